Background: an optimization exercise with open tools, aiming at small area and a short achievable clock period. Do not read the settings as production practice. At most, simulation tests tie the RTL to the original design; equivalence was not proved. Runs are listed by start time; runs that overlapped did not see each other's results, and the first one shown may already differ from the original design. The series may have gaps, and a smaller design here may also do less where the tests do not look. No functional check of the RTL was part of runs 5, 7 to 14 and 17 to 23.

[run.sh]
#!/bin/bash
# synth_recipe.tcl (not shown) runs the flow's synth.tcl, then flattens the netlist and writes it again
# the make line also repeats each setting of config.mk as NAME=value (left out here)
make -C /OpenROAD-flow-scripts/flow DESIGN_CONFIG=/design/flow/config.mk WORK_HOME=/design/flow/orfs CLKGATE_MAP_FILE= SYNTH_SCRIPT=/design/flow/synth_recipe.tcl finish
[config.mk]
export PLATFORM = sky130hd
export DESIGN_NAME = rate_ctl
export DESIGN_NICKNAME = rate_ctl
export VERILOG_FILES = /design/flow/design.v
export SDC_FILE = /design/flow/constraint.sdc
export NUM_CORES = 4
export LEC_CHECK = 0
export CAP_MARGIN = 20
export CORE_MARGIN = 2
export CORE_UTILIZATION = 40
export PLACE_DENSITY = 0.6
export SLEW_MARGIN = 20
[constraint.sdc]
create_clock -name core_clock -period 20.0 [get_ports {clk}]
set_input_delay 4.0000 -clock core_clock [delete_from_list [all_inputs] [get_ports {clk}]]
set_output_delay 4.0000 -clock core_clock [all_outputs]
set_load 0.01 [all_outputs]
[design.v]
module half_stage (
    input  wire               clk,
    input  wire               rst,
    input  wire               minphase,
    input  wire               in_valid,
    input  wire signed [17:0] in_data,
    output reg                out_valid,
    output reg  signed [17:0] out_data
);
    localparam integer TAPS = 19;
    reg signed [17:0] x [0:TAPS-1];
    reg               odd;       
    reg               calc;      
    integer t;
    always @(posedge clk) begin
        if (rst) begin
            for (t = 0; t < TAPS; t = t + 1)
                x[t] <= 18'sd0;
            odd  <= 1'b0;
            calc <= 1'b0;
        end else begin
            calc <= in_valid && !odd;
            if (in_valid) begin
                x[0] <= in_data;
                for (t = 1; t < TAPS; t = t + 1)
                    x[t] <= x[t-1];
                odd <= !odd;
            end
        end
    end
    wire signed [39:0] sum_lin =
          40'sd498    * x[0]
        - 40'sd1520   * x[2]
        + 40'sd4181   * x[4]
        - 40'sd10578  * x[6]
        + 40'sd40187  * x[8]
        + 40'sd65536  * x[9]
        + 40'sd40187  * x[10]
        - 40'sd10578  * x[12]
        + 40'sd4181   * x[14]
        - 40'sd1520   * x[16]
        + 40'sd498    * x[18];
    wire signed [39:0] sum_min =
          40'sd22000  * x[0]
        + 40'sd38000  * x[1]
        + 40'sd36000  * x[2]
        + 40'sd22000  * x[3]
        + 40'sd9000   * x[4]
        + 40'sd2500   * x[5]
        + 40'sd1572   * x[6];
    wire signed [39:0] sum = minphase ? sum_min : sum_lin;
    wire signed [22:0] q    = sum[39:17];
    wire        [16:0] frac = sum[16:0];
    wire               up   = (frac > 17'h10000) || (frac == 17'h10000 && q[0]);
    wire signed [22:0] r    = q + {22'd0, up};
    wire signed [17:0] y = (r > 23'sd131071)  ? 18'sd131071 :
                           (r < -23'sd131072) ? -18'sd131072 : r[17:0];
    always @(posedge clk) begin
        if (rst) begin
            out_valid <= 1'b0;
            out_data  <= 18'sd0;
        end else begin
            out_valid <= calc;
            if (calc)
                out_data <= y;
        end
    end
endmodule
module rate_ctl (
    input  wire               clk,
    input  wire               rst,         
    input  wire [1:0]         rate_sel,    
    input  wire               minphase,    
    input  wire               in_valid,
    input  wire signed [17:0] in_data,
    output reg                out_valid,
    output reg  signed [17:0] out_data
);
    wire               v1, v2, v3;
    wire signed [17:0] d1, d2, d3;
    half_stage s1 (.clk(clk), .rst(rst), .minphase(minphase),
                   .in_valid(in_valid), .in_data(in_data),
                   .out_valid(v1), .out_data(d1));
    half_stage s2 (.clk(clk), .rst(rst), .minphase(minphase),
                   .in_valid(v1), .in_data(d1),
                   .out_valid(v2), .out_data(d2));
    half_stage s3 (.clk(clk), .rst(rst), .minphase(minphase),
                   .in_valid(v2), .in_data(d2),
                   .out_valid(v3), .out_data(d3));
    reg               sel_valid;
    reg signed [17:0] sel_data;
    always @(*) begin
        case (rate_sel)
            2'd0:    begin sel_valid = in_valid; sel_data = in_data; end
            2'd1:    begin sel_valid = v1;       sel_data = d1;      end
            2'd2:    begin sel_valid = v2;       sel_data = d2;      end
            default: begin sel_valid = v3;       sel_data = d3;      end
        endcase
    end
    always @(posedge clk) begin
        if (rst) begin
            out_valid <= 1'b0;
            out_data  <= 18'sd0;
        end else begin
            out_valid <= sel_valid;
            if (sel_valid)
                out_data <= sel_data;
        end
    end
endmodule
==> metrics.md, run 1 <==
| Metric | Value |
|---|---|
| Post-DP Area | `297,000 µm²` |
| Share of cells above drive strength 1 | `2.93%` |
| Setup bufs post-CTS | `0` |
| CTS tree | `built` |
| Grt ovf | `0` |
| Adder-Cell Fraction of Synth Area | `56.7%` |
| Wirelength per Cell | `20.5 µm` |
| Final ANT Viol Nets | `0` |
| Final Critical Period | `14.05 ns` |
| Post-route clock period utilization | `70.2%` |
| Clock-pin slew on the worst setup and hold paths | `0.06 ns` |
| CP max stage cell | `a2111oi_1` |
| R2r endpoint | `s1.out_data[1]$_SDFFE_PP0P_` |
| First-pass GRT wire length | `1280 mm` |
| Synth top area share | `35.1%` |
| Critical Path Max Stage Delay | `0.81 ns` |
| Vias/cell | `4.98` |
| CP Launch Type | `register` |
| Relative slew slack | `10.3%` |
| Total core area | `708,000 µm²` |
| Cts bufs inserted | `173` |
| Routability congestion estimate from global placement | `0.976` |
| Combinational family with the most area after synthesis | `adder cells` |
| Top cell by count, worst path | `fa_1` |
| Flop2flop setup slack | `5.95 ns` |
| Port Buffers | `42` |
| Iteration-0 DRC Markers | `11,900` |
| Hold_sp | `s3.odd$_SDFFE_PP0P_` |
| Max FO, Critical Path | `17` |
| CTS Buffer Depth | `4` |
| Final hold viol count | `0` |
| Site Rows | `309` |
| Post-Synthesis Cells | `30,400` |
| DP Wirelength | `717 mm` |
| Initial Util | `40.2%` |
| Vias post-DR | `200,000` |
| Critical path type | `register to register` |
| Number of synthesized flops with an enable pin | `0` |
| H-tree depth | `4` |
| Drt pass-1 iters | `8` |
| Setup Skew | `0.0644 ns` |
| Post-synthesis xor/xnor area fraction | `5.11%` |
| Final wirelength | `824 mm` |
| I/O Pins | `43` |
| Most used flip-flop cell after synthesis | `dfxtp_1` |
| Outcome | `finished clean` |
| WP data required | `20.78 ns` |
| Initial antenna violation count | `19` |
| Synthesized cell area | `285,000 µm²` |
| Vias in the first global route | `210,000` |
| Area Overhead vs Synth | `6.61%` |
| Compound-gate portion of the synthesized area | `6.90%` |
| Max cap viols | `0` |
| Syn. warnings | `3` |
| CTS Root Cell | `clkbuf_16` |
| Cell variety after synth | `110` |
| Post-Route Setup TNS | `0 ns` |
| Final Cell Area | `303,000 µm²` |
| # hold bufs at CTS | `0` |
| Post-CTS sizing | `0` |
| Sequential-to-total area share from yosys stat | `7.79%` |
| Arrival time worst endpoint | `14.83 ns` |
| Largest net degree at the start of global routing | `171` |
| Ys async rst share | `0%` |
| Simple-Gate Fraction of Synth Area | `7.26%` |
| Synth top area cells | `fa_1, ha_1, inv_1` |
| Finish-stage setup viols | `0` |
| Synth area leader | `fa_1` |
| Worst Hold Class | `register to register` |
| Synth Register Bits | `1,108` |
| Reg-to-Reg Start | `s1.x[8][8]$_SDFFE_PP0P_` |
| Fmax | `0.0712 GHz` |
| R2r worst-path depth | `45` |
| Worst setup EP type | `register` |
| Final #Nets | `40,400` |
| Sink Count | `1,108` |
| Max-slew violations | `0` |
| Worst-Margin Slew | `1.35 ns` |
| Post-synthesis mux area share | `4.29%` |
| DIE AREA | `718,000 µm²` |
| Hold EP | `s3.calc$_SDFF_PP0_` |
| RSZ-0062 raised after global routing | `false` |
| Hold Path Depth | `1` |
| Die height | `847 µm` |
| Chip Width | `847 µm` |
| Residual DRC | `0` |
| Mean Syn Cell Area | `9.36 µm²` |
| Total Routing Usage GR | `23.2%` |
| Clock insertion delay at the later pin of the skew report | `1.00 ns` |
[cell families after synthesis]
| family | count (synthesis) |
|---|---|
| and+or+nand+nor | 4487 |
| adders and majority gates | 9907 |
| AOI/OAI and AO/OA | 3033 |
| muxes | 1191 |
| xor gates and xnor gates | 1659 |
| DFF | 1108 |
| buffers and inverters | 9028 |
[worst max path at each step]
stage | start | end | slack (ns)
5_1_grt | s2.x[10][6]$_SDFFE_PP0P_ | s2.out_data[14]$_SDFFE_PP0P_ | 5.30
6_report | s1.x[8][8]$_SDFFE_PP0P_ | s1.out_data[1]$_SDFFE_PP0P_ | 5.95
3_3_place_gp | s1.x[8][7]$_SDFFE_PP0P_ | s1.out_data[16]$_SDFFE_PP0P_ | 5.60
4_1_cts | s1.x[8][8]$_SDFFE_PP0P_ | s1.out_data[1]$_SDFFE_PP0P_ | 6.14
3_5_place_dp | s1.x[8][8]$_SDFFE_PP0P_ | s1.out_data[1]$_SDFFE_PP0P_ | 6.20
2_1_floorplan | s1.x[8][7]$_SDFFE_PP0P_ | s1.out_data[10]$_SDFFE_PP0P_ | 7.91
[synth_stat cells (all sizes together) (54+ instances only)]
library cell,count
nor2b,169
o21ai,621
o211ai,69
nor2,1946
or3,135
nand2,802
a211o,54
a21oi,917
a21o,322
xor2,608
o21bai,144
o21a,135
and3,139
xnor2,1051
nor3,384
ha,4918
a31oi,112
buf,124
nand2b,171
dfxtp,1108
fa,4989
a21boi,117
a211oi,82
mux2i,1145
or2,194
inv,8658
clkbuf,242
nand3,309
[state kept, by name, indices dropped and copies added (netlist names), 18 cells and up]
name,flops
s1.x,342
s2.x,342
s3.x,342
out_data,18
s1.out_data,18
s2.out_data,18
s3.out_data,18
[layout by cell type, fill, tap and decap left out, types with 193 or more instances in the layout]
cell | Yosys | routed
inv_1 | 8658 | 8655
fa_1 | 4989 | 4989
ha_1 | 4918 | 4918
nor2_1 | 1945 | 1945
mux2i_1 | 1145 | 1145
dfxtp_1 | 1108 | 1094
xnor2_1 | 1051 | 1049
a21oi_1 | 915 | 915
nand2_1 | 800 | 800
xor2_1 | 608 | 606
o21ai_0 | 605 | 604
nor3_1 | 380 | 380
a21o_1 | 322 | 322
nand3_1 | 308 | 308
buf_4 | 3 | 237
or2_2 | 193 | 193
[critical path, delay by kind of cell, from the launching register on]
| kind | cells | cell delay (ns) |
|---|---|---|
| AOI/OAI and AO/OA | 15 | 3.97 |
| xor gates and xnor gates | 2 | 0.46 |
| adders and majority gates | 13 | 5.97 |
| buffers and inverters | 7 | 0.57 |
| DFF | 1 | 0.61 |
| muxes | 1 | 0.46 |
| and+or+nand+nor | 7 | 1.82 |
[per-stage QoR]
stage	hold WS, ns	cells	utilization (%)	setup WS [ns]
after floorplan	0.420	30400	-	7.91
after global placement	0.427	39800	42.0	5.60
after detailed placement	0.433	39800	42.0	6.20
after CTS	0.447	40100	42.8	6.14
after global routing	0.455	40100	42.8	5.30
final	0.450	40100	42.8	5.95
[routing by layer]
layer	part of all wire, %	global-route usage, %
met5	0.0025	0
met4	4.6	8.63
met3	4.8	2.78
met2	45	37.3
met1	46	32.3
[area by class of cell]
type | instances | area [µm²]
diodes | 13 | 32.5
clock buffers | 198 | 4560
clock inverters | 114 | 1410
fillers | 69600 | 405000
inverters | 8662 | 32500
multi-input cells | 20300 | 228000
flip-flops and latches | 1108 | 22200
well taps | 9485 | 11900
repair buffers | 284 | 2290
Power of run 1 is not shown: the default activity estimate is doubtful for this run.
==> run 2: changes to the inputs <==
==> design.v (replaced) <==
module hb_sum (
    input  wire cfg,
    input  wire [18:0] X1,
    input  wire [20:0] X2,
    input  wire [18:0] X3,
    input  wire [18:0] X4,
    input  wire [18:0] X5,
    input  wire [17:0] X6,
    output wire [35:0] S0,
    output wire [35:0] S1
);
    wire t0 = (~cfg & X3[0]);
    wire t1 = (~cfg & ~X5[0]);
    wire t2 = ~cfg;
    wire t3 = (~cfg & X1[0]);
    wire t4 = (~cfg & X3[1]);
    wire t5 = (~cfg & ~X4[0]);
    wire t6 = (~cfg & ~X5[1]);
    wire t7 = ~cfg;
    wire t8 = (cfg ? X4[0] : X1[1]);
    wire t9 = (cfg ? X5[0] : X3[2]);
    wire t10 = (~cfg & X3[0]);
    wire t11 = (~cfg & ~X4[1]);
    wire t12 = (~cfg & ~X5[2]);
    wire t13 = (~cfg & ~X5[0]);
    wire t14 = ~cfg;
    wire t15 = (cfg ? X2[0] : X1[2]);
    wire t16 = (cfg ? X4[1] : X3[3]);
    wire t17 = (cfg ? X5[1] : X3[1]);
    wire t18 = (~cfg & ~X4[2]);
    wire t19 = (~cfg & ~X5[3]);
    wire t20 = (~cfg & ~X5[1]);
    wire t21 = ~X1[0];
    wire t22 = (cfg ? X2[1] : X1[3]);
    wire t23 = (cfg ? ~X3[0] : X2[0]);
    wire t24 = (cfg ? X4[2] : X3[4]);
    wire t25 = (cfg ? X5[2] : X3[2]);
    wire t26 = (~cfg & X3[0]);
    wire t27 = (~cfg & ~X4[3]);
    wire t28 = (~cfg & ~X4[0]);
    wire t29 = (~cfg & ~X5[4]);
    wire t30 = (~cfg & ~X5[2]);
    wire t31 = ~X1[1];
    wire t32 = (cfg ? X2[2] : X1[4]);
    wire t33 = (cfg ? X2[0] : X2[1]);
    wire t34 = (cfg ? ~X3[1] : X3[5]);
    wire t35 = (cfg ? X4[3] : X3[3]);
    wire t36 = (cfg ? X5[3] : X3[1]);
    wire t37 = (cfg ? X5[0] : ~X4[4]);
    wire t38 = (~cfg & ~X4[1]);
    wire t39 = (~cfg & ~X5[5]);
    wire t40 = (~cfg & ~X5[3]);
    wire t41 = 1'b1;
    wire t42 = ~X1[2];
    wire t43 = ~X4[0];
    wire t44 = (cfg ? X2[3] : X1[5]);
    wire t45 = (cfg ? X2[1] : X2[2]);
    wire t46 = (cfg ? ~X3[2] : X3[6]);
    wire t47 = (cfg ? X4[4] : X3[4]);
    wire t48 = (cfg ? X5[4] : X3[2]);
    wire t49 = (cfg ? X5[1] : X3[0]);
    wire t50 = (~cfg & ~X4[5]);
    wire t51 = (~cfg & ~X4[2]);
    wire t52 = (~cfg & ~X5[6]);
    wire t53 = (~cfg & ~X5[4]);
    wire t54 = 1'b1;
    wire t55 = ~X1[3];
    wire t56 = ~X4[1];
    wire t57 = (cfg ? X2[4] : X1[6]);
    wire t58 = (cfg ? X2[2] : X2[3]);
    wire t59 = (cfg ? ~X3[3] : X3[7]);
    wire t60 = (cfg ? X3[0] : X3[5]);
    wire t61 = (cfg ? X4[5] : X3[3]);
    wire t62 = (cfg ? X5[5] : X3[1]);
    wire t63 = (cfg ? X5[2] : ~X4[6]);
    wire t64 = (~cfg & ~X4[3]);
    wire t65 = (~cfg & ~X5[7]);
    wire t66 = (~cfg & ~X5[5]);
    wire t67 = ~X1[4];
    wire t68 = ~X4[2];
    wire t69 = (cfg ? X2[5] : X1[7]);
    wire t70 = (cfg ? X2[3] : X2[4]);
    wire t71 = (cfg ? X2[0] : X3[8]);
    wire t72 = (cfg ? ~X3[4] : X3[6]);
    wire t73 = (cfg ? X3[1] : X3[4]);
    wire t74 = (cfg ? X4[6] : X3[2]);
    wire t75 = (cfg ? X5[6] : ~X4[7]);
    wire t76 = (cfg ? X5[3] : ~X4[4]);
    wire t77 = (~cfg & ~X4[0]);
    wire t78 = (~cfg & ~X5[8]);
    wire t79 = (~cfg & ~X5[6]);
    wire t80 = (~cfg & X5[0]);
    wire t81 = ~cfg;
    wire t82 = ~X1[5];
    wire t83 = X1[0];
    wire t84 = ~X4[3];
    wire t85 = (cfg ? X2[6] : X1[8]);
    wire t86 = (cfg ? X2[4] : X2[5]);
    wire t87 = (cfg ? X2[1] : ~X2[0]);
    wire t88 = (cfg ? X2[0] : X3[9]);
    wire t89 = (cfg ? ~X3[5] : X3[7]);
    wire t90 = (cfg ? X3[2] : X3[5]);
    wire t91 = (cfg ? X4[7] : X3[3]);
    wire t92 = (cfg ? X4[0] : ~X4[8]);
    wire t93 = (cfg ? X5[7] : ~X4[5]);
    wire t94 = (cfg ? X5[4] : ~X4[1]);
    wire t95 = (cfg ? X5[0] : ~X5[9]);
    wire t96 = (~cfg & ~X5[7]);
    wire t97 = (~cfg & X5[1]);
    wire t98 = ~cfg;
    wire t99 = ~X1[6];
    wire t100 = X1[1];
    wire t101 = ~X4[4];
    wire t102 = (cfg ? X1[0] : X1[9]);
    wire t103 = (cfg ? X2[7] : X2[6]);
    wire t104 = (cfg ? X2[5] : ~X2[1]);
    wire t105 = (cfg ? X2[2] : ~X2[0]);
    wire t106 = (cfg ? X2[1] : X3[10]);
    wire t107 = (cfg ? ~X3[6] : X3[8]);
    wire t108 = (cfg ? X3[3] : X3[6]);
    wire t109 = (cfg ? X3[0] : X3[4]);
    wire t110 = (cfg ? X4[8] : ~X4[9]);
    wire t111 = (cfg ? X4[1] : ~X4[6]);
    wire t112 = (cfg ? X5[8] : ~X4[2]);
    wire t113 = (cfg ? X5[5] : ~X5[10]);
    wire t114 = (cfg ? X5[1] : ~X5[8]);
    wire t115 = (cfg ? X5[0] : X5[2]);
    wire t116 = (~cfg & ~X5[0]);
    wire t117 = ~X1[7];
    wire t118 = X1[2];
    wire t119 = ~X4[5];
    wire t120 = (cfg ? X1[1] : X1[10]);
    wire t121 = (cfg ? X2[8] : X2[7]);
    wire t122 = (cfg ? X2[6] : ~X2[2]);
    wire t123 = (cfg ? X2[3] : ~X2[1]);
    wire t124 = (cfg ? X2[2] : X3[11]);
    wire t125 = (cfg ? ~X3[7] : X3[9]);
    wire t126 = (cfg ? X3[4] : X3[7]);
    wire t127 = (cfg ? X3[1] : X3[5]);
    wire t128 = (cfg ? X4[9] : ~X4[10]);
    wire t129 = (cfg ? X4[2] : ~X4[7]);
    wire t130 = (cfg ? X4[0] : ~X4[3]);
    wire t131 = (cfg ? X5[9] : ~X4[0]);
    wire t132 = (cfg ? X5[6] : ~X5[11]);
    wire t133 = (cfg ? X5[2] : ~X5[9]);
    wire t134 = (cfg ? X5[1] : X5[3]);
    wire t135 = (~cfg & ~X5[1]);
    wire t136 = ~X1[8];
    wire t137 = X1[3];
    wire t138 = X3[0];
    wire t139 = ~X4[6];
    wire t140 = (cfg ? X1[2] : X1[11]);
    wire t141 = (cfg ? X1[0] : X2[8]);
    wire t142 = (cfg ? X2[9] : ~X2[3]);
    wire t143 = (cfg ? X2[7] : ~X2[2]);
    wire t144 = (cfg ? X2[4] : X3[12]);
    wire t145 = (cfg ? X2[3] : X3[10]);
    wire t146 = (cfg ? ~X3[8] : X3[8]);
    wire t147 = (cfg ? X3[5] : X3[6]);
    wire t148 = (cfg ? X3[2] : ~X4[11]);
    wire t149 = (cfg ? X4[10] : ~X4[8]);
    wire t150 = (cfg ? X4[3] : ~X4[4]);
    wire t151 = (cfg ? X4[1] : ~X4[1]);
    wire t152 = (cfg ? X5[10] : ~X5[12]);
    wire t153 = (cfg ? X5[7] : ~X5[10]);
    wire t154 = (cfg ? X5[3] : X5[4]);
    wire t155 = (cfg ? X5[2] : ~X5[2]);
    wire t156 = ~cfg;
    wire t157 = ~X1[9];
    wire t158 = X1[4];
    wire t159 = X3[1];
    wire t160 = ~X4[7];
    wire t161 = (cfg ? X1[3] : X1[12]);
    wire t162 = (cfg ? X1[1] : X2[9]);
    wire t163 = (cfg ? X2[10] : ~X2[4]);
    wire t164 = (cfg ? X2[8] : ~X2[3]);
    wire t165 = (cfg ? X2[5] : X3[13]);
    wire t166 = (cfg ? X2[4] : X3[11]);
    wire t167 = (cfg ? X2[0] : X3[9]);
    wire t168 = (cfg ? ~X3[9] : X3[7]);
    wire t169 = (cfg ? X3[6] : ~X4[12]);
    wire t170 = (cfg ? X3[3] : ~X4[9]);
    wire t171 = (cfg ? X4[11] : ~X4[5]);
    wire t172 = (cfg ? X4[4] : ~X4[2]);
    wire t173 = (cfg ? X4[2] : ~X4[0]);
    wire t174 = (cfg ? X5[11] : ~X5[13]);
    wire t175 = (cfg ? X5[8] : ~X5[11]);
    wire t176 = (cfg ? X5[4] : X5[5]);
    wire t177 = (cfg ? X5[3] : ~X5[3]);
    wire t178 = (~cfg & X5[0]);
    wire t179 = ~cfg;
    wire t180 = ~X1[10];
    wire t181 = X1[5];
    wire t182 = X3[2];
    wire t183 = ~X4[8];
    wire t184 = (cfg ? X1[4] : X1[13]);
    wire t185 = (cfg ? X1[2] : X2[10]);
    wire t186 = (cfg ? X1[0] : ~X2[5]);
    wire t187 = (cfg ? X2[11] : ~X2[4]);
    wire t188 = (cfg ? X2[9] : X3[14]);
    wire t189 = (cfg ? X2[6] : X3[12]);
    wire t190 = (cfg ? X2[5] : X3[10]);
    wire t191 = (cfg ? X2[1] : X3[8]);
    wire t192 = (cfg ? ~X3[10] : ~X4[13]);
    wire t193 = (cfg ? X3[7] : ~X4[10]);
    wire t194 = (cfg ? X3[4] : ~X4[6]);
    wire t195 = (cfg ? X4[12] : ~X4[3]);
    wire t196 = (cfg ? X4[5] : ~X4[1]);
    wire t197 = (cfg ? X4[3] : ~X5[14]);
    wire t198 = (cfg ? X5[12] : ~X5[12]);
    wire t199 = (cfg ? X5[9] : X5[6]);
    wire t200 = (cfg ? X5[5] : ~X5[4]);
    wire t201 = (cfg ? X5[4] : X5[1]);
    wire t202 = ~X1[11];
    wire t203 = X1[6];
    wire t204 = X3[3];
    wire t205 = ~X4[9];
    wire t206 = (cfg ? X1[5] : X1[14]);
    wire t207 = (cfg ? X1[3] : X2[11]);
    wire t208 = (cfg ? X1[1] : ~X2[6]);
    wire t209 = (cfg ? X2[12] : ~X2[5]);
    wire t210 = (cfg ? X2[10] : X3[15]);
    wire t211 = (cfg ? X2[7] : X3[13]);
    wire t212 = (cfg ? X2[6] : X3[11]);
    wire t213 = (cfg ? X2[2] : X3[9]);
    wire t214 = (cfg ? ~X3[11] : ~X4[14]);
    wire t215 = (cfg ? X3[8] : ~X4[11]);
    wire t216 = (cfg ? X3[5] : ~X4[7]);
    wire t217 = (cfg ? X3[0] : ~X4[4]);
    wire t218 = (cfg ? X4[13] : ~X4[2]);
    wire t219 = (cfg ? X4[6] : ~X5[15]);
    wire t220 = (cfg ? X4[4] : ~X5[13]);
    wire t221 = (cfg ? X5[13] : X5[7]);
    wire t222 = (cfg ? X5[10] : ~X5[5]);
    wire t223 = (cfg ? X5[6] : X5[2]);
    wire t224 = (cfg ? X5[5] : X5[0]);
    wire t225 = ~X1[12];
    wire t226 = X1[7];
    wire t227 = X3[4];
    wire t228 = ~X4[10];
    wire t229 = (cfg ? X1[6] : X1[15]);
    wire t230 = (cfg ? X1[4] : X2[12]);
    wire t231 = (cfg ? X1[2] : ~X2[7]);
    wire t232 = (cfg ? X2[13] : ~X2[6]);
    wire t233 = (cfg ? X2[11] : X3[16]);
    wire t234 = (cfg ? X2[8] : X3[14]);
    wire t235 = (cfg ? X2[7] : X3[12]);
    wire t236 = (cfg ? X2[3] : X3[10]);
    wire t237 = (cfg ? ~X3[12] : ~X4[15]);
    wire t238 = (cfg ? X3[9] : ~X4[12]);
    wire t239 = (cfg ? X3[6] : ~X4[8]);
    wire t240 = (cfg ? X3[1] : ~X4[5]);
    wire t241 = (cfg ? X4[14] : ~X4[3]);
    wire t242 = (cfg ? X4[7] : ~X5[16]);
    wire t243 = (cfg ? X4[5] : ~X5[14]);
    wire t244 = (cfg ? X5[14] : X5[8]);
    wire t245 = (cfg ? X5[11] : ~X5[6]);
    wire t246 = (cfg ? X5[7] : X5[3]);
    wire t247 = (cfg ? X5[6] : X5[1]);
    wire t248 = (~cfg & X6[0]);
    wire t249 = 1'b1;
    wire t250 = ~X1[13];
    wire t251 = X1[8];
    wire t252 = X3[5];
    wire t253 = ~X4[11];
    wire t254 = (cfg ? X1[7] : X1[16]);
    wire t255 = (cfg ? X1[5] : X2[13]);
    wire t256 = (cfg ? X1[3] : ~X2[8]);
    wire t257 = (cfg ? X2[14] : ~X2[7]);
    wire t258 = (cfg ? X2[12] : X3[17]);
    wire t259 = (cfg ? X2[9] : X3[15]);
    wire t260 = (cfg ? X2[8] : X3[13]);
    wire t261 = (cfg ? X2[4] : X3[11]);
    wire t262 = (cfg ? ~X3[13] : ~X4[16]);
    wire t263 = (cfg ? X3[10] : ~X4[13]);
    wire t264 = (cfg ? X3[7] : ~X4[9]);
    wire t265 = (cfg ? X3[2] : ~X4[6]);
    wire t266 = (cfg ? X4[15] : ~X4[4]);
    wire t267 = (cfg ? X4[8] : ~X5[17]);
    wire t268 = (cfg ? X4[6] : ~X5[15]);
    wire t269 = (cfg ? X5[15] : X5[9]);
    wire t270 = (cfg ? X5[12] : ~X5[7]);
    wire t271 = (cfg ? X5[8] : X5[4]);
    wire t272 = (cfg ? X5[7] : X5[2]);
    wire t273 = (~cfg & X6[1]);
    wire t274 = ~X1[14];
    wire t275 = X1[9];
    wire t276 = X3[6];
    wire t277 = ~X4[12];
    wire t278 = (cfg ? X1[8] : X1[17]);
    wire t279 = (cfg ? X1[6] : X2[14]);
    wire t280 = (cfg ? X1[4] : ~X2[9]);
    wire t281 = (cfg ? X2[15] : ~X2[8]);
    wire t282 = (cfg ? X2[13] : ~X3[18]);
    wire t283 = (cfg ? X2[10] : X3[16]);
    wire t284 = (cfg ? X2[9] : X3[14]);
    wire t285 = (cfg ? X2[5] : X3[12]);
    wire t286 = (cfg ? ~X3[14] : ~X4[17]);
    wire t287 = (cfg ? X3[11] : ~X4[14]);
    wire t288 = (cfg ? X3[8] : ~X4[10]);
    wire t289 = (cfg ? X3[3] : ~X4[7]);
    wire t290 = (cfg ? X4[16] : ~X4[5]);
    wire t291 = (cfg ? X4[9] : X5[18]);
    wire t292 = (cfg ? X4[7] : ~X5[16]);
    wire t293 = (cfg ? X5[16] : X5[10]);
    wire t294 = (cfg ? X5[13] : ~X5[8]);
    wire t295 = (cfg ? X5[9] : X5[5]);
    wire t296 = (cfg ? X5[8] : X5[3]);
    wire t297 = (~cfg & X6[2]);
    wire t298 = ~X1[15];
    wire t299 = X1[10];
    wire t300 = X3[7];
    wire t301 = ~X4[13];
    wire t302 = ~X5[17];
    wire t303 = (cfg ? X1[9] : ~X1[18]);
    wire t304 = (cfg ? X1[7] : X2[15]);
    wire t305 = (cfg ? X1[5] : ~X2[10]);
    wire t306 = (cfg ? X2[16] : ~X2[9]);
    wire t307 = (cfg ? X2[14] : X3[17]);
    wire t308 = (cfg ? X2[11] : X3[15]);
    wire t309 = (cfg ? X2[10] : X3[13]);
    wire t310 = (cfg ? X2[6] : X4[18]);
    wire t311 = (cfg ? ~X3[15] : ~X4[15]);
    wire t312 = (cfg ? X3[12] : ~X4[11]);
    wire t313 = (cfg ? X3[9] : ~X4[8]);
    wire t314 = (cfg ? X3[4] : ~X4[6]);
    wire t315 = (cfg ? ~X4[17] : X5[11]);
    wire t316 = (cfg ? X4[10] : ~X5[9]);
    wire t317 = (cfg ? X4[8] : X5[6]);
    wire t318 = (cfg ? X5[14] : X5[4]);
    wire t319 = (cfg ? X5[10] : X6[3]);
    wire t320 = (cfg & X5[9]);
    wire t321 = ~cfg;
    wire t322 = ~X1[16];
    wire t323 = X1[11];
    wire t324 = X3[8];
    wire t325 = ~X4[14];
    wire t326 = (cfg ? X1[10] : X2[16]);
    wire t327 = (cfg ? X1[8] : ~X2[11]);
    wire t328 = (cfg ? X1[6] : ~X2[10]);
    wire t329 = (cfg ? X2[17] : ~X3[18]);
    wire t330 = (cfg ? X2[15] : X3[16]);
    wire t331 = (cfg ? X2[12] : X3[14]);
    wire t332 = (cfg ? X2[11] : ~X4[16]);
    wire t333 = (cfg ? X2[7] : ~X4[12]);
    wire t334 = (cfg ? ~X3[16] : ~X4[9]);
    wire t335 = (cfg ? X3[13] : ~X4[7]);
    wire t336 = (cfg ? X3[10] : X5[18]);
    wire t337 = (cfg ? X3[5] : X5[12]);
    wire t338 = (cfg ? X4[11] : ~X5[10]);
    wire t339 = (cfg ? X4[9] : X5[7]);
    wire t340 = (cfg ? X5[15] : X5[5]);
    wire t341 = (cfg ? X5[11] : X6[4]);
    wire t342 = (cfg & X5[10]);
    wire t343 = cfg;
    wire t344 = ~X1[17];
    wire t345 = X1[12];
    wire t346 = X3[17];
    wire t347 = X3[9];
    wire t348 = ~X4[15];
    wire t349 = (cfg ? X1[11] : X2[17]);
    wire t350 = (cfg ? X1[9] : ~X2[12]);
    wire t351 = (cfg ? X1[7] : ~X2[11]);
    wire t352 = (cfg ? X2[18] : X3[15]);
    wire t353 = (cfg ? X2[16] : ~X4[17]);
    wire t354 = (cfg ? X2[13] : ~X4[13]);
    wire t355 = (cfg ? X2[12] : ~X4[10]);
    wire t356 = (cfg ? X2[8] : ~X4[8]);
    wire t357 = (cfg ? X3[14] : X5[13]);
    wire t358 = (cfg ? X3[11] : ~X5[11]);
    wire t359 = (cfg ? X3[6] : X5[8]);
    wire t360 = (cfg ? X4[12] : X5[6]);
    wire t361 = (cfg ? X4[10] : X6[5]);
    wire t362 = (cfg & X5[16]);
    wire t363 = (cfg & X5[12]);
    wire t364 = (cfg & X5[11]);
    wire t365 = X1[18];
    wire t366 = X1[13];
    wire t367 = X3[10];
    wire t368 = ~X4[16];
    wire t369 = (cfg ? X1[12] : ~X2[18]);
    wire t370 = (cfg ? X1[10] : ~X2[13]);
    wire t371 = (cfg ? X1[8] : ~X2[12]);
    wire t372 = (cfg ? X2[19] : ~X3[18]);
    wire t373 = (cfg ? X2[17] : X3[16]);
    wire t374 = (cfg ? X2[14] : X4[18]);
    wire t375 = (cfg ? X2[13] : ~X4[14]);
    wire t376 = (cfg ? X2[9] : ~X4[11]);
    wire t377 = (cfg ? X3[15] : ~X4[9]);
    wire t378 = (cfg ? X3[12] : X5[14]);
    wire t379 = (cfg ? X3[7] : ~X5[12]);
    wire t380 = (cfg ? X4[13] : X5[9]);
    wire t381 = (cfg ? X4[11] : X5[7]);
    wire t382 = (cfg ? ~X5[17] : X6[6]);
    wire t383 = (cfg & X5[13]);
    wire t384 = (cfg & X5[12]);
    wire t385 = 1'b1;
    wire t386 = X1[14];
    wire t387 = X3[11];
    wire t388 = (cfg ? X1[13] : ~X2[14]);
    wire t389 = (cfg ? X1[11] : ~X2[13]);
    wire t390 = (cfg ? X1[9] : X3[17]);
    wire t391 = (cfg ? ~X2[20] : ~X4[17]);
    wire t392 = (cfg ? X2[18] : ~X4[15]);
    wire t393 = (cfg ? X2[15] : ~X4[12]);
    wire t394 = (cfg ? X2[14] : ~X4[10]);
    wire t395 = (cfg ? X2[10] : X5[15]);
    wire t396 = (cfg ? X3[16] : ~X5[13]);
    wire t397 = (cfg ? X3[13] : X5[10]);
    wire t398 = (cfg ? X3[8] : X5[8]);
    wire t399 = (cfg ? X4[17] : X6[7]);
    wire t400 = (cfg & X4[14]);
    wire t401 = (cfg & X4[12]);
    wire t402 = (cfg & X5[14]);
    wire t403 = (cfg & X5[13]);
    wire t404 = ~cfg;
    wire t405 = X1[15];
    wire t406 = X3[12];
    wire t407 = (cfg ? X1[14] : ~X2[15]);
    wire t408 = (cfg ? X1[12] : ~X2[14]);
    wire t409 = (cfg ? X1[10] : ~X3[18]);
    wire t410 = (cfg ? X2[19] : X4[18]);
    wire t411 = (cfg ? X2[16] : ~X4[16]);
    wire t412 = (cfg ? X2[15] : ~X4[13]);
    wire t413 = (cfg ? X2[11] : ~X4[11]);
    wire t414 = (cfg ? ~X3[17] : X5[16]);
    wire t415 = (cfg ? X3[14] : ~X5[14]);
    wire t416 = (cfg ? X3[9] : X5[11]);
    wire t417 = (cfg ? X4[15] : X5[9]);
    wire t418 = (cfg ? X4[13] : X6[8]);
    wire t419 = (cfg & X5[15]);
    wire t420 = (cfg & X5[14]);
    wire t421 = cfg;
    wire t422 = X1[16];
    wire t423 = X3[13];
    wire t424 = (cfg ? X1[15] : ~X2[16]);
    wire t425 = (cfg ? X1[13] : ~X2[15]);
    wire t426 = (cfg ? X1[11] : ~X4[17]);
    wire t427 = (cfg ? ~X2[20] : ~X4[14]);
    wire t428 = (cfg ? X2[17] : ~X4[12]);
    wire t429 = (cfg ? X2[16] : X5[17]);
    wire t430 = (cfg ? X2[12] : ~X5[15]);
    wire t431 = (cfg ? X3[15] : X5[12]);
    wire t432 = (cfg ? X3[10] : X5[10]);
    wire t433 = (cfg ? X4[16] : X6[9]);
    wire t434 = (cfg & X4[14]);
    wire t435 = (cfg & X5[16]);
    wire t436 = (cfg & X5[15]);
    wire t437 = cfg;
    wire t438 = X1[17];
    wire t439 = X3[14];
    wire t440 = (cfg ? X1[16] : ~X2[17]);
    wire t441 = (cfg ? X1[14] : ~X2[16]);
    wire t442 = (cfg ? X1[12] : X4[18]);
    wire t443 = (cfg ? X2[18] : ~X4[15]);
    wire t444 = (cfg ? X2[17] : ~X4[13]);
    wire t445 = (cfg ? X2[13] : ~X5[18]);
    wire t446 = (cfg ? X3[16] : ~X5[16]);
    wire t447 = (cfg ? X3[11] : X5[13]);
    wire t448 = (cfg ? ~X4[17] : X5[11]);
    wire t449 = (cfg ? X4[15] : X6[10]);
    wire t450 = (cfg & ~X5[17]);
    wire t451 = (cfg & X5[16]);
    wire t452 = ~cfg;
    wire t453 = ~X1[18];
    wire t454 = X2[18];
    wire t455 = X3[15];
    wire t456 = ~X5[17];
    wire t457 = (cfg ? X1[17] : ~X2[17]);
    wire t458 = (cfg ? X1[15] : ~X4[16]);
    wire t459 = (cfg ? X1[13] : ~X4[14]);
    wire t460 = (cfg ? X2[19] : X5[14]);
    wire t461 = (cfg ? X2[14] : X5[12]);
    wire t462 = (cfg ? ~X3[17] : X6[11]);
    wire t463 = (cfg & X3[12]);
    wire t464 = (cfg & X4[16]);
    wire t465 = cfg;
    wire t466 = X3[16];
    wire t467 = ~X4[17];
    wire t468 = (cfg ? ~X1[18] : X2[18]);
    wire t469 = (cfg ? X1[16] : ~X4[15]);
    wire t470 = (cfg ? X1[14] : X5[18]);
    wire t471 = (cfg ? ~X2[20] : X5[15]);
    wire t472 = (cfg ? X2[19] : X5[13]);
    wire t473 = (cfg ? X2[15] : X6[12]);
    wire t474 = (cfg & X3[13]);
    wire t475 = (cfg ? X1[17] : X3[17]);
    wire t476 = (cfg ? X1[15] : X4[18]);
    wire t477 = (cfg ? ~X2[20] : ~X4[16]);
    wire t478 = (cfg ? X2[16] : X5[16]);
    wire t479 = (cfg ? ~X3[17] : X5[14]);
    wire t480 = (cfg ? X3[14] : X6[13]);
    wire t481 = 1'b1;
    wire t482 = (cfg ? ~X1[18] : ~X3[18]);
    wire t483 = (cfg ? X1[16] : ~X4[17]);
    wire t484 = (cfg ? X2[17] : X5[17]);
    wire t485 = (cfg ? X3[15] : X5[15]);
    wire t486 = (~cfg & X6[14]);
    wire t487 = ~cfg;
    wire t488 = (cfg ? X1[17] : X4[18]);
    wire t489 = (cfg ? X2[18] : ~X5[18]);
    wire t490 = (cfg ? X3[16] : X5[16]);
    wire t491 = (~cfg & X6[15]);
    wire t492 = (cfg ? ~X1[18] : X5[17]);
    wire t493 = (cfg ? X2[19] : X6[16]);
    wire t494 = (cfg & ~X3[17]);
    wire t495 = cfg;
    wire t496 = (cfg ? ~X2[20] : ~X5[18]);
    wire t497 = (~cfg & ~X6[17]);
    wire t498 = 1'b1;
    wire t499 = 1'b1;
    wire s500 = t136 ^ t137 ^ t138;
    wire c500 = (t136 & t137) | (t136 & t138) | (t137 & t138);
    wire s501 = t157 ^ t158 ^ t159;
    wire c501 = (t157 & t158) | (t157 & t159) | (t158 & t159);
    wire s502 = t160 ^ t161 ^ t162;
    wire c502 = (t160 & t161) | (t160 & t162) | (t161 & t162);
    wire s503 = t163 ^ t164;
    wire c503 = t163 & t164;
    wire s504 = t180 ^ t181 ^ t182;
    wire c504 = (t180 & t181) | (t180 & t182) | (t181 & t182);
    wire s505 = t183 ^ t184 ^ t185;
    wire c505 = (t183 & t184) | (t183 & t185) | (t184 & t185);
    wire s506 = t186 ^ t187 ^ t188;
    wire c506 = (t186 & t187) | (t186 & t188) | (t187 & t188);
    wire s507 = t202 ^ t203 ^ t204;
    wire c507 = (t202 & t203) | (t202 & t204) | (t203 & t204);
    wire s508 = t205 ^ t206 ^ t207;
    wire c508 = (t205 & t206) | (t205 & t207) | (t206 & t207);
    wire s509 = t208 ^ t209 ^ t210;
    wire c509 = (t208 & t209) | (t208 & t210) | (t209 & t210);
    wire s510 = t211 ^ t212;
    wire c510 = t211 & t212;
    wire s511 = t225 ^ t226 ^ t227;
    wire c511 = (t225 & t226) | (t225 & t227) | (t226 & t227);
    wire s512 = t228 ^ t229 ^ t230;
    wire c512 = (t228 & t229) | (t228 & t230) | (t229 & t230);
    wire s513 = t231 ^ t232 ^ t233;
    wire c513 = (t231 & t232) | (t231 & t233) | (t232 & t233);
    wire s514 = t234 ^ t235 ^ t236;
    wire c514 = (t234 & t235) | (t234 & t236) | (t235 & t236);
    wire s515 = t237 ^ t238 ^ t239;
    wire c515 = (t237 & t238) | (t237 & t239) | (t238 & t239);
    wire s516 = t250 ^ t251 ^ t252;
    wire c516 = (t250 & t251) | (t250 & t252) | (t251 & t252);
    wire s517 = t253 ^ t254 ^ t255;
    wire c517 = (t253 & t254) | (t253 & t255) | (t254 & t255);
    wire s518 = t256 ^ t257 ^ t258;
    wire c518 = (t256 & t257) | (t256 & t258) | (t257 & t258);
    wire s519 = t259 ^ t260 ^ t261;
    wire c519 = (t259 & t260) | (t259 & t261) | (t260 & t261);
    wire s520 = t262 ^ t263 ^ t264;
    wire c520 = (t262 & t263) | (t262 & t264) | (t263 & t264);
    wire s521 = t274 ^ t275 ^ t276;
    wire c521 = (t274 & t275) | (t274 & t276) | (t275 & t276);
    wire s522 = t277 ^ t278 ^ t279;
    wire c522 = (t277 & t278) | (t277 & t279) | (t278 & t279);
    wire s523 = t280 ^ t281 ^ t282;
    wire c523 = (t280 & t281) | (t280 & t282) | (t281 & t282);
    wire s524 = t283 ^ t284 ^ t285;
    wire c524 = (t283 & t284) | (t283 & t285) | (t284 & t285);
    wire s525 = t286 ^ t287 ^ t288;
    wire c525 = (t286 & t287) | (t286 & t288) | (t287 & t288);
    wire s526 = t298 ^ t299 ^ t300;
    wire c526 = (t298 & t299) | (t298 & t300) | (t299 & t300);
    wire s527 = t301 ^ t302 ^ t303;
    wire c527 = (t301 & t302) | (t301 & t303) | (t302 & t303);
    wire s528 = t304 ^ t305 ^ t306;
    wire c528 = (t304 & t305) | (t304 & t306) | (t305 & t306);
    wire s529 = t307 ^ t308 ^ t309;
    wire c529 = (t307 & t308) | (t307 & t309) | (t308 & t309);
    wire s530 = t310 ^ t311 ^ t312;
    wire c530 = (t310 & t311) | (t310 & t312) | (t311 & t312);
    wire s531 = t322 ^ t323 ^ t324;
    wire c531 = (t322 & t323) | (t322 & t324) | (t323 & t324);
    wire s532 = t325 ^ t326 ^ t327;
    wire c532 = (t325 & t326) | (t325 & t327) | (t326 & t327);
    wire s533 = t328 ^ t329 ^ t330;
    wire c533 = (t328 & t329) | (t328 & t330) | (t329 & t330);
    wire s534 = t331 ^ t332 ^ t333;
    wire c534 = (t331 & t332) | (t331 & t333) | (t332 & t333);
    wire s535 = t344 ^ t345 ^ t346;
    wire c535 = (t344 & t345) | (t344 & t346) | (t345 & t346);
    wire s536 = t347 ^ t348 ^ t349;
    wire c536 = (t347 & t348) | (t347 & t349) | (t348 & t349);
    wire s537 = t350 ^ t351 ^ t352;
    wire c537 = (t350 & t351) | (t350 & t352) | (t351 & t352);
    wire s538 = t365 ^ t366 ^ t367;
    wire c538 = (t365 & t366) | (t365 & t367) | (t366 & t367);
    wire s539 = t368 ^ t369 ^ t370;
    wire c539 = (t368 & t369) | (t368 & t370) | (t369 & t370);
    wire s540 = t371 ^ t372;
    wire c540 = t371 & t372;
    wire s541 = t386 ^ t387 ^ t388;
    wire c541 = (t386 & t387) | (t386 & t388) | (t387 & t388);
    wire s542 = t389 ^ t390;
    wire c542 = t389 & t390;
    wire s543 = t67 ^ t68 ^ t69;
    wire c543 = (t67 & t68) | (t67 & t69) | (t68 & t69);
    wire s544 = t82 ^ t83 ^ t84;
    wire c544 = (t82 & t83) | (t82 & t84) | (t83 & t84);
    wire s545 = t85 ^ t86 ^ t87;
    wire c545 = (t85 & t86) | (t85 & t87) | (t86 & t87);
    wire s546 = t88 ^ t89;
    wire c546 = t88 & t89;
    wire s547 = t99 ^ t100 ^ t101;
    wire c547 = (t99 & t100) | (t99 & t101) | (t100 & t101);
    wire s548 = t102 ^ t103 ^ t104;
    wire c548 = (t102 & t103) | (t102 & t104) | (t103 & t104);
    wire s549 = t105 ^ t106 ^ t107;
    wire c549 = (t105 & t106) | (t105 & t107) | (t106 & t107);
    wire s550 = t108 ^ t109 ^ t110;
    wire c550 = (t108 & t109) | (t108 & t110) | (t109 & t110);
    wire s551 = t117 ^ t118 ^ t119;
    wire c551 = (t117 & t118) | (t117 & t119) | (t118 & t119);
    wire s552 = t120 ^ t121 ^ t122;
    wire c552 = (t120 & t121) | (t120 & t122) | (t121 & t122);
    wire s553 = t123 ^ t124 ^ t125;
    wire c553 = (t123 & t124) | (t123 & t125) | (t124 & t125);
    wire s554 = t126 ^ t127 ^ t128;
    wire c554 = (t126 & t127) | (t126 & t128) | (t127 & t128);
    wire s555 = t129 ^ t130 ^ t131;
    wire c555 = (t129 & t130) | (t129 & t131) | (t130 & t131);
    wire s556 = s500 ^ t139 ^ t140;
    wire c556 = (s500 & t139) | (s500 & t140) | (t139 & t140);
    wire s557 = t141 ^ t142 ^ t143;
    wire c557 = (t141 & t142) | (t141 & t143) | (t142 & t143);
    wire s558 = t144 ^ t145 ^ t146;
    wire c558 = (t144 & t145) | (t144 & t146) | (t145 & t146);
    wire s559 = t147 ^ t148 ^ t149;
    wire c559 = (t147 & t148) | (t147 & t149) | (t148 & t149);
    wire s560 = t150 ^ t151 ^ t152;
    wire c560 = (t150 & t151) | (t150 & t152) | (t151 & t152);
    wire s561 = t153 ^ t154;
    wire c561 = t153 & t154;
    wire s562 = c500 ^ s501 ^ s502;
    wire c562 = (c500 & s501) | (c500 & s502) | (s501 & s502);
    wire s563 = s503 ^ t165 ^ t166;
    wire c563 = (s503 & t165) | (s503 & t166) | (t165 & t166);
    wire s564 = t167 ^ t168 ^ t169;
    wire c564 = (t167 & t168) | (t167 & t169) | (t168 & t169);
    wire s565 = t170 ^ t171 ^ t172;
    wire c565 = (t170 & t171) | (t170 & t172) | (t171 & t172);
    wire s566 = t173 ^ t174 ^ t175;
    wire c566 = (t173 & t174) | (t173 & t175) | (t174 & t175);
    wire s567 = t176 ^ t177 ^ t178;
    wire c567 = (t176 & t177) | (t176 & t178) | (t177 & t178);
    wire s568 = c501 ^ c502 ^ c503;
    wire c568 = (c501 & c502) | (c501 & c503) | (c502 & c503);
    wire s569 = s504 ^ s505 ^ s506;
    wire c569 = (s504 & s505) | (s504 & s506) | (s505 & s506);
    wire s570 = t189 ^ t190 ^ t191;
    wire c570 = (t189 & t190) | (t189 & t191) | (t190 & t191);
    wire s571 = t192 ^ t193 ^ t194;
    wire c571 = (t192 & t193) | (t192 & t194) | (t193 & t194);
    wire s572 = t195 ^ t196 ^ t197;
    wire c572 = (t195 & t196) | (t195 & t197) | (t196 & t197);
    wire s573 = t198 ^ t199 ^ t200;
    wire c573 = (t198 & t199) | (t198 & t200) | (t199 & t200);
    wire s574 = c504 ^ c505 ^ c506;
    wire c574 = (c504 & c505) | (c504 & c506) | (c505 & c506);
    wire s575 = s507 ^ s508 ^ s509;
    wire c575 = (s507 & s508) | (s507 & s509) | (s508 & s509);
    wire s576 = s510 ^ t213 ^ t214;
    wire c576 = (s510 & t213) | (s510 & t214) | (t213 & t214);
    wire s577 = t215 ^ t216 ^ t217;
    wire c577 = (t215 & t216) | (t215 & t217) | (t216 & t217);
    wire s578 = t218 ^ t219 ^ t220;
    wire c578 = (t218 & t219) | (t218 & t220) | (t219 & t220);
    wire s579 = t221 ^ t222 ^ t223;
    wire c579 = (t221 & t222) | (t221 & t223) | (t222 & t223);
    wire s580 = c507 ^ c508 ^ c509;
    wire c580 = (c507 & c508) | (c507 & c509) | (c508 & c509);
    wire s581 = c510 ^ s511 ^ s512;
    wire c581 = (c510 & s511) | (c510 & s512) | (s511 & s512);
    wire s582 = s513 ^ s514 ^ s515;
    wire c582 = (s513 & s514) | (s513 & s515) | (s514 & s515);
    wire s583 = t240 ^ t241 ^ t242;
    wire c583 = (t240 & t241) | (t240 & t242) | (t241 & t242);
    wire s584 = t243 ^ t244 ^ t245;
    wire c584 = (t243 & t244) | (t243 & t245) | (t244 & t245);
    wire s585 = t246 ^ t247 ^ t248;
    wire c585 = (t246 & t247) | (t246 & t248) | (t247 & t248);
    wire s586 = c511 ^ c512 ^ c513;
    wire c586 = (c511 & c512) | (c511 & c513) | (c512 & c513);
    wire s587 = c514 ^ c515 ^ s516;
    wire c587 = (c514 & c515) | (c514 & s516) | (c515 & s516);
    wire s588 = s517 ^ s518 ^ s519;
    wire c588 = (s517 & s518) | (s517 & s519) | (s518 & s519);
    wire s589 = s520 ^ t265 ^ t266;
    wire c589 = (s520 & t265) | (s520 & t266) | (t265 & t266);
    wire s590 = t267 ^ t268 ^ t269;
    wire c590 = (t267 & t268) | (t267 & t269) | (t268 & t269);
    wire s591 = t270 ^ t271 ^ t272;
    wire c591 = (t270 & t271) | (t270 & t272) | (t271 & t272);
    wire s592 = c516 ^ c517 ^ c518;
    wire c592 = (c516 & c517) | (c516 & c518) | (c517 & c518);
    wire s593 = c519 ^ c520 ^ s521;
    wire c593 = (c519 & c520) | (c519 & s521) | (c520 & s521);
    wire s594 = s522 ^ s523 ^ s524;
    wire c594 = (s522 & s523) | (s522 & s524) | (s523 & s524);
    wire s595 = s525 ^ t289 ^ t290;
    wire c595 = (s525 & t289) | (s525 & t290) | (t289 & t290);
    wire s596 = t291 ^ t292 ^ t293;
    wire c596 = (t291 & t292) | (t291 & t293) | (t292 & t293);
    wire s597 = t294 ^ t295 ^ t296;
    wire c597 = (t294 & t295) | (t294 & t296) | (t295 & t296);
    wire s598 = c521 ^ c522 ^ c523;
    wire c598 = (c521 & c522) | (c521 & c523) | (c522 & c523);
    wire s599 = c524 ^ c525 ^ s526;
    wire c599 = (c524 & c525) | (c524 & s526) | (c525 & s526);
    wire s600 = s527 ^ s528 ^ s529;
    wire c600 = (s527 & s528) | (s527 & s529) | (s528 & s529);
    wire s601 = s530 ^ t313 ^ t314;
    wire c601 = (s530 & t313) | (s530 & t314) | (t313 & t314);
    wire s602 = t315 ^ t316 ^ t317;
    wire c602 = (t315 & t316) | (t315 & t317) | (t316 & t317);
    wire s603 = t318 ^ t319 ^ t320;
    wire c603 = (t318 & t319) | (t318 & t320) | (t319 & t320);
    wire s604 = c526 ^ c527 ^ c528;
    wire c604 = (c526 & c527) | (c526 & c528) | (c527 & c528);
    wire s605 = c529 ^ c530 ^ s531;
    wire c605 = (c529 & c530) | (c529 & s531) | (c530 & s531);
    wire s606 = s532 ^ s533 ^ s534;
    wire c606 = (s532 & s533) | (s532 & s534) | (s533 & s534);
    wire s607 = t334 ^ t335 ^ t336;
    wire c607 = (t334 & t335) | (t334 & t336) | (t335 & t336);
    wire s608 = t337 ^ t338 ^ t339;
    wire c608 = (t337 & t338) | (t337 & t339) | (t338 & t339);
    wire s609 = t340 ^ t341 ^ t342;
    wire c609 = (t340 & t341) | (t340 & t342) | (t341 & t342);
    wire s610 = c531 ^ c532 ^ c533;
    wire c610 = (c531 & c532) | (c531 & c533) | (c532 & c533);
    wire s611 = c534 ^ s535 ^ s536;
    wire c611 = (c534 & s535) | (c534 & s536) | (s535 & s536);
    wire s612 = s537 ^ t353 ^ t354;
    wire c612 = (s537 & t353) | (s537 & t354) | (t353 & t354);
    wire s613 = t355 ^ t356 ^ t357;
    wire c613 = (t355 & t356) | (t355 & t357) | (t356 & t357);
    wire s614 = t358 ^ t359 ^ t360;
    wire c614 = (t358 & t359) | (t358 & t360) | (t359 & t360);
    wire s615 = t361 ^ t362 ^ t363;
    wire c615 = (t361 & t362) | (t361 & t363) | (t362 & t363);
    wire s616 = c535 ^ c536 ^ c537;
    wire c616 = (c535 & c536) | (c535 & c537) | (c536 & c537);
    wire s617 = s538 ^ s539 ^ s540;
    wire c617 = (s538 & s539) | (s538 & s540) | (s539 & s540);
    wire s618 = t373 ^ t374 ^ t375;
    wire c618 = (t373 & t374) | (t373 & t375) | (t374 & t375);
    wire s619 = t376 ^ t377 ^ t378;
    wire c619 = (t376 & t377) | (t376 & t378) | (t377 & t378);
    wire s620 = t379 ^ t380 ^ t381;
    wire c620 = (t379 & t380) | (t379 & t381) | (t380 & t381);
    wire s621 = t382 ^ t383 ^ t384;
    wire c621 = (t382 & t383) | (t382 & t384) | (t383 & t384);
    wire s622 = c538 ^ c539 ^ c540;
    wire c622 = (c538 & c539) | (c538 & c540) | (c539 & c540);
    wire s623 = s541 ^ s542 ^ t391;
    wire c623 = (s541 & s542) | (s541 & t391) | (s542 & t391);
    wire s624 = t392 ^ t393 ^ t394;
    wire c624 = (t392 & t393) | (t392 & t394) | (t393 & t394);
    wire s625 = t395 ^ t396 ^ t397;
    wire c625 = (t395 & t396) | (t395 & t397) | (t396 & t397);
    wire s626 = t398 ^ t399 ^ t400;
    wire c626 = (t398 & t399) | (t398 & t400) | (t399 & t400);
    wire s627 = t401 ^ t402 ^ t403;
    wire c627 = (t401 & t402) | (t401 & t403) | (t402 & t403);
    wire s628 = c541 ^ c542 ^ t405;
    wire c628 = (c541 & c542) | (c541 & t405) | (c542 & t405);
    wire s629 = t406 ^ t407 ^ t408;
    wire c629 = (t406 & t407) | (t406 & t408) | (t407 & t408);
    wire s630 = t409 ^ t410 ^ t411;
    wire c630 = (t409 & t410) | (t409 & t411) | (t410 & t411);
    wire s631 = t412 ^ t413 ^ t414;
    wire c631 = (t412 & t413) | (t412 & t414) | (t413 & t414);
    wire s632 = t415 ^ t416 ^ t417;
    wire c632 = (t415 & t416) | (t415 & t417) | (t416 & t417);
    wire s633 = t418 ^ t419 ^ t420;
    wire c633 = (t418 & t419) | (t418 & t420) | (t419 & t420);
    wire s634 = t422 ^ t423 ^ t424;
    wire c634 = (t422 & t423) | (t422 & t424) | (t423 & t424);
    wire s635 = t425 ^ t426 ^ t427;
    wire c635 = (t425 & t426) | (t425 & t427) | (t426 & t427);
    wire s636 = t428 ^ t429 ^ t430;
    wire c636 = (t428 & t429) | (t428 & t430) | (t429 & t430);
    wire s637 = t431 ^ t432 ^ t433;
    wire c637 = (t431 & t432) | (t431 & t433) | (t432 & t433);
    wire s638 = t434 ^ t435;
    wire c638 = t434 & t435;
    wire s639 = t438 ^ t439 ^ t440;
    wire c639 = (t438 & t439) | (t438 & t440) | (t439 & t440);
    wire s640 = t441 ^ t442 ^ t443;
    wire c640 = (t441 & t442) | (t441 & t443) | (t442 & t443);
    wire s641 = t444 ^ t445 ^ t446;
    wire c641 = (t444 & t445) | (t444 & t446) | (t445 & t446);
    wire s642 = t447 ^ t448;
    wire c642 = t447 & t448;
    wire s643 = t453 ^ t454 ^ t455;
    wire c643 = (t453 & t454) | (t453 & t455) | (t454 & t455);
    wire s644 = t456 ^ t457 ^ t458;
    wire c644 = (t456 & t457) | (t456 & t458) | (t457 & t458);
    wire s645 = t21 ^ t22;
    wire c645 = t21 & t22;
    wire s646 = t31 ^ t32 ^ t33;
    wire c646 = (t31 & t32) | (t31 & t33) | (t32 & t33);
    wire s647 = t34 ^ t35;
    wire c647 = t34 & t35;
    wire s648 = t42 ^ t43 ^ t44;
    wire c648 = (t42 & t43) | (t42 & t44) | (t43 & t44);
    wire s649 = t45 ^ t46 ^ t47;
    wire c649 = (t45 & t46) | (t45 & t47) | (t46 & t47);
    wire s650 = t48 ^ t49 ^ t50;
    wire c650 = (t48 & t49) | (t48 & t50) | (t49 & t50);
    wire s651 = t55 ^ t56 ^ t57;
    wire c651 = (t55 & t56) | (t55 & t57) | (t56 & t57);
    wire s652 = t58 ^ t59 ^ t60;
    wire c652 = (t58 & t59) | (t58 & t60) | (t59 & t60);
    wire s653 = t61 ^ t62 ^ t63;
    wire c653 = (t61 & t62) | (t61 & t63) | (t62 & t63);
    wire s654 = s543 ^ t70 ^ t71;
    wire c654 = (s543 & t70) | (s543 & t71) | (t70 & t71);
    wire s655 = t72 ^ t73 ^ t74;
    wire c655 = (t72 & t73) | (t72 & t74) | (t73 & t74);
    wire s656 = t75 ^ t76 ^ t77;
    wire c656 = (t75 & t76) | (t75 & t77) | (t76 & t77);
    wire s657 = t78 ^ t79;
    wire c657 = t78 & t79;
    wire s658 = c543 ^ s544 ^ s545;
    wire c658 = (c543 & s544) | (c543 & s545) | (s544 & s545);
    wire s659 = s546 ^ t90 ^ t91;
    wire c659 = (s546 & t90) | (s546 & t91) | (t90 & t91);
    wire s660 = t92 ^ t93 ^ t94;
    wire c660 = (t92 & t93) | (t92 & t94) | (t93 & t94);
    wire s661 = t95 ^ t96 ^ t97;
    wire c661 = (t95 & t96) | (t95 & t97) | (t96 & t97);
    wire s662 = c544 ^ c545 ^ c546;
    wire c662 = (c544 & c545) | (c544 & c546) | (c545 & c546);
    wire s663 = s547 ^ s548 ^ s549;
    wire c663 = (s547 & s548) | (s547 & s549) | (s548 & s549);
    wire s664 = s550 ^ t111 ^ t112;
    wire c664 = (s550 & t111) | (s550 & t112) | (t111 & t112);
    wire s665 = t113 ^ t114 ^ t115;
    wire c665 = (t113 & t114) | (t113 & t115) | (t114 & t115);
    wire s666 = c547 ^ c548 ^ c549;
    wire c666 = (c547 & c548) | (c547 & c549) | (c548 & c549);
    wire s667 = c550 ^ s551 ^ s552;
    wire c667 = (c550 & s551) | (c550 & s552) | (s551 & s552);
    wire s668 = s553 ^ s554 ^ s555;
    wire c668 = (s553 & s554) | (s553 & s555) | (s554 & s555);
    wire s669 = t132 ^ t133 ^ t134;
    wire c669 = (t132 & t133) | (t132 & t134) | (t133 & t134);
    wire s670 = c551 ^ c552 ^ c553;
    wire c670 = (c551 & c552) | (c551 & c553) | (c552 & c553);
    wire s671 = c554 ^ c555 ^ s556;
    wire c671 = (c554 & c555) | (c554 & s556) | (c555 & s556);
    wire s672 = s557 ^ s558 ^ s559;
    wire c672 = (s557 & s558) | (s557 & s559) | (s558 & s559);
    wire s673 = s560 ^ s561 ^ t155;
    wire c673 = (s560 & s561) | (s560 & t155) | (s561 & t155);
    wire s674 = c556 ^ c557 ^ c558;
    wire c674 = (c556 & c557) | (c556 & c558) | (c557 & c558);
    wire s675 = c559 ^ c560 ^ c561;
    wire c675 = (c559 & c560) | (c559 & c561) | (c560 & c561);
    wire s676 = s562 ^ s563 ^ s564;
    wire c676 = (s562 & s563) | (s562 & s564) | (s563 & s564);
    wire s677 = s565 ^ s566 ^ s567;
    wire c677 = (s565 & s566) | (s565 & s567) | (s566 & s567);
    wire s678 = c562 ^ c563 ^ c564;
    wire c678 = (c562 & c563) | (c562 & c564) | (c563 & c564);
    wire s679 = c565 ^ c566 ^ c567;
    wire c679 = (c565 & c566) | (c565 & c567) | (c566 & c567);
    wire s680 = s568 ^ s569 ^ s570;
    wire c680 = (s568 & s569) | (s568 & s570) | (s569 & s570);
    wire s681 = s571 ^ s572 ^ s573;
    wire c681 = (s571 & s572) | (s571 & s573) | (s572 & s573);
    wire s682 = c568 ^ c569 ^ c570;
    wire c682 = (c568 & c569) | (c568 & c570) | (c569 & c570);
    wire s683 = c571 ^ c572 ^ c573;
    wire c683 = (c571 & c572) | (c571 & c573) | (c572 & c573);
    wire s684 = s574 ^ s575 ^ s576;
    wire c684 = (s574 & s575) | (s574 & s576) | (s575 & s576);
    wire s685 = s577 ^ s578 ^ s579;
    wire c685 = (s577 & s578) | (s577 & s579) | (s578 & s579);
    wire s686 = c574 ^ c575 ^ c576;
    wire c686 = (c574 & c575) | (c574 & c576) | (c575 & c576);
    wire s687 = c577 ^ c578 ^ c579;
    wire c687 = (c577 & c578) | (c577 & c579) | (c578 & c579);
    wire s688 = s580 ^ s581 ^ s582;
    wire c688 = (s580 & s581) | (s580 & s582) | (s581 & s582);
    wire s689 = s583 ^ s584 ^ s585;
    wire c689 = (s583 & s584) | (s583 & s585) | (s584 & s585);
    wire s690 = c580 ^ c581 ^ c582;
    wire c690 = (c580 & c581) | (c580 & c582) | (c581 & c582);
    wire s691 = c583 ^ c584 ^ c585;
    wire c691 = (c583 & c584) | (c583 & c585) | (c584 & c585);
    wire s692 = s586 ^ s587 ^ s588;
    wire c692 = (s586 & s587) | (s586 & s588) | (s587 & s588);
    wire s693 = s589 ^ s590 ^ s591;
    wire c693 = (s589 & s590) | (s589 & s591) | (s590 & s591);
    wire s694 = c586 ^ c587 ^ c588;
    wire c694 = (c586 & c587) | (c586 & c588) | (c587 & c588);
    wire s695 = c589 ^ c590 ^ c591;
    wire c695 = (c589 & c590) | (c589 & c591) | (c590 & c591);
    wire s696 = s592 ^ s593 ^ s594;
    wire c696 = (s592 & s593) | (s592 & s594) | (s593 & s594);
    wire s697 = s595 ^ s596 ^ s597;
    wire c697 = (s595 & s596) | (s595 & s597) | (s596 & s597);
    wire s698 = c592 ^ c593 ^ c594;
    wire c698 = (c592 & c593) | (c592 & c594) | (c593 & c594);
    wire s699 = c595 ^ c596 ^ c597;
    wire c699 = (c595 & c596) | (c595 & c597) | (c596 & c597);
    wire s700 = s598 ^ s599 ^ s600;
    wire c700 = (s598 & s599) | (s598 & s600) | (s599 & s600);
    wire s701 = s601 ^ s602 ^ s603;
    wire c701 = (s601 & s602) | (s601 & s603) | (s602 & s603);
    wire s702 = c598 ^ c599 ^ c600;
    wire c702 = (c598 & c599) | (c598 & c600) | (c599 & c600);
    wire s703 = c601 ^ c602 ^ c603;
    wire c703 = (c601 & c602) | (c601 & c603) | (c602 & c603);
    wire s704 = s604 ^ s605 ^ s606;
    wire c704 = (s604 & s605) | (s604 & s606) | (s605 & s606);
    wire s705 = s607 ^ s608 ^ s609;
    wire c705 = (s607 & s608) | (s607 & s609) | (s608 & s609);
    wire s706 = c604 ^ c605 ^ c606;
    wire c706 = (c604 & c605) | (c604 & c606) | (c605 & c606);
    wire s707 = c607 ^ c608 ^ c609;
    wire c707 = (c607 & c608) | (c607 & c609) | (c608 & c609);
    wire s708 = s610 ^ s611 ^ s612;
    wire c708 = (s610 & s611) | (s610 & s612) | (s611 & s612);
    wire s709 = s613 ^ s614 ^ s615;
    wire c709 = (s613 & s614) | (s613 & s615) | (s614 & s615);
    wire s710 = c610 ^ c611 ^ c612;
    wire c710 = (c610 & c611) | (c610 & c612) | (c611 & c612);
    wire s711 = c613 ^ c614 ^ c615;
    wire c711 = (c613 & c614) | (c613 & c615) | (c614 & c615);
    wire s712 = s616 ^ s617 ^ s618;
    wire c712 = (s616 & s617) | (s616 & s618) | (s617 & s618);
    wire s713 = s619 ^ s620 ^ s621;
    wire c713 = (s619 & s620) | (s619 & s621) | (s620 & s621);
    wire s714 = c616 ^ c617 ^ c618;
    wire c714 = (c616 & c617) | (c616 & c618) | (c617 & c618);
    wire s715 = c619 ^ c620 ^ c621;
    wire c715 = (c619 & c620) | (c619 & c621) | (c620 & c621);
    wire s716 = s622 ^ s623 ^ s624;
    wire c716 = (s622 & s623) | (s622 & s624) | (s623 & s624);
    wire s717 = s625 ^ s626 ^ s627;
    wire c717 = (s625 & s626) | (s625 & s627) | (s626 & s627);
    wire s718 = c622 ^ c623 ^ c624;
    wire c718 = (c622 & c623) | (c622 & c624) | (c623 & c624);
    wire s719 = c625 ^ c626 ^ c627;
    wire c719 = (c625 & c626) | (c625 & c627) | (c626 & c627);
    wire s720 = s628 ^ s629 ^ s630;
    wire c720 = (s628 & s629) | (s628 & s630) | (s629 & s630);
    wire s721 = s631 ^ s632 ^ s633;
    wire c721 = (s631 & s632) | (s631 & s633) | (s632 & s633);
    wire s722 = c628 ^ c629 ^ c630;
    wire c722 = (c628 & c629) | (c628 & c630) | (c629 & c630);
    wire s723 = c631 ^ c632 ^ c633;
    wire c723 = (c631 & c632) | (c631 & c633) | (c632 & c633);
    wire s724 = s634 ^ s635 ^ s636;
    wire c724 = (s634 & s635) | (s634 & s636) | (s635 & s636);
    wire s725 = s637 ^ s638 ^ t436;
    wire c725 = (s637 & s638) | (s637 & t436) | (s638 & t436);
    wire s726 = c634 ^ c635 ^ c636;
    wire c726 = (c634 & c635) | (c634 & c636) | (c635 & c636);
    wire s727 = c637 ^ c638 ^ s639;
    wire c727 = (c637 & c638) | (c637 & s639) | (c638 & s639);
    wire s728 = s640 ^ s641 ^ s642;
    wire c728 = (s640 & s641) | (s640 & s642) | (s641 & s642);
    wire s729 = t449 ^ t450 ^ t451;
    wire c729 = (t449 & t450) | (t449 & t451) | (t450 & t451);
    wire s730 = c639 ^ c640 ^ c641;
    wire c730 = (c639 & c640) | (c639 & c641) | (c640 & c641);
    wire s731 = c642 ^ s643 ^ s644;
    wire c731 = (c642 & s643) | (c642 & s644) | (s643 & s644);
    wire s732 = t459 ^ t460 ^ t461;
    wire c732 = (t459 & t460) | (t459 & t461) | (t460 & t461);
    wire s733 = t462 ^ t463 ^ t464;
    wire c733 = (t462 & t463) | (t462 & t464) | (t463 & t464);
    wire s734 = c643 ^ c644 ^ t466;
    wire c734 = (c643 & c644) | (c643 & t466) | (c644 & t466);
    wire s735 = t467 ^ t468 ^ t469;
    wire c735 = (t467 & t468) | (t467 & t469) | (t468 & t469);
    wire s736 = t470 ^ t471 ^ t472;
    wire c736 = (t470 & t471) | (t470 & t472) | (t471 & t472);
    wire s737 = t475 ^ t476;
    wire c737 = t475 & t476;
    wire s738 = t8 ^ t9;
    wire c738 = t8 & t9;
    wire s739 = t15 ^ t16;
    wire c739 = t15 & t16;
    wire s740 = s645 ^ t23 ^ t24;
    wire c740 = (s645 & t23) | (s645 & t24) | (t23 & t24);
    wire s741 = t25 ^ t26 ^ t27;
    wire c741 = (t25 & t26) | (t25 & t27) | (t26 & t27);
    wire s742 = c645 ^ s646 ^ s647;
    wire c742 = (c645 & s646) | (c645 & s647) | (s646 & s647);
    wire s743 = t36 ^ t37 ^ t38;
    wire c743 = (t36 & t37) | (t36 & t38) | (t37 & t38);
    wire s744 = t39 ^ t40;
    wire c744 = t39 & t40;
    wire s745 = c646 ^ c647 ^ s648;
    wire c745 = (c646 & c647) | (c646 & s648) | (c647 & s648);
    wire s746 = s649 ^ s650 ^ t51;
    wire c746 = (s649 & s650) | (s649 & t51) | (s650 & t51);
    wire s747 = t52 ^ t53 ^ t54;
    wire c747 = (t52 & t53) | (t52 & t54) | (t53 & t54);
    wire s748 = c648 ^ c649 ^ c650;
    wire c748 = (c648 & c649) | (c648 & c650) | (c649 & c650);
    wire s749 = s651 ^ s652 ^ s653;
    wire c749 = (s651 & s652) | (s651 & s653) | (s652 & s653);
    wire s750 = t64 ^ t65 ^ t66;
    wire c750 = (t64 & t65) | (t64 & t66) | (t65 & t66);
    wire s751 = c651 ^ c652 ^ c653;
    wire c751 = (c651 & c652) | (c651 & c653) | (c652 & c653);
    wire s752 = s654 ^ s655 ^ s656;
    wire c752 = (s654 & s655) | (s654 & s656) | (s655 & s656);
    wire s753 = s657 ^ t80 ^ t81;
    wire c753 = (s657 & t80) | (s657 & t81) | (t80 & t81);
    wire s754 = c654 ^ c655 ^ c656;
    wire c754 = (c654 & c655) | (c654 & c656) | (c655 & c656);
    wire s755 = c657 ^ s658 ^ s659;
    wire c755 = (c657 & s658) | (c657 & s659) | (s658 & s659);
    wire s756 = s660 ^ s661 ^ t98;
    wire c756 = (s660 & s661) | (s660 & t98) | (s661 & t98);
    wire s757 = c658 ^ c659 ^ c660;
    wire c757 = (c658 & c659) | (c658 & c660) | (c659 & c660);
    wire s758 = c661 ^ s662 ^ s663;
    wire c758 = (c661 & s662) | (c661 & s663) | (s662 & s663);
    wire s759 = s664 ^ s665 ^ t116;
    wire c759 = (s664 & s665) | (s664 & t116) | (s665 & t116);
    wire s760 = c662 ^ c663 ^ c664;
    wire c760 = (c662 & c663) | (c662 & c664) | (c663 & c664);
    wire s761 = c665 ^ s666 ^ s667;
    wire c761 = (c665 & s666) | (c665 & s667) | (s666 & s667);
    wire s762 = s668 ^ s669 ^ t135;
    wire c762 = (s668 & s669) | (s668 & t135) | (s669 & t135);
    wire s763 = c666 ^ c667 ^ c668;
    wire c763 = (c666 & c667) | (c666 & c668) | (c667 & c668);
    wire s764 = c669 ^ s670 ^ s671;
    wire c764 = (c669 & s670) | (c669 & s671) | (s670 & s671);
    wire s765 = s672 ^ s673 ^ t156;
    wire c765 = (s672 & s673) | (s672 & t156) | (s673 & t156);
    wire s766 = c670 ^ c671 ^ c672;
    wire c766 = (c670 & c671) | (c670 & c672) | (c671 & c672);
    wire s767 = c673 ^ s674 ^ s675;
    wire c767 = (c673 & s674) | (c673 & s675) | (s674 & s675);
    wire s768 = s676 ^ s677 ^ t179;
    wire c768 = (s676 & s677) | (s676 & t179) | (s677 & t179);
    wire s769 = c674 ^ c675 ^ c676;
    wire c769 = (c674 & c675) | (c674 & c676) | (c675 & c676);
    wire s770 = c677 ^ s678 ^ s679;
    wire c770 = (c677 & s678) | (c677 & s679) | (s678 & s679);
    wire s771 = s680 ^ s681 ^ t201;
    wire c771 = (s680 & s681) | (s680 & t201) | (s681 & t201);
    wire s772 = c678 ^ c679 ^ c680;
    wire c772 = (c678 & c679) | (c678 & c680) | (c679 & c680);
    wire s773 = c681 ^ s682 ^ s683;
    wire c773 = (c681 & s682) | (c681 & s683) | (s682 & s683);
    wire s774 = s684 ^ s685 ^ t224;
    wire c774 = (s684 & s685) | (s684 & t224) | (s685 & t224);
    wire s775 = c682 ^ c683 ^ c684;
    wire c775 = (c682 & c683) | (c682 & c684) | (c683 & c684);
    wire s776 = c685 ^ s686 ^ s687;
    wire c776 = (c685 & s686) | (c685 & s687) | (s686 & s687);
    wire s777 = s688 ^ s689 ^ t249;
    wire c777 = (s688 & s689) | (s688 & t249) | (s689 & t249);
    wire s778 = c686 ^ c687 ^ c688;
    wire c778 = (c686 & c687) | (c686 & c688) | (c687 & c688);
    wire s779 = c689 ^ s690 ^ s691;
    wire c779 = (c689 & s690) | (c689 & s691) | (s690 & s691);
    wire s780 = s692 ^ s693 ^ t273;
    wire c780 = (s692 & s693) | (s692 & t273) | (s693 & t273);
    wire s781 = c690 ^ c691 ^ c692;
    wire c781 = (c690 & c691) | (c690 & c692) | (c691 & c692);
    wire s782 = c693 ^ s694 ^ s695;
    wire c782 = (c693 & s694) | (c693 & s695) | (s694 & s695);
    wire s783 = s696 ^ s697 ^ t297;
    wire c783 = (s696 & s697) | (s696 & t297) | (s697 & t297);
    wire s784 = c694 ^ c695 ^ c696;
    wire c784 = (c694 & c695) | (c694 & c696) | (c695 & c696);
    wire s785 = c697 ^ s698 ^ s699;
    wire c785 = (c697 & s698) | (c697 & s699) | (s698 & s699);
    wire s786 = s700 ^ s701 ^ t321;
    wire c786 = (s700 & s701) | (s700 & t321) | (s701 & t321);
    wire s787 = c698 ^ c699 ^ c700;
    wire c787 = (c698 & c699) | (c698 & c700) | (c699 & c700);
    wire s788 = c701 ^ s702 ^ s703;
    wire c788 = (c701 & s702) | (c701 & s703) | (s702 & s703);
    wire s789 = s704 ^ s705 ^ t343;
    wire c789 = (s704 & s705) | (s704 & t343) | (s705 & t343);
    wire s790 = c702 ^ c703 ^ c704;
    wire c790 = (c702 & c703) | (c702 & c704) | (c703 & c704);
    wire s791 = c705 ^ s706 ^ s707;
    wire c791 = (c705 & s706) | (c705 & s707) | (s706 & s707);
    wire s792 = s708 ^ s709 ^ t364;
    wire c792 = (s708 & s709) | (s708 & t364) | (s709 & t364);
    wire s793 = c706 ^ c707 ^ c708;
    wire c793 = (c706 & c707) | (c706 & c708) | (c707 & c708);
    wire s794 = c709 ^ s710 ^ s711;
    wire c794 = (c709 & s710) | (c709 & s711) | (s710 & s711);
    wire s795 = s712 ^ s713 ^ t385;
    wire c795 = (s712 & s713) | (s712 & t385) | (s713 & t385);
    wire s796 = c710 ^ c711 ^ c712;
    wire c796 = (c710 & c711) | (c710 & c712) | (c711 & c712);
    wire s797 = c713 ^ s714 ^ s715;
    wire c797 = (c713 & s714) | (c713 & s715) | (s714 & s715);
    wire s798 = s716 ^ s717 ^ t404;
    wire c798 = (s716 & s717) | (s716 & t404) | (s717 & t404);
    wire s799 = c714 ^ c715 ^ c716;
    wire c799 = (c714 & c715) | (c714 & c716) | (c715 & c716);
    wire s800 = c717 ^ s718 ^ s719;
    wire c800 = (c717 & s718) | (c717 & s719) | (s718 & s719);
    wire s801 = s720 ^ s721 ^ t421;
    wire c801 = (s720 & s721) | (s720 & t421) | (s721 & t421);
    wire s802 = c718 ^ c719 ^ c720;
    wire c802 = (c718 & c719) | (c718 & c720) | (c719 & c720);
    wire s803 = c721 ^ s722 ^ s723;
    wire c803 = (c721 & s722) | (c721 & s723) | (s722 & s723);
    wire s804 = s724 ^ s725 ^ t437;
    wire c804 = (s724 & s725) | (s724 & t437) | (s725 & t437);
    wire s805 = c722 ^ c723 ^ c724;
    wire c805 = (c722 & c723) | (c722 & c724) | (c723 & c724);
    wire s806 = c725 ^ s726 ^ s727;
    wire c806 = (c725 & s726) | (c725 & s727) | (s726 & s727);
    wire s807 = s728 ^ s729 ^ t452;
    wire c807 = (s728 & s729) | (s728 & t452) | (s729 & t452);
    wire s808 = c726 ^ c727 ^ c728;
    wire c808 = (c726 & c727) | (c726 & c728) | (c727 & c728);
    wire s809 = c729 ^ s730 ^ s731;
    wire c809 = (c729 & s730) | (c729 & s731) | (s730 & s731);
    wire s810 = s732 ^ s733 ^ t465;
    wire c810 = (s732 & s733) | (s732 & t465) | (s733 & t465);
    wire s811 = c730 ^ c731 ^ c732;
    wire c811 = (c730 & c731) | (c730 & c732) | (c731 & c732);
    wire s812 = c733 ^ s734 ^ s735;
    wire c812 = (c733 & s734) | (c733 & s735) | (s734 & s735);
    wire s813 = s736 ^ t473 ^ t474;
    wire c813 = (s736 & t473) | (s736 & t474) | (t473 & t474);
    wire s814 = c734 ^ c735 ^ c736;
    wire c814 = (c734 & c735) | (c734 & c736) | (c735 & c736);
    wire s815 = s737 ^ t477 ^ t478;
    wire c815 = (s737 & t477) | (s737 & t478) | (t477 & t478);
    wire s816 = t479 ^ t480 ^ t481;
    wire c816 = (t479 & t480) | (t479 & t481) | (t480 & t481);
    wire s817 = c737 ^ t482 ^ t483;
    wire c817 = (c737 & t482) | (c737 & t483) | (t482 & t483);
    wire s818 = t484 ^ t485 ^ t486;
    wire c818 = (t484 & t485) | (t484 & t486) | (t485 & t486);
    wire s819 = t3 ^ t4;
    wire c819 = t3 & t4;
    wire s820 = s738 ^ t10 ^ t11;
    wire c820 = (s738 & t10) | (s738 & t11) | (t10 & t11);
    wire s821 = t12 ^ t13;
    wire c821 = t12 & t13;
    wire s822 = c738 ^ s739 ^ t17;
    wire c822 = (c738 & s739) | (c738 & t17) | (s739 & t17);
    wire s823 = t18 ^ t19 ^ t20;
    wire c823 = (t18 & t19) | (t18 & t20) | (t19 & t20);
    wire s824 = c739 ^ s740 ^ s741;
    wire c824 = (c739 & s740) | (c739 & s741) | (s740 & s741);
    wire s825 = t28 ^ t29 ^ t30;
    wire c825 = (t28 & t29) | (t28 & t30) | (t29 & t30);
    wire s826 = c740 ^ c741 ^ s742;
    wire c826 = (c740 & c741) | (c740 & s742) | (c741 & s742);
    wire s827 = s743 ^ s744 ^ t41;
    wire c827 = (s743 & s744) | (s743 & t41) | (s744 & t41);
    wire s828 = c742 ^ c743 ^ c744;
    wire c828 = (c742 & c743) | (c742 & c744) | (c743 & c744);
    wire s829 = s745 ^ s746 ^ s747;
    wire c829 = (s745 & s746) | (s745 & s747) | (s746 & s747);
    wire s830 = c745 ^ c746 ^ c747;
    wire c830 = (c745 & c746) | (c745 & c747) | (c746 & c747);
    wire s831 = s748 ^ s749 ^ s750;
    wire c831 = (s748 & s749) | (s748 & s750) | (s749 & s750);
    wire s832 = c748 ^ c749 ^ c750;
    wire c832 = (c748 & c749) | (c748 & c750) | (c749 & c750);
    wire s833 = s751 ^ s752 ^ s753;
    wire c833 = (s751 & s752) | (s751 & s753) | (s752 & s753);
    wire s834 = c751 ^ c752 ^ c753;
    wire c834 = (c751 & c752) | (c751 & c753) | (c752 & c753);
    wire s835 = s754 ^ s755 ^ s756;
    wire c835 = (s754 & s755) | (s754 & s756) | (s755 & s756);
    wire s836 = c754 ^ c755 ^ c756;
    wire c836 = (c754 & c755) | (c754 & c756) | (c755 & c756);
    wire s837 = s757 ^ s758 ^ s759;
    wire c837 = (s757 & s758) | (s757 & s759) | (s758 & s759);
    wire s838 = c757 ^ c758 ^ c759;
    wire c838 = (c757 & c758) | (c757 & c759) | (c758 & c759);
    wire s839 = s760 ^ s761 ^ s762;
    wire c839 = (s760 & s761) | (s760 & s762) | (s761 & s762);
    wire s840 = c760 ^ c761 ^ c762;
    wire c840 = (c760 & c761) | (c760 & c762) | (c761 & c762);
    wire s841 = s763 ^ s764 ^ s765;
    wire c841 = (s763 & s764) | (s763 & s765) | (s764 & s765);
    wire s842 = c763 ^ c764 ^ c765;
    wire c842 = (c763 & c764) | (c763 & c765) | (c764 & c765);
    wire s843 = s766 ^ s767 ^ s768;
    wire c843 = (s766 & s767) | (s766 & s768) | (s767 & s768);
    wire s844 = c766 ^ c767 ^ c768;
    wire c844 = (c766 & c767) | (c766 & c768) | (c767 & c768);
    wire s845 = s769 ^ s770 ^ s771;
    wire c845 = (s769 & s770) | (s769 & s771) | (s770 & s771);
    wire s846 = c769 ^ c770 ^ c771;
    wire c846 = (c769 & c770) | (c769 & c771) | (c770 & c771);
    wire s847 = s772 ^ s773 ^ s774;
    wire c847 = (s772 & s773) | (s772 & s774) | (s773 & s774);
    wire s848 = c772 ^ c773 ^ c774;
    wire c848 = (c772 & c773) | (c772 & c774) | (c773 & c774);
    wire s849 = s775 ^ s776 ^ s777;
    wire c849 = (s775 & s776) | (s775 & s777) | (s776 & s777);
    wire s850 = c775 ^ c776 ^ c777;
    wire c850 = (c775 & c776) | (c775 & c777) | (c776 & c777);
    wire s851 = s778 ^ s779 ^ s780;
    wire c851 = (s778 & s779) | (s778 & s780) | (s779 & s780);
    wire s852 = c778 ^ c779 ^ c780;
    wire c852 = (c778 & c779) | (c778 & c780) | (c779 & c780);
    wire s853 = s781 ^ s782 ^ s783;
    wire c853 = (s781 & s782) | (s781 & s783) | (s782 & s783);
    wire s854 = c781 ^ c782 ^ c783;
    wire c854 = (c781 & c782) | (c781 & c783) | (c782 & c783);
    wire s855 = s784 ^ s785 ^ s786;
    wire c855 = (s784 & s785) | (s784 & s786) | (s785 & s786);
    wire s856 = c784 ^ c785 ^ c786;
    wire c856 = (c784 & c785) | (c784 & c786) | (c785 & c786);
    wire s857 = s787 ^ s788 ^ s789;
    wire c857 = (s787 & s788) | (s787 & s789) | (s788 & s789);
    wire s858 = c787 ^ c788 ^ c789;
    wire c858 = (c787 & c788) | (c787 & c789) | (c788 & c789);
    wire s859 = s790 ^ s791 ^ s792;
    wire c859 = (s790 & s791) | (s790 & s792) | (s791 & s792);
    wire s860 = c790 ^ c791 ^ c792;
    wire c860 = (c790 & c791) | (c790 & c792) | (c791 & c792);
    wire s861 = s793 ^ s794 ^ s795;
    wire c861 = (s793 & s794) | (s793 & s795) | (s794 & s795);
    wire s862 = c793 ^ c794 ^ c795;
    wire c862 = (c793 & c794) | (c793 & c795) | (c794 & c795);
    wire s863 = s796 ^ s797 ^ s798;
    wire c863 = (s796 & s797) | (s796 & s798) | (s797 & s798);
    wire s864 = c796 ^ c797 ^ c798;
    wire c864 = (c796 & c797) | (c796 & c798) | (c797 & c798);
    wire s865 = s799 ^ s800 ^ s801;
    wire c865 = (s799 & s800) | (s799 & s801) | (s800 & s801);
    wire s866 = c799 ^ c800 ^ c801;
    wire c866 = (c799 & c800) | (c799 & c801) | (c800 & c801);
    wire s867 = s802 ^ s803 ^ s804;
    wire c867 = (s802 & s803) | (s802 & s804) | (s803 & s804);
    wire s868 = c802 ^ c803 ^ c804;
    wire c868 = (c802 & c803) | (c802 & c804) | (c803 & c804);
    wire s869 = s805 ^ s806 ^ s807;
    wire c869 = (s805 & s806) | (s805 & s807) | (s806 & s807);
    wire s870 = c805 ^ c806 ^ c807;
    wire c870 = (c805 & c806) | (c805 & c807) | (c806 & c807);
    wire s871 = s808 ^ s809 ^ s810;
    wire c871 = (s808 & s809) | (s808 & s810) | (s809 & s810);
    wire s872 = c808 ^ c809 ^ c810;
    wire c872 = (c808 & c809) | (c808 & c810) | (c809 & c810);
    wire s873 = s811 ^ s812 ^ s813;
    wire c873 = (s811 & s812) | (s811 & s813) | (s812 & s813);
    wire s874 = c811 ^ c812 ^ c813;
    wire c874 = (c811 & c812) | (c811 & c813) | (c812 & c813);
    wire s875 = s814 ^ s815 ^ s816;
    wire c875 = (s814 & s815) | (s814 & s816) | (s815 & s816);
    wire s876 = c814 ^ c815 ^ c816;
    wire c876 = (c814 & c815) | (c814 & c816) | (c815 & c816);
    wire s877 = s817 ^ s818 ^ t487;
    wire c877 = (s817 & s818) | (s817 & t487) | (s818 & t487);
    wire s878 = c817 ^ c818 ^ t488;
    wire c878 = (c817 & c818) | (c817 & t488) | (c818 & t488);
    wire s879 = t489 ^ t490 ^ t491;
    wire c879 = (t489 & t490) | (t489 & t491) | (t490 & t491);
    wire s880 = t492 ^ t493 ^ t494;
    wire c880 = (t492 & t493) | (t492 & t494) | (t493 & t494);
    wire s881 = s819 ^ t5;
    wire c881 = s819 & t5;
    wire s882 = c819 ^ s820 ^ s821;
    wire c882 = (c819 & s820) | (c819 & s821) | (s820 & s821);
    wire s883 = c820 ^ c821 ^ s822;
    wire c883 = (c820 & c821) | (c820 & s822) | (c821 & s822);
    wire s884 = c822 ^ c823 ^ s824;
    wire c884 = (c822 & c823) | (c822 & s824) | (c823 & s824);
    wire s885 = c824 ^ c825 ^ s826;
    wire c885 = (c824 & c825) | (c824 & s826) | (c825 & s826);
    wire s886 = c826 ^ c827 ^ s828;
    wire c886 = (c826 & c827) | (c826 & s828) | (c827 & s828);
    wire s887 = c828 ^ c829 ^ s830;
    wire c887 = (c828 & c829) | (c828 & s830) | (c829 & s830);
    wire s888 = c830 ^ c831 ^ s832;
    wire c888 = (c830 & c831) | (c830 & s832) | (c831 & s832);
    wire s889 = c832 ^ c833 ^ s834;
    wire c889 = (c832 & c833) | (c832 & s834) | (c833 & s834);
    wire s890 = c834 ^ c835 ^ s836;
    wire c890 = (c834 & c835) | (c834 & s836) | (c835 & s836);
    wire s891 = c836 ^ c837 ^ s838;
    wire c891 = (c836 & c837) | (c836 & s838) | (c837 & s838);
    wire s892 = c838 ^ c839 ^ s840;
    wire c892 = (c838 & c839) | (c838 & s840) | (c839 & s840);
    wire s893 = c840 ^ c841 ^ s842;
    wire c893 = (c840 & c841) | (c840 & s842) | (c841 & s842);
    wire s894 = c842 ^ c843 ^ s844;
    wire c894 = (c842 & c843) | (c842 & s844) | (c843 & s844);
    wire s895 = c844 ^ c845 ^ s846;
    wire c895 = (c844 & c845) | (c844 & s846) | (c845 & s846);
    wire s896 = c846 ^ c847 ^ s848;
    wire c896 = (c846 & c847) | (c846 & s848) | (c847 & s848);
    wire s897 = c848 ^ c849 ^ s850;
    wire c897 = (c848 & c849) | (c848 & s850) | (c849 & s850);
    wire s898 = c850 ^ c851 ^ s852;
    wire c898 = (c850 & c851) | (c850 & s852) | (c851 & s852);
    wire s899 = c852 ^ c853 ^ s854;
    wire c899 = (c852 & c853) | (c852 & s854) | (c853 & s854);
    wire s900 = c854 ^ c855 ^ s856;
    wire c900 = (c854 & c855) | (c854 & s856) | (c855 & s856);
    wire s901 = c856 ^ c857 ^ s858;
    wire c901 = (c856 & c857) | (c856 & s858) | (c857 & s858);
    wire s902 = c858 ^ c859 ^ s860;
    wire c902 = (c858 & c859) | (c858 & s860) | (c859 & s860);
    wire s903 = c860 ^ c861 ^ s862;
    wire c903 = (c860 & c861) | (c860 & s862) | (c861 & s862);
    wire s904 = c862 ^ c863 ^ s864;
    wire c904 = (c862 & c863) | (c862 & s864) | (c863 & s864);
    wire s905 = c864 ^ c865 ^ s866;
    wire c905 = (c864 & c865) | (c864 & s866) | (c865 & s866);
    wire s906 = c866 ^ c867 ^ s868;
    wire c906 = (c866 & c867) | (c866 & s868) | (c867 & s868);
    wire s907 = c868 ^ c869 ^ s870;
    wire c907 = (c868 & c869) | (c868 & s870) | (c869 & s870);
    wire s908 = c870 ^ c871 ^ s872;
    wire c908 = (c870 & c871) | (c870 & s872) | (c871 & s872);
    wire s909 = c872 ^ c873 ^ s874;
    wire c909 = (c872 & c873) | (c872 & s874) | (c873 & s874);
    wire s910 = c874 ^ c875 ^ s876;
    wire c910 = (c874 & c875) | (c874 & s876) | (c875 & s876);
    wire s911 = c876 ^ c877 ^ s878;
    wire c911 = (c876 & c877) | (c876 & s878) | (c877 & s878);
    wire s912 = c878 ^ c879 ^ s880;
    wire c912 = (c878 & c879) | (c878 & s880) | (c879 & s880);
    wire s913 = c880 ^ t496 ^ t497;
    wire c913 = (c880 & t496) | (c880 & t497) | (t496 & t497);
    wire s914 = t0 ^ t1;
    wire c914 = t0 & t1;
    wire s915 = s881 ^ t6 ^ t7;
    wire c915 = (s881 & t6) | (s881 & t7) | (t6 & t7);
    wire s916 = c881 ^ s882 ^ t14;
    wire c916 = (c881 & s882) | (c881 & t14) | (s882 & t14);
    wire s917 = c882 ^ s883 ^ s823;
    wire c917 = (c882 & s883) | (c882 & s823) | (s883 & s823);
    wire s918 = c883 ^ s884 ^ s825;
    wire c918 = (c883 & s884) | (c883 & s825) | (s884 & s825);
    wire s919 = c884 ^ s885 ^ s827;
    wire c919 = (c884 & s885) | (c884 & s827) | (s885 & s827);
    wire s920 = c885 ^ s886 ^ s829;
    wire c920 = (c885 & s886) | (c885 & s829) | (s886 & s829);
    wire s921 = c886 ^ s887 ^ s831;
    wire c921 = (c886 & s887) | (c886 & s831) | (s887 & s831);
    wire s922 = c887 ^ s888 ^ s833;
    wire c922 = (c887 & s888) | (c887 & s833) | (s888 & s833);
    wire s923 = c888 ^ s889 ^ s835;
    wire c923 = (c888 & s889) | (c888 & s835) | (s889 & s835);
    wire s924 = c889 ^ s890 ^ s837;
    wire c924 = (c889 & s890) | (c889 & s837) | (s890 & s837);
    wire s925 = c890 ^ s891 ^ s839;
    wire c925 = (c890 & s891) | (c890 & s839) | (s891 & s839);
    wire s926 = c891 ^ s892 ^ s841;
    wire c926 = (c891 & s892) | (c891 & s841) | (s892 & s841);
    wire s927 = c892 ^ s893 ^ s843;
    wire c927 = (c892 & s893) | (c892 & s843) | (s893 & s843);
    wire s928 = c893 ^ s894 ^ s845;
    wire c928 = (c893 & s894) | (c893 & s845) | (s894 & s845);
    wire s929 = c894 ^ s895 ^ s847;
    wire c929 = (c894 & s895) | (c894 & s847) | (s895 & s847);
    wire s930 = c895 ^ s896 ^ s849;
    wire c930 = (c895 & s896) | (c895 & s849) | (s896 & s849);
    wire s931 = c896 ^ s897 ^ s851;
    wire c931 = (c896 & s897) | (c896 & s851) | (s897 & s851);
    wire s932 = c897 ^ s898 ^ s853;
    wire c932 = (c897 & s898) | (c897 & s853) | (s898 & s853);
    wire s933 = c898 ^ s899 ^ s855;
    wire c933 = (c898 & s899) | (c898 & s855) | (s899 & s855);
    wire s934 = c899 ^ s900 ^ s857;
    wire c934 = (c899 & s900) | (c899 & s857) | (s900 & s857);
    wire s935 = c900 ^ s901 ^ s859;
    wire c935 = (c900 & s901) | (c900 & s859) | (s901 & s859);
    wire s936 = c901 ^ s902 ^ s861;
    wire c936 = (c901 & s902) | (c901 & s861) | (s902 & s861);
    wire s937 = c902 ^ s903 ^ s863;
    wire c937 = (c902 & s903) | (c902 & s863) | (s903 & s863);
    wire s938 = c903 ^ s904 ^ s865;
    wire c938 = (c903 & s904) | (c903 & s865) | (s904 & s865);
    wire s939 = c904 ^ s905 ^ s867;
    wire c939 = (c904 & s905) | (c904 & s867) | (s905 & s867);
    wire s940 = c905 ^ s906 ^ s869;
    wire c940 = (c905 & s906) | (c905 & s869) | (s906 & s869);
    wire s941 = c906 ^ s907 ^ s871;
    wire c941 = (c906 & s907) | (c906 & s871) | (s907 & s871);
    wire s942 = c907 ^ s908 ^ s873;
    wire c942 = (c907 & s908) | (c907 & s873) | (s908 & s873);
    wire s943 = c908 ^ s909 ^ s875;
    wire c943 = (c908 & s909) | (c908 & s875) | (s909 & s875);
    wire s944 = c909 ^ s910 ^ s877;
    wire c944 = (c909 & s910) | (c909 & s877) | (s910 & s877);
    wire s945 = c910 ^ s911 ^ s879;
    wire c945 = (c910 & s911) | (c910 & s879) | (s911 & s879);
    wire s946 = c911 ^ s912 ^ t495;
    wire c946 = (c911 & s912) | (c911 & t495) | (s912 & t495);
    wire s947 = c912 ^ s913 ^ t498;
    wire c947 = (c912 & s913) | (c912 & t498) | (s913 & t498);
    assign S0 = {t499, c947, c946, c945, c944, c943, c942, c941, c940, c939, c938, c937, c936, c935, c934, c933, c932, c931, c930, c929, c928, c927, c926, c925, c924, c923, c922, c921, c920, c919, c918, c917, c916, c915, c914, s914};
    assign S1 = {1'b0, c913, s947, s946, s945, s944, s943, s942, s941, s940, s939, s938, s937, s936, s935, s934, s933, s932, s931, s930, s929, s928, s927, s926, s925, s924, s923, s922, s921, s920, s919, s918, s917, s916, s915, t2};
endmodule
module rate_ctl (
    input  wire               clk,
    input  wire               rst,         
    input  wire [1:0]         rate_sel,    
    input  wire               minphase,    
    input  wire               in_valid,
    input  wire signed [17:0] in_data,
    output reg                out_valid,
    output reg  signed [17:0] out_data
);
    reg        [17:0] in_q;
    reg               iv_q;
    reg               cfg;        
    reg        [1:0]  rs;         
    always @(posedge clk) begin
        in_q <= in_data;
        iv_q <= in_valid & ~rst;
        cfg  <= minphase;
        rs   <= rate_sel;
    end
    reg               vB;
    reg        [1:0]  tB;
    reg        [35:0] S0, S1;
    wire       [35:0] S   = S0 + S1;           
    wire              tie = (S[16:0] == 17'd0);
    wire       [18:0] r   = {S[35:18], S[17] & ~tie};
    wire       [17:0] y   = (r[18] != r[17]) ? {r[18], {17{~r[18]}}} : r[17:0];
    reg        [179:0] h1e;
    reg        [89:0]  h1o;
    reg                par1;
    reg        [3:0]   cnt1;
    reg                j1;
    wire               push1 = iv_q & (rs != 2'd0);
    always @(posedge clk) begin
        if (push1 & ~par1) h1e <= {h1e[161:0], in_q};
        if (push1 &  par1) h1o <= {h1o[71:0], in_q};
        if (rst) begin
            par1 <= 1'b0;
            cnt1 <= 4'd0;
            j1   <= 1'b0;
        end else begin
            par1 <= par1 ^ push1;
            if (push1 & ~par1 & (cnt1 != 4'd10)) cnt1 <= cnt1 + 4'd1;
            j1   <= push1 & ~par1;
        end
    end
    wire               push2 = vB & (tB == 2'd1) & rs[1];
    wire               push3 = vB & (tB == 2'd2) & (rs == 2'd3);
    reg        [179:0] h2e, h3e;
    reg        [89:0]  h2o, h3o;
    reg        [17:0]  h2p, h3p;
    reg                par2, par3;
    reg        [3:0]   cnt2, cnt3;
    reg                pend2, pend3;
    wire               iss1 = j1;
    wire               iss2 = pend2 & ~j1;
    wire               iss3 = pend3 & ~j1 & ~pend2;
    always @(posedge clk) begin
        if (push2 & ~par2) begin
            h2e <= {h2e[161:0], y};
            h2o <= {h2o[71:0], h2p};
        end
        if (push2 & par2) h2p <= y;
        if (push3 & ~par3) begin
            h3e <= {h3e[161:0], y};
            h3o <= {h3o[71:0], h3p};
        end
        if (push3 & par3) h3p <= y;
        if (rst) begin
            par2  <= 1'b0;
            par3  <= 1'b0;
            cnt2  <= 4'd0;
            cnt3  <= 4'd0;
            pend2 <= 1'b0;
            pend3 <= 1'b0;
        end else begin
            par2 <= par2 ^ push2;
            par3 <= par3 ^ push3;
            if (push2 & ~par2 & (cnt2 != 4'd10)) cnt2 <= cnt2 + 4'd1;
            if (push3 & ~par3 & (cnt3 != 4'd10)) cnt3 <= cnt3 + 4'd1;
            pend2 <= (pend2 & ~iss2) | (push2 & ~par2);
            pend3 <= (pend3 & ~iss3) | (push3 & ~par3);
        end
    end
    wire [17:0] ve [0:9];
    wire [17:0] vo [0:4];
    genvar j;
    generate
        for (j = 0; j < 10; j = j + 1) begin : g_e
            assign ve[j] = ({18{iss1 & (cnt1 > j)}} & h1e[18*j +: 18])
                         | ({18{iss2 & (cnt2 > j)}} & h2e[18*j +: 18])
                         | ({18{iss3 & (cnt3 > j)}} & h3e[18*j +: 18]);
        end
        for (j = 0; j < 5; j = j + 1) begin : g_o
            assign vo[j] = ({18{iss1 & (cnt1 > j + 1)}} & h1o[18*j +: 18])
                         | ({18{iss2 & (cnt2 > j + 1)}} & h2o[18*j +: 18])
                         | ({18{iss3 & (cnt3 > j + 1)}} & h3o[18*j +: 18]);
        end
    endgenerate
    wire signed [17:0] a1 = ve[0];
    wire signed [17:0] b1 = cfg ? vo[1] : ve[9];
    wire signed [19:0] a2 = cfg ? {ve[1], 2'b00} : {{2{ve[1][17]}}, ve[1]};
    wire signed [17:0] b2 = cfg ? ve[2] : ve[8];
    wire signed [17:0] a3 = cfg ? vo[0] : ve[2];
    wire signed [17:0] b3 = cfg ? 18'd0 : ve[7];
    wire signed [17:0] a4 = cfg ? vo[2] : ve[3];
    wire signed [17:0] b4 = cfg ? 18'd0 : ve[6];
    wire signed [17:0] a5 = cfg ? ve[3] : ve[4];
    wire signed [17:0] b5 = cfg ? 18'd0 : ve[5];
    reg               vA;
    reg        [1:0]  tA;
    reg signed [18:0] X1, X3, X4, X5;
    reg signed [20:0] X2;
    reg signed [17:0] X6;
    always @(posedge clk) begin
        X1 <= a1 + b1;
        X2 <= a2 + b2;
        X3 <= a3 + b3;
        X4 <= a4 + b4;
        X5 <= a5 + b5;
        X6 <= cfg ? 18'd0 : vo[4];
        tA <= iss1 ? 2'd1 : iss2 ? 2'd2 : 2'd3;
        if (rst) vA <= 1'b0;
        else     vA <= iss1 | iss2 | iss3;
    end
    wire [35:0] T0, T1;
    hb_sum u_sum (.cfg(cfg), .X1(X1), .X2(X2), .X3(X3), .X4(X4), .X5(X5),
                  .X6(X6), .S0(T0), .S1(T1));
    always @(posedge clk) begin
        S0 <= T0;
        S1 <= T1;
        tB <= tA;
        if (rst) vB <= 1'b0;
        else     vB <= vA;
    end
    always @(posedge clk) begin
        if (rst) begin
            out_valid <= 1'b0;
        end else if (rs == 2'd0) begin
            out_valid <= iv_q;
            out_data  <= in_q;
        end else begin
            out_valid <= vB & (tB == rs);
            if (vB & (tB == rs)) out_data <= y;
        end
    end
endmodule
==> metrics.md, run 2 <==
| Metric | Value |
|---|---|
| Sink Count | `1,096` |
| Worst path top cell family by delay | `adder cells` |
| Site Rows | `136` |
| CP max stage cell | `buf_4` |
| Vias post-DR | `36,600` |
| Max cap viols | `0` |
| Initial antenna violation count | `13` |
| Clock insertion delay at the later pin of the skew report | `0.73 ns` |
| Compound-gate portion of the synthesized area | `11.7%` |
| Synthesized cell area | `55,600 µm²` |
| Setup bufs post-CTS | `0` |
| Most common cell in the netlist | `edfxtp_1` |
| Iteration-0 DRC Markers | `5,270` |
| Area Overhead vs Synth | `11.5%` |
| Vias in the first global route | `37,400` |
| Top cell types by occurrence after synthesis | `edfxtp_1, inv_1, fa_1, a21oi_1, nand2_1` |
| Final wirelength | `186 mm` |
| Post-CTS sizing | `0` |
| Post-route clock period utilization | `30.6%` |
| Post-Route Setup TNS | `0 ns` |
| Top Registers | `h1e (180), h2e (180), h3e (180)` |
| Relative slew slack | `25.3%` |
| Die height | `377 µm` |
| Ys async rst share | `0%` |
| First-pass GRT wire length | `266 mm` |
| Total Routing Usage GR | `26.4%` |
| Largest net degree at the start of global routing | `195` |
| RSZ-0062 raised after global routing | `false` |
| Flop2flop setup slack | `13.88 ns` |
| DP Wirelength | `137 mm` |
| Final hold viol count | `0` |
| I/O Pins | `43` |
| Synth top area share | `46.7%` |
| Routability congestion estimate from global placement | `0.979` |
| Number of synthesized flops with an enable pin | `864` |
| CTS tree | `built` |
| Combinational family with the most area after synthesis | `adder cells` |
| Leading cell type in the layout, fill and taps excluded | `edfxtp_1` |
| Post-Synthesis Cells | `4,278` |
| Most used flip-flop cell after synthesis | `edfxtp_1` |
| Mean Syn Cell Area | `13.0 µm²` |
| Chip Width | `377 µm` |
| Wirelength per Cell | `29.9 µm` |
| Max FO, Critical Path | `194` |
| Top cell by count, worst path | `fa_1` |
| Synth area leader | `edfxtp_1` |
| Syn. warnings | `1` |
| Residual DRC | `0` |
| Share of cells above drive strength 1 | `6.86%` |
| Synth Register Bits | `1,096` |
| Arrival time worst endpoint | `6.66 ns` |
| Total core area | `138,000 µm²` |
| Post-synthesis xor/xnor area fraction | `1.62%` |
| Crit path cell chain | `buf_12 > buf_4 > nor2b_1 > a21oi_1 > fa_1 > fa_1 > inv_1 > fa_1 > inv_1 > fa_1 > fa_1 > inv_1 > fa_1` |
| Drt pass-1 iters | `9` |
| H-tree depth | `3` |
| Max-slew violations | `0` |
| Critical Path Max Stage Delay | `0.76 ns` |
| Worst setup EP type | `register` |
| Final #Nets | `4,967` |
| # hold bufs at CTS | `0` |
| DIE AREA | `142,000 µm²` |
| Simple-Gate Fraction of Synth Area | `6.36%` |
| Setup Skew | `0.0765 ns` |
| WP data required | `20.54 ns` |
| Initial Util | `40.4%` |
| Outcome | `finished clean` |
| Fmax | `0.163 GHz` |
| Adder-Cell Fraction of Synth Area | `19.5%` |
| Cell variety after synth | `85` |
| Grt ovf | `0` |
| Synth top area cells | `edfxtp_1, fa_1, dfxtp_1` |
| Critical path type | `register to register` |
| Clock-pin slew on the worst setup and hold paths | `0.06 ns` |
| Fill count | `12,500` |
| Sequential-to-total area share from yosys stat | `55.1%` |
| Vias/cell | `5.87` |
| Finish-stage setup viols | `0` |
| Worst-Margin Slew | `1.12 ns` |
| Cts bufs inserted | `111` |
| Critical path buffers and inverters | `5` |
| Most frequent cells in the layout | `edfxtp_1, inv_1, fa_1` |
| CP Launch Type | `register` |
| Final Critical Period | `6.12 ns` |
| Worst Hold Class | `register to register` |
| CTS Root Cell | `clkbuf_16` |
| Post-synthesis mux area share | `1.00%` |
| CTS Buffer Depth | `3` |
| Port Buffers | `42` |
| Final ANT Viol Nets | `0` |
==> run 2: layer usage <==
metal	wire length, µm	vias to the layer above	GRT usage (%)
met5	30	-	0
met4	8650	4	11.3
met3	18900	371	6.34
met2	86000	1930	41.9
met1	72900	18800	34.6
li1	-	15500	-
==> run 2: cells by family after synthesis <==
group           count (synthesis)
xor+xnor                      102
fa+ha+maj                     608
mux                            55
compound gates                923
flops                        1096
buf+inv                       698
simple gates                  796
==> run 2: final timing paths <==
kind	start	depth (start not counted)	to
max	cfg$_DFF_P_	13	S1[25]$_DFF_P_
min	tA[1]$_SDFF_PP0_	0	tB[1]$_DFF_P_
max reg2reg	cfg$_DFF_P_	13	S1[25]$_DFF_P_
min reg2reg	tA[1]$_SDFF_PP0_	0	tB[1]$_DFF_P_
==> run 2: worst reg2reg max path: cells and delay by family (launching register included) <==
kind                     cells  cell delay [ns]
buffers and inverters        5             1.77
AO/OA/AOI/OAI                1             0.25
adder cells (fa/ha/maj)      6             2.94
flip-flops                   1             0.63
AND/OR/NAND/NOR              1             0.41
==> run 2: final cells by class <==
type | instances | area [µm²] | area share, %
Antenna cell | 4 | 10.0 | 0.0162
Clock buffer | 159 | 3120 | 5.04
Clock inverter | 47 | 505 | 0.816
Inverter | 538 | 2020 | 3.27
Multi-Input combinational cell | 2484 | 22500 | 36.3
Sequential cell | 1096 | 30600 | 49.4
Tap cell | 1794 | 2240 | 3.62
Timing Repair Buffer | 107 | 946 | 1.53
==> run 2: through the flow <==
step | utilization [%] | instance area, µm² | hold WS (ns) | instances | worst slack [ns]
after floorplan | - | 55600 | 0.310 | 4278 | 10.82
after global placement | 42.3 | 58300 | 0.386 | 6018 | 13.70
after detailed placement | 42.4 | 58300 | 0.363 | 6019 | 13.64
after CTS | 45.0 | 61900 | 0.389 | 6225 | 13.98
after global routing | 45.0 | 61900 | 0.389 | 6225 | 13.67
final | 45.0 | 61900 | 0.381 | 6229 | 13.88
Power of run 2 is not shown: the default activity estimate is doubtful for this run.
==> run 3: changes to the inputs <==
--- a/design.v
+++ b/design.v
@@ -1,4 +1,4 @@
 module hb_sum (
-    input  wire cfg,
+    input  wire [3:0] cfg,
     input  wire [18:0] X1,
     input  wire [20:0] X2,
@@ -10,253 +10,253 @@
     output wire [35:0] S1
 );
-    wire t0 = (~cfg & X3[0]);
-    wire t1 = (~cfg & ~X5[0]);
-    wire t2 = ~cfg;
-    wire t3 = (~cfg & X1[0]);
-    wire t4 = (~cfg & X3[1]);
-    wire t5 = (~cfg & ~X4[0]);
-    wire t6 = (~cfg & ~X5[1]);
-    wire t7 = ~cfg;
-    wire t8 = (cfg ? X4[0] : X1[1]);
-    wire t9 = (cfg ? X5[0] : X3[2]);
-    wire t10 = (~cfg & X3[0]);
-    wire t11 = (~cfg & ~X4[1]);
-    wire t12 = (~cfg & ~X5[2]);
-    wire t13 = (~cfg & ~X5[0]);
-    wire t14 = ~cfg;
-    wire t15 = (cfg ? X2[0] : X1[2]);
-    wire t16 = (cfg ? X4[1] : X3[3]);
-    wire t17 = (cfg ? X5[1] : X3[1]);
-    wire t18 = (~cfg & ~X4[2]);
-    wire t19 = (~cfg & ~X5[3]);
-    wire t20 = (~cfg & ~X5[1]);
+    wire t0 = (~cfg[0] & X3[0]);
+    wire t1 = (~cfg[0] & ~X5[0]);
+    wire t2 = ~cfg[0];
+    wire t3 = (~cfg[0] & X1[0]);
+    wire t4 = (~cfg[0] & X3[1]);
+    wire t5 = (~cfg[0] & ~X4[0]);
+    wire t6 = (~cfg[0] & ~X5[1]);
+    wire t7 = ~cfg[0];
+    wire t8 = (cfg[0] ? X4[0] : X1[1]);
+    wire t9 = (cfg[0] ? X5[0] : X3[2]);
+    wire t10 = (~cfg[0] & X3[0]);
+    wire t11 = (~cfg[0] & ~X4[1]);
+    wire t12 = (~cfg[0] & ~X5[2]);
+    wire t13 = (~cfg[0] & ~X5[0]);
+    wire t14 = ~cfg[0];
+    wire t15 = (cfg[0] ? X2[0] : X1[2]);
+    wire t16 = (cfg[0] ? X4[1] : X3[3]);
+    wire t17 = (cfg[0] ? X5[1] : X3[1]);
+    wire t18 = (~cfg[0] & ~X4[2]);
+    wire t19 = (~cfg[0] & ~X5[3]);
+    wire t20 = (~cfg[0] & ~X5[1]);
     wire t21 = ~X1[0];
-    wire t22 = (cfg ? X2[1] : X1[3]);
-    wire t23 = (cfg ? ~X3[0] : X2[0]);
-    wire t24 = (cfg ? X4[2] : X3[4]);
-    wire t25 = (cfg ? X5[2] : X3[2]);
-    wire t26 = (~cfg & X3[0]);
-    wire t27 = (~cfg & ~X4[3]);
-    wire t28 = (~cfg & ~X4[0]);
-    wire t29 = (~cfg & ~X5[4]);
-    wire t30 = (~cfg & ~X5[2]);
+    wire t22 = (cfg[0] ? X2[1] : X1[3]);
+    wire t23 = (cfg[0] ? ~X3[0] : X2[0]);
+    wire t24 = (cfg[0] ? X4[2] : X3[4]);
+    wire t25 = (cfg[0] ? X5[2] : X3[2]);
+    wire t26 = (~cfg[0] & X3[0]);
+    wire t27 = (~cfg[0] & ~X4[3]);
+    wire t28 = (~cfg[0] & ~X4[0]);
+    wire t29 = (~cfg[0] & ~X5[4]);
+    wire t30 = (~cfg[0] & ~X5[2]);
     wire t31 = ~X1[1];
-    wire t32 = (cfg ? X2[2] : X1[4]);
-    wire t33 = (cfg ? X2[0] : X2[1]);
-    wire t34 = (cfg ? ~X3[1] : X3[5]);
-    wire t35 = (cfg ? X4[3] : X3[3]);
-    wire t36 = (cfg ? X5[3] : X3[1]);
-    wire t37 = (cfg ? X5[0] : ~X4[4]);
-    wire t38 = (~cfg & ~X4[1]);
-    wire t39 = (~cfg & ~X5[5]);
-    wire t40 = (~cfg & ~X5[3]);
+    wire t32 = (cfg[0] ? X2[2] : X1[4]);
+    wire t33 = (cfg[0] ? X2[0] : X2[1]);
+    wire t34 = (cfg[0] ? ~X3[1] : X3[5]);
+    wire t35 = (cfg[0] ? X4[3] : X3[3]);
+    wire t36 = (cfg[0] ? X5[3] : X3[1]);
+    wire t37 = (cfg[0] ? X5[0] : ~X4[4]);
+    wire t38 = (~cfg[0] & ~X4[1]);
+    wire t39 = (~cfg[0] & ~X5[5]);
+    wire t40 = (~cfg[0] & ~X5[3]);
     wire t41 = 1'b1;
     wire t42 = ~X1[2];
     wire t43 = ~X4[0];
-    wire t44 = (cfg ? X2[3] : X1[5]);
-    wire t45 = (cfg ? X2[1] : X2[2]);
-    wire t46 = (cfg ? ~X3[2] : X3[6]);
-    wire t47 = (cfg ? X4[4] : X3[4]);
-    wire t48 = (cfg ? X5[4] : X3[2]);
-    wire t49 = (cfg ? X5[1] : X3[0]);
-    wire t50 = (~cfg & ~X4[5]);
-    wire t51 = (~cfg & ~X4[2]);
-    wire t52 = (~cfg & ~X5[6]);
-    wire t53 = (~cfg & ~X5[4]);
+    wire t44 = (cfg[0] ? X2[3] : X1[5]);
+    wire t45 = (cfg[0] ? X2[1] : X2[2]);
+    wire t46 = (cfg[0] ? ~X3[2] : X3[6]);
+    wire t47 = (cfg[0] ? X4[4] : X3[4]);
+    wire t48 = (cfg[0] ? X5[4] : X3[2]);
+    wire t49 = (cfg[0] ? X5[1] : X3[0]);
+    wire t50 = (~cfg[0] & ~X4[5]);
+    wire t51 = (~cfg[0] & ~X4[2]);
+    wire t52 = (~cfg[0] & ~X5[6]);
+    wire t53 = (~cfg[0] & ~X5[4]);
     wire t54 = 1'b1;
     wire t55 = ~X1[3];
     wire t56 = ~X4[1];
-    wire t57 = (cfg ? X2[4] : X1[6]);
-    wire t58 = (cfg ? X2[2] : X2[3]);
-    wire t59 = (cfg ? ~X3[3] : X3[7]);
-    wire t60 = (cfg ? X3[0] : X3[5]);
-    wire t61 = (cfg ? X4[5] : X3[3]);
-    wire t62 = (cfg ? X5[5] : X3[1]);
-    wire t63 = (cfg ? X5[2] : ~X4[6]);
-    wire t64 = (~cfg & ~X4[3]);
-    wire t65 = (~cfg & ~X5[7]);
-    wire t66 = (~cfg & ~X5[5]);
+    wire t57 = (cfg[0] ? X2[4] : X1[6]);
+    wire t58 = (cfg[0] ? X2[2] : X2[3]);
+    wire t59 = (cfg[0] ? ~X3[3] : X3[7]);
+    wire t60 = (cfg[0] ? X3[0] : X3[5]);
+    wire t61 = (cfg[0] ? X4[5] : X3[3]);
+    wire t62 = (cfg[0] ? X5[5] : X3[1]);
+    wire t63 = (cfg[0] ? X5[2] : ~X4[6]);
+    wire t64 = (~cfg[0] & ~X4[3]);
+    wire t65 = (~cfg[0] & ~X5[7]);
+    wire t66 = (~cfg[0] & ~X5[5]);
     wire t67 = ~X1[4];
     wire t68 = ~X4[2];
-    wire t69 = (cfg ? X2[5] : X1[7]);
-    wire t70 = (cfg ? X2[3] : X2[4]);
-    wire t71 = (cfg ? X2[0] : X3[8]);
-    wire t72 = (cfg ? ~X3[4] : X3[6]);
-    wire t73 = (cfg ? X3[1] : X3[4]);
-    wire t74 = (cfg ? X4[6] : X3[2]);
-    wire t75 = (cfg ? X5[6] : ~X4[7]);
-    wire t76 = (cfg ? X5[3] : ~X4[4]);
-    wire t77 = (~cfg & ~X4[0]);
-    wire t78 = (~cfg & ~X5[8]);
-    wire t79 = (~cfg & ~X5[6]);
-    wire t80 = (~cfg & X5[0]);
-    wire t81 = ~cfg;
+    wire t69 = (cfg[0] ? X2[5] : X1[7]);
+    wire t70 = (cfg[0] ? X2[3] : X2[4]);
+    wire t71 = (cfg[0] ? X2[0] : X3[8]);
+    wire t72 = (cfg[0] ? ~X3[4] : X3[6]);
+    wire t73 = (cfg[0] ? X3[1] : X3[4]);
+    wire t74 = (cfg[0] ? X4[6] : X3[2]);
+    wire t75 = (cfg[0] ? X5[6] : ~X4[7]);
+    wire t76 = (cfg[0] ? X5[3] : ~X4[4]);
+    wire t77 = (~cfg[0] & ~X4[0]);
+    wire t78 = (~cfg[0] & ~X5[8]);
+    wire t79 = (~cfg[0] & ~X5[6]);
+    wire t80 = (~cfg[0] & X5[0]);
+    wire t81 = ~cfg[0];
     wire t82 = ~X1[5];
     wire t83 = X1[0];
     wire t84 = ~X4[3];
-    wire t85 = (cfg ? X2[6] : X1[8]);
-    wire t86 = (cfg ? X2[4] : X2[5]);
-    wire t87 = (cfg ? X2[1] : ~X2[0]);
-    wire t88 = (cfg ? X2[0] : X3[9]);
-    wire t89 = (cfg ? ~X3[5] : X3[7]);
-    wire t90 = (cfg ? X3[2] : X3[5]);
-    wire t91 = (cfg ? X4[7] : X3[3]);
-    wire t92 = (cfg ? X4[0] : ~X4[8]);
-    wire t93 = (cfg ? X5[7] : ~X4[5]);
-    wire t94 = (cfg ? X5[4] : ~X4[1]);
-    wire t95 = (cfg ? X5[0] : ~X5[9]);
-    wire t96 = (~cfg & ~X5[7]);
-    wire t97 = (~cfg & X5[1]);
-    wire t98 = ~cfg;
+    wire t85 = (cfg[1] ? X2[6] : X1[8]);
+    wire t86 = (cfg[1] ? X2[4] : X2[5]);
+    wire t87 = (cfg[1] ? X2[1] : ~X2[0]);
+    wire t88 = (cfg[1] ? X2[0] : X3[9]);
+    wire t89 = (cfg[1] ? ~X3[5] : X3[7]);
+    wire t90 = (cfg[1] ? X3[2] : X3[5]);
+    wire t91 = (cfg[1] ? X4[7] : X3[3]);
+    wire t92 = (cfg[1] ? X4[0] : ~X4[8]);
+    wire t93 = (cfg[1] ? X5[7] : ~X4[5]);
+    wire t94 = (cfg[1] ? X5[4] : ~X4[1]);
+    wire t95 = (cfg[1] ? X5[0] : ~X5[9]);
+    wire t96 = (~cfg[1] & ~X5[7]);
+    wire t97 = (~cfg[1] & X5[1]);
+    wire t98 = ~cfg[1];
     wire t99 = ~X1[6];
     wire t100 = X1[1];
     wire t101 = ~X4[4];
-    wire t102 = (cfg ? X1[0] : X1[9]);
-    wire t103 = (cfg ? X2[7] : X2[6]);
-    wire t104 = (cfg ? X2[5] : ~X2[1]);
-    wire t105 = (cfg ? X2[2] : ~X2[0]);
-    wire t106 = (cfg ? X2[1] : X3[10]);
-    wire t107 = (cfg ? ~X3[6] : X3[8]);
-    wire t108 = (cfg ? X3[3] : X3[6]);
-    wire t109 = (cfg ? X3[0] : X3[4]);
-    wire t110 = (cfg ? X4[8] : ~X4[9]);
-    wire t111 = (cfg ? X4[1] : ~X4[6]);
-    wire t112 = (cfg ? X5[8] : ~X4[2]);
-    wire t113 = (cfg ? X5[5] : ~X5[10]);
-    wire t114 = (cfg ? X5[1] : ~X5[8]);
-    wire t115 = (cfg ? X5[0] : X5[2]);
-    wire t116 = (~cfg & ~X5[0]);
+    wire t102 = (cfg[1] ? X1[0] : X1[9]);
+    wire t103 = (cfg[1] ? X2[7] : X2[6]);
+    wire t104 = (cfg[1] ? X2[5] : ~X2[1]);
+    wire t105 = (cfg[1] ? X2[2] : ~X2[0]);
+    wire t106 = (cfg[1] ? X2[1] : X3[10]);
+    wire t107 = (cfg[1] ? ~X3[6] : X3[8]);
+    wire t108 = (cfg[1] ? X3[3] : X3[6]);
+    wire t109 = (cfg[1] ? X3[0] : X3[4]);
+    wire t110 = (cfg[1] ? X4[8] : ~X4[9]);
+    wire t111 = (cfg[1] ? X4[1] : ~X4[6]);
+    wire t112 = (cfg[1] ? X5[8] : ~X4[2]);
+    wire t113 = (cfg[1] ? X5[5] : ~X5[10]);
+    wire t114 = (cfg[1] ? X5[1] : ~X5[8]);
+    wire t115 = (cfg[1] ? X5[0] : X5[2]);
+    wire t116 = (~cfg[1] & ~X5[0]);
     wire t117 = ~X1[7];
     wire t118 = X1[2];
     wire t119 = ~X4[5];
-    wire t120 = (cfg ? X1[1] : X1[10]);
-    wire t121 = (cfg ? X2[8] : X2[7]);
-    wire t122 = (cfg ? X2[6] : ~X2[2]);
-    wire t123 = (cfg ? X2[3] : ~X2[1]);
-    wire t124 = (cfg ? X2[2] : X3[11]);
-    wire t125 = (cfg ? ~X3[7] : X3[9]);
-    wire t126 = (cfg ? X3[4] : X3[7]);
-    wire t127 = (cfg ? X3[1] : X3[5]);
-    wire t128 = (cfg ? X4[9] : ~X4[10]);
-    wire t129 = (cfg ? X4[2] : ~X4[7]);
-    wire t130 = (cfg ? X4[0] : ~X4[3]);
-    wire t131 = (cfg ? X5[9] : ~X4[0]);
-    wire t132 = (cfg ? X5[6] : ~X5[11]);
-    wire t133 = (cfg ? X5[2] : ~X5[9]);
-    wire t134 = (cfg ? X5[1] : X5[3]);
-    wire t135 = (~cfg & ~X5[1]);
+    wire t120 = (cfg[1] ? X1[1] : X1[10]);
+    wire t121 = (cfg[1] ? X2[8] : X2[7]);
+    wire t122 = (cfg[1] ? X2[6] : ~X2[2]);
+    wire t123 = (cfg[1] ? X2[3] : ~X2[1]);
+    wire t124 = (cfg[1] ? X2[2] : X3[11]);
+    wire t125 = (cfg[1] ? ~X3[7] : X3[9]);
+    wire t126 = (cfg[1] ? X3[4] : X3[7]);
+    wire t127 = (cfg[1] ? X3[1] : X3[5]);
+    wire t128 = (cfg[1] ? X4[9] : ~X4[10]);
+    wire t129 = (cfg[1] ? X4[2] : ~X4[7]);
+    wire t130 = (cfg[1] ? X4[0] : ~X4[3]);
+    wire t131 = (cfg[1] ? X5[9] : ~X4[0]);
+    wire t132 = (cfg[1] ? X5[6] : ~X5[11]);
+    wire t133 = (cfg[1] ? X5[2] : ~X5[9]);
+    wire t134 = (cfg[1] ? X5[1] : X5[3]);
+    wire t135 = (~cfg[1] & ~X5[1]);
     wire t136 = ~X1[8];
     wire t137 = X1[3];
     wire t138 = X3[0];
     wire t139 = ~X4[6];
-    wire t140 = (cfg ? X1[2] : X1[11]);
-    wire t141 = (cfg ? X1[0] : X2[8]);
-    wire t142 = (cfg ? X2[9] : ~X2[3]);
-    wire t143 = (cfg ? X2[7] : ~X2[2]);
-    wire t144 = (cfg ? X2[4] : X3[12]);
-    wire t145 = (cfg ? X2[3] : X3[10]);
-    wire t146 = (cfg ? ~X3[8] : X3[8]);
-    wire t147 = (cfg ? X3[5] : X3[6]);
-    wire t148 = (cfg ? X3[2] : ~X4[11]);
-    wire t149 = (cfg ? X4[10] : ~X4[8]);
-    wire t150 = (cfg ? X4[3] : ~X4[4]);
-    wire t151 = (cfg ? X4[1] : ~X4[1]);
-    wire t152 = (cfg ? X5[10] : ~X5[12]);
-    wire t153 = (cfg ? X5[7] : ~X5[10]);
-    wire t154 = (cfg ? X5[3] : X5[4]);
-    wire t155 = (cfg ? X5[2] : ~X5[2]);
-    wire t156 = ~cfg;
+    wire t140 = (cfg[1] ? X1[2] : X1[11]);
+    wire t141 = (cfg[1] ? X1[0] : X2[8]);
+    wire t142 = (cfg[1] ? X2[9] : ~X2[3]);
+    wire t143 = (cfg[1] ? X2[7] : ~X2[2]);
+    wire t144 = (cfg[1] ? X2[4] : X3[12]);
+    wire t145 = (cfg[1] ? X2[3] : X3[10]);
+    wire t146 = (cfg[1] ? ~X3[8] : X3[8]);
+    wire t147 = (cfg[1] ? X3[5] : X3[6]);
+    wire t148 = (cfg[1] ? X3[2] : ~X4[11]);
+    wire t149 = (cfg[1] ? X4[10] : ~X4[8]);
+    wire t150 = (cfg[1] ? X4[3] : ~X4[4]);
+    wire t151 = (cfg[1] ? X4[1] : ~X4[1]);
+    wire t152 = (cfg[1] ? X5[10] : ~X5[12]);
+    wire t153 = (cfg[1] ? X5[7] : ~X5[10]);
+    wire t154 = (cfg[1] ? X5[3] : X5[4]);
+    wire t155 = (cfg[1] ? X5[2] : ~X5[2]);
+    wire t156 = ~cfg[1];
     wire t157 = ~X1[9];
     wire t158 = X1[4];
     wire t159 = X3[1];
     wire t160 = ~X4[7];
-    wire t161 = (cfg ? X1[3] : X1[12]);
-    wire t162 = (cfg ? X1[1] : X2[9]);
-    wire t163 = (cfg ? X2[10] : ~X2[4]);
-    wire t164 = (cfg ? X2[8] : ~X2[3]);
-    wire t165 = (cfg ? X2[5] : X3[13]);
-    wire t166 = (cfg ? X2[4] : X3[11]);
-    wire t167 = (cfg ? X2[0] : X3[9]);
-    wire t168 = (cfg ? ~X3[9] : X3[7]);
-    wire t169 = (cfg ? X3[6] : ~X4[12]);
-    wire t170 = (cfg ? X3[3] : ~X4[9]);
-    wire t171 = (cfg ? X4[11] : ~X4[5]);
-    wire t172 = (cfg ? X4[4] : ~X4[2]);
-    wire t173 = (cfg ? X4[2] : ~X4[0]);
-    wire t174 = (cfg ? X5[11] : ~X5[13]);
-    wire t175 = (cfg ? X5[8] : ~X5[11]);
-    wire t176 = (cfg ? X5[4] : X5[5]);
-    wire t177 = (cfg ? X5[3] : ~X5[3]);
-    wire t178 = (~cfg & X5[0]);
-    wire t179 = ~cfg;
+    wire t161 = (cfg[1] ? X1[3] : X1[12]);
+    wire t162 = (cfg[1] ? X1[1] : X2[9]);
+    wire t163 = (cfg[1] ? X2[10] : ~X2[4]);
+    wire t164 = (cfg[1] ? X2[8] : ~X2[3]);
+    wire t165 = (cfg[1] ? X2[5] : X3[13]);
+    wire t166 = (cfg[1] ? X2[4] : X3[11]);
+    wire t167 = (cfg[1] ? X2[0] : X3[9]);
+    wire t168 = (cfg[1] ? ~X3[9] : X3[7]);
+    wire t169 = (cfg[1] ? X3[6] : ~X4[12]);
+    wire t170 = (cfg[1] ? X3[3] : ~X4[9]);
+    wire t171 = (cfg[1] ? X4[11] : ~X4[5]);
+    wire t172 = (cfg[1] ? X4[4] : ~X4[2]);
+    wire t173 = (cfg[1] ? X4[2] : ~X4[0]);
+    wire t174 = (cfg[1] ? X5[11] : ~X5[13]);
+    wire t175 = (cfg[1] ? X5[8] : ~X5[11]);
+    wire t176 = (cfg[1] ? X5[4] : X5[5]);
+    wire t177 = (cfg[1] ? X5[3] : ~X5[3]);
+    wire t178 = (~cfg[1] & X5[0]);
+    wire t179 = ~cfg[1];
     wire t180 = ~X1[10];
     wire t181 = X1[5];
     wire t182 = X3[2];
     wire t183 = ~X4[8];
-    wire t184 = (cfg ? X1[4] : X1[13]);
-    wire t185 = (cfg ? X1[2] : X2[10]);
-    wire t186 = (cfg ? X1[0] : ~X2[5]);
-    wire t187 = (cfg ? X2[11] : ~X2[4]);
-    wire t188 = (cfg ? X2[9] : X3[14]);
-    wire t189 = (cfg ? X2[6] : X3[12]);
-    wire t190 = (cfg ? X2[5] : X3[10]);
-    wire t191 = (cfg ? X2[1] : X3[8]);
-    wire t192 = (cfg ? ~X3[10] : ~X4[13]);
-    wire t193 = (cfg ? X3[7] : ~X4[10]);
-    wire t194 = (cfg ? X3[4] : ~X4[6]);
-    wire t195 = (cfg ? X4[12] : ~X4[3]);
-    wire t196 = (cfg ? X4[5] : ~X4[1]);
-    wire t197 = (cfg ? X4[3] : ~X5[14]);
-    wire t198 = (cfg ? X5[12] : ~X5[12]);
-    wire t199 = (cfg ? X5[9] : X5[6]);
-    wire t200 = (cfg ? X5[5] : ~X5[4]);
-    wire t201 = (cfg ? X5[4] : X5[1]);
+    wire t184 = (cfg[1] ? X1[4] : X1[13]);
+    wire t185 = (cfg[1] ? X1[2] : X2[10]);
+    wire t186 = (cfg[1] ? X1[0] : ~X2[5]);
+    wire t187 = (cfg[1] ? X2[11] : ~X2[4]);
+    wire t188 = (cfg[1] ? X2[9] : X3[14]);
+    wire t189 = (cfg[1] ? X2[6] : X3[12]);
+    wire t190 = (cfg[1] ? X2[5] : X3[10]);
+    wire t191 = (cfg[1] ? X2[1] : X3[8]);
+    wire t192 = (cfg[1] ? ~X3[10] : ~X4[13]);
+    wire t193 = (cfg[1] ? X3[7] : ~X4[10]);
+    wire t194 = (cfg[1] ? X3[4] : ~X4[6]);
+    wire t195 = (cfg[1] ? X4[12] : ~X4[3]);
+    wire t196 = (cfg[1] ? X4[5] : ~X4[1]);
+    wire t197 = (cfg[1] ? X4[3] : ~X5[14]);
+    wire t198 = (cfg[1] ? X5[12] : ~X5[12]);
+    wire t199 = (cfg[1] ? X5[9] : X5[6]);
+    wire t200 = (cfg[1] ? X5[5] : ~X5[4]);
+    wire t201 = (cfg[1] ? X5[4] : X5[1]);
     wire t202 = ~X1[11];
     wire t203 = X1[6];
     wire t204 = X3[3];
     wire t205 = ~X4[9];
-    wire t206 = (cfg ? X1[5] : X1[14]);
-    wire t207 = (cfg ? X1[3] : X2[11]);
-    wire t208 = (cfg ? X1[1] : ~X2[6]);
-    wire t209 = (cfg ? X2[12] : ~X2[5]);
-    wire t210 = (cfg ? X2[10] : X3[15]);
-    wire t211 = (cfg ? X2[7] : X3[13]);
-    wire t212 = (cfg ? X2[6] : X3[11]);
-    wire t213 = (cfg ? X2[2] : X3[9]);
-    wire t214 = (cfg ? ~X3[11] : ~X4[14]);
-    wire t215 = (cfg ? X3[8] : ~X4[11]);
-    wire t216 = (cfg ? X3[5] : ~X4[7]);
-    wire t217 = (cfg ? X3[0] : ~X4[4]);
-    wire t218 = (cfg ? X4[13] : ~X4[2]);
-    wire t219 = (cfg ? X4[6] : ~X5[15]);
-    wire t220 = (cfg ? X4[4] : ~X5[13]);
-    wire t221 = (cfg ? X5[13] : X5[7]);
-    wire t222 = (cfg ? X5[10] : ~X5[5]);
-    wire t223 = (cfg ? X5[6] : X5[2]);
-    wire t224 = (cfg ? X5[5] : X5[0]);
+    wire t206 = (cfg[1] ? X1[5] : X1[14]);
+    wire t207 = (cfg[1] ? X1[3] : X2[11]);
+    wire t208 = (cfg[1] ? X1[1] : ~X2[6]);
+    wire t209 = (cfg[1] ? X2[12] : ~X2[5]);
+    wire t210 = (cfg[1] ? X2[10] : X3[15]);
+    wire t211 = (cfg[1] ? X2[7] : X3[13]);
+    wire t212 = (cfg[1] ? X2[6] : X3[11]);
+    wire t213 = (cfg[1] ? X2[2] : X3[9]);
+    wire t214 = (cfg[1] ? ~X3[11] : ~X4[14]);
+    wire t215 = (cfg[1] ? X3[8] : ~X4[11]);
+    wire t216 = (cfg[1] ? X3[5] : ~X4[7]);
+    wire t217 = (cfg[1] ? X3[0] : ~X4[4]);
+    wire t218 = (cfg[1] ? X4[13] : ~X4[2]);
+    wire t219 = (cfg[1] ? X4[6] : ~X5[15]);
+    wire t220 = (cfg[1] ? X4[4] : ~X5[13]);
+    wire t221 = (cfg[1] ? X5[13] : X5[7]);
+    wire t222 = (cfg[1] ? X5[10] : ~X5[5]);
+    wire t223 = (cfg[1] ? X5[6] : X5[2]);
+    wire t224 = (cfg[1] ? X5[5] : X5[0]);
     wire t225 = ~X1[12];
     wire t226 = X1[7];
     wire t227 = X3[4];
     wire t228 = ~X4[10];
-    wire t229 = (cfg ? X1[6] : X1[15]);
-    wire t230 = (cfg ? X1[4] : X2[12]);
-    wire t231 = (cfg ? X1[2] : ~X2[7]);
-    wire t232 = (cfg ? X2[13] : ~X2[6]);
-    wire t233 = (cfg ? X2[11] : X3[16]);
-    wire t234 = (cfg ? X2[8] : X3[14]);
-    wire t235 = (cfg ? X2[7] : X3[12]);
-    wire t236 = (cfg ? X2[3] : X3[10]);
-    wire t237 = (cfg ? ~X3[12] : ~X4[15]);
-    wire t238 = (cfg ? X3[9] : ~X4[12]);
-    wire t239 = (cfg ? X3[6] : ~X4[8]);
-    wire t240 = (cfg ? X3[1] : ~X4[5]);
-    wire t241 = (cfg ? X4[14] : ~X4[3]);
-    wire t242 = (cfg ? X4[7] : ~X5[16]);
-    wire t243 = (cfg ? X4[5] : ~X5[14]);
-    wire t244 = (cfg ? X5[14] : X5[8]);
-    wire t245 = (cfg ? X5[11] : ~X5[6]);
-    wire t246 = (cfg ? X5[7] : X5[3]);
-    wire t247 = (cfg ? X5[6] : X5[1]);
-    wire t248 = (~cfg & X6[0]);
+    wire t229 = (cfg[1] ? X1[6] : X1[15]);
+    wire t230 = (cfg[1] ? X1[4] : X2[12]);
+    wire t231 = (cfg[1] ? X1[2] : ~X2[7]);
+    wire t232 = (cfg[1] ? X2[13] : ~X2[6]);
+    wire t233 = (cfg[1] ? X2[11] : X3[16]);
+    wire t234 = (cfg[1] ? X2[8] : X3[14]);
+    wire t235 = (cfg[1] ? X2[7] : X3[12]);
+    wire t236 = (cfg[1] ? X2[3] : X3[10]);
+    wire t237 = (cfg[1] ? ~X3[12] : ~X4[15]);
+    wire t238 = (cfg[1] ? X3[9] : ~X4[12]);
+    wire t239 = (cfg[1] ? X3[6] : ~X4[8]);
+    wire t240 = (cfg[1] ? X3[1] : ~X4[5]);
+    wire t241 = (cfg[1] ? X4[14] : ~X4[3]);
+    wire t242 = (cfg[1] ? X4[7] : ~X5[16]);
+    wire t243 = (cfg[1] ? X4[5] : ~X5[14]);
+    wire t244 = (cfg[1] ? X5[14] : X5[8]);
+    wire t245 = (cfg[1] ? X5[11] : ~X5[6]);
+    wire t246 = (cfg[1] ? X5[7] : X5[3]);
+    wire t247 = (cfg[1] ? X5[6] : X5[1]);
+    wire t248 = (~cfg[1] & X6[0]);
     wire t249 = 1'b1;
     wire t250 = ~X1[13];
@@ -264,48 +264,48 @@
     wire t252 = X3[5];
     wire t253 = ~X4[11];
-    wire t254 = (cfg ? X1[7] : X1[16]);
-    wire t255 = (cfg ? X1[5] : X2[13]);
-    wire t256 = (cfg ? X1[3] : ~X2[8]);
-    wire t257 = (cfg ? X2[14] : ~X2[7]);
-    wire t258 = (cfg ? X2[12] : X3[17]);
-    wire t259 = (cfg ? X2[9] : X3[15]);
-    wire t260 = (cfg ? X2[8] : X3[13]);
-    wire t261 = (cfg ? X2[4] : X3[11]);
-    wire t262 = (cfg ? ~X3[13] : ~X4[16]);
-    wire t263 = (cfg ? X3[10] : ~X4[13]);
-    wire t264 = (cfg ? X3[7] : ~X4[9]);
-    wire t265 = (cfg ? X3[2] : ~X4[6]);
-    wire t266 = (cfg ? X4[15] : ~X4[4]);
-    wire t267 = (cfg ? X4[8] : ~X5[17]);
-    wire t268 = (cfg ? X4[6] : ~X5[15]);
-    wire t269 = (cfg ? X5[15] : X5[9]);
-    wire t270 = (cfg ? X5[12] : ~X5[7]);
-    wire t271 = (cfg ? X5[8] : X5[4]);
-    wire t272 = (cfg ? X5[7] : X5[2]);
-    wire t273 = (~cfg & X6[1]);
+    wire t254 = (cfg[1] ? X1[7] : X1[16]);
+    wire t255 = (cfg[1] ? X1[5] : X2[13]);
+    wire t256 = (cfg[1] ? X1[3] : ~X2[8]);
+    wire t257 = (cfg[1] ? X2[14] : ~X2[7]);
+    wire t258 = (cfg[1] ? X2[12] : X3[17]);
+    wire t259 = (cfg[1] ? X2[9] : X3[15]);
+    wire t260 = (cfg[1] ? X2[8] : X3[13]);
+    wire t261 = (cfg[1] ? X2[4] : X3[11]);
+    wire t262 = (cfg[1] ? ~X3[13] : ~X4[16]);
+    wire t263 = (cfg[1] ? X3[10] : ~X4[13]);
+    wire t264 = (cfg[1] ? X3[7] : ~X4[9]);
+    wire t265 = (cfg[1] ? X3[2] : ~X4[6]);
+    wire t266 = (cfg[1] ? X4[15] : ~X4[4]);
+    wire t267 = (cfg[1] ? X4[8] : ~X5[17]);
+    wire t268 = (cfg[1] ? X4[6] : ~X5[15]);
+    wire t269 = (cfg[1] ? X5[15] : X5[9]);
+    wire t270 = (cfg[1] ? X5[12] : ~X5[7]);
+    wire t271 = (cfg[1] ? X5[8] : X5[4]);
+    wire t272 = (cfg[1] ? X5[7] : X5[2]);
+    wire t273 = (~cfg[1] & X6[1]);
     wire t274 = ~X1[14];
     wire t275 = X1[9];
     wire t276 = X3[6];
     wire t277 = ~X4[12];
-    wire t278 = (cfg ? X1[8] : X1[17]);
-    wire t279 = (cfg ? X1[6] : X2[14]);
-    wire t280 = (cfg ? X1[4] : ~X2[9]);
-    wire t281 = (cfg ? X2[15] : ~X2[8]);
-    wire t282 = (cfg ? X2[13] : ~X3[18]);
-    wire t283 = (cfg ? X2[10] : X3[16]);
-    wire t284 = (cfg ? X2[9] : X3[14]);
-    wire t285 = (cfg ? X2[5] : X3[12]);
-    wire t286 = (cfg ? ~X3[14] : ~X4[17]);
-    wire t287 = (cfg ? X3[11] : ~X4[14]);
-    wire t288 = (cfg ? X3[8] : ~X4[10]);
-    wire t289 = (cfg ? X3[3] : ~X4[7]);
-    wire t290 = (cfg ? X4[16] : ~X4[5]);
-    wire t291 = (cfg ? X4[9] : X5[18]);
-    wire t292 = (cfg ? X4[7] : ~X5[16]);
-    wire t293 = (cfg ? X5[16] : X5[10]);
-    wire t294 = (cfg ? X5[13] : ~X5[8]);
-    wire t295 = (cfg ? X5[9] : X5[5]);
-    wire t296 = (cfg ? X5[8] : X5[3]);
-    wire t297 = (~cfg & X6[2]);
+    wire t278 = (cfg[2] ? X1[8] : X1[17]);
+    wire t279 = (cfg[2] ? X1[6] : X2[14]);
+    wire t280 = (cfg[2] ? X1[4] : ~X2[9]);
+    wire t281 = (cfg[2] ? X2[15] : ~X2[8]);
+    wire t282 = (cfg[2] ? X2[13] : ~X3[18]);
+    wire t283 = (cfg[2] ? X2[10] : X3[16]);
+    wire t284 = (cfg[2] ? X2[9] : X3[14]);
+    wire t285 = (cfg[2] ? X2[5] : X3[12]);
+    wire t286 = (cfg[2] ? ~X3[14] : ~X4[17]);
+    wire t287 = (cfg[2] ? X3[11] : ~X4[14]);
+    wire t288 = (cfg[2] ? X3[8] : ~X4[10]);
+    wire t289 = (cfg[2] ? X3[3] : ~X4[7]);
+    wire t290 = (cfg[2] ? X4[16] : ~X4[5]);
+    wire t291 = (cfg[2] ? X4[9] : X5[18]);
+    wire t292 = (cfg[2] ? X4[7] : ~X5[16]);
+    wire t293 = (cfg[2] ? X5[16] : X5[10]);
+    wire t294 = (cfg[2] ? X5[13] : ~X5[8]);
+    wire t295 = (cfg[2] ? X5[9] : X5[5]);
+    wire t296 = (cfg[2] ? X5[8] : X5[3]);
+    wire t297 = (~cfg[2] & X6[2]);
     wire t298 = ~X1[15];
     wire t299 = X1[10];
@@ -313,45 +313,45 @@
     wire t301 = ~X4[13];
     wire t302 = ~X5[17];
-    wire t303 = (cfg ? X1[9] : ~X1[18]);
-    wire t304 = (cfg ? X1[7] : X2[15]);
-    wire t305 = (cfg ? X1[5] : ~X2[10]);
-    wire t306 = (cfg ? X2[16] : ~X2[9]);
-    wire t307 = (cfg ? X2[14] : X3[17]);
-    wire t308 = (cfg ? X2[11] : X3[15]);
-    wire t309 = (cfg ? X2[10] : X3[13]);
-    wire t310 = (cfg ? X2[6] : X4[18]);
-    wire t311 = (cfg ? ~X3[15] : ~X4[15]);
-    wire t312 = (cfg ? X3[12] : ~X4[11]);
-    wire t313 = (cfg ? X3[9] : ~X4[8]);
-    wire t314 = (cfg ? X3[4] : ~X4[6]);
-    wire t315 = (cfg ? ~X4[17] : X5[11]);
-    wire t316 = (cfg ? X4[10] : ~X5[9]);
-    wire t317 = (cfg ? X4[8] : X5[6]);
-    wire t318 = (cfg ? X5[14] : X5[4]);
-    wire t319 = (cfg ? X5[10] : X6[3]);
-    wire t320 = (cfg & X5[9]);
-    wire t321 = ~cfg;
+    wire t303 = (cfg[2] ? X1[9] : ~X1[18]);
+    wire t304 = (cfg[2] ? X1[7] : X2[15]);
+    wire t305 = (cfg[2] ? X1[5] : ~X2[10]);
+    wire t306 = (cfg[2] ? X2[16] : ~X2[9]);
+    wire t307 = (cfg[2] ? X2[14] : X3[17]);
+    wire t308 = (cfg[2] ? X2[11] : X3[15]);
+    wire t309 = (cfg[2] ? X2[10] : X3[13]);
+    wire t310 = (cfg[2] ? X2[6] : X4[18]);
+    wire t311 = (cfg[2] ? ~X3[15] : ~X4[15]);
+    wire t312 = (cfg[2] ? X3[12] : ~X4[11]);
+    wire t313 = (cfg[2] ? X3[9] : ~X4[8]);
+    wire t314 = (cfg[2] ? X3[4] : ~X4[6]);
+    wire t315 = (cfg[2] ? ~X4[17] : X5[11]);
+    wire t316 = (cfg[2] ? X4[10] : ~X5[9]);
+    wire t317 = (cfg[2] ? X4[8] : X5[6]);
+    wire t318 = (cfg[2] ? X5[14] : X5[4]);
+    wire t319 = (cfg[2] ? X5[10] : X6[3]);
+    wire t320 = (cfg[2] & X5[9]);
+    wire t321 = ~cfg[2];
     wire t322 = ~X1[16];
     wire t323 = X1[11];
     wire t324 = X3[8];
     wire t325 = ~X4[14];
-    wire t326 = (cfg ? X1[10] : X2[16]);
-    wire t327 = (cfg ? X1[8] : ~X2[11]);
-    wire t328 = (cfg ? X1[6] : ~X2[10]);
-    wire t329 = (cfg ? X2[17] : ~X3[18]);
-    wire t330 = (cfg ? X2[15] : X3[16]);
-    wire t331 = (cfg ? X2[12] : X3[14]);
-    wire t332 = (cfg ? X2[11] : ~X4[16]);
-    wire t333 = (cfg ? X2[7] : ~X4[12]);
-    wire t334 = (cfg ? ~X3[16] : ~X4[9]);
-    wire t335 = (cfg ? X3[13] : ~X4[7]);
-    wire t336 = (cfg ? X3[10] : X5[18]);
-    wire t337 = (cfg ? X3[5] : X5[12]);
-    wire t338 = (cfg ? X4[11] : ~X5[10]);
-    wire t339 = (cfg ? X4[9] : X5[7]);
-    wire t340 = (cfg ? X5[15] : X5[5]);
-    wire t341 = (cfg ? X5[11] : X6[4]);
-    wire t342 = (cfg & X5[10]);
-    wire t343 = cfg;
+    wire t326 = (cfg[2] ? X1[10] : X2[16]);
+    wire t327 = (cfg[2] ? X1[8] : ~X2[11]);
+    wire t328 = (cfg[2] ? X1[6] : ~X2[10]);
+    wire t329 = (cfg[2] ? X2[17] : ~X3[18]);
+    wire t330 = (cfg[2] ? X2[15] : X3[16]);
+    wire t331 = (cfg[2] ? X2[12] : X3[14]);
+    wire t332 = (cfg[2] ? X2[11] : ~X4[16]);
+    wire t333 = (cfg[2] ? X2[7] : ~X4[12]);
+    wire t334 = (cfg[2] ? ~X3[16] : ~X4[9]);
+    wire t335 = (cfg[2] ? X3[13] : ~X4[7]);
+    wire t336 = (cfg[2] ? X3[10] : X5[18]);
+    wire t337 = (cfg[2] ? X3[5] : X5[12]);
+    wire t338 = (cfg[2] ? X4[11] : ~X5[10]);
+    wire t339 = (cfg[2] ? X4[9] : X5[7]);
+    wire t340 = (cfg[2] ? X5[15] : X5[5]);
+    wire t341 = (cfg[2] ? X5[11] : X6[4]);
+    wire t342 = (cfg[2] & X5[10]);
+    wire t343 = cfg[2];
     wire t344 = ~X1[17];
     wire t345 = X1[12];
@@ -359,153 +359,153 @@
     wire t347 = X3[9];
     wire t348 = ~X4[15];
-    wire t349 = (cfg ? X1[11] : X2[17]);
-    wire t350 = (cfg ? X1[9] : ~X2[12]);
-    wire t351 = (cfg ? X1[7] : ~X2[11]);
-    wire t352 = (cfg ? X2[18] : X3[15]);
-    wire t353 = (cfg ? X2[16] : ~X4[17]);
-    wire t354 = (cfg ? X2[13] : ~X4[13]);
-    wire t355 = (cfg ? X2[12] : ~X4[10]);
-    wire t356 = (cfg ? X2[8] : ~X4[8]);
-    wire t357 = (cfg ? X3[14] : X5[13]);
-    wire t358 = (cfg ? X3[11] : ~X5[11]);
-    wire t359 = (cfg ? X3[6] : X5[8]);
-    wire t360 = (cfg ? X4[12] : X5[6]);
-    wire t361 = (cfg ? X4[10] : X6[5]);
-    wire t362 = (cfg & X5[16]);
-    wire t363 = (cfg & X5[12]);
-    wire t364 = (cfg & X5[11]);
+    wire t349 = (cfg[2] ? X1[11] : X2[17]);
+    wire t350 = (cfg[2] ? X1[9] : ~X2[12]);
+    wire t351 = (cfg[2] ? X1[7] : ~X2[11]);
+    wire t352 = (cfg[2] ? X2[18] : X3[15]);
+    wire t353 = (cfg[2] ? X2[16] : ~X4[17]);
+    wire t354 = (cfg[2] ? X2[13] : ~X4[13]);
+    wire t355 = (cfg[2] ? X2[12] : ~X4[10]);
+    wire t356 = (cfg[2] ? X2[8] : ~X4[8]);
+    wire t357 = (cfg[2] ? X3[14] : X5[13]);
+    wire t358 = (cfg[2] ? X3[11] : ~X5[11]);
+    wire t359 = (cfg[2] ? X3[6] : X5[8]);
+    wire t360 = (cfg[2] ? X4[12] : X5[6]);
+    wire t361 = (cfg[2] ? X4[10] : X6[5]);
+    wire t362 = (cfg[2] & X5[16]);
+    wire t363 = (cfg[2] & X5[12]);
+    wire t364 = (cfg[2] & X5[11]);
     wire t365 = X1[18];
     wire t366 = X1[13];
     wire t367 = X3[10];
     wire t368 = ~X4[16];
-    wire t369 = (cfg ? X1[12] : ~X2[18]);
-    wire t370 = (cfg ? X1[10] : ~X2[13]);
-    wire t371 = (cfg ? X1[8] : ~X2[12]);
-    wire t372 = (cfg ? X2[19] : ~X3[18]);
-    wire t373 = (cfg ? X2[17] : X3[16]);
-    wire t374 = (cfg ? X2[14] : X4[18]);
-    wire t375 = (cfg ? X2[13] : ~X4[14]);
-    wire t376 = (cfg ? X2[9] : ~X4[11]);
-    wire t377 = (cfg ? X3[15] : ~X4[9]);
-    wire t378 = (cfg ? X3[12] : X5[14]);
-    wire t379 = (cfg ? X3[7] : ~X5[12]);
-    wire t380 = (cfg ? X4[13] : X5[9]);
-    wire t381 = (cfg ? X4[11] : X5[7]);
-    wire t382 = (cfg ? ~X5[17] : X6[6]);
-    wire t383 = (cfg & X5[13]);
-    wire t384 = (cfg & X5[12]);
+    wire t369 = (cfg[2] ? X1[12] : ~X2[18]);
+    wire t370 = (cfg[2] ? X1[10] : ~X2[13]);
+    wire t371 = (cfg[2] ? X1[8] : ~X2[12]);
+    wire t372 = (cfg[2] ? X2[19] : ~X3[18]);
+    wire t373 = (cfg[2] ? X2[17] : X3[16]);
+    wire t374 = (cfg[2] ? X2[14] : X4[18]);
+    wire t375 = (cfg[2] ? X2[13] : ~X4[14]);
+    wire t376 = (cfg[2] ? X2[9] : ~X4[11]);
+    wire t377 = (cfg[2] ? X3[15] : ~X4[9]);
+    wire t378 = (cfg[2] ? X3[12] : X5[14]);
+    wire t379 = (cfg[2] ? X3[7] : ~X5[12]);
+    wire t380 = (cfg[2] ? X4[13] : X5[9]);
+    wire t381 = (cfg[2] ? X4[11] : X5[7]);
+    wire t382 = (cfg[2] ? ~X5[17] : X6[6]);
+    wire t383 = (cfg[2] & X5[13]);
+    wire t384 = (cfg[2] & X5[12]);
     wire t385 = 1'b1;
     wire t386 = X1[14];
     wire t387 = X3[11];
-    wire t388 = (cfg ? X1[13] : ~X2[14]);
-    wire t389 = (cfg ? X1[11] : ~X2[13]);
-    wire t390 = (cfg ? X1[9] : X3[17]);
-    wire t391 = (cfg ? ~X2[20] : ~X4[17]);
-    wire t392 = (cfg ? X2[18] : ~X4[15]);
-    wire t393 = (cfg ? X2[15] : ~X4[12]);
-    wire t394 = (cfg ? X2[14] : ~X4[10]);
-    wire t395 = (cfg ? X2[10] : X5[15]);
-    wire t396 = (cfg ? X3[16] : ~X5[13]);
-    wire t397 = (cfg ? X3[13] : X5[10]);
-    wire t398 = (cfg ? X3[8] : X5[8]);
-    wire t399 = (cfg ? X4[17] : X6[7]);
-    wire t400 = (cfg & X4[14]);
-    wire t401 = (cfg & X4[12]);
-    wire t402 = (cfg & X5[14]);
-    wire t403 = (cfg & X5[13]);
-    wire t404 = ~cfg;
+    wire t388 = (cfg[2] ? X1[13] : ~X2[14]);
+    wire t389 = (cfg[2] ? X1[11] : ~X2[13]);
+    wire t390 = (cfg[2] ? X1[9] : X3[17]);
+    wire t391 = (cfg[2] ? ~X2[20] : ~X4[17]);
+    wire t392 = (cfg[2] ? X2[18] : ~X4[15]);
+    wire t393 = (cfg[2] ? X2[15] : ~X4[12]);
+    wire t394 = (cfg[2] ? X2[14] : ~X4[10]);
+    wire t395 = (cfg[2] ? X2[10] : X5[15]);
+    wire t396 = (cfg[2] ? X3[16] : ~X5[13]);
+    wire t397 = (cfg[2] ? X3[13] : X5[10]);
+    wire t398 = (cfg[2] ? X3[8] : X5[8]);
+    wire t399 = (cfg[2] ? X4[17] : X6[7]);
+    wire t400 = (cfg[2] & X4[14]);
+    wire t401 = (cfg[2] & X4[12]);
+    wire t402 = (cfg[2] & X5[14]);
+    wire t403 = (cfg[2] & X5[13]);
+    wire t404 = ~cfg[2];
     wire t405 = X1[15];
     wire t406 = X3[12];
-    wire t407 = (cfg ? X1[14] : ~X2[15]);
-    wire t408 = (cfg ? X1[12] : ~X2[14]);
-    wire t409 = (cfg ? X1[10] : ~X3[18]);
-    wire t410 = (cfg ? X2[19] : X4[18]);
-    wire t411 = (cfg ? X2[16] : ~X4[16]);
-    wire t412 = (cfg ? X2[15] : ~X4[13]);
-    wire t413 = (cfg ? X2[11] : ~X4[11]);
-    wire t414 = (cfg ? ~X3[17] : X5[16]);
-    wire t415 = (cfg ? X3[14] : ~X5[14]);
-    wire t416 = (cfg ? X3[9] : X5[11]);
-    wire t417 = (cfg ? X4[15] : X5[9]);
-    wire t418 = (cfg ? X4[13] : X6[8]);
-    wire t419 = (cfg & X5[15]);
-    wire t420 = (cfg & X5[14]);
-    wire t421 = cfg;
+    wire t407 = (cfg[2] ? X1[14] : ~X2[15]);
+    wire t408 = (cfg[2] ? X1[12] : ~X2[14]);
+    wire t409 = (cfg[2] ? X1[10] : ~X3[18]);
+    wire t410 = (cfg[2] ? X2[19] : X4[18]);
+    wire t411 = (cfg[2] ? X2[16] : ~X4[16]);
+    wire t412 = (cfg[2] ? X2[15] : ~X4[13]);
+    wire t413 = (cfg[2] ? X2[11] : ~X4[11]);
+    wire t414 = (cfg[2] ? ~X3[17] : X5[16]);
+    wire t415 = (cfg[2] ? X3[14] : ~X5[14]);
+    wire t416 = (cfg[2] ? X3[9] : X5[11]);
+    wire t417 = (cfg[2] ? X4[15] : X5[9]);
+    wire t418 = (cfg[2] ? X4[13] : X6[8]);
+    wire t419 = (cfg[2] & X5[15]);
+    wire t420 = (cfg[2] & X5[14]);
+    wire t421 = cfg[2];
     wire t422 = X1[16];
     wire t423 = X3[13];
-    wire t424 = (cfg ? X1[15] : ~X2[16]);
-    wire t425 = (cfg ? X1[13] : ~X2[15]);
-    wire t426 = (cfg ? X1[11] : ~X4[17]);
-    wire t427 = (cfg ? ~X2[20] : ~X4[14]);
-    wire t428 = (cfg ? X2[17] : ~X4[12]);
-    wire t429 = (cfg ? X2[16] : X5[17]);
-    wire t430 = (cfg ? X2[12] : ~X5[15]);
-    wire t431 = (cfg ? X3[15] : X5[12]);
-    wire t432 = (cfg ? X3[10] : X5[10]);
-    wire t433 = (cfg ? X4[16] : X6[9]);
-    wire t434 = (cfg & X4[14]);
-    wire t435 = (cfg & X5[16]);
-    wire t436 = (cfg & X5[15]);
-    wire t437 = cfg;
+    wire t424 = (cfg[2] ? X1[15] : ~X2[16]);
+    wire t425 = (cfg[2] ? X1[13] : ~X2[15]);
+    wire t426 = (cfg[2] ? X1[11] : ~X4[17]);
+    wire t427 = (cfg[2] ? ~X2[20] : ~X4[14]);
+    wire t428 = (cfg[2] ? X2[17] : ~X4[12]);
+    wire t429 = (cfg[2] ? X2[16] : X5[17]);
+    wire t430 = (cfg[2] ? X2[12] : ~X5[15]);
+    wire t431 = (cfg[2] ? X3[15] : X5[12]);
+    wire t432 = (cfg[2] ? X3[10] : X5[10]);
+    wire t433 = (cfg[2] ? X4[16] : X6[9]);
+    wire t434 = (cfg[2] & X4[14]);
+    wire t435 = (cfg[2] & X5[16]);
+    wire t436 = (cfg[2] & X5[15]);
+    wire t437 = cfg[2];
     wire t438 = X1[17];
     wire t439 = X3[14];
-    wire t440 = (cfg ? X1[16] : ~X2[17]);
-    wire t441 = (cfg ? X1[14] : ~X2[16]);
-    wire t442 = (cfg ? X1[12] : X4[18]);
-    wire t443 = (cfg ? X2[18] : ~X4[15]);
-    wire t444 = (cfg ? X2[17] : ~X4[13]);
-    wire t445 = (cfg ? X2[13] : ~X5[18]);
-    wire t446 = (cfg ? X3[16] : ~X5[16]);
-    wire t447 = (cfg ? X3[11] : X5[13]);
-    wire t448 = (cfg ? ~X4[17] : X5[11]);
-    wire t449 = (cfg ? X4[15] : X6[10]);
-    wire t450 = (cfg & ~X5[17]);
-    wire t451 = (cfg & X5[16]);
-    wire t452 = ~cfg;
+    wire t440 = (cfg[2] ? X1[16] : ~X2[17]);
+    wire t441 = (cfg[2] ? X1[14] : ~X2[16]);
+    wire t442 = (cfg[2] ? X1[12] : X4[18]);
+    wire t443 = (cfg[2] ? X2[18] : ~X4[15]);
+    wire t444 = (cfg[2] ? X2[17] : ~X4[13]);
+    wire t445 = (cfg[2] ? X2[13] : ~X5[18]);
+    wire t446 = (cfg[2] ? X3[16] : ~X5[16]);
+    wire t447 = (cfg[2] ? X3[11] : X5[13]);
+    wire t448 = (cfg[2] ? ~X4[17] : X5[11]);
+    wire t449 = (cfg[2] ? X4[15] : X6[10]);
+    wire t450 = (cfg[2] & ~X5[17]);
+    wire t451 = (cfg[2] & X5[16]);
+    wire t452 = ~cfg[2];
     wire t453 = ~X1[18];
     wire t454 = X2[18];
     wire t455 = X3[15];
     wire t456 = ~X5[17];
-    wire t457 = (cfg ? X1[17] : ~X2[17]);
-    wire t458 = (cfg ? X1[15] : ~X4[16]);
-    wire t459 = (cfg ? X1[13] : ~X4[14]);
-    wire t460 = (cfg ? X2[19] : X5[14]);
-    wire t461 = (cfg ? X2[14] : X5[12]);
-    wire t462 = (cfg ? ~X3[17] : X6[11]);
-    wire t463 = (cfg & X3[12]);
-    wire t464 = (cfg & X4[16]);
-    wire t465 = cfg;
+    wire t457 = (cfg[3] ? X1[17] : ~X2[17]);
+    wire t458 = (cfg[3] ? X1[15] : ~X4[16]);
+    wire t459 = (cfg[3] ? X1[13] : ~X4[14]);
+    wire t460 = (cfg[3] ? X2[19] : X5[14]);
+    wire t461 = (cfg[3] ? X2[14] : X5[12]);
+    wire t462 = (cfg[3] ? ~X3[17] : X6[11]);
+    wire t463 = (cfg[3] & X3[12]);
+    wire t464 = (cfg[3] & X4[16]);
+    wire t465 = cfg[3];
     wire t466 = X3[16];
     wire t467 = ~X4[17];
-    wire t468 = (cfg ? ~X1[18] : X2[18]);
-    wire t469 = (cfg ? X1[16] : ~X4[15]);
-    wire t470 = (cfg ? X1[14] : X5[18]);
-    wire t471 = (cfg ? ~X2[20] : X5[15]);
-    wire t472 = (cfg ? X2[19] : X5[13]);
-    wire t473 = (cfg ? X2[15] : X6[12]);
-    wire t474 = (cfg & X3[13]);
-    wire t475 = (cfg ? X1[17] : X3[17]);
-    wire t476 = (cfg ? X1[15] : X4[18]);
-    wire t477 = (cfg ? ~X2[20] : ~X4[16]);
-    wire t478 = (cfg ? X2[16] : X5[16]);
-    wire t479 = (cfg ? ~X3[17] : X5[14]);
-    wire t480 = (cfg ? X3[14] : X6[13]);
+    wire t468 = (cfg[3] ? ~X1[18] : X2[18]);
+    wire t469 = (cfg[3] ? X1[16] : ~X4[15]);
+    wire t470 = (cfg[3] ? X1[14] : X5[18]);
+    wire t471 = (cfg[3] ? ~X2[20] : X5[15]);
+    wire t472 = (cfg[3] ? X2[19] : X5[13]);
+    wire t473 = (cfg[3] ? X2[15] : X6[12]);
+    wire t474 = (cfg[3] & X3[13]);
+    wire t475 = (cfg[3] ? X1[17] : X3[17]);
+    wire t476 = (cfg[3] ? X1[15] : X4[18]);
+    wire t477 = (cfg[3] ? ~X2[20] : ~X4[16]);
+    wire t478 = (cfg[3] ? X2[16] : X5[16]);
+    wire t479 = (cfg[3] ? ~X3[17] : X5[14]);
+    wire t480 = (cfg[3] ? X3[14] : X6[13]);
     wire t481 = 1'b1;
-    wire t482 = (cfg ? ~X1[18] : ~X3[18]);
-    wire t483 = (cfg ? X1[16] : ~X4[17]);
-    wire t484 = (cfg ? X2[17] : X5[17]);
-    wire t485 = (cfg ? X3[15] : X5[15]);
-    wire t486 = (~cfg & X6[14]);
-    wire t487 = ~cfg;
-    wire t488 = (cfg ? X1[17] : X4[18]);
-    wire t489 = (cfg ? X2[18] : ~X5[18]);
-    wire t490 = (cfg ? X3[16] : X5[16]);
-    wire t491 = (~cfg & X6[15]);
-    wire t492 = (cfg ? ~X1[18] : X5[17]);
-    wire t493 = (cfg ? X2[19] : X6[16]);
-    wire t494 = (cfg & ~X3[17]);
-    wire t495 = cfg;
-    wire t496 = (cfg ? ~X2[20] : ~X5[18]);
-    wire t497 = (~cfg & ~X6[17]);
+    wire t482 = (cfg[3] ? ~X1[18] : ~X3[18]);
+    wire t483 = (cfg[3] ? X1[16] : ~X4[17]);
+    wire t484 = (cfg[3] ? X2[17] : X5[17]);
+    wire t485 = (cfg[3] ? X3[15] : X5[15]);
+    wire t486 = (~cfg[3] & X6[14]);
+    wire t487 = ~cfg[3];
+    wire t488 = (cfg[3] ? X1[17] : X4[18]);
+    wire t489 = (cfg[3] ? X2[18] : ~X5[18]);
+    wire t490 = (cfg[3] ? X3[16] : X5[16]);
+    wire t491 = (~cfg[3] & X6[15]);
+    wire t492 = (cfg[3] ? ~X1[18] : X5[17]);
+    wire t493 = (cfg[3] ? X2[19] : X6[16]);
+    wire t494 = (cfg[3] & ~X3[17]);
+    wire t495 = cfg[3];
+    wire t496 = (cfg[3] ? ~X2[20] : ~X5[18]);
+    wire t497 = (~cfg[3] & ~X6[17]);
     wire t498 = 1'b1;
     wire t499 = 1'b1;
@@ -1421,10 +1421,11 @@
     reg        [17:0] in_q;
     reg               iv_q;
-    reg               cfg;        
     reg        [1:0]  rs;         
+    reg        [3:0]  cfgc;
+    wire              cfg = cfgc[0];
     always @(posedge clk) begin
         in_q <= in_data;
         iv_q <= in_valid & ~rst;
-        cfg  <= minphase;
+        cfgc <= {cfgc[2:0], minphase};
         rs   <= rate_sel;
     end
@@ -1433,5 +1434,7 @@
     reg        [35:0] S0, S1;
     wire       [35:0] S   = S0 + S1;           
-    wire              tie = (S[16:0] == 17'd0);
+    wire       [16:0] zx  = S0[16:0] ^ S1[16:0];
+    wire       [16:0] zo  = {S0[15:0] | S1[15:0], 1'b0};
+    wire              tie = (zx == zo);
     wire       [18:0] r   = {S[35:18], S[17] & ~tie};
     wire       [17:0] y   = (r[18] != r[17]) ? {r[18], {17{~r[18]}}} : r[17:0];
@@ -1459,5 +1462,5 @@
     reg        [179:0] h2e, h3e;
     reg        [89:0]  h2o, h3o;
-    reg        [17:0]  h2p, h3p;
+    reg        [17:0]  h3p;
     reg                par2, par3;
     reg        [3:0]   cnt2, cnt3;
@@ -1467,9 +1470,6 @@
     wire               iss3 = pend3 & ~j1 & ~pend2;
     always @(posedge clk) begin
-        if (push2 & ~par2) begin
-            h2e <= {h2e[161:0], y};
-            h2o <= {h2o[71:0], h2p};
-        end
-        if (push2 & par2) h2p <= y;
+        if (push2 & ~par2) h2e <= {h2e[161:0], y};
+        if (push2 &  par2) h2o <= {h2o[71:0], y};
         if (push3 & ~par3) begin
             h3e <= {h3e[161:0], y};
@@ -1535,5 +1535,5 @@
     end
     wire [35:0] T0, T1;
-    hb_sum u_sum (.cfg(cfg), .X1(X1), .X2(X2), .X3(X3), .X4(X4), .X5(X5),
+    hb_sum u_sum (.cfg(cfgc), .X1(X1), .X2(X2), .X3(X3), .X4(X4), .X5(X5),
                   .X6(X6), .S0(T0), .S1(T1));
     always @(posedge clk) begin
==> metrics.md, run 3 <==
| Metric | Value |
|---|---|
| Setup Skew | `0.0430 ns` |
| Top cell by count, worst path | `fa_1` |
| CP max stage cell | `dfxtp_4` |
| Worst setup EP type | `register` |
| Routability congestion estimate from global placement | `0.974` |
| Initial Util | `40.3%` |
| Post-Synthesis Cells | `4,256` |
| Area Overhead vs Synth | `11.4%` |
| Combinational family with the most area after synthesis | `adder cells` |
| Final wirelength | `178 mm` |
| Most common cell in the netlist | `edfxtp_1` |
| Fmax | `0.170 GHz` |
| CTS Buffer Depth | `3` |
| Initial antenna violation count | `6` |
| Max FO, Critical Path | `74` |
| H-tree depth | `3` |
| Final ANT Viol Nets | `0` |
| Sequential-to-total area share from yosys stat | `54.4%` |
| Final Critical Period | `5.87 ns` |
| Worst-Margin Slew | `1.17 ns` |
| Post-Route Setup TNS | `0 ns` |
| Cell variety after synth | `81` |
| Critical path type | `register to register` |
| Share of cells above drive strength 1 | `7.24%` |
| Outcome | `finished clean` |
| Largest net degree at the start of global routing | `135` |
| Port Buffers | `42` |
| Synthesized cell area | `55,400 µm²` |
| Max-slew violations | `0` |
| Grt ovf | `0` |
| Total core area | `137,000 µm²` |
| Critical Path Max Stage Delay | `0.86 ns` |
| Clock-pin slew on the worst setup and hold paths | `0.06 ns` |
| Max cap viols | `0` |
| Fill count | `12,400` |
| I/O Pins | `43` |
| Post-synthesis xor/xnor area fraction | `1.77%` |
| Vias post-DR | `35,600` |
| Finish-stage setup viols | `0` |
| Final #Nets | `4,951` |
| Cts bufs inserted | `107` |
| Adder-Cell Fraction of Synth Area | `19.7%` |
| CTS tree | `built` |
| Most frequent cells in the layout | `edfxtp_1, inv_1, fa_1` |
| Crit path cell chain | `clkinv_1 > buf_4 > o21ai_0 > fa_1 > fa_1 > inv_1 > fa_1 > inv_1 > fa_1 > fa_1 > fa_1 > inv_1 > fa_1` |
| Clock insertion delay at the later pin of the skew report | `0.75 ns` |
| Iteration-0 DRC Markers | `5,019` |
| Compound-gate portion of the synthesized area | `11.7%` |
| Sink Count | `1,081` |
| RSZ-0062 raised after global routing | `false` |
| Critical path buffers and inverters | `5` |
| DP Wirelength | `129 mm` |
| Ys async rst share | `0%` |
| CP Launch Type | `register` |
| Simple-Gate Fraction of Synth Area | `5.10%` |
| Relative slew slack | `21.8%` |
| Residual DRC | `0` |
| CTS Root Cell | `clkbuf_16` |
| Vias in the first global route | `36,200` |
| Total Routing Usage GR | `25.2%` |
| Synth area leader | `edfxtp_1` |
| Post-synthesis mux area share | `2.18%` |
| Worst path top cell family by delay | `adder cells` |
| Setup bufs post-CTS | `0` |
| Drt pass-1 iters | `9` |
| # hold bufs at CTS | `0` |
| Syn. warnings | `1` |
| Final hold viol count | `0` |
| Worst Hold Class | `register to register` |
| Top Registers | `h1e (180), h2e (180), h3e (180)` |
| Site Rows | `136` |
| Arrival time worst endpoint | `6.46 ns` |
| Chip Width | `376 µm` |
| Post-route clock period utilization | `29.3%` |
| DIE AREA | `141,000 µm²` |
| Wirelength per Cell | `28.6 µm` |
| First-pass GRT wire length | `256 mm` |
| Synth top area share | `45.9%` |
| Synth Register Bits | `1,081` |
| Top cell types by occurrence after synthesis | `edfxtp_1, inv_1, fa_1, a21oi_1, nor2_1` |
| Vias/cell | `5.74` |
| Die height | `376 µm` |
| Mean Syn Cell Area | `13.0 µm²` |
| Number of synthesized flops with an enable pin | `846` |
| Most used flip-flop cell after synthesis | `edfxtp_1` |
| Synth top area cells | `edfxtp_1, fa_1, dfxtp_1` |
| WP data required | `20.59 ns` |
| Leading cell type in the layout, fill and taps excluded | `edfxtp_1` |
| Post-CTS sizing | `0` |
==> run 3: logic make-up (layout without fill, tap and decap cells) <==
kind of cell | Yosys count | count (layout)
XOR/XNOR | 112 | 112
other | 0 | 1
AND/OR/NAND/NOR | 658 | 658
flip-flops | 1081 | 1081
AO/OA/AOI/OAI | 920 | 920
adder cells (fa/ha/maj) | 616 | 616
buffers and inverters | 753 | 904
multiplexers | 116 | 116
==> run 3: metal layers <==
layer  part of all wire [%]  wire length [µm]  track usage, %  vias up
met1                     39             69900            33.8    18100
met5                  0.024                42               0        -
met3                     10             17800            5.42      346
met4                    4.5              7990            9.75        8
met2                     46             81800            40.2     1897
li1                       -                 -               -    15300
==> run 3: layout make-up <==
| type | count | area [µm²] | area share, % |
|---|---|---|---|
| inverter | 597 | 2240 | 3.63 |
| tap | 1794 | 2240 | 3.64 |
| sequential | 1081 | 30100 | 48.8 |
| timing repair buffer | 104 | 911 | 1.48 |
| antenna | 1 | 2.50 | 0.00405 |
| clock buffer | 143 | 2900 | 4.69 |
| multi-input combinational | 2422 | 22700 | 36.8 |
| clock inverter | 60 | 597 | 0.967 |
==> run 3: path summary, 6_finish.rpt <==
kind	start	endpoint	slack [ns]	cells after the start
setup / recovery	cfgc[1]$_DFF_P_	S1[19]$_DFF_P_	14.13	13
hold / removal	tA[1]$_SDFF_PP0_	tB[1]$_DFF_P_	0.37	0
setup reg to reg	cfgc[1]$_DFF_P_	S1[19]$_DFF_P_	14.13	13
hold reg to reg	tA[1]$_SDFF_PP0_	tB[1]$_DFF_P_	0.37	0
==> run 3: per-stage QoR <==
stage	setup WS (ns)	cell area, µm²	hold WS, ns	util, %	cells
5_1_grt	13.81	61700	0.365	44.9	6201
3_3_place_gp	14.17	58200	0.364	42.3	5997
6_report	14.13	61700	0.368	44.9	6202
4_1_cts	14.13	61700	0.362	44.9	6201
3_5_place_dp	14.16	58200	0.341	42.3	5998
2_1_floorplan	10.82	55400	0.310	-	4256
Power of run 3 is not shown: the default activity estimate is doubtful for this run.
==> run 4: changes to the inputs <==
--- a/config.mk
+++ b/config.mk
@@ -9,4 +9,5 @@
 export CORE_MARGIN = 2
 export CORE_UTILIZATION = 40
+export CTS_BUF_LIST = sky130_fd_sc_hd__clkbuf_4 sky130_fd_sc_hd__clkbuf_8
 export PLACE_DENSITY = 0.6
 export SLEW_MARGIN = 20
==> metrics.md, run 4 <==
| Metric | Value |
|---|---|
| Outcome | `finished clean` |
| Arrival time worst endpoint | `2.02 ns` |
| Max cap viols | `0` |
| Critical path buffers and inverters | `1` |
| Worst path depth | `1` |
| Total Routing Usage GR | `25.5%` |
| Site Rows | `136` |
| Initial antenna violation count | `7` |
| Top cell types by occurrence after synthesis | `edfxtp_1, inv_1, fa_1, a21oi_1, nor2_1` |
| Largest net degree at the start of global routing | `135` |
| Synth area leader | `edfxtp_1` |
| Synth Register Bits | `1,081` |
| Relative slew slack | `16.4%` |
| R2r endpoint | `S1[18]$_DFF_P_` |
| Chip Width | `376 µm` |
| Number of synthesized flops with an enable pin | `846` |
| Clock insertion delay at the later pin of the skew report | `0.90 ns` |
| Vias in the first global route | `37,000` |
| Most common cell in the netlist | `edfxtp_1` |
| Most frequent cells in the layout | `edfxtp_1, inv_1, fa_1` |
| Share of cells above drive strength 1 | `9.97%` |
| Setup bufs post-CTS | `0` |
| CTS Buffer Depth | `3` |
| Routability congestion estimate from global placement | `0.974` |
| Max FO, Critical Path | `1` |
| Mean Syn Cell Area | `13.0 µm²` |
| Sink Count | `1,081` |
| Residual DRC | `0` |
| Area Overhead vs Synth | `12.0%` |
| Flop2flop setup slack | `14.17 ns` |
| Cts bufs inserted | `172` |
| Vias/cell | `5.72` |
| Fmax | `0.166 GHz` |
| Clock-pin slew on the worst setup and hold paths | `0.06 ns` |
| First-pass GRT wire length | `258 mm` |
| Worst-Margin Slew | `1.25 ns` |
| Synth top area share | `45.9%` |
| Ys async rst share | `0%` |
| WP data required | `16.00 ns` |
| # hold bufs at CTS | `0` |
| Hold_sp | `tA[1]$_SDFF_PP0_` |
| Hold EP | `tB[1]$_DFF_P_` |
| Initial Util | `40.3%` |
| Critical path type | `register to output pin` |
| Drt pass-1 iters | `7` |
| Most used flip-flop cell after synthesis | `edfxtp_1` |
| Post-Synthesis Cells | `4,256` |
| Synth top area cells | `edfxtp_1, fa_1, dfxtp_1` |
| Port Buffers | `42` |
| RSZ-0062 raised after global routing | `false` |
| Syn. warnings | `1` |
| CP Launch Type | `register` |
| Post-DP Area | `58,200 µm²` |
| R2r worst-path depth | `13` |
| Max-slew violations | `0` |
| Setup Skew | `0.0501 ns` |
| Total core area | `137,000 µm²` |
| Final Critical Period | `6.02 ns` |
| I/O Pins | `43` |
| Final #Nets | `5,016` |
| Final ANT Viol Nets | `0` |
| Iteration-0 DRC Markers | `4,864` |
| Finish-stage setup viols | `0` |
| Top Registers | `h1e (180), h2e (180), h3e (180)` |
| Leading cell type in the layout, fill and taps excluded | `edfxtp_1` |
| Synthesized cell area | `55,400 µm²` |
| Die height | `376 µm` |
| DP Wirelength | `129 mm` |
| Post-Route Setup TNS | `0 ns` |
| Wirelength per Cell | `28.3 µm` |
| Worst path top cell family by delay | `buffers and inverters` |
| CTS Root Cell | `clkbuf_8` |
| Vias post-DR | `36,200` |
| Final Cell Area | `62,000 µm²` |
| Worst setup EP type | `output pin` |
| H-tree depth | `4` |
| DIE AREA | `141,000 µm²` |
| Worst Hold Class | `register to register` |
| Cell variety after synth | `81` |
| Grt ovf | `0` |
| Post-route clock period utilization | `30.1%` |
| Reg-to-Reg Start | `cfgc[1]$_DFF_P_` |
| CTS tree | `built` |
| Final hold viol count | `0` |
| Critical Path Max Stage Delay | `0.60 ns` |
| CP max stage cell | `clkdlybuf4s50_1` |
| Crit path cell chain | `clkdlybuf4s50_1` |
| Sequential-to-total area share from yosys stat | `54.4%` |
| Hold Path Depth | `0` |
| Final wirelength | `179 mm` |
| Post-CTS sizing | `0` |
==> run 4: through the flow <==
step | cells | util, % | hold WS (ns) | setup slack, ns
3_5_place_dp | 5998 | 42.3 | 0.341 | 14.16
2_1_floorplan | 4256 | - | 0.310 | 10.82
5_1_grt | 6319 | 45.1 | 0.370 | 13.84
3_3_place_gp | 5997 | 42.3 | 0.364 | 14.17
6_report | 6320 | 45.1 | 0.370 | 13.98
4_1_cts | 6317 | 45.1 | 0.362 | 13.96
==> run 4: layer usage <==
metal / up-vias / global-route usage [%] / share of wire (%)
met1: 18400 / 33.9 / 40
met4: 0 / 11.8 / 4.8
met2: 1902 / 40.0 / 46
met5: - / 0 / 0
li1: 15500 / - / -
met3: 361 / 5.38 / 9.4
==> run 4: area by class of cell <==
class / count / area, µm²
fill: 12400 / 75500
sequential: 1081 / 30100
multi-input combinational: 2422 / 22700
clock buffer: 245 / 3020
tap: 1794 / 2240
inverter: 597 / 2240
timing repair buffer: 104 / 911
clock inverter: 74 / 768
antenna: 3 / 7.51
==> run 4: cells by family (layout without fill, tap and decap cells) <==
family,Yosys count,after routing,synth area share (%)
adder cells (fa/ha/maj),616,616,19.7
flip-flops,1081,1081,54.4
AND/OR/NAND/NOR,658,658,5.10
buffers and inverters,753,1020,5.16
multiplexers,116,116,2.18
AO/OA/AOI/OAI,920,920,11.7
XOR/XNOR,112,112,1.77
other,0,3,0
==> run 4: how the worst max path moves through the flow <==
stage	from	end	slack, ns
finish	out_data[6]$_DFFE_PP_	out_data[6]	13.98
global route	cfgc[1]$_DFF_P_	S1[18]$_DFF_P_	13.84
CTS	out_data[6]$_DFFE_PP_	out_data[6]	13.96
detailed placement	rst	out_data[3]$_DFFE_PP_	14.16
global placement	rst	out_data[4]$_DFFE_PP_	14.17
floorplan	rs[0]$_DFF_P_	cnt3[2]$_SDFFE_PP0P_	10.82
==> run 4: worst register-to-register path: stages (launching register included) <==
cell      delay (ns)
dfxtp_4         0.85
clkinv_1        0.54
buf_4           0.43
o21ai_0         0.40
fa_1            0.48
fa_1            0.52
inv_1           0.05
fa_1            0.50
inv_1           0.07
fa_1            0.49
fa_1            0.40
fa_1            0.51
inv_1           0.05
fa_1            0.44
Power of run 4 is not shown: the default activity estimate is doubtful for this run.
## Run 5: large edit since run 4, in outline
design.v: 1557 -> 1561 lines; modules unchanged: 0
  hb_sum: edited, 1410 -> 1410 lines, shown in part
  rate_ctl: edited, 147 -> 151 lines
==> module hb_sum, changes in run 5, first 38 of 1670 lines <==
@@ -514,8 +514,8 @@
     wire s501 = t157 ^ t158 ^ t159;
     wire c501 = (t157 & t158) | (t157 & t159) | (t158 & t159);
-    wire s502 = t160 ^ t161 ^ t162;
-    wire c502 = (t160 & t161) | (t160 & t162) | (t161 & t162);
-    wire s503 = t163 ^ t164;
-    wire c503 = t163 & t164;
+    wire s502 = t160 ^ t178 ^ t179;
+    wire c502 = (t160 & t178) | (t160 & t179) | (t178 & t179);
+    wire s503 = t161 ^ t162;
+    wire c503 = t161 & t162;
     wire s504 = t180 ^ t181 ^ t182;
     wire c504 = (t180 & t181) | (t180 & t182) | (t181 & t182);
@@ -534,94 +534,94 @@
     wire s511 = t225 ^ t226 ^ t227;
     wire c511 = (t225 & t226) | (t225 & t227) | (t226 & t227);
-    wire s512 = t228 ^ t229 ^ t230;
-    wire c512 = (t228 & t229) | (t228 & t230) | (t229 & t230);
-    wire s513 = t231 ^ t232 ^ t233;
-    wire c513 = (t231 & t232) | (t231 & t233) | (t232 & t233);
-    wire s514 = t234 ^ t235 ^ t236;
-    wire c514 = (t234 & t235) | (t234 & t236) | (t235 & t236);
-    wire s515 = t237 ^ t238 ^ t239;
-    wire c515 = (t237 & t238) | (t237 & t239) | (t238 & t239);
+    wire s512 = t228 ^ t249 ^ t248;
+    wire c512 = (t228 & t249) | (t228 & t248) | (t249 & t248);
+    wire s513 = t229 ^ t230 ^ t231;
+    wire c513 = (t229 & t230) | (t229 & t231) | (t230 & t231);
+    wire s514 = t232 ^ t233 ^ t234;
+    wire c514 = (t232 & t233) | (t232 & t234) | (t233 & t234);
+    wire s515 = t235 ^ t236 ^ t237;
+    wire c515 = (t235 & t236) | (t235 & t237) | (t236 & t237);
     wire s516 = t250 ^ t251 ^ t252;
     wire c516 = (t250 & t251) | (t250 & t252) | (t251 & t252);
-    wire s517 = t253 ^ t254 ^ t255;
-    wire c517 = (t253 & t254) | (t253 & t255) | (t254 & t255);
-    wire s518 = t256 ^ t257 ^ t258;
-    wire c518 = (t256 & t257) | (t256 & t258) | (t257 & t258);
==> module rate_ctl, changes in run 5 <==
@@ -35,4 +35,5 @@
     reg                j1;
     wire               push1 = iv_q & (rs != 2'd0);
+    wire               new1  = push1 & ~par1;
     always @(posedge clk) begin
         if (push1 & ~par1) h1e <= {h1e[161:0], in_q};
@@ -45,5 +46,5 @@
             par1 <= par1 ^ push1;
             if (push1 & ~par1 & (cnt1 != 4'd10)) cnt1 <= cnt1 + 4'd1;
-            j1   <= push1 & ~par1;
+            j1   <= new1;
         end
     end
@@ -55,8 +56,11 @@
     reg                par2, par3;
     reg        [3:0]   cnt2, cnt3;
-    reg                pend2, pend3;
-    wire               iss1 = j1;
-    wire               iss2 = pend2 & ~j1;
-    wire               iss3 = pend3 & ~j1 & ~pend2;
+    reg                pend2, pend3;      
+    reg                iss2, iss3;        
+    wire               iss1  = j1;
+    wire               new2  = push2 & ~par2;
+    wire               new3  = push3 & ~par3;
+    wire               pend2n = (pend2 & ~iss2) | new2;
+    wire               pend3n = (pend3 & ~iss3) | new3;
     always @(posedge clk) begin
         if (push2 & ~par2) h2e <= {h2e[161:0], y};
@@ -74,4 +78,6 @@
             pend2 <= 1'b0;
             pend3 <= 1'b0;
+            iss2  <= 1'b0;
+            iss3  <= 1'b0;
         end else begin
             par2 <= par2 ^ push2;
@@ -79,6 +85,8 @@
             if (push2 & ~par2 & (cnt2 != 4'd10)) cnt2 <= cnt2 + 4'd1;
             if (push3 & ~par3 & (cnt3 != 4'd10)) cnt3 <= cnt3 + 4'd1;
-            pend2 <= (pend2 & ~iss2) | (push2 & ~par2);
-            pend3 <= (pend3 & ~iss3) | (push3 & ~par3);
+            pend2 <= pend2n;
+            pend3 <= pend3n;
+            iss2  <= pend2n & ~new1;
+            iss3  <= pend3n & ~new1 & ~pend2n;
         end
     end
@@ -134,14 +142,10 @@
         else     vB <= vA;
     end
+    wire              res = vB & (tB == rs);
     always @(posedge clk) begin
-        if (rst) begin
-            out_valid <= 1'b0;
-        end else if (rs == 2'd0) begin
-            out_valid <= iv_q;
-            out_data  <= in_q;
-        end else begin
-            out_valid <= vB & (tB == rs);
-            if (vB & (tB == rs)) out_data <= y;
-        end
+        if (rst)              out_valid <= 1'b0;
+        else if (rs == 2'd0)  out_valid <= iv_q;
+        else                  out_valid <= res;
+        out_data <= (rs == 2'd0) ? in_q : y;
     end
 endmodule
--- a/config.mk
+++ b/config.mk
@@ -6,8 +6,8 @@
 export NUM_CORES = 4
 export LEC_CHECK = 0
+export ABC_CLOCK_PERIOD_IN_PS = 5000
 export CAP_MARGIN = 20
 export CORE_MARGIN = 2
 export CORE_UTILIZATION = 40
-export CTS_BUF_LIST = sky130_fd_sc_hd__clkbuf_4 sky130_fd_sc_hd__clkbuf_8
 export PLACE_DENSITY = 0.6
 export SLEW_MARGIN = 20
==> metrics.md, run 5 <==
| Metric | Value |
|---|---|
| Clock insertion delay at the later pin of the skew report | `0.77 ns` |
| Syn. warnings | `1` |
| Cell variety after synth | `78` |
| Compound-gate portion of the synthesized area | `10.5%` |
| Synth area leader | `edfxtp_1` |
| Synth top area share | `45.0%` |
| Final ANT Viol Nets | `0` |
| Max cap viols | `0` |
| Number of synthesized flops with an enable pin | `828` |
| Top Registers | `h1e (180), h2e (180), h3e (180)` |
| Max FO, Critical Path | `1` |
| Clock-pin slew on the worst setup and hold paths | `0.06 ns` |
| Post-synthesis xor/xnor area fraction | `2.12%` |
| Grt ovf | `0` |
| Post-route clock period utilization | `28.3%` |
| Arrival time worst endpoint | `1.65 ns` |
| Largest net degree at the start of global routing | `158` |
| Post-Synthesis Cells | `4,215` |
| Critical path type | `register to output pin` |
| Final hold viol count | `0` |
| Reg-to-Reg Start | `cfgc[1]$_DFF_P_` |
| CP max stage cell | `clkdlybuf4s50_1` |
| Setup bufs post-CTS | `0` |
| Synth top area cells | `edfxtp_1, fa_1, dfxtp_1` |
| Final #Nets | `4,888` |
| Routability congestion estimate from global placement | `0.985` |
| CTS Buffer Depth | `3` |
| Final Critical Period | `5.65 ns` |
| Max-slew violations | `0` |
| Sink Count | `1,083` |
| Final wirelength | `175 mm` |
| Post-Route Setup TNS | `0 ns` |
| Most common cell in the netlist | `edfxtp_1` |
| Area Overhead vs Synth | `11.9%` |
| Cts bufs inserted | `112` |
| # hold bufs at CTS | `0` |
| Post-synthesis mux area share | `3.53%` |
| Worst Hold Class | `register to register` |
| Worst path top cell family by delay | `buffers and inverters` |
| Mean Syn Cell Area | `13.1 µm²` |
| Residual DRC | `0` |
| DP Wirelength | `127 mm` |
| Setup Skew | `0.0621 ns` |
| Simple-Gate Fraction of Synth Area | `4.91%` |
| Drt pass-1 iters | `9` |
| Top cell types by occurrence after synthesis | `edfxtp_1, inv_1, fa_1, dfxtp_1, a222oi_1` |
| Share of cells above drive strength 1 | `7.61%` |
| Finish-stage setup viols | `0` |
| Total Routing Usage GR | `24.7%` |
| Vias/cell | `5.68` |
| Iteration-0 DRC Markers | `5,142` |
| Outcome | `finished clean` |
| Die height | `376 µm` |
| Fmax | `0.177 GHz` |
| Most frequent cells in the layout | `edfxtp_1, inv_1, fa_1` |
| Sequential-to-total area share from yosys stat | `54.2%` |
| Crit path cell chain | `clkdlybuf4s50_1` |
| Chip Width | `376 µm` |
| I/O Pins | `43` |
| RSZ-0062 raised after global routing | `false` |
| CTS tree | `built` |
| CTS Root Cell | `clkbuf_16` |
| Initial antenna violation count | `11` |
| Adder-Cell Fraction of Synth Area | `19.3%` |
| Critical Path Max Stage Delay | `0.57 ns` |
| Critical path buffers and inverters | `1` |
| Relative slew slack | `16.9%` |
| Worst-Margin Slew | `1.25 ns` |
| Vias post-DR | `35,000` |
| Most used flip-flop cell after synthesis | `edfxtp_1` |
| Combinational family with the most area after synthesis | `adder cells` |
| Vias in the first global route | `35,500` |
| Synthesized cell area | `55,200 µm²` |
| Initial Util | `40.2%` |
| H-tree depth | `3` |
| Total core area | `137,000 µm²` |
| Wirelength per Cell | `28.4 µm` |
| Post-CTS sizing | `0` |
| Leading cell type in the layout, fill and taps excluded | `edfxtp_1` |
| Synth Register Bits | `1,083` |
| Ys async rst share | `0%` |
| Hold_sp | `tA[0]$_SDFF_PP1_` |
| WP data required | `16.00 ns` |
| Worst setup EP type | `output pin` |
| DIE AREA | `141,000 µm²` |
| Site Rows | `136` |
| CP Launch Type | `register` |
| Crit path launch | `out_data[4]$_DFF_P_` |
| Port Buffers | `42` |
| First-pass GRT wire length | `249 mm` |
[run 5: layout make-up]
cell class,count,area (µm²)
clock buffer,155,3180
fill,12300,75500
clock inverter,58,689
sequential,1083,30000
multi-input combinational,2340,22500
tap,1794,2240
antenna,4,10.0
timing repair buffer,93,828
inverter,631,2370
[run 5: cell families (layout without fill, tap and decap cells)]
group,count (synthesis),count (layout)
adder cells (fa/ha/maj),603,603
XOR/XNOR,134,134
AO/OA/AOI/OAI,802,802
flip-flops,1083,1083
buffers and inverters,792,937
multiplexers,191,191
other,0,4
AND/OR/NAND/NOR,610,610
[run 5: final timing paths]
path,end,slack (ns),cells past startpoint
worst max-delay path,out_data[4],14.35,1
worst min-delay path,tB[0]$_DFF_P_,0.33,0
worst max register to register,S1[18]$_DFF_P_,14.41,13
worst min register to register,tB[0]$_DFF_P_,0.33,0
[run 5: through the flow]
step                worst slack, ns  instances  hold WS (ns)  instance area, µm²  utilization (%)
floorplan                     10.82       4215         0.310               55200                -
global placement              14.49       5941         0.319               58000             42.2
detailed placement            14.51       5941         0.321               58000             42.2
CTS                           14.27       6154         0.320               61800             45.0
global route                  14.10       6156         0.326               61800             45.0
finish                        14.35       6158         0.327               61800             45.0
[run 5: layer usage]
layer	global-route usage, %	vias up	part of all wire, %
met5	0	-	0
met4	8.35	0	3.3
met3	4.51	263	8.7
met2	39.2	1683	46
met1	34.2	17900	42
li1	-	15100	-
Power of run 5 is not shown: the default activity estimate is doubtful for this run.
==> run 6: changes to the inputs <==
==> design.v: back to that of run 3 <==
--- a/config.mk
+++ b/config.mk
@@ -6,8 +6,10 @@
 export NUM_CORES = 4
 export LEC_CHECK = 0
-export ABC_CLOCK_PERIOD_IN_PS = 5000
 export CAP_MARGIN = 20
 export CORE_MARGIN = 2
 export CORE_UTILIZATION = 40
+export CTS_BUF_LIST = sky130_fd_sc_hd__clkbuf_8
+export CTS_CLUSTER_DIAMETER = 60
+export CTS_CLUSTER_SIZE = 14
 export PLACE_DENSITY = 0.6
 export SLEW_MARGIN = 20
==> metrics.md, run 6 <==
| Metric | Value |
|---|---|
| Arrival time worst endpoint | `1.96 ns` |
| CP max stage cell | `clkdlybuf4s50_1` |
| RSZ-0062 raised after global routing | `false` |
| Worst path top cell family by delay | `buffers and inverters` |
| Reg-to-Reg Start | `cfgc[1]$_DFF_P_` |
| Routability congestion estimate from global placement | `0.974` |
| Mean Syn Cell Area | `13.0 µm²` |
| Post-CTS sizing | `0` |
| CTS Root Cell | `clkbuf_8` |
| Max FO, Critical Path | `1` |
| Initial Util | `40.3%` |
| Met2 Usage GRT | `39.8%` |
| Cts bufs inserted | `100` |
| CP Launch Type | `register` |
| Relative slew slack | `19.0%` |
| Placed cell count | `5,998` |
| Sequential-to-total area share from yosys stat | `54.4%` |
| CTS Buffer Depth | `3` |
| Final Critical Period | `5.96 ns` |
| Clock insertion delay at the later pin of the skew report | `0.87 ns` |
| Total core area | `137,000 µm²` |
| Hold_sp | `tA[1]$_SDFF_PP0_` |
| Fmax | `0.168 GHz` |
| DIE AREA | `141,000 µm²` |
| Met3 GRT Util | `4.68%` |
| Iteration-0 DRC Markers | `4,879` |
| Top cell types by occurrence after synthesis | `edfxtp_1, inv_1, fa_1, a21oi_1, nor2_1` |
| Post-Route Setup TNS | `0 ns` |
| Site Rows | `136` |
| Synth top area share | `45.9%` |
| Vias post-DR | `35,500` |
| Chip Width | `376 µm` |
| Synth area leader | `edfxtp_1` |
| Worst-Margin Slew | `1.22 ns` |
| Share of cells above drive strength 1 | `6.82%` |
| R2r endpoint | `S1[18]$_DFF_P_` |
| Most Used Layer, Global Route | `met2` |
| # hold bufs at CTS | `0` |
| Most frequent cells in the layout | `edfxtp_1, inv_1, fa_1` |
| Met1 usage | `34.1%` |
| Final wirelength | `177 mm` |
| Setup bufs post-CTS | `0` |
| Initial antenna violation count | `6` |
| Ys async rst share | `0%` |
| Cell variety after synth | `81` |
| Crit path cell chain | `clkdlybuf4s50_1` |
| Die height | `376 µm` |
| Max cap viols | `0` |
| Critical path type | `register to output pin` |
| H-tree depth | `3` |
| Worst setup EP type | `output pin` |
| Grt ovf | `0` |
| Hold Path Depth | `0` |
| Leading cell type in the layout, fill and taps excluded | `edfxtp_1` |
| Top Registers | `h1e (180), h2e (180), h3e (180)` |
| Outcome | `finished clean` |
| Post-Synthesis Cells | `4,256` |
| Post-route insts no fill | `6,182` |
| Final hold viol count | `0` |
| Sink Count | `1,081` |
| Wirelength per Cell | `28.7 µm` |
| I/O Pins | `43` |
| R2r worst-path depth | `13` |
| Hold EP | `tB[1]$_DFF_P_` |
| Setup Skew | `0.0581 ns` |
| Max-slew violations | `0` |
| Most used flip-flop cell after synthesis | `edfxtp_1` |
| Worst Hold Class | `register to register` |
| Clock-pin slew on the worst setup and hold paths | `0.09 ns` |
| Area Overhead vs Synth | `8.73%` |
| Largest net degree at the start of global routing | `135` |
| Final #Nets | `4,944` |
| Critical path buffers and inverters | `1` |
| Synth Register Bits | `1,081` |
| CTS tree | `built` |
| Most common cell in the netlist | `edfxtp_1` |
| Worst hold margin | `0.368 ns` |
| Post-DP Area | `58,200 µm²` |
| Residual DRC | `0` |
| Syn. warnings | `1` |
| DP Wirelength | `129 mm` |
| Vias/cell | `5.74` |
| First-pass GRT wire length | `255 mm` |
| Final Cell Area | `60,200 µm²` |
| Finish-stage setup viols | `0` |
| Number of synthesized flops with an enable pin | `846` |
| Total Routing Usage GR | `25.2%` |
| Final ANT Viol Nets | `0` |
| Vias in the first global route | `36,100` |
| Synthesized cell area | `55,400 µm²` |
| Post-route clock period utilization | `29.8%` |
| Synth top area cells | `edfxtp_1, fa_1, dfxtp_1` |
| WP data required | `16.00 ns` |
| Port Buffers | `42` |
| Drt pass-1 iters | `9` |
| Critical Path Max Stage Delay | `0.59 ns` |
| Flop2flop setup slack | `14.15 ns` |
==> run 6: changes by cell type in the layout (fill, tap and decap cells not counted), sizes merged, moves of 19 or more <==
cell    change
a221oi     +35
a222oi     -88
clkbuf     -51
nand2      +23
a221o      +53
dfxtp      -20
nor2       +45
mux2i      -82
a21oi     +116
o21ai      -33
a32oi      +19
==> run 6: logic make-up (layout without fill, tap and decap cells) <==
family	after synthesis	count (layout)	synth area share, %
simple gates	658	658	5.10
other cells	0	4	0
xor+xnor	112	112	1.77
buf+inv	753	881	5.16
mux	116	116	2.18
compound gates	920	920	11.7
flops	1081	1081	54.4
fa+ha+maj	616	616	19.7
==> run 6: area by class of cell <==
type | instances | area [µm²]
fillers | 12500 | 77300
flip-flops and latches | 1081 | 30100
multi-input cells | 2422 | 22700
well taps | 1794 | 2240
inverters | 597 | 2240
clock buffers | 104 | 1430
repair buffers | 104 | 911
clock inverters | 76 | 567
diodes | 4 | 10.0
==> run 6: per-layer routing <==
layer  part of all wire (%)  vias to the layer above
li1                       -                    15300
met1                     40                    18000
met2                     46                     1852
met3                    9.3                      333
met4                    4.8                        0
met5                      0                        -
==> run 6: per-stage QoR <==
stage	setup slack, ns	utilization, %
after floorplan	10.82	-
after global placement	14.17	42.3
after detailed placement	14.16	42.3
after CTS	13.99	43.8
after global routing	13.84	43.8
final	14.04	43.8
==> run 6: how the worst max path moves through the flow <==
stage / from / endpoint / slack (ns) / cells past startpoint
global route: cfgc[1]$_DFF_P_ / S1[18]$_DFF_P_ / 13.84 / 13
detailed placement: rst / out_data[3]$_DFFE_PP_ / 14.16 / 3
global placement: rst / out_data[4]$_DFFE_PP_ / 14.17 / 3
CTS: out_data[6]$_DFFE_PP_ / out_data[6] / 13.99 / 1
finish: out_data[6]$_DFFE_PP_ / out_data[6] / 14.04 / 1
floorplan: rs[0]$_DFF_P_ / cnt3[2]$_SDFFE_PP0P_ / 10.82 / 7
Power of run 6 is not shown: the default activity estimate is doubtful for this run.
==> run 7: changes to the inputs <==
==> design.v: back to that of run 5 <==
==> flow/run.sh (new file) <==
#!/bin/bash
# Layout flow: the standard ORFS flow with two changes.
#  - the port buffers are buf_4 cells instead of the resizer's default pick;
#  - timing repair aims for a setup slack of SETUP_SLACK_MARGIN ns, well above 0,
#    so the design is sized for the shortest period it can reach. The clock and
#    constraints are the standard flow's, unchanged.
# Each tool's output goes to the ORFS logs under orfs/logs; the make output to
# standard.log in the work folder.
set -euo pipefail
cd "$(dirname "$0")/.."
export BUFFER_PORTS_ARGS="-buffer_cell sky130_fd_sc_hd__buf_4"
export SETUP_SLACK_MARGIN=$(cat flow/margin.txt)
bash standard.sh > standard.log 2>&1
==> flow/margin.txt (new file) <==
14.5
==> standard.sh (new file) <==
#!/bin/bash
# synth_recipe.tcl (not shown) runs the flow's synth.tcl, then flattens the netlist and writes it again
# the make line also repeats each setting of config.mk as NAME=value (left out here)
make -C /OpenROAD-flow-scripts/flow DESIGN_CONFIG=/design/flow/config.mk WORK_HOME=/design/flow/orfs CLKGATE_MAP_FILE= SYNTH_SCRIPT=/design/flow/synth_recipe.tcl "${@:-finish}"
--- a/config.mk
+++ b/config.mk
@@ -6,10 +6,8 @@
 export NUM_CORES = 4
 export LEC_CHECK = 0
+export ABC_CLOCK_PERIOD_IN_PS = 5000
 export CAP_MARGIN = 20
 export CORE_MARGIN = 2
 export CORE_UTILIZATION = 40
-export CTS_BUF_LIST = sky130_fd_sc_hd__clkbuf_8
-export CTS_CLUSTER_DIAMETER = 60
-export CTS_CLUSTER_SIZE = 14
 export PLACE_DENSITY = 0.6
 export SLEW_MARGIN = 20
removed: run.sh
==> metrics.md, run 7 <==
| Metric | Value |
|---|---|
| Vias in the first global route | `34,900` |
| Port Buffers | `42` |
| # hold bufs at CTS | `0` |
| CTS Root Cell | `clkbuf_16` |
| Worst Hold Class | `register to register` |
| Cts bufs inserted | `111` |
| Site Rows | `136` |
| Sink Count | `1,083` |
| Total Routing Usage GR | `24.5%` |
| Share of cells above drive strength 1 | `8.69%` |
| Synthesized cell area | `55,200 µm²` |
| Final hold viol count | `0` |
| Relative slew slack | `16.0%` |
| WP data required | `20.56 ns` |
| Fmax | `0.192 GHz` |
| Most common cell in the netlist | `edfxtp_1` |
| CTS tree | `built` |
| Vias/cell | `5.71` |
| Setup Skew | `0.0472 ns` |
| Arrival time worst endpoint | `5.77 ns` |
| Cell variety after synth | `78` |
| Worst-Margin Slew | `1.25 ns` |
| Max-slew violations | `0` |
| Number of synthesized flops with an enable pin | `828` |
| Mean Syn Cell Area | `13.1 µm²` |
| Total core area | `137,000 µm²` |
| Initial antenna violation count | `8` |
| Final ANT Viol Nets | `0` |
| Final wirelength | `175 mm` |
| Max cap viols | `0` |
| I/O Pins | `43` |
| Synth top area share | `45.0%` |
| Post-route clock period utilization | `26.1%` |
| Final #Nets | `4,906` |
| CTS Buffer Depth | `3` |
| Max FO, Critical Path | `37` |
| Finish-stage setup viols | `0` |
| Outcome | `finished clean` |
| Final Critical Period | `5.22 ns` |
| Area Overhead vs Synth | `11.8%` |
| Chip Width | `376 µm` |
| Sequential-to-total area share from yosys stat | `54.2%` |
| CP Launch Type | `register` |
| Ys async rst share | `0%` |
| DIE AREA | `141,000 µm²` |
| Synth Register Bits | `1,083` |
| Routability congestion estimate from global placement | `0.998` |
| RSZ-0062 raised after global routing | `false` |
| Vias post-DR | `35,200` |
| Largest net degree at the start of global routing | `79` |
| H-tree depth | `3` |
| Post-Route Setup TNS | `0 ns` |
| Synth top area cells | `edfxtp_1, fa_1, dfxtp_1` |
| Syn. warnings | `1` |
| Drt pass-1 iters | `8` |
| Leading cell type in the layout, fill and taps excluded | `edfxtp_1` |
| Worst setup EP type | `register` |
| Top Registers | `h1e (180), h2e (180), h3e (180)` |
| Diodes inserted | `0` |
| Synth area leader | `edfxtp_1` |
| Clock insertion delay at the later pin of the skew report | `0.72 ns` |
| Critical path type | `register to register` |
| Wirelength per Cell | `28.4 µm` |
| Residual DRC | `0` |
| Grt ovf | `0` |
| Top cell types by occurrence after synthesis | `edfxtp_1, inv_1, fa_1, dfxtp_1, a222oi_1` |
| Die height | `376 µm` |
| Most used flip-flop cell after synthesis | `edfxtp_1` |
| DP Wirelength | `130 mm` |
| Post-Synthesis Cells | `4,215` |
| First-pass GRT wire length | `249 mm` |
| Clock-pin slew on the worst setup and hold paths | `0.06 ns` |
| Most frequent cells in the layout | `edfxtp_1, inv_1, fa_1` |
| Initial Util | `40.2%` |
| Iteration-0 DRC Markers | `5,261` |
==> run 7: cell count changes after synthesis, moves of 19 or more <==
cell / delta
a221oi_1: -35
a32oi_1: -19
mux2i_1: +82
nand2_1: -23
inv_1: +32
nor2_1: -45
o21ai_0: +36
a222oi_1: +88
dfxtp_1: +20
a221o_1: -53
a21oi_1: -112
==> run 7: repair_timing <==
| item | 4_1_cts | 5_1_grt |
|---|---|---|
| gates resized for setup | 4 | 14 |
| pin swaps | 0 | 7 |
| setup buffers | 0 | 11 |
| setup endpoints to repair | 7 | 24 |
==> run 7: path summary, 6_finish.rpt <==
kind	startpoint	endpoint	slack (ns)	depth (start not counted)
worst max-delay path	cnt2[2]$_SDFFE_PP0P_	X5[18]$_DFF_P_	14.78	22
worst max register to register	cnt2[2]$_SDFFE_PP0P_	X5[18]$_DFF_P_	14.78	22
worst min-delay path	tA[0]$_SDFF_PP1_	tB[0]$_DFF_P_	0.34	0
worst min register to register	tA[0]$_SDFF_PP1_	tB[0]$_DFF_P_	0.34	0
==> run 7: cell families (layout without fill, tap and decap cells) <==
kind of cell / Yosys count / count (layout) / synth area share [%]
AO/OA/AOI/OAI: 802 / 802 / 10.5
XOR/XNOR: 134 / 134 / 2.12
adder cells (fa/ha/maj): 603 / 603 / 19.3
buffers and inverters: 792 / 950 / 5.40
flip-flops: 1083 / 1083 / 54.2
multiplexers: 191 / 191 / 3.53
AND/OR/NAND/NOR: 610 / 610 / 4.91
==> run 7: through the flow <==
stage	setup slack [ns]	instance area (µm²)	instances	hold slack, ns	util, %
finish	14.78	61800	6167	0.336	45.0
CTS	14.51	61600	6154	0.336	44.8
global route	14.54	61800	6167	0.344	45.0
floorplan	15.00	55300	4215	0.310	-
detailed placement	14.39	57900	5947	0.312	42.1
global placement	14.47	57900	5946	0.314	42.1
==> run 7: worst max-delay path, cell delays in order, from the launching register on <==
cell,delay (ns)
dfxtp_1,0.54
inv_1,0.21
a21oi_4,0.19
buf_8,0.33
a21boi_2,0.22
buf_4,0.33
inv_1,0.12
a31oi_4,0.15
clkbuf_8,0.36
a222oi_1,0.15
nor2_1,0.12
ha_1,0.18
inv_1,0.06
fa_1,0.45
nor2b_1,0.12
o21ai_0,0.14
a21boi_1,0.27
o211ai_1,0.16
a21oi_1,0.31
or3_1,0.21
nand2_1,0.09
nor3_1,0.18
o32ai_1,0.13
==> run 7: layout make-up <==
| cell class | count | area, µm² |
|---|---|---|
| timing repair buffer | 112 | 917 |
| clock inverter | 68 | 694 |
| sequential | 1083 | 30000 |
| multi-input combinational | 2340 | 22500 |
| clock buffer | 139 | 3000 |
| tap | 1794 | 2240 |
| fill | 12300 | 75600 |
| inverter | 631 | 2370 |
==> run 7: routing by layer <==
metal | track usage [%] | share of wire (%) | vias to the layer above
met5 | 0 | 0.022 | -
li1 | - | - | 15100
met4 | 7.71 | 3.2 | 6
met2 | 37.2 | 44 | 2097
met3 | 5.06 | 11 | 304
met1 | 35.3 | 42 | 17600
Power of run 7 is not shown: the default activity estimate is doubtful for this run.
--- run 8: outline of the changes from run 7 ---
design.v: 1561 -> 1553 lines; modules unchanged: 0
  hb_sum: edited, 1410 -> 1384 lines, shown in part
  hb_fa: new, 4 lines
  hb_ha: new, 4 lines
  hb_fix: new, 9 lines
  rate_ctl: edited, 151 -> 152 lines
==> module hb_sum as of run 8, first 55 of 1384 lines <==
module hb_sum (
    input  wire [2:0] cfg,
    input  wire [18:0] X1,
    input  wire [20:0] X2,
    input  wire [18:0] X3,
    input  wire [18:0] X4,
    input  wire [18:0] X5,
    input  wire [17:0] X6,
    output wire [35:0] P0,
    output wire [35:0] P1
);
    wire w0 = ~cfg[0] & X3[0];
    wire w1 = cfg[0] | X5[0];
    wire w2 = ~cfg[0] & X1[0];
    wire w3 = ~cfg[0] & X3[1];
    wire w4 = cfg[0] | X4[0];
    wire w5 = cfg[0] | X5[1];
    wire w6 = cfg[0] ? X5[0] : X3[0];
    wire w7 = cfg[0] ? X4[0] : X3[2];
    wire w8 = ~cfg[0] & X1[1];
    wire w9 = cfg[0] | X4[1];
    wire w10 = cfg[0] | X5[2];
    wire w11 = cfg[0] | X5[0];
    wire w12 = cfg[0] ? X5[1] : X3[1];
    wire w13 = cfg[0] ? X4[1] : X3[3];
    wire w14 = cfg[0] ? X2[0] : X1[2];
    wire w15 = cfg[0] | X4[2];
    wire w16 = cfg[0] | X5[3];
    wire w17 = cfg[0] | X5[1];
    wire w18 = cfg[0] ? X5[2] : X3[0];
    wire w19 = cfg[0] ? X4[2] : X3[2];
    wire w20 = cfg[0] ? X2[1] : X3[4];
    wire w21 = cfg[0] ? X3[0] : X5[2];
    wire w22 = ~cfg[0] & X1[3];
    wire w23 = ~cfg[0] & X2[0];
    wire w24 = cfg[0] | X4[3];
    wire w25 = cfg[0] | X4[0];
    wire w26 = cfg[0] | X5[4];
    wire w27 = cfg[0] ? X5[0] : X3[1];
    wire w28 = cfg[0] ? X5[3] : X3[3];
    wire w29 = cfg[0] ? X4[3] : X3[5];
    wire w30 = cfg[0] ? X2[0] : X2[1];
    wire w31 = cfg[0] ? X2[2] : X1[4];
    wire w32 = cfg[0] ? X3[1] : X5[3];
    wire w33 = cfg[0] | X4[4];
    wire w34 = cfg[0] | X4[1];
    wire w35 = cfg[0] | X5[5];
    wire w36 = cfg[0] ? X5[1] : X3[0];
    wire w37 = cfg[0] ? X5[4] : X3[2];
    wire w38 = cfg[0] ? X4[4] : X3[4];
    wire w39 = cfg[0] ? X2[1] : X3[6];
    wire w40 = cfg[0] ? X2[3] : X2[2];
    wire w41 = cfg[0] ? X3[2] : X5[4];
    wire w42 = ~cfg[0] & X1[5];
    wire w43 = cfg[0] | X4[5];
==> module hb_fa as of run 8 <==
module hb_fa (input wire a, input wire b, input wire c, output wire s, output wire co);
    assign s  = a ^ b ^ c;
    assign co = (a & b) | (a & c) | (b & c);
endmodule
==> module hb_ha as of run 8 <==
module hb_ha (input wire a, input wire b, output wire s, output wire co);
    assign s  = a ^ b;
    assign co = a & b;
endmodule
==> module hb_fix as of run 8 <==
module hb_fix (
    input  wire [35:0] P0,
    input  wire [35:0] P1,
    output wire [35:0] S0,
    output wire [35:0] S1
);
    assign S0 = P0 ^ 36'h000000000;
    assign S1 = P1 ^ 36'h000000000;
endmodule
==> module rate_ctl, changes in run 8 <==
@@ -9,18 +9,19 @@
     output reg  signed [17:0] out_data
 );
-    reg        [17:0] in_q;
-    reg               iv_q;
+    wire              acc = in_valid & ~rst;    
     reg        [1:0]  rs;         
-    reg        [3:0]  cfgc;
-    wire              cfg = cfgc[0];
+    reg               cfgh;
+    reg        [2:0]  cfgc;
+    wire              cfg = cfgh;
     always @(posedge clk) begin
-        in_q <= in_data;
-        iv_q <= in_valid & ~rst;
-        cfgc <= {cfgc[2:0], minphase};
+        if (rst) cfgh <= minphase;
+        cfgc <= {cfgc[1:0], minphase};
         rs   <= rate_sel;
     end
     reg               vB;
     reg        [1:0]  tB;
-    reg        [35:0] S0, S1;
+    reg        [35:0] P0, P1;                  
+    wire       [35:0] S0, S1;
+    hb_fix u_fix (.P0(P0), .P1(P1), .S0(S0), .S1(S1));
     wire       [35:0] S   = S0 + S1;           
     wire       [16:0] zx  = S0[16:0] ^ S1[16:0];
@@ -34,9 +35,9 @@
     reg        [3:0]   cnt1;
     reg                j1;
-    wire               push1 = iv_q & (rs != 2'd0);
+    wire               push1 = acc & (rs != 2'd0);
     wire               new1  = push1 & ~par1;
     always @(posedge clk) begin
-        if (push1 & ~par1) h1e <= {h1e[161:0], in_q};
-        if (push1 &  par1) h1o <= {h1o[71:0], in_q};
+        if (push1 & ~par1) h1e <= {h1e[161:0], in_data};
+        if (push1 &  par1) h1o <= {h1o[71:0], in_data};
         if (rst) begin
             par1 <= 1'b0;
@@ -134,8 +135,8 @@
     wire [35:0] T0, T1;
     hb_sum u_sum (.cfg(cfgc), .X1(X1), .X2(X2), .X3(X3), .X4(X4), .X5(X5),
-                  .X6(X6), .S0(T0), .S1(T1));
+                  .X6(X6), .P0(T0), .P1(T1));
     always @(posedge clk) begin
-        S0 <= T0;
-        S1 <= T1;
+        P0 <= T0;
+        P1 <= T1;
         tB <= tA;
         if (rst) vB <= 1'b0;
@@ -145,7 +146,7 @@
     always @(posedge clk) begin
         if (rst)              out_valid <= 1'b0;
-        else if (rs == 2'd0)  out_valid <= iv_q;
+        else if (rs == 2'd0)  out_valid <= in_valid;
         else                  out_valid <= res;
-        out_data <= (rs == 2'd0) ? in_q : y;
+        out_data <= (rs == 2'd0) ? in_data : y;
     end
 endmodule
==> flow/margin.txt (replaced) <==
15.2
--- a/config.mk
+++ b/config.mk
@@ -10,4 +10,8 @@
 export CORE_MARGIN = 2
 export CORE_UTILIZATION = 40
+export CTS_BUF_LIST = sky130_fd_sc_hd__clkbuf_8
+export CTS_CLUSTER_DIAMETER = 60
+export CTS_CLUSTER_SIZE = 14
 export PLACE_DENSITY = 0.6
 export SLEW_MARGIN = 20
+export SYNTH_HIERARCHICAL = 1
==> metrics.md, run 8 <==
| Metric | Value |
|---|---|
| Post-Route Setup TNS | `0 ns` |
| Reg-to-Reg Start | `X5[11]$_DFF_P_` |
| DIE AREA | `139,000 µm²` |
| Synth top area cells | `edfxtp_1, fa_1, dfxtp_1` |
| Share of cells above drive strength 1 | `11.2%` |
| Site Rows | `135` |
| Final Critical Period | `5.29 ns` |
| Total core area | `135,000 µm²` |
| Relative slew slack | `18.5%` |
| Critical Path Max Stage Delay | `0.34 ns` |
| Clock-pin slew on the worst setup and hold paths | `0.09 ns` |
| Clock insertion delay at the later pin of the skew report | `0.84 ns` |
| Post-route clock period utilization | `26.5%` |
| Synth Register Bits | `1,066` |
| Port Buffers | `42` |
| Final wirelength | `171 mm` |
| Residual DRC | `0` |
| Cts bufs inserted | `98` |
| WP data required | `16.00 ns` |
| Finish-stage setup viols | `0` |
| Sequential-to-total area share from yosys stat | `54.4%` |
| Leading cell type in the layout, fill and taps excluded | `edfxtp_1` |
| Routability congestion estimate from global placement | `0.974` |
| Number of synthesized flops with an enable pin | `829` |
| CTS Buffer Depth | `3` |
| Hold_sp | `tA[0]$_SDFF_PP1_` |
| Post-Synthesis Cells | `3,939` |
| Ys async rst share | `0%` |
| Crit path cell chain | `buf_6` |
| R2r endpoint | `P1[21]$_DFF_P_` |
| Final #Nets | `4,544` |
| Crit path launch | `out_data[15]$_DFF_P_` |
| Synth top area share | `45.7%` |
| Final hold viol count | `0` |
| Worst Setup EP | `out_data[15]` |
| Total Routing Usage GR | `23.8%` |
| Vias post-DR | `33,400` |
| Max-slew violations | `0` |
| First-pass GRT wire length | `238 mm` |
| Max FO, Critical Path | `1` |
| Setup Skew | `0.0538 ns` |
| CP max stage cell | `dfxtp_2` |
| Initial Util | `40.2%` |
| Vias/cell | `5.80` |
| Wirelength per Cell | `29.6 µm` |
| Critical path type | `register to output pin` |
| Worst path depth | `1` |
| Most used flip-flop cell after synthesis | `edfxtp_1` |
| Synth area leader | `edfxtp_1` |
| Flop2flop setup slack | `15.25 ns` |
| Top Registers | `h1e (180), h2e (180), h3e (180)` |
| Outcome | `finished clean` |
| Drt pass-1 iters | `6` |
| DP Wirelength | `124 mm` |
| Iteration-0 DRC Markers | `5,094` |
| Final ANT Viol Nets | `0` |
| Syn. warnings | `7` |
| Cell variety after synth | `81` |
| Most common cell in the netlist | `edfxtp_1` |
| Fmax | `0.189 GHz` |
| Arrival time worst endpoint | `1.29 ns` |
| RSZ-0062 raised after global routing | `true` |
| R2r worst-path depth | `9` |
| Area Overhead vs Synth | `8.53%` |
| Chip Width | `373 µm` |
| Most frequent cells in the layout | `edfxtp_1, fa_1, nand2_1` |
| Vias in the first global route | `33,100` |
| Worst path top cell family by delay | `flip-flops` |
| Top cell types by occurrence after synthesis | `edfxtp_1, fa_1, nand2_1, dfxtp_1, a222oi_1` |
| CP Launch Type | `register` |
| I/O Pins | `43` |
| Worst-Margin Slew | `1.22 ns` |
| Initial antenna violation count | `9` |
| Max cap viols | `0` |
| H-tree depth | `3` |
| Largest net degree at the start of global routing | `102` |
| Worst setup EP type | `output pin` |
| CTS Root Cell | `clkbuf_8` |
| Sink Count | `1,066` |
| Synthesized cell area | `54,400 µm²` |
| Critical path buffers and inverters | `1` |
| Worst Hold Class | `register to register` |
| Grt ovf | `0` |
| Mean Syn Cell Area | `13.8 µm²` |
| # hold bufs at CTS | `0` |
| Die height | `373 µm` |
| CTS tree | `built` |
==> run 8: cell types whose count changed after synthesis, moves of 25 or more <==
cell / before / now
a21oi_1: 199 / 166
buf_1: 29 / 4
buf_4: 0 / 153
clkbuf_1: 127 / 93
inv_1: 622 / 199
mux2i_1: 166 / 113
nand2_1: 217 / 301
nand2b_1: 14 / 59
o21ai_0: 154 / 191
==> run 8: modules after synthesis (local to each module, per instance) <==
module,flops+latches,cells
hb_fa,0,1
hb_sum,0,757
rate_ctl,1066,2667
hb_ha,0,1
hb_fix,0,72
==> run 8: how the worst min path moves through the flow <==
stage                               end  depth (start not counted)
after floorplan           tB[0]$_DFF_P_                          0
after global placement    tB[0]$_DFF_P_                          0
after detailed placement  tB[0]$_DFF_P_                          0
after CTS                 tB[0]$_DFF_P_                          0
after global routing      tB[0]$_DFF_P_                          0
final                     tB[0]$_DFF_P_                          0
==> run 8: area by class of cell <==
cell class / count / area [µm²]
sequential: 1066 / 29700
fill: 12100 / 76200
clock inverter: 75 / 529
multi-input combinational: 2386 / 22800
inverter: 208 / 807
timing repair buffer: 144 / 1600
tap: 1781 / 2230
clock buffer: 103 / 1420
antenna: 5 / 12.5
==> run 8: repair_timing <==
action	4_1_cts	5_1_grt
pin swaps	11	19
gates cloned	3	6
setup buffers	15	19
resized for setup	113	50
endpoints found under the setup margin	335	149
==> run 8: logic make-up (layout without fill, tap and decap cells) <==
family | after synthesis | after routing | synth area share (%)
AO/OA/AOI/OAI | 796 | 796 | 10.4
XOR/XNOR | 115 | 115 | 1.85
adder cells (fa/ha/maj) | 616 | 616 | 20.1
buffers and inverters | 488 | 530 | 4.58
flip-flops | 1066 | 1066 | 54.4
multiplexers | 138 | 138 | 2.65
other | 2 | 8 | 0.0138
AND/OR/NAND/NOR | 718 | 718 | 5.96
==> run 8: per-layer routing <==
metal  vias up  track usage [%]  routed length, µm
li1      14300                -                  -
met1     17100             35.2              73900
met2      1768             35.8              75200
met3       233             5.08              17300
met4         0             5.48               4330
met5         -                0                  0
==> run 8: stage by stage <==
step	setup WS, ns	instance area [µm²]	instances	utilization [%]	hold slack (ns)
after floorplan	13.73	54500	3940	-	0.310
after global placement	13.17	56000	5538	41.4	0.322
after detailed placement	13.13	56000	5539	41.4	0.313
after CTS	14.64	58600	5735	43.3	0.333
after global routing	14.64	59100	5766	43.7	0.351
final	14.71	59100	5768	43.7	0.333
Power of run 8 is not shown: the default activity estimate is doubtful for this run.
==> run 9: changes to the inputs <==
==> flow/margin.txt (replaced) <==
14.8
==> metrics.md, run 9 <==
| Metric | Value |
|---|---|
| Critical path buffers and inverters | `1` |
| RSZ-0062 raised after global routing | `true` |
| Fill count | `12,200` |
| Final Critical Period | `5.29 ns` |
| DP Wirelength | `122 mm` |
| Setup Skew | `0.0734 ns` |
| Ys async rst share | `0%` |
| Worst Hold Class | `register to register` |
| Synth top area cells | `edfxtp_1, fa_1, dfxtp_1` |
| Initial Util | `40.2%` |
| Chip Width | `373 µm` |
| Crit path cell chain | `buf_6` |
| WP data required | `16.00 ns` |
| Max-slew violations | `0` |
| Iteration-0 DRC Markers | `5,417` |
| Drt pass-1 iters | `10` |
| Die height | `373 µm` |
| H-tree depth | `3` |
| Syn. warnings | `7` |
| Final wirelength | `168 mm` |
| Initial antenna violation count | `4` |
| CP max stage cell | `dfxtp_2` |
| Most frequent cells in the layout | `edfxtp_1, fa_1, nand2_1` |
| Grt ovf | `0` |
| Number of synthesized flops with an enable pin | `829` |
| First-pass GRT wire length | `236 mm` |
| Flop2flop setup slack | `14.79 ns` |
| Final #Nets | `4,509` |
| Hold Path Depth | `0` |
| Largest net degree at the start of global routing | `162` |
| Vias in the first global route | `32,900` |
| Leading cell type in the layout, fill and taps excluded | `edfxtp_1` |
| R2r endpoint | `X1[18]$_DFF_P_` |
| Top Registers | `h1e (180), h2e (180), h3e (180)` |
| Final ANT Viol Nets | `0` |
| Synth Register Bits | `1,066` |
| Critical Path Max Stage Delay | `0.33 ns` |
| Worst-Margin Slew | `1.21 ns` |
| Synthesized cell area | `54,400 µm²` |
| Hold EP | `tB[0]$_DFF_P_` |
| Post-Route Setup TNS | `0 ns` |
| Reg-to-Reg Start | `cnt1[2]$_SDFFE_PP0P_` |
| Sink Count | `1,066` |
| Hold_sp | `tA[0]$_SDFF_PP1_` |
| Arrival time worst endpoint | `1.29 ns` |
| Fmax | `0.189 GHz` |
| Worst path top cell family by delay | `flip-flops` |
| Port Buffers | `42` |
| Max FO, Critical Path | `1` |
| Total core area | `135,000 µm²` |
| Site Rows | `135` |
| Mean Syn Cell Area | `13.8 µm²` |
| Critical path type | `register to output pin` |
| Synth top area share | `45.7%` |
| Sequential-to-total area share from yosys stat | `54.4%` |
| R2r worst-path depth | `19` |
| CTS tree | `built` |
| Routability congestion estimate from global placement | `0.991` |
| Finish-stage setup viols | `0` |
| Final hold viol count | `0` |
| Setup WS pre-CTS | `13.27 ns` |
| Area Overhead vs Synth | `7.01%` |
| Clock-pin slew on the worst setup and hold paths | `0.09 ns` |
| I/O Pins | `43` |
| Worst setup EP type | `output pin` |
| PnR worst setup slack | `14.71 ns` |
| Cts bufs inserted | `95` |
| DIE AREA | `139,000 µm²` |
| Wirelength per Cell | `29.3 µm` |
| Outcome | `finished clean` |
| Final Util | `43.1%` |
| Residual DRC | `0` |
| Cell variety after synth | `81` |
| CP Launch Type | `register` |
| Most used flip-flop cell after synthesis | `edfxtp_1` |
| Clock insertion delay at the later pin of the skew report | `0.85 ns` |
| CTS Buffer Depth | `3` |
| Max cap viols | `0` |
| Vias post-DR | `33,300` |
| # hold bufs at CTS | `0` |
| Vias/cell | `5.82` |
| Post-Synthesis Cells | `3,939` |
| Relative slew slack | `19.0%` |
| Top cell types by occurrence after synthesis | `edfxtp_1, fa_1, nand2_1, dfxtp_1, a222oi_1` |
| Synth area leader | `edfxtp_1` |
| CTS Root Cell | `clkbuf_8` |
| Post-route clock period utilization | `26.5%` |
| Total Routing Usage GR | `23.6%` |
| Most common cell in the netlist | `edfxtp_1` |
| Share of cells above drive strength 1 | `9.37%` |
run 9: how the worst max path moves through the flow:
stage | startpoint | end | cells past startpoint | slack (ns)
after floorplan | rst | cnt1[3]$_SDFFE_PP0P_ | 5 | 13.72
after global placement | rst | cnt1[0]$_SDFFE_PP0P_ | 7 | 13.18
after detailed placement | rst | cnt1[3]$_SDFFE_PP0P_ | 7 | 13.27
after CTS | out_data[16]$_DFF_P_ | out_data[16] | 1 | 14.63
after global routing | out_data[16]$_DFF_P_ | out_data[16] | 1 | 14.65
final | out_data[16]$_DFF_P_ | out_data[16] | 1 | 14.71
run 9: logic make-up after synthesis:
kind of cell / Yosys count / synth area share, %
DFF: 1066 / 54.4
buffers and inverters: 488 / 4.58
xor gates and xnor gates: 115 / 1.85
muxes: 138 / 2.65
and+or+nand+nor: 718 / 5.96
adders and majority gates: 616 / 20.1
other: 2 / 0.0138
AOI/OAI and AO/OA: 796 / 10.4
run 9: Yosys stat by module (local to each module, per instance):
| module | area (µm²) | times used | flops+latches |
|---|---|---|---|
| rate_ctl | 41200 | 1 | 1066 |
| hb_sum | 3950 | 1 | 0 |
| hb_fix | 541 | 1 | 0 |
| hb_fa | 20.0 | 424 | 0 |
| hb_ha | 12.5 | 19 | 0 |
run 9: metrics by stage:
| stage | area, µm² | hold WS, ns | cells |
|---|---|---|---|
| 3_5_place_dp | 56000 | 0.314 | 5535 |
| 2_1_floorplan | 54500 | 0.310 | 3940 |
| 5_1_grt | 58300 | 0.350 | 5724 |
| 3_3_place_gp | 56000 | 0.315 | 5534 |
| 4_1_cts | 58000 | 0.341 | 5710 |
| 6_report | 58300 | 0.339 | 5724 |
run 9: area by class of cell:
| cell class | count | area, µm² | area share, % |
|---|---|---|---|
| Antenna cell | 3 | 7.51 | 0.0129 |
| Clock buffer | 96 | 1320 | 2.27 |
| Multi-Input combinational cell | 2386 | 22700 | 38.9 |
| Clock inverter | 72 | 503 | 0.863 |
| Inverter | 208 | 788 | 1.35 |
| Tap cell | 1781 | 2230 | 3.82 |
| Sequential cell | 1066 | 29700 | 50.9 |
| Timing Repair Buffer | 112 | 1070 | 1.84 |
run 9: what timing repair did:
item / in CTS / in global routing
pin swaps: 4 / 6
setup buffers: 7 / 8
endpoints found under the setup margin: 280 / 176
resized for setup: 53 / 30
run 9: per-layer routing:
layer | vias up | part of all wire [%] | wire (µm) | global-route usage, %
li1 | 14200 | - | - | -
met1 | 17100 | 43 | 71300 | 34.7
met2 | 1823 | 45 | 74800 | 35.8
met3 | 240 | 10 | 16900 | 4.14
met4 | 2 | 2.7 | 4590 | 6.63
met5 | - | 0.0078 | 13 | 0
Power of run 9 is not shown: the default activity estimate is doubtful for this run.
==> run 10: changes to the inputs <==
--- a/config.mk
+++ b/config.mk
@@ -9,9 +9,9 @@
 export CAP_MARGIN = 20
 export CORE_MARGIN = 2
-export CORE_UTILIZATION = 40
+export CORE_UTILIZATION = 65
 export CTS_BUF_LIST = sky130_fd_sc_hd__clkbuf_8
 export CTS_CLUSTER_DIAMETER = 60
 export CTS_CLUSTER_SIZE = 14
-export PLACE_DENSITY = 0.6
+export PLACE_DENSITY = 0.75
 export SLEW_MARGIN = 20
 export SYNTH_HIERARCHICAL = 1
==> metrics.md, run 10 <==
| Metric | Value |
|---|---|
| Final Critical Period | `5.22 ns` |
| Routability congestion estimate from global placement | `1.06` |
| Setup Skew | `0.0541 ns` |
| Ys async rst share | `0%` |
| Sink Count | `1,066` |
| Post-Route Setup TNS | `0 ns` |
| Initial Util | `65.4%` |
| CP max stage cell | `dfxtp_2` |
| WP data required | `16.00 ns` |
| Worst hold margin | `0.330 ns` |
| Leading cell type in the layout, fill and taps excluded | `edfxtp_1` |
| Iteration-0 DRC Markers | `5,663` |
| Total Routing Usage GR | `38.8%` |
| Share of cells above drive strength 1 | `8.85%` |
| PnR worst setup slack | `14.78 ns` |
| Mean Syn Cell Area | `13.8 µm²` |
| Sequential-to-total area share from yosys stat | `54.4%` |
| # hold bufs at CTS | `0` |
| Port Buffers | `42` |
| Critical path buffers and inverters | `1` |
| Area Overhead vs Synth | `5.09%` |
| Max-slew violations | `0` |
| Clock insertion delay at the later pin of the skew report | `0.78 ns` |
| Final wirelength | `165 mm` |
| Initial antenna violation count | `6` |
| Crit path cell chain | `buf_6` |
| CP Launch Type | `register` |
| DIE AREA | `86,100 µm²` |
| Grt ovf | `0` |
| Max cap viols | `0` |
| CTS Buffer Depth | `3` |
| Synth top area cells | `edfxtp_1, fa_1, dfxtp_1` |
| Total core area | `83,300 µm²` |
| Most used flip-flop cell after synthesis | `edfxtp_1` |
| Syn. warnings | `7` |
| DP Wirelength | `119 mm` |
| Chip Width | `293 µm` |
| Post-route clock period utilization | `26.1%` |
| Critical path type | `register to output pin` |
| Synth top area share | `45.7%` |
| Most frequent cells in the layout | `edfxtp_1, fa_1, nand2_1` |
| Synthesized cell area | `54,400 µm²` |
| Post-Synthesis Cells | `3,939` |
| Relative slew slack | `13.0%` |
| Residual DRC | `0` |
| Top Registers | `h1e (180), h2e (180), h3e (180)` |
| Final ANT Viol Nets | `0` |
| Wirelength per Cell | `32.8 µm` |
| Cts bufs inserted | `92` |
| Arrival time worst endpoint | `1.22 ns` |
| RSZ-0062 raised after global routing | `true` |
| Synth area leader | `edfxtp_1` |
| CTS tree | `built` |
| CTS Root Cell | `clkbuf_8` |
| Vias/cell | `6.79` |
| Max FO, Critical Path | `1` |
| I/O Pins | `43` |
| Final #Nets | `4,495` |
| Worst setup EP type | `output pin` |
| Worst-Margin Slew | `1.31 ns` |
| Most common cell in the netlist | `edfxtp_1` |
| Worst Hold Class | `register to register` |
| Cell variety after synth | `81` |
| Finish-stage setup viols | `0` |
| First-pass GRT wire length | `234 mm` |
| Vias in the first global route | `34,100` |
| Die height | `293 µm` |
| Top cell types by occurrence after synthesis | `edfxtp_1, fa_1, nand2_1, dfxtp_1, a222oi_1` |
| Outcome | `finished clean` |
| Worst path top cell family by delay | `flip-flops` |
| Critical Path Max Stage Delay | `0.33 ns` |
| Setup WS pre-CTS | `13.73 ns` |
| Clock-pin slew on the worst setup and hold paths | `0.09 ns` |
| H-tree depth | `3` |
| Site Rows | `106` |
| Largest net degree at the start of global routing | `180` |
| Drt pass-1 iters | `10` |
| Final hold viol count | `0` |
| Number of synthesized flops with an enable pin | `829` |
| Vias post-DR | `34,100` |
| Synth Register Bits | `1,066` |
| Fmax | `0.192 GHz` |
run 10: cell counts after synthesis:
No cell type changed its count.
run 10: worst paths after layout:
| kind | from | to | slack [ns] | depth (start not counted) |
|---|---|---|---|---|
| setup / recovery | out_data[13]$_DFF_P_ | out_data[13] | 14.78 | 1 |
| hold / removal | tA[1]$_SDFF_PP0_ | tB[1]$_DFF_P_ | 0.33 | 0 |
| setup reg to reg | cnt3[3]$_SDFFE_PP0P_ | X2[13]$_DFF_P_ | 14.87 | 15 |
| hold reg to reg | tA[1]$_SDFF_PP0_ | tB[1]$_DFF_P_ | 0.33 | 0 |
run 10: logic make-up after synthesis:
logic type | Yosys count | synth area share (%)
fa+ha+maj | 616 | 20.1
flops | 1066 | 54.4
buf+inv | 488 | 4.58
xor+xnor | 115 | 1.85
mux | 138 | 2.65
compound gates | 796 | 10.4
simple gates | 718 | 5.96
other cells | 2 | 0.0138
run 10: final cells by class:
cell class	count	area, µm²
Clock inverter	79	449
Antenna cell	8	20.0
Timing Repair Buffer	101	997
Tap cell	1080	1350
Sequential cell	1066	29700
Multi-Input combinational cell	2386	22700
Inverter	208	783
Clock buffer	92	1270
Fill cell	5799	26100
run 10: per-stage QoR:
stage / util, % / instances / instance area [µm²]
after floorplan: - / 3940 / 54500
after global placement: 66.2 / 4834 / 55100
after detailed placement: 66.2 / 4835 / 55100
after CTS: 68.5 / 5008 / 57000
after global routing: 68.7 / 5014 / 57200
final: 68.7 / 5020 / 57200
run 10: per-layer routing:
metal / vias to the layer above / track usage (%) / share of wire [%]
li1: 14200 / - / -
met1: 17100 / 51.8 / 36
met2: 2314 / 58.8 / 45
met3: 461 / 9.44 / 12
met4: 4 / 22.3 / 6.7
met5: - / 0 / 0.057
run 10: per-module statistics from Yosys, one instance, submodules excluded:
module	cells	area (µm²)	flops+latches	times used
hb_fa	1	20.0	0	424
hb_fix	72	541	0	1
hb_ha	1	12.5	0	19
hb_sum	757	3950	0	1
rate_ctl	2667	41200	1066	1
run 10: timing repair:
| item | in CTS | in global routing |
|---|---|---|
| endpoints found under the hold margin | 0 | 0 |
| setup buffers | 1 | 3 |
| pin swaps | 2 | 6 |
| cloned | 1 | 0 |
| endpoints found under the setup margin | 293 | 97 |
| gates resized for setup | 49 | 25 |
Power of run 10 is not shown: the default activity estimate is doubtful for this run.
==> run 11: changes to the inputs <==
--- a/config.mk
+++ b/config.mk
@@ -10,7 +10,4 @@
 export CORE_MARGIN = 2
 export CORE_UTILIZATION = 65
-export CTS_BUF_LIST = sky130_fd_sc_hd__clkbuf_8
-export CTS_CLUSTER_DIAMETER = 60
-export CTS_CLUSTER_SIZE = 14
 export PLACE_DENSITY = 0.75
 export SLEW_MARGIN = 20
==> metrics.md, run 11 <==
| Metric | Value |
|---|---|
| Critical Path Max Stage Delay | `0.35 ns` |
| Vias/cell | `6.79` |
| Final wirelength | `167 mm` |
| DP Wirelength | `119 mm` |
| Leading cell type in the layout, fill and taps excluded | `edfxtp_1` |
| Post-Route Setup TNS | `0 ns` |
| RSZ-0062 raised after global routing | `false` |
| Compound-gate portion of the synthesized area | `10.4%` |
| Post-synthesis mux area share | `2.65%` |
| Synth Register Bits | `1,066` |
| Worst Hold Class | `register to register` |
| Worst setup EP type | `output pin` |
| Syn. warnings | `7` |
| Ys async rst share | `0%` |
| Initial Util | `65.4%` |
| Sequential-to-total area share from yosys stat | `54.4%` |
| R2r worst-path depth | `15` |
| Final #Nets | `4,508` |
| Vias post-DR | `34,200` |
| Synth top area cells | `edfxtp_1, fa_1, dfxtp_1` |
| WP data required | `16.00 ns` |
| Final hold viol count | `0` |
| Critical path type | `register to output pin` |
| Cell variety after synth | `81` |
| Die height | `293 µm` |
| Most frequent cells in the layout | `edfxtp_1, fa_1, nand2_1` |
| Relative slew slack | `19.6%` |
| Synth top area share | `45.7%` |
| Most used flip-flop cell after synthesis | `edfxtp_1` |
| CP max stage cell | `dfxtp_1` |
| Fmax | `0.194 GHz` |
| Outcome | `finished clean` |
| Simple-Gate Fraction of Synth Area | `5.96%` |
| Site Rows | `106` |
| Adder-Cell Fraction of Synth Area | `20.1%` |
| Worst-Margin Slew | `1.21 ns` |
| Critical path buffers and inverters | `1` |
| Total Routing Usage GR | `39.2%` |
| Largest net degree at the start of global routing | `180` |
| Grt ovf | `0` |
| Finish-stage setup viols | `0` |
| Synthesized cell area | `54,400 µm²` |
| Post-Synthesis Cells | `3,939` |
| DIE AREA | `86,100 µm²` |
| First-pass GRT wire length | `237 mm` |
| Setup Skew | `0.0421 ns` |
| Cts bufs inserted | `104` |
| Drt pass-1 iters | `10` |
| Wirelength per Cell | `33.1 µm` |
| I/O Pins | `43` |
| Max-slew violations | `0` |
| Mean Syn Cell Area | `13.8 µm²` |
| Top cell types by occurrence after synthesis | `edfxtp_1, fa_1, nand2_1, dfxtp_1, a222oi_1` |
| Worst path top cell family by delay | `flip-flops` |
| CP Launch Type | `register` |
| Top Registers | `h1e (180), h2e (180), h3e (180)` |
| Routability congestion estimate from global placement | `1.06` |
| Port Buffers | `42` |
| Final Cell Area | `59,100 µm²` |
| Iteration-0 DRC Markers | `5,330` |
| Most common cell in the netlist | `edfxtp_1` |
| Area Overhead vs Synth | `8.60%` |
| H-tree depth | `3` |
| CTS tree | `built` |
| # hold bufs at CTS | `0` |
| Total core area | `83,300 µm²` |
| Chip Width | `293 µm` |
| Post-synthesis xor/xnor area fraction | `1.85%` |
| Worst path depth | `1` |
| Final Critical Period | `5.16 ns` |
| Clock-pin slew on the worst setup and hold paths | `0.06 ns` |
| Clock insertion delay at the later pin of the skew report | `0.69 ns` |
| CTS Buffer Depth | `3` |
| Residual DRC | `0` |
| Share of cells above drive strength 1 | `10.2%` |
| Post-route insts no fill | `5,040` |
| Crit path cell chain | `buf_4` |
| Post-route clock period utilization | `25.8%` |
| Sink Count | `1,066` |
| Number of synthesized flops with an enable pin | `829` |
| Max cap viols | `0` |
| Final Util | `71.0%` |
| Arrival time worst endpoint | `1.16 ns` |
| Vias in the first global route | `34,400` |
| Initial antenna violation count | `10` |
| Final ANT Viol Nets | `0` |
| Max FO, Critical Path | `1` |
| Post-DP Area | `55,100 µm²` |
| Combinational family with the most area after synthesis | `adder cells` |
| Hold Path Depth | `0` |
| Placed cell count | `4,835` |
| CTS Root Cell | `clkbuf_16` |
| Synth area leader | `edfxtp_1` |
==> run 11: cell counts after synthesis <==
No cell type changed its count.
==> run 11: per-layer routing <==
metal	track usage [%]	up-vias	share of wire [%]	routed length, µm
met1	51.5	17200	36	60100
met5	0	-	0.033	55
li1	-	14300	-	-
met4	24.0	8	7.0	11600
met2	59.5	2339	45	75200
met3	9.73	483	12	19700
==> run 11: final cells by class <==
type / instances / area (µm²)
Clock buffer: 138 / 3010
Sequential cell: 1066 / 29600
Tap cell: 1080 / 1350
Fill cell: 5537 / 24200
Multi-Input combinational cell: 2386 / 22700
Timing Repair Buffer: 102 / 956
Clock inverter: 59 / 707
Inverter: 208 / 783
Antenna cell: 1 / 2.50
==> run 11: timing repair <==
item                                    4_1_cts  5_1_grt
pin swaps                                     3        4
endpoints found under the setup margin      288      173
gates resized for setup                      25       22
setup buffers                                 2        3
gates cloned                                  1        0
==> run 11: stage by stage <==
step                      setup WS (ns)  hold slack [ns]
after global routing              14.80            0.335
final                             14.84            0.327
after CTS                         14.80            0.331
after detailed placement          13.73            0.317
after floorplan                   13.72            0.310
after global placement            13.76            0.313
==> run 11: logic make-up (layout without fill, tap and decap cells) <==
logic type	count (synthesis)	in the layout
AOI/OAI and AO/OA	796	796
xor gates and xnor gates	115	115
adders and majority gates	616	616
buffers and inverters	488	507
DFF	1066	1066
muxes	138	138
other	2	4
and+or+nand+nor	718	718
==> run 11: final timing paths <==
path,from,to,slack (ns)
min,tA[1]$_SDFF_PP0_,tB[1]$_DFF_P_,0.33
max reg2reg,cnt3[3]$_SDFFE_PP0P_,X2[13]$_DFF_P_,14.88
max,out_data[12]$_DFF_P_,out_data[12],14.84
min reg2reg,tA[1]$_SDFF_PP0_,tB[1]$_DFF_P_,0.33
==> run 11: per-module statistics from Yosys, one instance, submodules excluded <==
module,times used,cells,flops+latches
hb_fix,1,72,0
hb_sum,1,757,0
hb_fa,424,1,0
rate_ctl,1,2667,1066
hb_ha,19,1,0
Power of run 11 is not shown: the default activity estimate is doubtful for this run.
==> run 12: changes to the inputs <==
--- a/design.v
+++ b/design.v
@@ -1391,4 +1391,348 @@
     assign co = a & b;
 endmodule
+module hb_add19 (input wire [18:0] a, input wire [18:0] b, output wire [18:0] s);
+    wire [18:0] p, g;
+    hb_ha h0 (.a(a[0]), .b(b[0]), .s(p[0]), .co(g[0]));
+    hb_ha h1 (.a(a[1]), .b(b[1]), .s(p[1]), .co(g[1]));
+    hb_ha h2 (.a(a[2]), .b(b[2]), .s(p[2]), .co(g[2]));
+    hb_ha h3 (.a(a[3]), .b(b[3]), .s(p[3]), .co(g[3]));
+    hb_ha h4 (.a(a[4]), .b(b[4]), .s(p[4]), .co(g[4]));
+    hb_ha h5 (.a(a[5]), .b(b[5]), .s(p[5]), .co(g[5]));
+    hb_ha h6 (.a(a[6]), .b(b[6]), .s(p[6]), .co(g[6]));
+    hb_ha h7 (.a(a[7]), .b(b[7]), .s(p[7]), .co(g[7]));
+    hb_ha h8 (.a(a[8]), .b(b[8]), .s(p[8]), .co(g[8]));
+    hb_ha h9 (.a(a[9]), .b(b[9]), .s(p[9]), .co(g[9]));
+    hb_ha h10 (.a(a[10]), .b(b[10]), .s(p[10]), .co(g[10]));
+    hb_ha h11 (.a(a[11]), .b(b[11]), .s(p[11]), .co(g[11]));
+    hb_ha h12 (.a(a[12]), .b(b[12]), .s(p[12]), .co(g[12]));
+    hb_ha h13 (.a(a[13]), .b(b[13]), .s(p[13]), .co(g[13]));
+    hb_ha h14 (.a(a[14]), .b(b[14]), .s(p[14]), .co(g[14]));
+    hb_ha h15 (.a(a[15]), .b(b[15]), .s(p[15]), .co(g[15]));
+    hb_ha h16 (.a(a[16]), .b(b[16]), .s(p[16]), .co(g[16]));
+    hb_ha h17 (.a(a[17]), .b(b[17]), .s(p[17]), .co(g[17]));
+    hb_ha h18 (.a(a[18]), .b(b[18]), .s(p[18]), .co(g[18]));
+    wire G0 = g[1] | (p[1] & g[0]);
+    wire P0 = p[1] & p[0];
+    wire G1 = g[3] | (p[3] & g[2]);
+    wire P1 = p[3] & p[2];
+    wire G2 = g[5] | (p[5] & g[4]);
+    wire P2 = p[5] & p[4];
+    wire G3 = g[7] | (p[7] & g[6]);
+    wire P3 = p[7] & p[6];
+    wire G4 = g[9] | (p[9] & g[8]);
+    wire P4 = p[9] & p[8];
+    wire G5 = g[11] | (p[11] & g[10]);
+    wire P5 = p[11] & p[10];
+    wire G6 = g[13] | (p[13] & g[12]);
+    wire P6 = p[13] & p[12];
+    wire G7 = g[15] | (p[15] & g[14]);
+    wire P7 = p[15] & p[14];
+    wire G8 = g[17] | (p[17] & g[16]);
+    wire P8 = p[17] & p[16];
+    wire G9 = G1 | (P1 & G0);
+    wire P9 = P1 & P0;
+    wire G10 = G3 | (P3 & G2);
+    wire P10 = P3 & P2;
+    wire G11 = G5 | (P5 & G4);
+    wire P11 = P5 & P4;
+    wire G12 = G7 | (P7 & G6);
+    wire P12 = P7 & P6;
+    wire G13 = G10 | (P10 & G9);
+    wire P13 = P10 & P9;
+    wire G14 = G12 | (P12 & G11);
+    wire P14 = P12 & P11;
+    wire G15 = G14 | (P14 & G13);
+    wire P15 = P14 & P13;
+    wire G16 = G11 | (P11 & G13);
+    wire P16 = P11 & P13;
+    wire G17 = G2 | (P2 & G9);
+    wire P17 = P2 & P9;
+    wire G18 = G4 | (P4 & G13);
+    wire P18 = P4 & P13;
+    wire G19 = G6 | (P6 & G16);
+    wire P19 = P6 & P16;
+    wire G20 = G8 | (P8 & G15);
+    wire P20 = P8 & P15;
+    wire G21 = g[2] | (p[2] & G0);
+    wire P21 = p[2] & P0;
+    wire G22 = g[4] | (p[4] & G9);
+    wire P22 = p[4] & P9;
+    wire G23 = g[6] | (p[6] & G17);
+    wire P23 = p[6] & P17;
+    wire G24 = g[8] | (p[8] & G13);
+    wire P24 = p[8] & P13;
+    wire G25 = g[10] | (p[10] & G18);
+    wire P25 = p[10] & P18;
+    wire G26 = g[12] | (p[12] & G16);
+    wire P26 = p[12] & P16;
+    wire G27 = g[14] | (p[14] & G19);
+    wire P27 = p[14] & P19;
+    wire G28 = g[16] | (p[16] & G15);
+    wire P28 = p[16] & P15;
+    wire G29 = g[18] | (p[18] & G20);
+    wire P29 = p[18] & P20;
+    assign s = p ^ {G20, G28, G15, G27, G19, G26, G16, G25, G18, G24, G13, G23, G17, G22, G9, G21, G0, g[0], 1'b0};
+endmodule
+module hb_add21 (input wire [20:0] a, input wire [20:0] b, output wire [20:0] s);
+    wire [20:0] p, g;
+    hb_ha h0 (.a(a[0]), .b(b[0]), .s(p[0]), .co(g[0]));
+    hb_ha h1 (.a(a[1]), .b(b[1]), .s(p[1]), .co(g[1]));
+    hb_ha h2 (.a(a[2]), .b(b[2]), .s(p[2]), .co(g[2]));
+    hb_ha h3 (.a(a[3]), .b(b[3]), .s(p[3]), .co(g[3]));
+    hb_ha h4 (.a(a[4]), .b(b[4]), .s(p[4]), .co(g[4]));
+    hb_ha h5 (.a(a[5]), .b(b[5]), .s(p[5]), .co(g[5]));
+    hb_ha h6 (.a(a[6]), .b(b[6]), .s(p[6]), .co(g[6]));
+    hb_ha h7 (.a(a[7]), .b(b[7]), .s(p[7]), .co(g[7]));
+    hb_ha h8 (.a(a[8]), .b(b[8]), .s(p[8]), .co(g[8]));
+    hb_ha h9 (.a(a[9]), .b(b[9]), .s(p[9]), .co(g[9]));
+    hb_ha h10 (.a(a[10]), .b(b[10]), .s(p[10]), .co(g[10]));
+    hb_ha h11 (.a(a[11]), .b(b[11]), .s(p[11]), .co(g[11]));
+    hb_ha h12 (.a(a[12]), .b(b[12]), .s(p[12]), .co(g[12]));
+    hb_ha h13 (.a(a[13]), .b(b[13]), .s(p[13]), .co(g[13]));
+    hb_ha h14 (.a(a[14]), .b(b[14]), .s(p[14]), .co(g[14]));
+    hb_ha h15 (.a(a[15]), .b(b[15]), .s(p[15]), .co(g[15]));
+    hb_ha h16 (.a(a[16]), .b(b[16]), .s(p[16]), .co(g[16]));
+    hb_ha h17 (.a(a[17]), .b(b[17]), .s(p[17]), .co(g[17]));
+    hb_ha h18 (.a(a[18]), .b(b[18]), .s(p[18]), .co(g[18]));
+    hb_ha h19 (.a(a[19]), .b(b[19]), .s(p[19]), .co(g[19]));
+    hb_ha h20 (.a(a[20]), .b(b[20]), .s(p[20]), .co(g[20]));
+    wire G0 = g[1] | (p[1] & g[0]);
+    wire P0 = p[1] & p[0];
+    wire G1 = g[3] | (p[3] & g[2]);
+    wire P1 = p[3] & p[2];
+    wire G2 = g[5] | (p[5] & g[4]);
+    wire P2 = p[5] & p[4];
+    wire G3 = g[7] | (p[7] & g[6]);
+    wire P3 = p[7] & p[6];
+    wire G4 = g[9] | (p[9] & g[8]);
+    wire P4 = p[9] & p[8];
+    wire G5 = g[11] | (p[11] & g[10]);
+    wire P5 = p[11] & p[10];
+    wire G6 = g[13] | (p[13] & g[12]);
+    wire P6 = p[13] & p[12];
+    wire G7 = g[15] | (p[15] & g[14]);
+    wire P7 = p[15] & p[14];
+    wire G8 = g[17] | (p[17] & g[16]);
+    wire P8 = p[17] & p[16];
+    wire G9 = g[19] | (p[19] & g[18]);
+    wire P9 = p[19] & p[18];
+    wire G10 = G1 | (P1 & G0);
+    wire P10 = P1 & P0;
+    wire G11 = G3 | (P3 & G2);
+    wire P11 = P3 & P2;
+    wire G12 = G5 | (P5 & G4);
+    wire P12 = P5 & P4;
+    wire G13 = G7 | (P7 & G6);
+    wire P13 = P7 & P6;
+    wire G14 = G9 | (P9 & G8);
+    wire P14 = P9 & P8;
+    wire G15 = G11 | (P11 & G10);
+    wire P15 = P11 & P10;
+    wire G16 = G13 | (P13 & G12);
+    wire P16 = P13 & P12;
+    wire G17 = G16 | (P16 & G15);
+    wire P17 = P16 & P15;
+    wire G18 = G12 | (P12 & G15);
+    wire P18 = P12 & P15;
+    wire G19 = G14 | (P14 & G17);
+    wire P19 = P14 & P17;
+    wire G20 = G2 | (P2 & G10);
+    wire P20 = P2 & P10;
+    wire G21 = G4 | (P4 & G15);
+    wire P21 = P4 & P15;
+    wire G22 = G6 | (P6 & G18);
+    wire P22 = P6 & P18;
+    wire G23 = G8 | (P8 & G17);
+    wire P23 = P8 & P17;
+    wire G24 = g[2] | (p[2] & G0);
+    wire P24 = p[2] & P0;
+    wire G25 = g[4] | (p[4] & G10);
+    wire P25 = p[4] & P10;
+    wire G26 = g[6] | (p[6] & G20);
+    wire P26 = p[6] & P20;
+    wire G27 = g[8] | (p[8] & G15);
+    wire P27 = p[8] & P15;
+    wire G28 = g[10] | (p[10] & G21);
+    wire P28 = p[10] & P21;
+    wire G29 = g[12] | (p[12] & G18);
+    wire P29 = p[12] & P18;
+    wire G30 = g[14] | (p[14] & G22);
+    wire P30 = p[14] & P22;
+    wire G31 = g[16] | (p[16] & G17);
+    wire P31 = p[16] & P17;
+    wire G32 = g[18] | (p[18] & G23);
+    wire P32 = p[18] & P23;
+    wire G33 = g[20] | (p[20] & G19);
+    wire P33 = p[20] & P19;
+    assign s = p ^ {G19, G32, G23, G31, G17, G30, G22, G29, G18, G28, G21, G27, G15, G26, G20, G25, G10, G24, G0, g[0], 1'b0};
+endmodule
+module hb_add36 (input wire [35:0] a, input wire [35:0] b, output wire [35:0] s);
+    wire [35:0] p, g;
+    hb_ha h0 (.a(a[0]), .b(b[0]), .s(p[0]), .co(g[0]));
+    hb_ha h1 (.a(a[1]), .b(b[1]), .s(p[1]), .co(g[1]));
+    hb_ha h2 (.a(a[2]), .b(b[2]), .s(p[2]), .co(g[2]));
+    hb_ha h3 (.a(a[3]), .b(b[3]), .s(p[3]), .co(g[3]));
+    hb_ha h4 (.a(a[4]), .b(b[4]), .s(p[4]), .co(g[4]));
+    hb_ha h5 (.a(a[5]), .b(b[5]), .s(p[5]), .co(g[5]));
+    hb_ha h6 (.a(a[6]), .b(b[6]), .s(p[6]), .co(g[6]));
+    hb_ha h7 (.a(a[7]), .b(b[7]), .s(p[7]), .co(g[7]));
+    hb_ha h8 (.a(a[8]), .b(b[8]), .s(p[8]), .co(g[8]));
+    hb_ha h9 (.a(a[9]), .b(b[9]), .s(p[9]), .co(g[9]));
+    hb_ha h10 (.a(a[10]), .b(b[10]), .s(p[10]), .co(g[10]));
+    hb_ha h11 (.a(a[11]), .b(b[11]), .s(p[11]), .co(g[11]));
+    hb_ha h12 (.a(a[12]), .b(b[12]), .s(p[12]), .co(g[12]));
+    hb_ha h13 (.a(a[13]), .b(b[13]), .s(p[13]), .co(g[13]));
+    hb_ha h14 (.a(a[14]), .b(b[14]), .s(p[14]), .co(g[14]));
+    hb_ha h15 (.a(a[15]), .b(b[15]), .s(p[15]), .co(g[15]));
+    hb_ha h16 (.a(a[16]), .b(b[16]), .s(p[16]), .co(g[16]));
+    hb_ha h17 (.a(a[17]), .b(b[17]), .s(p[17]), .co(g[17]));
+    hb_ha h18 (.a(a[18]), .b(b[18]), .s(p[18]), .co(g[18]));
+    hb_ha h19 (.a(a[19]), .b(b[19]), .s(p[19]), .co(g[19]));
+    hb_ha h20 (.a(a[20]), .b(b[20]), .s(p[20]), .co(g[20]));
+    hb_ha h21 (.a(a[21]), .b(b[21]), .s(p[21]), .co(g[21]));
+    hb_ha h22 (.a(a[22]), .b(b[22]), .s(p[22]), .co(g[22]));
+    hb_ha h23 (.a(a[23]), .b(b[23]), .s(p[23]), .co(g[23]));
+    hb_ha h24 (.a(a[24]), .b(b[24]), .s(p[24]), .co(g[24]));
+    hb_ha h25 (.a(a[25]), .b(b[25]), .s(p[25]), .co(g[25]));
+    hb_ha h26 (.a(a[26]), .b(b[26]), .s(p[26]), .co(g[26]));
+    hb_ha h27 (.a(a[27]), .b(b[27]), .s(p[27]), .co(g[27]));
+    hb_ha h28 (.a(a[28]), .b(b[28]), .s(p[28]), .co(g[28]));
+    hb_ha h29 (.a(a[29]), .b(b[29]), .s(p[29]), .co(g[29]));
+    hb_ha h30 (.a(a[30]), .b(b[30]), .s(p[30]), .co(g[30]));
+    hb_ha h31 (.a(a[31]), .b(b[31]), .s(p[31]), .co(g[31]));
+    hb_ha h32 (.a(a[32]), .b(b[32]), .s(p[32]), .co(g[32]));
+    hb_ha h33 (.a(a[33]), .b(b[33]), .s(p[33]), .co(g[33]));
+    hb_ha h34 (.a(a[34]), .b(b[34]), .s(p[34]), .co(g[34]));
+    hb_ha h35 (.a(a[35]), .b(b[35]), .s(p[35]), .co(g[35]));
+    wire G0 = g[1] | (p[1] & g[0]);
+    wire P0 = p[1] & p[0];
+    wire G1 = g[3] | (p[3] & g[2]);
+    wire P1 = p[3] & p[2];
+    wire G2 = g[5] | (p[5] & g[4]);
+    wire P2 = p[5] & p[4];
+    wire G3 = g[7] | (p[7] & g[6]);
+    wire P3 = p[7] & p[6];
+    wire G4 = g[9] | (p[9] & g[8]);
+    wire P4 = p[9] & p[8];
+    wire G5 = g[11] | (p[11] & g[10]);
+    wire P5 = p[11] & p[10];
+    wire G6 = g[13] | (p[13] & g[12]);
+    wire P6 = p[13] & p[12];
+    wire G7 = g[15] | (p[15] & g[14]);
+    wire P7 = p[15] & p[14];
+    wire G8 = g[17] | (p[17] & g[16]);
+    wire P8 = p[17] & p[16];
+    wire G9 = g[19] | (p[19] & g[18]);
+    wire P9 = p[19] & p[18];
+    wire G10 = g[21] | (p[21] & g[20]);
+    wire P10 = p[21] & p[20];
+    wire G11 = g[23] | (p[23] & g[22]);
+    wire P11 = p[23] & p[22];
+    wire G12 = g[25] | (p[25] & g[24]);
+    wire P12 = p[25] & p[24];
+    wire G13 = g[27] | (p[27] & g[26]);
+    wire P13 = p[27] & p[26];
+    wire G14 = g[29] | (p[29] & g[28]);
+    wire P14 = p[29] & p[28];
+    wire G15 = g[31] | (p[31] & g[30]);
+    wire P15 = p[31] & p[30];
+    wire G16 = g[33] | (p[33] & g[32]);
+    wire P16 = p[33] & p[32];
+    wire G17 = g[35] | (p[35] & g[34]);
+    wire P17 = p[35] & p[34];
+    wire G18 = G1 | (P1 & G0);
+    wire P18 = P1 & P0;
+    wire G19 = G3 | (P3 & G2);
+    wire P19 = P3 & P2;
+    wire G20 = G5 | (P5 & G4);
+    wire P20 = P5 & P4;
+    wire G21 = G7 | (P7 & G6);
+    wire P21 = P7 & P6;
+    wire G22 = G9 | (P9 & G8);
+    wire P22 = P9 & P8;
+    wire G23 = G11 | (P11 & G10);
+    wire P23 = P11 & P10;
+    wire G24 = G13 | (P13 & G12);
+    wire P24 = P13 & P12;
+    wire G25 = G15 | (P15 & G14);
+    wire P25 = P15 & P14;
+    wire G26 = G17 | (P17 & G16);
+    wire P26 = P17 & P16;
+    wire G27 = G19 | (P19 & G18);
+    wire P27 = P19 & P18;
+    wire G28 = G21 | (P21 & G20);
+    wire P28 = P21 & P20;
+    wire G29 = G23 | (P23 & G22);
+    wire P29 = P23 & P22;
+    wire G30 = G25 | (P25 & G24);
+    wire P30 = P25 & P24;
+    wire G31 = G28 | (P28 & G27);
+    wire P31 = P28 & P27;
+    wire G32 = G30 | (P30 & G29);
+    wire P32 = P30 & P29;
+    wire G33 = G32 | (P32 & G31);
+    wire P33 = P32 & P31;
+    wire G34 = G29 | (P29 & G31);
+    wire P34 = P29 & P31;
+    wire G35 = G20 | (P20 & G27);
+    wire P35 = P20 & P27;
+    wire G36 = G22 | (P22 & G31);
+    wire P36 = P22 & P31;
+    wire G37 = G24 | (P24 & G34);
+    wire P37 = P24 & P34;
+    wire G38 = G26 | (P26 & G33);
+    wire P38 = P26 & P33;
+    wire G39 = G2 | (P2 & G18);
+    wire P39 = P2 & P18;
+    wire G40 = G4 | (P4 & G27);
+    wire P40 = P4 & P27;
+    wire G41 = G6 | (P6 & G35);
+    wire P41 = P6 & P35;
+    wire G42 = G8 | (P8 & G31);
+    wire P42 = P8 & P31;
+    wire G43 = G10 | (P10 & G36);
+    wire P43 = P10 & P36;
+    wire G44 = G12 | (P12 & G34);
+    wire P44 = P12 & P34;
+    wire G45 = G14 | (P14 & G37);
+    wire P45 = P14 & P37;
+    wire G46 = G16 | (P16 & G33);
+    wire P46 = P16 & P33;
+    wire G47 = g[2] | (p[2] & G0);
+    wire P47 = p[2] & P0;
+    wire G48 = g[4] | (p[4] & G18);
+    wire P48 = p[4] & P18;
+    wire G49 = g[6] | (p[6] & G39);
+    wire P49 = p[6] & P39;
+    wire G50 = g[8] | (p[8] & G27);
+    wire P50 = p[8] & P27;
+    wire G51 = g[10] | (p[10] & G40);
+    wire P51 = p[10] & P40;
+    wire G52 = g[12] | (p[12] & G35);
+    wire P52 = p[12] & P35;
+    wire G53 = g[14] | (p[14] & G41);
+    wire P53 = p[14] & P41;
+    wire G54 = g[16] | (p[16] & G31);
+    wire P54 = p[16] & P31;
+    wire G55 = g[18] | (p[18] & G42);
+    wire P55 = p[18] & P42;
+    wire G56 = g[20] | (p[20] & G36);
+    wire P56 = p[20] & P36;
+    wire G57 = g[22] | (p[22] & G43);
+    wire P57 = p[22] & P43;
+    wire G58 = g[24] | (p[24] & G34);
+    wire P58 = p[24] & P34;
+    wire G59 = g[26] | (p[26] & G44);
+    wire P59 = p[26] & P44;
+    wire G60 = g[28] | (p[28] & G37);
+    wire P60 = p[28] & P37;
+    wire G61 = g[30] | (p[30] & G45);
+    wire P61 = p[30] & P45;
+    wire G62 = g[32] | (p[32] & G33);
+    wire P62 = p[32] & P33;
+    wire G63 = g[34] | (p[34] & G46);
+    wire P63 = p[34] & P46;
+    assign s = p ^ {G63, G46, G62, G33, G61, G45, G60, G37, G59, G44, G58, G34, G57, G43, G56, G36, G55, G42, G54, G31, G53, G41, G52, G35, G51, G40, G50, G27, G49, G39, G48, G18, G47, G0, g[0], 1'b0};
+endmodule
 module hb_fix (
     input  wire [35:0] P0,
@@ -1425,5 +1769,6 @@
     wire       [35:0] S0, S1;
     hb_fix u_fix (.P0(P0), .P1(P1), .S0(S0), .S1(S1));
-    wire       [35:0] S   = S0 + S1;           
+    wire       [35:0] S;                       
+    hb_add36 u_add (.a(S0), .b(S1), .s(S));
     wire       [16:0] zx  = S0[16:0] ^ S1[16:0];
     wire       [16:0] zo  = {S0[15:0] | S1[15:0], 1'b0};
@@ -1518,4 +1863,11 @@
     wire signed [17:0] a5 = cfg ? ve[3] : ve[4];
     wire signed [17:0] b5 = cfg ? 18'd0 : ve[5];
+    wire signed [18:0] x1, x3, x4, x5;
+    wire signed [20:0] x2;
+    hb_add19 u_a1 (.a({a1[17], a1}), .b({b1[17], b1}), .s(x1));
+    hb_add21 u_a2 (.a({a2[19], a2}), .b({{3{b2[17]}}, b2}), .s(x2));
+    hb_add19 u_a3 (.a({a3[17], a3}), .b({b3[17], b3}), .s(x3));
+    hb_add19 u_a4 (.a({a4[17], a4}), .b({b4[17], b4}), .s(x4));
+    hb_add19 u_a5 (.a({a5[17], a5}), .b({b5[17], b5}), .s(x5));
     reg               vA;
     reg        [1:0]  tA;
@@ -1524,9 +1876,9 @@
     reg signed [17:0] X6;
     always @(posedge clk) begin
-        X1 <= a1 + b1;
-        X2 <= a2 + b2;
-        X3 <= a3 + b3;
-        X4 <= a4 + b4;
-        X5 <= a5 + b5;
+        X1 <= x1;
+        X2 <= x2;
+        X3 <= x3;
+        X4 <= x4;
+        X5 <= x5;
         X6 <= cfg ? 18'd0 : vo[4];
         tA <= iss1 ? 2'd1 : iss2 ? 2'd2 : 2'd3;
--- a/config.mk
+++ b/config.mk
@@ -10,4 +10,7 @@
 export CORE_MARGIN = 2
 export CORE_UTILIZATION = 65
+export CTS_BUF_LIST = sky130_fd_sc_hd__clkbuf_8
+export CTS_CLUSTER_DIAMETER = 60
+export CTS_CLUSTER_SIZE = 14
 export PLACE_DENSITY = 0.75
 export SLEW_MARGIN = 20
==> metrics.md, run 12 <==
| Metric | Value |
|---|---|
| Post-Route Setup TNS | `0 ns` |
| Clock insertion delay at the later pin of the skew report | `0.76 ns` |
| Outcome | `finished clean` |
| Total Routing Usage GR | `39.2%` |
| Residual DRC | `0` |
| Final ANT Viol Nets | `0` |
| Critical path buffers and inverters | `1` |
| Fill count | `5,435` |
| Critical Path Max Stage Delay | `0.33 ns` |
| Top Registers | `h1e (180), h2e (180), h3e (180)` |
| Clock-pin slew on the worst setup and hold paths | `0.09 ns` |
| Port Buffers | `42` |
| Crit path cell chain | `buf_6` |
| Final #Nets | `4,384` |
| Vias post-DR | `33,400` |
| Max-slew violations | `0` |
| Largest net degree at the start of global routing | `100` |
| Area of the multi-input gates | `21,900 µm²` |
| First-pass GRT wire length | `235 mm` |
| Vias/cell | `6.91` |
| Sink Count | `1,066` |
| Wirelength per Cell | `34.5 µm` |
| Chip Width | `292 µm` |
| Final hold viol count | `0` |
| Max cap viols | `0` |
| Area Overhead vs Synth | `4.59%` |
| Critical path type | `register to output pin` |
| Worst Hold Class | `register to register` |
| Finish-stage setup viols | `0` |
| RSZ-0062 raised after global routing | `true` |
| CTS tree | `built` |
| Fmax | `0.193 GHz` |
| Worst path top cell family by delay | `flip-flops` |
| Final Critical Period | `5.19 ns` |
| Relative slew slack | `14.6%` |
| Worst-Margin Slew | `1.28 ns` |
| Die height | `292 µm` |
| H-tree depth | `3` |
| Initial antenna violation count | `10` |
| Total core area | `82,000 µm²` |
| DIE AREA | `85,100 µm²` |
| Post-Synthesis Cells | `3,787` |
| Cts bufs inserted | `93` |
| Synthesized cell area | `53,800 µm²` |
| Site Rows | `105` |
| Worst setup EP type | `output pin` |
| Setup Skew | `0.0463 ns` |
| Grt ovf | `0` |
| Max FO, Critical Path | `1` |
| Most frequent cells in the layout | `edfxtp_1, fa_1, nand2_1` |
| Initial Util | `65.7%` |
| PnR worst setup slack | `14.81 ns` |
| Register Area | `29,700 µm²` |
| Routability congestion estimate from global placement | `0.989` |
| CP max stage cell | `dfxtp_2` |
| Iteration-0 DRC Markers | `6,073` |
| Post-DP Area | `54,100 µm²` |
| Share of cells above drive strength 1 | `8.40%` |
| CP Launch Type | `register` |
| Syn. warnings | `7` |
| Leading cell type in the layout, fill and taps excluded | `edfxtp_1` |
| Arrival time worst endpoint | `1.19 ns` |
| Vias in the first global route | `33,800` |
| Setup WS pre-CTS | `12.42 ns` |
| # hold bufs at CTS | `0` |
| Final wirelength | `167 mm` |
| Drt pass-1 iters | `10` |
| I/O Pins | `43` |
| CTS Buffer Depth | `3` |
| Final Cell Area | `56,300 µm²` |
| CTS Root Cell | `clkbuf_8` |
| WP data required | `16.00 ns` |
| Mean Syn Cell Area | `14.2 µm²` |
| DP Wirelength | `120 mm` |
| Post-route clock period utilization | `26.0%` |
[run 12: cell type report]
| class | count | area share, % |
|---|---|---|
| diodes | 6 | 0.0267 |
| clock buffers | 95 | 2.32 |
| clock inverters | 74 | 0.680 |
| repair buffers | 103 | 1.84 |
| multi-input cells | 2242 | 38.9 |
| inverters | 180 | 1.20 |
| well taps | 1070 | 2.38 |
| flip-flops and latches | 1066 | 52.7 |
[run 12: path summary, 6_finish.rpt]
path | startpoint | endpoint | slack, ns | cells after the start
worst min register to register | tA[1]$_SDFF_PP0_ | tB[1]$_DFF_P_ | 0.34 | 0
worst max-delay path | out_data[17]$_DFF_P_ | out_data[17] | 14.81 | 1
worst max register to register | cnt3[0]$_SDFFE_PP0P_ | X2[13]$_DFF_P_ | 14.81 | 16
worst min-delay path | tA[1]$_SDFF_PP0_ | tB[1]$_DFF_P_ | 0.34 | 0
[run 12: what timing repair did]
item	CTS	global route
gates cloned	1	2
pin swaps	1	6
gates resized for setup	57	17
setup buffers	3	9
setup endpoints to repair	330	247
[run 12: layer usage]
layer	share of wire (%)	GRT usage, %
met5	0.019	0
met4	5.0	16.2
met3	14	9.76
met2	45	60.2
met1	36	54.0
[run 12: metrics by stage]
step	utilization, %	hold slack, ns	cells
after global routing	68.7	0.345	4832
after detailed placement	66.0	0.314	4645
final	68.7	0.340	4836
after CTS	68.4	0.332	4818
after global placement	66.0	0.319	4645
after floorplan	-	0.310	3788
Power of run 12 is not shown: the default activity estimate is doubtful for this run.
==> run 13: changes to the inputs <==
--- a/config.mk
+++ b/config.mk
@@ -9,9 +9,9 @@
 export CAP_MARGIN = 20
 export CORE_MARGIN = 2
-export CORE_UTILIZATION = 65
+export CORE_UTILIZATION = 75
 export CTS_BUF_LIST = sky130_fd_sc_hd__clkbuf_8
 export CTS_CLUSTER_DIAMETER = 60
 export CTS_CLUSTER_SIZE = 14
-export PLACE_DENSITY = 0.75
+export PLACE_DENSITY = 0.85
 export SLEW_MARGIN = 20
 export SYNTH_HIERARCHICAL = 1
==> metrics.md, run 13 <==
| Metric | Value |
|---|---|
| Outcome | `aborted with a tool error` |
| Halt Stage | `5_1_grt` |
| Run Error | `[ERROR GRT-0232] Routing congestion too high. Check the congestion heatmap in the GUI.` |
| Site Rows | `98` |
| Routability congestion estimate from global placement | `1.03` |
| Die height | `272 µm` |
| Post-Synthesis Cells | `3,787` |
| Syn. warnings | `7` |
| CTS Buffer Depth | `3` |
| Initial antenna violation count | `23` |
| # hold bufs at CTS | `0` |
| DP Wirelength | `123 mm` |
| Grt ovf | `96` |
| Total Routing Usage GR | `80.5%` |
| Port Buffers | `42` |
| Initial Util | `75.6%` |
| Largest net degree at the start of global routing | `93` |
| Sink Count | `1,066` |
| Mean Syn Cell Area | `14.2 µm²` |
| Worst_ep grt | `out_data[3]` |
| Cts bufs inserted | `91` |
| I/O Pins | `43` |
| Worst End Pin Type | `output port` |
| CTS Root Cell | `clkbuf_8` |
| H-tree depth | `3` |
| Chip Width | `272 µm` |
| Synthesized cell area | `53,800 µm²` |
[run 13: through the flow]
| step | worst slack [ns] | cells | cell area [µm²] | utilization [%] |
|---|---|---|---|---|
| floorplan | 13.75 | 3788 | 53900 | - |
| global placement | 12.68 | 4523 | 54000 | 75.7 |
| CTS | 14.68 | 4704 | 56000 | 78.6 |
| detailed placement | 12.61 | 4523 | 54000 | 75.7 |
[run 13: worst max path at each step]
| stage | startpoint | slack [ns] | end |
|---|---|---|---|
| after floorplan | rst | 13.75 | cnt1[2]$_SDFFE_PP0P_ |
| after global placement | rst | 12.68 | h1e[138]$_DFFE_PP_ |
| after detailed placement | rst | 12.61 | h1e[84]$_DFFE_PP_ |
| after CTS | out_data[3]$_DFF_P_ | 14.68 | out_data[3] |
[run 13: what timing repair did]
| item | CTS |
|---|---|
| setup buffers | 8 |
| gates cloned | 2 |
| pin swaps | 4 |
| endpoints found under the setup margin | 304 |
| resized for setup | 51 |
[run 13: per-layer routing]
metal	overflow	track usage (%)
met5	3	61.2
met4	17	71.5
met3	16	74.4
met2	32	92.3
met1	28	79.6
## Run 14: large edit since run 13, in outline
design.v: 1905 -> 1880 lines; modules unchanged: 5
  hb_sum: edited, 1384 -> 1266 lines, shown in part
  hb_add20: new, 90 lines
  hb_add22: new, 98 lines, not shown
  rate_ctl: edited, 160 -> 158 lines, not shown
  removed: hb_add21
==> module hb_sum, changes in run 14, first 52 of 2317 lines <==
@@ -1,7 +1,7 @@
 module hb_sum (
     input  wire [2:0] cfg,
-    input  wire [18:0] X1,
-    input  wire [20:0] X2,
-    input  wire [18:0] X3,
+    input  wire [19:0] X1,
+    input  wire [18:0] X2,
+    input  wire [21:0] X3,
     input  wire [18:0] X4,
     input  wire [18:0] X5,
@@ -16,1369 +16,1251 @@
     wire w4 = cfg[0] | X4[0];
     wire w5 = cfg[0] | X5[1];
-    wire w6 = cfg[0] ? X5[0] : X3[0];
-    wire w7 = cfg[0] ? X4[0] : X3[2];
+    wire w6 = cfg[0] ? X2[1] : X3[0];
+    wire w7 = cfg[0] ? X1[2] : X5[0];
     wire w8 = ~cfg[0] & X1[1];
-    wire w9 = cfg[0] | X4[1];
-    wire w10 = cfg[0] | X5[2];
-    wire w11 = cfg[0] | X5[0];
-    wire w12 = cfg[0] ? X5[1] : X3[1];
-    wire w13 = cfg[0] ? X4[1] : X3[3];
-    wire w14 = cfg[0] ? X2[0] : X1[2];
-    wire w15 = cfg[0] | X4[2];
-    wire w16 = cfg[0] | X5[3];
-    wire w17 = cfg[0] | X5[1];
-    wire w18 = cfg[0] ? X5[2] : X3[0];
-    wire w19 = cfg[0] ? X4[2] : X3[2];
-    wire w20 = cfg[0] ? X2[1] : X3[4];
-    wire w21 = cfg[0] ? X3[0] : X5[2];
-    wire w22 = ~cfg[0] & X1[3];
-    wire w23 = ~cfg[0] & X2[0];
-    wire w24 = cfg[0] | X4[3];
-    wire w25 = cfg[0] | X4[0];
-    wire w26 = cfg[0] | X5[4];
-    wire w27 = cfg[0] ? X5[0] : X3[1];
-    wire w28 = cfg[0] ? X5[3] : X3[3];
-    wire w29 = cfg[0] ? X4[3] : X3[5];
-    wire w30 = cfg[0] ? X2[0] : X2[1];
-    wire w31 = cfg[0] ? X2[2] : X1[4];
-    wire w32 = cfg[0] ? X3[1] : X5[3];
-    wire w33 = cfg[0] | X4[4];
-    wire w34 = cfg[0] | X4[1];
-    wire w35 = cfg[0] | X5[5];
-    wire w36 = cfg[0] ? X5[1] : X3[0];
-    wire w37 = cfg[0] ? X5[4] : X3[2];
-    wire w38 = cfg[0] ? X4[4] : X3[4];
-    wire w39 = cfg[0] ? X2[1] : X3[6];
-    wire w40 = cfg[0] ? X2[3] : X2[2];
-    wire w41 = cfg[0] ? X3[2] : X5[4];
==> module hb_add20 as of run 14 <==
module hb_add20 (input wire [19:0] a, input wire [19:0] b, output wire [19:0] s);
    wire [19:0] p, g;
    hb_ha h0 (.a(a[0]), .b(b[0]), .s(p[0]), .co(g[0]));
    hb_ha h1 (.a(a[1]), .b(b[1]), .s(p[1]), .co(g[1]));
    hb_ha h2 (.a(a[2]), .b(b[2]), .s(p[2]), .co(g[2]));
    hb_ha h3 (.a(a[3]), .b(b[3]), .s(p[3]), .co(g[3]));
    hb_ha h4 (.a(a[4]), .b(b[4]), .s(p[4]), .co(g[4]));
    hb_ha h5 (.a(a[5]), .b(b[5]), .s(p[5]), .co(g[5]));
    hb_ha h6 (.a(a[6]), .b(b[6]), .s(p[6]), .co(g[6]));
    hb_ha h7 (.a(a[7]), .b(b[7]), .s(p[7]), .co(g[7]));
    hb_ha h8 (.a(a[8]), .b(b[8]), .s(p[8]), .co(g[8]));
    hb_ha h9 (.a(a[9]), .b(b[9]), .s(p[9]), .co(g[9]));
    hb_ha h10 (.a(a[10]), .b(b[10]), .s(p[10]), .co(g[10]));
    hb_ha h11 (.a(a[11]), .b(b[11]), .s(p[11]), .co(g[11]));
    hb_ha h12 (.a(a[12]), .b(b[12]), .s(p[12]), .co(g[12]));
    hb_ha h13 (.a(a[13]), .b(b[13]), .s(p[13]), .co(g[13]));
    hb_ha h14 (.a(a[14]), .b(b[14]), .s(p[14]), .co(g[14]));
    hb_ha h15 (.a(a[15]), .b(b[15]), .s(p[15]), .co(g[15]));
    hb_ha h16 (.a(a[16]), .b(b[16]), .s(p[16]), .co(g[16]));
    hb_ha h17 (.a(a[17]), .b(b[17]), .s(p[17]), .co(g[17]));
    hb_ha h18 (.a(a[18]), .b(b[18]), .s(p[18]), .co(g[18]));
    hb_ha h19 (.a(a[19]), .b(b[19]), .s(p[19]), .co(g[19]));
    wire G0 = g[1] | (p[1] & g[0]);
    wire P0 = p[1] & p[0];
    wire G1 = g[3] | (p[3] & g[2]);
    wire P1 = p[3] & p[2];
    wire G2 = g[5] | (p[5] & g[4]);
    wire P2 = p[5] & p[4];
    wire G3 = g[7] | (p[7] & g[6]);
    wire P3 = p[7] & p[6];
    wire G4 = g[9] | (p[9] & g[8]);
    wire P4 = p[9] & p[8];
    wire G5 = g[11] | (p[11] & g[10]);
    wire P5 = p[11] & p[10];
    wire G6 = g[13] | (p[13] & g[12]);
    wire P6 = p[13] & p[12];
    wire G7 = g[15] | (p[15] & g[14]);
    wire P7 = p[15] & p[14];
    wire G8 = g[17] | (p[17] & g[16]);
    wire P8 = p[17] & p[16];
    wire G9 = g[19] | (p[19] & g[18]);
    wire P9 = p[19] & p[18];
    wire G10 = G1 | (P1 & G0);
    wire P10 = P1 & P0;
    wire G11 = G3 | (P3 & G2);
    wire P11 = P3 & P2;
    wire G12 = G5 | (P5 & G4);
    wire P12 = P5 & P4;
    wire G13 = G7 | (P7 & G6);
    wire P13 = P7 & P6;
    wire G14 = G9 | (P9 & G8);
    wire P14 = P9 & P8;
    wire G15 = G11 | (P11 & G10);
    wire P15 = P11 & P10;
    wire G16 = G13 | (P13 & G12);
    wire P16 = P13 & P12;
    wire G17 = G16 | (P16 & G15);
    wire P17 = P16 & P15;
    wire G18 = G12 | (P12 & G15);
    wire P18 = P12 & P15;
    wire G19 = G14 | (P14 & G17);
    wire P19 = P14 & P17;
    wire G20 = G2 | (P2 & G10);
    wire P20 = P2 & P10;
    wire G21 = G4 | (P4 & G15);
    wire P21 = P4 & P15;
    wire G22 = G6 | (P6 & G18);
    wire P22 = P6 & P18;
    wire G23 = G8 | (P8 & G17);
    wire P23 = P8 & P17;
    wire G24 = g[2] | (p[2] & G0);
    wire P24 = p[2] & P0;
    wire G25 = g[4] | (p[4] & G10);
    wire P25 = p[4] & P10;
    wire G26 = g[6] | (p[6] & G20);
    wire P26 = p[6] & P20;
    wire G27 = g[8] | (p[8] & G15);
    wire P27 = p[8] & P15;
    wire G28 = g[10] | (p[10] & G21);
    wire P28 = p[10] & P21;
    wire G29 = g[12] | (p[12] & G18);
    wire P29 = p[12] & P18;
    wire G30 = g[14] | (p[14] & G22);
    wire P30 = p[14] & P22;
    wire G31 = g[16] | (p[16] & G17);
    wire P31 = p[16] & P17;
    wire G32 = g[18] | (p[18] & G23);
    wire P32 = p[18] & P23;
    assign s = p ^ {G32, G23, G31, G17, G30, G22, G29, G18, G28, G21, G27, G15, G26, G20, G25, G10, G24, G0, g[0], 1'b0};
endmodule
--- a/config.mk
+++ b/config.mk
@@ -9,9 +9,9 @@
 export CAP_MARGIN = 20
 export CORE_MARGIN = 2
-export CORE_UTILIZATION = 75
+export CORE_UTILIZATION = 65
 export CTS_BUF_LIST = sky130_fd_sc_hd__clkbuf_8
 export CTS_CLUSTER_DIAMETER = 60
 export CTS_CLUSTER_SIZE = 14
-export PLACE_DENSITY = 0.85
+export PLACE_DENSITY = 0.75
 export SLEW_MARGIN = 20
 export SYNTH_HIERARCHICAL = 1
==> metrics.md, run 14 <==
| Metric | Value |
|---|---|
| Vias in the first global route | `31,900` |
| Worst Hold Class | `register to register` |
| Fmax | `0.190 GHz` |
| Vias/cell | `6.54` |
| Post-Route Setup TNS | `0 ns` |
| Worst path top cell family by delay | `flip-flops` |
| Chip Width | `293 µm` |
| Outcome | `finished clean` |
| Vias post-DR | `31,700` |
| CTS tree | `built` |
| WP data required | `16.00 ns` |
| Share of cells above drive strength 1 | `9.98%` |
| Post-DP Area | `54,300 µm²` |
| RSZ-0062 raised after global routing | `true` |
| Final wirelength | `147 mm` |
| Most frequent cells in the layout | `edfxtp_1, fa_1, nand2_1` |
| Residual DRC | `0` |
| Worst hold margin | `0.336 ns` |
| Site Rows | `106` |
| Post-route clock period utilization | `26.3%` |
| Relative slew slack | `27.6%` |
| Post-Synthesis Cells | `3,842` |
| Grt ovf | `0` |
| Max-slew violations | `0` |
| H-tree depth | `3` |
| Routability congestion estimate from global placement | `1.02` |
| First-pass GRT wire length | `212 mm` |
| Initial Util | `65.3%` |
| Final hold viol count | `0` |
| CTS Buffer Depth | `3` |
| DP Wirelength | `108 mm` |
| Final Critical Period | `5.26 ns` |
| Cts bufs inserted | `94` |
| Final #Nets | `4,404` |
| Critical path type | `register to output pin` |
| Fill count | `5,835` |
| Clock-pin slew on the worst setup and hold paths | `0.09 ns` |
| Worst setup EP type | `output pin` |
| Top Registers | `h1e (180), h2e (180), h3e (180)` |
| CP max stage cell | `dfxtp_2` |
| Crit path cell chain | `buf_6` |
| Worst-Margin Slew | `1.09 ns` |
| Iteration-0 DRC Markers | `4,377` |
| Total core area | `83,200 µm²` |
| CP Launch Type | `register` |
| Sink Count | `1,068` |
| Largest net degree at the start of global routing | `154` |
| DIE AREA | `85,900 µm²` |
| Finish-stage setup viols | `0` |
| Drt pass-1 iters | `7` |
| Port Buffers | `42` |
| Max cap viols | `0` |
| Arrival time worst endpoint | `1.26 ns` |
| Syn. warnings | `7` |
| Flop2flop setup slack | `15.01 ns` |
| Synthesized cell area | `54,300 µm²` |
| CTS Root Cell | `clkbuf_8` |
| Total Routing Usage GR | `34.5%` |
| Register Area | `29,500 µm²` |
| Setup Skew | `0.0544 ns` |
| Initial antenna violation count | `11` |
| Leading cell type in the layout, fill and taps excluded | `edfxtp_1` |
| Max FO, Critical Path | `1` |
| Clock insertion delay at the later pin of the skew report | `0.78 ns` |
| I/O Pins | `43` |
| Area Overhead vs Synth | `3.55%` |
| Critical Path Max Stage Delay | `0.38 ns` |
| Wirelength per Cell | `30.3 µm` |
| Final Util | `67.6%` |
| Die height | `293 µm` |
| Mean Syn Cell Area | `14.1 µm²` |
| Final Cell Area | `56,300 µm²` |
| Final ANT Viol Nets | `0` |
| Critical path buffers and inverters | `1` |
| Area of the multi-input gates | `22,400 µm²` |
run 14: final cells by class:
type / instances / share of cell area, %
inverter: 127 / 0.847
multi-input combinational: 2329 / 39.8
tap: 1080 / 2.40
clock inverter: 71 / 0.814
clock buffer: 95 / 2.32
sequential: 1068 / 52.5
antenna: 3 / 0.0133
timing repair buffer: 77 / 1.33
run 14: repair_timing:
action / 4_1_cts / 5_1_grt
hold buffers: 0 / 0
resized for setup: 47 / 2
pin swaps: 1 / 0
setup buffers: 2 / 2
endpoints found under the setup margin: 226 / 55
endpoints found under the hold margin: 0 / 0
run 14: through the flow:
step / worst slack [ns] / instances
3_5_place_dp: 13.22 / 4677
2_1_floorplan: 13.44 / 3844
4_1_cts: 14.71 / 4845
5_1_grt: 14.72 / 4849
6_report: 14.74 / 4850
3_3_place_gp: 13.26 / 4677
run 14: final timing paths:
path,startpoint,to,cells after the start
worst max-delay path,out_data[0]$_DFF_P_,out_data[0],1
worst min-delay path,tA[0]$_SDFF_PP1_,tB[0]$_DFF_P_,0
worst max register to register,iss2$_SDFF_PP0_,X1[19]$_DFF_P_,14
worst min register to register,tA[0]$_SDFF_PP1_,tB[0]$_DFF_P_,0
run 14: layer usage:
layer	vias up	GRT usage (%)	wire length, µm
li1	13400	-	-
met1	16100	50.1	57100
met4	4	10.1	4440
met2	1945	53.5	67500
met3	276	7.30	18000
met5	-	0	27
Power of run 14 is not shown: the default activity estimate is doubtful for this run.
==> run 15: changes to the inputs <==
--- a/design.v
+++ b/design.v
@@ -1756,5 +1756,5 @@
     reg        [89:0]  h1o;
     reg                par1;
-    reg        [9:0]   tv1;      
+    reg        [3:0]   cnt1;
     reg                j1;
     wire               push1 = acc & (rs != 2'd0);
@@ -1765,9 +1765,9 @@
         if (rst) begin
             par1 <= 1'b0;
-            tv1  <= 10'd0;
+            cnt1 <= 4'd0;
             j1   <= 1'b0;
         end else begin
             par1 <= par1 ^ push1;
-            if (push1 & ~par1) tv1 <= {tv1[8:0], 1'b1};
+            if (push1 & ~par1 & (cnt1 != 4'd10)) cnt1 <= cnt1 + 4'd1;
             j1   <= new1;
         end
@@ -1778,5 +1778,5 @@
     reg        [89:0]  h2o, h3o;
     reg                par2, par3;
-    reg        [9:0]   tv2, tv3;
+    reg        [3:0]   cnt2, cnt3;
     reg                pend2, pend3;      
     reg                iss2, iss3;        
@@ -1794,6 +1794,6 @@
             par2  <= 1'b0;
             par3  <= 1'b0;
-            tv2   <= 10'd0;
-            tv3   <= 10'd0;
+            cnt2  <= 4'd0;
+            cnt3  <= 4'd0;
             pend2 <= 1'b0;
             pend3 <= 1'b0;
@@ -1803,6 +1803,6 @@
             par2 <= par2 ^ push2;
             par3 <= par3 ^ push3;
-            if (push2 & ~par2) tv2 <= {tv2[8:0], 1'b1};
-            if (push3 & ~par3) tv3 <= {tv3[8:0], 1'b1};
+            if (push2 & ~par2 & (cnt2 != 4'd10)) cnt2 <= cnt2 + 4'd1;
+            if (push3 & ~par3 & (cnt3 != 4'd10)) cnt3 <= cnt3 + 4'd1;
             pend2 <= pend2n;
             pend3 <= pend3n;
@@ -1816,12 +1816,12 @@
     generate
         for (j = 0; j < 10; j = j + 1) begin : g_e
-            assign ve[j] = ({18{iss1 & tv1[j]}} & h1e[18*j +: 18])
-                         | ({18{iss2 & tv2[j]}} & h2e[18*j +: 18])
-                         | ({18{iss3 & tv3[j]}} & h3e[18*j +: 18]);
+            assign ve[j] = ({18{iss1 & (cnt1 > j)}} & h1e[18*j +: 18])
+                         | ({18{iss2 & (cnt2 > j)}} & h2e[18*j +: 18])
+                         | ({18{iss3 & (cnt3 > j)}} & h3e[18*j +: 18]);
         end
         for (j = 0; j < 5; j = j + 1) begin : g_o
-            assign vo[j] = ({18{iss1 & tv1[j + 1]}} & h1o[18*j +: 18])
-                         | ({18{iss2 & tv2[j + 1]}} & h2o[18*j +: 18])
-                         | ({18{iss3 & tv3[j + 1]}} & h3o[18*j +: 18]);
+            assign vo[j] = ({18{iss1 & (cnt1 > j + 1)}} & h1o[18*j +: 18])
+                         | ({18{iss2 & (cnt2 > j + 1)}} & h2o[18*j +: 18])
+                         | ({18{iss3 & (cnt3 > j + 1)}} & h3o[18*j +: 18]);
         end
     endgenerate
==> metrics.md, run 15 <==
| Metric | Value |
|---|---|
| Drt pass-1 iters | `12` |
| Post-Route Setup TNS | `0 ns` |
| Clock-pin slew on the worst setup and hold paths | `0.09 ns` |
| Hold EP | `tB[0]$_DFF_P_` |
| Port Buffers | `42` |
| Mean Syn Cell Area | `15.0 µm²` |
| Iteration-0 DRC Markers | `5,498` |
| I/O Pins | `43` |
| Syn. warnings | `7` |
| Initial Util | `65.8%` |
| Die height | `289 µm` |
| Vias/cell | `6.80` |
| Worst Hold Class | `register to register` |
| Max FO, Critical Path | `1` |
| Worst setup EP type | `output pin` |
| Flop2flop setup slack | `14.97 ns` |
| Crit path launch | `out_data[1]$_DFF_P_` |
| Grt ovf | `0` |
| Worst-Margin Slew | `1.18 ns` |
| Post-route clock period utilization | `26.1%` |
| Synthesized cell area | `53,000 µm²` |
| Vias in the first global route | `31,600` |
| Area Overhead vs Synth | `4.24%` |
| Site Rows | `104` |
| Leading cell type in the layout, fill and taps excluded | `edfxtp_1` |
| Worst path depth | `1` |
| Final hold viol count | `0` |
| Total core area | `80,500 µm²` |
| Final Critical Period | `5.23 ns` |
| First-pass GRT wire length | `220 mm` |
| CTS Buffer Depth | `3` |
| Setup Skew | `0.0662 ns` |
| WP data required | `16.00 ns` |
| Reg-to-Reg Start | `cfgh$_DFFE_PP_` |
| R2r worst-path depth | `14` |
| Routability congestion estimate from global placement | `1.02` |
| Arrival time worst endpoint | `1.23 ns` |
| Vias post-DR | `31,100` |
| Top Registers | `h1e (180), h2e (180), h3e (180)` |
| DIE AREA | `83,800 µm²` |
| Final #Nets | `4,153` |
| Wirelength per Cell | `34.0 µm` |
| Post-Synthesis Cells | `3,531` |
| Critical path buffers and inverters | `1` |
| Chip Width | `289 µm` |
| Critical Path Max Stage Delay | `0.36 ns` |
| # hold bufs at CTS | `0` |
| R2r endpoint | `X4[15]$_DFF_P_` |
| Largest net degree at the start of global routing | `86` |
| Final ANT Viol Nets | `0` |
| CTS Root Cell | `clkbuf_8` |
| Critical path type | `register to output pin` |
| Fmax | `0.191 GHz` |
| Finish-stage setup viols | `0` |
| DP Wirelength | `114 mm` |
| Sink Count | `1,050` |
| CTS tree | `built` |
| Cts bufs inserted | `91` |
| Share of cells above drive strength 1 | `9.21%` |
| Relative slew slack | `21.2%` |
| Most frequent cells in the layout | `edfxtp_1, fa_1, ha_1` |
| Hold_sp | `tA[0]$_SDFF_PP1_` |
| H-tree depth | `3` |
| CP max stage cell | `dfxtp_2` |
| Max cap viols | `0` |
| Total Routing Usage GR | `37.6%` |
| RSZ-0062 raised after global routing | `true` |
| Hold Path Depth | `0` |
| Outcome | `finished clean` |
| Max-slew violations | `0` |
| CP Launch Type | `register` |
| Final wirelength | `156 mm` |
| Crit path cell chain | `buf_6` |
| Initial antenna violation count | `4` |
| Clock insertion delay at the later pin of the skew report | `0.76 ns` |
| Residual DRC | `0` |
| Worst path top cell family by delay | `flip-flops` |
[run 15: area by class of cell]
type                       count  area, µm²
tap                         1060       1330
clock inverter                73        448
inverter                     139        526
antenna                        2       5.00
timing repair buffer          97        868
sequential                  1050      29200
clock buffer                  96       1320
fill                        5411      25300
multi-input combinational   2052      21600
[run 15: stage by stage]
step	util [%]	worst slack [ns]	area (µm²)	std cells	hold slack, ns
after CTS	68.5	14.73	55100	4563	0.336
after detailed placement	66.1	13.34	53200	4393	0.322
final	68.6	14.77	55200	4569	0.338
after floorplan	-	13.76	53000	3533	0.310
after global routing	68.5	14.74	55200	4568	0.344
after global placement	66.1	13.37	53200	4393	0.317
[run 15: layer usage]
metal | GRT usage, % | share of wire, % | up-vias
li1 | - | - | 12800
met1 | 53.3 | 37 | 15700
met2 | 57.5 | 46 | 2238
met3 | 9.48 | 13 | 290
met4 | 12.7 | 3.6 | 2
met5 | 0 | 0.012 | -
[run 15: worst max-delay path by stage]
stage                            to
3_3_place_gp     h1e[143]$_DFFE_PP_
5_1_grt                 out_data[1]
3_5_place_dp     h1e[122]$_DFFE_PP_
2_1_floorplan  cnt1[0]$_SDFFE_PP0P_
4_1_cts                 out_data[0]
6_report                out_data[1]
[run 15: timing repair]
action	in CTS	in global routing
resized for setup	39	5
setup endpoints to repair	236	161
setup buffers	1	2
pin swaps	1	1
gates cloned	0	0
Power of run 15 is not shown: the default activity estimate is doubtful for this run.
==> run 16: changes to the inputs <==
==> flow/run.sh (replaced) <==
#!/bin/bash
# Layout flow: the standard ORFS flow with these changes:
#  - the port buffers are buf_4 cells instead of the resizer's default pick;
#  - timing repair aims for a setup slack of SETUP_SLACK_MARGIN ns (flow/margin.txt),
#    well above 0, so the design is sized for the shortest period it can reach.
#    The clock and the constraints are the standard flow's, unchanged;
#  - clock tree options from flow/cts_args.txt, if present.
# The make output goes to standard.log in the work folder; each ORFS step
# writes its own log under orfs/logs.
set -euo pipefail
cd "$(dirname "$0")/.."
export BUFFER_PORTS_ARGS="-buffer_cell sky130_fd_sc_hd__buf_4"
export SETUP_SLACK_MARGIN=$(cat flow/margin.txt)
if [[ -f flow/cts_args.txt ]]; then
  export CTS_ARGS="$(cat flow/cts_args.txt)"
fi
bash standard.sh > standard.log 2>&1
==> flow/cts_args.txt (new file) <==
-sink_clustering_enable -repair_clock_nets -buf_list sky130_fd_sc_hd__clkbuf_8 -root_buf sky130_fd_sc_hd__clkbuf_16 -sink_clustering_size 14 -sink_clustering_max_diameter 60
==> metrics.md, run 16 <==
| Metric | Value |
|---|---|
| CP max stage cell | `dfxtp_1` |
| RSZ-0062 raised after global routing | `true` |
| Post-route insts no fill | `4,569` |
| Iteration-0 DRC Markers | `5,489` |
| DP Wirelength | `114 mm` |
| Critical Path Max Stage Delay | `0.39 ns` |
| I/O Pins | `43` |
| Sink Count | `1,050` |
| Synthesized cell area | `53,000 µm²` |
| Final #Nets | `4,154` |
| DIE AREA | `83,800 µm²` |
| Wirelength per Cell | `34.0 µm` |
| Worst setup EP type | `output pin` |
| Share of cells above drive strength 1 | `8.84%` |
| Vias post-DR | `31,200` |
| CP Launch Type | `register` |
| Met3 GRT Util | `9.72%` |
| Most frequent cells in the layout | `edfxtp_1, fa_1, ha_1` |
| Max-slew violations | `0` |
| Vias in the first global route | `31,600` |
| Initial Util | `65.8%` |
| Top Registers | `h1e (180), h2e (180), h3e (180)` |
| Chip Width | `289 µm` |
| Site Rows | `104` |
| Crit path cell chain | `buf_4` |
| Max cap viols | `0` |
| Vias/cell | `6.84` |
| Syn. warnings | `7` |
| Area Overhead vs Synth | `4.31%` |
| Relative slew slack | `20.7%` |
| Worst path top cell family by delay | `flip-flops` |
| Cts bufs inserted | `91` |
| Final wirelength | `155 mm` |
| H-tree depth | `3` |
| CTS Root Cell | `clkbuf_16` |
| Post-Synthesis Cells | `3,531` |
| Clock-pin slew on the worst setup and hold paths | `0.09 ns` |
| Finish-stage setup viols | `0` |
| Arrival time worst endpoint | `1.17 ns` |
| Met1 usage | `53.1%` |
| Outcome | `finished clean` |
| Total Routing Usage GR | `37.6%` |
| Final hold viol count | `0` |
| Critical path type | `register to output pin` |
| Worst Hold Class | `register to register` |
| Grt ovf | `0` |
| Post-Route Setup TNS | `0 ns` |
| Clock insertion delay at the later pin of the skew report | `0.65 ns` |
| CTS tree | `built` |
| Fmax | `0.194 GHz` |
| Setup Skew | `0.0442 ns` |
| PnR worst setup slack | `14.83 ns` |
| Max FO, Critical Path | `1` |
| Leading cell type in the layout, fill and taps excluded | `edfxtp_1` |
| Placed cell count | `4,393` |
| Post-route clock period utilization | `25.8%` |
| CTS Buffer Depth | `3` |
| Setup WS pre-CTS | `13.34 ns` |
| Critical path buffers and inverters | `1` |
| Final ANT Viol Nets | `0` |
| First-pass GRT wire length | `220 mm` |
| Fill count | `5,407` |
| WP data required | `16.00 ns` |
| Total core area | `80,500 µm²` |
| Most Used Layer, Global Route | `met2` |
| Mean Syn Cell Area | `15.0 µm²` |
| Port Buffers | `42` |
| Die height | `289 µm` |
| Final Critical Period | `5.17 ns` |
| Drt pass-1 iters | `10` |
| Routability congestion estimate from global placement | `1.02` |
| Initial antenna violation count | `5` |
| Worst-Margin Slew | `1.19 ns` |
| Worst hold margin | `0.335 ns` |
| Residual DRC | `0` |
| Met2 Usage GRT | `57.3%` |
| Largest net degree at the start of global routing | `86` |
## run 16: cell types whose count changed in the layout (fill, tap and decap cells not counted), moves of 2 or more
cell,before,now
buf_4,73,87
buf_6,16,2
dfxtp_1,223,237
dfxtp_2,15,1
clkbuf_8,96,87
clkbuf_16,1,9
buf_8,0,2
## run 16: per-stage QoR
step,util (%),cell area (µm²)
after floorplan,-,53000
after CTS,68.5,55200
after global routing,68.6,55200
final,68.6,55300
after detailed placement,66.1,53200
after global placement,66.1,53200
## run 16: worst paths after layout
check	cells past startpoint	start	to	slack, ns
max	1	out_data[0]$_DFF_P_	out_data[0]	14.83
min	0	tA[0]$_SDFF_PP1_	tB[0]$_DFF_P_	0.34
max reg2reg	17	P0[1]$_DFF_P_	out_data[9]$_DFF_P_	15.01
min reg2reg	0	tA[0]$_SDFF_PP1_	tB[0]$_DFF_P_	0.34
## run 16: area by class of cell
| cell class | count | area, µm² | area share (%) |
|---|---|---|---|
| Antenna cell | 1 | 2.50 | 0.00453 |
| Clock buffer | 96 | 1420 | 2.57 |
| Clock inverter | 73 | 448 | 0.811 |
| Inverter | 139 | 526 | 0.951 |
| Multi-Input combinational cell | 2052 | 21600 | 39.0 |
| Sequential cell | 1050 | 29100 | 52.7 |
| Tap cell | 1060 | 1330 | 2.40 |
| Timing Repair Buffer | 98 | 821 | 1.49 |
## run 16: repair_timing
action,in CTS,in global routing
cloned,0,0
gates resized for setup,13,3
pin swaps,1,0
setup buffers,2,2
setup endpoints to repair,226,143
hold buffers,0,0
## run 16: metal layers
metal / vias to the layer above / part of all wire [%]
met1: 15800 / 37
met5: - / 0.033
met4: 6 / 3.8
li1: 12800 / -
met2: 2315 / 46
met3: 296 / 13
Power of run 16 is not shown: the default activity estimate is doubtful for this run.
==> run 17: changes to the inputs <==
--- a/design.v
+++ b/design.v
@@ -1544,180 +1544,184 @@
     assign s = p ^ {G35, G20, G34, G24, G33, G18, G32, G23, G31, G19, G30, G22, G29, G16, G28, G21, G27, G11, G26, G0, g[0], 1'b0};
 endmodule
-module hb_add36 (input wire [35:0] a, input wire [35:0] b, output wire [35:0] s);
+module hb_fin (input wire [35:0] P0, input wire [35:0] P1, output wire [18:0] q, output wire tie);
     wire [35:0] p, g;
-    hb_ha h0 (.a(a[0]), .b(b[0]), .s(p[0]), .co(g[0]));
-    hb_ha h1 (.a(a[1]), .b(b[1]), .s(p[1]), .co(g[1]));
-    hb_ha h2 (.a(a[2]), .b(b[2]), .s(p[2]), .co(g[2]));
-    hb_ha h3 (.a(a[3]), .b(b[3]), .s(p[3]), .co(g[3]));
-    hb_ha h4 (.a(a[4]), .b(b[4]), .s(p[4]), .co(g[4]));
-    hb_ha h5 (.a(a[5]), .b(b[5]), .s(p[5]), .co(g[5]));
-    hb_ha h6 (.a(a[6]), .b(b[6]), .s(p[6]), .co(g[6]));
-    hb_ha h7 (.a(a[7]), .b(b[7]), .s(p[7]), .co(g[7]));
-    hb_ha h8 (.a(a[8]), .b(b[8]), .s(p[8]), .co(g[8]));
-    hb_ha h9 (.a(a[9]), .b(b[9]), .s(p[9]), .co(g[9]));
-    hb_ha h10 (.a(a[10]), .b(b[10]), .s(p[10]), .co(g[10]));
-    hb_ha h11 (.a(a[11]), .b(b[11]), .s(p[11]), .co(g[11]));
-    hb_ha h12 (.a(a[12]), .b(b[12]), .s(p[12]), .co(g[12]));
-    hb_ha h13 (.a(a[13]), .b(b[13]), .s(p[13]), .co(g[13]));
-    hb_ha h14 (.a(a[14]), .b(b[14]), .s(p[14]), .co(g[14]));
-    hb_ha h15 (.a(a[15]), .b(b[15]), .s(p[15]), .co(g[15]));
-    hb_ha h16 (.a(a[16]), .b(b[16]), .s(p[16]), .co(g[16]));
-    hb_ha h17 (.a(a[17]), .b(b[17]), .s(p[17]), .co(g[17]));
-    hb_ha h18 (.a(a[18]), .b(b[18]), .s(p[18]), .co(g[18]));
-    hb_ha h19 (.a(a[19]), .b(b[19]), .s(p[19]), .co(g[19]));
-    hb_ha h20 (.a(a[20]), .b(b[20]), .s(p[20]), .co(g[20]));
-    hb_ha h21 (.a(a[21]), .b(b[21]), .s(p[21]), .co(g[21]));
-    hb_ha h22 (.a(a[22]), .b(b[22]), .s(p[22]), .co(g[22]));
-    hb_ha h23 (.a(a[23]), .b(b[23]), .s(p[23]), .co(g[23]));
-    hb_ha h24 (.a(a[24]), .b(b[24]), .s(p[24]), .co(g[24]));
-    hb_ha h25 (.a(a[25]), .b(b[25]), .s(p[25]), .co(g[25]));
-    hb_ha h26 (.a(a[26]), .b(b[26]), .s(p[26]), .co(g[26]));
-    hb_ha h27 (.a(a[27]), .b(b[27]), .s(p[27]), .co(g[27]));
-    hb_ha h28 (.a(a[28]), .b(b[28]), .s(p[28]), .co(g[28]));
-    hb_ha h29 (.a(a[29]), .b(b[29]), .s(p[29]), .co(g[29]));
-    hb_ha h30 (.a(a[30]), .b(b[30]), .s(p[30]), .co(g[30]));
-    hb_ha h31 (.a(a[31]), .b(b[31]), .s(p[31]), .co(g[31]));
-    hb_ha h32 (.a(a[32]), .b(b[32]), .s(p[32]), .co(g[32]));
-    hb_ha h33 (.a(a[33]), .b(b[33]), .s(p[33]), .co(g[33]));
-    hb_ha h34 (.a(a[34]), .b(b[34]), .s(p[34]), .co(g[34]));
-    hb_ha h35 (.a(a[35]), .b(b[35]), .s(p[35]), .co(g[35]));
-    wire G0 = g[1] | (p[1] & g[0]);
-    wire P0 = p[1] & p[0];
-    wire G1 = g[3] | (p[3] & g[2]);
-    wire P1 = p[3] & p[2];
-    wire G2 = g[5] | (p[5] & g[4]);
-    wire P2 = p[5] & p[4];
-    wire G3 = g[7] | (p[7] & g[6]);
-    wire P3 = p[7] & p[6];
-    wire G4 = g[9] | (p[9] & g[8]);
-    wire P4 = p[9] & p[8];
-    wire G5 = g[11] | (p[11] & g[10]);
-    wire P5 = p[11] & p[10];
-    wire G6 = g[13] | (p[13] & g[12]);
-    wire P6 = p[13] & p[12];
-    wire G7 = g[15] | (p[15] & g[14]);
-    wire P7 = p[15] & p[14];
-    wire G8 = g[17] | (p[17] & g[16]);
-    wire P8 = p[17] & p[16];
-    wire G9 = g[19] | (p[19] & g[18]);
-    wire P9 = p[19] & p[18];
-    wire G10 = g[21] | (p[21] & g[20]);
-    wire P10 = p[21] & p[20];
-    wire G11 = g[23] | (p[23] & g[22]);
-    wire P11 = p[23] & p[22];
-    wire G12 = g[25] | (p[25] & g[24]);
-    wire P12 = p[25] & p[24];
-    wire G13 = g[27] | (p[27] & g[26]);
-    wire P13 = p[27] & p[26];
-    wire G14 = g[29] | (p[29] & g[28]);
-    wire P14 = p[29] & p[28];
-    wire G15 = g[31] | (p[31] & g[30]);
-    wire P15 = p[31] & p[30];
-    wire G16 = g[33] | (p[33] & g[32]);
-    wire P16 = p[33] & p[32];
-    wire G17 = g[35] | (p[35] & g[34]);
-    wire P17 = p[35] & p[34];
-    wire G18 = G1 | (P1 & G0);
-    wire P18 = P1 & P0;
-    wire G19 = G3 | (P3 & G2);
-    wire P19 = P3 & P2;
-    wire G20 = G5 | (P5 & G4);
-    wire P20 = P5 & P4;
-    wire G21 = G7 | (P7 & G6);
-    wire P21 = P7 & P6;
-    wire G22 = G9 | (P9 & G8);
-    wire P22 = P9 & P8;
-    wire G23 = G11 | (P11 & G10);
-    wire P23 = P11 & P10;
-    wire G24 = G13 | (P13 & G12);
-    wire P24 = P13 & P12;
-    wire G25 = G15 | (P15 & G14);
-    wire P25 = P15 & P14;
-    wire G26 = G17 | (P17 & G16);
-    wire P26 = P17 & P16;
-    wire G27 = G19 | (P19 & G18);
-    wire P27 = P19 & P18;
-    wire G28 = G21 | (P21 & G20);
-    wire P28 = P21 & P20;
-    wire G29 = G23 | (P23 & G22);
-    wire P29 = P23 & P22;
-    wire G30 = G25 | (P25 & G24);
-    wire P30 = P25 & P24;
-    wire G31 = G28 | (P28 & G27);
-    wire P31 = P28 & P27;
-    wire G32 = G30 | (P30 & G29);
-    wire P32 = P30 & P29;
-    wire G33 = G32 | (P32 & G31);
-    wire P33 = P32 & P31;
-    wire G34 = G29 | (P29 & G31);
-    wire P34 = P29 & P31;
-    wire G35 = G20 | (P20 & G27);
-    wire P35 = P20 & P27;
-    wire G36 = G22 | (P22 & G31);
-    wire P36 = P22 & P31;
-    wire G37 = G24 | (P24 & G34);
-    wire P37 = P24 & P34;
-    wire G38 = G26 | (P26 & G33);
-    wire P38 = P26 & P33;
-    wire G39 = G2 | (P2 & G18);
-    wire P39 = P2 & P18;
-    wire G40 = G4 | (P4 & G27);
-    wire P40 = P4 & P27;
-    wire G41 = G6 | (P6 & G35);
-    wire P41 = P6 & P35;
-    wire G42 = G8 | (P8 & G31);
-    wire P42 = P8 & P31;
-    wire G43 = G10 | (P10 & G36);
-    wire P43 = P10 & P36;
-    wire G44 = G12 | (P12 & G34);
-    wire P44 = P12 & P34;
-    wire G45 = G14 | (P14 & G37);
-    wire P45 = P14 & P37;
-    wire G46 = G16 | (P16 & G33);
-    wire P46 = P16 & P33;
-    wire G47 = g[2] | (p[2] & G0);
-    wire P47 = p[2] & P0;
-    wire G48 = g[4] | (p[4] & G18);
-    wire P48 = p[4] & P18;
-    wire G49 = g[6] | (p[6] & G39);
-    wire P49 = p[6] & P39;
-    wire G50 = g[8] | (p[8] & G27);
-    wire P50 = p[8] & P27;
-    wire G51 = g[10] | (p[10] & G40);
-    wire P51 = p[10] & P40;
-    wire G52 = g[12] | (p[12] & G35);
-    wire P52 = p[12] & P35;
-    wire G53 = g[14] | (p[14] & G41);
-    wire P53 = p[14] & P41;
-    wire G54 = g[16] | (p[16] & G31);
-    wire P54 = p[16] & P31;
-    wire G55 = g[18] | (p[18] & G42);
-    wire P55 = p[18] & P42;
-    wire G56 = g[20] | (p[20] & G36);
-    wire P56 = p[20] & P36;
-    wire G57 = g[22] | (p[22] & G43);
-    wire P57 = p[22] & P43;
-    wire G58 = g[24] | (p[24] & G34);
-    wire P58 = p[24] & P34;
-    wire G59 = g[26] | (p[26] & G44);
-    wire P59 = p[26] & P44;
-    wire G60 = g[28] | (p[28] & G37);
-    wire P60 = p[28] & P37;
-    wire G61 = g[30] | (p[30] & G45);
-    wire P61 = p[30] & P45;
-    wire G62 = g[32] | (p[32] & G33);
-    wire P62 = p[32] & P33;
-    wire G63 = g[34] | (p[34] & G46);
-    wire P63 = p[34] & P46;
-    assign s = p ^ {G63, G46, G62, G33, G61, G45, G60, G37, G59, G44, G58, G34, G57, G43, G56, G36, G55, G42, G54, G31, G53, G41, G52, G35, G51, G40, G50, G27, G49, G39, G48, G18, G47, G0, g[0], 1'b0};
+    hb_ha h0 (.a(P0[0]), .b(P1[0]), .s(p[0]), .co(g[0]));
+    hb_ha h1 (.a(P0[1]), .b(P1[1]), .s(p[1]), .co(g[1]));
+    hb_ha h2 (.a(P0[2]), .b(P1[2]), .s(p[2]), .co(g[2]));
+    hb_ha h3 (.a(P0[3]), .b(P1[3]), .s(p[3]), .co(g[3]));
+    hb_ha h4 (.a(P0[4]), .b(P1[4]), .s(p[4]), .co(g[4]));
+    hb_ha h5 (.a(P0[5]), .b(P1[5]), .s(p[5]), .co(g[5]));
+    hb_ha h6 (.a(P0[6]), .b(P1[6]), .s(p[6]), .co(g[6]));
+    hb_ha h7 (.a(P0[7]), .b(P1[7]), .s(p[7]), .co(g[7]));
+    hb_ha h8 (.a(P0[8]), .b(P1[8]), .s(p[8]), .co(g[8]));
+    hb_ha h9 (.a(P0[9]), .b(P1[9]), .s(p[9]), .co(g[9]));
+    hb_ha h10 (.a(P0[10]), .b(P1[10]), .s(p[10]), .co(g[10]));
+    hb_ha h11 (.a(P0[11]), .b(P1[11]), .s(p[11]), .co(g[11]));
+    hb_ha h12 (.a(P0[12]), .b(P1[12]), .s(p[12]), .co(g[12]));
+    hb_ha h13 (.a(P0[13]), .b(P1[13]), .s(p[13]), .co(g[13]));
+    hb_ha h14 (.a(P0[14]), .b(P1[14]), .s(p[14]), .co(g[14]));
+    hb_ha h15 (.a(P0[15]), .b(P1[15]), .s(p[15]), .co(g[15]));
+    hb_ha h16 (.a(P0[16]), .b(P1[16]), .s(p[16]), .co(g[16]));
+    hb_ha h17 (.a(P0[17]), .b(P1[17]), .s(p[17]), .co(g[17]));
+    hb_ha h18 (.a(P0[18]), .b(P1[18]), .s(p[18]), .co(g[18]));
+    hb_ha h19 (.a(P0[19]), .b(P1[19]), .s(p[19]), .co(g[19]));
+    hb_ha h20 (.a(P0[20]), .b(P1[20]), .s(p[20]), .co(g[20]));
+    hb_ha h21 (.a(P0[21]), .b(P1[21]), .s(p[21]), .co(g[21]));
+    hb_ha h22 (.a(P0[22]), .b(P1[22]), .s(p[22]), .co(g[22]));
+    hb_ha h23 (.a(P0[23]), .b(P1[23]), .s(p[23]), .co(g[23]));
+    hb_ha h24 (.a(P0[24]), .b(P1[24]), .s(p[24]), .co(g[24]));
+    hb_ha h25 (.a(P0[25]), .b(P1[25]), .s(p[25]), .co(g[25]));
+    hb_ha h26 (.a(P0[26]), .b(P1[26]), .s(p[26]), .co(g[26]));
+    hb_ha h27 (.a(P0[27]), .b(P1[27]), .s(p[27]), .co(g[27]));
+    hb_ha h28 (.a(P0[28]), .b(P1[28]), .s(p[28]), .co(g[28]));
+    hb_ha h29 (.a(P0[29]), .b(P1[29]), .s(p[29]), .co(g[29]));
+    hb_ha h30 (.a(P0[30]), .b(P1[30]), .s(p[30]), .co(g[30]));
+    hb_ha h31 (.a(P0[31]), .b(P1[31]), .s(p[31]), .co(g[31]));
+    hb_ha h32 (.a(P0[32]), .b(P1[32]), .s(p[32]), .co(g[32]));
+    hb_ha h33 (.a(P0[33]), .b(P1[33]), .s(p[33]), .co(g[33]));
+    hb_ha h34 (.a(P0[34]), .b(P1[34]), .s(p[34]), .co(g[34]));
+    hb_ha h35 (.a(P0[35]), .b(P1[35]), .s(p[35]), .co(g[35]));
+    wire gg0 = g[1] | (p[1] & g[0]);
+    wire pp0 = p[1] & p[0];
+    wire gg1 = g[3] | (p[3] & g[2]);
+    wire pp1 = p[3] & p[2];
+    wire gg2 = g[5] | (p[5] & g[4]);
+    wire pp2 = p[5] & p[4];
+    wire gg3 = g[7] | (p[7] & g[6]);
+    wire pp3 = p[7] & p[6];
+    wire gg4 = g[9] | (p[9] & g[8]);
+    wire pp4 = p[9] & p[8];
+    wire gg5 = g[11] | (p[11] & g[10]);
+    wire pp5 = p[11] & p[10];
+    wire gg6 = g[13] | (p[13] & g[12]);
+    wire pp6 = p[13] & p[12];
+    wire gg7 = g[15] | (p[15] & g[14]);
+    wire pp7 = p[15] & p[14];
+    wire gg8 = g[17] | (p[17] & g[16]);
+    wire pp8 = p[17] & p[16];
+    wire gg9 = g[19] | (p[19] & g[18]);
+    wire pp9 = p[19] & p[18];
+    wire gg10 = g[21] | (p[21] & g[20]);
+    wire pp10 = p[21] & p[20];
+    wire gg11 = g[23] | (p[23] & g[22]);
+    wire pp11 = p[23] & p[22];
+    wire gg12 = g[25] | (p[25] & g[24]);
+    wire pp12 = p[25] & p[24];
+    wire gg13 = g[27] | (p[27] & g[26]);
+    wire pp13 = p[27] & p[26];
+    wire gg14 = g[29] | (p[29] & g[28]);
+    wire pp14 = p[29] & p[28];
+    wire gg15 = g[31] | (p[31] & g[30]);
+    wire pp15 = p[31] & p[30];
+    wire gg16 = g[33] | (p[33] & g[32]);
+    wire pp16 = p[33] & p[32];
+    wire gg17 = g[35] | (p[35] & g[34]);
+    wire pp17 = p[35] & p[34];
+    wire gg18 = gg1 | (pp1 & gg0);
+    wire pp18 = pp1 & pp0;
+    wire gg19 = gg3 | (pp3 & gg2);
+    wire pp19 = pp3 & pp2;
+    wire gg20 = gg5 | (pp5 & gg4);
+    wire pp20 = pp5 & pp4;
+    wire gg21 = gg7 | (pp7 & gg6);
+    wire pp21 = pp7 & pp6;
+    wire gg22 = gg9 | (pp9 & gg8);
+    wire pp22 = pp9 & pp8;
+    wire gg23 = gg11 | (pp11 & gg10);
+    wire pp23 = pp11 & pp10;
+    wire gg24 = gg13 | (pp13 & gg12);
+    wire pp24 = pp13 & pp12;
+    wire gg25 = gg15 | (pp15 & gg14);
+    wire pp25 = pp15 & pp14;
+    wire gg26 = gg17 | (pp17 & gg16);
+    wire pp26 = pp17 & pp16;
+    wire gg27 = gg19 | (pp19 & gg18);
+    wire pp27 = pp19 & pp18;
+    wire gg28 = gg21 | (pp21 & gg20);
+    wire pp28 = pp21 & pp20;
+    wire gg29 = gg23 | (pp23 & gg22);
+    wire pp29 = pp23 & pp22;
+    wire gg30 = gg25 | (pp25 & gg24);
+    wire pp30 = pp25 & pp24;
+    wire gg31 = gg28 | (pp28 & gg27);
+    wire pp31 = pp28 & pp27;
+    wire gg32 = gg30 | (pp30 & gg29);
+    wire pp32 = pp30 & pp29;
+    wire gg33 = gg32 | (pp32 & gg31);
+    wire pp33 = pp32 & pp31;
+    wire gg34 = gg29 | (pp29 & gg31);
+    wire pp34 = pp29 & pp31;
+    wire gg35 = gg20 | (pp20 & gg27);
+    wire pp35 = pp20 & pp27;
+    wire gg36 = gg22 | (pp22 & gg31);
+    wire pp36 = pp22 & pp31;
+    wire gg37 = gg24 | (pp24 & gg34);
+    wire pp37 = pp24 & pp34;
+    wire gg38 = gg26 | (pp26 & gg33);
+    wire pp38 = pp26 & pp33;
+    wire gg39 = gg2 | (pp2 & gg18);
+    wire pp39 = pp2 & pp18;
+    wire gg40 = gg4 | (pp4 & gg27);
+    wire pp40 = pp4 & pp27;
+    wire gg41 = gg6 | (pp6 & gg35);
+    wire pp41 = pp6 & pp35;
+    wire gg42 = gg8 | (pp8 & gg31);
+    wire pp42 = pp8 & pp31;
+    wire gg43 = gg10 | (pp10 & gg36);
+    wire pp43 = pp10 & pp36;
+    wire gg44 = gg12 | (pp12 & gg34);
+    wire pp44 = pp12 & pp34;
+    wire gg45 = gg14 | (pp14 & gg37);
+    wire pp45 = pp14 & pp37;
+    wire gg46 = gg16 | (pp16 & gg33);
+    wire pp46 = pp16 & pp33;
+    wire gg47 = g[2] | (p[2] & gg0);
+    wire pp47 = p[2] & pp0;
+    wire gg48 = g[4] | (p[4] & gg18);
+    wire pp48 = p[4] & pp18;
+    wire gg49 = g[6] | (p[6] & gg39);
+    wire pp49 = p[6] & pp39;
+    wire gg50 = g[8] | (p[8] & gg27);
+    wire pp50 = p[8] & pp27;
+    wire gg51 = g[10] | (p[10] & gg40);
+    wire pp51 = p[10] & pp40;
+    wire gg52 = g[12] | (p[12] & gg35);
+    wire pp52 = p[12] & pp35;
+    wire gg53 = g[14] | (p[14] & gg41);
+    wire pp53 = p[14] & pp41;
+    wire gg54 = g[16] | (p[16] & gg31);
+    wire pp54 = p[16] & pp31;
+    wire gg55 = g[18] | (p[18] & gg42);
+    wire pp55 = p[18] & pp42;
+    wire gg56 = g[20] | (p[20] & gg36);
+    wire pp56 = p[20] & pp36;
+    wire gg57 = g[22] | (p[22] & gg43);
+    wire pp57 = p[22] & pp43;
+    wire gg58 = g[24] | (p[24] & gg34);
+    wire pp58 = p[24] & pp34;
+    wire gg59 = g[26] | (p[26] & gg44);
+    wire pp59 = p[26] & pp44;
+    wire gg60 = g[28] | (p[28] & gg37);
+    wire pp60 = p[28] & pp37;
+    wire gg61 = g[30] | (p[30] & gg45);
+    wire pp61 = p[30] & pp45;
+    wire gg62 = g[32] | (p[32] & gg33);
+    wire pp62 = p[32] & pp33;
+    wire gg63 = g[34] | (p[34] & gg46);
+    wire pp63 = p[34] & pp46;
+    assign q = p[35:17] ^ {gg63, gg46, gg62, gg33, gg61, gg45, gg60, gg37, gg59, gg44, gg58, gg34, gg57, gg43, gg56, gg36, gg55, gg42, gg54};
+    assign tie = ~p[0] & ((p[16:1] ~^ (p[15:0] | g[15:0])) == 16'hffff);
 endmodule
-module hb_fix (
-    input  wire [35:0] P0,
-    input  wire [35:0] P1,
-    output wire [35:0] S0,
-    output wire [35:0] S1
-);
-    assign S0 = P0 ^ 36'h000000000;
-    assign S1 = P1 ^ 36'h000000000;
+module hb_ha_n0 (input wire a, input wire b, output wire s, output wire co);
+    assign s  = ~a ^ b;
+    assign co = ~a & b;
+endmodule
+module hb_ha_n1 (input wire a, input wire b, output wire s, output wire co);
+    assign s  = a ^ ~b;
+    assign co = a & ~b;
+endmodule
+module hb_ha_nn (input wire a, input wire b, output wire s, output wire co);
+    assign s  = a ^ b;
+    assign co = ~(a | b);
 endmodule
 module rate_ctl (
@@ -1743,13 +1747,9 @@
     reg               vB;
     reg        [1:0]  tB;
-    reg        [35:0] P0, P1;                  
-    wire       [35:0] S0, S1;
-    hb_fix u_fix (.P0(P0), .P1(P1), .S0(S0), .S1(S1));
-    wire       [35:0] S;                       
-    hb_add36 u_add (.a(S0), .b(S1), .s(S));
-    wire       [16:0] zx  = S0[16:0] ^ S1[16:0];
-    wire       [16:0] zo  = {S0[15:0] | S1[15:0], 1'b0};
-    wire              tie = (zx == zo);
-    wire       [18:0] r   = {S[35:18], S[17] & ~tie};
+    reg        [35:0] P0, P1;      
+    wire       [18:0] q;           
+    wire              tie;         
+    hb_fin u_fin (.P0(P0), .P1(P1), .q(q), .tie(tie));
+    wire       [18:0] r   = {q[18:1], q[0] & ~tie};    
     wire       [17:0] y   = (r[18] != r[17]) ? {r[18], {17{~r[18]}}} : r[17:0];
     reg        [179:0] h1e;
@@ -1760,7 +1760,8 @@
     wire               push1 = acc & (rs != 2'd0);
     wire               new1  = push1 & ~par1;
+    wire               load1 = in_valid & (rs != 2'd0);
     always @(posedge clk) begin
-        if (push1 & ~par1) h1e <= {h1e[161:0], in_data};
-        if (push1 &  par1) h1o <= {h1o[71:0], in_data};
+        if (load1 & ~par1) h1e <= {h1e[161:0], in_data};
+        if (load1 &  par1) h1o <= {h1o[71:0], in_data};
         if (rst) begin
             par1 <= 1'b0;
@@ -1768,5 +1769,5 @@
             j1   <= 1'b0;
         end else begin
-            par1 <= par1 ^ push1;
+            if (push1) par1 <= ~par1;
             if (push1 & ~par1 & (cnt1 != 4'd10)) cnt1 <= cnt1 + 4'd1;
             j1   <= new1;
@@ -1801,6 +1802,6 @@
             iss3  <= 1'b0;
         end else begin
-            par2 <= par2 ^ push2;
-            par3 <= par3 ^ push3;
+            if (push2) par2 <= ~par2;
+            if (push3) par3 <= ~par3;
             if (push2 & ~par2 & (cnt2 != 4'd10)) cnt2 <= cnt2 + 4'd1;
             if (push3 & ~par3 & (cnt3 != 4'd10)) cnt3 <= cnt3 + 4'd1;
--- a/config.mk
+++ b/config.mk
@@ -9,9 +9,9 @@
 export CAP_MARGIN = 20
 export CORE_MARGIN = 2
-export CORE_UTILIZATION = 65
+export CORE_UTILIZATION = 70
 export CTS_BUF_LIST = sky130_fd_sc_hd__clkbuf_8
 export CTS_CLUSTER_DIAMETER = 60
 export CTS_CLUSTER_SIZE = 14
-export PLACE_DENSITY = 0.75
+export PLACE_DENSITY = 0.8
 export SLEW_MARGIN = 20
 export SYNTH_HIERARCHICAL = 1
removed: flow/cts_args.txt
==> metrics.md, run 17 <==
| Metric | Value |
|---|---|
| Outcome | `finished clean` |
| CTS Root Cell | `clkbuf_8` |
| Die height | `279 µm` |
| Worst path top cell family by delay | `flip-flops` |
| Clock insertion delay at the later pin of the skew report | `0.78 ns` |
| Mean Syn Cell Area | `14.6 µm²` |
| Final Util | `74.3%` |
| Ys async rst share | `0%` |
| Port Buffers | `42` |
| Synth top area share | `46.1%` |
| Final hold viol count | `0` |
| Clock-pin slew on the worst setup and hold paths | `0.09 ns` |
| Final ANT Viol Nets | `0` |
| Initial Util | `70.9%` |
| Most used flip-flop cell after synthesis | `edfxtp_1` |
| Hold Path Depth | `0` |
| Total Routing Usage GR | `40.9%` |
| Drt pass-1 iters | `10` |
| Critical Path Max Stage Delay | `0.34 ns` |
| Total core area | `74,600 µm²` |
| Fmax | `0.191 GHz` |
| Most common cell in the netlist | `edfxtp_1` |
| Vias post-DR | `32,800` |
| Fill count | `4,319` |
| Top Registers | `h1e (180), h2e (180), h3e (180)` |
| DIE AREA | `77,700 µm²` |
| Wirelength per Cell | `34.0 µm` |
| Max-slew violations | `0` |
| Area Overhead vs Synth | `4.80%` |
| Relative slew slack | `14.0%` |
| Crit path cell chain | `buf_6` |
| Vias in the first global route | `33,300` |
| RSZ-0062 raised after global routing | `true` |
| Arrival time worst endpoint | `1.24 ns` |
| Initial antenna violation count | `20` |
| Chip Width | `279 µm` |
| I/O Pins | `43` |
| Syn. warnings | `7` |
| Finish-stage setup viols | `0` |
| First-pass GRT wire length | `225 mm` |
| Post-route clock period utilization | `26.2%` |
| Residual DRC | `0` |
| Critical path buffers and inverters | `1` |
| Max cap viols | `0` |
| Post-Route Setup TNS | `0 ns` |
| Cell variety after synth | `83` |
| Routability congestion estimate from global placement | `0.987` |
| CP max stage cell | `dfxtp_2` |
| Cts bufs inserted | `90` |
| DP Wirelength | `115 mm` |
| Leading cell type in the layout, fill and taps excluded | `edfxtp_1` |
| Number of synthesized flops with an enable pin | `811` |
| WP data required | `16.00 ns` |
| Synth area leader | `edfxtp_1` |
| Final #Nets | `4,267` |
| H-tree depth | `3` |
| Grt ovf | `0` |
| R2r worst-path depth | `16` |
| Post-Synthesis Cells | `3,609` |
| Top cell types by occurrence after synthesis | `edfxtp_1, fa_1, dfxtp_1, ha_1, nand2_1` |
| Synthesized cell area | `52,900 µm²` |
| Worst path depth | `1` |
| Vias/cell | `7.11` |
| Worst Hold Class | `register to register` |
| CP Launch Type | `register` |
| Sequential-to-total area share from yosys stat | `55.1%` |
| Worst setup EP type | `output pin` |
| Critical path type | `register to output pin` |
| Max FO, Critical Path | `1` |
| Setup Skew | `0.0602 ns` |
| Worst-Margin Slew | `1.29 ns` |
| CTS tree | `built` |
| Final Critical Period | `5.24 ns` |
| Sink Count | `1,050` |
| Synth top area cells | `edfxtp_1, fa_1, dfxtp_1` |
| Largest net degree at the start of global routing | `173` |
| Site Rows | `100` |
| Share of cells above drive strength 1 | `10.1%` |
| CTS Buffer Depth | `3` |
| Final wirelength | `157 mm` |
| Iteration-0 DRC Markers | `5,715` |
| Most frequent cells in the layout | `edfxtp_1, fa_1, ha_1` |
| Synth Register Bits | `1,050` |
## run 17: area by class of cell
class	count	area, µm²	share of cell area (%)
Antenna cell	2	5.00	0.00904
Sequential cell	1050	29200	52.7
Timing Repair Buffer	97	891	1.61
Multi-Input combinational cell	2206	21900	39.6
Clock inverter	74	392	0.707
Tap cell	969	1210	2.19
Inverter	124	477	0.861
Clock buffer	95	1310	2.36
## run 17: path summary, 6_finish.rpt
path | start | end | slack, ns
setup / recovery | out_data[11]$_DFF_P_ | out_data[11] | 14.76
hold / removal | tA[0]$_SDFF_PP1_ | tB[0]$_DFF_P_ | 0.34
setup reg to reg | cnt2[0]$_SDFFE_PP0P_ | X5[15]$_DFF_P_ | 14.86
hold reg to reg | tA[0]$_SDFF_PP1_ | tB[0]$_DFF_P_ | 0.34
## run 17: cells by family after synthesis
kind of cell	count (synthesis)	synth area share (%)
flip-flops	1050	55.1
AO/OA/AOI/OAI	682	9.86
adder cells (fa/ha/maj)	674	22.1
AND/OR/NAND/NOR	656	5.66
buffers and inverters	355	3.53
multiplexers	122	2.52
XOR/XNOR	68	1.13
other	2	0.0142
## run 17: worst reg2reg max path: stages, from the launching register on
cell and delay [ns]:
dfxtp_1 0.48, inv_1 0.14, ha_1 0.23, or3b_4 0.39, a211oi_4 0.75, buf_4 0.64
a22oi_2 0.12, nand2_1 0.11, ha_1 0.28, a211oi_1 0.44, o21ai_0 0.16, nor3_1 0.22
o21a_1 0.23, o21ai_0 0.11, ha_1 0.21, nor2_1 0.19, xnor2_1 0.29
## run 17: what timing repair did
item                       in CTS  in global routing
pin swaps                       0                  2
resized for setup              47                  2
hold buffers                    0                  0
setup buffers                   0                  3
setup endpoints to repair     236                101
cloned                          0                  1
## run 17: per-module statistics from Yosys (local to each module, per instance), excerpt
module | flip-flops and latches | cells
rate_ctl | 1050 | 2039
hb_fin | 0 | 141
hb_add22 | 0 | 77
hb_add20 | 0 | 66
hb_add19 | 0 | 67
hb_fa | 0 | 1
hb_ha | 0 | 1
## run 17: metrics by stage
step / worst slack [ns] / std cells / hold WS [ns] / area, µm²
floorplan: 12.79 / 3611 / 0.310 / 52900
global placement: 12.88 / 4440 / 0.313 / 53400
detailed placement: 12.81 / 4441 / 0.328 / 53500
CTS: 14.75 / 4610 / 0.346 / 55300
global route: 14.74 / 4616 / 0.355 / 55400
finish: 14.76 / 4617 / 0.341 / 55400
## run 17: metal layers
metal | vias up | part of all wire, % | wire, µm | global-route usage (%)
met3 | 450 | 14 | 21700 | 10.8
met4 | 20 | 3.9 | 6100 | 13.1
met1 | 16300 | 36 | 55800 | 56.3
met5 | - | 0.087 | 137 | 0
li1 | 13200 | - | - | -
met2 | 2792 | 47 | 73200 | 64.6
Power of run 17 is not shown: the default activity estimate is doubtful for this run.
==> run 18: changes to the inputs <==
--- a/config.mk
+++ b/config.mk
@@ -9,9 +9,9 @@
 export CAP_MARGIN = 20
 export CORE_MARGIN = 2
-export CORE_UTILIZATION = 70
+export CORE_UTILIZATION = 65
 export CTS_BUF_LIST = sky130_fd_sc_hd__clkbuf_8
 export CTS_CLUSTER_DIAMETER = 60
 export CTS_CLUSTER_SIZE = 14
-export PLACE_DENSITY = 0.8
+export PLACE_DENSITY = 0.75
 export SLEW_MARGIN = 20
 export SYNTH_HIERARCHICAL = 1
==> metrics.md, run 18 <==
| Metric | Value |
|---|---|
| Critical path type | `register to output pin` |
| Adder-Cell Fraction of Synth Area | `22.1%` |
| Worst hold margin | `0.348 ns` |
| Hold Path Depth | `0` |
| Post-synthesis mux area share | `2.52%` |
| Finish-stage setup viols | `0` |
| Ys async rst share | `0%` |
| Setup Skew | `0.0695 ns` |
| Most common cell in the netlist | `edfxtp_1` |
| # hold bufs at CTS | `0` |
| Final hold viol count | `0` |
| CTS Root Cell | `clkbuf_8` |
| R2r worst-path depth | `8` |
| Synth top area share | `46.1%` |
| Synth top area cells | `edfxtp_1, fa_1, dfxtp_1` |
| Worst path top cell family by delay | `flip-flops` |
| Clock-pin slew on the worst setup and hold paths | `0.09 ns` |
| Post-route clock period utilization | `26.2%` |
| Number of synthesized flops with an enable pin | `811` |
| Synth Register Bits | `1,050` |
| Max FO, Critical Path | `1` |
| Initial Util | `65.6%` |
| Grt ovf | `0` |
| Flop2flop setup slack | `15.04 ns` |
| Fmax | `0.191 GHz` |
| Worst Hold Class | `register to register` |
| Iteration-0 DRC Markers | `5,020` |
| DP Wirelength | `114 mm` |
| Worst setup EP type | `output pin` |
| First-pass GRT wire length | `221 mm` |
| Die height | `289 µm` |
| Max-slew violations | `0` |
| Residual DRC | `0` |
| Critical Path Max Stage Delay | `0.36 ns` |
| Relative slew slack | `24.3%` |
| Syn. warnings | `7` |
| R2r endpoint | `P1[23]$_DFF_P_` |
| Simple-Gate Fraction of Synth Area | `5.66%` |
| Sequential-to-total area share from yosys stat | `55.1%` |
| Cts bufs inserted | `90` |
| Total core area | `80,500 µm²` |
| Post-Synthesis Cells | `3,609` |
| RSZ-0062 raised after global routing | `true` |
| Metal3 WL | `20.8 mm` |
| Reg-to-Reg Start | `cfgc[1]$_DFF_P_` |
| Hold EP | `tB[1]$_DFF_P_` |
| Mean Syn Cell Area | `14.6 µm²` |
| Final Critical Period | `5.25 ns` |
| Clock insertion delay at the later pin of the skew report | `0.78 ns` |
| Worst-Margin Slew | `1.14 ns` |
| Vias post-DR | `31,600` |
| Post-synthesis xor/xnor area fraction | `1.13%` |
| I/O Pins | `43` |
| Port Buffers | `42` |
| Synth area leader | `edfxtp_1` |
| Cell variety after synth | `83` |
| Hold_sp | `tA[1]$_SDFF_PP0_` |
| Top sig layer | `met5` |
| Sink Count | `1,050` |
| CTS Buffer Depth | `3` |
| CP Launch Type | `register` |
| Crit path cell chain | `buf_6` |
| CP max stage cell | `dfxtp_2` |
| Chip Width | `289 µm` |
| Site Rows | `104` |
| Final wirelength | `154 mm` |
| Drt pass-1 iters | `9` |
| Largest net degree at the start of global routing | `163` |
| Post-Route Setup TNS | `0 ns` |
| Top Registers | `h1e (180), h2e (180), h3e (180)` |
| Most used flip-flop cell after synthesis | `edfxtp_1` |
| Final ANT Viol Nets | `0` |
| DR WL met2 | `70.8 mm` |
| Setup WS pre-CTS | `12.83 ns` |
| Area Overhead vs Synth | `4.75%` |
| Vias in the first global route | `32,400` |
| Critical path buffers and inverters | `1` |
| Compound-gate portion of the synthesized area | `9.86%` |
| Final #Nets | `4,253` |
| Combinational family with the most area after synthesis | `adder cells` |
| Initial antenna violation count | `11` |
| Arrival time worst endpoint | `1.25 ns` |
| CTS tree | `built` |
| Routability congestion estimate from global placement | `0.997` |
| DIE AREA | `83,600 µm²` |
| WP data required | `16.00 ns` |
| Leading cell type in the layout, fill and taps excluded | `edfxtp_1` |
| Metal-1 WL | `57.4 mm` |
| Top cell types by occurrence after synthesis | `edfxtp_1, fa_1, dfxtp_1, ha_1, nand2_1` |
| Vias/cell | `6.75` |
| Wirelength per Cell | `33.0 µm` |
| Most frequent cells in the layout | `edfxtp_1, fa_1, ha_1` |
| Synthesized cell area | `52,900 µm²` |
| Outcome | `finished clean` |
| H-tree depth | `3` |
| PnR worst setup slack | `14.75 ns` |
| Max cap viols | `0` |
| Share of cells above drive strength 1 | `9.83%` |
| Total Routing Usage GR | `37.6%` |
## run 18: through the flow
stage                     std cells  util, %  instance area [µm²]
after floorplan                3611        -                52900
after global placement         4521     66.4                53500
after detailed placement       4521     66.4                53500
after CTS                      4672     68.7                55300
after global routing           4674     68.7                55400
final                          4676     68.7                55400
## run 18: modules after synthesis (local to each module, per instance), a selection
| module | cells inside | cell area (µm²) |
|---|---|---|
| hb_sum | 492 | 2960 |
| rate_ctl | 2039 | 35900 |
| hb_ha | 1 | 12.5 |
| hb_fin | 141 | 882 |
| hb_add19 | 67 | 452 |
| hb_add20 | 66 | 474 |
## run 18: cell families after synthesis
logic type,after synthesis
AOI/OAI and AO/OA,682
xor gates and xnor gates,68
adders and majority gates,674
buffers and inverters,355
DFF,1050
muxes,122
other,2
and+or+nand+nor,656
## run 18: what timing repair did
| item | 4_1_cts | 5_1_grt |
|---|---|---|
| gates resized for setup | 48 | 3 |
| setup endpoints to repair | 267 | 82 |
| setup buffers | 1 | 0 |
## run 18: layout make-up
class / count / area, µm²
repair buffers: 83 / 807
clock inverters: 58 / 364
fillers: 5412 / 25200
inverters: 124 / 477
multi-input cells: 2206 / 21900
diodes: 3 / 7.51
well taps: 1060 / 1330
clock buffers: 92 / 1270
flip-flops and latches: 1050 / 29200
## run 18: metal layers
layer / GRT usage, % / up-vias
met3: 10.6 / 295
met4: 11.4 / 10
met5: 0 / -
met1: 52.7 / 15900
met2: 58.0 / 2154
li1: - / 13200
## run 18: how the worst max path moves through the flow
stage	startpoint	to	slack (ns)	depth (start not counted)
after floorplan	in_valid	iss3$_SDFF_PP0_	12.79	3
after global placement	in_valid	h1e[104]$_DFFE_PP_	12.85	6
after detailed placement	in_valid	h1e[140]$_DFFE_PP_	12.83	6
after CTS	out_data[2]$_DFF_P_	out_data[2]	14.72	1
after global routing	out_data[2]$_DFF_P_	out_data[2]	14.71	1
final	out_data[2]$_DFF_P_	out_data[2]	14.75	1
Power of run 18 is not shown: the default activity estimate is doubtful for this run.
==> run 19: changes to the inputs <==
==> flow/cts_args.txt (new file) <==
-sink_clustering_enable -repair_clock_nets -buf_list sky130_fd_sc_hd__clkbuf_8 -root_buf sky130_fd_sc_hd__clkbuf_16 -sink_clustering_size 14 -sink_clustering_max_diameter 60
==> flow/margin.txt (replaced) <==
15.0
==> metrics.md, run 19 <==
| Metric | Value |
|---|---|
| Outcome | `finished clean` |
| Synth area leader | `edfxtp_1` |
| Final #Nets | `4,262` |
| Die height | `289 µm` |
| Worst setup EP type | `output pin` |
| Final hold viol count | `0` |
| R2r worst-path depth | `15` |
| Final ANT Viol Nets | `0` |
| Finish-stage setup viols | `0` |
| Synthesized cell area | `52,900 µm²` |
| I/O Pins | `43` |
| Clock insertion delay at the later pin of the skew report | `0.66 ns` |
| Top cell types by occurrence after synthesis | `edfxtp_1, fa_1, dfxtp_1, ha_1, nand2_1` |
| CTS Root Cell | `clkbuf_16` |
| Flop2flop setup slack | `15.10 ns` |
| Initial Util | `65.6%` |
| Share of cells above drive strength 1 | `10.1%` |
| Total core area | `80,500 µm²` |
| Sequential-to-total area share from yosys stat | `55.1%` |
| Initial antenna violation count | `13` |
| Worst Hold Class | `register to register` |
| CP Launch Type | `register` |
| Max-slew violations | `0` |
| Most common cell in the netlist | `edfxtp_1` |
| Residual DRC | `0` |
| R2r endpoint | `X3[15]$_DFF_P_` |
| Post-Synthesis Cells | `3,609` |
| Worst Setup EP | `out_data[2]` |
| Iteration-0 DRC Markers | `5,041` |
| Sink Count | `1,050` |
| H-tree depth | `3` |
| CP max stage cell | `dfxtp_2` |
| Post-Route Setup TNS | `0 ns` |
| WP data required | `16.00 ns` |
| Site Rows | `104` |
| Worst path top cell family by delay | `flip-flops` |
| Setup Skew | `0.0540 ns` |
| Critical path buffers and inverters | `1` |
| Critical path type | `register to output pin` |
| Chip Width | `289 µm` |
| Fmax | `0.195 GHz` |
| Ys async rst share | `0%` |
| DIE AREA | `83,600 µm²` |
| Reg-to-Reg Start | `iss2$_SDFF_PP0_` |
| Cts bufs inserted | `90` |
| Vias in the first global route | `32,500` |
| Max cap viols | `0` |
| Final Critical Period | `5.12 ns` |
| Number of synthesized flops with an enable pin | `811` |
| Wirelength per Cell | `33.4 µm` |
| CTS tree | `built` |
| Relative slew slack | `21.4%` |
| Largest net degree at the start of global routing | `163` |
| Synth Register Bits | `1,050` |
| RSZ-0062 raised after global routing | `true` |
| Crit path launch | `out_data[2]$_DFF_P_` |
| DP Wirelength | `114 mm` |
| Cell variety after synth | `83` |
| Max FO, Critical Path | `1` |
| Port Buffers | `42` |
| Mean Syn Cell Area | `14.6 µm²` |
| Synth top area share | `46.1%` |
| Diodes inserted | `0` |
| Clock-pin slew on the worst setup and hold paths | `0.09 ns` |
| Top Registers | `h1e (180), h2e (180), h3e (180)` |
| Most frequent cells in the layout | `edfxtp_1, fa_1, ha_1` |
| Area Overhead vs Synth | `5.33%` |
| First-pass GRT wire length | `223 mm` |
| Post-route clock period utilization | `25.6%` |
| Synth top area cells | `edfxtp_1, fa_1, dfxtp_1` |
| Critical Path Max Stage Delay | `0.36 ns` |
| Worst path depth | `1` |
| Final wirelength | `156 mm` |
| Arrival time worst endpoint | `1.12 ns` |
| Grt ovf | `0` |
| CTS Buffer Depth | `3` |
| Crit path cell chain | `buf_6` |
| Vias/cell | `6.78` |
| Drt pass-1 iters | `10` |
| Routability congestion estimate from global placement | `0.997` |
| # hold bufs at CTS | `0` |
| Total Routing Usage GR | `38.0%` |
| Worst-Margin Slew | `1.16 ns` |
| Most used flip-flop cell after synthesis | `edfxtp_1` |
| Syn. warnings | `7` |
| Leading cell type in the layout, fill and taps excluded | `edfxtp_1` |
| Vias post-DR | `31,700` |
==> run 19: cell counts after synthesis <==
Identical to the previous run, type by type.
==> run 19: cell families (layout without fill, tap and decap cells) <==
| logic type | after synthesis | after routing | share of synthesized area [%] |
|---|---|---|---|
| xor+xnor | 68 | 68 | 1.13 |
| mux | 122 | 122 | 2.52 |
| buf+inv | 355 | 365 | 3.53 |
| flops | 1050 | 1050 | 55.1 |
| simple gates | 656 | 657 | 5.66 |
| fa+ha+maj | 674 | 674 | 22.1 |
| other cells | 2 | 4 | 0.0142 |
| compound gates | 682 | 682 | 9.86 |
==> run 19: through the flow <==
step / hold WS [ns] / cell area [µm²] / utilization (%) / setup WS [ns] / cells
after floorplan: 0.310 / 52900 / - / 12.79 / 3611
after global placement: 0.315 / 53500 / 66.4 / 12.85 / 4521
after detailed placement: 0.324 / 53500 / 66.4 / 12.83 / 4521
after CTS: 0.351 / 55500 / 68.9 / 14.85 / 4676
after global routing: 0.355 / 55700 / 69.1 / 14.85 / 4682
final: 0.349 / 55700 / 69.1 / 14.88 / 4682
==> run 19: per-layer routing <==
layer  global-route usage, %  wire length, µm  vias up
met5                       0               98        -
met4                    12.1             5990       14
met3                    12.3            21800      346
met2                    58.4            71300     2160
met1                    52.0            57200    16000
li1                        -                -    13200
==> run 19: layout make-up <==
| type | count | area, µm² |
|---|---|---|
| Fill cell | 5373 | 24900 |
| Clock buffer | 92 | 1370 |
| Clock inverter | 58 | 364 |
| Sequential cell | 1050 | 29200 |
| Multi-Input combinational cell | 2207 | 22000 |
| Inverter | 124 | 477 |
| Tap cell | 1060 | 1330 |
| Timing Repair Buffer | 91 | 1000 |
==> run 19: Yosys stat by module, one instance, submodules excluded, a selection <==
module	flops+latches	cell area, µm²
hb_sum	0	2960
hb_ha	0	12.5
hb_add20	0	474
hb_add19	0	452
hb_fa	0	20.0
rate_ctl	1050	35900
hb_fin	0	882
==> run 19: worst min-delay path by stage <==
stage / cells after the start / startpoint / slack [ns] / endpoint
floorplan: 0 / tA[0]$_SDFF_PP1_ / 0.31 / tB[0]$_DFF_P_
global placement: 0 / tA[0]$_SDFF_PP1_ / 0.31 / tB[0]$_DFF_P_
detailed placement: 0 / tA[0]$_SDFF_PP1_ / 0.32 / tB[0]$_DFF_P_
CTS: 0 / tA[1]$_SDFF_PP0_ / 0.35 / tB[1]$_DFF_P_
global route: 0 / tA[1]$_SDFF_PP0_ / 0.36 / tB[1]$_DFF_P_
finish: 0 / tA[1]$_SDFF_PP0_ / 0.35 / tB[1]$_DFF_P_
==> run 19: what timing repair did <==
item,in CTS,in global routing
pin swaps,0,1
gates resized for setup,53,7
endpoints found under the setup margin,300,88
setup buffers,1,4
cloned,4,1
endpoints found under the hold margin,0,0
==> run 19: worst reg2reg max path: stages (launching register included) <==
cell      delay, ns
dfxtp_2        0.74
buf_4          0.45
and2_1         0.18
buf_4          0.49
a22oi_1        0.19
a31oi_1        0.23
ha_1           0.27
ha_1           0.23
o211ai_1       0.30
a21oi_1        0.20
or2_1          0.29
a31oi_1        0.35
o21ai_0        0.18
ha_1           0.20
nor2_1         0.11
xnor2_1        0.30
Power of run 19 is not shown: the default activity estimate is doubtful for this run.
==> run 20: changes to the inputs <==
--- a/design.v
+++ b/design.v
@@ -1,4 +1,4 @@
 module hb_sum (
-    input  wire [2:0] cfg,
+    input  wire [3:0] cfg,
     input  wire [19:0] X1,
     input  wire [18:0] X2,
@@ -58,33 +58,33 @@
     wire w46 = cfg[0] | X4[2];
     wire w47 = cfg[0] | X4[0];
-    wire w48 = cfg[0] ? X5[2] : X5[1];
-    wire w49 = cfg[0] ? X3[1] : X3[3];
-    wire w50 = cfg[0] ? X3[2] : X3[9];
-    wire w51 = cfg[0] ? X2[1] : X2[0];
-    wire w52 = cfg[0] ? X2[8] : X1[0];
-    wire w53 = cfg[0] ? X5[5] : X5[7];
-    wire w54 = cfg[0] ? X4[0] : X5[9];
-    wire w55 = cfg[0] ? X1[9] : X4[1];
-    wire w56 = cfg[0] ? X1[2] : ~X4[3];
-    wire w57 = cfg[0] | X4[8];
-    wire w58 = cfg[0] ? X5[3] : X5[2];
-    wire w59 = cfg[0] ? X3[2] : X3[4];
-    wire w60 = cfg[0] ? X3[3] : X3[10];
-    wire w61 = cfg[0] ? X2[2] : X1[1];
-    wire w62 = cfg[0] ? X5[6] : X5[8];
-    wire w63 = cfg[0] ? X4[1] : X5[10];
-    wire w64 = cfg[0] ? X1[10] : X4[2];
-    wire w65 = cfg[0] ? X2[9] : ~X4[4];
-    wire w66 = cfg[0] ? X1[3] : ~X4[9];
-    wire w67 = cfg[0] ? X5[4] : X5[0];
-    wire w68 = cfg[0] ? X3[3] : X5[3];
-    wire w69 = cfg[0] ? X3[4] : X3[5];
-    wire w70 = cfg[0] ? X2[3] : X3[11];
-    wire w71 = cfg[0] ? X5[7] : X5[9];
-    wire w72 = cfg[0] ? X4[2] : X5[11];
-    wire w73 = cfg[0] ? X1[11] : X4[3];
-    wire w74 = cfg[0] ? X2[10] : ~X4[5];
-    wire w75 = cfg[0] ? X1[4] : ~X4[10];
-    wire w76 = cfg[0] | X2[0];
+    wire w48 = cfg[1] ? X5[2] : X5[1];
+    wire w49 = cfg[1] ? X3[1] : X3[3];
+    wire w50 = cfg[1] ? X3[2] : X3[9];
+    wire w51 = cfg[1] ? X2[1] : X2[0];
+    wire w52 = cfg[1] ? X2[8] : X1[0];
+    wire w53 = cfg[1] ? X5[5] : X5[7];
+    wire w54 = cfg[1] ? X4[0] : X5[9];
+    wire w55 = cfg[1] ? X1[9] : X4[1];
+    wire w56 = cfg[1] ? X1[2] : ~X4[3];
+    wire w57 = cfg[1] | X4[8];
+    wire w58 = cfg[1] ? X5[3] : X5[2];
+    wire w59 = cfg[1] ? X3[2] : X3[4];
+    wire w60 = cfg[1] ? X3[3] : X3[10];
+    wire w61 = cfg[1] ? X2[2] : X1[1];
+    wire w62 = cfg[1] ? X5[6] : X5[8];
+    wire w63 = cfg[1] ? X4[1] : X5[10];
+    wire w64 = cfg[1] ? X1[10] : X4[2];
+    wire w65 = cfg[1] ? X2[9] : ~X4[4];
+    wire w66 = cfg[1] ? X1[3] : ~X4[9];
+    wire w67 = cfg[1] ? X5[4] : X5[0];
+    wire w68 = cfg[1] ? X3[3] : X5[3];
+    wire w69 = cfg[1] ? X3[4] : X3[5];
+    wire w70 = cfg[1] ? X2[3] : X3[11];
+    wire w71 = cfg[1] ? X5[7] : X5[9];
+    wire w72 = cfg[1] ? X4[2] : X5[11];
+    wire w73 = cfg[1] ? X1[11] : X4[3];
+    wire w74 = cfg[1] ? X2[10] : ~X4[5];
+    wire w75 = cfg[1] ? X1[4] : ~X4[10];
+    wire w76 = cfg[1] | X2[0];
     wire w77 = cfg[1] ? X5[5] : X5[1];
     wire w78 = cfg[1] ? X3[4] : X5[4];
@@ -150,57 +150,57 @@
     wire w138 = cfg[1] ? X1[10] : ~X4[16];
     wire w139 = cfg[1] | X2[6];
-    wire w140 = cfg[1] ? X5[11] : X6[2];
-    wire w141 = cfg[1] ? X4[3] : X5[7];
-    wire w142 = cfg[1] ? X3[10] : X5[10];
-    wire w143 = cfg[1] ? X3[11] : X5[18];
-    wire w144 = cfg[1] ? X2[10] : X3[12];
-    wire w145 = cfg[1] ? X2[17] : X3[18];
-    wire w146 = cfg[1] ? X5[14] : X5[16];
-    wire w147 = cfg[1] ? X4[9] : X4[10];
-    wire w148 = cfg[1] ? X1[18] : X4[12];
-    wire w149 = cfg[1] ? X1[11] : ~X4[17];
-    wire w150 = cfg[1] | X2[7];
-    wire w151 = cfg[1] ? X5[12] : X6[3];
-    wire w152 = cfg[1] ? X4[4] : X5[8];
-    wire w153 = cfg[1] ? X3[11] : X5[11];
-    wire w154 = cfg[1] ? X3[12] : X4[18];
-    wire w155 = cfg[1] ? X2[11] : X3[13];
-    wire w156 = cfg[1] ? X1[12] : X3[19];
-    wire w157 = cfg[1] ? X5[15] : X5[17];
-    wire w158 = cfg[1] ? X4[10] : X4[11];
-    wire w159 = cfg[1] ? X2[18] : X4[13];
-    wire w160 = cfg[1] ? X1[19] : ~X2[8];
-    wire w161 = cfg[1] ? X5[13] : X6[4];
-    wire w162 = cfg[1] ? X4[5] : X5[9];
-    wire w163 = cfg[1] ? X3[12] : X5[12];
-    wire w164 = cfg[1] ? X3[13] : X5[18];
-    wire w165 = cfg[1] ? X2[12] : X3[14];
-    wire w166 = cfg[1] ? X1[13] : X3[20];
-    wire w167 = cfg[1] ? X5[16] : X4[12];
-    wire w168 = cfg[1] ? X4[11] : X4[14];
-    wire w169 = cfg[1] | X2[9];
-    wire w170 = cfg[1] ? X5[14] : X6[5];
-    wire w171 = cfg[1] ? X4[6] : X5[10];
-    wire w172 = cfg[1] ? X3[13] : X5[13];
-    wire w173 = cfg[1] ? X3[14] : X3[15];
-    wire w174 = cfg[1] ? X5[17] : X4[13];
-    wire w175 = cfg[1] ? X4[12] : X4[15];
-    wire w176 = cfg[1] ? X2[13] : ~X3[21];
-    wire w177 = cfg[1] ? X1[14] : ~X2[10];
-    wire w178 = cfg[1] ? X5[15] : X6[6];
-    wire w179 = cfg[1] ? X5[18] : X5[11];
-    wire w180 = cfg[1] ? X4[7] : X5[14];
-    wire w181 = cfg[1] ? X3[14] : X3[16];
-    wire w182 = cfg[1] ? X4[13] : X4[14];
-    wire w183 = cfg[1] ? X3[15] : ~X4[16];
-    wire w184 = cfg[1] ? X2[14] : ~X2[11];
-    wire w185 = cfg[1] & X1[15];
-    wire w186 = cfg[1] ? X5[16] : X6[7];
-    wire w187 = cfg[1] ? X4[8] : X5[12];
-    wire w188 = cfg[1] ? X3[15] : X5[15];
-    wire w189 = cfg[1] ? X3[16] : X3[17];
-    wire w190 = cfg[1] ? X4[14] : X4[15];
-    wire w191 = cfg[1] ? X2[15] : ~X4[17];
-    wire w192 = cfg[1] ? X1[16] : ~X2[12];
+    wire w140 = cfg[2] ? X5[11] : X6[2];
+    wire w141 = cfg[2] ? X4[3] : X5[7];
+    wire w142 = cfg[2] ? X3[10] : X5[10];
+    wire w143 = cfg[2] ? X3[11] : X5[18];
+    wire w144 = cfg[2] ? X2[10] : X3[12];
+    wire w145 = cfg[2] ? X2[17] : X3[18];
+    wire w146 = cfg[2] ? X5[14] : X5[16];
+    wire w147 = cfg[2] ? X4[9] : X4[10];
+    wire w148 = cfg[2] ? X1[18] : X4[12];
+    wire w149 = cfg[2] ? X1[11] : ~X4[17];
+    wire w150 = cfg[2] | X2[7];
+    wire w151 = cfg[2] ? X5[12] : X6[3];
+    wire w152 = cfg[2] ? X4[4] : X5[8];
+    wire w153 = cfg[2] ? X3[11] : X5[11];
+    wire w154 = cfg[2] ? X3[12] : X4[18];
+    wire w155 = cfg[2] ? X2[11] : X3[13];
+    wire w156 = cfg[2] ? X1[12] : X3[19];
+    wire w157 = cfg[2] ? X5[15] : X5[17];
+    wire w158 = cfg[2] ? X4[10] : X4[11];
+    wire w159 = cfg[2] ? X2[18] : X4[13];
+    wire w160 = cfg[2] ? X1[19] : ~X2[8];
+    wire w161 = cfg[2] ? X5[13] : X6[4];
+    wire w162 = cfg[2] ? X4[5] : X5[9];
+    wire w163 = cfg[2] ? X3[12] : X5[12];
+    wire w164 = cfg[2] ? X3[13] : X5[18];
+    wire w165 = cfg[2] ? X2[12] : X3[14];
+    wire w166 = cfg[2] ? X1[13] : X3[20];
+    wire w167 = cfg[2] ? X5[16] : X4[12];
+    wire w168 = cfg[2] ? X4[11] : X4[14];
+    wire w169 = cfg[2] | X2[9];
+    wire w170 = cfg[2] ? X5[14] : X6[5];
+    wire w171 = cfg[2] ? X4[6] : X5[10];
+    wire w172 = cfg[2] ? X3[13] : X5[13];
+    wire w173 = cfg[2] ? X3[14] : X3[15];
+    wire w174 = cfg[2] ? X5[17] : X4[13];
+    wire w175 = cfg[2] ? X4[12] : X4[15];
+    wire w176 = cfg[2] ? X2[13] : ~X3[21];
+    wire w177 = cfg[2] ? X1[14] : ~X2[10];
+    wire w178 = cfg[2] ? X5[15] : X6[6];
+    wire w179 = cfg[2] ? X5[18] : X5[11];
+    wire w180 = cfg[2] ? X4[7] : X5[14];
+    wire w181 = cfg[2] ? X3[14] : X3[16];
+    wire w182 = cfg[2] ? X4[13] : X4[14];
+    wire w183 = cfg[2] ? X3[15] : ~X4[16];
+    wire w184 = cfg[2] ? X2[14] : ~X2[11];
+    wire w185 = cfg[2] & X1[15];
+    wire w186 = cfg[2] ? X5[16] : X6[7];
+    wire w187 = cfg[2] ? X4[8] : X5[12];
+    wire w188 = cfg[2] ? X3[15] : X5[15];
+    wire w189 = cfg[2] ? X3[16] : X3[17];
+    wire w190 = cfg[2] ? X4[14] : X4[15];
+    wire w191 = cfg[2] ? X2[15] : ~X4[17];
+    wire w192 = cfg[2] ? X1[16] : ~X2[12];
     wire w193 = cfg[2] ? X5[17] : X6[8];
     wire w194 = cfg[2] ? X4[9] : X5[13];
@@ -223,18 +223,18 @@
     wire w211 = cfg[2] ? X2[18] : X2[15];
     wire w212 = cfg[2] ? X1[19] : ~X3[20];
-    wire w213 = cfg[2] ? X4[12] : X6[11];
-    wire w214 = cfg[2] ? X4[18] : X5[16];
-    wire w215 = cfg[2] ? X3[19] : ~X3[21];
-    wire w216 = cfg[2] ? X3[20] : ~X2[16];
-    wire w217 = cfg[2] ? X4[13] : X6[12];
-    wire w218 = cfg[2] ? X3[20] : X5[17];
-    wire w219 = cfg[2] ? X3[21] : X2[17];
-    wire w220 = cfg[2] ? X4[14] : X6[13];
-    wire w221 = cfg[2] ? X3[21] : X5[18];
-    wire w222 = ~cfg[2] & X2[18];
-    wire w223 = cfg[2] ? X4[15] : X6[14];
-    wire w224 = cfg[2] ? X4[16] : X6[15];
-    wire w225 = cfg[2] ? X4[17] : X6[16];
-    wire w226 = cfg[2] ? X4[18] : X6[17];
+    wire w213 = cfg[3] ? X4[12] : X6[11];
+    wire w214 = cfg[3] ? X4[18] : X5[16];
+    wire w215 = cfg[3] ? X3[19] : ~X3[21];
+    wire w216 = cfg[3] ? X3[20] : ~X2[16];
+    wire w217 = cfg[3] ? X4[13] : X6[12];
+    wire w218 = cfg[3] ? X3[20] : X5[17];
+    wire w219 = cfg[3] ? X3[21] : X2[17];
+    wire w220 = cfg[3] ? X4[14] : X6[13];
+    wire w221 = cfg[3] ? X3[21] : X5[18];
+    wire w222 = ~cfg[3] & X2[18];
+    wire w223 = cfg[3] ? X4[15] : X6[14];
+    wire w224 = cfg[3] ? X4[16] : X6[15];
+    wire w225 = cfg[3] ? X4[17] : X6[16];
+    wire w226 = cfg[3] ? X4[18] : X6[17];
     wire w227 = ~w1;
     wire w228 = ~w4;
@@ -394,5 +394,5 @@
     hb_fa f347 (.a(X5[8]), .b(~X1[14]), .c(~X4[14]), .s(s347), .co(c347));
     wire s348, c348;
-    hb_fa f348 (.a(~X4[5]), .b(~X4[7]), .c(~cfg[1]), .s(s348), .co(c348));
+    hb_fa f348 (.a(~X4[5]), .b(~X4[7]), .c(~cfg[2]), .s(s348), .co(c348));
     wire s349, c349;
     hb_fa f349 (.a(w140), .b(w141), .c(w142), .s(s349), .co(c349));
@@ -420,5 +420,5 @@
     hb_fa f360 (.a(~X1[16]), .b(~X1[19]), .c(~X4[16]), .s(s360), .co(c360));
     wire s361, c361;
-    hb_fa f361 (.a(~X4[7]), .b(~X4[9]), .c(~cfg[1]), .s(s361), .co(c361));
+    hb_fa f361 (.a(~X4[7]), .b(~X4[9]), .c(~cfg[2]), .s(s361), .co(c361));
     wire s362, c362;
     hb_ha h362 (.a(w161), .b(w162), .s(s362), .co(c362));
@@ -453,5 +453,5 @@
     hb_fa f376 (.a(X3[7]), .b(~X1[5]), .c(~X4[5]), .s(s376), .co(c376));
     wire s377, c377;
-    hb_ha h377 (.a(cfg[0]), .b(w48), .s(s377), .co(c377));
+    hb_ha h377 (.a(cfg[1]), .b(w48), .s(s377), .co(c377));
     wire s378, c378;
     hb_fa f378 (.a(X1[9]), .b(X2[1]), .c(X2[6]), .s(s378), .co(c378));
@@ -467,5 +467,5 @@
     hb_fa f383 (.a(X5[1]), .b(~X1[7]), .c(~X4[0]), .s(s383), .co(c383));
     wire s384, c384;
-    hb_fa f384 (.a(~X4[7]), .b(cfg[0]), .c(w67), .s(s384), .co(c384));
+    hb_fa f384 (.a(~X4[7]), .b(cfg[1]), .c(w67), .s(s384), .co(c384));
     wire s385, c385;
     hb_fa f385 (.a(w68), .b(w69), .c(w70), .s(s385), .co(c385));
@@ -832,5 +832,5 @@
     hb_fa f564 (.a(~X1[19]), .b(~X4[15]), .c(~X4[17]), .s(s564), .co(c564));
     wire s565, c565;
-    hb_fa f565 (.a(~X5[18]), .b(cfg[2]), .c(w217), .s(s565), .co(c565));
+    hb_fa f565 (.a(~X5[18]), .b(cfg[3]), .c(w217), .s(s565), .co(c565));
     wire s566, c566;
     hb_ha h566 (.a(w218), .b(w312), .s(s566), .co(c566));
@@ -1735,12 +1735,15 @@
     output reg  signed [17:0] out_data
 );
-    wire              acc = in_valid & ~rst;    
+    reg        [17:0] in_q;
+    reg               iv_q;       
     reg        [1:0]  rs;         
     reg               cfgh;
-    reg        [2:0]  cfgc;
+    reg        [3:0]  cfgc;
     wire              cfg = cfgh;
     always @(posedge clk) begin
+        in_q <= in_data;
+        iv_q <= in_valid & ~rst;
         if (rst) cfgh <= minphase;
-        cfgc <= {cfgc[1:0], minphase};
+        cfgc <= {cfgc[2:0], minphase};
         rs   <= rate_sel;
     end
@@ -1758,10 +1761,9 @@
     reg        [3:0]   cnt1;
     reg                j1;
-    wire               push1 = acc & (rs != 2'd0);
+    wire               push1 = iv_q & (rs != 2'd0);
     wire               new1  = push1 & ~par1;
-    wire               load1 = in_valid & (rs != 2'd0);
     always @(posedge clk) begin
-        if (load1 & ~par1) h1e <= {h1e[161:0], in_data};
-        if (load1 &  par1) h1o <= {h1o[71:0], in_data};
+        if (push1 & ~par1) h1e <= {h1e[161:0], in_q};
+        if (push1 &  par1) h1o <= {h1o[71:0], in_q};
         if (rst) begin
             par1 <= 1'b0;
@@ -1875,7 +1877,7 @@
     always @(posedge clk) begin
         if (rst)              out_valid <= 1'b0;
-        else if (rs == 2'd0)  out_valid <= in_valid;
+        else if (rs == 2'd0)  out_valid <= iv_q;
         else                  out_valid <= res;
-        out_data <= (rs == 2'd0) ? in_data : y;
+        out_data <= (rs == 2'd0) ? in_q : y;
     end
 endmodule
==> metrics.md, run 20 <==
| Metric | Value |
|---|---|
| Outcome | `finished clean` |
| Die height | `290 µm` |
| Hold_sp | `tA[1]$_SDFF_PP0_` |
| Max cap viols | `0` |
| H-tree depth | `3` |
| # hold bufs at CTS | `0` |
| Cts bufs inserted | `91` |
| Worst setup EP type | `output pin` |
| I/O Pins | `43` |
| Leading cell type in the layout, fill and taps excluded | `edfxtp_1` |
| Arrival time worst endpoint | `1.13 ns` |
| Setup Skew | `0.0522 ns` |
| Critical path buffers and inverters | `1` |
| Area Overhead vs Synth | `4.78%` |
| Max FO, Critical Path | `1` |
| Vias in the first global route | `32,600` |
| Most frequent cells in the layout | `edfxtp_1, fa_1, ha_1` |
| Adder-Cell Fraction of Synth Area | `22.0%` |
| CTS tree | `built` |
| Final wirelength | `156 mm` |
| Relative slew slack | `18.7%` |
| Critical path type | `register to output pin` |
| Post-route clock period utilization | `25.7%` |
| Largest net degree at the start of global routing | `177` |
| Syn. warnings | `7` |
| Worst path top cell family by delay | `flip-flops` |
| Routability congestion estimate from global placement | `1.01` |
| Reg-to-Reg Start | `cnt3[2]$_SDFFE_PP0P_` |
| Share of cells above drive strength 1 | `9.53%` |
| Clock-pin slew on the worst setup and hold paths | `0.09 ns` |
| CTS Buffer Depth | `3` |
| Synth Register Bits | `1,070` |
| Sink Count | `1,070` |
| CTS Root Cell | `clkbuf_16` |
| RSZ-0062 raised after global routing | `true` |
| Residual DRC | `0` |
| DP Wirelength | `115 mm` |
| Most common cell in the netlist | `edfxtp_1` |
| Combinational family with the most area after synthesis | `adder cells` |
| Initial antenna violation count | `6` |
| Fill count | `5,215` |
| Final ANT Viol Nets | `0` |
| CP max stage cell | `dfxtp_4` |
| Synth area leader | `edfxtp_1` |
| Chip Width | `290 µm` |
| Worst Hold Class | `register to register` |
| Number of synthesized flops with an enable pin | `811` |
| CP Launch Type | `register` |
| Crit path cell chain | `buf_6` |
| Vias post-DR | `31,800` |
| Vias/cell | `6.80` |
| Post-synthesis mux area share | `3.04%` |
| WP data required | `16.00 ns` |
| Post-synthesis xor/xnor area fraction | `1.12%` |
| Grt ovf | `0` |
| Compound-gate portion of the synthesized area | `9.18%` |
| First-pass GRT wire length | `226 mm` |
| Worst-Margin Slew | `1.21 ns` |
| Max-slew violations | `0` |
| Top Registers | `h1e (180), h2e (180), h3e (180)` |
| Total Routing Usage GR | `37.5%` |
| Sequential-to-total area share from yosys stat | `55.6%` |
| DIE AREA | `84,100 µm²` |
| Synth top area cells | `edfxtp_1, fa_1, dfxtp_1` |
| Fmax | `0.195 GHz` |
| Critical Path Max Stage Delay | `0.37 ns` |
| Wirelength per Cell | `33.4 µm` |
| Ys async rst share | `0%` |
| Iteration-0 DRC Markers | `5,196` |
| Final hold viol count | `0` |
| Cell variety after synth | `84` |
| Final #Nets | `4,241` |
| Clock insertion delay at the later pin of the skew report | `0.65 ns` |
| Port Buffers | `42` |
| Total core area | `80,700 µm²` |
| Post-Synthesis Cells | `3,595` |
| Top cell types by occurrence after synthesis | `edfxtp_1, fa_1, dfxtp_1, ha_1, nand2_1` |
| Synthesized cell area | `53,100 µm²` |
| Synth top area share | `45.8%` |
| Simple-Gate Fraction of Synth Area | `5.46%` |
| Site Rows | `104` |
| Initial Util | `65.9%` |
| Post-Route Setup TNS | `0 ns` |
| Crit path launch | `out_data[0]$_DFF_P_` |
| Drt pass-1 iters | `11` |
| Final Critical Period | `5.13 ns` |
| Finish-stage setup viols | `0` |
| Mean Syn Cell Area | `14.8 µm²` |
| Most used flip-flop cell after synthesis | `edfxtp_1` |
==> run 20: cell count changes after synthesis, sizes merged, moves of 7 or more <==
cell / delta
a21oi: +8
o21a: -13
a21o: +10
mux2i: +23
dfxtp: +20
clkbuf: -15
mux2: +7
a31oi: -34
buf: +13
nand2b: -8
nand2: -23
a222oi: +14
a22oi: -32
==> run 20: per-module statistics from Yosys (local to each module, per instance), excerpt <==
module    flip-flops and latches  times used
hb_add19                       0           3
hb_ha                          0         157
hb_add22                       0           1
hb_fa                          0         436
hb_fin                         0           1
hb_add20                       0           1
==> run 20: cell type report <==
type	count	area (µm²)	area share [%]
Clock inverter	78	404	0.726
Tap cell	1060	1330	2.38
Sequential cell	1070	29600	53.1
Multi-Input combinational cell	2175	21800	39.1
Clock buffer	94	1400	2.51
Timing Repair Buffer	82	753	1.35
Antenna cell	1	2.50	0.00449
Inverter	123	462	0.829
==> run 20: cell families (layout without fill, tap and decap cells) <==
| kind of cell | Yosys count | after routing |
|---|---|---|
| AOI/OAI and AO/OA | 641 | 641 |
| muxes | 152 | 152 |
| xor gates and xnor gates | 68 | 68 |
| other | 2 | 5 |
| buffers and inverters | 352 | 377 |
| adders and majority gates | 674 | 674 |
| DFF | 1070 | 1070 |
| and+or+nand+nor | 636 | 636 |
==> run 20: path summary, 6_finish.rpt <==
kind	endpoint	slack, ns	depth (start not counted)
hold reg to reg	tB[1]$_DFF_P_	0.34	0
setup / recovery	out_data[0]	14.87	1
setup reg to reg	X3[13]$_DFF_P_	15.04	13
hold / removal	tB[1]$_DFF_P_	0.34	0
==> run 20: through the flow <==
step | util (%) | instance area (µm²) | std cells | hold WS [ns] | worst slack [ns]
2_1_floorplan | - | 53200 | 3597 | 0.310 | 15.00
3_3_place_gp | 66.6 | 53700 | 4507 | 0.314 | 15.06
3_5_place_dp | 66.6 | 53700 | 4507 | 0.321 | 14.95
4_1_cts | 69.0 | 55600 | 4679 | 0.338 | 14.85
5_1_grt | 69.0 | 55700 | 4682 | 0.341 | 14.84
6_report | 69.0 | 55700 | 4683 | 0.338 | 14.87
==> run 20: timing repair <==
item / CTS / global route
gates resized for setup: 36 / 8
pin swaps: 0 / 2
endpoints found under the setup margin: 23 / 30
setup buffers: 0 / 2
==> run 20: routing by layer <==
metal,track usage [%],vias up,wire (µm)
met5,0,-,21
met4,11.2,4,5120
met3,8.97,282,19600
met2,58.8,2320,73200
met1,53.0,16100,58400
li1,-,13100,-
Power of run 20 is not shown: the default activity estimate is doubtful for this run.
==> run 21: changes to the inputs <==
--- a/config.mk
+++ b/config.mk
@@ -6,5 +6,4 @@
 export NUM_CORES = 4
 export LEC_CHECK = 0
-export ABC_CLOCK_PERIOD_IN_PS = 5000
 export CAP_MARGIN = 20
 export CORE_MARGIN = 2
==> metrics.md, run 21 <==
| Metric | Value |
|---|---|
| Placed cell count | `4,507` |
| Top sig layer | `met5` |
| CTS Root Cell | `clkbuf_16` |
| Worst-Margin Slew | `1.21 ns` |
| Max cap viols | `0` |
| Mean Syn Cell Area | `14.8 µm²` |
| CTS tree | `built` |
| Finish-stage setup viols | `0` |
| Final wirelength | `156 mm` |
| Max-slew violations | `0` |
| Post-route insts no fill | `4,683` |
| Final #Nets | `4,241` |
| Synth area leader | `edfxtp_1` |
| Metal3 WL | `19.6 mm` |
| Post-synthesis xor/xnor area fraction | `1.12%` |
| Max FO, Critical Path | `1` |
| Vias/cell | `6.80` |
| Cts bufs inserted | `91` |
| Post-Synthesis Cells | `3,595` |
| Grt ovf | `0` |
| Arrival time worst endpoint | `1.13 ns` |
| Critical path buffers and inverters | `1` |
| Hold Path Depth | `0` |
| Critical Path Max Stage Delay | `0.37 ns` |
| Wirelength per Cell | `33.4 µm` |
| Most common cell in the netlist | `edfxtp_1` |
| Most used flip-flop cell after synthesis | `edfxtp_1` |
| Iteration-0 DRC Markers | `5,196` |
| H-tree depth | `3` |
| Final Critical Period | `5.13 ns` |
| Initial antenna violation count | `6` |
| # hold bufs at CTS | `0` |
| Initial Util | `65.9%` |
| DP Wirelength | `115 mm` |
| Cell variety after synth | `84` |
| R2r endpoint | `X3[13]$_DFF_P_` |
| Residual DRC | `0` |
| Chip Width | `290 µm` |
| Outcome | `finished clean` |
| Worst path top cell family by delay | `flip-flops` |
| Share of cells above drive strength 1 | `9.53%` |
| Setup WS pre-CTS | `14.95 ns` |
| Worst setup EP type | `output pin` |
| Clock-pin slew on the worst setup and hold paths | `0.09 ns` |
| Largest net degree at the start of global routing | `177` |
| Relative slew slack | `18.7%` |
| Post-synthesis mux area share | `3.04%` |
| Compound-gate portion of the synthesized area | `9.18%` |
| Clock insertion delay at the later pin of the skew report | `0.65 ns` |
| First-pass GRT wire length | `226 mm` |
| Area Overhead vs Synth | `4.78%` |
| Fmax | `0.195 GHz` |
| DIE AREA | `84,100 µm²` |
| Synthesized cell area | `53,100 µm²` |
| Drt pass-1 iters | `11` |
| Leading cell type in the layout, fill and taps excluded | `edfxtp_1` |
| WP data required | `16.00 ns` |
| Syn. warnings | `7` |
| Adder-Cell Fraction of Synth Area | `22.0%` |
| Total core area | `80,700 µm²` |
| Sequential-to-total area share from yosys stat | `55.6%` |
| Synth top area cells | `edfxtp_1, fa_1, dfxtp_1` |
| Crit path cell chain | `buf_6` |
| Final ANT Viol Nets | `0` |
| Total Routing Usage GR | `37.5%` |
| Simple-Gate Fraction of Synth Area | `5.46%` |
| CP max stage cell | `dfxtp_4` |
| CTS Buffer Depth | `3` |
| Top Registers | `h1e (180), h2e (180), h3e (180)` |
| Sink Count | `1,070` |
| Combinational family with the most area after synthesis | `adder cells` |
| Vias post-DR | `31,800` |
| Most frequent cells in the layout | `edfxtp_1, fa_1, ha_1` |
| Site Rows | `104` |
| Post-Route Setup TNS | `0 ns` |
| Synth Register Bits | `1,070` |
| PnR worst setup slack | `14.87 ns` |
| Top cell types by occurrence after synthesis | `edfxtp_1, fa_1, dfxtp_1, ha_1, nand2_1` |
| Ys async rst share | `0%` |
| Hold EP | `tB[1]$_DFF_P_` |
| RSZ-0062 raised after global routing | `true` |
| Worst Hold Class | `register to register` |
| Hold_sp | `tA[1]$_SDFF_PP0_` |
| Metal-1 WL | `58.4 mm` |
| Final hold viol count | `0` |
| Vias in the first global route | `32,600` |
| Die height | `290 µm` |
| Critical path type | `register to output pin` |
| DR WL met2 | `73.2 mm` |
| Worst path depth | `1` |
| Synth top area share | `45.8%` |
| Flop2flop setup slack | `15.04 ns` |
| R2r worst-path depth | `13` |
| Setup Skew | `0.0522 ns` |
| Post-route clock period utilization | `25.7%` |
| Routability congestion estimate from global placement | `1.01` |
| Port Buffers | `42` |
| CP Launch Type | `register` |
| Reg-to-Reg Start | `cnt3[2]$_SDFFE_PP0P_` |
| Number of synthesized flops with an enable pin | `811` |
| I/O Pins | `43` |
## run 21: repair_timing
action | in CTS | in global routing
pin swaps | 0 | 2
setup buffers | 0 | 2
resized for setup | 36 | 8
setup endpoints to repair | 23 | 30
## run 21: kinds of logic (layout without fill, tap and decap cells)
logic type,count (synthesis),after routing
other,2,5
XOR/XNOR,68,68
flip-flops,1070,1070
buffers and inverters,352,377
AND/OR/NAND/NOR,636,636
adder cells (fa/ha/maj),674,674
multiplexers,152,152
AO/OA/AOI/OAI,641,641
## run 21: worst max-delay path by stage
| stage | startpoint | end | slack, ns |
|---|---|---|---|
| 2_1_floorplan | rs[1]$_DFF_P_ | h2o[0]$_DFFE_PP_ | 15.00 |
| 3_3_place_gp | cfgc[1]$_DFF_P_ | P1[19]$_DFF_P_ | 15.06 |
| 3_5_place_dp | cfgc[1]$_DFF_P_ | P1[19]$_DFF_P_ | 14.95 |
| 4_1_cts | out_data[0]$_DFF_P_ | out_data[0] | 14.85 |
| 5_1_grt | out_data[0]$_DFF_P_ | out_data[0] | 14.84 |
| 6_report | out_data[0]$_DFF_P_ | out_data[0] | 14.87 |
## run 21: layout make-up
class | count | area [µm²]
tap | 1060 | 1330
multi-input combinational | 2175 | 21800
timing repair buffer | 82 | 753
clock buffer | 94 | 1400
fill | 5215 | 25000
inverter | 123 | 462
antenna | 1 | 2.50
clock inverter | 78 | 404
sequential | 1070 | 29600
## run 21: modules after synthesis, one instance, submodules excluded
module	flops+latches	cell area (µm²)	times used	cells inside
rate_ctl	1070	36100	1	2024
hb_sum	0	3050	1	493
hb_fin	0	882	1	141
hb_add22	0	539	1	77
hb_add20	0	474	1	66
hb_add19	0	452	3	67
hb_fa	0	20.0	436	1
hb_ha	0	12.5	157	1
## run 21: per-layer routing
metal / up-vias / global-route usage (%)
li1: 13100 / -
met1: 16100 / 53.0
met5: - / 0
met4: 4 / 11.2
met3: 282 / 8.97
met2: 2320 / 58.8
## run 21: per-stage QoR
step                      hold slack, ns  instance area (µm²)  utilization [%]
after floorplan                    0.310                53200                -
after global placement             0.314                53700             66.6
after global routing               0.341                55700             69.0
final                              0.338                55700             69.0
after detailed placement           0.321                53700             66.6
after CTS                          0.338                55600             69.0
Power of run 21 is not shown: the default activity estimate is doubtful for this run.
==> run 22: changes to the inputs <==
==> flow/cts_args.txt (replaced) <==
-sink_clustering_enable -repair_clock_nets -buf_list sky130_fd_sc_hd__clkbuf_8 -root_buf sky130_fd_sc_hd__clkbuf_16 -tree_buf sky130_fd_sc_hd__clkbuf_16 -sink_clustering_size 14 -sink_clustering_max_diameter 60
--- a/config.mk
+++ b/config.mk
@@ -6,4 +6,5 @@
 export NUM_CORES = 4
 export LEC_CHECK = 0
+export ABC_CLOCK_PERIOD_IN_PS = 5000
 export CAP_MARGIN = 20
 export CORE_MARGIN = 2
==> metrics.md, run 22 <==
| Metric | Value |
|---|---|
| Setup WS pre-CTS | `14.95 ns` |
| Initial antenna violation count | `6` |
| Synth area leader | `edfxtp_1` |
| DP Wirelength | `115 mm` |
| Die height | `290 µm` |
| WP data required | `16.00 ns` |
| Iteration-0 DRC Markers | `5,196` |
| Ys async rst share | `0%` |
| Post-route clock period utilization | `25.7%` |
| Simple-Gate Fraction of Synth Area | `5.46%` |
| Critical Path Max Stage Delay | `0.37 ns` |
| Finish-stage setup viols | `0` |
| CP max stage cell | `dfxtp_4` |
| Post-Synthesis Cells | `3,595` |
| Final hold viol count | `0` |
| Final ANT Viol Nets | `0` |
| Setup Skew | `0.0522 ns` |
| Area Overhead vs Synth | `4.78%` |
| Worst hold margin | `0.338 ns` |
| Sink Count | `1,070` |
| Max-slew violations | `0` |
| Chip Width | `290 µm` |
| Met2 Usage GRT | `58.8%` |
| Synth top area cells | `edfxtp_1, fa_1, dfxtp_1` |
| Site Rows | `104` |
| Compound-gate portion of the synthesized area | `9.18%` |
| Share of cells above drive strength 1 | `9.53%` |
| First-pass GRT wire length | `226 mm` |
| Total Routing Usage GR | `37.5%` |
| Wirelength per Cell | `33.4 µm` |
| Top cell types by occurrence after synthesis | `edfxtp_1, fa_1, dfxtp_1, ha_1, nand2_1` |
| Most used flip-flop cell after synthesis | `edfxtp_1` |
| Port Buffers | `42` |
| Post-Route Setup TNS | `0 ns` |
| Vias/cell | `6.80` |
| CP Launch Type | `register` |
| Cts bufs inserted | `91` |
| CTS tree | `built` |
| Vias post-DR | `31,800` |
| Clock-pin slew on the worst setup and hold paths | `0.09 ns` |
| CTS Buffer Depth | `3` |
| Routability congestion estimate from global placement | `1.01` |
| Total core area | `80,700 µm²` |
| Vias in the first global route | `32,600` |
| Adder-Cell Fraction of Synth Area | `22.0%` |
| Leading cell type in the layout, fill and taps excluded | `edfxtp_1` |
| RSZ-0062 raised after global routing | `true` |
| Final Util | `69.0%` |
| H-tree depth | `3` |
| Crit path cell chain | `buf_6` |
| Post-synthesis mux area share | `3.04%` |
| Max cap viols | `0` |
| Combinational family with the most area after synthesis | `adder cells` |
| Most Used Layer, Global Route | `met2` |
| Synth Register Bits | `1,070` |
| Clock insertion delay at the later pin of the skew report | `0.65 ns` |
| Largest net degree at the start of global routing | `177` |
| Met3 GRT Util | `8.97%` |
| Worst Hold Class | `register to register` |
| Syn. warnings | `7` |
| Critical path type | `register to output pin` |
| Grt ovf | `0` |
| Cell variety after synth | `84` |
| CTS Root Cell | `clkbuf_16` |
| Worst setup EP type | `output pin` |
| PnR worst setup slack | `14.87 ns` |
| Relative slew slack | `18.7%` |
| Most frequent cells in the layout | `edfxtp_1, fa_1, ha_1` |
| Final wirelength | `156 mm` |
| Worst path top cell family by delay | `flip-flops` |
| Top Registers | `h1e (180), h2e (180), h3e (180)` |
| Final Critical Period | `5.13 ns` |
| Post-synthesis xor/xnor area fraction | `1.12%` |
| I/O Pins | `43` |
| Synth top area share | `45.8%` |
| Outcome | `finished clean` |
| Mean Syn Cell Area | `14.8 µm²` |
| Max FO, Critical Path | `1` |
| Residual DRC | `0` |
| DIE AREA | `84,100 µm²` |
| Number of synthesized flops with an enable pin | `811` |
| Most common cell in the netlist | `edfxtp_1` |
| Arrival time worst endpoint | `1.13 ns` |
| Worst-Margin Slew | `1.21 ns` |
| Final #Nets | `4,241` |
| Sequential-to-total area share from yosys stat | `55.6%` |
| Critical path buffers and inverters | `1` |
| Fmax | `0.195 GHz` |
| Drt pass-1 iters | `11` |
| Initial Util | `65.9%` |
| Synthesized cell area | `53,100 µm²` |
| Met1 usage | `53.0%` |
[run 22: cell counts after synthesis]
Identical to the previous run, type by type.
[run 22: path summary, 6_finish.rpt]
path	to	slack, ns	from	cells after the start
worst max-delay path	out_data[0]	14.87	out_data[0]$_DFF_P_	1
worst min register to register	tB[1]$_DFF_P_	0.34	tA[1]$_SDFF_PP0_	0
worst min-delay path	tB[1]$_DFF_P_	0.34	tA[1]$_SDFF_PP0_	0
worst max register to register	X3[13]$_DFF_P_	15.04	cnt3[2]$_SDFFE_PP0P_	13
[run 22: logic make-up (layout without fill, tap and decap cells)]
family                     count (synthesis)  after routing
DFF                                     1070           1070
xor gates and xnor gates                  68             68
other                                      2              5
and+or+nand+nor                          636            636
muxes                                    152            152
AOI/OAI and AO/OA                        641            641
buffers and inverters                    352            377
adders and majority gates                674            674
[run 22: area by class of cell]
cell class | count | area, µm²
Timing Repair Buffer | 82 | 753
Clock buffer | 94 | 1400
Multi-Input combinational cell | 2175 | 21800
Fill cell | 5215 | 25000
Sequential cell | 1070 | 29600
Antenna cell | 1 | 2.50
Inverter | 123 | 462
Clock inverter | 78 | 404
Tap cell | 1060 | 1330
[run 22: layer usage]
metal,vias up,part of all wire [%]
li1,13100,-
met1,16100,37
met2,2320,47
met3,282,13
met4,4,3.3
met5,-,0.013
[run 22: modules after synthesis, one instance, submodules excluded]
module,times used,area [µm²],cells inside
hb_add20,1,474,66
hb_sum,1,3050,493
hb_add22,1,539,77
hb_fin,1,882,141
hb_fa,436,20.0,1
hb_add19,3,452,67
hb_ha,157,12.5,1
rate_ctl,1,36100,2024
[run 22: through the flow]
step	instances	instance area, µm²
2_1_floorplan	3597	53200
3_3_place_gp	4507	53700
4_1_cts	4679	55600
6_report	4683	55700
3_5_place_dp	4507	53700
5_1_grt	4682	55700
[run 22: timing repair]
| action | in CTS | in global routing |
|---|---|---|
| pin swaps | 0 | 2 |
| hold buffers | 0 | 0 |
| setup buffers | 0 | 2 |
| resized for setup | 36 | 8 |
| endpoints found under the setup margin | 23 | 30 |
Power of run 22 is not shown: the default activity estimate is doubtful for this run.
==> run 23: changes to the inputs <==
==> flow/cts_args.txt (replaced) <==
-sink_clustering_enable -repair_clock_nets -buf_list sky130_fd_sc_hd__clkbuf_8 -root_buf sky130_fd_sc_hd__clkbuf_16 -sink_clustering_size 14 -sink_clustering_max_diameter 60
==> flow/margin.txt (replaced) <==
14.88
==> metrics.md, run 23 <==
| Metric | Value |
|---|---|
| Iteration-0 DRC Markers | `5,263` |
| # hold bufs at CTS | `0` |
| Wirelength per Cell | `33.3 µm` |
| Post-route clock period utilization | `25.6%` |
| First-pass GRT wire length | `225 mm` |
| H-tree depth | `3` |
| Most used flip-flop cell after synthesis | `edfxtp_1` |
| DP Wirelength | `115 mm` |
| RSZ-0062 raised after global routing | `true` |
| Chip Width | `290 µm` |
| Residual DRC | `0` |
| Largest net degree at the start of global routing | `177` |
| Cts bufs inserted | `91` |
| Critical path buffers and inverters | `1` |
| Top Registers | `h1e (180), h2e (180), h3e (180)` |
| Initial antenna violation count | `7` |
| Post-Synthesis Cells | `3,595` |
| Post-Route Setup TNS | `0 ns` |
| Area Overhead vs Synth | `4.61%` |
| Critical path type | `register to output pin` |
| WP data required | `16.00 ns` |
| CP max stage cell | `dfxtp_4` |
| Total core area | `80,700 µm²` |
| Crit path cell chain | `buf_6` |
| CTS Buffer Depth | `3` |
| Worst Hold Class | `register to register` |
| Vias in the first global route | `32,500` |
| Fmax | `0.195 GHz` |
| Site Rows | `104` |
| Clock-pin slew on the worst setup and hold paths | `0.09 ns` |
| Port Buffers | `42` |
| Final #Nets | `4,240` |
| Outcome | `finished clean` |
| Worst setup EP type | `output pin` |
| Total Routing Usage GR | `37.5%` |
| Share of cells above drive strength 1 | `9.11%` |
| Routability congestion estimate from global placement | `1.01` |
| Vias/cell | `6.81` |
| Top cell types by occurrence after synthesis | `edfxtp_1, fa_1, dfxtp_1, ha_1, nand2_1` |
| Grt ovf | `0` |
| Final Critical Period | `5.13 ns` |
| Max FO, Critical Path | `1` |
| Sequential-to-total area share from yosys stat | `55.6%` |
| Final hold viol count | `0` |
| Die height | `290 µm` |
| Finish-stage setup viols | `0` |
| Most common cell in the netlist | `edfxtp_1` |
| Final wirelength | `156 mm` |
| Relative slew slack | `19.9%` |
| I/O Pins | `43` |
| Synth area leader | `edfxtp_1` |
| Syn. warnings | `7` |
| Worst path top cell family by delay | `flip-flops` |
| Drt pass-1 iters | `10` |
| Worst-Margin Slew | `1.19 ns` |
| Vias post-DR | `31,900` |
| Synth top area cells | `edfxtp_1, fa_1, dfxtp_1` |
| Synth Register Bits | `1,070` |
| DIE AREA | `84,100 µm²` |
| Cell variety after synth | `84` |
| Synthesized cell area | `53,100 µm²` |
| CP Launch Type | `register` |
| Final ANT Viol Nets | `0` |
| Initial Util | `65.9%` |
| Number of synthesized flops with an enable pin | `811` |
| CTS tree | `built` |
| Setup Skew | `0.0505 ns` |
| CTS Root Cell | `clkbuf_16` |
| Leading cell type in the layout, fill and taps excluded | `edfxtp_1` |
| Ys async rst share | `0%` |
| Critical Path Max Stage Delay | `0.37 ns` |
| Mean Syn Cell Area | `14.8 µm²` |
| Most frequent cells in the layout | `edfxtp_1, fa_1, dfxtp_1` |
| Max-slew violations | `0` |
| Max cap viols | `0` |
| Synth top area share | `45.8%` |
| Sink Count | `1,070` |
| Clock insertion delay at the later pin of the skew report | `0.65 ns` |
| Arrival time worst endpoint | `1.13 ns` |
==> run 23: cells by family (layout without fill, tap and decap cells) <==
kind of cell    after synthesis  in the layout  share of synthesized area, %
flops                      1070           1070                          55.6
buf+inv                     352            376                          3.58
simple gates                636            636                          5.46
other cells                   2              5                        0.0141
fa+ha+maj                   674            674                          22.0
xor+xnor                     68             68                          1.12
mux                         152            152                          3.04
compound gates              641            641                          9.18
==> run 23: repair_timing <==
action | in CTS | in global routing
setup buffers | 0 | 1
endpoints found under the setup margin | 3 | 11
gates resized for setup | 6 | 6
endpoints found under the hold margin | 0 | 0
pin swaps | 0 | 1
==> run 23: final timing paths <==
path / from / to / slack (ns) / depth (start not counted)
setup / recovery: out_data[0]$_DFF_P_ / out_data[0] / 14.87 / 1
hold / removal: tA[1]$_SDFF_PP0_ / tB[1]$_DFF_P_ / 0.34 / 0
setup reg to reg: cfgc[2]$_DFF_P_ / P1[20]$_DFF_P_ / 14.98 / 9
hold reg to reg: tA[1]$_SDFF_PP0_ / tB[1]$_DFF_P_ / 0.34 / 0
==> run 23: per-module statistics from Yosys, one instance, submodules excluded <==
module | cells inside | flip-flops and latches
hb_add20 | 66 | 0
rate_ctl | 2024 | 1070
hb_fa | 1 | 0
hb_add22 | 77 | 0
hb_fin | 141 | 0
hb_ha | 1 | 0
hb_add19 | 67 | 0
hb_sum | 493 | 0
==> run 23: final cells by class <==
type                       count  area [µm²]
antenna                        1        2.50
clock buffer                  94        1400
clock inverter                78         404
fill                        5234       25100
inverter                     123         462
multi-input combinational   2175       21800
sequential                  1070       29600
tap                         1060        1330
timing repair buffer          81         681
==> run 23: through the flow <==
step	instance area, µm²	util (%)	setup WS, ns	hold WS, ns	cells
finish	55600	68.9	14.87	0.339	4682
global route	55600	68.9	14.84	0.341	4681
CTS	55500	68.9	14.85	0.338	4679
detailed placement	53700	66.6	14.95	0.321	4507
global placement	53700	66.6	15.06	0.314	4507
floorplan	53200	-	15.00	0.310	3597
==> run 23: layer usage <==
layer | wire [µm] | track usage [%] | vias to the layer above
met4 | 5370 | 11.2 | 8
li1 | - | - | 13100
met2 | 72600 | 58.6 | 2313
met3 | 19100 | 9.01 | 309
met1 | 59000 | 53.0 | 16100
met5 | 48 | 0 | -
==> run 23: worst reg2reg max path, stage by stage (launching register included) <==
cell     delay [ns]
dfxtp_2        0.32
buf_4          0.65
inv_2          0.50
fa_1           0.65
fa_1           0.51
fa_1           0.52
fa_1           0.42
fa_1           0.39
fa_1           0.51
fa_1           0.43
Power of run 23 is not shown: the default activity estimate is doubtful for this run.
==> run 24: changes to the inputs <==
--- a/design.v
+++ b/design.v
@@ -1,4 +1,4 @@
 module hb_sum (
-    input  wire [3:0] cfg,
+    input  wire [2:0] cfg,
     input  wire [19:0] X1,
     input  wire [18:0] X2,
@@ -58,33 +58,33 @@
     wire w46 = cfg[0] | X4[2];
     wire w47 = cfg[0] | X4[0];
-    wire w48 = cfg[1] ? X5[2] : X5[1];
-    wire w49 = cfg[1] ? X3[1] : X3[3];
-    wire w50 = cfg[1] ? X3[2] : X3[9];
-    wire w51 = cfg[1] ? X2[1] : X2[0];
-    wire w52 = cfg[1] ? X2[8] : X1[0];
-    wire w53 = cfg[1] ? X5[5] : X5[7];
-    wire w54 = cfg[1] ? X4[0] : X5[9];
-    wire w55 = cfg[1] ? X1[9] : X4[1];
-    wire w56 = cfg[1] ? X1[2] : ~X4[3];
-    wire w57 = cfg[1] | X4[8];
-    wire w58 = cfg[1] ? X5[3] : X5[2];
-    wire w59 = cfg[1] ? X3[2] : X3[4];
-    wire w60 = cfg[1] ? X3[3] : X3[10];
-    wire w61 = cfg[1] ? X2[2] : X1[1];
-    wire w62 = cfg[1] ? X5[6] : X5[8];
-    wire w63 = cfg[1] ? X4[1] : X5[10];
-    wire w64 = cfg[1] ? X1[10] : X4[2];
-    wire w65 = cfg[1] ? X2[9] : ~X4[4];
-    wire w66 = cfg[1] ? X1[3] : ~X4[9];
-    wire w67 = cfg[1] ? X5[4] : X5[0];
-    wire w68 = cfg[1] ? X3[3] : X5[3];
-    wire w69 = cfg[1] ? X3[4] : X3[5];
-    wire w70 = cfg[1] ? X2[3] : X3[11];
-    wire w71 = cfg[1] ? X5[7] : X5[9];
-    wire w72 = cfg[1] ? X4[2] : X5[11];
-    wire w73 = cfg[1] ? X1[11] : X4[3];
-    wire w74 = cfg[1] ? X2[10] : ~X4[5];
-    wire w75 = cfg[1] ? X1[4] : ~X4[10];
-    wire w76 = cfg[1] | X2[0];
+    wire w48 = cfg[0] ? X5[2] : X5[1];
+    wire w49 = cfg[0] ? X3[1] : X3[3];
+    wire w50 = cfg[0] ? X3[2] : X3[9];
+    wire w51 = cfg[0] ? X2[1] : X2[0];
+    wire w52 = cfg[0] ? X2[8] : X1[0];
+    wire w53 = cfg[0] ? X5[5] : X5[7];
+    wire w54 = cfg[0] ? X4[0] : X5[9];
+    wire w55 = cfg[0] ? X1[9] : X4[1];
+    wire w56 = cfg[0] ? X1[2] : ~X4[3];
+    wire w57 = cfg[0] | X4[8];
+    wire w58 = cfg[0] ? X5[3] : X5[2];
+    wire w59 = cfg[0] ? X3[2] : X3[4];
+    wire w60 = cfg[0] ? X3[3] : X3[10];
+    wire w61 = cfg[0] ? X2[2] : X1[1];
+    wire w62 = cfg[0] ? X5[6] : X5[8];
+    wire w63 = cfg[0] ? X4[1] : X5[10];
+    wire w64 = cfg[0] ? X1[10] : X4[2];
+    wire w65 = cfg[0] ? X2[9] : ~X4[4];
+    wire w66 = cfg[0] ? X1[3] : ~X4[9];
+    wire w67 = cfg[0] ? X5[4] : X5[0];
+    wire w68 = cfg[0] ? X3[3] : X5[3];
+    wire w69 = cfg[0] ? X3[4] : X3[5];
+    wire w70 = cfg[0] ? X2[3] : X3[11];
+    wire w71 = cfg[0] ? X5[7] : X5[9];
+    wire w72 = cfg[0] ? X4[2] : X5[11];
+    wire w73 = cfg[0] ? X1[11] : X4[3];
+    wire w74 = cfg[0] ? X2[10] : ~X4[5];
+    wire w75 = cfg[0] ? X1[4] : ~X4[10];
+    wire w76 = cfg[0] | X2[0];
     wire w77 = cfg[1] ? X5[5] : X5[1];
     wire w78 = cfg[1] ? X3[4] : X5[4];
@@ -150,57 +150,57 @@
     wire w138 = cfg[1] ? X1[10] : ~X4[16];
     wire w139 = cfg[1] | X2[6];
-    wire w140 = cfg[2] ? X5[11] : X6[2];
-    wire w141 = cfg[2] ? X4[3] : X5[7];
-    wire w142 = cfg[2] ? X3[10] : X5[10];
-    wire w143 = cfg[2] ? X3[11] : X5[18];
-    wire w144 = cfg[2] ? X2[10] : X3[12];
-    wire w145 = cfg[2] ? X2[17] : X3[18];
-    wire w146 = cfg[2] ? X5[14] : X5[16];
-    wire w147 = cfg[2] ? X4[9] : X4[10];
-    wire w148 = cfg[2] ? X1[18] : X4[12];
-    wire w149 = cfg[2] ? X1[11] : ~X4[17];
-    wire w150 = cfg[2] | X2[7];
-    wire w151 = cfg[2] ? X5[12] : X6[3];
-    wire w152 = cfg[2] ? X4[4] : X5[8];
-    wire w153 = cfg[2] ? X3[11] : X5[11];
-    wire w154 = cfg[2] ? X3[12] : X4[18];
-    wire w155 = cfg[2] ? X2[11] : X3[13];
-    wire w156 = cfg[2] ? X1[12] : X3[19];
-    wire w157 = cfg[2] ? X5[15] : X5[17];
-    wire w158 = cfg[2] ? X4[10] : X4[11];
-    wire w159 = cfg[2] ? X2[18] : X4[13];
-    wire w160 = cfg[2] ? X1[19] : ~X2[8];
-    wire w161 = cfg[2] ? X5[13] : X6[4];
-    wire w162 = cfg[2] ? X4[5] : X5[9];
-    wire w163 = cfg[2] ? X3[12] : X5[12];
-    wire w164 = cfg[2] ? X3[13] : X5[18];
-    wire w165 = cfg[2] ? X2[12] : X3[14];
-    wire w166 = cfg[2] ? X1[13] : X3[20];
-    wire w167 = cfg[2] ? X5[16] : X4[12];
-    wire w168 = cfg[2] ? X4[11] : X4[14];
-    wire w169 = cfg[2] | X2[9];
-    wire w170 = cfg[2] ? X5[14] : X6[5];
-    wire w171 = cfg[2] ? X4[6] : X5[10];
-    wire w172 = cfg[2] ? X3[13] : X5[13];
-    wire w173 = cfg[2] ? X3[14] : X3[15];
-    wire w174 = cfg[2] ? X5[17] : X4[13];
-    wire w175 = cfg[2] ? X4[12] : X4[15];
-    wire w176 = cfg[2] ? X2[13] : ~X3[21];
-    wire w177 = cfg[2] ? X1[14] : ~X2[10];
-    wire w178 = cfg[2] ? X5[15] : X6[6];
-    wire w179 = cfg[2] ? X5[18] : X5[11];
-    wire w180 = cfg[2] ? X4[7] : X5[14];
-    wire w181 = cfg[2] ? X3[14] : X3[16];
-    wire w182 = cfg[2] ? X4[13] : X4[14];
-    wire w183 = cfg[2] ? X3[15] : ~X4[16];
-    wire w184 = cfg[2] ? X2[14] : ~X2[11];
-    wire w185 = cfg[2] & X1[15];
-    wire w186 = cfg[2] ? X5[16] : X6[7];
-    wire w187 = cfg[2] ? X4[8] : X5[12];
-    wire w188 = cfg[2] ? X3[15] : X5[15];
-    wire w189 = cfg[2] ? X3[16] : X3[17];
-    wire w190 = cfg[2] ? X4[14] : X4[15];
-    wire w191 = cfg[2] ? X2[15] : ~X4[17];
-    wire w192 = cfg[2] ? X1[16] : ~X2[12];
+    wire w140 = cfg[1] ? X5[11] : X6[2];
+    wire w141 = cfg[1] ? X4[3] : X5[7];
+    wire w142 = cfg[1] ? X3[10] : X5[10];
+    wire w143 = cfg[1] ? X3[11] : X5[18];
+    wire w144 = cfg[1] ? X2[10] : X3[12];
+    wire w145 = cfg[1] ? X2[17] : X3[18];
+    wire w146 = cfg[1] ? X5[14] : X5[16];
+    wire w147 = cfg[1] ? X4[9] : X4[10];
+    wire w148 = cfg[1] ? X1[18] : X4[12];
+    wire w149 = cfg[1] ? X1[11] : ~X4[17];
+    wire w150 = cfg[1] | X2[7];
+    wire w151 = cfg[1] ? X5[12] : X6[3];
+    wire w152 = cfg[1] ? X4[4] : X5[8];
+    wire w153 = cfg[1] ? X3[11] : X5[11];
+    wire w154 = cfg[1] ? X3[12] : X4[18];
+    wire w155 = cfg[1] ? X2[11] : X3[13];
+    wire w156 = cfg[1] ? X1[12] : X3[19];
+    wire w157 = cfg[1] ? X5[15] : X5[17];
+    wire w158 = cfg[1] ? X4[10] : X4[11];
+    wire w159 = cfg[1] ? X2[18] : X4[13];
+    wire w160 = cfg[1] ? X1[19] : ~X2[8];
+    wire w161 = cfg[1] ? X5[13] : X6[4];
+    wire w162 = cfg[1] ? X4[5] : X5[9];
+    wire w163 = cfg[1] ? X3[12] : X5[12];
+    wire w164 = cfg[1] ? X3[13] : X5[18];
+    wire w165 = cfg[1] ? X2[12] : X3[14];
+    wire w166 = cfg[1] ? X1[13] : X3[20];
+    wire w167 = cfg[1] ? X5[16] : X4[12];
+    wire w168 = cfg[1] ? X4[11] : X4[14];
+    wire w169 = cfg[1] | X2[9];
+    wire w170 = cfg[1] ? X5[14] : X6[5];
+    wire w171 = cfg[1] ? X4[6] : X5[10];
+    wire w172 = cfg[1] ? X3[13] : X5[13];
+    wire w173 = cfg[1] ? X3[14] : X3[15];
+    wire w174 = cfg[1] ? X5[17] : X4[13];
+    wire w175 = cfg[1] ? X4[12] : X4[15];
+    wire w176 = cfg[1] ? X2[13] : ~X3[21];
+    wire w177 = cfg[1] ? X1[14] : ~X2[10];
+    wire w178 = cfg[1] ? X5[15] : X6[6];
+    wire w179 = cfg[1] ? X5[18] : X5[11];
+    wire w180 = cfg[1] ? X4[7] : X5[14];
+    wire w181 = cfg[1] ? X3[14] : X3[16];
+    wire w182 = cfg[1] ? X4[13] : X4[14];
+    wire w183 = cfg[1] ? X3[15] : ~X4[16];
+    wire w184 = cfg[1] ? X2[14] : ~X2[11];
+    wire w185 = cfg[1] & X1[15];
+    wire w186 = cfg[1] ? X5[16] : X6[7];
+    wire w187 = cfg[1] ? X4[8] : X5[12];
+    wire w188 = cfg[1] ? X3[15] : X5[15];
+    wire w189 = cfg[1] ? X3[16] : X3[17];
+    wire w190 = cfg[1] ? X4[14] : X4[15];
+    wire w191 = cfg[1] ? X2[15] : ~X4[17];
+    wire w192 = cfg[1] ? X1[16] : ~X2[12];
     wire w193 = cfg[2] ? X5[17] : X6[8];
     wire w194 = cfg[2] ? X4[9] : X5[13];
@@ -223,18 +223,18 @@
     wire w211 = cfg[2] ? X2[18] : X2[15];
     wire w212 = cfg[2] ? X1[19] : ~X3[20];
-    wire w213 = cfg[3] ? X4[12] : X6[11];
-    wire w214 = cfg[3] ? X4[18] : X5[16];
-    wire w215 = cfg[3] ? X3[19] : ~X3[21];
-    wire w216 = cfg[3] ? X3[20] : ~X2[16];
-    wire w217 = cfg[3] ? X4[13] : X6[12];
-    wire w218 = cfg[3] ? X3[20] : X5[17];
-    wire w219 = cfg[3] ? X3[21] : X2[17];
-    wire w220 = cfg[3] ? X4[14] : X6[13];
-    wire w221 = cfg[3] ? X3[21] : X5[18];
-    wire w222 = ~cfg[3] & X2[18];
-    wire w223 = cfg[3] ? X4[15] : X6[14];
-    wire w224 = cfg[3] ? X4[16] : X6[15];
-    wire w225 = cfg[3] ? X4[17] : X6[16];
-    wire w226 = cfg[3] ? X4[18] : X6[17];
+    wire w213 = cfg[2] ? X4[12] : X6[11];
+    wire w214 = cfg[2] ? X4[18] : X5[16];
+    wire w215 = cfg[2] ? X3[19] : ~X3[21];
+    wire w216 = cfg[2] ? X3[20] : ~X2[16];
+    wire w217 = cfg[2] ? X4[13] : X6[12];
+    wire w218 = cfg[2] ? X3[20] : X5[17];
+    wire w219 = cfg[2] ? X3[21] : X2[17];
+    wire w220 = cfg[2] ? X4[14] : X6[13];
+    wire w221 = cfg[2] ? X3[21] : X5[18];
+    wire w222 = ~cfg[2] & X2[18];
+    wire w223 = cfg[2] ? X4[15] : X6[14];
+    wire w224 = cfg[2] ? X4[16] : X6[15];
+    wire w225 = cfg[2] ? X4[17] : X6[16];
+    wire w226 = cfg[2] ? X4[18] : X6[17];
     wire w227 = ~w1;
     wire w228 = ~w4;
@@ -394,5 +394,5 @@
     hb_fa f347 (.a(X5[8]), .b(~X1[14]), .c(~X4[14]), .s(s347), .co(c347));
     wire s348, c348;
-    hb_fa f348 (.a(~X4[5]), .b(~X4[7]), .c(~cfg[2]), .s(s348), .co(c348));
+    hb_fa f348 (.a(~X4[5]), .b(~X4[7]), .c(~cfg[1]), .s(s348), .co(c348));
     wire s349, c349;
     hb_fa f349 (.a(w140), .b(w141), .c(w142), .s(s349), .co(c349));
@@ -420,5 +420,5 @@
     hb_fa f360 (.a(~X1[16]), .b(~X1[19]), .c(~X4[16]), .s(s360), .co(c360));
     wire s361, c361;
-    hb_fa f361 (.a(~X4[7]), .b(~X4[9]), .c(~cfg[2]), .s(s361), .co(c361));
+    hb_fa f361 (.a(~X4[7]), .b(~X4[9]), .c(~cfg[1]), .s(s361), .co(c361));
     wire s362, c362;
     hb_ha h362 (.a(w161), .b(w162), .s(s362), .co(c362));
@@ -453,5 +453,5 @@
     hb_fa f376 (.a(X3[7]), .b(~X1[5]), .c(~X4[5]), .s(s376), .co(c376));
     wire s377, c377;
-    hb_ha h377 (.a(cfg[1]), .b(w48), .s(s377), .co(c377));
+    hb_ha h377 (.a(cfg[0]), .b(w48), .s(s377), .co(c377));
     wire s378, c378;
     hb_fa f378 (.a(X1[9]), .b(X2[1]), .c(X2[6]), .s(s378), .co(c378));
@@ -467,5 +467,5 @@
     hb_fa f383 (.a(X5[1]), .b(~X1[7]), .c(~X4[0]), .s(s383), .co(c383));
     wire s384, c384;
-    hb_fa f384 (.a(~X4[7]), .b(cfg[1]), .c(w67), .s(s384), .co(c384));
+    hb_fa f384 (.a(~X4[7]), .b(cfg[0]), .c(w67), .s(s384), .co(c384));
     wire s385, c385;
     hb_fa f385 (.a(w68), .b(w69), .c(w70), .s(s385), .co(c385));
@@ -832,5 +832,5 @@
     hb_fa f564 (.a(~X1[19]), .b(~X4[15]), .c(~X4[17]), .s(s564), .co(c564));
     wire s565, c565;
-    hb_fa f565 (.a(~X5[18]), .b(cfg[3]), .c(w217), .s(s565), .co(c565));
+    hb_fa f565 (.a(~X5[18]), .b(cfg[2]), .c(w217), .s(s565), .co(c565));
     wire s566, c566;
     hb_ha h566 (.a(w218), .b(w312), .s(s566), .co(c566));
@@ -1739,5 +1739,5 @@
     reg        [1:0]  rs;         
     reg               cfgh;
-    reg        [3:0]  cfgc;
+    reg        [2:0]  cfgc;
     wire              cfg = cfgh;
     always @(posedge clk) begin
@@ -1745,5 +1745,5 @@
         iv_q <= in_valid & ~rst;
         if (rst) cfgh <= minphase;
-        cfgc <= {cfgc[2:0], minphase};
+        cfgc <= {cfgc[1:0], minphase};
         rs   <= rate_sel;
     end
@@ -1756,22 +1756,21 @@
     wire       [18:0] r   = {q[18:1], q[0] & ~tie};    
     wire       [17:0] y   = (r[18] != r[17]) ? {r[18], {17{~r[18]}}} : r[17:0];
-    reg        [179:0] h1e;
+    reg        [161:0] h1e;
     reg        [89:0]  h1o;
     reg                par1;
-    reg        [3:0]   cnt1;
-    reg                j1;
+    reg        [3:0]   cnt1;      
     wire               push1 = iv_q & (rs != 2'd0);
-    wire               new1  = push1 & ~par1;
+    wire               iss1  = push1 & ~par1;
+    wire               par1n = ~rst & (par1 ^ push1);
+    wire               iss1n = in_valid & ~rst & (rate_sel != 2'd0) & ~par1n;
     always @(posedge clk) begin
-        if (push1 & ~par1) h1e <= {h1e[161:0], in_q};
+        if (push1 & ~par1) h1e <= {h1e[143:0], in_q};
         if (push1 &  par1) h1o <= {h1o[71:0], in_q};
         if (rst) begin
             par1 <= 1'b0;
             cnt1 <= 4'd0;
-            j1   <= 1'b0;
         end else begin
             if (push1) par1 <= ~par1;
-            if (push1 & ~par1 & (cnt1 != 4'd10)) cnt1 <= cnt1 + 4'd1;
-            j1   <= new1;
+            if (iss1 & (cnt1 != 4'd9)) cnt1 <= cnt1 + 4'd1;
         end
     end
@@ -1784,5 +1783,4 @@
     reg                pend2, pend3;      
     reg                iss2, iss3;        
-    wire               iss1  = j1;
     wire               new2  = push2 & ~par2;
     wire               new3  = push3 & ~par3;
@@ -1810,6 +1808,6 @@
             pend2 <= pend2n;
             pend3 <= pend3n;
-            iss2  <= pend2n & ~new1;
-            iss3  <= pend3n & ~new1 & ~pend2n;
+            iss2  <= pend2n & ~iss1n;
+            iss3  <= pend3n & ~iss1n & ~pend2n;
         end
     end
@@ -1818,11 +1816,13 @@
     genvar j;
     generate
-        for (j = 0; j < 10; j = j + 1) begin : g_e
-            assign ve[j] = ({18{iss1 & (cnt1 > j)}} & h1e[18*j +: 18])
+        assign ve[0] = ({18{iss1}} & in_q) | ({18{iss2}} & h2e[17:0])
+                     | ({18{iss3}} & h3e[17:0]);
+        for (j = 1; j < 10; j = j + 1) begin : g_e
+            assign ve[j] = ({18{iss1 & (cnt1 > j - 1)}} & h1e[18*(j-1) +: 18])
                          | ({18{iss2 & (cnt2 > j)}} & h2e[18*j +: 18])
                          | ({18{iss3 & (cnt3 > j)}} & h3e[18*j +: 18]);
         end
         for (j = 0; j < 5; j = j + 1) begin : g_o
-            assign vo[j] = ({18{iss1 & (cnt1 > j + 1)}} & h1o[18*j +: 18])
+            assign vo[j] = ({18{iss1 & (cnt1 > j)}} & h1o[18*j +: 18])
                          | ({18{iss2 & (cnt2 > j + 1)}} & h2o[18*j +: 18])
                          | ({18{iss3 & (cnt3 > j + 1)}} & h3o[18*j +: 18]);
==> flow/margin.txt (replaced) <==
14.75
==> metrics.md, run 24 <==
| Metric | Value |
|---|---|
| Number of synthesized flops with an enable pin | `793` |
| Clock insertion delay at the later pin of the skew report | `0.66 ns` |
| Synth area leader | `edfxtp_1` |
| Initial antenna violation count | `6` |
| Fmax | `0.195 GHz` |
| Sink Count | `1,050` |
| Area Overhead vs Synth | `5.49%` |
| Residual DRC | `0` |
| Worst path depth | `10` |
| Drt pass-1 iters | `10` |
| Most common cell in the netlist | `edfxtp_1` |
| Area of the multi-input gates | `21,600 µm²` |
| Final Critical Period | `5.13 ns` |
| Die height | `287 µm` |
| Clock-pin slew on the worst setup and hold paths | `0.09 ns` |
| CTS tree | `built` |
| CTS Buffer Depth | `3` |
| Port Buffers | `42` |
| Site Rows | `103` |
| Max cap viols | `0` |
| Routability congestion estimate from global placement | `1.01` |
| CTS Root Cell | `clkbuf_16` |
| Outcome | `finished clean` |
| Final Cell Area | `55,000 µm²` |
| Hold EP | `tB[0]$_DFF_P_` |
| Cts bufs inserted | `91` |
| Arrival time worst endpoint | `5.62 ns` |
| Register Area | `29,000 µm²` |
| Top cell by count, worst path | `fa_1` |
| Synth Register Bits | `1,050` |
| WP data required | `20.49 ns` |
| Cell variety after synth | `82` |
| Worst Hold Class | `register to register` |
| Top Registers | `h2e (180), h3e (180), h1e (162)` |
| Initial Util | `65.8%` |
| Post-Route Setup TNS | `0 ns` |
| Wirelength per Cell | `33.8 µm` |
| Relative slew slack | `15.6%` |
| Hold_sp | `tA[0]$_SDFF_PN1_` |
| Final hold viol count | `0` |
| R2r worst-path depth | `10` |
| Final ANT Viol Nets | `0` |
| RSZ-0062 raised after global routing | `false` |
| # hold bufs at CTS | `0` |
| Worst setup EP type | `register` |
| Most used flip-flop cell after synthesis | `edfxtp_1` |
| Post-Synthesis Cells | `3,579` |
| Chip Width | `287 µm` |
| Post-DP Area | `53,000 µm²` |
| First-pass GRT wire length | `225 mm` |
| Post-route clock period utilization | `25.6%` |
| Leading cell type in the layout, fill and taps excluded | `edfxtp_1` |
| Top cell types by occurrence after synthesis | `edfxtp_1, fa_1, nand2_1, dfxtp_1, ha_1` |
| Vias in the first global route | `32,400` |
| Finish-stage setup viols | `0` |
| Critical path type | `register to register` |
| Final #Nets | `4,266` |
| Vias/cell | `6.81` |
| Grt ovf | `0` |
| DP Wirelength | `117 mm` |
| Total Routing Usage GR | `38.8%` |
| Max FO, Critical Path | `82` |
| Synth top area cells | `edfxtp_1, fa_1, dfxtp_1` |
| Crit path cell chain | `buf_8 > nand2b_1 > o21ai_1 > fa_1 > fa_1 > fa_1 > fa_1 > fa_1 > fa_1 > fa_1` |
| Synth top area share | `45.7%` |
| Flop2flop setup slack | `14.87 ns` |
| Worst path top cell family by delay | `adder cells` |
| Worst-Margin Slew | `1.27 ns` |
| I/O Pins | `43` |
| Iteration-0 DRC Markers | `5,160` |
| Reg-to-Reg Start | `cfgc[1]$_DFF_P_` |
| Setup Skew | `0.0483 ns` |
| Ys async rst share | `0%` |
| Most frequent cells in the layout | `edfxtp_1, fa_1, nand2_1` |
| CP Launch Type | `register` |
| Mean Syn Cell Area | `14.6 µm²` |
| Final wirelength | `159 mm` |
| Largest net degree at the start of global routing | `160` |
| CP max stage cell | `dfxtp_4` |
| Max-slew violations | `0` |
| Share of cells above drive strength 1 | `9.09%` |
| Critical path buffers and inverters | `1` |
| Synthesized cell area | `52,200 µm²` |
| DIE AREA | `82,500 µm²` |
| Syn. warnings | `7` |
| Fill count | `5,401` |
| Sequential-to-total area share from yosys stat | `55.5%` |
| Total core area | `79,300 µm²` |
| Vias post-DR | `32,000` |
| Hold Path Depth | `0` |
| Critical Path Max Stage Delay | `0.75 ns` |
| R2r endpoint | `P1[21]$_DFF_P_` |
| H-tree depth | `3` |
## run 24: worst register-to-register path, cell delays in order, from the launching register on
cell      delay (ns)
dfxtp_4         0.75
buf_8           0.54
nand2b_1        0.25
o21ai_1         0.12
fa_1            0.50
fa_1            0.49
fa_1            0.55
fa_1            0.47
fa_1            0.40
fa_1            0.51
fa_1            0.41
## run 24: worst max path at each step
stage | startpoint | end | slack (ns)
after floorplan | rs[0]$_DFF_P_ | iss3$_SDFF_PP0_ | 14.65
after global placement | rs[1]$_DFF_P_ | X4[15]$_DFF_P_ | 14.30
after detailed placement | rs[1]$_DFF_P_ | X4[15]$_DFF_P_ | 14.06
after CTS | rs[1]$_DFF_P_ | X4[15]$_DFF_P_ | 14.73
after global routing | rs[1]$_DFF_P_ | X4[15]$_DFF_P_ | 14.76
final | cfgc[1]$_DFF_P_ | P1[21]$_DFF_P_ | 14.87
## run 24: routing by layer
metal	global-route usage, %	share of wire (%)	vias to the layer above
li1	-	-	13100
met1	53.6	37	16200
met2	60.2	46	2325
met3	12.1	14	352
met4	10.8	3.3	4
met5	0	0.019	-
## run 24: final cells by class
class                      instances  share of cell area (%)
sequential                      1050                    52.7
inverter                         116                   0.796
antenna                            1                 0.00455
clock inverter                    76                   0.794
tap                             1050                    2.39
timing repair buffer             107                    1.56
clock buffer                      92                    2.49
multi-input combinational       2202                    39.3
## run 24: metrics by stage
stage,worst slack [ns],hold slack [ns],util (%),instances
floorplan,14.65,0.310,-,3581
global placement,14.30,0.315,66.9,4509
detailed placement,14.06,0.319,66.9,4510
CTS,14.73,0.349,69.3,4680
global route,14.76,0.357,69.4,4693
finish,14.87,0.349,69.4,4694
## run 24: logic make-up (layout without fill, tap and decap cells)
| family | after synthesis | after routing | share of synthesized area (%) |
|---|---|---|---|
| DFF | 1050 | 1050 | 55.5 |
| AOI/OAI and AO/OA | 742 | 742 | 10.3 |
| adders and majority gates | 674 | 674 | 22.4 |
| and+or+nand+nor | 609 | 609 | 5.07 |
| buffers and inverters | 329 | 391 | 3.28 |
| muxes | 106 | 106 | 2.21 |
| xor gates and xnor gates | 67 | 67 | 1.13 |
| other | 2 | 5 | 0.0144 |
## run 24: modules after synthesis, one instance, submodules excluded
module	flops+latches	area (µm²)	copies in the design
hb_add20	0	474	1
rate_ctl	1050	35300	1
hb_ha	0	12.5	157
hb_fa	0	20.0	436
hb_add19	0	452	3
hb_fin	0	860	1
hb_sum	0	2960	1
hb_add22	0	539	1
## run 24: timing repair
item | CTS | global route
setup endpoints to repair | 70 | 34
setup buffers | 2 | 1
pin swaps | 1 | 1
gates resized for setup | 2 | 5
Power of run 24 is not shown: the default activity estimate is doubtful for this run.
==> run 25: changes to the inputs <==
==> flow/margin.txt (replaced) <==
14.88
==> metrics.md, run 25 <==
| Metric | Value |
|---|---|
| Outcome | `finished clean` |
| Wirelength per Cell | `34.1 µm` |
| Routability congestion estimate from global placement | `0.991` |
| Drt pass-1 iters | `9` |
| Fmax | `0.195 GHz` |
| Worst path top cell family by delay | `flip-flops` |
| Mean Syn Cell Area | `14.6 µm²` |
| Vias/cell | `6.90` |
| Synth area leader | `edfxtp_1` |
| CTS Buffer Depth | `3` |
| Post-Route Setup TNS | `0 ns` |
| Grt ovf | `0` |
| Leading cell type in the layout, fill and taps excluded | `edfxtp_1` |
| Total Routing Usage GR | `39.3%` |
| Crit path cell chain | `buf_6` |
| Largest net degree at the start of global routing | `158` |
| Max-slew violations | `0` |
| Critical path buffers and inverters | `1` |
| CP Launch Type | `register` |
| Syn. warnings | `7` |
| Site Rows | `103` |
| Sequential-to-total area share from yosys stat | `55.5%` |
| Vias in the first global route | `32,600` |
| Worst Hold Class | `register to register` |
| Clock insertion delay at the later pin of the skew report | `0.65 ns` |
| Sink Count | `1,050` |
| Top Registers | `h2e (180), h3e (180), h1e (162)` |
| Final hold viol count | `0` |
| Finish-stage setup viols | `0` |
| Post-route clock period utilization | `25.6%` |
| Area Overhead vs Synth | `5.89%` |
| Arrival time worst endpoint | `1.13 ns` |
| Chip Width | `287 µm` |
| Setup Skew | `0.0519 ns` |
| First-pass GRT wire length | `228 mm` |
| CTS Root Cell | `clkbuf_16` |
| Final Critical Period | `5.13 ns` |
| Placed cell count | `4,506` |
| Worst setup EP type | `output pin` |
| Clock-pin slew on the worst setup and hold paths | `0.08 ns` |
| Final ANT Viol Nets | `0` |
| CTS tree | `built` |
| Iteration-0 DRC Markers | `5,408` |
| Critical Path Max Stage Delay | `0.37 ns` |
| Synthesized cell area | `52,200 µm²` |
| Synth top area share | `45.7%` |
| Critical path type | `register to output pin` |
| Post-Synthesis Cells | `3,579` |
| Relative slew slack | `15.3%` |
| Synth Register Bits | `1,050` |
| # hold bufs at CTS | `0` |
| I/O Pins | `43` |
| Fill count | `5,324` |
| H-tree depth | `3` |
| DP Wirelength | `117 mm` |
| Residual DRC | `0` |
| Cts bufs inserted | `89` |
| Ys async rst share | `0%` |
| Total core area | `79,300 µm²` |
| Max FO, Critical Path | `1` |
| Worst-Margin Slew | `1.27 ns` |
| Most common cell in the netlist | `edfxtp_1` |
| Vias post-DR | `32,400` |
| Number of synthesized flops with an enable pin | `793` |
| Initial antenna violation count | `12` |
| Share of cells above drive strength 1 | `9.65%` |
| Initial Util | `65.8%` |
| Top cell types by occurrence after synthesis | `edfxtp_1, fa_1, nand2_1, dfxtp_1, ha_1` |
| DIE AREA | `82,500 µm²` |
| Final wirelength | `160 mm` |
| WP data required | `16.00 ns` |
| Die height | `287 µm` |
| RSZ-0062 raised after global routing | `true` |
| Port Buffers | `42` |
| Most used flip-flop cell after synthesis | `edfxtp_1` |
| Max cap viols | `0` |
| Cell variety after synth | `82` |
| Most frequent cells in the layout | `edfxtp_1, fa_1, nand2_1` |
| CP max stage cell | `dfxtp_4` |
| Post-route insts no fill | `4,696` |
| Diodes inserted | `0` |
| Final #Nets | `4,267` |
| Synth top area cells | `edfxtp_1, fa_1, dfxtp_1` |
## run 25: cell types whose count changed in the layout (fill, tap and decap cells not counted), moves of 5 or more
cell and delta:
dfxtp_1 -12, buf_6 +12, xnor2_1 -5, buf_4 -13
xnor2_2 +5, dfxtp_2 +10
## run 25: repair_timing
action | in CTS | in global routing
resized for setup | 25 | 13
setup endpoints to repair | 82 | 38
setup buffers | 5 | 5
pin swaps | 3 | 5
## run 25: final cells by class
cell class	count	area (µm²)	share of cell area, %
clock buffer	93	1380	2.50
clock inverter	75	458	0.829
timing repair buffer	110	965	1.75
multi-input combinational	2202	21700	39.2
tap	1050	1310	2.38
sequential	1050	29000	52.5
inverter	116	445	0.807
## run 25: worst paths after layout
check	from	to	slack, ns	depth (start not counted)
worst max-delay path	out_data[16]$_DFF_P_	out_data[16]	14.87	1
worst min-delay path	tA[0]$_SDFF_PN1_	tB[0]$_DFF_P_	0.35	0
worst max register to register	cfgc[1]$_DFF_P_	P1[14]$_DFF_P_	15.00	9
worst min register to register	tA[0]$_SDFF_PN1_	tB[0]$_DFF_P_	0.35	0
## run 25: logic make-up (layout without fill, tap and decap cells)
group | Yosys count | after routing | synth area share, %
simple gates | 609 | 609 | 5.07
compound gates | 742 | 742 | 10.3
fa+ha+maj | 674 | 674 | 22.4
buf+inv | 329 | 394 | 3.28
flops | 1050 | 1050 | 55.5
mux | 106 | 106 | 2.21
xor+xnor | 67 | 67 | 1.13
other cells | 2 | 4 | 0.0144
## run 25: Yosys stat by module, one instance, submodules excluded
module,copies in the design,flip-flops and latches
hb_sum,1,0
hb_fin,1,0
hb_add19,3,0
rate_ctl,1,1050
hb_add22,1,0
hb_add20,1,0
hb_fa,436,0
hb_ha,157,0
## run 25: stage by stage
stage               hold slack [ns]  worst slack [ns]  util (%)  area, µm²
floorplan                     0.310             14.65         -      52200
global placement              0.319             14.42      66.9      53000
detailed placement            0.329             14.24      66.9      53100
CTS                           0.352             14.83      69.4      55000
global route                  0.360             14.84      69.7      55200
finish                        0.352             14.87      69.7      55200
## run 25: metal layers
layer	track usage, %	share of wire (%)	vias to the layer above
met5	0	0.037	-
met4	12.4	3.6	8
met3	11.6	14	362
met2	59.7	45	2579
met1	55.4	37	16300
li1	-	-	13100
Power of run 25 is not shown: the default activity estimate is doubtful for this run.
==> run 26: changes to the inputs <==
--- a/flow/run.sh
+++ b/flow/run.sh
@@ -5,7 +5,10 @@
 #    well above 0, so the design is sized for the shortest period it can reach.
 #    The clock and the constraints are the standard flow's, unchanged;
-#  - clock tree options from flow/cts_args.txt, if present.
-# The make output goes to standard.log in the work folder; each ORFS step
-# writes its own log under orfs/logs.
+#  - clock tree options from flow/cts_args.txt, if present;
+#  - after placement, each output port's register is moved next to the port's
+#    buffer (flow/near_ports.tcl) and the placement legalized again.
+# The make output goes to standard.log and standard2.log in the work folder,
+# the register move's to near_ports.log; each ORFS step writes its own log
+# under orfs/logs.
 set -euo pipefail
 cd "$(dirname "$0")/.."
@@ -15,3 +18,6 @@
   export CTS_ARGS="$(cat flow/cts_args.txt)"
 fi
-bash standard.sh > standard.log 2>&1
+bash standard.sh place > standard.log 2>&1
+export ODB_FILE="$PWD/orfs/results/sky130hd/rate_ctl/base/3_place.odb"
+openroad -no_init -exit flow/near_ports.tcl > near_ports.log 2>&1
+bash standard.sh > standard2.log 2>&1
==> flow/near_ports.tcl (new file) <==
# Move each output port's driving register next to the port's buffer, then
# legalize the placement. Reads and writes the placed design ODB_FILE.
read_db $::env(ODB_FILE)
set block [ord::get_db_block]
set moved 0
foreach bterm [$block getBTerms] {
  if {[$bterm getIoType] != "OUTPUT"} { continue }
  set net [$bterm getNet]
  set buf ""
  foreach it [$net getITerms] {
    if {[$it isOutputSignal]} { set buf [$it getInst] }
  }
  if {$buf == ""} { continue }
  set src ""
  foreach it [$buf getITerms] {
    if {[$it isInputSignal]} {
      foreach it2 [[$it getNet] getITerms] {
        if {[$it2 isOutputSignal]} { set src [$it2 getInst] }
      }
    }
  }
  if {$src == "" || ![[$src getMaster] isSequential]} { continue }
  set loc [$buf getLocation]
  $src setLocation [lindex $loc 0] [lindex $loc 1]
  $src setPlacementStatus PLACED
  incr moved
}
puts "moved $moved registers next to their output buffers"
detailed_placement
check_placement -verbose
write_db $::env(ODB_FILE)
==> metrics.md, run 26 <==
| Metric | Value |
|---|---|
| Outcome | `finished clean` |
| RSZ-0062 raised after global routing | `true` |
| Synth Register Bits | `1,050` |
| Critical path buffers and inverters | `1` |
| Relative slew slack | `17.3%` |
| I/O Pins | `43` |
| WP data required | `16.00 ns` |
| Max cap viols | `0` |
| Max-slew violations | `0` |
| Area Overhead vs Synth | `5.76%` |
| H-tree depth | `3` |
| # hold bufs at CTS | `0` |
| Post-route clock period utilization | `25.5%` |
| Worst-Margin Slew | `1.24 ns` |
| Total Routing Usage GR | `39.4%` |
| Worst Hold Class | `register to register` |
| CTS Root Cell | `clkbuf_16` |
| Crit path cell chain | `buf_6` |
| Synth top area share | `45.7%` |
| Max FO, Critical Path | `1` |
| Cts bufs inserted | `89` |
| Largest net degree at the start of global routing | `158` |
| Residual DRC | `0` |
| Mean Syn Cell Area | `14.6 µm²` |
| Wirelength per Cell | `34.0 µm` |
| Initial Util | `65.8%` |
| Synth area leader | `edfxtp_1` |
| Total core area | `79,300 µm²` |
| Top Registers | `h2e (180), h3e (180), h1e (162)` |
| CP max stage cell | `dfxtp_2` |
| Routability congestion estimate from global placement | `0.991` |
| Syn. warnings | `7` |
| Synthesized cell area | `52,200 µm²` |
| Setup Skew | `0.0442 ns` |
| Vias post-DR | `32,300` |
| Critical Path Max Stage Delay | `0.36 ns` |
| Final #Nets | `4,269` |
| Post-Route Setup TNS | `0 ns` |
| Worst setup EP type | `output pin` |
| Worst path top cell family by delay | `flip-flops` |
| Most used flip-flop cell after synthesis | `edfxtp_1` |
| Clock insertion delay at the later pin of the skew report | `0.64 ns` |
| Site Rows | `103` |
| Most common cell in the netlist | `edfxtp_1` |
| DP Wirelength | `117 mm` |
| Top cell types by occurrence after synthesis | `edfxtp_1, fa_1, nand2_1, dfxtp_1, ha_1` |
| Vias in the first global route | `32,600` |
| Port Buffers | `42` |
| Final hold viol count | `0` |
| Worst hold margin | `0.351 ns` |
| Chip Width | `287 µm` |
| Post-Synthesis Cells | `3,579` |
| Number of synthesized flops with an enable pin | `793` |
| CP Launch Type | `register` |
| Most frequent cells in the layout | `edfxtp_1, fa_1, nand2_1` |
| Clock-pin slew on the worst setup and hold paths | `0.09 ns` |
| Final Critical Period | `5.11 ns` |
| Share of cells above drive strength 1 | `9.38%` |
| Ys async rst share | `0%` |
| First-pass GRT wire length | `228 mm` |
| Fmax | `0.196 GHz` |
| Drt pass-1 iters | `8` |
| Vias/cell | `6.87` |
| Grt ovf | `0` |
| Arrival time worst endpoint | `1.11 ns` |
| Cell variety after synth | `82` |
| Final ANT Viol Nets | `0` |
| Critical path type | `register to output pin` |
| CTS Buffer Depth | `3` |
| Initial antenna violation count | `16` |
| Synth top area cells | `edfxtp_1, fa_1, dfxtp_1` |
| Leading cell type in the layout, fill and taps excluded | `edfxtp_1` |
| Sequential-to-total area share from yosys stat | `55.5%` |
| Sink Count | `1,050` |
| Die height | `287 µm` |
| Finish-stage setup viols | `0` |
| CTS tree | `built` |
| Final wirelength | `160 mm` |
| DIE AREA | `82,500 µm²` |
| Iteration-0 DRC Markers | `5,290` |
-- run 26: changes by cell type in the layout (fill, tap and decap cells not counted), moves of 3 or more --
| cell | change |
|---|---|
| clkbuf_8 | -5 |
| buf_4 | +14 |
| inv_8 | +3 |
| dfxtp_1 | +10 |
| dfxtp_2 | -8 |
| buf_6 | -8 |
-- run 26: stage by stage --
step	cell area, µm²	util [%]	setup WS [ns]	instances
after global routing	55100	69.6	14.88	4697
after detailed placement	53100	66.9	14.24	4506
after global placement	53000	66.9	14.42	4505
after floorplan	52200	-	14.65	3581
after CTS	55000	69.3	14.83	4681
final	55200	69.6	14.89	4699
-- run 26: path summary, 6_finish.rpt --
check / from / to / slack (ns) / depth (start not counted)
hold reg to reg: tA[0]$_SDFF_PN1_ / tB[0]$_DFF_P_ / 0.35 / 0
setup reg to reg: cfgc[1]$_DFF_P_ / P1[14]$_DFF_P_ / 14.96 / 9
setup / recovery: out_data[17]$_DFF_P_ / out_data[17] / 14.89 / 1
hold / removal: tA[0]$_SDFF_PN1_ / tB[0]$_DFF_P_ / 0.35 / 0
-- run 26: logic make-up (layout without fill, tap and decap cells) --
family / after synthesis / in the layout / synth area share, %
DFF: 1050 / 1050 / 55.5
adders and majority gates: 674 / 674 / 22.4
buffers and inverters: 329 / 395 / 3.28
and+or+nand+nor: 609 / 609 / 5.07
muxes: 106 / 106 / 2.21
AOI/OAI and AO/OA: 742 / 742 / 10.3
xor gates and xnor gates: 67 / 67 / 1.13
other: 2 / 6 / 0.0144
-- run 26: timing repair --
| item | in CTS | in global routing |
|---|---|---|
| resized for setup | 6 | 11 |
| setup buffers | 8 | 7 |
| endpoints found under the setup margin | 76 | 63 |
| pin swaps | 6 | 4 |
| endpoints found under the hold margin | 0 | 0 |
-- run 26: cell type report --
cell class                 count  area [µm²]
antenna                        2        5.00
clock buffer                  90        1340
clock inverter                77         449
fill                        5334       24100
inverter                     116         445
multi-input combinational   2202       21700
sequential                  1050       29000
tap                         1050        1310
timing repair buffer         112         957
-- run 26: metal layers --
metal  global-route usage (%)  up-vias  part of all wire (%)
li1                         -    13100                     -
met1                     54.7    16300                    37
met2                     60.0     2486                    45
met3                     12.2      369                    14
met4                     12.6        8                   3.6
met5                        0        -                 0.035
-- run 26: worst reg2reg max path, stage by stage, from the launching register on --
cell	delay, ns
dfxtp_4	0.65
clkbuf_8	0.56
nand2b_1	0.23
a21boi_0	0.57
fa_1	0.57
fa_1	0.57
fa_1	0.43
fa_1	0.39
fa_1	0.51
fa_1	0.43
-- run 26: per-module statistics from Yosys, one instance, submodules excluded --
module,flip-flops and latches,times used
rate_ctl,1050,1
hb_sum,0,1
hb_fin,0,1
hb_add22,0,1
hb_add20,0,1
hb_add19,0,3
hb_fa,0,436
hb_ha,0,157
Power of run 26 is not shown: the default activity estimate is doubtful for this run.
==> run 27: changes to the inputs <==
==> flow/cts_args.txt (replaced) <==
-sink_clustering_enable -repair_clock_nets -buf_list sky130_fd_sc_hd__clkbuf_16 -root_buf sky130_fd_sc_hd__clkbuf_16 -sink_clustering_size 28 -sink_clustering_max_diameter 80
==> metrics.md, run 27 <==
| Metric | Value |
|---|---|
| Initial antenna violation count | `19` |
| Sink Count | `1,050` |
| Post-Synthesis Cells | `3,579` |
| Worst path top cell family by delay | `flip-flops` |
| Fill count | `5,328` |
| CTS tree | `built` |
| CP Launch Type | `register` |
| Max FO, Critical Path | `1` |
| Synth area leader | `edfxtp_1` |
| CP max stage cell | `dfxtp_2` |
| Most frequent cells in the layout | `edfxtp_1, fa_1, nand2_1` |
| Drt pass-1 iters | `10` |
| Synth top area share | `45.7%` |
| Final Util | `69.3%` |
| Finish-stage setup viols | `0` |
| Final wirelength | `160 mm` |
| Fmax | `0.195 GHz` |
| Final ANT Viol Nets | `0` |
| Mean Syn Cell Area | `14.6 µm²` |
| Clock-pin slew on the worst setup and hold paths | `0.11 ns` |
| Routability congestion estimate from global placement | `0.991` |
| I/O Pins | `43` |
| Post-Route Setup TNS | `0 ns` |
| R2r worst-path depth | `9` |
| Final #Nets | `4,224` |
| Post-route clock period utilization | `25.6%` |
| First-pass GRT wire length | `228 mm` |
| CTS Root Cell | `clkbuf_16` |
| Iteration-0 DRC Markers | `5,388` |
| Ys async rst share | `0%` |
| Top cell types by occurrence after synthesis | `edfxtp_1, fa_1, nand2_1, dfxtp_1, ha_1` |
| Arrival time worst endpoint | `1.13 ns` |
| Wirelength per Cell | `34.5 µm` |
| Total core area | `79,300 µm²` |
| Site Rows | `103` |
| DIE AREA | `82,500 µm²` |
| Critical path buffers and inverters | `1` |
| # hold bufs at CTS | `0` |
| Number of synthesized flops with an enable pin | `793` |
| Outcome | `finished clean` |
| H-tree depth | `2` |
| CTS Buffer Depth | `3` |
| Synthesized cell area | `52,200 µm²` |
| Syn. warnings | `7` |
| Sequential-to-total area share from yosys stat | `55.5%` |
| Vias post-DR | `32,100` |
| Worst-Margin Slew | `1.26 ns` |
| Chip Width | `287 µm` |
| Grt ovf | `0` |
| Most used flip-flop cell after synthesis | `edfxtp_1` |
| Crit path cell chain | `buf_6` |
| Critical Path Max Stage Delay | `0.34 ns` |
| Largest net degree at the start of global routing | `158` |
| Vias/cell | `6.95` |
| Cell variety after synth | `82` |
| Die height | `287 µm` |
| WP data required | `16.00 ns` |
| Share of cells above drive strength 1 | `8.72%` |
| RSZ-0062 raised after global routing | `true` |
| Most common cell in the netlist | `edfxtp_1` |
| Max-slew violations | `0` |
| Synth Register Bits | `1,050` |
| Area Overhead vs Synth | `5.36%` |
| Residual DRC | `0` |
| Total Routing Usage GR | `39.2%` |
| Vias in the first global route | `32,200` |
| Initial Util | `65.8%` |
| Leading cell type in the layout, fill and taps excluded | `edfxtp_1` |
| Critical path type | `register to output pin` |
| Setup Skew | `0.0593 ns` |
| DP Wirelength | `117 mm` |
| Relative slew slack | `15.9%` |
| Synth top area cells | `edfxtp_1, fa_1, dfxtp_1` |
| Final Critical Period | `5.13 ns` |
| Max cap viols | `0` |
| Worst setup EP type | `output pin` |
| Worst Hold Class | `register to register` |
| Final hold viol count | `0` |
| Cts bufs inserted | `47` |
| Top Registers | `h2e (180), h3e (180), h1e (162)` |
| Clock insertion delay at the later pin of the skew report | `0.68 ns` |
| Port Buffers | `42` |
| Hold Path Depth | `0` |
| Worst path depth | `1` |
==> run 27: changes by cell type in the layout (fill, tap and decap cells not counted), sizes merged <==
cell      delta
clkinv       +2
clkinvlp     -1
diode        +3
clkbuf      -45
inv         -37
bufinv       -1
==> run 27: worst paths after layout <==
check / startpoint / endpoint / slack [ns]
worst min register to register: tA[0]$_SDFF_PN1_ / tB[0]$_DFF_P_ / 0.36
worst max-delay path: out_data[12]$_DFF_P_ / out_data[12] / 14.87
worst max register to register: cfgc[1]$_DFF_P_ / P1[14]$_DFF_P_ / 14.94
worst min-delay path: tA[0]$_SDFF_PN1_ / tB[0]$_DFF_P_ / 0.36
==> run 27: per-layer routing <==
metal	track usage (%)	part of all wire (%)	wire length, µm	up-vias
met5	0	0.061	98	-
li1	-	-	-	13000
met3	12.3	14	22600	390
met1	54.5	37	58700	16200
met4	11.9	3.7	5890	16
met2	60.0	45	72200	2456
==> run 27: area by class of cell <==
class	instances	area [µm²]	area share, %
multi-input combinational	2202	21700	39.5
antenna	5	12.5	0.0228
clock buffer	48	1200	2.19
timing repair buffer	109	987	1.80
inverter	116	445	0.811
clock inverter	40	314	0.572
tap	1050	1310	2.39
sequential	1050	29000	52.8
==> run 27: logic make-up (layout without fill, tap and decap cells) <==
| family | after synthesis | after routing | share of synthesized area, % |
|---|---|---|---|
| mux | 106 | 106 | 2.21 |
| xor+xnor | 67 | 67 | 1.13 |
| compound gates | 742 | 742 | 10.3 |
| buf+inv | 329 | 313 | 3.28 |
| other cells | 2 | 9 | 0.0144 |
| simple gates | 609 | 609 | 5.07 |
| flops | 1050 | 1050 | 55.5 |
| fa+ha+maj | 674 | 674 | 22.4 |
==> run 27: worst reg2reg max path, delay by kind of cell (launching register included) <==
family | cells | cell delay [ns]
AND/OR/NAND/NOR | 1 | 0.23
adder cells (fa/ha/maj) | 6 | 2.92
buffers and inverters | 1 | 0.56
flip-flops | 1 | 0.66
AO/OA/AOI/OAI | 1 | 0.58
==> run 27: repair_timing <==
action	in CTS	in global routing
gates resized for setup	41	7
endpoints found under the setup margin	96	62
pin swaps	7	3
setup buffers	11	5
==> run 27: Yosys stat by module, one instance, submodules excluded <==
module    copies in the design  flops+latches
hb_add19                     3              0
hb_add20                     1              0
hb_add22                     1              0
hb_fa                      436              0
hb_fin                       1              0
hb_ha                      157              0
hb_sum                       1              0
rate_ctl                     1           1050
==> run 27: metrics by stage <==
step           setup slack (ns)  instance area [µm²]  std cells  hold slack, ns
6_report                  14.87                54900       4620           0.358
5_1_grt                   14.85                54900       4615           0.364
4_1_cts                   14.86                54800       4605           0.356
3_5_place_dp              14.24                53100       4506           0.329
3_3_place_gp              14.42                53000       4505           0.319
2_1_floorplan             14.65                52200       3581           0.310
Power of run 27 is not shown: the default activity estimate is doubtful for this run.
==> run 28: changes to the inputs <==
==> flow/cts_args.txt (replaced) <==
-sink_clustering_enable -repair_clock_nets -buf_list sky130_fd_sc_hd__clkbuf_8 -root_buf sky130_fd_sc_hd__clkbuf_16 -sink_clustering_size 14 -sink_clustering_max_diameter 60
==> flow/margin.txt (replaced) <==
14.95
==> metrics.md, run 28 <==
| Metric | Value |
|---|---|
| Top cell types by occurrence after synthesis | `edfxtp_1, fa_1, nand2_1, dfxtp_1, ha_1` |
| Final hold viol count | `0` |
| Post-Synthesis Cells | `3,579` |
| Critical Path Max Stage Delay | `0.34 ns` |
| Max FO, Critical Path | `1` |
| Relative slew slack | `15.4%` |
| Synth top area cells | `edfxtp_1, fa_1, dfxtp_1` |
| Vias post-DR | `32,300` |
| Synth Register Bits | `1,050` |
| Grt ovf | `0` |
| Finish-stage setup viols | `0` |
| Number of synthesized flops with an enable pin | `793` |
| Post-route clock period utilization | `25.5%` |
| Cts bufs inserted | `91` |
| Clock-pin slew on the worst setup and hold paths | `0.08 ns` |
| Final wirelength | `160 mm` |
| Worst setup EP type | `output pin` |
| Cell variety after synth | `82` |
| Synth top area share | `45.7%` |
| PnR worst setup slack | `14.90 ns` |
| Share of cells above drive strength 1 | `10.0%` |
| Sink Count | `1,050` |
| Final ANT Viol Nets | `0` |
| Setup WS pre-CTS | `14.08 ns` |
| Most frequent cells in the layout | `edfxtp_1, fa_1, nand2_1` |
| Crit path cell chain | `buf_6` |
| Drt pass-1 iters | `9` |
| Final #Nets | `4,275` |
| Final Critical Period | `5.10 ns` |
| Area of the multi-input gates | `21,600 µm²` |
| CP Launch Type | `register` |
| Most common cell in the netlist | `edfxtp_1` |
| Total Routing Usage GR | `39.6%` |
| Residual DRC | `0` |
| H-tree depth | `3` |
| Leading cell type in the layout, fill and taps excluded | `edfxtp_1` |
| CTS tree | `built` |
| Worst path top cell family by delay | `flip-flops` |
| Initial Util | `65.8%` |
| DP Wirelength | `118 mm` |
| Synthesized cell area | `52,200 µm²` |
| CTS Root Cell | `clkbuf_16` |
| Ys async rst share | `0%` |
| I/O Pins | `43` |
| Sequential-to-total area share from yosys stat | `55.5%` |
| Register Area | `29,000 µm²` |
| Chip Width | `287 µm` |
| Top Registers | `h2e (180), h3e (180), h1e (162)` |
| Syn. warnings | `7` |
| Largest net degree at the start of global routing | `151` |
| Post-Route Setup TNS | `0 ns` |
| Critical path type | `register to output pin` |
| Max-slew violations | `0` |
| Final Util | `69.8%` |
| Critical path buffers and inverters | `1` |
| Die height | `287 µm` |
| Worst-Margin Slew | `1.27 ns` |
| Fill count | `5,235` |
| Vias in the first global route | `32,900` |
| Post-DP Area | `53,000 µm²` |
| Clock insertion delay at the later pin of the skew report | `0.65 ns` |
| Mean Syn Cell Area | `14.6 µm²` |
| Site Rows | `103` |
| Iteration-0 DRC Markers | `5,317` |
| Port Buffers | `42` |
| Arrival time worst endpoint | `1.10 ns` |
| Initial antenna violation count | `8` |
| Routability congestion estimate from global placement | `1.03` |
| First-pass GRT wire length | `229 mm` |
| Most used flip-flop cell after synthesis | `edfxtp_1` |
| Fmax | `0.196 GHz` |
| Setup Skew | `0.0581 ns` |
| Vias/cell | `6.86` |
| Worst Hold Class | `register to register` |
| Area Overhead vs Synth | `6.14%` |
| DIE AREA | `82,500 µm²` |
| Outcome | `finished clean` |
| Synth area leader | `edfxtp_1` |
| CP max stage cell | `dfxtp_2` |
| WP data required | `16.00 ns` |
| Wirelength per Cell | `34.1 µm` |
| RSZ-0062 raised after global routing | `true` |
| Total core area | `79,300 µm²` |
| Max cap viols | `0` |
| Final Cell Area | `55,400 µm²` |
| CTS Buffer Depth | `3` |
run 28: what timing repair did:
action                     4_1_cts  5_1_grt
cloned                           0        0
resized for setup               51       15
pin swaps                        6        3
setup endpoints to repair      117       53
setup buffers                    9       13
hold buffers                     0        0
run 28: layer usage:
layer	global-route usage (%)	wire, µm
met2	59.0	71400
met3	12.8	22600
met5	0	28
met4	15.5	7160
met1	54.7	59200
run 28: metrics by stage:
stage | hold WS, ns | cells
CTS | 0.336 | 4686
global placement | 0.316 | 4508
detailed placement | 0.320 | 4509
global route | 0.340 | 4705
finish | 0.335 | 4705
floorplan | 0.310 | 3581
run 28: final cells by class:
cell class / count / area share (%)
Inverter: 116 / 0.796
Antenna cell: 3 / 0.0136
Clock inverter: 75 / 0.873
Tap cell: 1050 / 2.37
Sequential cell: 1050 / 52.4
Clock buffer: 93 / 2.50
Timing Repair Buffer: 116 / 1.97
Multi-Input combinational cell: 2202 / 39.1
run 28: worst reg2reg max path: cells and delay by family, from the launching register on:
family / cells / cell delay [ns]
AO/OA/AOI/OAI: 5 / 1.85
AND/OR/NAND/NOR: 4 / 0.82
adder cells (fa/ha/maj): 3 / 0.79
buffers and inverters: 2 / 0.50
multiplexers: 1 / 0.46
flip-flops: 1 / 0.35
XOR/XNOR: 1 / 0.13
run 28: path summary, 6_finish.rpt:
check	slack, ns	to	depth (start not counted)	from
worst max register to register	14.99	X2[17]$_DFF_P_	16	rs[1]$_DFF_P_
worst min register to register	0.33	tB[1]$_DFF_P_	0	tA[1]$_SDFF_PN0_
worst max-delay path	14.90	out_data[7]	1	out_data[7]$_DFF_P_
worst min-delay path	0.33	tB[1]$_DFF_P_	0	tA[1]$_SDFF_PN0_
run 28: Yosys stat by module (local to each module, per instance):
| module | cells | area [µm²] | flops+latches |
|---|---|---|---|
| hb_sum | 492 | 2960 | 0 |
| hb_add19 | 67 | 452 | 0 |
| hb_add20 | 66 | 474 | 0 |
| rate_ctl | 2011 | 35300 | 1050 |
| hb_fa | 1 | 20.0 | 0 |
| hb_add22 | 77 | 539 | 0 |
| hb_fin | 139 | 860 | 0 |
| hb_ha | 1 | 12.5 | 0 |
run 28: cell families after synthesis:
kind of cell | count (synthesis) | synth area share, %
buffers and inverters | 329 | 3.28
XOR/XNOR | 67 | 1.13
adder cells (fa/ha/maj) | 674 | 22.4
AO/OA/AOI/OAI | 742 | 10.3
multiplexers | 106 | 2.21
AND/OR/NAND/NOR | 609 | 5.07
flip-flops | 1050 | 55.5
other | 2 | 0.0144
Power of run 28 is not shown: the default activity estimate is doubtful for this run.
==> run 29: changes to the inputs <==
==> flow/margin.txt (replaced) <==
14.88
--- a/config.mk
+++ b/config.mk
@@ -13,5 +13,5 @@
 export CTS_CLUSTER_DIAMETER = 60
 export CTS_CLUSTER_SIZE = 14
-export PLACE_DENSITY = 0.75
+export PLACE_DENSITY = 0.68
 export SLEW_MARGIN = 20
 export SYNTH_HIERARCHICAL = 1
==> metrics.md, run 29 <==
| Metric | Value |
|---|---|
| Wirelength per Cell | `35.7 µm` |
| Sequential-to-total area share from yosys stat | `55.5%` |
| Chip Width | `287 µm` |
| First-pass GRT wire length | `235 mm` |
| Area Overhead vs Synth | `6.31%` |
| Vias post-DR | `33,100` |
| H-tree depth | `3` |
| Fill count | `5,270` |
| Die height | `287 µm` |
| Top Registers | `h2e (180), h3e (180), h1e (162)` |
| Final wirelength | `168 mm` |
| Synthesized cell area | `52,200 µm²` |
| DP Wirelength | `120 mm` |
| Initial Util | `65.8%` |
| Area of the multi-input gates | `21,800 µm²` |
| Final Critical Period | `5.21 ns` |
| Max FO, Critical Path | `14` |
| Metal-1 WL | `59.4 mm` |
| Outcome | `finished clean` |
| Register Area | `29,000 µm²` |
| Post-Route Setup TNS | `0 ns` |
| Post-Synthesis Cells | `3,579` |
| Vias/cell | `7.03` |
| CP Launch Type | `register` |
| Synth top area cells | `edfxtp_1, fa_1, dfxtp_1` |
| Max-slew violations | `0` |
| Worst-Margin Slew | `1.33 ns` |
| Initial antenna violation count | `12` |
| Most frequent cells in the layout | `edfxtp_1, fa_1, nand2_1` |
| Max cap viols | `0` |
| Critical path type | `register to register` |
| Final hold viol count | `0` |
| DIE AREA | `82,500 µm²` |
| Setup Skew | `0.0432 ns` |
| Most used flip-flop cell after synthesis | `edfxtp_1` |
| Arrival time worst endpoint | `5.76 ns` |
| Post-DP Area | `53,100 µm²` |
| Final #Nets | `4,280` |
| Routability congestion estimate from global placement | `1.03` |
| CTS Buffer Depth | `3` |
| Cts bufs inserted | `91` |
| Ys async rst share | `0%` |
| RSZ-0062 raised after global routing | `true` |
| Worst setup EP type | `register` |
| Post-route clock period utilization | `26.0%` |
| Number of synthesized flops with an enable pin | `793` |
| Site Rows | `103` |
| Share of cells above drive strength 1 | `10.5%` |
| Mean Syn Cell Area | `14.6 µm²` |
| Fmax | `0.192 GHz` |
| Total Routing Usage GR | `40.8%` |
| Sink Count | `1,050` |
| Port Buffers | `42` |
| # hold bufs at CTS | `0` |
| Final ANT Viol Nets | `0` |
| I/O Pins | `43` |
| Iteration-0 DRC Markers | `5,896` |
| Cell variety after synth | `82` |
| Largest net degree at the start of global routing | `150` |
| Total core area | `79,300 µm²` |
| Worst Hold Class | `register to register` |
| DR WL met2 | `75.2 mm` |
| Most common cell in the netlist | `edfxtp_1` |
| Vias in the first global route | `33,000` |
| Metal3 WL | `26.2 mm` |
| Clock insertion delay at the later pin of the skew report | `0.66 ns` |
| Residual DRC | `0` |
| Final Cell Area | `55,400 µm²` |
| Syn. warnings | `7` |
| Synth area leader | `edfxtp_1` |
| Final Util | `70.0%` |
| WP data required | `20.55 ns` |
| CTS Root Cell | `clkbuf_16` |
| Finish-stage setup viols | `0` |
| Grt ovf | `0` |
| Relative slew slack | `10.9%` |
| Top cell types by occurrence after synthesis | `edfxtp_1, fa_1, nand2_1, dfxtp_1, ha_1` |
| Leading cell type in the layout, fill and taps excluded | `edfxtp_1` |
| CTS tree | `built` |
| Synth top area share | `45.7%` |
| Synth Register Bits | `1,050` |
| Drt pass-1 iters | `10` |
| Top sig layer | `met5` |
| Clock-pin slew on the worst setup and hold paths | `0.09 ns` |
==> run 29: cell types whose count changed in the layout (fill, tap and decap cells not counted), moves of 3 or more <==
| cell | previous run | this run |
|---|---|---|
| buf_6 | 31 | 23 |
| xnor2_1 | 63 | 56 |
| buf_4 | 74 | 82 |
| inv_6 | 4 | 1 |
| inv_1 | 160 | 153 |
| xnor2_2 | 0 | 7 |
| inv_12 | 0 | 3 |
==> run 29: stage by stage <==
stage | setup WS [ns] | hold slack, ns | instances
2_1_floorplan | 14.65 | 0.310 | 3581
3_3_place_gp | 14.07 | 0.318 | 4504
3_5_place_dp | 13.88 | 0.333 | 4507
4_1_cts | 14.88 | 0.344 | 4670
5_1_grt | 14.78 | 0.351 | 4700
6_report | 14.79 | 0.350 | 4702
==> run 29: layer usage <==
metal  vias to the layer above  GRT usage [%]
met5                         -              0
met1                     16600           55.6
met4                        16           13.8
met2                      2811           61.5
met3                       476           15.0
li1                      13200              -
==> run 29: logic make-up after synthesis <==
logic type               Yosys count  synth area share (%)
other                              2                0.0144
flip-flops                      1050                  55.5
AO/OA/AOI/OAI                    742                  10.3
adder cells (fa/ha/maj)          674                  22.4
multiplexers                     106                  2.21
AND/OR/NAND/NOR                  609                  5.07
buffers and inverters            329                  3.28
XOR/XNOR                          67                  1.13
==> run 29: critical path: stages, from the launching register on <==
cell and delay (ns):
dfxtp_2 0.38, or2_4 0.37, and2_1 0.27, ha_4 0.28, inv_2 0.36, a31oi_4 0.15
buf_4 0.21, a222oi_1 0.55, mux2i_1 0.23, ha_1 0.36, ha_1 0.25, o211ai_1 0.33
a211oi_2 0.14, nor3_1 0.39, o21a_1 0.25, o21ai_0 0.11, ha_1 0.20, nor2_1 0.12
xnor2_1 0.14
==> run 29: what timing repair did <==
action	CTS	global route
setup buffers	3	22
resized for setup	32	25
pin swaps	2	15
gates cloned	0	2
endpoints found under the setup margin	168	42
==> run 29: final timing paths <==
check	startpoint	to	slack, ns	depth (start not counted)
max	rs[0]$_DFF_P_	X2[15]$_DFF_P_	14.79	18
min	tA[0]$_SDFF_PN1_	tB[0]$_DFF_P_	0.35	0
max reg2reg	rs[0]$_DFF_P_	X2[15]$_DFF_P_	14.79	18
min reg2reg	tA[0]$_SDFF_PN1_	tB[0]$_DFF_P_	0.35	0
==> run 29: final cells by class <==
class,instances,share of cell area (%)
well taps,1050,2.37
inverters,116,0.794
multi-input cells,2204,39.3
diodes,3,0.0135
repair buffers,119,1.91
flip-flops and latches,1050,52.3
clock buffers,93,2.49
clock inverters,67,0.864
==> run 29: modules after synthesis (local to each module, per instance) <==
module    times used  cells inside
hb_add19           3            67
hb_add20           1            66
hb_add22           1            77
hb_fa            436             1
hb_fin             1           139
hb_ha            157             1
hb_sum             1           492
rate_ctl           1          2011
Power of run 29 is not shown: the default activity estimate is doubtful for this run.
==> run 30: changes to the inputs <==
--- a/config.mk
+++ b/config.mk
@@ -9,9 +9,9 @@
 export CAP_MARGIN = 20
 export CORE_MARGIN = 2
-export CORE_UTILIZATION = 65
+export CORE_UTILIZATION = 60
 export CTS_BUF_LIST = sky130_fd_sc_hd__clkbuf_8
 export CTS_CLUSTER_DIAMETER = 60
 export CTS_CLUSTER_SIZE = 14
-export PLACE_DENSITY = 0.68
+export PLACE_DENSITY = 0.7
 export SLEW_MARGIN = 20
 export SYNTH_HIERARCHICAL = 1
==> metrics.md, run 30 <==
| Metric | Value |
|---|---|
| CTS Root Cell | `clkbuf_16` |
| Worst setup EP type | `register` |
| CTS tree | `built` |
| Clock-pin slew on the worst setup and hold paths | `0.09 ns` |
| Sequential-to-total area share from yosys stat | `55.5%` |
| Crit path cell chain | `or2_4 > and2_1 > ha_4 > inv_2 > a31oi_4 > buf_12 > buf_4 > a222oi_1 > mux2i_1 > ha_1 > a21oi_1 > nor2_1 > o21ai_1 > nand2_1 > ha_1 > nor2_1 > xnor2_1` |
| Syn. warnings | `7` |
| Final hold viol count | `0` |
| DIE AREA | `89,300 µm²` |
| CP Launch Type | `register` |
| Max cap viols | `0` |
| Critical Path Max Stage Delay | `0.68 ns` |
| Crit path launch | `rs[1]$_DFF_P_` |
| First-pass GRT wire length | `239 mm` |
| DP Wirelength | `120 mm` |
| Worst-Margin Slew | `1.22 ns` |
| Wirelength per Cell | `35.4 µm` |
| Die height | `299 µm` |
| CP max stage cell | `a222oi_1` |
| Mean Syn Cell Area | `14.6 µm²` |
| Grt ovf | `0` |
| Synth area leader | `edfxtp_1` |
| Hold_sp | `tA[0]$_SDFF_PN1_` |
| Sink Count | `1,050` |
| Largest net degree at the start of global routing | `180` |
| Fmax | `0.196 GHz` |
| Number of synthesized flops with an enable pin | `793` |
| Vias in the first global route | `33,100` |
| Most common cell in the netlist | `edfxtp_1` |
| Synth top area share | `45.7%` |
| Chip Width | `299 µm` |
| Synth top area cells | `edfxtp_1, fa_1, dfxtp_1` |
| Post-route clock period utilization | `25.5%` |
| Reg-to-Reg Start | `rs[1]$_DFF_P_` |
| I/O Pins | `43` |
| Final ANT Viol Nets | `0` |
| Post-Synthesis Cells | `3,579` |
| WP data required | `20.49 ns` |
| Max FO, Critical Path | `20` |
| Drt pass-1 iters | `9` |
| Relative slew slack | `18.4%` |
| Vias/cell | `6.79` |
| Total core area | `86,500 µm²` |
| Final #Nets | `4,278` |
| Final Critical Period | `5.10 ns` |
| Most used flip-flop cell after synthesis | `edfxtp_1` |
| Leading cell type in the layout, fill and taps excluded | `edfxtp_1` |
| Cts bufs inserted | `92` |
| Arrival time worst endpoint | `5.59 ns` |
| Met1 usage | `54.0%` |
| Vias post-DR | `32,700` |
| Most Used Layer, Global Route | `met2` |
| Met2 Usage GRT | `57.5%` |
| Final wirelength | `171 mm` |
| Most frequent cells in the layout | `edfxtp_1, fa_1, nand2_1` |
| CTS Buffer Depth | `3` |
| RSZ-0062 raised after global routing | `true` |
| Iteration-0 DRC Markers | `5,338` |
| Top cell types by occurrence after synthesis | `edfxtp_1, fa_1, nand2_1, dfxtp_1, ha_1` |
| Critical path type | `register to register` |
| Residual DRC | `0` |
| Initial Util | `60.3%` |
| Routability congestion estimate from global placement | `0.982` |
| Synthesized cell area | `52,200 µm²` |
| Top Registers | `h2e (180), h3e (180), h1e (162)` |
| Post-Route Setup TNS | `0 ns` |
| Area Overhead vs Synth | `6.74%` |
| Cell variety after synth | `82` |
| Max-slew violations | `0` |
| # hold bufs at CTS | `0` |
| Clock insertion delay at the later pin of the skew report | `0.67 ns` |
| Outcome | `finished clean` |
| Hold Path Depth | `0` |
| Site Rows | `108` |
| Ys async rst share | `0%` |
| Met3 GRT Util | `10.0%` |
| Worst Hold Class | `register to register` |
| Total Routing Usage GR | `38.3%` |
| Finish-stage setup viols | `0` |
| Share of cells above drive strength 1 | `10.3%` |
| Synth Register Bits | `1,050` |
| Initial antenna violation count | `9` |
| Setup Skew | `0.0330 ns` |
| H-tree depth | `3` |
| R2r worst-path depth | `17` |
| Port Buffers | `42` |
==> run 30: cell families after synthesis <==
logic type                 share of synthesized area, %
DFF                                                55.5
adders and majority gates                          22.4
other                                            0.0144
AOI/OAI and AO/OA                                  10.3
xor gates and xnor gates                           1.13
muxes                                              2.21
buffers and inverters                              3.28
and+or+nand+nor                                    5.07
==> run 30: worst paths after layout <==
check / slack, ns / end
max reg2reg: 14.90 / X2[17]$_DFF_P_
max: 14.90 / X2[17]$_DFF_P_
min reg2reg: 0.35 / tB[0]$_DFF_P_
min: 0.35 / tB[0]$_DFF_P_
==> run 30: metal layers <==
| metal | vias up | wire length [µm] | share of wire (%) |
|---|---|---|---|
| li1 | 13200 | - | - |
| met3 | 397 | 22700 | 13 |
| met4 | 6 | 7500 | 4.4 |
| met5 | - | 46 | 0.027 |
| met1 | 16700 | 64100 | 38 |
| met2 | 2451 | 76400 | 45 |
==> run 30: worst max-delay path: cells and delay by family, from the launching register on <==
kind | cells | cell delay (ns)
and+or+nand+nor | 5 | 1.02
adders and majority gates | 3 | 0.88
buffers and inverters | 3 | 0.61
DFF | 1 | 0.36
muxes | 1 | 0.31
xor gates and xnor gates | 1 | 0.30
AOI/OAI and AO/OA | 4 | 1.42
==> run 30: per-module statistics from Yosys (local to each module, per instance), a selection <==
module	area, µm²	flip-flops and latches	cells	times used
hb_add20	474	0	66	1
hb_fa	20.0	0	1	436
hb_fin	860	0	139	1
hb_add22	539	0	77	1
hb_add19	452	0	67	3
rate_ctl	35300	1050	2011	1
hb_ha	12.5	0	1	157
==> run 30: layout make-up <==
type,count,area [µm²]
tap,1155,1450
antenna,4,10.0
inverter,116,443
clock buffer,101,1490
fill,6296,30800
sequential,1050,29000
timing repair buffer,118,1190
multi-input combinational,2202,21700
clock inverter,73,400
==> run 30: through the flow <==
step / instance area [µm²] / std cells / worst slack (ns) / utilization, % / hold WS [ns]
after global routing: 55700 / 4815 / 14.87 / 64.4 / 0.355
after CTS: 55300 / 4794 / 14.87 / 64.0 / 0.349
final: 55700 / 4819 / 14.90 / 64.4 / 0.352
after detailed placement: 53200 / 4611 / 14.07 / 61.5 / 0.337
after floorplan: 52200 / 3581 / 14.65 / - / 0.310
after global placement: 53200 / 4611 / 14.11 / 61.5 / 0.334
==> run 30: what timing repair did <==
action,CTS,global route
pin swaps,5,9
setup endpoints to repair,104,58
resized for setup,39,25
endpoints found under the hold margin,0,0
setup buffers,9,17
cloned,0,1
Power of run 30 is not shown: the default activity estimate is doubtful for this run.

afterwards: timing with drivers on the ports:
How much do the figures lean on ideal ports? The routed layouts below were timed once more, with nothing changed but the port constraints.
Step 1 (the two cells are an assumption about what drives the block):
set clk [get_ports {clk}]
set_driving_cell -lib_cell sky130_fd_sc_hd__clkbuf_16 $clk
set_driving_cell -lib_cell sky130_fd_sc_hd__buf_2 [delete_from_list [all_inputs] $clk]
Step 2 also shifts input and output timing later by t, the mid clock arrival at the registers, as if the neighbouring blocks saw the same clock.
a / b / c = no drivers / after step 1 / after step 2; a / b = the first two.
| run | shift t [ns] | setup slack, ns | worst setup path at the end |
|---|---|---|---|
| run 1 | 1.086 | 5.954 / 5.954 / 5.954 | register to register |
| run 2 | 0.781 | 13.879 / 13.879 / 13.754 | input to register |
| run 3 | 0.802 | 14.134 / 14.077 / 14.134 | register to register |
| run 4 | 0.944 | 13.981 / 13.911 / 14.162 | input to register |
| run 5 | 0.806 | 14.346 / 14.276 / 14.405 | register to register |
| run 6 | 0.914 | 14.042 / 13.972 / 14.149 | register to register |
| run 7 | 0.773 | 14.782 / 14.739 / 14.782 | register to register |
| run 8 | 0.881 | 14.707 / 14.639 / 14.371 | input to register |
| run 9 | 0.891 | 14.708 / 14.631 / 14.015 | input to register |
| run 10 | 0.822 | 14.781 / 14.712 / 14.073 | input to register |
| run 11 | 0.742 | 14.841 / 14.768 / 14.181 | input to register |
| run 12 | 0.805 | 14.806 / 14.738 / 14.133 | input to register |
| run 14 | 0.823 | 14.738 / 14.671 / 14.075 | input to register |
| run 15 | 0.797 | 14.774 / 14.707 / 14.107 | input to register |
| run 16 | 0.697 | 14.832 / 14.760 / 14.209 | input to register |
| run 17 | 0.825 | 14.757 / 14.688 / 14.081 | input to register |
| run 18 | 0.814 | 14.752 / 14.682 / 14.073 | input to register |
| run 19 | 0.702 | 14.876 / 14.806 / 14.366 | input to register |
| run 20 | 0.698 | 14.868 / 14.796 / 15.039 | register to register |
| run 21 | 0.698 | 14.868 / 14.796 / 15.039 | register to register |
| run 22 | 0.698 | 14.868 / 14.796 / 15.039 | register to register |
| run 23 | 0.695 | 14.870 / 14.800 / 14.975 | register to register |
| run 24 | 0.704 | 14.872 / 14.825 / 14.872 | register to register |
| run 25 | 0.693 | 14.873 / 14.803 / 14.998 | register to register |
| run 26 | 0.693 | 14.894 / 14.822 / 14.964 | register to register |
| run 27 | 0.726 | 14.873 / 14.802 / 14.940 | register to register |
| run 28 | 0.697 | 14.896 / 14.825 / 14.986 | register to register |
| run 29 | 0.707 | 14.792 / 14.792 / 14.792 | register to register |
| run 30 | 0.722 | 14.899 / 14.829 / 14.899 | register to register |
After both steps setup and hold are still met in every run listed. The setup slack of run 10, which loses most, moves by -0.069 ns with the drivers and by -0.708 ns with both steps.
